Source: an optimization exercise on an open RTL-to-GDS flow (aim: small area, a short achievable clock period and few clock cycles per item). Production flows keep margins and buffers that such runs may drop.
RTL that was checked went through simulation tests only; none was proved equivalent to the original.
The runs stand in the order in which they began. Some may have run side by side, so a run need not build on the results above it, and the first need not be the original design.
Not every run is shown, and edits may drop behaviour that the tests do not exercise.
No functional check of the RTL was part of runs 15, 16, 22, 24 and 25.
No activity file was given, so power comes from the tool's default toggle rates. The flow treats the clock pin as an ideal source, which a real chip does not have.

**design/flow/run.sh**
```bash
#!/bin/bash
# synth_recipe.tcl (not shown) runs the flow's synth.tcl, then flattens the netlist and writes it again
# the make line also repeats each setting of config.mk as NAME=value (left out here)
make -C /OpenROAD-flow-scripts/flow DESIGN_CONFIG=/design/flow/config.mk WORK_HOME=/design/flow/orfs CLKGATE_MAP_FILE= SYNTH_SCRIPT=/design/flow/synth_recipe.tcl finish
```
**design/flow/design.v**
```verilog
module rs_gf_mul (
    input  wire [7:0] a,
    input  wire [7:0] b,
    output wire [7:0] p
);
    reg [14:0] t;
    integer i;
    always @* begin
        t = 15'd0;
        for (i = 0; i < 8; i = i + 1)
            if (b[i]) t = t ^ ({7'd0, a} << i);
        for (i = 14; i >= 8; i = i - 1)
            if (t[i]) t = t ^ (15'h011d << (i - 8));
    end
    assign p = t[7:0];
endmodule
module rs_gf_inv (
    input  wire [7:0] a,
    output reg  [7:0] inv
);
    always @* begin
        case (a)
      8'h00: inv = 8'h00;
      8'h01: inv = 8'h01;
      8'h02: inv = 8'h8e;
      8'h03: inv = 8'hf4;
      8'h04: inv = 8'h47;
      8'h05: inv = 8'ha7;
      8'h06: inv = 8'h7a;
      8'h07: inv = 8'hba;
      8'h08: inv = 8'had;
      8'h09: inv = 8'h9d;
      8'h0a: inv = 8'hdd;
      8'h0b: inv = 8'h98;
      8'h0c: inv = 8'h3d;
      8'h0d: inv = 8'haa;
      8'h0e: inv = 8'h5d;
      8'h0f: inv = 8'h96;
      8'h10: inv = 8'hd8;
      8'h11: inv = 8'h72;
      8'h12: inv = 8'hc0;
      8'h13: inv = 8'h58;
      8'h14: inv = 8'he0;
      8'h15: inv = 8'h3e;
      8'h16: inv = 8'h4c;
      8'h17: inv = 8'h66;
      8'h18: inv = 8'h90;
      8'h19: inv = 8'hde;
      8'h1a: inv = 8'h55;
      8'h1b: inv = 8'h80;
      8'h1c: inv = 8'ha0;
      8'h1d: inv = 8'h83;
      8'h1e: inv = 8'h4b;
      8'h1f: inv = 8'h2a;
      8'h20: inv = 8'h6c;
      8'h21: inv = 8'hed;
      8'h22: inv = 8'h39;
      8'h23: inv = 8'h51;
      8'h24: inv = 8'h60;
      8'h25: inv = 8'h56;
      8'h26: inv = 8'h2c;
      8'h27: inv = 8'h8a;
      8'h28: inv = 8'h70;
      8'h29: inv = 8'hd0;
      8'h2a: inv = 8'h1f;
      8'h2b: inv = 8'h4a;
      8'h2c: inv = 8'h26;
      8'h2d: inv = 8'h8b;
      8'h2e: inv = 8'h33;
      8'h2f: inv = 8'h6e;
      8'h30: inv = 8'h48;
      8'h31: inv = 8'h89;
      8'h32: inv = 8'h6f;
      8'h33: inv = 8'h2e;
      8'h34: inv = 8'ha4;
      8'h35: inv = 8'hc3;
      8'h36: inv = 8'h40;
      8'h37: inv = 8'h5e;
      8'h38: inv = 8'h50;
      8'h39: inv = 8'h22;
      8'h3a: inv = 8'hcf;
      8'h3b: inv = 8'ha9;
      8'h3c: inv = 8'hab;
      8'h3d: inv = 8'h0c;
      8'h3e: inv = 8'h15;
      8'h3f: inv = 8'he1;
      8'h40: inv = 8'h36;
      8'h41: inv = 8'h5f;
      8'h42: inv = 8'hf8;
      8'h43: inv = 8'hd5;
      8'h44: inv = 8'h92;
      8'h45: inv = 8'h4e;
      8'h46: inv = 8'ha6;
      8'h47: inv = 8'h04;
      8'h48: inv = 8'h30;
      8'h49: inv = 8'h88;
      8'h4a: inv = 8'h2b;
      8'h4b: inv = 8'h1e;
      8'h4c: inv = 8'h16;
      8'h4d: inv = 8'h67;
      8'h4e: inv = 8'h45;
      8'h4f: inv = 8'h93;
      8'h50: inv = 8'h38;
      8'h51: inv = 8'h23;
      8'h52: inv = 8'h68;
      8'h53: inv = 8'h8c;
      8'h54: inv = 8'h81;
      8'h55: inv = 8'h1a;
      8'h56: inv = 8'h25;
      8'h57: inv = 8'h61;
      8'h58: inv = 8'h13;
      8'h59: inv = 8'hc1;
      8'h5a: inv = 8'hcb;
      8'h5b: inv = 8'h63;
      8'h5c: inv = 8'h97;
      8'h5d: inv = 8'h0e;
      8'h5e: inv = 8'h37;
      8'h5f: inv = 8'h41;
      8'h60: inv = 8'h24;
      8'h61: inv = 8'h57;
      8'h62: inv = 8'hca;
      8'h63: inv = 8'h5b;
      8'h64: inv = 8'hb9;
      8'h65: inv = 8'hc4;
      8'h66: inv = 8'h17;
      8'h67: inv = 8'h4d;
      8'h68: inv = 8'h52;
      8'h69: inv = 8'h8d;
      8'h6a: inv = 8'hef;
      8'h6b: inv = 8'hb3;
      8'h6c: inv = 8'h20;
      8'h6d: inv = 8'hec;
      8'h6e: inv = 8'h2f;
      8'h6f: inv = 8'h32;
      8'h70: inv = 8'h28;
      8'h71: inv = 8'hd1;
      8'h72: inv = 8'h11;
      8'h73: inv = 8'hd9;
      8'h74: inv = 8'he9;
      8'h75: inv = 8'hfb;
      8'h76: inv = 8'hda;
      8'h77: inv = 8'h79;
      8'h78: inv = 8'hdb;
      8'h79: inv = 8'h77;
      8'h7a: inv = 8'h06;
      8'h7b: inv = 8'hbb;
      8'h7c: inv = 8'h84;
      8'h7d: inv = 8'hcd;
      8'h7e: inv = 8'hfe;
      8'h7f: inv = 8'hfc;
      8'h80: inv = 8'h1b;
      8'h81: inv = 8'h54;
      8'h82: inv = 8'ha1;
      8'h83: inv = 8'h1d;
      8'h84: inv = 8'h7c;
      8'h85: inv = 8'hcc;
      8'h86: inv = 8'he4;
      8'h87: inv = 8'hb0;
      8'h88: inv = 8'h49;
      8'h89: inv = 8'h31;
      8'h8a: inv = 8'h27;
      8'h8b: inv = 8'h2d;
      8'h8c: inv = 8'h53;
      8'h8d: inv = 8'h69;
      8'h8e: inv = 8'h02;
      8'h8f: inv = 8'hf5;
      8'h90: inv = 8'h18;
      8'h91: inv = 8'hdf;
      8'h92: inv = 8'h44;
      8'h93: inv = 8'h4f;
      8'h94: inv = 8'h9b;
      8'h95: inv = 8'hbc;
      8'h96: inv = 8'h0f;
      8'h97: inv = 8'h5c;
      8'h98: inv = 8'h0b;
      8'h99: inv = 8'hdc;
      8'h9a: inv = 8'hbd;
      8'h9b: inv = 8'h94;
      8'h9c: inv = 8'hac;
      8'h9d: inv = 8'h09;
      8'h9e: inv = 8'hc7;
      8'h9f: inv = 8'ha2;
      8'ha0: inv = 8'h1c;
      8'ha1: inv = 8'h82;
      8'ha2: inv = 8'h9f;
      8'ha3: inv = 8'hc6;
      8'ha4: inv = 8'h34;
      8'ha5: inv = 8'hc2;
      8'ha6: inv = 8'h46;
      8'ha7: inv = 8'h05;
      8'ha8: inv = 8'hce;
      8'ha9: inv = 8'h3b;
      8'haa: inv = 8'h0d;
      8'hab: inv = 8'h3c;
      8'hac: inv = 8'h9c;
      8'had: inv = 8'h08;
      8'hae: inv = 8'hbe;
      8'haf: inv = 8'hb7;
      8'hb0: inv = 8'h87;
      8'hb1: inv = 8'he5;
      8'hb2: inv = 8'hee;
      8'hb3: inv = 8'h6b;
      8'hb4: inv = 8'heb;
      8'hb5: inv = 8'hf2;
      8'hb6: inv = 8'hbf;
      8'hb7: inv = 8'haf;
      8'hb8: inv = 8'hc5;
      8'hb9: inv = 8'h64;
      8'hba: inv = 8'h07;
      8'hbb: inv = 8'h7b;
      8'hbc: inv = 8'h95;
      8'hbd: inv = 8'h9a;
      8'hbe: inv = 8'hae;
      8'hbf: inv = 8'hb6;
      8'hc0: inv = 8'h12;
      8'hc1: inv = 8'h59;
      8'hc2: inv = 8'ha5;
      8'hc3: inv = 8'h35;
      8'hc4: inv = 8'h65;
      8'hc5: inv = 8'hb8;
      8'hc6: inv = 8'ha3;
      8'hc7: inv = 8'h9e;
      8'hc8: inv = 8'hd2;
      8'hc9: inv = 8'hf7;
      8'hca: inv = 8'h62;
      8'hcb: inv = 8'h5a;
      8'hcc: inv = 8'h85;
      8'hcd: inv = 8'h7d;
      8'hce: inv = 8'ha8;
      8'hcf: inv = 8'h3a;
      8'hd0: inv = 8'h29;
      8'hd1: inv = 8'h71;
      8'hd2: inv = 8'hc8;
      8'hd3: inv = 8'hf6;
      8'hd4: inv = 8'hf9;
      8'hd5: inv = 8'h43;
      8'hd6: inv = 8'hd7;
      8'hd7: inv = 8'hd6;
      8'hd8: inv = 8'h10;
      8'hd9: inv = 8'h73;
      8'hda: inv = 8'h76;
      8'hdb: inv = 8'h78;
      8'hdc: inv = 8'h99;
      8'hdd: inv = 8'h0a;
      8'hde: inv = 8'h19;
      8'hdf: inv = 8'h91;
      8'he0: inv = 8'h14;
      8'he1: inv = 8'h3f;
      8'he2: inv = 8'he6;
      8'he3: inv = 8'hf0;
      8'he4: inv = 8'h86;
      8'he5: inv = 8'hb1;
      8'he6: inv = 8'he2;
      8'he7: inv = 8'hf1;
      8'he8: inv = 8'hfa;
      8'he9: inv = 8'h74;
      8'hea: inv = 8'hf3;
      8'heb: inv = 8'hb4;
      8'hec: inv = 8'h6d;
      8'hed: inv = 8'h21;
      8'hee: inv = 8'hb2;
      8'hef: inv = 8'h6a;
      8'hf0: inv = 8'he3;
      8'hf1: inv = 8'he7;
      8'hf2: inv = 8'hb5;
      8'hf3: inv = 8'hea;
      8'hf4: inv = 8'h03;
      8'hf5: inv = 8'h8f;
      8'hf6: inv = 8'hd3;
      8'hf7: inv = 8'hc9;
      8'hf8: inv = 8'h42;
      8'hf9: inv = 8'hd4;
      8'hfa: inv = 8'he8;
      8'hfb: inv = 8'h75;
      8'hfc: inv = 8'h7f;
      8'hfd: inv = 8'hff;
      8'hfe: inv = 8'h7e;
      8'hff: inv = 8'hfd;
            default: inv = 8'h00;
        endcase
    end
endmodule
module rs_col_decoder (
    input  wire       clk,
    input  wire       rst,
    input  wire       in_valid,
    output wire       in_ready,
    input  wire [7:0] in_data,
    input  wire       in_erase,
    output reg        corr_valid,
    output reg  [7:0] corr_pos,
    output reg  [7:0] corr_val,
    output reg        res_valid,
    output reg        res_fail
);
    localparam [2:0] S_IN  = 3'd0,
                     S_BM  = 3'd1,
                     S_OM  = 3'd2,
                     S_CI  = 3'd3,
                     S_CH  = 3'd4,
                     S_FIN = 3'd5;
    localparam [33*8-1:0] POWJ  = {8'h9d, 8'hc0, 8'h60, 8'h30, 8'h18, 8'h0c, 8'h06, 8'h03, 8'h8f, 8'hc9, 8'hea, 8'h75, 8'hb4, 8'h5a, 8'h2d, 8'h98, 8'h4c, 8'h26, 8'h13, 8'h87, 8'hcd, 8'he8, 8'h74, 8'h3a, 8'h1d, 8'h80, 8'h40, 8'h20, 8'h10, 8'h08, 8'h04, 8'h02, 8'h01};
    localparam [33*8-1:0] POW8J = {8'h02, 8'h1b, 8'h2c, 8'hf7, 8'h12, 8'hc3, 8'h51, 8'h1c, 8'h82, 8'h95, 8'he3, 8'hfc, 8'he6, 8'h49, 8'ha8, 8'h4f, 8'h85, 8'h3b, 8'h81, 8'h0d, 8'hd9, 8'hfe, 8'hfd, 8'h65, 8'h5f, 8'h5d, 8'h46, 8'h6a, 8'h9d, 8'h8f, 8'h4c, 8'h1d, 8'h01};
    localparam [7:0] ALPHA_247 = 8'h83;    
    localparam [7:0] ALPHA_INV = 8'h8e;    
    reg  [2:0] state;
    reg  [7:0] cnt;         
    reg  [5:0] nera;        
    reg  [5:0] len;         
    reg  [7:0] gam;         
    reg  [7:0] xpos;        
    reg  [5:0] nroot;       
    reg  [7:0] syn [0:31];  
    reg  [7:0] win [0:31];  
    reg  [7:0] lam [0:32];  
    reg  [7:0] bb  [0:32];  
    reg  [7:0] om  [0:31];  
    wire       accept = in_valid && (state == S_IN);
    assign in_ready = (state == S_IN);
    wire [7:0] syn_mul [0:31];
    genvar g;
    generate
        for (g = 0; g < 32; g = g + 1) begin : g_syn
            rs_gf_mul u_mul (.a(syn[g]), .b(POWJ[8*g +: 8]), .p(syn_mul[g]));
        end
    endgenerate
    wire [7:0] xpos_next;
    rs_gf_mul u_xpos (.a(xpos), .b(ALPHA_INV), .p(xpos_next));
    wire [7:0] dprod [0:31];
    generate
        for (g = 0; g < 32; g = g + 1) begin : g_disc
            rs_gf_mul u_mul (.a(lam[g]), .b(win[g]), .p(dprod[g]));
        end
    endgenerate
    reg [7:0] delta;
    integer i;
    always @* begin
        delta = 8'd0;
        for (i = 0; i < 32; i = i + 1) delta = delta ^ dprod[i];
    end
    wire [7:0] fac = (state == S_IN) ? xpos : delta;
    wire [7:0] gam_l = (state == S_IN) ? 8'h01 : gam;
    wire [7:0] lam_g  [0:32];
    wire [7:0] fac_b  [0:32];
    generate
        for (g = 0; g < 33; g = g + 1) begin : g_lam
            rs_gf_mul u_mg (.a(lam[g]), .b(gam_l), .p(lam_g[g]));
            if (g == 0) begin : g_b0
                assign fac_b[g] = 8'd0;
            end else begin : g_bn
                wire [7:0] bsrc = (state == S_IN) ? lam[g-1] : bb[g-1];
                rs_gf_mul u_mb (.a(bsrc), .b(fac), .p(fac_b[g]));
            end
        end
    endgenerate
    wire [7:0] lam_step [0:32];
    wire [7:0] lam_init [0:32];
    wire [7:0] om_step  [0:31];
    wire [7:0] om_init  [0:31];
    generate
        for (g = 0; g < 33; g = g + 1) begin : g_chl
            rs_gf_mul u_ms (.a(lam[g]), .b(POWJ[8*g +: 8]),  .p(lam_step[g]));
            rs_gf_mul u_mi (.a(lam[g]), .b(POW8J[8*g +: 8]), .p(lam_init[g]));
        end
        for (g = 0; g < 32; g = g + 1) begin : g_cho
            rs_gf_mul u_ms (.a(om[g]), .b(POWJ[8*g +: 8]),  .p(om_step[g]));
            rs_gf_mul u_mi (.a(om[g]), .b(POW8J[8*g +: 8]), .p(om_init[g]));
        end
    endgenerate
    reg [7:0] lam_sum, lam_odd, om_sum;
    reg [5:0] lam_deg;
    always @* begin
        lam_sum = 8'd0;
        lam_odd = 8'd0;
        om_sum  = 8'd0;
        lam_deg = 6'd0;
        for (i = 0; i < 33; i = i + 1) begin
            lam_sum = lam_sum ^ lam[i];
            if (i % 2 == 1) lam_odd = lam_odd ^ lam[i];
            if (lam[i] != 8'd0) lam_deg = i[5:0];
        end
        for (i = 0; i < 32; i = i + 1) om_sum = om_sum ^ om[i];
    end
    wire [7:0] odd_inv;
    wire [7:0] err_val;
    rs_gf_inv u_inv (.a(lam_odd), .inv(odd_inv));
    rs_gf_mul u_forney (.a(om_sum), .b(odd_inv), .p(err_val));
    wire is_root = (lam_sum == 8'd0);
    wire [6:0] rf1 = {1'b0, cnt[5:0]} + {1'b0, nera};    
    wire       bm_active = ({2'b00, cnt} >= {4'd0, nera});   
    always @(posedge clk) begin
        corr_valid <= 1'b0;
        res_valid  <= 1'b0;
        if (rst) begin
            state    <= S_IN;
            cnt      <= 8'd0;
            nera     <= 6'd0;
            len      <= 6'd0;
            gam      <= 8'h01;
            xpos     <= ALPHA_247;
            nroot    <= 6'd0;
            res_fail <= 1'b0;
            for (i = 0; i < 32; i = i + 1) syn[i] <= 8'd0;
            for (i = 0; i < 33; i = i + 1) begin
                lam[i] <= (i == 0) ? 8'h01 : 8'h00;
                bb[i]  <= (i == 0) ? 8'h01 : 8'h00;
            end
        end else begin
            case (state)
            S_IN: if (accept) begin
                for (i = 0; i < 32; i = i + 1) syn[i] <= syn_mul[i] ^ in_data;
                xpos <= xpos_next;
                if (in_erase && nera != 6'd33) begin
                    nera <= nera + 6'd1;
                    if (nera != 6'd32) begin
                        len <= len + 6'd1;    
                        for (i = 0; i < 33; i = i + 1) begin
                            lam[i] <= lam_g[i] ^ fac_b[i];
                            bb[i]  <= lam_g[i] ^ fac_b[i];
                        end
                    end
                end
                win[0] <= syn_mul[0] ^ in_data;
                for (i = 1; i < 32; i = i + 1) win[i] <= 8'd0;
                if (cnt == 8'd247) begin
                    cnt   <= 8'd0;
                    state <= S_BM;
                end else begin
                    cnt <= cnt + 8'd1;
                end
            end
            S_BM: begin
                if (bm_active) begin
                    if (delta == 8'd0) begin
                        bb[0] <= 8'd0;
                        for (i = 1; i < 33; i = i + 1) bb[i] <= bb[i-1];
                    end else begin
                        for (i = 0; i < 33; i = i + 1) lam[i] <= lam_g[i] ^ fac_b[i];
                        if ({len, 1'b0} <= rf1) begin
                            for (i = 0; i < 33; i = i + 1) bb[i] <= lam[i];
                            len <= rf1[5:0] + 6'd1 - len;
                            gam <= delta;
                        end else begin
                            bb[0] <= 8'd0;
                            for (i = 1; i < 33; i = i + 1) bb[i] <= bb[i-1];
                        end
                    end
                end
                if (cnt == 8'd31) begin
                    cnt    <= 8'd0;
                    state  <= S_OM;
                    win[0] <= syn[0];
                    for (i = 1; i < 32; i = i + 1) win[i] <= 8'd0;
                end else begin
                    cnt    <= cnt + 8'd1;
                    win[0] <= syn[cnt[4:0] + 5'd1];
                    for (i = 1; i < 32; i = i + 1) win[i] <= win[i-1];
                end
            end
            S_OM: begin
                om[31] <= delta;
                for (i = 0; i < 31; i = i + 1) om[i] <= om[i+1];
                win[0] <= syn[cnt[4:0] + 5'd1];
                for (i = 1; i < 32; i = i + 1) win[i] <= win[i-1];
                if (cnt == 8'd31) begin
                    cnt   <= 8'd0;
                    state <= S_CI;
                end else begin
                    cnt <= cnt + 8'd1;
                end
            end
            S_CI: begin
                for (i = 0; i < 33; i = i + 1) lam[i] <= lam_init[i];
                for (i = 0; i < 32; i = i + 1) om[i]  <= om_init[i];
                nroot <= 6'd0;
                state <= S_CH;
            end
            S_CH: begin
                if (is_root) begin
                    if (nroot != 6'd63) nroot <= nroot + 6'd1;
                    if (err_val != 8'd0) begin
                        corr_valid <= 1'b1;
                        corr_pos   <= cnt;
                        corr_val   <= err_val;
                    end
                end
                for (i = 0; i < 33; i = i + 1) lam[i] <= lam_step[i];
                for (i = 0; i < 32; i = i + 1) om[i]  <= om_step[i];
                if (cnt == 8'd247) begin
                    cnt   <= 8'd0;
                    state <= S_FIN;
                end else begin
                    cnt <= cnt + 8'd1;
                end
            end
            S_FIN: begin
                res_valid <= 1'b1;
                res_fail  <= (nera > 6'd32) || (nroot != len) || (lam_deg != len) ||
                             ({len, 1'b0} > {1'b0, nera} + 7'd32);
                state <= S_IN;
                nera  <= 6'd0;
                len   <= 6'd0;
                gam   <= 8'h01;
                xpos  <= ALPHA_247;
                for (i = 0; i < 32; i = i + 1) syn[i] <= 8'd0;
                for (i = 0; i < 33; i = i + 1) begin
                    lam[i] <= (i == 0) ? 8'h01 : 8'h00;
                    bb[i]  <= (i == 0) ? 8'h01 : 8'h00;
                end
            end
            default: state <= S_IN;
            endcase
        end
    end
endmodule
```
**design/flow/constraint.sdc**
```tcl
create_clock -name core_clock -period 12.0 [get_ports {clk}]
set_input_delay 2.4000 -clock core_clock [delete_from_list [all_inputs] [get_ports {clk}]]
set_output_delay 2.4000 -clock core_clock [all_outputs]
set_load 0.01 [all_outputs]
```
**design/flow/config.mk**
```make
export PLATFORM = sky130hd
export DESIGN_NAME = rs_col_decoder
export DESIGN_NICKNAME = rs_col_decoder
export VERILOG_FILES = /design/flow/design.v
export SDC_FILE = /design/flow/constraint.sdc
export NUM_CORES = 8
export LEC_CHECK = 0
export CAP_MARGIN = 20
export CORE_MARGIN = 2
export CORE_UTILIZATION = 30
export SLEW_MARGIN = 20
```
==> summary.txt, run 1 <==
status no timing/DRC/antenna violations; CTS sink cnt 1352; CORE AREA 636000 µm²; Net Count, Synth 26229; Synth area leaders xnor2_1, nand2_1, dfxtp_1; reg-to-reg startpoint lam[25][7]$_SDFFE_PP0P_; final setup fails 0; GRT overflow 0; post-CTS setup buffers 0; vias in the first global route 175747; Max Clock Skew 0.145 ns; initial DRC count 31781; 1st-pass router iterations 9; Slew HR 7.59%; Mapped Cells 26061; CTS buffer count 182; Yosys reg bits 1352; crit-path max FO 36; number of flops mapped to enable cells by yosys 528; Syn Area/Cell 7.34 µm²; asr flop ratio synth 0%; CTS H-tree depth 4; Synth Flop Type dfxtp_1; Antenna Violating Nets Remaining 0; row count 293; CP endpoint lam[25][6]$_SDFFE_PP0P_; initial antenna violation count 117; Die X 802 µm; final wirelength 1080000 µm; Crit path arrival time 11.08 ns; reg2reg path depth 21; Starting Density 30.1%; Final Hold Viols 0; RSZ-0062 raised after global routing false; Resized cells post-CTS 0; die height 802 µm; Buffers on Ports 31; Worst-Margin Slew 1.38 ns; clock buffer depth 4; Worst EP required 12.75 ns; Max Slew Vio Count 0; unique cell type count in the Yosys netlist 97; sequential area share after synthesis 16.9%; Worst R2R Setup Slack 1.67 ns; WL/cell 32.5 µm; filler cell count 67650; critical path launch point lam[25][7]$_SDFFE_PP0P_; reg-to-reg endpoint lam[25][6]$_SDFFE_PP0P_; final worst path period need 10.33 ns; largest net degree at the start of global routing 207; Hold Crit Depth 2; startpoint type of the worst setup path flip-flop; Root Buffer clkbuf_16; Clock Latency Late Sink 1.03 ns; DP HPWL 771000 µm; Final period util 86.1%; vias 193066; Reg clk slew, reported paths 0.07 ns; DRC Markers 0; Die ar. 644000 µm²; layout cell share with drive strength beyond 1 5.99%; Fmax 96.8 MHz; CP Class reg -> reg; Total Nets Final 24855; first-pass GRT wire length 1470000 µm; setup TNS 0 ns; CTS tree built; Hold/Removal Path Class reg -> reg; post-DR vias/cell 5.79; Boundary Pins 32; Synth area leader xnor2_1; CP endpoint kind flip-flop; Post-CTS Hold Buffers 0; Max Cap Viol 0; Yosys warnings 13; gp weighted congestion 1.10; P&R area growth vs syn 8.05%; All-Layer GR Usage 31.9%; Synth top area share 32.3%; Post-Syn Area 191000 µm²
[synth_stat cells (60+ instances only)]
master and n:
mux2i_1 372, a211oi_1 278, xnor2_1 7047, nor2_1 2802, xor2_1 1855, a22oi_1 381, o22ai_1 164, nand2b_1 65
a21boi_0 72, nor3_1 302, dfxtp_1 824, a221o_1 123, a221oi_1 217, inv_1 255, buf_2 340, nand2_1 4805
clkbuf_1 1611, ha_1 154, and2_1 282, nand3_1 289, xnor2_2 90, o21a_1 77, edfxtp_1 528, a21oi_1 717
a222oi_1 60, buf_1 469, xnor3_1 156, o21ai_0 847, o221ai_1 137
[worst min path at each step]
stage                                  from                      end
floorplan                om[1][0]$_DFFE_PP_       om[0][0]$_DFFE_PP_
global placement     bb[19][1]$_SDFFE_PP0P_   bb[19][1]$_SDFFE_PP0P_
global route        syn[30][7]$_SDFFE_PP0P_  syn[30][7]$_SDFFE_PP0P_
CTS                  bb[19][1]$_SDFFE_PP0P_   bb[19][1]$_SDFFE_PP0P_
finish              syn[14][4]$_SDFFE_PP0P_  syn[14][4]$_SDFFE_PP0P_
detailed placement   bb[19][1]$_SDFFE_PP0P_   bb[19][1]$_SDFFE_PP0P_
[worst max-delay path, cell delays in order, from the launching register on]
cell,delay [ns]
dfxtp_1,0.53
buf_4,0.42
nand2_1,0.48
xnor2_1,0.38
xnor2_1,0.19
xnor2_1,0.14
xnor2_2,0.62
xnor3_1,0.73
xnor2_1,0.68
xnor3_1,0.58
xnor3_2,1.29
and4_1,0.38
nand4_1,0.41
o21ai_0,0.49
a21oi_4,0.16
inv_6,0.36
buf_4,0.48
buf_4,0.57
a21oi_1,0.08
a21oi_1,0.17
a21oi_1,0.05
a221oi_1,0.72
[layout make-up]
type	instances	area (µm²)	area share [%]
repair buffers	910	7680	3.72
diodes	97	243	0.117
inverters	270	1040	0.502
flip-flops and latches	1352	32400	15.7
clock buffers	260	5160	2.50
clock inverters	75	888	0.430
well taps	8407	10500	5.09
multi-input cells	21971	149000	72.0
[stage by stage]
stage	instances	utilization [%]	area, µm²	setup slack, ns	hold slack, ns
CTS	33238	32.4	206000	2.11	0.493
floorplan	26061	-	191000	3.39	0.424
detailed placement	32903	31.5	200000	2.21	0.484
finish	33342	32.5	207000	1.67	0.493
global route	33268	32.5	206000	1.98	0.509
global placement	32899	31.5	200000	1.73	0.477
[logic make-up (layout without fill, tap and decap cells)]
| kind of cell | count (synthesis) | after routing | share of synthesized area, % |
|---|---|---|---|
| adders and majority gates | 156 | 156 | 1.03 |
| buffers and inverters | 2738 | 1515 | 5.71 |
| muxes | 425 | 425 | 2.34 |
| and+or+nand+nor | 8751 | 8751 | 18.4 |
| other | 0 | 97 | 0 |
| DFF | 1352 | 1352 | 16.9 |
| AOI/OAI and AO/OA | 3473 | 3473 | 12.1 |
| xor gates and xnor gates | 9166 | 9166 | 43.6 |
[layout by cell type, fill, tap and decap left out, types with 49 or more instances in the layout]
| cell type | Yosys | layout |
|---|---|---|
| xnor2_1 | 7047 | 7021 |
| nand2_1 | 4805 | 4782 |
| nor2_1 | 2802 | 2789 |
| xor2_1 | 1855 | 1848 |
| o21ai_0 | 847 | 843 |
| dfxtp_1 | 824 | 813 |
| buf_4 | 39 | 811 |
| a21oi_1 | 717 | 714 |
| edfxtp_1 | 528 | 528 |
| a22oi_1 | 381 | 381 |
| mux2i_1 | 372 | 359 |
| nor3_1 | 302 | 296 |
| nand3_1 | 289 | 289 |
| a211oi_1 | 278 | 277 |
| and2_1 | 282 | 274 |
| inv_1 | 255 | 252 |
| a221oi_1 | 217 | 217 |
| clkbuf_16 | 0 | 184 |
| o22ai_1 | 164 | 164 |
| xnor3_1 | 156 | 155 |
| ha_1 | 154 | 154 |
| o221ai_1 | 137 | 136 |
| a221o_1 | 123 | 123 |
| xnor2_2 | 90 | 113 |
| diode_2 | 0 | 97 |
| o21a_1 | 77 | 77 |
| a21boi_0 | 72 | 72 |
| nand2b_1 | 65 | 64 |
| a222oi_1 | 60 | 60 |
| buf_12 | 0 | 60 |
| clkbuf_1 | 1611 | 49 |
[state kept, by name (all words and copies together), names as in the netlist]
signal / count
state: 3
res_valid: 1
om: 256
win: 256
syn: 256
corr_pos: 8
gam: 8
lam: 264
bb: 256
nroot: 6
res_fail: 1
len: 6
cnt: 8
corr_valid: 1
nera: 6
xpos: 8
corr_val: 8
[layer usage]
layer	global-route usage [%]	share of wire (%)	routed length, µm
met5	0	0.029	313
met4	22.3	8.5	92300
met3	9.16	13	136000
met2	46.0	41	439000
met1	40.9	38	416000
Testbench counts, summed over its fixed seeds: cycles 449,608, columns 800.
Power of run 1 is not shown: the default activity estimate is doubtful for this run.
==> inputs of run 2 (changes only) <==
==> design/flow/design.v (replaced) <==
module rs_gf_mul (
    input  wire [7:0] a,
    input  wire [7:0] b,
    output wire [7:0] p
);
    reg [14:0] t;
    integer i;
    always @* begin
        t = 15'd0;
        for (i = 0; i < 8; i = i + 1)
            if (b[i]) t = t ^ ({7'd0, a} << i);
        for (i = 14; i >= 8; i = i - 1)
            if (t[i]) t = t ^ (15'h011d << (i - 8));
    end
    assign p = t[7:0];
endmodule
module rs_gf_inv (
    input  wire [7:0] a,
    output reg  [7:0] inv
);
    always @* begin
        case (a)
      8'h00: inv = 8'h00;
      8'h01: inv = 8'h01;
      8'h02: inv = 8'h8e;
      8'h03: inv = 8'hf4;
      8'h04: inv = 8'h47;
      8'h05: inv = 8'ha7;
      8'h06: inv = 8'h7a;
      8'h07: inv = 8'hba;
      8'h08: inv = 8'had;
      8'h09: inv = 8'h9d;
      8'h0a: inv = 8'hdd;
      8'h0b: inv = 8'h98;
      8'h0c: inv = 8'h3d;
      8'h0d: inv = 8'haa;
      8'h0e: inv = 8'h5d;
      8'h0f: inv = 8'h96;
      8'h10: inv = 8'hd8;
      8'h11: inv = 8'h72;
      8'h12: inv = 8'hc0;
      8'h13: inv = 8'h58;
      8'h14: inv = 8'he0;
      8'h15: inv = 8'h3e;
      8'h16: inv = 8'h4c;
      8'h17: inv = 8'h66;
      8'h18: inv = 8'h90;
      8'h19: inv = 8'hde;
      8'h1a: inv = 8'h55;
      8'h1b: inv = 8'h80;
      8'h1c: inv = 8'ha0;
      8'h1d: inv = 8'h83;
      8'h1e: inv = 8'h4b;
      8'h1f: inv = 8'h2a;
      8'h20: inv = 8'h6c;
      8'h21: inv = 8'hed;
      8'h22: inv = 8'h39;
      8'h23: inv = 8'h51;
      8'h24: inv = 8'h60;
      8'h25: inv = 8'h56;
      8'h26: inv = 8'h2c;
      8'h27: inv = 8'h8a;
      8'h28: inv = 8'h70;
      8'h29: inv = 8'hd0;
      8'h2a: inv = 8'h1f;
      8'h2b: inv = 8'h4a;
      8'h2c: inv = 8'h26;
      8'h2d: inv = 8'h8b;
      8'h2e: inv = 8'h33;
      8'h2f: inv = 8'h6e;
      8'h30: inv = 8'h48;
      8'h31: inv = 8'h89;
      8'h32: inv = 8'h6f;
      8'h33: inv = 8'h2e;
      8'h34: inv = 8'ha4;
      8'h35: inv = 8'hc3;
      8'h36: inv = 8'h40;
      8'h37: inv = 8'h5e;
      8'h38: inv = 8'h50;
      8'h39: inv = 8'h22;
      8'h3a: inv = 8'hcf;
      8'h3b: inv = 8'ha9;
      8'h3c: inv = 8'hab;
      8'h3d: inv = 8'h0c;
      8'h3e: inv = 8'h15;
      8'h3f: inv = 8'he1;
      8'h40: inv = 8'h36;
      8'h41: inv = 8'h5f;
      8'h42: inv = 8'hf8;
      8'h43: inv = 8'hd5;
      8'h44: inv = 8'h92;
      8'h45: inv = 8'h4e;
      8'h46: inv = 8'ha6;
      8'h47: inv = 8'h04;
      8'h48: inv = 8'h30;
      8'h49: inv = 8'h88;
      8'h4a: inv = 8'h2b;
      8'h4b: inv = 8'h1e;
      8'h4c: inv = 8'h16;
      8'h4d: inv = 8'h67;
      8'h4e: inv = 8'h45;
      8'h4f: inv = 8'h93;
      8'h50: inv = 8'h38;
      8'h51: inv = 8'h23;
      8'h52: inv = 8'h68;
      8'h53: inv = 8'h8c;
      8'h54: inv = 8'h81;
      8'h55: inv = 8'h1a;
      8'h56: inv = 8'h25;
      8'h57: inv = 8'h61;
      8'h58: inv = 8'h13;
      8'h59: inv = 8'hc1;
      8'h5a: inv = 8'hcb;
      8'h5b: inv = 8'h63;
      8'h5c: inv = 8'h97;
      8'h5d: inv = 8'h0e;
      8'h5e: inv = 8'h37;
      8'h5f: inv = 8'h41;
      8'h60: inv = 8'h24;
      8'h61: inv = 8'h57;
      8'h62: inv = 8'hca;
      8'h63: inv = 8'h5b;
      8'h64: inv = 8'hb9;
      8'h65: inv = 8'hc4;
      8'h66: inv = 8'h17;
      8'h67: inv = 8'h4d;
      8'h68: inv = 8'h52;
      8'h69: inv = 8'h8d;
      8'h6a: inv = 8'hef;
      8'h6b: inv = 8'hb3;
      8'h6c: inv = 8'h20;
      8'h6d: inv = 8'hec;
      8'h6e: inv = 8'h2f;
      8'h6f: inv = 8'h32;
      8'h70: inv = 8'h28;
      8'h71: inv = 8'hd1;
      8'h72: inv = 8'h11;
      8'h73: inv = 8'hd9;
      8'h74: inv = 8'he9;
      8'h75: inv = 8'hfb;
      8'h76: inv = 8'hda;
      8'h77: inv = 8'h79;
      8'h78: inv = 8'hdb;
      8'h79: inv = 8'h77;
      8'h7a: inv = 8'h06;
      8'h7b: inv = 8'hbb;
      8'h7c: inv = 8'h84;
      8'h7d: inv = 8'hcd;
      8'h7e: inv = 8'hfe;
      8'h7f: inv = 8'hfc;
      8'h80: inv = 8'h1b;
      8'h81: inv = 8'h54;
      8'h82: inv = 8'ha1;
      8'h83: inv = 8'h1d;
      8'h84: inv = 8'h7c;
      8'h85: inv = 8'hcc;
      8'h86: inv = 8'he4;
      8'h87: inv = 8'hb0;
      8'h88: inv = 8'h49;
      8'h89: inv = 8'h31;
      8'h8a: inv = 8'h27;
      8'h8b: inv = 8'h2d;
      8'h8c: inv = 8'h53;
      8'h8d: inv = 8'h69;
      8'h8e: inv = 8'h02;
      8'h8f: inv = 8'hf5;
      8'h90: inv = 8'h18;
      8'h91: inv = 8'hdf;
      8'h92: inv = 8'h44;
      8'h93: inv = 8'h4f;
      8'h94: inv = 8'h9b;
      8'h95: inv = 8'hbc;
      8'h96: inv = 8'h0f;
      8'h97: inv = 8'h5c;
      8'h98: inv = 8'h0b;
      8'h99: inv = 8'hdc;
      8'h9a: inv = 8'hbd;
      8'h9b: inv = 8'h94;
      8'h9c: inv = 8'hac;
      8'h9d: inv = 8'h09;
      8'h9e: inv = 8'hc7;
      8'h9f: inv = 8'ha2;
      8'ha0: inv = 8'h1c;
      8'ha1: inv = 8'h82;
      8'ha2: inv = 8'h9f;
      8'ha3: inv = 8'hc6;
      8'ha4: inv = 8'h34;
      8'ha5: inv = 8'hc2;
      8'ha6: inv = 8'h46;
      8'ha7: inv = 8'h05;
      8'ha8: inv = 8'hce;
      8'ha9: inv = 8'h3b;
      8'haa: inv = 8'h0d;
      8'hab: inv = 8'h3c;
      8'hac: inv = 8'h9c;
      8'had: inv = 8'h08;
      8'hae: inv = 8'hbe;
      8'haf: inv = 8'hb7;
      8'hb0: inv = 8'h87;
      8'hb1: inv = 8'he5;
      8'hb2: inv = 8'hee;
      8'hb3: inv = 8'h6b;
      8'hb4: inv = 8'heb;
      8'hb5: inv = 8'hf2;
      8'hb6: inv = 8'hbf;
      8'hb7: inv = 8'haf;
      8'hb8: inv = 8'hc5;
      8'hb9: inv = 8'h64;
      8'hba: inv = 8'h07;
      8'hbb: inv = 8'h7b;
      8'hbc: inv = 8'h95;
      8'hbd: inv = 8'h9a;
      8'hbe: inv = 8'hae;
      8'hbf: inv = 8'hb6;
      8'hc0: inv = 8'h12;
      8'hc1: inv = 8'h59;
      8'hc2: inv = 8'ha5;
      8'hc3: inv = 8'h35;
      8'hc4: inv = 8'h65;
      8'hc5: inv = 8'hb8;
      8'hc6: inv = 8'ha3;
      8'hc7: inv = 8'h9e;
      8'hc8: inv = 8'hd2;
      8'hc9: inv = 8'hf7;
      8'hca: inv = 8'h62;
      8'hcb: inv = 8'h5a;
      8'hcc: inv = 8'h85;
      8'hcd: inv = 8'h7d;
      8'hce: inv = 8'ha8;
      8'hcf: inv = 8'h3a;
      8'hd0: inv = 8'h29;
      8'hd1: inv = 8'h71;
      8'hd2: inv = 8'hc8;
      8'hd3: inv = 8'hf6;
      8'hd4: inv = 8'hf9;
      8'hd5: inv = 8'h43;
      8'hd6: inv = 8'hd7;
      8'hd7: inv = 8'hd6;
      8'hd8: inv = 8'h10;
      8'hd9: inv = 8'h73;
      8'hda: inv = 8'h76;
      8'hdb: inv = 8'h78;
      8'hdc: inv = 8'h99;
      8'hdd: inv = 8'h0a;
      8'hde: inv = 8'h19;
      8'hdf: inv = 8'h91;
      8'he0: inv = 8'h14;
      8'he1: inv = 8'h3f;
      8'he2: inv = 8'he6;
      8'he3: inv = 8'hf0;
      8'he4: inv = 8'h86;
      8'he5: inv = 8'hb1;
      8'he6: inv = 8'he2;
      8'he7: inv = 8'hf1;
      8'he8: inv = 8'hfa;
      8'he9: inv = 8'h74;
      8'hea: inv = 8'hf3;
      8'heb: inv = 8'hb4;
      8'hec: inv = 8'h6d;
      8'hed: inv = 8'h21;
      8'hee: inv = 8'hb2;
      8'hef: inv = 8'h6a;
      8'hf0: inv = 8'he3;
      8'hf1: inv = 8'he7;
      8'hf2: inv = 8'hb5;
      8'hf3: inv = 8'hea;
      8'hf4: inv = 8'h03;
      8'hf5: inv = 8'h8f;
      8'hf6: inv = 8'hd3;
      8'hf7: inv = 8'hc9;
      8'hf8: inv = 8'h42;
      8'hf9: inv = 8'hd4;
      8'hfa: inv = 8'he8;
      8'hfb: inv = 8'h75;
      8'hfc: inv = 8'h7f;
      8'hfd: inv = 8'hff;
      8'hfe: inv = 8'h7e;
      8'hff: inv = 8'hfd;
            default: inv = 8'h00;
        endcase
    end
endmodule
module rs_col_decoder (
    input  wire       clk,
    input  wire       rst,
    input  wire       in_valid,
    output wire       in_ready,
    input  wire [7:0] in_data,
    input  wire       in_erase,
    output reg        corr_valid,
    output reg  [7:0] corr_pos,
    output reg  [7:0] corr_val,
    output reg        res_valid,
    output reg        res_fail
);
    localparam integer M  = 9;      
    localparam integer NR = 4;      
    localparam integer N  = 36;     
    localparam integer D  = 40;     
    localparam [33*8-1:0] POWJ = {8'h9d, 8'hc0, 8'h60, 8'h30, 8'h18, 8'h0c, 8'h06, 8'h03, 8'h8f, 8'hc9, 8'hea, 8'h75, 8'hb4, 8'h5a, 8'h2d, 8'h98, 8'h4c, 8'h26, 8'h13, 8'h87, 8'hcd, 8'he8, 8'h74, 8'h3a, 8'h1d, 8'h80, 8'h40, 8'h20, 8'h10, 8'h08, 8'h04, 8'h02, 8'h01};
    localparam [33*8-1:0] NEGJ = {8'h09, 8'h12, 8'h24, 8'h48, 8'h90, 8'h3d, 8'h7a, 8'hf4, 8'hf5, 8'hf7, 8'hf3, 8'hfb, 8'heb, 8'hcb, 8'h8b, 8'h0b, 8'h16, 8'h2c, 8'h58, 8'hb0, 8'h7d, 8'hfa, 8'he9, 8'hcf, 8'h83, 8'h1b, 8'h36, 8'h6c, 8'hd8, 8'had, 8'h47, 8'h8e, 8'h01};
    localparam [7:0] ALPHA_247 = 8'h83;    
    localparam [7:0] ALPHA_INV = 8'h8e;    
    integer i;
    genvar g;
    reg        rdy;
    reg  [7:0] cnt_a;       
    reg  [7:0] xa;          
    reg        v1;          
    reg  [7:0] d1;
    reg        e1;
    reg  [7:0] x1;
    reg        first1, last1;
    assign in_ready = rdy;
    wire       accept = in_valid & rdy;
    wire [7:0] xa_next;
    rs_gf_mul u_xa (.a(xa), .b(ALPHA_INV), .p(xa_next));
    reg  [7:0] s1 [0:31];
    reg  [5:0] ecnt1;                  
    wire       s2_idle;
    wire       proc1 = v1 & (~last1 | s2_idle);
    wire       hand  = proc1 & last1;
    wire [7:0] s1_mul [0:31];
    generate
        for (g = 0; g < 32; g = g + 1) begin : g_syn
            rs_gf_mul u_mul (.a(s1[g]), .b(POWJ[8*g +: 8]), .p(s1_mul[g]));
        end
    endgenerate
    wire [5:0] ecnt_b = first1 ? 6'd0 : ecnt1;              
    wire [5:0] ecnt_n = (e1 && ecnt_b != 6'd33) ? ecnt_b + 6'd1 : ecnt_b;
    wire       push   = proc1 & e1 & (ecnt_b < 6'd32);
    reg  [7:0] fq [0:D-1];
    reg  [5:0] occ;
    wire       pop;
    wire [7:0] fq_old = fq[occ - 6'd1];
    wire [5:0] occ_next = occ + {5'd0, push} - {5'd0, pop};
    localparam [2:0] K_IDLE = 3'd0, K_START = 3'd1, K_BM = 3'd2, K_ROT = 3'd3,
                     K_OM = 3'd4, K_DONE = 3'd5;
    reg  [2:0] kst;
    reg  [1:0] ph;           
    reg  [4:0] it;           
    reg  [5:0] f2;           
    reg  [5:0] f2e;          
    reg  [5:0] L2;
    reg  signed [6:0] k2;
    reg  [7:0] gam, dlt, dnx;
    reg        ers, chg;
    reg  [4:0] mpos;         
    reg  [5:0] jn;           
    reg  [7:0] capg, capd;
    reg  [7:0] cth0, cth1, csr;
    reg  [8*N-1:0] dr, tr, sr;    
    assign s2_idle = (kst == K_IDLE);
    wire   it0  = (kst == K_BM) && (it == 5'd0);
    wire   m_bm = (kst == K_BM);
    wire   m_om = (kst == K_OM);
    wire   om0  = m_om && (it == 5'd0);       
    wire [7:0] dnew [0:M-1];
    wire [7:0] tnew [0:M-1];
    wire [7:0] lane_d0 = dnew[0];
    generate
        for (g = 0; g < M; g = g + 1) begin : g_lane
            wire [5:0] idx = {2'b00, ph} * 6'd9 + g;      
            wire [7:0] rd0 = dr[8*g +: 8];
            wire [7:0] rd1 = dr[8*(g+1) +: 8];
            wire [7:0] rt0 = tr[8*g +: 8];
            wire [7:0] rs0 = sr[8*g +: 8];
            wire [7:0] rs1 = sr[8*(g+1) +: 8];
            wire [7:0] di  = it0 ? rs0 : rd0;
            wire [7:0] di1 = it0 ? rs1 : rd1;
            wire [7:0] ti  = it0 ? rs0 : rt0;
            wire       msk = (idx == {1'b0, mpos});
            wire [7:0] sm1, thm2;
            if (g == 0) begin : g_c0
                assign sm1  = (ph == 2'd0) ? 8'd0 : csr;
                assign thm2 = (ph == 2'd0 || om0) ? 8'd0 : cth0;
            end else if (g == 1) begin : g_c1
                assign sm1  = sr[8*(g-1) +: 8];
                assign thm2 = (ph == 2'd0 || om0) ? 8'd0 : cth1;
            end else begin : g_cn
                assign sm1  = sr[8*(g-1) +: 8];
                assign thm2 = om0 ? 8'd0 : tr[8*(g-2) +: 8];
            end
            wire [7:0] opa = m_om ? sm1 : di1;
            wire [7:0] opb = m_om ? rs0 : (msk ? 8'd0 : (ers ? di : ti));
            wire [7:0] pa, pb;
            rs_gf_mul u_ma (.a(gam), .b(opa), .p(pa));
            rs_gf_mul u_mb (.a(dlt), .b(opb), .p(pb));
            wire [7:0] dn = pa ^ pb;
            assign dnew[g] = m_bm ? ((idx == 6'd33) ? 8'd0 : dn) : rd0;
            assign tnew[g] = m_om ? (thm2 ^ dn) :
                             m_bm ? (ers ? dn : chg ? di1 : (msk ? 8'd0 : ti)) : rt0;
        end
    endgenerate
    wire [5:0] jg = jn + 6'd1;
    wire [1:0] cg = jg / 6'd9;
    wire [3:0] lg = jg % 6'd9;
    wire [1:0] cd = jn / 6'd9;
    wire [3:0] ld = jn % 6'd9;
    wire [7:0] hg = dr[8*lg +: 8];
    wire [7:0] hd = dr[8*ld +: 8];
    wire       last_ph = (ph == 2'd3);
    wire [4:0] it_n    = it + 5'd1;
    wire       ers_n   = ({1'b0, it_n} < f2e);
    wire       kge_n   = ers ? 1'b1 : (chg ? 1'b0 : (k2 >= -7'sd1));
    wire       chg_n   = (dnx != 8'd0) && kge_n;
    assign pop = ((kst == K_START) && (f2e != 6'd0)) ||
                 ((kst == K_BM) && last_ph && (it != 5'd31) && ers_n);
    reg  [7:0] lc [0:32];
    reg  [7:0] wc [0:31];
    reg        act3;
    reg  [7:0] pos3;       
    reg  [5:0] cnt3;
    reg        over3, bad3;
    wire       s3_ready = ~act3 | (pos3 == 8'd247);
    wire       load3    = (kst == K_DONE) && (ph == 2'd0) && s3_ready;
    wire [7:0] lc_step [0:32];
    wire [7:0] wc_step [0:31];
    generate
        for (g = 0; g < 33; g = g + 1) begin : g_chl
            rs_gf_mul u_ms (.a(lc[g]), .b(NEGJ[8*g +: 8]), .p(lc_step[g]));
        end
        for (g = 0; g < 32; g = g + 1) begin : g_cho
            rs_gf_mul u_ms (.a(wc[g]), .b(NEGJ[8*g +: 8]), .p(wc_step[g]));
        end
    endgenerate
    reg [7:0] lam_sum, lam_odd, om_sum;
    always @* begin
        lam_sum = 8'd0;
        lam_odd = 8'd0;
        om_sum  = 8'd0;
        for (i = 0; i < 33; i = i + 1) begin
            lam_sum = lam_sum ^ lc[i];
            if (i % 2 == 1) lam_odd = lam_odd ^ lc[i];
        end
        for (i = 0; i < 32; i = i + 1) om_sum = om_sum ^ wc[i];
    end
    wire root = act3 && (lam_sum == 8'd0);
    wire fin3 = act3 && (pos3 == 8'd247);
    wire fail3 = bad3 | over3 | (root ? (cnt3 != 6'd1) : (cnt3 != 6'd0));
    reg        p1v, p2v;
    reg  [7:0] p1odd, p1om, p1row, p2inv, p2om, p2row;
    reg        r1v, r1f, r2v, r2f;
    wire [7:0] odd_inv;
    wire [7:0] err_val;
    rs_gf_inv u_inv (.a(p1odd), .inv(odd_inv));
    rs_gf_mul u_forney (.a(p2om), .b(p2inv), .p(err_val));
    always @(posedge clk) begin
        dr <= {dnew[8], dnew[7], dnew[6], dnew[5], dnew[4], dnew[3], dnew[2], dnew[1], dnew[0],
               dr[8*N-1:8*M]};
        tr <= {tnew[8], tnew[7], tnew[6], tnew[5], tnew[4], tnew[3], tnew[2], tnew[1], tnew[0],
               tr[8*N-1:8*M]};
        if (kst == K_START) begin
            for (i = 0; i < N; i = i + 1)
                sr[8*i +: 8] <= (i < 32) ? s1[i] : ((i == 32) ? 8'h01 : 8'h00);
        end else begin
            sr <= {sr[8*M-1:0], sr[8*N-1:8*M]};
        end
        cth0 <= tr[8*(M-2) +: 8];
        cth1 <= tr[8*(M-1) +: 8];
        csr  <= sr[8*(M-1) +: 8];
        if (proc1) begin
            for (i = 0; i < 32; i = i + 1)
                s1[i] <= (first1 ? 8'd0 : s1_mul[i]) ^ d1;
            ecnt1 <= ecnt_n;
        end
        if (push) begin
            fq[0] <= x1;
            for (i = 1; i < D; i = i + 1) fq[i] <= fq[i-1];
        end
        if (accept) begin
            d1     <= in_data;
            e1     <= in_erase;
            x1     <= xa;
            first1 <= (cnt_a == 8'd0);
            last1  <= (cnt_a == 8'd247);
        end
        if (ph == 2'd0 && kst == K_BM) dnx <= lane_d0;
        if (ph == cg) capg <= hg;
        if (ph == cd) capd <= hd;
        case (kst)
        K_START: begin
            gam  <= 8'h01;
            k2   <= 7'sd0;
            L2   <= f2e;
            mpos <= 5'd31;
            ers  <= (f2e != 6'd0);
            dlt  <= (f2e != 6'd0) ? fq_old : s1[0];
            chg  <= (f2e == 6'd0) && (s1[0] != 8'd0);
        end
        K_BM: if (last_ph) begin
            if (!ers) begin
                if (chg) begin
                    gam <= dlt;
                    k2  <= -k2 - 7'sd1;
                    L2  <= {1'b0, it} + 6'd1 + f2e - L2;
                end else begin
                    k2  <= k2 + 7'sd1;
                end
            end
            mpos <= mpos - 5'd1;
            ers  <= ers_n;
            dlt  <= ers_n ? fq_old : dnx;
            chg  <= chg_n;
        end
        K_ROT, K_OM: if (last_ph) begin
            gam <= (cg == 2'd3) ? hg : capg;
            dlt <= (cd == 2'd3) ? hd : capd;
            jn  <= jn - 6'd2;
        end
        default: ;
        endcase
        if (kst == K_BM) jn <= 6'd32;
        if (load3) begin
            for (i = 0; i < 33; i = i + 1) lc[i] <= dr[8*i +: 8];
            for (i = 0; i < 32; i = i + 1) wc[i] <= tr[8*i +: 8];
            cnt3  <= L2;
            over3 <= 1'b0;
            bad3  <= (f2 > 6'd32) || ({L2, 1'b0} > {1'b0, f2} + 7'd32);
        end else begin
            for (i = 0; i < 33; i = i + 1) lc[i] <= lc_step[i];
            for (i = 0; i < 32; i = i + 1) wc[i] <= wc_step[i];
            if (root) begin
                cnt3 <= cnt3 - 6'd1;
                if (cnt3 == 6'd0) over3 <= 1'b1;
            end
        end
        p1odd <= lam_odd;
        p1om  <= om_sum;
        p1row <= 8'd247 - pos3;
        p2inv <= odd_inv;
        p2om  <= p1om;
        p2row <= p1row;
        corr_pos <= p2row;
        corr_val <= err_val;
        r2f <= r1f;
        res_fail <= r2f;
        r1f <= fail3;
        if (rst) begin
            rdy   <= 1'b1;
            cnt_a <= 8'd0;
            xa    <= ALPHA_247;
            v1    <= 1'b0;
            occ   <= 6'd0;
            kst   <= K_IDLE;
            ph    <= 2'd0;
            act3  <= 1'b0;
            p1v   <= 1'b0;
            p2v   <= 1'b0;
            r1v   <= 1'b0;
            r2v   <= 1'b0;
            corr_valid <= 1'b0;
            res_valid  <= 1'b0;
        end else begin
            if (accept) begin
                cnt_a <= (cnt_a == 8'd247) ? 8'd0 : cnt_a + 8'd1;
                xa    <= (cnt_a == 8'd247) ? ALPHA_247 : xa_next;
            end
            if (accept) v1 <= 1'b1;
            else if (proc1) v1 <= 1'b0;
            rdy <= ~((accept && cnt_a == 8'd247) || (v1 && last1 && !proc1)) &&
                   (occ_next <= D - 2);
            occ <= occ_next;
            ph <= ph + 2'd1;
            case (kst)
            K_IDLE: if (hand) begin
                kst <= K_START;
            end
            K_START: begin
                kst <= K_BM;
                ph  <= 2'd0;
                it  <= 5'd0;
            end
            K_BM: if (last_ph) begin
                it <= it_n;
                if (it == 5'd31) kst <= K_ROT;
            end
            K_ROT: if (last_ph) begin
                kst <= K_OM;
                it  <= 5'd0;
            end
            K_OM: if (last_ph) begin
                it <= it_n;
                if (it == 5'd16) kst <= K_DONE;
            end
            K_DONE: if (load3) kst <= K_IDLE;
            default: kst <= K_IDLE;
            endcase
            if (load3) begin
                act3 <= 1'b1;
                pos3 <= 8'd0;
            end else if (act3) begin
                pos3 <= pos3 + 8'd1;
                if (pos3 == 8'd247) act3 <= 1'b0;
            end
            p1v <= root;
            p2v <= p1v && (p1om != 8'd0) && (p1odd != 8'd0);
            corr_valid <= p2v;
            r1v <= fin3;
            r2v <= r1v;
            res_valid <= r2v;
        end
    end
    always @(posedge clk) begin
        if (hand) begin
            f2  <= ecnt_n;
            f2e <= (ecnt_n > 6'd32) ? 6'd32 : ecnt_n;
        end
    end
endmodule
==> run 2 against run 1 <==
  * Final cell count is 46% lower
  * Utilization is 1.2 points higher
  * Register-to-register slack better by 3.7 ns
  * Setup slack better by 3.7 ns
  * Routed wire length is 58% lower
==> summary.txt, run 2 <==
GRT overflow 0; Buffers on Ports 31; commonest non-fill, non-tap cell in the layout nand2_1; Biggest register fq; Mapped Cells 12644; slowest cell delay on critical path 0.90 ns; gp weighted congestion 1.03; CTS H-tree depth 4; CTS buffer count 236; placed cell count 17443; Die ar. 401000 µm²; Worst-Margin Slew 1.25 ns; final setup fails 0; Boundary Pins 32; first-pass GRT wire length 638000 µm; most frequent cell after synthesis nand2_1; Total Nets Final 12530; status no timing/DRC/antenna violations; Clock Latency Late Sink 0.98 ns; CP Class reg -> reg; Synth area leaders dfxtp_1, edfxtp_1, xnor2_1; Post-Layout Cell Count 17927; row count 231; Final period util 55.6%; clock buffer depth 4; hold_ws 0.301 ns; worst path cell trace inv_1 > ha_1 > or4b_4 > buf_4 > nor2_1 > o21ai_1 > a21boi_0 > o21ai_0 > xor2_1 > xnor3_1 > xnor2_1 > xnor3_1 > xnor2_1 > xor2_1 > a21oi_1; Starting Density 30.1%; Resized cells post-CTS 0; DRC Markers 0; Synth Flop Type dfxtp_1; Slew HR 16.6%; number of flip-flops in the largest register 320; Crit path arrival time 7.46 ns; unique cell type count in the Yosys netlist 104; final worst path period need 6.67 ns; WL/cell 25.2 µm; Net Count, Synth 12733; top post-synthesis cells by count nand2_1, xnor2_1, dfxtp_1; die height 633 µm; 1st-pass router iterations 9; Post-CTS Hold Buffers 0; post-CTS setup buffers 0; Die X 633 µm; Yosys reg bits 2210; final wirelength 451000 µm; CTS sink cnt 2210; sequential cell area 51800 µm²; Worst EP required 12.78 ns; slowest CP cell a21boi_0; All-Layer GR Usage 21.7%; initial DRC count 13621; Max Slew Vio Count 0; CORE AREA 395000 µm²; Post-Syn Area 119000 µm²; CP endpoint kind flip-flop; vias in the first global route 86972; Hold/Removal Path Class reg -> reg; DP HPWL 321000 µm; most frequent cells in the layout nand2_1, xnor2_1, dfxtp_1, xor2_1, edfxtp_1; Synth top area share 24.6%; Max Clock Skew 0.133 ns; RSZ-0062 raised after global routing false; initial antenna violation count 68; sequential area share after synthesis 43.6%; Yosys warnings 11; asr flop ratio synth 0%; crit-path max FO 67; number of flops mapped to enable cells by yosys 753; vias 93084; area of the multi-input gates 63900 µm²; Fmax 150 MHz; Root Buffer clkbuf_16; layout cell share with drive strength beyond 1 7.28%; Max Cap Viol 0; P&R area growth vs syn 12.2%; post-DR vias/cell 5.19; filler cell count 40097; setup TNS 0 ns; Reg clk slew, reported paths 0.07 ns; startpoint type of the worst setup path flip-flop; CTS tree built; Syn Area/Cell 9.40 µm²; Synth area leader dfxtp_1; Final Hold Viols 0; largest net degree at the start of global routing 183; Antenna Violating Nets Remaining 0
[run 2: cell types whose count changed in the layout (fill, tap and decap cells not counted), moves of 343 or more]
cell     change
dfxtp_1    +640
xnor2_1   -4897
nor2_1    -2092
xor2_1     -833
a22oi_1    -343
buf_4      -554
nand2_1   -2029
a21oi_1    -345
[run 2: routing by layer]
layer	track usage, %	up-vias	wire (µm)
li1	-	41923	-
met1	29.1	44672	185000
met2	31.7	5296	187000
met3	5.73	1163	51300
met4	11.7	30	28000
met5	0	-	206
[run 2: path summary, 6_finish.rpt]
check        slack (ns)                start              end  depth (start not counted)
max                5.33  it[0]$_SDFFCE_PN0P_  tr[245]$_DFF_P_                         15
min                0.30      dr[179]$_DFF_P_  dr[107]$_DFF_P_                          0
max reg2reg        5.33  it[0]$_SDFFCE_PN0P_  tr[245]$_DFF_P_                         15
min reg2reg        0.30      dr[179]$_DFF_P_  dr[107]$_DFF_P_                          0
[run 2: per-stage QoR]
stage,util [%],worst slack [ns],cell area [µm²]
finish,33.7,5.33,133000
global route,33.7,4.98,133000
CTS,33.7,5.54,133000
detailed placement,31.6,5.60,125000
global placement,31.6,5.61,125000
floorplan,-,0.00630,119000
[run 2: cell families after synthesis]
family / count (synthesis) / synth area share (%)
xor gates and xnor gates: 3303 / 26.1
buffers and inverters: 828 / 2.80
and+or+nand+nor: 4055 / 13.9
DFF: 2210 / 43.6
muxes: 205 / 2.36
AOI/OAI and AO/OA: 1966 / 10.4
adders and majority gates: 77 / 0.849
[run 2: cell type report]
cell class                      count  area share, %
Multi-Input combinational cell   9606           47.9
Sequential cell                  2210           38.8
Clock buffer                      318           5.21
Tap cell                         5242           4.92
Timing Repair Buffer              296           1.78
Clock inverter                    127          0.987
Inverter                           91          0.262
Antenna cell                       37         0.0695
[run 2: worst max-delay path, delay by kind of cell, from the launching register on]
family	cells	cell delay (ns)
xor gates and xnor gates	6	1.94
buffers and inverters	2	0.62
adders and majority gates	1	0.21
and+or+nand+nor	2	1.52
AOI/OAI and AO/OA	4	1.65
DFF	1	0.45
Testbench counts for the RTL of run 2, summed over its fixed seeds: cycles 202,824, columns 800.
Power of run 2 is not shown: default switching activity piles up to over one toggle a cycle in this logic, so the estimate is an artifact.
==> inputs of run 3 (changes only) <==
--- a/design/flow/design.v
+++ b/design/flow/design.v
@@ -295,5 +295,4 @@
 );
-    localparam integer M  = 9;      
-    localparam integer NR = 4;      
-    localparam integer N  = 36;     
+    localparam integer M  = 7;      
+    localparam integer N  = 35;     
     localparam integer D  = 40;     
@@ -303,2 +302,25 @@
     localparam [7:0] ALPHA_INV = 8'h8e;    
+    localparam [63:0] IDENT = 64'h8040201008040201;
+    function [7:0] xa1(input [7:0] v);
+        xa1 = {v[6:0], 1'b0} ^ (v[7] ? 8'h1d : 8'h00);
+    endfunction
+    function [63:0] mat(input [7:0] v);
+        reg [7:0] t;
+        integer q;
+        begin
+            t = v;
+            for (q = 0; q < 8; q = q + 1) begin
+                mat[8*q +: 8] = t;
+                t = xa1(t);
+            end
+        end
+    endfunction
+    function [7:0] mmul(input [63:0] m, input [7:0] x);
+        integer q;
+        begin
+            mmul = 8'd0;
+            for (q = 0; q < 8; q = q + 1)
+                mmul = mmul ^ (m[8*q +: 8] & {8{x[q]}});
+        end
+    endfunction
     integer i;
@@ -330,12 +352,14 @@
     wire [5:0] ecnt_n = (e1 && ecnt_b != 6'd33) ? ecnt_b + 6'd1 : ecnt_b;
-    wire       push   = proc1 & e1 & (ecnt_b < 6'd32);
     reg  [7:0] fq [0:D-1];
     reg  [5:0] occ;
-    wire       pop;
     wire [7:0] fq_old = fq[occ - 6'd1];
+    wire       take_h = hand && (ecnt_n != 6'd0);
+    wire       direct = take_h && (occ == 6'd0);
+    wire       push   = proc1 & e1 & (ecnt_b < 6'd32) & ~direct;
+    wire       pop_k;
+    wire       pop    = (take_h & ~direct) | pop_k;
     wire [5:0] occ_next = occ + {5'd0, push} - {5'd0, pop};
-    localparam [2:0] K_IDLE = 3'd0, K_START = 3'd1, K_BM = 3'd2, K_ROT = 3'd3,
-                     K_OM = 3'd4, K_DONE = 3'd5;
+    localparam [2:0] K_IDLE = 3'd0, K_START = 3'd1, K_BM = 3'd2, K_OM = 3'd3, K_DONE = 3'd4;
     reg  [2:0] kst;
-    reg  [1:0] ph;           
+    reg  [4:0] ph;           
     reg  [4:0] it;           
@@ -345,20 +369,23 @@
     reg  signed [6:0] k2;
-    reg  [7:0] gam, dlt, dnx;
-    reg        ers, chg;
-    reg  [4:0] mpos;         
-    reg  [5:0] jn;           
-    reg  [7:0] capg, capd;
-    reg  [7:0] cth0, cth1, csr;
+    reg  [63:0] gm, dm;      
+    reg  [7:0] dnx;          
+    reg  [7:0] xn;           
+    reg        ers, chg, it0, q0;
+    reg  [6:0] mln;          
+    reg  [4:0] mch;          
+    reg  [7:0] capa, capb;   
+    reg  [7:0] cs1, cs2;     
     reg  [8*N-1:0] dr, tr, sr;    
     assign s2_idle = (kst == K_IDLE);
-    wire   it0  = (kst == K_BM) && (it == 5'd0);
     wire   m_bm = (kst == K_BM);
     wire   m_om = (kst == K_OM);
-    wire   om0  = m_om && (it == 5'd0);       
+    wire   ph0  = ph[0];
+    wire   ph4  = ph[4];
+    wire   mhit = |(mch & ph);
+    wire [7:0] dn_l [0:M-1];
     wire [7:0] dnew [0:M-1];
     wire [7:0] tnew [0:M-1];
-    wire [7:0] lane_d0 = dnew[0];
+    wire [7:0] snew [0:M-1];
     generate
         for (g = 0; g < M; g = g + 1) begin : g_lane
-            wire [5:0] idx = {2'b00, ph} * 6'd9 + g;      
             wire [7:0] rd0 = dr[8*g +: 8];
@@ -368,36 +395,43 @@
             wire [7:0] rs1 = sr[8*(g+1) +: 8];
-            wire [7:0] di  = it0 ? rs0 : rd0;
-            wire [7:0] di1 = it0 ? rs1 : rd1;
-            wire [7:0] ti  = it0 ? rs0 : rt0;
-            wire       msk = (idx == {1'b0, mpos});
-            wire [7:0] sm1, thm2;
+            wire       msk = mhit & mln[g];
+            wire [7:0] tm1, tm2;
             if (g == 0) begin : g_c0
-                assign sm1  = (ph == 2'd0) ? 8'd0 : csr;
-                assign thm2 = (ph == 2'd0 || om0) ? 8'd0 : cth0;
+                assign tm1 = ph0 ? 8'd0 : cs1;
+                assign tm2 = ph0 ? 8'd0 : cs2;
             end else if (g == 1) begin : g_c1
-                assign sm1  = sr[8*(g-1) +: 8];
-                assign thm2 = (ph == 2'd0 || om0) ? 8'd0 : cth1;
+                assign tm1 = sr[8*(g-1) +: 8];
+                assign tm2 = ph0 ? 8'd0 : cs1;
             end else begin : g_cn
-                assign sm1  = sr[8*(g-1) +: 8];
-                assign thm2 = om0 ? 8'd0 : tr[8*(g-2) +: 8];
+                assign tm1 = sr[8*(g-1) +: 8];
+                assign tm2 = sr[8*(g-2) +: 8];
             end
-            wire [7:0] opa = m_om ? sm1 : di1;
-            wire [7:0] opb = m_om ? rs0 : (msk ? 8'd0 : (ers ? di : ti));
-            wire [7:0] pa, pb;
-            rs_gf_mul u_ma (.a(gam), .b(opa), .p(pa));
-            rs_gf_mul u_mb (.a(dlt), .b(opb), .p(pb));
-            wire [7:0] dn = pa ^ pb;
-            assign dnew[g] = m_bm ? ((idx == 6'd33) ? 8'd0 : dn) : rd0;
-            assign tnew[g] = m_om ? (thm2 ^ dn) :
-                             m_bm ? (ers ? dn : chg ? di1 : (msk ? 8'd0 : ti)) : rt0;
+            wire [7:0] di  = it0 ? rs0 : rd0;
+            wire [7:0] di1 = it0 ? rs1 : rd1;
+            wire [7:0] ti  = it0 ? rs0 : rt0;
+            wire [7:0] opa = m_om ? rs0 : di1;
+            wire [7:0] opb = m_om ? tm1 : (msk ? 8'd0 : (ers ? di : ti));
+            wire [7:0] dn  = mmul(gm, opa) ^ mmul(dm, opb);
+            assign dn_l[g] = dn;
+            wire [7:0] tkeep = m_bm ? (ers ? 8'd0 : (chg ? di1 : (msk ? 8'd0 : ti))) :
+                               m_om ? (q0 ? 8'd0 : rt0) : rt0;
+            wire       tuse  = (m_bm & ers) | m_om;
+            assign tnew[g] = tkeep ^ (tuse ? dn : 8'd0);
+            if (g == 5) begin : g_pad
+                assign dnew[g] = m_bm ? (ph4 ? 8'd0 : dn) : rd0;
+            end else begin : g_npad
+                assign dnew[g] = m_bm ? dn : rd0;
+            end
+            assign snew[g] = m_om ? tm2 : rs0;
         end
     endgenerate
-    wire [5:0] jg = jn + 6'd1;
-    wire [1:0] cg = jg / 6'd9;
-    wire [3:0] lg = jg % 6'd9;
-    wire [1:0] cd = jn / 6'd9;
-    wire [3:0] ld = jn % 6'd9;
-    wire [7:0] hg = dr[8*lg +: 8];
-    wire [7:0] hd = dr[8*ld +: 8];
-    wire       last_ph = (ph == 2'd3);
+    reg  [5:0] ja;                            
+    wire [5:0] jb = ja + 6'd1;
+    wire [2:0] ca = ja / 6'd7;
+    wire [2:0] la = ja % 6'd7;
+    wire [2:0] cb = jb / 6'd7;
+    wire [2:0] lb = jb % 6'd7;
+    wire [7:0] ha = dr[8*la +: 8];
+    wire [7:0] hb = dr[8*lb +: 8];
+    wire       cur_ca = ph[ca];
+    wire       cur_cb = ph[cb];
     wire [4:0] it_n    = it + 5'd1;
@@ -406,4 +440,3 @@
     wire       chg_n   = (dnx != 8'd0) && kge_n;
-    assign pop = ((kst == K_START) && (f2e != 6'd0)) ||
-                 ((kst == K_BM) && last_ph && (it != 5'd31) && ers_n);
+    assign pop_k = m_bm && ph4 && (it != 5'd31) && ers_n;
     reg  [7:0] lc [0:32];
@@ -415,3 +448,3 @@
     wire       s3_ready = ~act3 | (pos3 == 8'd247);
-    wire       load3    = (kst == K_DONE) && (ph == 2'd0) && s3_ready;
+    wire       load3    = (kst == K_DONE) && ph0 && s3_ready;
     wire [7:0] lc_step [0:32];
@@ -448,6 +481,4 @@
     always @(posedge clk) begin
-        dr <= {dnew[8], dnew[7], dnew[6], dnew[5], dnew[4], dnew[3], dnew[2], dnew[1], dnew[0],
-               dr[8*N-1:8*M]};
-        tr <= {tnew[8], tnew[7], tnew[6], tnew[5], tnew[4], tnew[3], tnew[2], tnew[1], tnew[0],
-               tr[8*N-1:8*M]};
+        dr <= {dnew[6], dnew[5], dnew[4], dnew[3], dnew[2], dnew[1], dnew[0], dr[8*N-1:8*M]};
+        tr <= {tnew[6], tnew[5], tnew[4], tnew[3], tnew[2], tnew[1], tnew[0], tr[8*N-1:8*M]};
         if (kst == K_START) begin
@@ -456,7 +487,6 @@
         end else begin
-            sr <= {sr[8*M-1:0], sr[8*N-1:8*M]};
+            sr <= {snew[6], snew[5], snew[4], snew[3], snew[2], snew[1], snew[0], sr[8*N-1:8*M]};
         end
-        cth0 <= tr[8*(M-2) +: 8];
-        cth1 <= tr[8*(M-1) +: 8];
-        csr  <= sr[8*(M-1) +: 8];
+        cs1 <= sr[8*(M-1) +: 8];
+        cs2 <= sr[8*(M-2) +: 8];
         if (proc1) begin
@@ -477,34 +507,60 @@
         end
-        if (ph == 2'd0 && kst == K_BM) dnx <= lane_d0;
-        if (ph == cg) capg <= hg;
-        if (ph == cd) capd <= hd;
+        if (hand) begin
+            f2  <= ecnt_n;
+            f2e <= (ecnt_n > 6'd32) ? 6'd32 : ecnt_n;
+            xn  <= direct ? x1 : fq_old;
+        end
+        if (m_bm && ph0) dnx <= dn_l[0];
+        if (m_bm && ph[3] && ers_n) xn <= fq_old;    
+        if (m_bm && ph0) begin
+            capa <= dn_l[0];
+            capb <= dn_l[1];
+        end else if (m_om) begin
+            if (cur_ca) capa <= ha;
+            if (cur_cb) capb <= hb;
+        end
         case (kst)
         K_START: begin
-            gam  <= 8'h01;
+            gm   <= IDENT;
+            dm   <= mat((f2e != 6'd0) ? xn : s1[0]);
             k2   <= 7'sd0;
             L2   <= f2e;
-            mpos <= 5'd31;
             ers  <= (f2e != 6'd0);
-            dlt  <= (f2e != 6'd0) ? fq_old : s1[0];
             chg  <= (f2e == 6'd0) && (s1[0] != 8'd0);
+            it0  <= 1'b1;
+            mln  <= 7'b0001000;          
+            mch  <= 5'b10000;
         end
-        K_BM: if (last_ph) begin
+        K_BM: if (ph4) begin
+            it0 <= 1'b0;
             if (!ers) begin
                 if (chg) begin
-                    gam <= dlt;
-                    k2  <= -k2 - 7'sd1;
-                    L2  <= {1'b0, it} + 6'd1 + f2e - L2;
+                    gm <= dm;
+                    k2 <= -k2 - 7'sd1;
+                    L2 <= {1'b0, it} + 6'd1 + f2e - L2;
                 end else begin
-                    k2  <= k2 + 7'sd1;
+                    k2 <= k2 + 7'sd1;
                 end
             end
-            mpos <= mpos - 5'd1;
-            ers  <= ers_n;
-            dlt  <= ers_n ? fq_old : dnx;
-            chg  <= chg_n;
-        end
-        K_ROT, K_OM: if (last_ph) begin
-            gam <= (cg == 2'd3) ? hg : capg;
-            dlt <= (cd == 2'd3) ? hd : capd;
-            jn  <= jn - 6'd2;
+            ers <= ers_n;
+            dm  <= mat(ers_n ? xn : dnx);
+            chg <= chg_n;
+            if (it == 5'd31) begin
+                gm <= mat(capa);
+                dm <= mat(capb);
+                q0 <= 1'b1;
+                ja <= 6'd2;
+            end
+            if (mln[0]) begin
+                mln <= 7'b1000000;
+                mch <= {1'b0, mch[4:1]};
+            end else begin
+                mln <= {1'b0, mln[6:1]};
+            end
+        end
+        K_OM: if (ph4) begin
+            q0 <= 1'b0;
+            gm <= mat((ca == 3'd4) ? ha : capa);
+            dm <= mat((cb == 3'd4) ? hb : capb);
+            ja <= ja + 6'd2;
         end
@@ -512,3 +568,2 @@
         endcase
-        if (kst == K_BM) jn <= 6'd32;
         if (load3) begin
@@ -535,5 +590,5 @@
         corr_val <= err_val;
+        r1f <= fail3;
         r2f <= r1f;
         res_fail <= r2f;
-        r1f <= fail3;
         if (rst) begin
@@ -545,3 +600,4 @@
             kst   <= K_IDLE;
-            ph    <= 2'd0;
+            ph    <= 5'b00001;
+            it    <= 5'd0;
             act3  <= 1'b0;
@@ -563,21 +619,15 @@
             occ <= occ_next;
-            ph <= ph + 2'd1;
+            ph <= {ph[3:0], ph[4]};
             case (kst)
-            K_IDLE: if (hand) begin
-                kst <= K_START;
-            end
+            K_IDLE: if (hand) kst <= K_START;
             K_START: begin
                 kst <= K_BM;
-                ph  <= 2'd0;
+                ph  <= 5'b00001;
                 it  <= 5'd0;
             end
-            K_BM: if (last_ph) begin
+            K_BM: if (ph4) begin
                 it <= it_n;
-                if (it == 5'd31) kst <= K_ROT;
-            end
-            K_ROT: if (last_ph) begin
-                kst <= K_OM;
-                it  <= 5'd0;
+                if (it == 5'd31) kst <= K_OM;
             end
-            K_OM: if (last_ph) begin
+            K_OM: if (ph4) begin
                 it <= it_n;
@@ -602,8 +652,2 @@
         end
-    end
-    always @(posedge clk) begin
-        if (hand) begin
-            f2  <= ecnt_n;
-            f2e <= (ecnt_n > 6'd32) ? 6'd32 : ecnt_n;
-        end
     end
==> run 3 against run 2 <==
  * Sequential share of layout area grew 3.2 points
  * Largest cell class unchanged
  * First-iteration DRC count shrank 22%
  * Flip-flop and latch count grew 30
  * Routed wire length shrank 16%
  * Final area shrank 5.4%
  * Global-route usage shrank 2.5 points
==> summary.txt, run 3 <==
status no timing/DRC/antenna violations; placed cell count 15815; row count 224; Die X 615 µm; All-Layer GR Usage 19.3%; Max Slew Vio Count 0; slowest cell delay on critical path 0.88 ns; initial antenna violation count 21; Yosys reg bits 2240; Mapped Cells 11225; final setup fails 0; WL/cell 23.3 µm; Root Buffer clkbuf_16; Crit path top cell by count buf_4; clock buffer depth 4; Post-CTS Hold Buffers 0; unique cell type count in the Yosys netlist 106; Buffers on Ports 31; Final period util 46.6%; gp weighted congestion 0.982; initial DRC count 10609; first-pass GRT wire length 545000 µm; Total Nets Final 11158; startpoint type of the worst setup path flip-flop; worst path cell trace nand2b_1 > inv_1 > ha_1 > or4b_2 > o21ai_0 > o21ai_0 > nor4_1 > a311oi_2 > buf_4 > or2_2 > clkinvlp_4 > buf_4 > buf_4; Post-Syn Area 112000 µm²; number of flops mapped to enable cells by yosys 812; Boundary Pins 32; Final Hold Viols 0; Synth area leader dfxtp_1; Net Count, Synth 11305; sequential area share after synthesis 47.3%; CTS buffer count 232; Post-Layout Cell Count 16260; Worst EP required 12.59 ns; Yosys warnings 11; Crit path arrival time 6.19 ns; Die ar. 379000 µm²; top post-synthesis cells by count xnor2_1, nand2_1, dfxtp_1; Max Clock Skew 0.0866 ns; vias 81047; largest net degree at the start of global routing 199; Synth area leaders dfxtp_1, edfxtp_1, xnor2_1; final worst path period need 5.60 ns; Max Cap Viol 0; vias in the first global route 76754; Fmax 179 MHz; Synth top area share 25.5%; most frequent cell after synthesis xnor2_1; RSZ-0062 raised after global routing false; CP Class reg -> reg; Clock Latency Late Sink 0.97 ns; Reg clk slew, reported paths 0.07 ns; commonest non-fill, non-tap cell in the layout xnor2_1; Resized cells post-CTS 0; GRT overflow 0; Syn Area/Cell 9.98 µm²; post-DR vias/cell 4.98; P&R area growth vs syn 12.5%; post-CTS setup buffers 0; 1st-pass router iterations 7; Antenna Violating Nets Remaining 0; asr flop ratio synth 0%; most frequent cells in the layout xnor2_1, nand2_1, dfxtp_1, xor2_1, edfxtp_1; Biggest register fq; CORE AREA 372000 µm²; WP buf/inv 5; final wirelength 378000 µm; number of flip-flops in the largest register 320; Hold/Removal Path Class reg -> reg; crit-path max FO 76; Slew HR 10.7%; CP endpoint kind flip-flop; die height 615 µm; Starting Density 30.1%; CTS sink cnt 2240; layout cell share with drive strength beyond 1 8.46%; Worst-Margin Slew 1.33 ns; slowest CP cell buf_4; CTS tree built; Synth Flop Type dfxtp_1; setup TNS 0 ns; Top delay family on crit path buffers and inverters; DRC Markers 0; CTS H-tree depth 4; DP HPWL 263000 µm
[run 3: cell count changes in the layout (fill, tap and decap cells not counted), moves of 59 or more]
cell / change
a211oi_1: -75
a21oi_1: -88
a22oi_1: +114
buf_4: -59
edfxtp_1: +59
mux2_2: +204
mux2i_1: +111
nand2_1: -902
nand3_1: -80
nor3_1: -75
o21ai_0: -136
xnor3_1: -126
[run 3: layout make-up]
type / count / area [µm²]
fillers: 37655 / 246000
multi-input cells: 8270 / 56500
flip-flops and latches: 2240 / 53000
clock buffers: 333 / 6930
well taps: 4972 / 6220
repair buffers: 236 / 1910
clock inverters: 105 / 1260
inverters: 98 / 384
diodes: 6 / 15.0
[run 3: worst reg2reg max path: cells and delay by family (launching register included)]
family          cells  cell delay, ns
buf+inv             5            2.13
simple gates        4            1.64
compound gates      3            0.81
flops               1            0.52
fa+ha+maj           1            0.14
[run 3: worst paths after layout]
check	start	to	slack [ns]	depth (start not counted)
setup / recovery	first1$_DFFE_PP_	fq[23][0]$_DFFE_PP_	6.40	13
hold / removal	tr[277]$_DFF_P_	tr[221]$_DFF_P_	0.31	0
setup reg to reg	first1$_DFFE_PP_	fq[23][0]$_DFFE_PP_	6.40	13
hold reg to reg	tr[277]$_DFF_P_	tr[221]$_DFF_P_	0.31	0
[run 3: cells by family (layout without fill, tap and decap cells)]
| group | count (synthesis) | in the layout | share of synthesized area, % |
|---|---|---|---|
| simple gates | 2902 | 2902 | 10.5 |
| flops | 2240 | 2240 | 47.3 |
| other cells | 0 | 6 | 0 |
| compound gates | 1587 | 1587 | 8.94 |
| buf+inv | 715 | 772 | 2.47 |
| fa+ha+maj | 68 | 68 | 0.799 |
| mux | 479 | 479 | 4.71 |
| xor+xnor | 3234 | 3234 | 25.3 |
[run 3: metrics by stage]
stage / utilization, % / worst slack (ns) / hold slack [ns] / cell area (µm²)
2_1_floorplan: - / 1.61 / 0.310 / 112000
3_3_place_gp: 31.7 / 6.46 / 0.311 / 118000
3_5_place_dp: 31.7 / 6.37 / 0.312 / 118000
4_1_cts: 33.9 / 6.45 / 0.305 / 126000
5_1_grt: 33.9 / 5.96 / 0.310 / 126000
6_report: 33.9 / 6.40 / 0.310 / 126000
[run 3: per-layer routing]
metal	routed length, µm	vias up	global-route usage (%)	share of wire [%]
met4	22100	15	9.53	5.8
met2	159000	3852	28.5	42
met5	201	-	0.215	0.053
met3	35800	913	3.97	9.5
li1	-	37210	-	-
met1	161000	39057	26.5	43
Testbench counts for the RTL of run 3, summed over its fixed seeds: cycles 203,184, columns 800.
Power of run 3 is not shown: the default activity estimate is doubtful for this run.
==> inputs of run 4 (changes only) <==
--- a/design/flow/design.v
+++ b/design/flow/design.v
@@ -297,3 +297,3 @@
     localparam integer N  = 35;     
-    localparam integer D  = 40;     
+    localparam integer D  = 34;     
     localparam [33*8-1:0] POWJ = {8'h9d, 8'hc0, 8'h60, 8'h30, 8'h18, 8'h0c, 8'h06, 8'h03, 8'h8f, 8'hc9, 8'hea, 8'h75, 8'hb4, 8'h5a, 8'h2d, 8'h98, 8'h4c, 8'h26, 8'h13, 8'h87, 8'hcd, 8'he8, 8'h74, 8'h3a, 8'h1d, 8'h80, 8'h40, 8'h20, 8'h10, 8'h08, 8'h04, 8'h02, 8'h01};
@@ -335,2 +335,4 @@
     reg        first1, last1;
+    reg  [5:0] ecnt_a;      
+    reg        pk1;         
     assign in_ready = rdy;
@@ -340,3 +342,2 @@
     reg  [7:0] s1 [0:31];
-    reg  [5:0] ecnt1;                  
     wire       s2_idle;
@@ -350,4 +351,2 @@
     endgenerate
-    wire [5:0] ecnt_b = first1 ? 6'd0 : ecnt1;              
-    wire [5:0] ecnt_n = (e1 && ecnt_b != 6'd33) ? ecnt_b + 6'd1 : ecnt_b;
     reg  [7:0] fq [0:D-1];
@@ -355,9 +354,7 @@
     wire [7:0] fq_old = fq[occ - 6'd1];
-    wire       take_h = hand && (ecnt_n != 6'd0);
-    wire       direct = take_h && (occ == 6'd0);
-    wire       push   = proc1 & e1 & (ecnt_b < 6'd32) & ~direct;
-    wire       pop_k;
-    wire       pop    = (take_h & ~direct) | pop_k;
+    wire       push   = proc1 & pk1;
+    wire       pop;
     wire [5:0] occ_next = occ + {5'd0, push} - {5'd0, pop};
-    localparam [2:0] K_IDLE = 3'd0, K_START = 3'd1, K_BM = 3'd2, K_OM = 3'd3, K_DONE = 3'd4;
+    localparam [2:0] K_IDLE = 3'd0, K_START = 3'd1, K_START2 = 3'd2, K_BM = 3'd3, K_OM = 3'd4,
+                     K_DONE = 3'd5;
     reg  [2:0] kst;
@@ -373,2 +370,3 @@
     reg        ers, chg, it0, q0;
+    reg        m_bm, m_om;   
     reg  [6:0] mln;          
@@ -379,4 +377,2 @@
     assign s2_idle = (kst == K_IDLE);
-    wire   m_bm = (kst == K_BM);
-    wire   m_om = (kst == K_OM);
     wire   ph0  = ph[0];
@@ -440,3 +436,4 @@
     wire       chg_n   = (dnx != 8'd0) && kge_n;
-    assign pop_k = m_bm && ph4 && (it != 5'd31) && ers_n;
+    assign pop = ((kst == K_START) && (f2e != 6'd0)) ||
+                 (m_bm && ph4 && (it != 5'd31) && ers_n);
     reg  [7:0] lc [0:32];
@@ -483,3 +480,3 @@
         tr <= {tnew[6], tnew[5], tnew[4], tnew[3], tnew[2], tnew[1], tnew[0], tr[8*N-1:8*M]};
-        if (kst == K_START) begin
+        if (kst == K_START2) begin
             for (i = 0; i < N; i = i + 1)
@@ -494,3 +491,2 @@
                 s1[i] <= (first1 ? 8'd0 : s1_mul[i]) ^ d1;
-            ecnt1 <= ecnt_n;
         end
@@ -506,8 +502,9 @@
             last1  <= (cnt_a == 8'd247);
+            pk1    <= in_erase && ((cnt_a == 8'd0) || (ecnt_a < 6'd32));
         end
         if (hand) begin
-            f2  <= ecnt_n;
-            f2e <= (ecnt_n > 6'd32) ? 6'd32 : ecnt_n;
-            xn  <= direct ? x1 : fq_old;
+            f2  <= ecnt_a;
+            f2e <= (ecnt_a > 6'd32) ? 6'd32 : ecnt_a;
         end
+        if (kst == K_START) xn <= fq_old;
         if (m_bm && ph0) dnx <= dn_l[0];
@@ -522,3 +519,3 @@
         case (kst)
-        K_START: begin
+        K_START2: begin
             gm   <= IDENT;
@@ -600,2 +597,4 @@
             kst   <= K_IDLE;
+            m_bm  <= 1'b0;
+            m_om  <= 1'b0;
             ph    <= 5'b00001;
@@ -611,4 +610,6 @@
             if (accept) begin
-                cnt_a <= (cnt_a == 8'd247) ? 8'd0 : cnt_a + 8'd1;
-                xa    <= (cnt_a == 8'd247) ? ALPHA_247 : xa_next;
+                cnt_a  <= (cnt_a == 8'd247) ? 8'd0 : cnt_a + 8'd1;
+                xa     <= (cnt_a == 8'd247) ? ALPHA_247 : xa_next;
+                ecnt_a <= (cnt_a == 8'd0) ? {5'd0, in_erase} :
+                          (in_erase && ecnt_a != 6'd33) ? ecnt_a + 6'd1 : ecnt_a;
             end
@@ -622,6 +623,8 @@
             K_IDLE: if (hand) kst <= K_START;
-            K_START: begin
-                kst <= K_BM;
-                ph  <= 5'b00001;
-                it  <= 5'd0;
+            K_START: kst <= K_START2;
+            K_START2: begin
+                kst  <= K_BM;
+                m_bm <= 1'b1;
+                ph   <= 5'b00001;
+                it   <= 5'd0;
             end
@@ -629,3 +632,7 @@
                 it <= it_n;
-                if (it == 5'd31) kst <= K_OM;
+                if (it == 5'd31) begin
+                    kst  <= K_OM;
+                    m_bm <= 1'b0;
+                    m_om <= 1'b1;
+                end
             end
@@ -633,3 +640,6 @@
                 it <= it_n;
-                if (it == 5'd16) kst <= K_DONE;
+                if (it == 5'd16) begin
+                    kst  <= K_DONE;
+                    m_om <= 1'b0;
+                end
             end
==> run 4 against run 3 <==
  * Area after synthesis decreased by 0.70%
  * Final area is 1.2% lower
  * Non-clock buffer count decreased by 28
  * Die area down 0.70%
  * Routed wire length decreased by 1.8%
  * Critical path depth up 5
  * Fmax decreased by 16%
==> summary.txt, run 4 <==
Hold/Removal Path Class reg -> reg; GRT met3 Usage 3.98%; slowest CP cell edfxtp_1; Starting Density 30.1%; CTS tree built; top post-synthesis cells by count nand2_1, xnor2_1, dfxtp_1; startpoint type of the worst setup path flip-flop; DRC Markers 0; Yosys warnings 11; Crit path arrival time 7.26 ns; All-Layer GR Usage 19.2%; initial antenna violation count 35; Final Hold Viols 0; Die ar. 376000 µm²; CP Class reg -> reg; Worst R2R Setup Slack 5.37 ns; grt met2 use 28.6%; CTS buffer count 226; most frequent cell after synthesis nand2_1; slowest cell delay on critical path 0.75 ns; post-DR vias/cell 4.94; fin worst setup slack 5.37 ns; initial DRC count 10140; Fmax 151 MHz; Buffers on Ports 31; first-pass GRT wire length 538000 µm; Total Nets Final 11592; vias in the first global route 77671; Synth area leaders dfxtp_1, edfxtp_1, xnor2_1; status no timing/DRC/antenna violations; Crit path top cell by count xor2_1; Max Clock Skew 0.141 ns; post-CTS setup buffers 0; vias 82422; final wirelength 372000 µm; worst path cell trace ha_1 > nor3b_1 > a31oi_1 > and2_1 > clkinv_1 > ha_1 > o2111a_1 > a41oi_1 > and3_1 > o211ai_1 > o22a_1 > or2_2 > a31oi_1 > xor2_1 > mux2i_1 > xor2_1 > xor2_1 > o221ai_1; layout cell share with drive strength beyond 1 6.56%; Synth Flop Type dfxtp_1; Yosys reg bits 2194; row count 223; Resized cells post-CTS 0; Clock Latency Late Sink 0.95 ns; P&R area growth vs syn 12.0%; final setup fails 0; commonest non-fill, non-tap cell in the layout nand2_1; Post-Syn Area 111000 µm²; crit-path max FO 22; DP HPWL 261000 µm; Reg clk slew, reported paths 0.06 ns; Antenna Violating Nets Remaining 0; GRT Max-Usage Layer met2; RSZ-0062 raised after global routing false; clock buffer depth 4; CORE AREA 369000 µm²; Root Buffer clkbuf_16; Final period util 55.2%; top flop regs dr x280, sr x280, tr x280; asr flop ratio synth 0%; Worst EP required 12.63 ns; Syn Area/Cell 9.50 µm²; Slew HR 12.2%; Net Count, Synth 11798; setup TNS 0 ns; Mapped Cells 11719; most frequent cells in the layout nand2_1, xnor2_1, dfxtp_1, xor2_1, edfxtp_1; Boundary Pins 32; Worst-Margin Slew 1.32 ns; GRT overflow 0; gp weighted congestion 0.981; final worst path period need 6.63 ns; Post-Layout Cell Count 16673; pre-CTS WS 5.54 ns; placed cell count 16234; WL/cell 22.3 µm; number of flops mapped to enable cells by yosys 764; Max Cap Viol 0; GRT met1 Usage 26.1%; unique cell type count in the Yosys netlist 96; 1st-pass router iterations 9; Post-CTS Hold Buffers 0; Synth top area share 25.7%; sequential area share after synthesis 46.3%; Synth area leader dfxtp_1; Max Slew Vio Count 0; CTS H-tree depth 4; CTS sink cnt 2194; die height 613 µm; CP endpoint kind flip-flop; largest net degree at the start of global routing 252; Die X 613 µm
==> run 4: cell count changes after synthesis, moves of 33 or more <==
| cell | before | now |
|---|---|---|
| xor2_1 | 1056 | 1096 |
| xnor2_1 | 2170 | 2132 |
| o22ai_1 | 61 | 28 |
| mux2_2 | 261 | 127 |
| a22o_1 | 103 | 29 |
| nand2_1 | 1852 | 2470 |
| edfxtp_1 | 812 | 764 |
| a21oi_1 | 284 | 331 |
==> run 4: final timing paths <==
kind                           end  cells after the start           startpoint
setup / recovery  dm[58]$_DFFE_PP_                     18  ja[3]$_SDFFCE_PN0P_
hold / removal     tr[213]$_DFF_P_                      0      tr[269]$_DFF_P_
setup reg to reg  dm[58]$_DFFE_PP_                     18  ja[3]$_SDFFCE_PN0P_
hold reg to reg    tr[213]$_DFF_P_                      0      tr[269]$_DFF_P_
==> run 4: logic make-up (layout without fill, tap and decap cells) <==
family                   after synthesis  in the layout  share of synthesized area, %
flip-flops                          2194           2194                          46.3
adder cells (fa/ha/maj)               67             67                         0.794
multiplexers                         349            349                          3.39
buffers and inverters                753            733                          2.59
AO/OA/AOI/OAI                       1562           1562                          8.64
XOR/XNOR                            3231           3231                          25.5
other                                  0             24                             0
AND/OR/NAND/NOR                     3563           3563                          12.8
==> run 4: layer usage <==
metal / share of wire (%) / wire, µm
met5: 0.054 / 201
met4: 5.7 / 21200
met3: 9.0 / 33500
met2: 42 / 158000
met1: 43 / 159000
==> run 4: worst max-delay path: cells and delay by family, from the launching register on <==
| kind | cells | cell delay, ns |
|---|---|---|
| flip-flops | 1 | 0.75 |
| adder cells (fa/ha/maj) | 2 | 0.97 |
| AND/OR/NAND/NOR | 4 | 1.46 |
| multiplexers | 1 | 0.47 |
| buffers and inverters | 1 | 0.29 |
| XOR/XNOR | 3 | 0.71 |
| AO/OA/AOI/OAI | 7 | 1.68 |
==> run 4: per-stage QoR <==
stage	cell area (µm²)	util [%]	hold WS [ns]
global placement	117000	31.7	0.310
CTS	125000	33.7	0.314
finish	125000	33.8	0.321
global route	125000	33.7	0.322
detailed placement	117000	31.7	0.312
floorplan	111000	-	0.310
==> run 4: cell type report <==
| cell class | instances | area [µm²] |
|---|---|---|
| antenna | 24 | 60.1 |
| clock buffer | 305 | 6370 |
| clock inverter | 109 | 1190 |
| fill | 37590 | 245000 |
| inverter | 111 | 432 |
| multi-input combinational | 8772 | 57100 |
| sequential | 2194 | 51600 |
| tap | 4950 | 6190 |
| timing repair buffer | 208 | 1710 |
Testbench counts for the RTL of run 4, summed over its fixed seeds: cycles 203,213, columns 800.
Power of run 4 is left out: the tool's default activity adds up to more than one toggle a clock period on the data nets, which glitch-free logic cannot reach.
==> inputs of run 5 (changes only) <==
--- a/design/flow/design.v
+++ b/design/flow/design.v
@@ -330,8 +330,7 @@
     reg  [7:0] xa;          
+    reg  [5:0] ecnt_a;      
     reg        v1;          
     reg  [7:0] d1;
-    reg        e1;
     reg  [7:0] x1;
     reg        first1, last1;
-    reg  [5:0] ecnt_a;      
     reg        pk1;         
@@ -339,2 +338,3 @@
     wire       accept = in_valid & rdy;
+    wire       lastpos = (cnt_a == 8'd247);
     wire [7:0] xa_next;
@@ -342,3 +342,3 @@
     reg  [7:0] s1 [0:31];
-    wire       s2_idle;
+    reg        s2_idle;
     wire       proc1 = v1 & (~last1 | s2_idle);
@@ -352,4 +352,4 @@
     reg  [7:0] fq [0:D-1];
-    reg  [5:0] occ;
-    wire [7:0] fq_old = fq[occ - 6'd1];
+    reg  [5:0] occ, occm1;
+    wire [7:0] fq_old = fq[occm1];
     wire       push   = proc1 & pk1;
@@ -362,2 +362,3 @@
     reg  [4:0] it;           
+    reg        itl;          
     reg  [5:0] f2;           
@@ -369,6 +370,12 @@
     reg  [7:0] xn;           
-    reg        ers, chg, it0, q0;
-    reg        m_bm, m_om;   
-    reg  [6:0] mln;          
-    reg  [4:0] mch;          
+    reg        ers, chg, ersn, chgn;
+    reg        m_bm, m_om, m_dn;
+    reg        a_s1, a_d1, a_s0;            
+    reg        b_s0, b_t0, b_tm;            
+    reg        k_s1, k_d1, k_s0, k_t0;      
+    reg        k_ok, tuse;
+    reg  [6:0] zln;          
+    reg  [4:0] zch;          
+    reg  [6:0] la, lb;       
+    reg  [4:0] ca, cb;       
     reg  [7:0] capa, capb;   
@@ -376,6 +383,5 @@
     reg  [8*N-1:0] dr, tr, sr;    
-    assign s2_idle = (kst == K_IDLE);
     wire   ph0  = ph[0];
     wire   ph4  = ph[4];
-    wire   mhit = |(mch & ph);
+    wire   zhit = |(zch & ph);
     wire [7:0] dn_l [0:M-1];
@@ -391,10 +397,9 @@
             wire [7:0] rs1 = sr[8*(g+1) +: 8];
-            wire       msk = mhit & mln[g];
             wire [7:0] tm1, tm2;
             if (g == 0) begin : g_c0
-                assign tm1 = ph0 ? 8'd0 : cs1;
-                assign tm2 = ph0 ? 8'd0 : cs2;
+                assign tm1 = cs1;
+                assign tm2 = cs2;
             end else if (g == 1) begin : g_c1
                 assign tm1 = sr[8*(g-1) +: 8];
-                assign tm2 = ph0 ? 8'd0 : cs1;
+                assign tm2 = cs1;
             end else begin : g_cn
@@ -403,13 +408,11 @@
             end
-            wire [7:0] di  = it0 ? rs0 : rd0;
-            wire [7:0] di1 = it0 ? rs1 : rd1;
-            wire [7:0] ti  = it0 ? rs0 : rt0;
-            wire [7:0] opa = m_om ? rs0 : di1;
-            wire [7:0] opb = m_om ? tm1 : (msk ? 8'd0 : (ers ? di : ti));
+            wire       m31 = (g == 3) ? ph4 : 1'b0;
+            wire [7:0] opa = ({8{a_s1}} & rs1) | ({8{a_d1}} & rd1) | ({8{a_s0}} & rs0);
+            wire [7:0] opb = ({8{b_s0 & ~m31}} & rs0) | ({8{b_t0}} & rt0) | ({8{b_tm}} & tm1);
             wire [7:0] dn  = mmul(gm, opa) ^ mmul(dm, opb);
             assign dn_l[g] = dn;
-            wire [7:0] tkeep = m_bm ? (ers ? 8'd0 : (chg ? di1 : (msk ? 8'd0 : ti))) :
-                               m_om ? (q0 ? 8'd0 : rt0) : rt0;
-            wire       tuse  = (m_bm & ers) | m_om;
-            assign tnew[g] = tkeep ^ (tuse ? dn : 8'd0);
+            wire       z   = zhit & zln[g];
+            wire [7:0] tkp = ({8{k_s1}} & rs1) | ({8{k_d1}} & rd1) |
+                             ({8{k_s0 & ~m31}} & rs0) | ({8{k_t0}} & rt0);
+            assign tnew[g] = ({8{~z | k_ok}} & tkp) ^ ({8{tuse & (~z | k_ok)}} & dn);
             if (g == 5) begin : g_pad
@@ -422,21 +425,20 @@
     endgenerate
-    reg  [5:0] ja;                            
-    wire [5:0] jb = ja + 6'd1;
-    wire [2:0] ca = ja / 6'd7;
-    wire [2:0] la = ja % 6'd7;
-    wire [2:0] cb = jb / 6'd7;
-    wire [2:0] lb = jb % 6'd7;
-    wire [7:0] ha = dr[8*la +: 8];
-    wire [7:0] hb = dr[8*lb +: 8];
-    wire       cur_ca = ph[ca];
-    wire       cur_cb = ph[cb];
-    wire [4:0] it_n    = it + 5'd1;
-    wire       ers_n   = ({1'b0, it_n} < f2e);
-    wire       kge_n   = ers ? 1'b1 : (chg ? 1'b0 : (k2 >= -7'sd1));
-    wire       chg_n   = (dnx != 8'd0) && kge_n;
+    wire [7:0] ha, hb;
+    reg  [7:0] ha_r, hb_r;
+    always @* begin
+        ha_r = 8'd0;
+        hb_r = 8'd0;
+        for (i = 0; i < M; i = i + 1) begin
+            ha_r = ha_r | ({8{la[i]}} & dr[8*i +: 8]);
+            hb_r = hb_r | ({8{lb[i]}} & dr[8*i +: 8]);
+        end
+    end
+    assign ha = ha_r;
+    assign hb = hb_r;
     assign pop = ((kst == K_START) && (f2e != 6'd0)) ||
-                 (m_bm && ph4 && (it != 5'd31) && ers_n);
+                 (m_bm && ph4 && !itl && ersn);
+    wire kge_n = ers ? 1'b1 : (chg ? 1'b0 : (k2 >= -7'sd1));
     reg  [7:0] lc [0:32];
     reg  [7:0] wc [0:31];
-    reg        act3;
+    reg        act3, pl3;
     reg  [7:0] pos3;       
@@ -444,4 +446,4 @@
     reg        over3, bad3;
-    wire       s3_ready = ~act3 | (pos3 == 8'd247);
-    wire       load3    = (kst == K_DONE) && ph0 && s3_ready;
+    wire       s3_ready = ~act3 | pl3;
+    wire       load3    = m_dn && ph0 && s3_ready;
     wire [7:0] lc_step [0:32];
@@ -467,4 +469,4 @@
     end
-    wire root = act3 && (lam_sum == 8'd0);
-    wire fin3 = act3 && (pos3 == 8'd247);
+    wire root  = act3 && (lam_sum == 8'd0);
+    wire fin3  = act3 && pl3;
     wire fail3 = bad3 | over3 | (root ? (cnt3 != 6'd1) : (cnt3 != 6'd0));
@@ -486,4 +488,4 @@
         end
-        cs1 <= sr[8*(M-1) +: 8];
-        cs2 <= sr[8*(M-2) +: 8];
+        cs1 <= ph4 ? 8'd0 : sr[8*(M-1) +: 8];
+        cs2 <= ph4 ? 8'd0 : sr[8*(M-2) +: 8];
         if (proc1) begin
@@ -498,6 +500,5 @@
             d1     <= in_data;
-            e1     <= in_erase;
             x1     <= xa;
             first1 <= (cnt_a == 8'd0);
-            last1  <= (cnt_a == 8'd247);
+            last1  <= lastpos;
             pk1    <= in_erase && ((cnt_a == 8'd0) || (ecnt_a < 6'd32));
@@ -509,4 +510,6 @@
         if (kst == K_START) xn <= fq_old;
+        if (m_bm && ph[3] && ersn) xn <= fq_old;    
         if (m_bm && ph0) dnx <= dn_l[0];
-        if (m_bm && ph[3] && ers_n) xn <= fq_old;    
+        if (m_bm && ph[1]) chgn <= (dnx != 8'd0) && kge_n;
+        if (m_bm && ph0) ersn <= ({1'b0, it} + 6'd1 < f2e);
         if (m_bm && ph0) begin
@@ -515,4 +518,4 @@
         end else if (m_om) begin
-            if (cur_ca) capa <= ha;
-            if (cur_cb) capb <= hb;
+            if (|(ca & ph)) capa <= ha;
+            if (|(cb & ph)) capb <= hb;
         end
@@ -526,11 +529,9 @@
             chg  <= (f2e == 6'd0) && (s1[0] != 8'd0);
-            it0  <= 1'b1;
-            mln  <= 7'b0001000;          
-            mch  <= 5'b10000;
+            ersn <= (f2e > 6'd1);
+            zln  <= 7'b0000100;          
+            zch  <= 5'b10000;
         end
         K_BM: if (ph4) begin
-            it0 <= 1'b0;
             if (!ers) begin
                 if (chg) begin
-                    gm <= dm;
                     k2 <= -k2 - 7'sd1;
@@ -541,16 +542,20 @@
             end
-            ers <= ers_n;
-            dm  <= mat(ers_n ? xn : dnx);
-            chg <= chg_n;
-            if (it == 5'd31) begin
+            ers <= ersn;
+            chg <= chgn;
+            if (itl) begin
                 gm <= mat(capa);
                 dm <= mat(capb);
-                q0 <= 1'b1;
-                ja <= 6'd2;
+                la <= 7'b0000100;        
+                ca <= 5'b00001;
+                lb <= 7'b0001000;        
+                cb <= 5'b00001;
+            end else begin
+                if (!ers && chg) gm <= dm;
+                dm <= mat(ersn ? xn : dnx);
             end
-            if (mln[0]) begin
-                mln <= 7'b1000000;
-                mch <= {1'b0, mch[4:1]};
+            if (zln[0]) begin
+                zln <= 7'b1000000;
+                zch <= {1'b0, zch[4:1]};
             end else begin
-                mln <= {1'b0, mln[6:1]};
+                zln <= {1'b0, zln[6:1]};
             end
@@ -558,6 +563,8 @@
         K_OM: if (ph4) begin
-            q0 <= 1'b0;
-            gm <= mat((ca == 3'd4) ? ha : capa);
-            dm <= mat((cb == 3'd4) ? hb : capb);
-            ja <= ja + 6'd2;
+            gm <= mat(ca[4] ? ha : capa);
+            dm <= mat(cb[4] ? hb : capb);
+            la <= {la[4:0], la[6:5]};
+            if (la[5] || la[6]) ca <= {ca[3:0], 1'b0};
+            lb <= {lb[4:0], lb[6:5]};
+            if (lb[5] || lb[6]) cb <= {cb[3:0], 1'b0};
         end
@@ -591,17 +598,21 @@
         if (rst) begin
-            rdy   <= 1'b1;
-            cnt_a <= 8'd0;
-            xa    <= ALPHA_247;
-            v1    <= 1'b0;
-            occ   <= 6'd0;
-            kst   <= K_IDLE;
-            m_bm  <= 1'b0;
-            m_om  <= 1'b0;
-            ph    <= 5'b00001;
-            it    <= 5'd0;
-            act3  <= 1'b0;
-            p1v   <= 1'b0;
-            p2v   <= 1'b0;
-            r1v   <= 1'b0;
-            r2v   <= 1'b0;
+            rdy     <= 1'b1;
+            cnt_a   <= 8'd0;
+            xa      <= ALPHA_247;
+            ecnt_a  <= 6'd0;
+            v1      <= 1'b0;
+            occ     <= 6'd0;
+            occm1   <= 6'd63;
+            kst     <= K_IDLE;
+            s2_idle <= 1'b1;
+            m_bm    <= 1'b0;
+            m_om    <= 1'b0;
+            m_dn    <= 1'b0;
+            ph      <= 5'b00001;
+            it      <= 5'd0;
+            act3    <= 1'b0;
+            p1v     <= 1'b0;
+            p2v     <= 1'b0;
+            r1v     <= 1'b0;
+            r2v     <= 1'b0;
             corr_valid <= 1'b0;
@@ -610,4 +621,4 @@
             if (accept) begin
-                cnt_a  <= (cnt_a == 8'd247) ? 8'd0 : cnt_a + 8'd1;
-                xa     <= (cnt_a == 8'd247) ? ALPHA_247 : xa_next;
+                cnt_a  <= lastpos ? 8'd0 : cnt_a + 8'd1;
+                xa     <= lastpos ? ALPHA_247 : xa_next;
                 ecnt_a <= (cnt_a == 8'd0) ? {5'd0, in_erase} :
@@ -617,8 +628,12 @@
             else if (proc1) v1 <= 1'b0;
-            rdy <= ~((accept && cnt_a == 8'd247) || (v1 && last1 && !proc1)) &&
+            rdy <= ~((accept && lastpos) || (v1 && last1 && !proc1)) &&
                    (occ_next <= D - 2);
-            occ <= occ_next;
+            occ   <= occ_next;
+            occm1 <= occ_next - 6'd1;
             ph <= {ph[3:0], ph[4]};
             case (kst)
-            K_IDLE: if (hand) kst <= K_START;
+            K_IDLE: if (hand) begin
+                kst     <= K_START;
+                s2_idle <= 1'b0;
+            end
             K_START: kst <= K_START2;
@@ -629,6 +644,16 @@
                 it   <= 5'd0;
+                itl  <= 1'b0;
+                a_s1 <= 1'b1; a_d1 <= 1'b0; a_s0 <= 1'b0;
+                b_s0 <= 1'b1; b_t0 <= 1'b0; b_tm <= 1'b0;
+                k_s1 <= (f2e == 6'd0) && (s1[0] != 8'd0);
+                k_d1 <= 1'b0;
+                k_s0 <= (f2e == 6'd0) && (s1[0] == 8'd0);
+                k_t0 <= 1'b0;
+                k_ok <= 1'b0;
+                tuse <= (f2e != 6'd0);
             end
             K_BM: if (ph4) begin
-                it <= it_n;
-                if (it == 5'd31) begin
+                it  <= it + 5'd1;
+                itl <= (it == 5'd30);
+                if (itl) begin
                     kst  <= K_OM;
@@ -636,2 +661,17 @@
                     m_om <= 1'b1;
+                    it   <= 5'd0;
+                    a_s1 <= 1'b0; a_d1 <= 1'b0; a_s0 <= 1'b1;
+                    b_s0 <= 1'b0; b_t0 <= 1'b0; b_tm <= 1'b1;
+                    k_s1 <= 1'b0; k_d1 <= 1'b0; k_s0 <= 1'b0; k_t0 <= 1'b0;
+                    k_ok <= 1'b1;
+                    tuse <= 1'b1;
+                end else begin
+                    a_s1 <= 1'b0; a_d1 <= 1'b1; a_s0 <= 1'b0;
+                    b_s0 <= 1'b0; b_t0 <= 1'b1; b_tm <= 1'b0;
+                    k_s1 <= 1'b0;
+                    k_d1 <= !ersn && chgn;
+                    k_s0 <= 1'b0;
+                    k_t0 <= !ersn && !chgn;
+                    k_ok <= 1'b0;
+                    tuse <= ersn;
                 end
@@ -639,9 +679,19 @@
             K_OM: if (ph4) begin
-                it <= it_n;
-                if (it == 5'd16) begin
+                it  <= it + 5'd1;
+                itl <= (it == 5'd14);
+                k_t0 <= 1'b1;
+                if (itl) begin
                     kst  <= K_DONE;
                     m_om <= 1'b0;
+                    m_dn <= 1'b1;
+                    a_s0 <= 1'b0;
+                    b_tm <= 1'b0;
+                    tuse <= 1'b0;
                 end
             end
-            K_DONE: if (load3) kst <= K_IDLE;
+            K_DONE: if (load3) begin
+                kst     <= K_IDLE;
+                s2_idle <= 1'b1;
+                m_dn    <= 1'b0;
+            end
             default: kst <= K_IDLE;
@@ -651,5 +701,7 @@
                 pos3 <= 8'd0;
+                pl3  <= 1'b0;
             end else if (act3) begin
                 pos3 <= pos3 + 8'd1;
-                if (pos3 == 8'd247) act3 <= 1'b0;
+                pl3  <= (pos3 == 8'd246);
+                if (pl3) act3 <= 1'b0;
             end
==> run 5 against run 4 <==
  * Still clean
  * Critical path depth is 10 lower
  * Via count grew 1.5%
  * Non-clock buffer count increased by 7
  * Flip-flop and latch count rose by 38
  * Final cell count decreased by 1.6%
  * Global-route usage increased by 0.78 points
  * Utilization increased by 0.076 points
  * Clock-buffer cell count increased by 18
  * Setup slack improved by 1.9 ns
  * Register-to-register slack better by 1.9 ns
  * Routed wire length up 4.6%
  * Hold slack got worse by 0.015 ns
==> summary.txt, run 5 <==
status no timing/DRC/antenna violations; largest net degree at the start of global routing 226; reg-to-reg endpoint dr[239]$_DFF_P_; CTS buffer count 236; DP HPWL 263000 µm; Yosys reg bits 2232; 1st-pass router iterations 11; Synth area leader dfxtp_1; startpoint type of the worst setup path flip-flop; vias in the first global route 78116; Clock Latency Late Sink 0.99 ns; sequential area share after synthesis 47.2%; critical path launch point b_s0$_DFFE_PP_; reg2reg path depth 8; Post-Syn Area 111000 µm²; row count 223; top flop regs dr x280, sr x280, tr x280; Final Hold Viols 0; Crit path top cell by count xnor2_1; Final period util 39.0%; met2 wire length 163000 µm; Top Metal Used met5; final wirelength 389000 µm; Antenna Violating Nets Remaining 0; Synth Flop Type dfxtp_1; sequential cell area 52600 µm²; CTS tree built; Syn Area/Cell 9.68 µm²; GRT overflow 0; crit-path max FO 77; Fmax 214 MHz; Top delay family on crit path compound AO/OA/AOI/OAI gates; first-pass GRT wire length 554000 µm; wire length on met3 44500 µm; Buffers on Ports 31; Total Nets Final 11304; Max Clock Skew 0.108 ns; Resized cells post-CTS 0; fin worst setup slack 7.32 ns; worst path cell trace buf_4 > a22o_1 > o21ai_0 > xor2_1 > xnor2_1 > xnor2_1 > xnor2_2 > a21oi_1; Root Buffer clkbuf_16; vias 83666; Net Count, Synth 11583; most frequent cells in the layout xnor2_1, nand2_1, dfxtp_1, xor2_1, o21ai_0; P&R area growth vs syn 12.2%; Worst R2R Setup Slack 7.32 ns; final worst path period need 4.68 ns; Worst EP required 12.75 ns; CTS H-tree depth 4; post-CTS setup buffers 0; Hold/Removal Path Class reg -> reg; met1 WL 159000 µm; CP endpoint kind flip-flop; most frequent cell after synthesis xnor2_1; Die X 613 µm; Starting Density 30.2%; clock buffer depth 4; Mapped Cells 11513; CP endpoint dr[239]$_DFF_P_; gp weighted congestion 1.04; final setup fails 0; top post-synthesis cells by count xnor2_1, nand2_1, dfxtp_1; CORE AREA 369000 µm²; Crit path arrival time 5.43 ns; unique cell type count in the Yosys netlist 70; Slew HR 16.6%; reg-to-reg startpoint b_s0$_DFFE_PP_; WP depth 8; asr flop ratio synth 0%; slowest CP cell a21oi_1; layout cell share with drive strength beyond 1 5.96%; commonest non-fill, non-tap cell in the layout xnor2_1; post-DR vias/cell 5.10; Yosys warnings 11; filler cell count 37618; Synth top area share 25.9%; pre-CTS WS 7.02 ns; Max Cap Viol 0; slowest cell delay on critical path 0.96 ns; WL/cell 23.7 µm; CP Class reg -> reg; initial DRC count 11924; area of the multi-input gates 55800 µm²; initial antenna violation count 47; Post-CTS Hold Buffers 0; Synth area leaders dfxtp_1, edfxtp_1, xnor2_1; RSZ-0062 raised after global routing false; Reg clk slew, reported paths 0.07 ns; CTS sink cnt 2232; setup TNS 0 ns; final core occ 33.8%; Die ar. 376000 µm²; DRC Markers 0; number of flops mapped to enable cells by yosys 788; die height 613 µm; Boundary Pins 32; Max Slew Vio Count 0; Worst-Margin Slew 1.25 ns; All-Layer GR Usage 19.9%; WP buf/inv 1
[run 5: how the worst min path moves through the flow]
stage,slack [ns],start,depth (start not counted),endpoint
2_1_floorplan,0.31,p2row[0]$_DFF_P_,0,corr_pos[0]$_DFF_P_
3_3_place_gp,0.31,tr[278]$_DFF_P_,0,tr[222]$_DFF_P_
3_5_place_dp,0.31,p1row[6]$_DFF_P_,0,p2row[6]$_DFF_P_
4_1_cts,0.31,dr[268]$_DFF_P_,0,dr[212]$_DFF_P_
5_1_grt,0.32,tr[118]$_DFF_P_,0,tr[62]$_DFF_P_
6_report,0.31,dr[268]$_DFF_P_,0,dr[212]$_DFF_P_
[run 5: final cells by class]
class                   instances  share of cell area, %
diodes                         27                 0.0541
multi-input cells            8450                   44.7
repair buffers                215                   1.44
inverters                      99                  0.309
clock buffers                 323                   5.57
flip-flops and latches       2232                   42.1
well taps                    4950                   4.96
clock inverters               116                  0.935
[run 5: cell families after synthesis]
family / share of synthesized area (%)
buf+inv: 2.87
xor+xnor: 25.3
fa+ha+maj: 0.692
simple gates: 12.1
flops: 47.2
compound gates: 10.6
mux: 1.33
[run 5: metrics by stage]
step                hold slack (ns)  area [µm²]  instances
floorplan                     0.310      111000      11513
global placement              0.310      117000      15943
detailed placement            0.312      117000      15945
CTS                           0.309      125000      16384
global route                  0.323      125000      16389
finish                        0.307      125000      16412
[run 5: worst register-to-register path: stages, from the launching register on]
cell	delay [ns]
edfxtp_1	0.59
buf_4	0.84
a22o_1	0.84
o21ai_0	0.24
xor2_1	0.23
xnor2_1	0.15
xnor2_1	0.40
xnor2_2	0.25
a21oi_1	0.96
[run 5: metal layers]
metal	global-route usage, %	up-vias
li1	-	37838
met1	26.4	40092
met2	29.4	4588
met3	6.05	1128
met4	9.50	20
met5	0	-
Testbench counts for the RTL of run 5, summed over its fixed seeds: cycles 203,173, columns 800.
Power of run 5 is left out for the same reason.
==> inputs of run 6 (changes only) <==
==> design/flow/flow/run.sh (new file) <==
#!/bin/bash
# Standard layout; port buffers taken as buf_4, and timing repair aimed at
# a setup slack of 8 ns (the design runs well below the 12 ns clock).
export BUFFER_PORTS_ARGS="-buffer_cell sky130_fd_sc_hd__buf_4"
export SETUP_SLACK_MARGIN=8
bash standard.sh > standard.log 2>&1
==> design/flow/standard.sh (new file) <==
#!/bin/bash
# synth_recipe.tcl (not shown) runs the flow's synth.tcl, then flattens the netlist and writes it again
# the make line also repeats each setting of config.mk as NAME=value (left out here)
make -C /OpenROAD-flow-scripts/flow DESIGN_CONFIG=/design/flow/config.mk WORK_HOME=/design/flow/orfs CLKGATE_MAP_FILE= SYNTH_SCRIPT=/design/flow/synth_recipe.tcl "${@:-finish}"
removed: design/flow/run.sh
==> run 6 against run 5 <==
  * First-iteration DRC count is 9.1% lower
  * Area after synthesis stayed put
  * Setup slack better by 0.63 ns
  * Critical endpoint is now dr[224]$_DFF_P_
==> summary.txt, run 6 <==
reg-to-reg startpoint b_t0$_DFFE_PP_; Synth area leader dfxtp_1; crit-path max FO 62; Yosys reg bits 2232; Syn Area/Cell 9.68 µm²; post-DR vias/cell 5.08; Worst R2R Setup Slack 7.95 ns; Synth area leaders dfxtp_1, edfxtp_1, xnor2_1; vias 83275; Antenna Violating Nets Remaining 0; final setup fails 0; Max Slew Vio Count 0; RSZ-0062 raised after global routing false; Starting Density 30.2%; Reg clk slew, reported paths 0.07 ns; most frequent cells in the layout xnor2_1, nand2_1, dfxtp_1, xor2_1, o21ai_0; grt met2 use 29.5%; Worst-Margin Slew 1.30 ns; DRC Markers 0; CTS buffer count 233; vias in the first global route 78337; sequential area share after synthesis 47.2%; Yosys warnings 11; CP Class reg -> reg; GRT met3 Usage 5.33%; reg-to-reg endpoint dr[224]$_DFF_P_; largest net degree at the start of global routing 208; Final period util 33.8%; top post-synthesis cells by count xnor2_1, nand2_1, dfxtp_1; WL/cell 24.2 µm; Root Buffer clkbuf_16; most frequent cell after synthesis xnor2_1; setup TNS 0 ns; Synth top area share 25.9%; GRT overflow 0; top flop regs dr x280, sr x280, tr x280; CTS tree built; clock buffer depth 4; gp weighted congestion 1.05; Fmax 247 MHz; Post-CTS Hold Buffers 0; Max Cap Viol 0; reg2reg path depth 9; Max Clock Skew 0.0930 ns; Clock Latency Late Sink 0.97 ns; layout cell share with drive strength beyond 1 6.37%; Worst EP required 12.72 ns; Hold Crit Depth 0; Boundary Pins 32; 1st-pass router iterations 9; final worst path period need 4.05 ns; Top delay family on crit path XOR/XNOR gates; initial antenna violation count 42; Slew HR 13.2%; Synth Flop Type dfxtp_1; asr flop ratio synth 0%; commonest non-fill, non-tap cell in the layout xnor2_1; die height 613 µm; CP endpoint kind flip-flop; Final Hold Viols 0; final wirelength 396000 µm; initial DRC count 10835; worst path cell trace buf_4 > buf_6 > and2_1 > o21ai_0 > xnor2_1 > xnor2_1 > xnor2_1 > xnor3_1 > a21oi_1; row count 223; status no timing/DRC/antenna violations; number of flops mapped to enable cells by yosys 788; Die ar. 376000 µm²; Crit path arrival time 4.77 ns; Post-Syn Area 111000 µm²; hold path start dr[271]$_DFF_P_; Hold Path End dr[215]$_DFF_P_; first-pass GRT wire length 564000 µm; Buffers on Ports 31; Total Nets Final 11292; Hold/Removal Path Class reg -> reg; unique cell type count in the Yosys netlist 70; All-Layer GR Usage 20.3%; Die X 613 µm; slowest cell delay on critical path 0.78 ns; CTS H-tree depth 4; WP buf/inv 2; slowest CP cell a21oi_1; startpoint type of the worst setup path flip-flop; post-CTS setup buffers 0; CORE AREA 369000 µm²; GRT Max-Usage Layer met2; Net Count, Synth 11583; P&R area growth vs syn 12.0%; Crit path top cell by count xnor2_1; CTS sink cnt 2232; DP HPWL 272000 µm; GRT met1 Usage 27.6%; Mapped Cells 11513
run 6: changes by cell type in the layout (fill, tap and decap cells not counted), moves of 6 or more:
cell and delta:
xnor2_2 +9, clkdlybuf4s50_1 -30, a22o_1 -8, clkbuf_8 -14
a21oi_2 +6, buf_6 +7, a22o_2 +8, diode_2 -6
xnor2_1 -7, clkbuf_1 +8, buf_4 +18
run 6: worst reg2reg max path: stages (launching register included):
cell and delay, ns:
edfxtp_1 0.32, buf_4 0.53, buf_6 0.52, and2_1 0.48, o21ai_0 0.20, xnor2_1 0.19
xnor2_1 0.25, xnor2_1 0.17, xnor3_1 0.43, a21oi_1 0.79
run 6: per-stage QoR:
step / std cells / worst slack [ns] / hold WS, ns / area, µm² / util [%]
after floorplan: 11513 / 5.79 / 0.310 / 111000 / -
after global placement: 15934 / 7.17 / 0.310 / 117000 / 31.5
after detailed placement: 15935 / 7.09 / 0.312 / 117000 / 31.6
after CTS: 16373 / 7.89 / 0.313 / 125000 / 33.8
after global routing: 16382 / 8.00 / 0.324 / 125000 / 33.8
final: 16395 / 7.95 / 0.306 / 125000 / 33.8
run 6: cell families (layout without fill, tap and decap cells):
| family | count (synthesis) | count (layout) | synth area share [%] |
|---|---|---|---|
| adders and majority gates | 58 | 58 | 0.692 |
| AOI/OAI and AO/OA | 1951 | 1951 | 10.6 |
| buffers and inverters | 831 | 741 | 2.87 |
| muxes | 136 | 136 | 1.33 |
| and+or+nand+nor | 3176 | 3177 | 12.1 |
| xor gates and xnor gates | 3129 | 3129 | 25.3 |
| DFF | 2232 | 2232 | 47.2 |
| other | 0 | 21 | 0 |
run 6: final cells by class:
type / instances / area, µm²
clock inverters: 118 / 1250
diodes: 21 / 52.6
repair buffers: 204 / 1610
multi-input cells: 8451 / 55900
flip-flops and latches: 2232 / 52600
well taps: 4950 / 6190
repair inverters: 1 / 5.00
fillers: 37650 / 245000
inverters: 99 / 392
clock buffers: 319 / 6830
run 6: what timing repair did:
item                       in CTS  in global routing
gates cloned                    1                  1
setup endpoints to repair     154                261
resized for setup              14                 19
run 6: how the worst max path moves through the flow:
| stage | endpoint | cells past startpoint | startpoint | slack (ns) |
|---|---|---|---|---|
| 2_1_floorplan | fq[0][0]$_DFFE_PP_ | 4 | s2_idle$_SDFFE_PP1P_ | 5.79 |
| 3_3_place_gp | xa[1]$_SDFFE_PP1P_ | 7 | in_valid | 7.17 |
| 3_5_place_dp | xa[1]$_SDFFE_PP1P_ | 7 | in_valid | 7.09 |
| 4_1_cts | occm1[5]$_SDFF_PP1_ | 14 | s2_idle$_SDFFE_PP1P_ | 7.89 |
| 5_1_grt | tr[265]$_DFF_P_ | 10 | b_t0$_DFFE_PP_ | 8.00 |
| 6_report | dr[224]$_DFF_P_ | 9 | b_t0$_DFFE_PP_ | 7.95 |
run 6: layer usage:
metal  wire (µm)  up-vias
met3       42200     1058
met1      166000    39955
met4       23900        6
met2      164000     4455
met5          52        -
li1            -    37801
Power of run 6 is left out for the same reason.
==> inputs of run 7 (changes only) <==
==> design/flow/flow/run.sh (replaced) <==
#!/bin/bash
# Standard layout; port buffers taken as buf_4, and timing repair aimed at
# a setup slack of 9 ns (the design runs well below the 12 ns clock).
export BUFFER_PORTS_ARGS="-buffer_cell sky130_fd_sc_hd__buf_4"
export SETUP_SLACK_MARGIN=9
bash standard.sh > standard.log 2>&1
==> run 7 against run 6 <==
  * First-iteration DRC count up 5.4%
  * Utilization up 1.4 points
  * Non-clock buffer count up 206
  * Register-to-register slack better by 0.88 ns
  * Hold slack worse by 0.016 ns
  * Synthesized cell count unchanged
  * Setup slack better by 0.21 ns
  * Area after synthesis unchanged
  * Clock-buffer cell count up 2
  * Global-route usage up 0.24 points
  * Routed wire length up 2.9%
  * Clock skew up 0.019 ns
  * Critical path type is now reg -> out
==> summary.txt, run 7 <==
placed cell count 15942; Post-CTS Hold Buffers 0; CTS tree built; Antenna Violating Nets Remaining 0; final worst path period need 3.84 ns; Top delay family on crit path flip-flops; Synth Flop Type dfxtp_1; most frequent cell after synthesis xnor2_1; Mapped Cells 11513; Buffers on Ports 31; Max Clock Skew 0.112 ns; Die X 613 µm; Final Hold Viols 0; Worst-Margin Slew 1.27 ns; Post-Syn Area 111000 µm²; Slew HR 15.1%; most frequent cells in the layout xnor2_1, nand2_1, dfxtp_1, xor2_1, nor2_1; asr flop ratio synth 0%; worst path cell trace buf_6; Root Buffer clkbuf_16; Synth area leader dfxtp_1; DP HPWL 267000 µm; met1 WL 164000 µm; Clock Latency Late Sink 1.00 ns; Fmax 260 MHz; Worst EP required 9.60 ns; setup TNS 0 ns; vias 85851; Yosys warnings 11; final setup fails 0; 1st-pass router iterations 11; sequential area share after synthesis 47.2%; status no timing/DRC/antenna violations; met2 wire length 168000 µm; slowest CP cell dfxtp_4; Top Metal Used met5; WL/cell 24.5 µm; GRT overflow 0; CP Class reg -> out; CTS sink cnt 2232; P&R area growth vs syn 16.5%; number of flops mapped to enable cells by yosys 788; Synth top area share 25.9%; top post-synthesis cells by count xnor2_1, nand2_1, dfxtp_1; initial DRC count 11419; WP buf/inv 1; RSZ-0062 raised after global routing true; Yosys reg bits 2232; Post-Layout Cell Count 16616; pre-CTS WS 7.65 ns; post-DR vias/cell 5.17; gp weighted congestion 1.03; CTS H-tree depth 4; Hold/Removal Path Class reg -> reg; DRC Markers 0; Final period util 32.0%; Boundary Pins 32; commonest non-fill, non-tap cell in the layout xnor2_1; top flop regs dr x280, sr x280, tr x280; Reg clk slew, reported paths 0.07 ns; startpoint type of the worst setup path flip-flop; Crit path arrival time 1.44 ns; Net Count, Synth 11583; row count 223; layout cell share with drive strength beyond 1 11.4%; fin worst setup slack 8.16 ns; vias in the first global route 79792; CTS buffer count 236; clock buffer depth 4; unique cell type count in the Yosys netlist 70; initial antenna violation count 27; final wirelength 407000 µm; CORE AREA 369000 µm²; Max Slew Vio Count 0; largest net degree at the start of global routing 213; Synth area leaders dfxtp_1, edfxtp_1, xnor2_1; Starting Density 30.2%; first-pass GRT wire length 569000 µm; All-Layer GR Usage 20.5%; Die ar. 376000 µm²; hold_ws 0.291 ns; CP endpoint kind output pin; Syn Area/Cell 9.68 µm²; crit-path max FO 1; die height 613 µm; Max Cap Viol 0; wire length on met3 49700 µm; Total Nets Final 11514; slowest cell delay on critical path 0.39 ns
run 7: cell counts after synthesis:
Identical to the previous run, type by type.
run 7: path summary, 6_finish.rpt:
path	startpoint	to	slack, ns	cells after the start
hold reg to reg	dr[141]$_DFF_P_	dr[85]$_DFF_P_	0.29	0
setup / recovery	res_valid$_SDFF_PP0_	res_valid	8.16	1
hold / removal	dr[141]$_DFF_P_	dr[85]$_DFF_P_	0.29	0
setup reg to reg	f2e[4]$_SDFFCE_PN0P_	occm1[5]$_SDFF_PP1_	8.83	16
run 7: per-layer routing:
layer / track usage, % / up-vias
li1: - / 38289
met1: 26.8 / 41235
met2: 30.0 / 4966
met3: 6.93 / 1343
met4: 10.5 / 18
met5: 0.362 / -
run 7: through the flow:
step	util, %	area, µm²
after floorplan	-	112000
after global routing	35.1	130000
after detailed placement	31.6	117000
after CTS	34.3	127000
after global placement	31.6	117000
final	35.1	130000
run 7: repair_timing:
action,4_1_cts,5_1_grt
gates resized for setup,313,463
hold endpoints to repair,0,0
cloned,16,30
setup endpoints to repair,1250,618
setup buffers,66,102
pin swaps,38,176
run 7: layout make-up:
class                           count  area, µm²
Antenna cell                       19       47.5
Clock buffer                      321       6800
Clock inverter                    120       1280
Fill cell                       37061     240000
Inverter                           99        423
Multi-Input combinational cell   8462      58100
Sequential cell                  2232      52700
Tap cell                         4950       6190
Timing Repair Buffer              410       4370
Timing Repair inverter              3       23.8
run 7: logic make-up after synthesis:
group	synth area share, %
compound gates	10.6
xor+xnor	25.3
fa+ha+maj	0.692
buf+inv	2.87
flops	47.2
mux	1.33
simple gates	12.1
Power of run 7 is left out for the same reason.
==> inputs of run 8 (changes only) <==
==> design/flow/run.sh (new file) <==
#!/bin/bash
# synth_recipe.tcl (not shown) runs the flow's synth.tcl, then flattens the netlist and writes it again
# the make line also repeats each setting of config.mk as NAME=value (left out here)
make -C /OpenROAD-flow-scripts/flow DESIGN_CONFIG=/design/flow/config.mk WORK_HOME=/design/flow/orfs CLKGATE_MAP_FILE= SYNTH_SCRIPT=/design/flow/synth_recipe.tcl finish
--- a/design/flow/config.mk
+++ b/design/flow/config.mk
@@ -9,3 +9,5 @@
 export CORE_MARGIN = 2
-export CORE_UTILIZATION = 30
+export CORE_UTILIZATION = 60
+export CTS_CLUSTER_DIAMETER = 60
+export CTS_CLUSTER_SIZE = 30
 export SLEW_MARGIN = 20
removed: design/flow/flow/run.sh
removed: design/flow/standard.sh
==> run 8 against run 7 <==
  * Sequential share of layout area increased by 3.6 points
  * Area after synthesis unchanged
  * Global-route usage increased by 19 points
  * Utilization up 29 points
==> summary.txt, run 8 <==
clock buffer depth 3; CTS buffer count 143; first-pass GRT wire length 555000 µm; Boundary Pins 32; asr flop ratio synth 0%; CTS sink cnt 2232; P&R area growth vs syn 6.91%; Max Clock Skew 0.0616 ns; number of flops mapped to enable cells by yosys 788; status no timing/DRC/antenna violations; Max Cap Viol 0; hold path start tr[274]$_DFF_P_; Final Hold Viols 0; WL/cell 28.1 µm; CORE AREA 185000 µm²; post-DR vias/cell 6.13; layout cell share with drive strength beyond 1 4.92%; Yosys reg bits 2232; Synth top area share 25.9%; vias in the first global route 80355; Die ar. 189000 µm²; Buffers on Ports 31; Resized cells post-CTS 0; Hold Path End tr[218]$_DFF_P_; Crit path arrival time 5.69 ns; Root Buffer clkbuf_16; Antenna Violating Nets Remaining 0; reg2reg path depth 7; most frequent cells in the layout xnor2_1, nand2_1, dfxtp_1, xor2_1, o21ai_0; Starting Density 60.2%; largest net degree at the start of global routing 251; Fmax 203 MHz; initial DRC count 11816; Total Nets Final 11216; worst path cell trace nand2b_1 > nand3_4 > buf_4 > buf_4 > buf_4 > buf_4 > mux2_2; Post-Layout Cell Count 13779; WP buf/inv 4; All-Layer GR Usage 39.8%; unique cell type count in the Yosys netlist 70; CTS tree built; final worst path period need 4.93 ns; DRC Markers 0; commonest non-fill, non-tap cell in the layout xnor2_1; hold_ws 0.304 ns; CTS H-tree depth 4; RSZ-0062 raised after global routing false; startpoint type of the worst setup path flip-flop; Slew HR 13.3%; initial antenna violation count 36; setup TNS 0 ns; top post-synthesis cells by count xnor2_1, nand2_1, dfxtp_1; Synth Flop Type dfxtp_1; 1st-pass router iterations 14; Post-CTS Hold Buffers 0; Post-Syn Area 111000 µm²; DP HPWL 265000 µm; Synth area leaders dfxtp_1, edfxtp_1, xnor2_1; top flop regs dr x280, sr x280, tr x280; sequential cell area 52600 µm²; post-CTS setup buffers 0; reg-to-reg startpoint act3$_SDFF_PP0_; slowest cell delay on critical path 0.91 ns; Hold/Removal Path Class reg -> reg; final setup fails 0; sequential area share after synthesis 47.2%; CP endpoint kind flip-flop; Reg clk slew, reported paths 0.10 ns; Syn Area/Cell 9.68 µm²; placed cell count 13480; Worst-Margin Slew 1.30 ns; filler cell count 15108; GRT overflow 0; gp weighted congestion 1.02; Max Slew Vio Count 0; final wirelength 387000 µm; crit-path max FO 102; Worst EP required 12.77 ns; Clock Latency Late Sink 0.87 ns; Hold Crit Depth 0; Worst R2R Setup Slack 7.07 ns; Crit path top cell by count buf_4; Net Count, Synth 11583; Final period util 41.1%; CP Class reg -> reg; Yosys warnings 11; slowest CP cell buf_4; Die X 435 µm; Mapped Cells 11513; die height 435 µm; most frequent cell after synthesis xnor2_1; reg-to-reg endpoint wc[14][2]$_DFF_P_; Synth area leader dfxtp_1; Top delay family on crit path buffers and inverters; vias 84482; row count 158; area of the multi-input gates 55800 µm²
-- run 8: area by class of cell --
cell class | count | share of cell area (%)
Multi-Input combinational cell | 8450 | 46.8
Inverter | 99 | 0.325
Clock inverter | 109 | 1.41
Clock buffer | 158 | 3.18
Antenna cell | 31 | 0.0651
Timing Repair Buffer | 220 | 1.46
Sequential cell | 2232 | 44.1
Tap cell | 2480 | 2.60
-- run 8: worst max-delay path by stage --
stage / start / end / slack (ns) / cells past startpoint
2_1_floorplan: last1$_DFFE_PP_ / fq[0][0]$_DFFE_PP_ / 2.17 / 4
3_3_place_gp: in_valid / cnt_a[7]$_SDFFE_PP0P_ / 6.94 / 9
3_5_place_dp: in_valid / cnt_a[7]$_SDFFE_PP0P_ / 6.96 / 9
4_1_cts: act3$_SDFF_PP0_ / wc[14][2]$_DFF_P_ / 7.14 / 7
5_1_grt: act3$_SDFF_PP0_ / wc[14][2]$_DFF_P_ / 6.79 / 7
6_report: act3$_SDFF_PP0_ / wc[14][2]$_DFF_P_ / 7.07 / 7
-- run 8: cell families after synthesis --
kind of cell / Yosys count / synth area share, %
xor gates and xnor gates: 3129 / 25.3
muxes: 136 / 1.33
buffers and inverters: 831 / 2.87
adders and majority gates: 58 / 0.692
and+or+nand+nor: 3176 / 12.1
DFF: 2232 / 47.2
AOI/OAI and AO/OA: 1951 / 10.6
-- run 8: metrics by stage --
stage	worst slack, ns	util, %	area (µm²)
3_3_place_gp	6.94	61.3	113000
4_1_cts	7.14	64.3	119000
2_1_floorplan	2.17	-	111000
6_report	7.07	64.4	119000
5_1_grt	6.79	64.3	119000
3_5_place_dp	6.96	61.4	114000
-- run 8: per-layer routing --
layer / up-vias / wire [µm] / GRT usage, % / share of wire [%]
met4: 34 / 27700 / 24.8 / 7.2
met1: 40561 / 150000 / 51.5 / 39
li1: 37619 / - / - / -
met5: - / 271 / 0 / 0.070
met2: 5024 / 165000 / 58.5 / 43
met3: 1244 / 45000 / 11.6 / 12
Power of run 8 is left out for the same reason.
==> inputs of run 9 (changes only) <==
--- a/design/flow/design.v
+++ b/design/flow/design.v
@@ -473,3 +473,4 @@
     reg        p1v, p2v;
-    reg  [7:0] p1odd, p1om, p1row, p2inv, p2om, p2row;
+    reg  [7:0] p1odd, p1om, p2inv, p2om;
+    reg        ld1, ld2, ld3;  
     reg        r1v, r1f, r2v, r2f;
@@ -588,7 +589,8 @@
         p1om  <= om_sum;
-        p1row <= 8'd247 - pos3;
         p2inv <= odd_inv;
         p2om  <= p1om;
-        p2row <= p1row;
-        corr_pos <= p2row;
+        corr_pos <= ld3 ? 8'd247 : corr_pos - 8'd1;
+        ld1 <= load3;
+        ld2 <= ld1;
+        ld3 <= ld2;
         corr_val <= err_val;
==> design/flow/flow/run.sh (new file) <==
#!/bin/bash
# Standard layout; port buffers taken as buf_4, and timing repair aimed at
# a setup slack of 8.5 ns (the design runs well below the 12 ns clock).
export BUFFER_PORTS_ARGS="-buffer_cell sky130_fd_sc_hd__buf_4"
export SETUP_SLACK_MARGIN=8.5
bash standard.sh > standard.log 2>&1
==> design/flow/standard.sh (new file) <==
#!/bin/bash
# synth_recipe.tcl (not shown) runs the flow's synth.tcl, then flattens the netlist and writes it again
# the make line also repeats each setting of config.mk as NAME=value (left out here)
make -C /OpenROAD-flow-scripts/flow DESIGN_CONFIG=/design/flow/config.mk WORK_HOME=/design/flow/orfs CLKGATE_MAP_FILE= SYNTH_SCRIPT=/design/flow/synth_recipe.tcl "${@:-finish}"
removed: design/flow/run.sh
==> run 9 against run 8 <==
  * First-iteration DRC count increased by 3.2%
  * Area after synthesis down 0.11%
  * Clock-buffer cell count increased by 1
  * Still clean on timing, DRC and antenna
  * Critical path depth decreased by 6
==> summary.txt, run 9 <==
CTS buffer count 143; grt met2 use 60.2%; Final period util 31.2%; CP endpoint kind output pin; Mapped Cells 11540; slowest CP cell dfxtp_4; asr flop ratio synth 0%; GRT Max-Usage Layer met2; CTS tree built; DRC Markers 0; Synth area leader dfxtp_1; vias in the first global route 81573; startpoint type of the worst setup path flip-flop; Net Count, Synth 11609; Max Clock Skew 0.0640 ns; filler cell count 14884; gp weighted congestion 1.07; Hold/Removal Path Class reg -> reg; 1st-pass router iterations 12; Post-Syn Area 111000 µm²; Die ar. 189000 µm²; Max Cap Viol 0; row count 158; top flop regs dr x280, sr x280, tr x280; Yosys reg bits 2219; initial antenna violation count 49; final wirelength 402000 µm; slowest cell delay on critical path 0.37 ns; sequential area share after synthesis 47.0%; worst path cell trace buf_6; initial DRC count 12196; status no timing/DRC/antenna violations; most frequent cell after synthesis xnor2_1; first-pass GRT wire length 573000 µm; number of flops mapped to enable cells by yosys 788; Clock Latency Late Sink 0.89 ns; Fmax 267 MHz; Boundary Pins 32; CTS sink cnt 2219; setup TNS 0 ns; Syn Area/Cell 9.65 µm²; Slew HR 13.6%; crit-path max FO 2; post-DR vias/cell 6.24; Total Nets Final 11280; layout cell share with drive strength beyond 1 6.39%; Reg clk slew, reported paths 0.10 ns; Post-CTS Hold Buffers 0; Synth Flop Type dfxtp_1; CORE AREA 185000 µm²; Root Buffer clkbuf_16; Synth area leaders dfxtp_1, edfxtp_1, xnor2_1; Max Slew Vio Count 0; clock buffer depth 3; Final Hold Viols 0; vias 86471; All-Layer GR Usage 41.3%; CP Class reg -> out; Starting Density 60.2%; Top delay family on crit path flip-flops; GRT met1 Usage 53.5%; final worst path period need 3.74 ns; P&R area growth vs syn 7.73%; Antenna Violating Nets Remaining 0; Synth top area share 25.7%; top post-synthesis cells by count xnor2_1, nand2_1, dfxtp_1; GRT overflow 0; Buffers on Ports 31; commonest non-fill, non-tap cell in the layout xnor2_1; Worst EP required 9.60 ns; largest net degree at the start of global routing 249; Yosys warnings 11; CTS H-tree depth 4; Worst-Margin Slew 1.29 ns; DP HPWL 277000 µm; Die X 435 µm; most frequent cells in the layout xnor2_1, nand2_1, dfxtp_1, o21ai_0, xor2_1; Crit path arrival time 1.34 ns; WP buf/inv 1; final setup fails 0; die height 435 µm; GRT met3 Usage 12.1%; unique cell type count in the Yosys netlist 77; RSZ-0062 raised after global routing true; WL/cell 29.0 µm
## run 9: through the flow
| stage | instance area [µm²] | setup slack (ns) | utilization (%) | instances | hold WS [ns] |
|---|---|---|---|---|---|
| 2_1_floorplan | 111000 | 5.79 | - | 11540 | 0.310 |
| 3_3_place_gp | 114000 | 7.33 | 61.4 | 13504 | 0.310 |
| 3_5_place_dp | 114000 | 7.52 | 61.4 | 13506 | 0.312 |
| 4_1_cts | 119000 | 8.23 | 64.6 | 13796 | 0.330 |
| 5_1_grt | 120000 | 8.22 | 64.8 | 13819 | 0.331 |
| 6_report | 120000 | 8.26 | 64.9 | 13857 | 0.330 |
## run 9: what timing repair did
action	CTS	global route
setup buffers	17	16
cloned	5	1
resized for setup	92	36
pin swaps	3	13
setup endpoints to repair	681	272
## run 9: area by class of cell
type | instances | area (µm²) | area share, %
repair inverters | 2 | 13.8 | 0.0115
flip-flops and latches | 2219 | 52400 | 43.7
clock buffers | 159 | 3800 | 3.17
repair buffers | 270 | 2290 | 1.91
well taps | 2480 | 3100 | 2.59
diodes | 43 | 108 | 0.0897
inverters | 93 | 379 | 0.316
multi-input cells | 8482 | 56200 | 46.8
clock inverters | 109 | 1710 | 1.42
## run 9: worst paths after layout
kind / from / endpoint / slack, ns / cells after the start
setup reg to reg: b_t0$_DFFE_PP_ / tr[226]$_DFF_P_ / 8.35 / 11
setup / recovery: corr_pos[0]$_SDFF_PP1_ / corr_pos[0] / 8.26 / 1
hold / removal: r2f$_DFF_P_ / res_fail$_DFF_P_ / 0.33 / 0
hold reg to reg: r2f$_DFF_P_ / res_fail$_DFF_P_ / 0.33 / 0
## run 9: cells by family after synthesis
group / Yosys count / share of synthesized area [%]
xor gates and xnor gates: 3159 / 25.2
and+or+nand+nor: 3027 / 11.6
DFF: 2219 / 47.0
AOI/OAI and AO/OA: 2099 / 11.3
buffers and inverters: 842 / 2.90
muxes: 137 / 1.31
adders and majority gates: 57 / 0.681
## run 9: per-layer routing
layer,vias up,routed length [µm],share of wire (%)
met4,30,30300,7.5
met3,1403,47100,12
met2,5320,170000,42
li1,37898,-,-
met1,41820,153000,38
met5,-,426,0.11
Testbench counts for the RTL of run 9, summed over its fixed seeds: cycles 203,173, columns 800.
Power of run 9 is left out for the same reason.
==> inputs of run 10 (changes only) <==
--- a/design/flow/design.v
+++ b/design/flow/design.v
@@ -20,262 +20,62 @@
 );
+    function [3:0] m16(input [3:0] p, input [3:0] q);
+        reg [6:0] t;
+        integer i;
+        begin
+            t = 7'd0;
+            for (i = 0; i < 4; i = i + 1)
+                if (q[i]) t = t ^ ({3'd0, p} << i);
+            for (i = 6; i >= 4; i = i - 1)
+                if (t[i]) t = t ^ (7'h13 << (i - 4));
+            m16 = t[3:0];
+        end
+    endfunction
+    reg [7:0] b, c;
+    reg [3:0] d, di, s1, s0;
     always @* begin
-        case (a)
-      8'h00: inv = 8'h00;
-      8'h01: inv = 8'h01;
-      8'h02: inv = 8'h8e;
-      8'h03: inv = 8'hf4;
-      8'h04: inv = 8'h47;
-      8'h05: inv = 8'ha7;
-      8'h06: inv = 8'h7a;
-      8'h07: inv = 8'hba;
-      8'h08: inv = 8'had;
-      8'h09: inv = 8'h9d;
-      8'h0a: inv = 8'hdd;
-      8'h0b: inv = 8'h98;
-      8'h0c: inv = 8'h3d;
-      8'h0d: inv = 8'haa;
-      8'h0e: inv = 8'h5d;
-      8'h0f: inv = 8'h96;
-      8'h10: inv = 8'hd8;
-      8'h11: inv = 8'h72;
-      8'h12: inv = 8'hc0;
-      8'h13: inv = 8'h58;
-      8'h14: inv = 8'he0;
-      8'h15: inv = 8'h3e;
-      8'h16: inv = 8'h4c;
-      8'h17: inv = 8'h66;
-      8'h18: inv = 8'h90;
-      8'h19: inv = 8'hde;
-      8'h1a: inv = 8'h55;
-      8'h1b: inv = 8'h80;
-      8'h1c: inv = 8'ha0;
-      8'h1d: inv = 8'h83;
-      8'h1e: inv = 8'h4b;
-      8'h1f: inv = 8'h2a;
-      8'h20: inv = 8'h6c;
-      8'h21: inv = 8'hed;
-      8'h22: inv = 8'h39;
-      8'h23: inv = 8'h51;
-      8'h24: inv = 8'h60;
-      8'h25: inv = 8'h56;
-      8'h26: inv = 8'h2c;
-      8'h27: inv = 8'h8a;
-      8'h28: inv = 8'h70;
-      8'h29: inv = 8'hd0;
-      8'h2a: inv = 8'h1f;
-      8'h2b: inv = 8'h4a;
-      8'h2c: inv = 8'h26;
-      8'h2d: inv = 8'h8b;
-      8'h2e: inv = 8'h33;
-      8'h2f: inv = 8'h6e;
-      8'h30: inv = 8'h48;
-      8'h31: inv = 8'h89;
-      8'h32: inv = 8'h6f;
-      8'h33: inv = 8'h2e;
-      8'h34: inv = 8'ha4;
-      8'h35: inv = 8'hc3;
-      8'h36: inv = 8'h40;
-      8'h37: inv = 8'h5e;
-      8'h38: inv = 8'h50;
-      8'h39: inv = 8'h22;
-      8'h3a: inv = 8'hcf;
-      8'h3b: inv = 8'ha9;
-      8'h3c: inv = 8'hab;
-      8'h3d: inv = 8'h0c;
-      8'h3e: inv = 8'h15;
-      8'h3f: inv = 8'he1;
-      8'h40: inv = 8'h36;
-      8'h41: inv = 8'h5f;
-      8'h42: inv = 8'hf8;
-      8'h43: inv = 8'hd5;
-      8'h44: inv = 8'h92;
-      8'h45: inv = 8'h4e;
-      8'h46: inv = 8'ha6;
-      8'h47: inv = 8'h04;
-      8'h48: inv = 8'h30;
-      8'h49: inv = 8'h88;
-      8'h4a: inv = 8'h2b;
-      8'h4b: inv = 8'h1e;
-      8'h4c: inv = 8'h16;
-      8'h4d: inv = 8'h67;
-      8'h4e: inv = 8'h45;
-      8'h4f: inv = 8'h93;
-      8'h50: inv = 8'h38;
-      8'h51: inv = 8'h23;
-      8'h52: inv = 8'h68;
-      8'h53: inv = 8'h8c;
-      8'h54: inv = 8'h81;
-      8'h55: inv = 8'h1a;
-      8'h56: inv = 8'h25;
-      8'h57: inv = 8'h61;
-      8'h58: inv = 8'h13;
-      8'h59: inv = 8'hc1;
-      8'h5a: inv = 8'hcb;
-      8'h5b: inv = 8'h63;
-      8'h5c: inv = 8'h97;
-      8'h5d: inv = 8'h0e;
-      8'h5e: inv = 8'h37;
-      8'h5f: inv = 8'h41;
-      8'h60: inv = 8'h24;
-      8'h61: inv = 8'h57;
-      8'h62: inv = 8'hca;
-      8'h63: inv = 8'h5b;
-      8'h64: inv = 8'hb9;
-      8'h65: inv = 8'hc4;
-      8'h66: inv = 8'h17;
-      8'h67: inv = 8'h4d;
-      8'h68: inv = 8'h52;
-      8'h69: inv = 8'h8d;
-      8'h6a: inv = 8'hef;
-      8'h6b: inv = 8'hb3;
-      8'h6c: inv = 8'h20;
-      8'h6d: inv = 8'hec;
-      8'h6e: inv = 8'h2f;
-      8'h6f: inv = 8'h32;
-      8'h70: inv = 8'h28;
-      8'h71: inv = 8'hd1;
-      8'h72: inv = 8'h11;
-      8'h73: inv = 8'hd9;
-      8'h74: inv = 8'he9;
-      8'h75: inv = 8'hfb;
-      8'h76: inv = 8'hda;
-      8'h77: inv = 8'h79;
-      8'h78: inv = 8'hdb;
-      8'h79: inv = 8'h77;
-      8'h7a: inv = 8'h06;
-      8'h7b: inv = 8'hbb;
-      8'h7c: inv = 8'h84;
-      8'h7d: inv = 8'hcd;
-      8'h7e: inv = 8'hfe;
-      8'h7f: inv = 8'hfc;
-      8'h80: inv = 8'h1b;
-      8'h81: inv = 8'h54;
-      8'h82: inv = 8'ha1;
-      8'h83: inv = 8'h1d;
-      8'h84: inv = 8'h7c;
-      8'h85: inv = 8'hcc;
-      8'h86: inv = 8'he4;
-      8'h87: inv = 8'hb0;
-      8'h88: inv = 8'h49;
-      8'h89: inv = 8'h31;
-      8'h8a: inv = 8'h27;
-      8'h8b: inv = 8'h2d;
-      8'h8c: inv = 8'h53;
-      8'h8d: inv = 8'h69;
-      8'h8e: inv = 8'h02;
-      8'h8f: inv = 8'hf5;
-      8'h90: inv = 8'h18;
-      8'h91: inv = 8'hdf;
-      8'h92: inv = 8'h44;
-      8'h93: inv = 8'h4f;
-      8'h94: inv = 8'h9b;
-      8'h95: inv = 8'hbc;
-      8'h96: inv = 8'h0f;
-      8'h97: inv = 8'h5c;
-      8'h98: inv = 8'h0b;
-      8'h99: inv = 8'hdc;
-      8'h9a: inv = 8'hbd;
-      8'h9b: inv = 8'h94;
-      8'h9c: inv = 8'hac;
-      8'h9d: inv = 8'h09;
-      8'h9e: inv = 8'hc7;
-      8'h9f: inv = 8'ha2;
-      8'ha0: inv = 8'h1c;
-      8'ha1: inv = 8'h82;
-      8'ha2: inv = 8'h9f;
-      8'ha3: inv = 8'hc6;
-      8'ha4: inv = 8'h34;
-      8'ha5: inv = 8'hc2;
-      8'ha6: inv = 8'h46;
-      8'ha7: inv = 8'h05;
-      8'ha8: inv = 8'hce;
-      8'ha9: inv = 8'h3b;
-      8'haa: inv = 8'h0d;
-      8'hab: inv = 8'h3c;
-      8'hac: inv = 8'h9c;
-      8'had: inv = 8'h08;
-      8'hae: inv = 8'hbe;
-      8'haf: inv = 8'hb7;
-      8'hb0: inv = 8'h87;
-      8'hb1: inv = 8'he5;
-      8'hb2: inv = 8'hee;
-      8'hb3: inv = 8'h6b;
-      8'hb4: inv = 8'heb;
-      8'hb5: inv = 8'hf2;
-      8'hb6: inv = 8'hbf;
-      8'hb7: inv = 8'haf;
-      8'hb8: inv = 8'hc5;
-      8'hb9: inv = 8'h64;
-      8'hba: inv = 8'h07;
-      8'hbb: inv = 8'h7b;
-      8'hbc: inv = 8'h95;
-      8'hbd: inv = 8'h9a;
-      8'hbe: inv = 8'hae;
-      8'hbf: inv = 8'hb6;
-      8'hc0: inv = 8'h12;
-      8'hc1: inv = 8'h59;
-      8'hc2: inv = 8'ha5;
-      8'hc3: inv = 8'h35;
-      8'hc4: inv = 8'h65;
-      8'hc5: inv = 8'hb8;
-      8'hc6: inv = 8'ha3;
-      8'hc7: inv = 8'h9e;
-      8'hc8: inv = 8'hd2;
-      8'hc9: inv = 8'hf7;
-      8'hca: inv = 8'h62;
-      8'hcb: inv = 8'h5a;
-      8'hcc: inv = 8'h85;
-      8'hcd: inv = 8'h7d;
-      8'hce: inv = 8'ha8;
-      8'hcf: inv = 8'h3a;
-      8'hd0: inv = 8'h29;
-      8'hd1: inv = 8'h71;
-      8'hd2: inv = 8'hc8;
-      8'hd3: inv = 8'hf6;
-      8'hd4: inv = 8'hf9;
-      8'hd5: inv = 8'h43;
-      8'hd6: inv = 8'hd7;
-      8'hd7: inv = 8'hd6;
-      8'hd8: inv = 8'h10;
-      8'hd9: inv = 8'h73;
-      8'hda: inv = 8'h76;
-      8'hdb: inv = 8'h78;
-      8'hdc: inv = 8'h99;
-      8'hdd: inv = 8'h0a;
-      8'hde: inv = 8'h19;
-      8'hdf: inv = 8'h91;
-      8'he0: inv = 8'h14;
-      8'he1: inv = 8'h3f;
-      8'he2: inv = 8'he6;
-      8'he3: inv = 8'hf0;
-      8'he4: inv = 8'h86;
-      8'he5: inv = 8'hb1;
-      8'he6: inv = 8'he2;
-      8'he7: inv = 8'hf1;
-      8'he8: inv = 8'hfa;
-      8'he9: inv = 8'h74;
-      8'hea: inv = 8'hf3;
-      8'heb: inv = 8'hb4;
-      8'hec: inv = 8'h6d;
-      8'hed: inv = 8'h21;
-      8'hee: inv = 8'hb2;
-      8'hef: inv = 8'h6a;
-      8'hf0: inv = 8'he3;
-      8'hf1: inv = 8'he7;
-      8'hf2: inv = 8'hb5;
-      8'hf3: inv = 8'hea;
-      8'hf4: inv = 8'h03;
-      8'hf5: inv = 8'h8f;
-      8'hf6: inv = 8'hd3;
-      8'hf7: inv = 8'hc9;
-      8'hf8: inv = 8'h42;
-      8'hf9: inv = 8'hd4;
-      8'hfa: inv = 8'he8;
-      8'hfb: inv = 8'h75;
-      8'hfc: inv = 8'h7f;
-      8'hfd: inv = 8'hff;
-      8'hfe: inv = 8'h7e;
-      8'hff: inv = 8'hfd;
-            default: inv = 8'h00;
+        b[0] = a[0] ^ a[1] ^ a[2] ^ a[3] ^ a[6];
+        b[1] = a[1] ^ a[2] ^ a[4] ^ a[6] ^ a[7];
+        b[2] = a[4] ^ a[5];
+        b[3] = a[3] ^ a[4] ^ a[6];
+        b[4] = a[4] ^ a[7];
+        b[5] = a[1] ^ a[3] ^ a[4];
+        b[6] = a[2] ^ a[5] ^ a[6];
+        b[7] = a[5];
+        s1[0] = b[6];
+        s1[1] = b[5] ^ b[6] ^ b[7];
+        s1[2] = b[5];
+        s1[3] = b[4] ^ b[6] ^ b[7];
+        s0[0] = b[0] ^ b[2];
+        s0[1] = b[2];
+        s0[2] = b[1] ^ b[3];
+        s0[3] = b[3];
+        d = s1 ^ s0 ^ m16(b[7:4], b[3:0]);
+        case (d)
+            4'h0: di = 4'h0;
+            4'h1: di = 4'h1;
+            4'h2: di = 4'h9;
+            4'h3: di = 4'he;
+            4'h4: di = 4'hd;
+            4'h5: di = 4'hb;
+            4'h6: di = 4'h7;
+            4'h7: di = 4'h6;
+            4'h8: di = 4'hf;
+            4'h9: di = 4'h2;
+            4'ha: di = 4'hc;
+            4'hb: di = 4'h5;
+            4'hc: di = 4'ha;
+            4'hd: di = 4'h4;
+            4'he: di = 4'h3;
+            4'hf: di = 4'h8;
+            default: di = 4'h0;
         endcase
+        c = {m16(b[7:4], di), m16(b[7:4] ^ b[3:0], di)};
+        inv[0] = c[0] ^ c[2] ^ c[5] ^ c[6];
+        inv[1] = c[1] ^ c[4] ^ c[6] ^ c[7];
+        inv[2] = c[1] ^ c[3] ^ c[4] ^ c[5];
+        inv[3] = c[1] ^ c[2] ^ c[4] ^ c[5] ^ c[6];
+        inv[4] = c[2] ^ c[7];
+        inv[5] = c[7];
+        inv[6] = c[1] ^ c[3] ^ c[4] ^ c[5] ^ c[6] ^ c[7];
+        inv[7] = c[2] ^ c[4] ^ c[7];
     end
==> design/flow/flow/run.sh (replaced) <==
#!/bin/bash
# Standard layout; port buffers taken as buf_4, and timing repair aimed at
# a setup slack of 9 ns (the design runs well below the 12 ns clock).
export BUFFER_PORTS_ARGS="-buffer_cell sky130_fd_sc_hd__buf_4"
export SETUP_SLACK_MARGIN=9
bash standard.sh > standard.log 2>&1
==> run 10 against run 9 <==
  * Synthesized cell count is 4.1% lower
  * Critical path depth is 17 higher
  * Utilization is 2.5 points higher
  * Critical path type is now reg -> reg
  * Largest cell class unchanged
  * Highest routed layer unchanged
==> summary.txt, run 10 <==
Synth Flop Type dfxtp_1; Fmax 232 MHz; Total Nets Final 11071; die height 427 µm; final wirelength 362000 µm; sequential area share after synthesis 48.6%; layout cell share with drive strength beyond 1 10.4%; GRT overflow 0; Reg clk slew, reported paths 0.07 ns; final setup fails 0; most frequent cell after synthesis nand2_1; Synth top area share 26.6%; reg2reg path depth 18; RSZ-0062 raised after global routing true; first-pass GRT wire length 517000 µm; Boundary Pins 32; Max Cap Viol 0; Final period util 35.8%; Syn Area/Cell 9.71 µm²; CORE AREA 178000 µm²; post-DR vias/cell 5.99; Yosys warnings 11; Hold/Removal Path Class reg -> reg; clock buffer depth 3; Net Count, Synth 11138; Synth area leader dfxtp_1; unique cell type count in the Yosys netlist 71; Post-Syn Area 108000 µm²; All-Layer GR Usage 38.7%; CTS tree built; Synth area leaders dfxtp_1, edfxtp_1, xnor2_1; final worst path period need 4.30 ns; Max Slew Vio Count 0; vias 80851; Worst-Margin Slew 1.29 ns; startpoint type of the worst setup path flip-flop; most frequent cells in the layout nand2_1, xnor2_1, dfxtp_1, xor2_1, edfxtp_1; Clock Latency Late Sink 0.88 ns; Slew HR 13.9%; P&R area growth vs syn 11.7%; CP Class reg -> reg; asr flop ratio synth 0%; Crit path arrival time 5.01 ns; initial antenna violation count 23; DRC Markers 0; vias in the first global route 75566; number of flops mapped to enable cells by yosys 788; Starting Density 60.3%; Die ar. 183000 µm²; Worst EP required 12.71 ns; largest net degree at the start of global routing 183; Final Hold Viols 0; CP endpoint kind flip-flop; Antenna Violating Nets Remaining 0; filler cell count 14192; Max Clock Skew 0.0567 ns; Root Buffer clkbuf_16; Die X 427 µm; Post-CTS Hold Buffers 0; CTS buffer count 143; top post-synthesis cells by count nand2_1, xnor2_1, dfxtp_1; CTS H-tree depth 4; commonest non-fill, non-tap cell in the layout nand2_1; status no timing/DRC/antenna violations; 1st-pass router iterations 12; initial DRC count 11204; Mapped Cells 11071; top flop regs dr x280, sr x280, tr x280; row count 155; Worst R2R Setup Slack 7.70 ns; Hold Crit Depth 0; gp weighted congestion 1.06; DP HPWL 245000 µm; crit-path max FO 5; Yosys reg bits 2219; Buffers on Ports 31; setup TNS 0 ns; WL/cell 26.8 µm; CTS sink cnt 2219
run 10: through the flow:
stage	hold WS (ns)	util [%]	setup slack [ns]	instances	instance area, µm²
finish	0.330	67.4	7.70	13487	120000
global route	0.333	67.4	7.54	13478	120000
CTS	0.330	66.5	7.72	13425	119000
detailed placement	0.312	61.7	6.65	13025	110000
global placement	0.311	61.7	6.68	13023	110000
floorplan	0.310	-	5.79	11071	108000
run 10: final cells by class:
| cell class | instances | area (µm²) | area share [%] |
|---|---|---|---|
| tap | 2355 | 2950 | 2.45 |
| clock buffer | 162 | 3870 | 3.22 |
| antenna | 10 | 25.0 | 0.0208 |
| sequential | 2219 | 52500 | 43.7 |
| timing repair inverter | 1 | 8.76 | 0.00729 |
| clock inverter | 101 | 1290 | 1.07 |
| timing repair buffer | 353 | 3620 | 3.01 |
| inverter | 83 | 383 | 0.319 |
| multi-input combinational | 8203 | 55500 | 46.2 |
run 10: what timing repair did:
item,CTS,global route
setup buffers,124,46
resized for setup,400,225
endpoints found under the setup margin,1331,484
pin swaps,85,71
gates cloned,13,6
run 10: final timing paths:
check | startpoint | endpoint
min reg2reg | ld1$_DFF_P_ | ld2$_DFF_P_
min | ld1$_DFF_P_ | ld2$_DFF_P_
max reg2reg | p1odd[4]$_DFF_P_ | p2inv[3]$_DFF_P_
max | p1odd[4]$_DFF_P_ | p2inv[3]$_DFF_P_
run 10: routing by layer:
| layer | track usage [%] | part of all wire, % |
|---|---|---|
| met4 | 19.9 | 6.3 |
| met2 | 55.9 | 42 |
| met3 | 11.1 | 12 |
| met5 | 0 | 0.069 |
| met1 | 52.6 | 40 |
run 10: cells by family (layout without fill, tap and decap cells):
group,Yosys count,after routing,share of synthesized area [%]
other cells,0,10,0
flops,2219,2219,48.6
compound gates,1171,1171,6.93
simple gates,3597,3602,13.4
buf+inv,654,700,2.31
fa+ha+maj,55,55,0.682
xor+xnor,3245,3245,26.7
mux,130,130,1.26
run 10: worst max-delay path: stages, from the launching register on:
cell,delay [ns]
dfxtp_4,0.36
buf_8,0.14
xnor2_1,0.14
or4_1,0.47
nand4_1,0.13
xnor3_2,0.35
xnor2_4,0.23
buf_6,0.13
ha_2,0.16
nor2_1,0.04
mux2_4,0.26
mux2i_4,0.17
buf_6,0.13
buf_6,0.11
nand2_2,0.06
xnor3_2,0.47
xnor2_2,0.22
xnor3_1,0.48
xnor2_1,0.15
Testbench counts for the RTL of run 10, summed over its fixed seeds: cycles 203,173, columns 800.
Power of run 10 is left out for the same reason.
==> inputs of run 11 (changes only) <==
--- a/design/flow/config.mk
+++ b/design/flow/config.mk
@@ -7,2 +7,3 @@
 export LEC_CHECK = 0
+export ABC_AREA = 1
 export CAP_MARGIN = 20
==> run 11 against run 10 <==
  * Clock-buffer cell count rose by 6
  * Flip-flop and latch count did not move
  * Utilization rose by 2.3 points
  * Largest cell class unchanged
  * Critical endpoint is now in_ready
==> summary.txt, run 11 <==
Max Clock Skew 0.0521 ns; fraction of synthesized cell area in xor and xnor cells 26.3%; Clock Latency Late Sink 0.88 ns; gp weighted congestion 1.09; CTS sink cnt 2219; top flop regs dr x280, sr x280, tr x280; GRT overflow 0; top post-synthesis cells by count nand2_1, xnor2_1, xor2_1; most frequent cell after synthesis nand2_1; All-Layer GR Usage 40.0%; CTS H-tree depth 4; CP Class reg -> out; Max Slew Vio Count 0; Max Cap Viol 0; final wirelength 405000 µm; Syn Area/Cell 8.89 µm²; post-DR vias/cell 5.91; RSZ-0062 raised after global routing true; largest family of logic cells by synthesized area XOR/XNOR gates; Synth top area share 25.0%; vias in the first global route 85404; slowest cell delay on critical path 0.37 ns; status no timing/DRC/antenna violations; Worst-Margin Slew 1.19 ns; Yosys reg bits 2219; worst path cell trace buf_6; Yosys warnings 11; row count 160; Final period util 31.3%; unique cell type count in the Yosys netlist 67; layout cell share with drive strength beyond 1 15.5%; Worst EP required 9.60 ns; CTS buffer count 152; slowest CP cell dfxtp_4; Hold/Removal Path Class reg -> reg; first-pass GRT wire length 573000 µm; number of flops mapped to enable cells by yosys 788; Adder-Cell Fraction of Synth Area 0.639%; clock buffer depth 3; Crit path arrival time 1.35 ns; Top delay family on crit path flip-flops; Post-CTS Hold Buffers 0; Buffers on Ports 31; CTS tree built; 1st-pass router iterations 9; DRC Markers 0; placed cell areas 117000 µm²; Post-Syn Area 115000 µm²; most frequent cells in the layout nand2_1, xnor2_1, xor2_1, dfxtp_1, edfxtp_1; WP buf/inv 1; Synth area leaders dfxtp_1, edfxtp_1, xnor2_1; final worst path period need 3.75 ns; Reg clk slew, reported paths 0.09 ns; initial antenna violation count 26; Final Hold Viols 0; CORE AREA 190000 µm²; Root Buffer clkbuf_16; Synth Flop Type dfxtp_1; Mapped Cells 12897; asr flop ratio synth 0%; final setup fails 0; Boundary Pins 32; WL/cell 26.0 µm; Total Nets Final 13012; Die ar. 195000 µm²; crit-path max FO 2; Fmax 267 MHz; initial DRC count 12089; DP HPWL 286000 µm; cell area after layout 132000 µm²; Net Count, Synth 12964; Starting Density 60.4%; commonest non-fill, non-tap cell in the layout nand2_1; CP endpoint kind output pin; Compound-Gate Fraction of Synth Area 8.47%; largest net degree at the start of global routing 201; Die X 441 µm; multiplexer share of the synthesized area 0.0884%; Simple-Gate Fraction of Synth Area 14.3%; die height 441 µm; startpoint type of the worst setup path flip-flop; P&R area growth vs syn 15.4%; sequential area share after synthesis 45.6%; Synth area leader dfxtp_1; Slew HR 19.8%; setup TNS 0 ns; Antenna Violating Nets Remaining 0; hold_ws 0.319 ns; vias 92176
## run 11: kinds of logic after synthesis
group,count (synthesis)
xor+xnor,3437
fa+ha+maj,55
flops,2219
simple gates,4096
buf+inv,1403
mux,10
compound gates,1677
## run 11: area by class of cell
type | instances | area (µm²)
fillers | 14839 | 57600
diodes | 9 | 22.5
well taps | 2511 | 3140
repair inverters | 4 | 26.3
flip-flops and latches | 2219 | 52400
repair buffers | 502 | 4920
clock inverters | 115 | 1650
clock buffers | 168 | 4010
multi-input cells | 9277 | 62900
inverters | 789 | 3250
## run 11: routing by layer
metal  part of all wire (%)  track usage (%)  up-vias
met5                  0.021                0        -
met4                    6.8             22.3        6
met3                     11             9.15     1331
met2                     43             59.7     5275
met1                     39             53.8    44199
li1                       -                -    41365
## run 11: worst paths after layout
| check | depth (start not counted) | from | slack, ns | endpoint |
|---|---|---|---|---|
| hold reg to reg | 0 | dr[279]$_DFF_P_ | 0.32 | dr[223]$_DFF_P_ |
| setup / recovery | 1 | rdy$_SDFF_PP1_ | 8.25 | in_ready |
| hold / removal | 0 | dr[279]$_DFF_P_ | 0.32 | dr[223]$_DFF_P_ |
| setup reg to reg | 29 | p1odd[1]$_DFF_P_ | 8.33 | p2inv[0]$_DFF_P_ |
## run 11: stage by stage
step | util (%) | worst slack (ns) | cells
final | 69.7 | 8.25 | 15594
after global routing | 69.6 | 8.14 | 15586
after CTS | 66.6 | 8.19 | 15380
after detailed placement | 61.7 | 7.49 | 14936
after global placement | 61.6 | 6.26 | 14935
after floorplan | - | 2.78 | 12897
## run 11: timing repair
action                     4_1_cts  5_1_grt
gates cloned                    15       10
hold endpoints to repair         0        0
pin swaps                      166      456
setup endpoints to repair      608      468
setup buffers                  146      194
gates resized for setup        564      927
Power of run 11 is left out for the same reason.
==> inputs of run 12 (changes only) <==
--- a/design/flow/config.mk
+++ b/design/flow/config.mk
@@ -7,6 +7,5 @@
 export LEC_CHECK = 0
-export ABC_AREA = 1
 export CAP_MARGIN = 20
 export CORE_MARGIN = 2
-export CORE_UTILIZATION = 60
+export CORE_UTILIZATION = 70
 export CTS_CLUSTER_DIAMETER = 60
==> run 12 against run 11 <==
  * Largest cell class unchanged
  * Fmax down 15%
  * Non-clock buffer count down 218
  * Global-route usage up 3.4 points
  * Final cell count down 16%
  * Via count down 11%
==> summary.txt, run 12 <==
status no timing/DRC/antenna violations; startpoint type of the worst setup path flip-flop; Synth area leader dfxtp_1; Max Slew Vio Count 0; vias 81694; Compound-Gate Fraction of Synth Area 6.93%; CP endpoint kind flip-flop; row count 143; CTS buffer count 132; Total Nets Final 10991; Slew HR 13.7%; clock buffer depth 3; Starting Density 70.6%; Synth area leaders dfxtp_1, edfxtp_1, xnor2_1; CP Class reg -> reg; number of flops mapped to enable cells by yosys 788; WL/cell 26.9 µm; 1st-pass router iterations 22; Max Clock Skew 0.0543 ns; vias in the first global route 77504; Final Hold Viols 0; Synth top area share 26.6%; CTS sink cnt 2219; unique cell type count in the Yosys netlist 71; Crit path arrival time 5.09 ns; initial antenna violation count 17; most frequent cell after synthesis nand2_1; Worst-Margin Slew 1.29 ns; DRC Markers 0; final wirelength 351000 µm; Die ar. 157000 µm²; largest net degree at the start of global routing 224; Adder-Cell Fraction of Synth Area 0.682%; Root Buffer clkbuf_16; top flop regs dr x280, sr x280, tr x280; Fmax 227 MHz; final setup fails 0; most frequent cells in the layout nand2_1, xnor2_1, dfxtp_1, xor2_1, edfxtp_1; multiplexer share of the synthesized area 1.26%; crit-path max FO 4; Buffers on Ports 31; first-pass GRT wire length 506000 µm; Boundary Pins 32; Die X 396 µm; post-DR vias/cell 6.25; die height 396 µm; Final period util 36.6%; Post-Syn Area 108000 µm²; Max Cap Viol 0; final worst path period need 4.40 ns; setup TNS 0 ns; Synth Flop Type dfxtp_1; Post-CTS Hold Buffers 0; Hold/Removal Path Class reg -> reg; Yosys warnings 11; top post-synthesis cells by count nand2_1, xnor2_1, dfxtp_1; Simple-Gate Fraction of Synth Area 13.4%; Clock Latency Late Sink 0.85 ns; sequential area share after synthesis 48.6%; filler cell count 9861; CTS H-tree depth 4; commonest non-fill, non-tap cell in the layout nand2_1; layout cell share with drive strength beyond 1 10.0%; initial DRC count 11940; Antenna Violating Nets Remaining 0; All-Layer GR Usage 43.5%; Yosys reg bits 2219; gp weighted congestion 1.10; Syn Area/Cell 9.71 µm²; asr flop ratio synth 0%; Net Count, Synth 11138; CORE AREA 152000 µm²; Reg clk slew, reported paths 0.09 ns; largest family of logic cells by synthesized area XOR/XNOR gates; GRT overflow 0; P&R area growth vs syn 10.6%; fraction of synthesized cell area in xor and xnor cells 26.7%; CTS tree built; Worst EP required 12.69 ns; RSZ-0062 raised after global routing true; Mapped Cells 11071; DP HPWL 235000 µm
run 12: cell types whose count changed in the layout (fill, tap and decap cells not counted), sizes merged, moves of 227 or more:
cell | previous run | this run
nand3 | 266 | 39
o21ai | 945 | 325
nand2 | 3273 | 2455
nor2 | 346 | 746
xor2 | 1595 | 1090
inv | 805 | 134
xnor2 | 1840 | 2144
run 12: worst max-delay path, stage by stage (launching register included):
cell,delay (ns)
dfxtp_4,0.35
inv_2,0.04
ha_4,0.25
buf_4,0.14
xnor2_1,0.18
mux2i_1,0.22
xnor3_2,0.51
xnor2_4,0.19
inv_2,0.09
ha_4,0.27
xnor2_2,0.16
mux2i_4,0.25
buf_4,0.16
nand2_1,0.05
xor2_1,0.21
xnor3_1,0.29
xnor2_2,0.24
xnor3_1,0.50
xnor2_1,0.15
run 12: routing by layer:
metal  GRT usage [%]  vias up  part of all wire [%]
li1                -    35789                     -
met1            56.3    38995                    37
met2            61.9     5417                    42
met3            15.5     1463                    13
met4            27.3       30                   7.9
met5            1.20        -                  0.14
run 12: area by class of cell:
type	count	area (µm²)	area share, %
diodes	14	35.0	0.0295
clock buffers	148	3490	2.94
clock inverters	94	1310	1.10
inverters	83	357	0.300
multi-input cells	8202	55800	46.9
flip-flops and latches	2219	52500	44.1
well taps	2030	2540	2.14
repair buffers	284	2860	2.41
repair inverters	2	17.5	0.0147
run 12: worst paths after layout:
kind	to	startpoint	cells past startpoint	slack, ns
worst min-delay path	r2f$_DFF_P_	r1f$_DFF_P_	0	0.33
worst min register to register	r2f$_DFF_P_	r1f$_DFF_P_	0	0.33
worst max register to register	p2inv[0]$_DFF_P_	p1odd[1]$_DFF_P_	18	7.60
worst max-delay path	p2inv[0]$_DFF_P_	p1odd[1]$_DFF_P_	18	7.60
run 12: repair_timing:
action,4_1_cts,5_1_grt
endpoints found under the hold margin,0,0
pin swaps,59,109
cloned,8,3
endpoints found under the setup margin,1229,544
setup buffers,73,60
gates resized for setup,330,349
run 12: logic make-up after synthesis:
logic type / after synthesis
XOR/XNOR: 3245
flip-flops: 2219
multiplexers: 130
AND/OR/NAND/NOR: 3597
adder cells (fa/ha/maj): 55
buffers and inverters: 654
AO/OA/AOI/OAI: 1171
run 12: per-stage QoR:
step	hold WS (ns)	instances	utilization (%)	area (µm²)	setup slack, ns
floorplan	0.310	11071	-	108000	5.79
global placement	0.311	12675	71.8	109000	6.67
detailed placement	0.312	12675	71.8	109000	6.67
CTS	0.321	12998	76.6	117000	7.64
global route	0.323	13067	78.1	119000	7.42
finish	0.328	13076	78.1	119000	7.60
Power of run 12 is left out for the same reason.
==> inputs of run 13 (changes only) <==
==> design/flow/design.v: back to that of run 9 <==
--- a/design/flow/config.mk
+++ b/design/flow/config.mk
@@ -9,3 +9,3 @@
 export CORE_MARGIN = 2
-export CORE_UTILIZATION = 70
+export CORE_UTILIZATION = 60
 export CTS_CLUSTER_DIAMETER = 60
==> run 13 against run 12 <==
  * Still clean
  * Critical path depth fell by 17
  * Hold slack better by 0.00059 ns
  * Via count is 6.5% higher
  * Global-route usage is 3.0 points lower
  * Clock skew increased by 0.0065 ns
  * Flip-flop and latch count unchanged
  * Final area grew 3.1%
  * Routed wire length increased by 13%
  * Final cell count is 7.0% higher
  * Largest cell class unchanged
  * Highest routed layer unchanged
==> summary.txt, run 13 <==
Net Count, Synth 11609; unique cell type count in the Yosys netlist 77; largest net degree at the start of global routing 207; Hold Crit Depth 0; placed cell count 13512; placed cell areas 114000 µm²; DRC Markers 0; Final period util 31.1%; Post-Syn Area 111000 µm²; gp weighted congestion 1.09; clock buffer depth 3; Antenna Violating Nets Remaining 0; row count 158; GRT overflow 0; CTS tree built; Starting Density 60.2%; Post-CTS Hold Buffers 0; top flop regs dr x280, sr x280, tr x280; Hold/Removal Path Class reg -> reg; DP HPWL 270000 µm; Syn Area/Cell 9.65 µm²; CP Class reg -> out; Clock Latency Late Sink 0.89 ns; sequential cell area 52400 µm²; Root Buffer clkbuf_16; WL/cell 28.3 µm; final setup fails 0; final wirelength 396000 µm; Final Hold Viols 0; Buffers on Ports 31; Synth area leaders dfxtp_1, edfxtp_1, xnor2_1; status no timing/DRC/antenna violations; Yosys warnings 11; Die ar. 189000 µm²; CTS H-tree depth 4; initial antenna violation count 67; CTS buffer count 146; Mapped Cells 11540; layout cell share with drive strength beyond 1 9.11%; commonest non-fill, non-tap cell in the layout xnor2_1; reg2reg path depth 12; 1st-pass router iterations 13; Reg clk slew, reported paths 0.09 ns; slowest CP cell dfxtp_4; Worst EP required 9.60 ns; filler cell count 14750; area of the multi-input gates 57400 µm²; startpoint type of the worst setup path flip-flop; number of flops mapped to enable cells by yosys 788; Fmax 268 MHz; worst path cell trace buf_6; vias in the first global route 81287; P&R area growth vs syn 10.2%; slowest cell delay on critical path 0.36 ns; Synth Flop Type dfxtp_1; setup TNS 0 ns; Slew HR 11.3%; post-DR vias/cell 6.22; Yosys reg bits 2219; die height 435 µm; Max Slew Vio Count 0; first-pass GRT wire length 564000 µm; All-Layer GR Usage 40.5%; Synth area leader dfxtp_1; most frequent cells in the layout xnor2_1, nand2_1, dfxtp_1, xor2_1, o21ai_0; WP depth 1; cell area after layout 123000 µm²; vias 87015; asr flop ratio synth 0%; Boundary Pins 32; Worst-Margin Slew 1.33 ns; final worst path period need 3.73 ns; Top delay family on crit path flip-flops; top post-synthesis cells by count xnor2_1, nand2_1, dfxtp_1; most frequent cell after synthesis xnor2_1; crit-path max FO 2; sequential area share after synthesis 47.0%; Post-Layout Cell Count 13990; WP buf/inv 1; Crit path arrival time 1.33 ns; CP endpoint kind output pin; CTS sink cnt 2219; Max Cap Viol 0; CORE AREA 185000 µm²; Synth top area share 25.7%; Max Clock Skew 0.0607 ns; RSZ-0062 raised after global routing true; initial DRC count 11854; Total Nets Final 11388; Die X 435 µm; final core occ 66.4%
[run 13: layer usage]
layer	routed length [µm]	vias to the layer above	global-route usage [%]	share of wire, %
li1	-	38200	-	-
met1	153000	41715	52.9	39
met2	167000	5609	58.9	42
met3	47200	1471	12.3	12
met4	28300	20	24.5	7.2
met5	287	-	0.580	0.073
[run 13: repair_timing]
item	4_1_cts	5_1_grt
gates cloned	12	10
pin swaps	31	121
gates resized for setup	229	310
setup buffers	44	71
endpoints found under the setup margin	1317	699
[run 13: layout make-up]
| type | instances | share of cell area (%) |
|---|---|---|
| Multi-Input combinational cell | 8484 | 46.8 |
| Sequential cell | 2219 | 42.7 |
| Clock buffer | 160 | 3.17 |
| Timing Repair Buffer | 372 | 2.95 |
| Tap cell | 2480 | 2.53 |
| Clock inverter | 112 | 1.34 |
| Inverter | 93 | 0.327 |
| Antenna cell | 67 | 0.137 |
| Timing Repair inverter | 3 | 0.0173 |
[run 13: path summary, 6_finish.rpt]
check	start	end	slack (ns)
worst min-delay path	r2f$_DFF_P_	res_fail$_DFF_P_	0.33
worst max-delay path	corr_pos[0]$_SDFF_PP1_	corr_pos[0]	8.27
worst min register to register	r2f$_DFF_P_	res_fail$_DFF_P_	0.33
worst max register to register	b_tm$_SDFFCE_PN0P_	dr[272]$_DFF_P_	8.76
[run 13: metrics by stage]
step | hold WS [ns] | setup WS, ns
after floorplan | 0.310 | 5.79
after global placement | 0.311 | 7.96
after detailed placement | 0.312 | 7.93
after CTS | 0.330 | 8.23
after global routing | 0.333 | 8.23
final | 0.329 | 8.27
[run 13: cells by family (layout without fill, tap and decap cells)]
logic type / after synthesis / after routing / synth area share [%]
mux: 137 / 137 / 1.31
simple gates: 3027 / 3030 / 11.6
compound gates: 2099 / 2101 / 11.3
fa+ha+maj: 57 / 57 / 0.681
xor+xnor: 3159 / 3159 / 25.2
buf+inv: 842 / 740 / 2.90
flops: 2219 / 2219 / 47.0
other cells: 0 / 67 / 0
Testbench counts for the RTL of run 13, summed over its fixed seeds: cycles 203,173, columns 800.
Power of run 13 is left out for the same reason.
==> inputs of run 14 (changes only) <==
==> design/flow/flow/run.sh (replaced) <==
#!/bin/bash
# Standard layout; port buffers taken as buf_4, and timing repair aimed at
# a setup slack of 8.75 ns (the design runs well below the 12 ns clock).
export BUFFER_PORTS_ARGS="-buffer_cell sky130_fd_sc_hd__buf_4"
export SETUP_SLACK_MARGIN=8.75
bash standard.sh > standard.log 2>&1
--- a/design/flow/config.mk
+++ b/design/flow/config.mk
@@ -9,3 +9,3 @@
 export CORE_MARGIN = 2
-export CORE_UTILIZATION = 60
+export CORE_UTILIZATION = 70
 export CTS_CLUSTER_DIAMETER = 60
==> run 14 against run 13 <==
  * Still clean
  * Clock-buffer cell count shrank 19
  * Die area shrank 14%
  * Sequential share of layout area grew 1.3 points
  * Routed wire length grew 0.86%
  * First-iteration DRC count grew 27%
  * Fmax is essentially flat
  * Clock skew shrank 0.0017 ns
  * Synthesized cell count is the same
  * Non-clock buffer count shrank 120
  * Area after synthesis is the same
  * Setup slack gained 0.0023 ns
==> summary.txt, run 14 <==
CTS sink cnt 2219; DRC Markers 0; final setup fails 0; CTS tree built; Buffers on Ports 31; GRT Max-Usage Layer met2; commonest non-fill, non-tap cell in the layout xnor2_1; P&R area growth vs syn 6.87%; row count 146; Final Hold Viols 0; Synth area leaders dfxtp_1, edfxtp_1, xnor2_1; RSZ-0062 raised after global routing true; top flop regs dr x280, sr x280, tr x280; placed cell areas 113000 µm²; unique cell type count in the Yosys netlist 77; Die X 403 µm; worst path cell trace buf_6; 1st-pass router iterations 14; slowest cell delay on critical path 0.37 ns; startpoint type of the worst setup path flip-flop; gp weighted congestion 1.07; Die ar. 162000 µm²; Crit path arrival time 1.33 ns; Starting Density 70.4%; clock buffer depth 3; WL/cell 29.7 µm; setup TNS 0 ns; largest net degree at the start of global routing 263; initial antenna violation count 60; layout cell share with drive strength beyond 1 6.44%; Total Nets Final 11249; Fmax 268 MHz; CTS buffer count 130; Hold/Removal Path Class reg -> reg; CP Class reg -> out; Final period util 31.1%; Max Slew Vio Count 0; Synth area leader dfxtp_1; initial DRC count 15030; Synth Flop Type dfxtp_1; vias in the first global route 84404; Slew HR 12.0%; Worst EP required 9.60 ns; post-DR vias/cell 6.67; CP endpoint kind output pin; Net Count, Synth 11609; Max Cap Viol 0; Top delay family on crit path flip-flops; placed cell count 13066; filler cell count 10273; Post-Syn Area 111000 µm²; CORE AREA 158000 µm²; Synth top area share 25.7%; Yosys reg bits 2219; Post-Layout Cell Count 13442; grt met2 use 69.9%; die height 403 µm; cell area after layout 119000 µm²; sequential cell area 52400 µm²; first-pass GRT wire length 568000 µm; final wirelength 399000 µm; most frequent cells in the layout xnor2_1, nand2_1, dfxtp_1, o21ai_0, xor2_1; crit-path max FO 2; Max Clock Skew 0.0590 ns; area of the multi-input gates 56300 µm²; Syn Area/Cell 9.65 µm²; asr flop ratio synth 0%; Yosys warnings 11; CTS H-tree depth 4; Mapped Cells 11540; GRT met3 Usage 16.4%; number of flops mapped to enable cells by yosys 788; WP buf/inv 1; sequential area share after synthesis 47.0%; Clock Latency Late Sink 0.86 ns; GRT overflow 0; GRT met1 Usage 58.8%; Root Buffer clkbuf_16; final worst path period need 3.73 ns; vias 89671; Worst-Margin Slew 1.31 ns; status no timing/DRC/antenna violations; Reg clk slew, reported paths 0.10 ns; Antenna Violating Nets Remaining 0; DP HPWL 269000 µm; top post-synthesis cells by count xnor2_1, nand2_1, dfxtp_1; Boundary Pins 32; slowest CP cell dfxtp_2; most frequent cell after synthesis xnor2_1; All-Layer GR Usage 47.6%
run 14: changes by cell type in the layout (fill, tap and decap cells not counted), moves of 11 or more:
cell / delta
buf_4: -73
nor2_2: -12
buf_12: -17
clkbuf_16: -21
o21ai_1: -55
dfxtp_1: +11
buf_6: -19
xnor2_1: +50
xnor2_2: -43
diode_2: +16
o21ai_0: +64
nor2_1: +12
nor3_1: +15
run 14: final timing paths:
path / start / endpoint / slack [ns] / cells past startpoint
setup / recovery: rdy$_SDFF_PP1_ / in_ready / 8.27 / 1
hold / removal: r1f$_DFF_P_ / r2f$_DFF_P_ / 0.33 / 0
setup reg to reg: sr[20]$_DFF_P_ / tr[255]$_DFF_P_ / 8.56 / 8
hold reg to reg: r1f$_DFF_P_ / r2f$_DFF_P_ / 0.33 / 0
run 14: timing repair:
action                                 4_1_cts  5_1_grt
pin swaps                                    8       10
setup endpoints to repair                  873      484
gates cloned                                 6        4
setup buffers                               22       22
hold buffers                                 0        0
endpoints found under the hold margin        0        0
resized for setup                          124       92
run 14: routing by layer:
metal | vias to the layer above | wire length [µm] | share of wire [%]
met4 | 20 | 34100 | 8.6
met5 | - | 142 | 0.036
met2 | 7105 | 170000 | 43
met3 | 1974 | 55200 | 14
met1 | 42669 | 140000 | 35
li1 | 37903 | - | -
run 14: metrics by stage:
stage / hold WS (ns) / utilization (%) / worst slack [ns]
floorplan: 0.310 / - / 5.79
global placement: 0.312 / 71.3 / 7.52
detailed placement: 0.312 / 71.3 / 7.47
CTS: 0.332 / 74.7 / 8.27
global route: 0.332 / 75.1 / 8.24
finish: 0.332 / 75.2 / 8.27
run 14: logic make-up (layout without fill, tap and decap cells):
group                      after synthesis  in the layout  synth area share, %
muxes                                  137            137                 1.31
and+or+nand+nor                       3027           3030                 11.6
DFF                                   2219           2219                 47.0
adders and majority gates               57             57                0.681
AOI/OAI and AO/OA                     2099           2099                 11.3
other                                    0             83                    0
xor gates and xnor gates              3159           3159                 25.2
buffers and inverters                  842            586                 2.90
run 14: cell type report:
class | instances | share of cell area [%]
inverter | 93 | 0.340
timing repair inverter | 2 | 0.0126
clock buffer | 141 | 2.84
tap | 2072 | 2.18
sequential | 2219 | 44.0
multi-input combinational | 8482 | 47.3
clock inverter | 98 | 1.18
antenna | 83 | 0.175
timing repair buffer | 252 | 1.91
Power of run 14 is left out for the same reason.
==> inputs of run 15 (changes only) <==
--- a/design/flow/design.v
+++ b/design/flow/design.v
@@ -302,3 +302,2 @@
     localparam [7:0] ALPHA_INV = 8'h8e;    
-    localparam [63:0] IDENT = 64'h8040201008040201;
     function [7:0] xa1(input [7:0] v);
@@ -357,4 +356,4 @@
     wire [5:0] occ_next = occ + {5'd0, push} - {5'd0, pop};
-    localparam [2:0] K_IDLE = 3'd0, K_START = 3'd1, K_START2 = 3'd2, K_BM = 3'd3, K_OM = 3'd4,
-                     K_DONE = 3'd5;
+    localparam [2:0] K_IDLE = 3'd0, K_START = 3'd1, K_START2 = 3'd2, K_LOAD = 3'd3, K_BM = 3'd4,
+                     K_OM = 3'd5, K_DONE = 3'd6;
     reg  [2:0] kst;
@@ -368,2 +367,5 @@
     reg  [63:0] gm, dm;      
+    reg  [7:0]  dv;          
+    reg  [7:0]  gsrc, dsrc;  
+    reg         gld, dld;    
     reg  [7:0] dnx;          
@@ -371,6 +373,4 @@
     reg        ers, chg, ersn, chgn;
-    reg        m_bm, m_om, m_dn;
-    reg        a_s1, a_d1, a_s0;            
-    reg        b_s0, b_t0, b_tm;            
-    reg        k_s1, k_d1, k_s0, k_t0;      
+    reg        m_ld, m_bm, m_om, m_dn;
+    reg        k_d1, k_s0, k_t0;            
     reg        k_ok, tuse;
@@ -409,4 +409,4 @@
             wire       m31 = (g == 3) ? ph4 : 1'b0;
-            wire [7:0] opa = ({8{a_s1}} & rs1) | ({8{a_d1}} & rd1) | ({8{a_s0}} & rs0);
-            wire [7:0] opb = ({8{b_s0 & ~m31}} & rs0) | ({8{b_t0}} & rt0) | ({8{b_tm}} & tm1);
+            wire [7:0] opa = m_om ? rs0 : rd1;
+            wire [7:0] opb = m_om ? tm1 : rt0;
             wire [7:0] dn  = mmul(gm, opa) ^ mmul(dm, opb);
@@ -414,9 +414,8 @@
             wire       z   = zhit & zln[g];
-            wire [7:0] tkp = ({8{k_s1}} & rs1) | ({8{k_d1}} & rd1) |
-                             ({8{k_s0 & ~m31}} & rs0) | ({8{k_t0}} & rt0);
+            wire [7:0] tkp = ({8{k_d1}} & rd1) | ({8{k_s0 & ~m31}} & rs0) | ({8{k_t0}} & rt0);
             assign tnew[g] = ({8{~z | k_ok}} & tkp) ^ ({8{tuse & (~z | k_ok)}} & dn);
             if (g == 5) begin : g_pad
-                assign dnew[g] = m_bm ? (ph4 ? 8'd0 : dn) : rd0;
+                assign dnew[g] = m_bm ? (ph4 ? 8'd0 : dn) : (m_ld ? rs0 : rd0);
             end else begin : g_npad
-                assign dnew[g] = m_bm ? dn : rd0;
+                assign dnew[g] = m_bm ? dn : (m_ld ? rs0 : rd0);
             end
@@ -437,2 +436,29 @@
     assign hb = hb_r;
+    always @* begin
+        gld  = 1'b0;
+        dld  = 1'b0;
+        gsrc = capa;
+        dsrc = capb;
+        case (kst)
+        K_START2: begin
+            gld  = 1'b1;
+            dld  = 1'b1;
+            gsrc = 8'h01;
+            dsrc = (f2e != 6'd0) ? xn : s1[0];
+        end
+        K_BM: if (ph4) begin
+            gld  = itl || (!ers && chg);
+            dld  = 1'b1;
+            gsrc = itl ? capa : dv;
+            dsrc = itl ? capb : (ersn ? xn : dnx);
+        end
+        K_OM: if (ph4) begin
+            gld  = 1'b1;
+            dld  = 1'b1;
+            gsrc = ca[4] ? ha : capa;
+            dsrc = cb[4] ? hb : capb;
+        end
+        default: ;
+        endcase
+    end
     assign pop = ((kst == K_START) && (f2e != 6'd0)) ||
@@ -510,2 +536,7 @@
         end
+        if (gld) gm <= mat(gsrc);
+        if (dld) begin
+            dm <= mat(dsrc);
+            dv <= dsrc;
+        end
         if (kst == K_START) xn <= fq_old;
@@ -524,4 +555,2 @@
         K_START2: begin
-            gm   <= IDENT;
-            dm   <= mat((f2e != 6'd0) ? xn : s1[0]);
             k2   <= 7'sd0;
@@ -546,4 +575,2 @@
             if (itl) begin
-                gm <= mat(capa);
-                dm <= mat(capb);
                 la <= 7'b0000100;        
@@ -552,5 +579,2 @@
                 cb <= 5'b00001;
-            end else begin
-                if (!ers && chg) gm <= dm;
-                dm <= mat(ersn ? xn : dnx);
             end
@@ -564,4 +588,2 @@
         K_OM: if (ph4) begin
-            gm <= mat(ca[4] ? ha : capa);
-            dm <= mat(cb[4] ? hb : capb);
             la <= {la[4:0], la[6:5]};
@@ -609,2 +631,3 @@
             s2_idle <= 1'b1;
+            m_ld    <= 1'b0;
             m_bm    <= 1'b0;
@@ -642,4 +665,4 @@
             K_START2: begin
-                kst  <= K_BM;
-                m_bm <= 1'b1;
+                kst  <= K_LOAD;
+                m_ld <= 1'b1;
                 ph   <= 5'b00001;
@@ -647,10 +670,17 @@
                 itl  <= 1'b0;
-                a_s1 <= 1'b1; a_d1 <= 1'b0; a_s0 <= 1'b0;
-                b_s0 <= 1'b1; b_t0 <= 1'b0; b_tm <= 1'b0;
-                k_s1 <= (f2e == 6'd0) && (s1[0] != 8'd0);
                 k_d1 <= 1'b0;
-                k_s0 <= (f2e == 6'd0) && (s1[0] == 8'd0);
+                k_s0 <= 1'b1;
                 k_t0 <= 1'b0;
+                k_ok <= 1'b1;
+                tuse <= 1'b0;
+            end
+            K_LOAD: if (ph4) begin
+                kst  <= K_BM;
+                m_ld <= 1'b0;
+                m_bm <= 1'b1;
+                k_d1 <= !ers && chg;
+                k_s0 <= 1'b0;
+                k_t0 <= !ers && !chg;
                 k_ok <= 1'b0;
-                tuse <= (f2e != 6'd0);
+                tuse <= ers;
             end
@@ -664,5 +694,3 @@
                     it   <= 5'd0;
-                    a_s1 <= 1'b0; a_d1 <= 1'b0; a_s0 <= 1'b1;
-                    b_s0 <= 1'b0; b_t0 <= 1'b0; b_tm <= 1'b1;
-                    k_s1 <= 1'b0; k_d1 <= 1'b0; k_s0 <= 1'b0; k_t0 <= 1'b0;
+                    k_d1 <= 1'b0; k_t0 <= 1'b0;
                     k_ok <= 1'b1;
@@ -670,9 +698,4 @@
                 end else begin
-                    a_s1 <= 1'b0; a_d1 <= 1'b1; a_s0 <= 1'b0;
-                    b_s0 <= 1'b0; b_t0 <= 1'b1; b_tm <= 1'b0;
-                    k_s1 <= 1'b0;
                     k_d1 <= !ersn && chgn;
-                    k_s0 <= 1'b0;
                     k_t0 <= !ersn && !chgn;
-                    k_ok <= 1'b0;
                     tuse <= ersn;
@@ -688,4 +711,2 @@
                     m_dn <= 1'b1;
-                    a_s0 <= 1'b0;
-                    b_tm <= 1'b0;
                     tuse <= 1'b0;
==> run 15 against run 14 <==
  * Final area down 3.2%
  * Clock-buffer cell count down 4
  * Via count shrank 9.0%
  * Global-route usage down 4.1 points
  * Final cell count fell by 3.9%
  * Still clean
  * Highest routed layer unchanged
  * Area after synthesis fell by 3.5%
  * Register-to-register slack lost 0.06 ns
==> summary.txt, run 15 <==
CTS H-tree depth 4; Final period util 30.9%; reg-to-reg endpoint tr[234]$_DFF_P_; top post-synthesis cells by count nand2_1, xnor2_1, dfxtp_1; Antenna Violating Nets Remaining 0; WP buf/inv 1; Worst EP required 9.60 ns; Yosys warnings 11; Buffers on Ports 31; WL/cell 27.0 µm; Die X 396 µm; post-DR vias/cell 6.32; Starting Density 70.6%; largest family of logic cells by synthesized area XOR/XNOR gates; initial DRC count 12362; initial antenna violation count 44; Slew HR 13.7%; Worst-Margin Slew 1.29 ns; Reg clk slew, reported paths 0.10 ns; DP HPWL 235000 µm; status no timing/DRC/antenna violations; crit-path max FO 2; Crit path arrival time 1.31 ns; Fmax 269 MHz; Yosys reg bits 2216; asr flop ratio synth 0%; Net Count, Synth 11068; Adder-Cell Fraction of Synth Area 0.706%; P&R area growth vs syn 7.22%; Root Buffer clkbuf_16; Simple-Gate Fraction of Synth Area 13.1%; Max Slew Vio Count 0; slowest cell delay on critical path 0.37 ns; CORE AREA 152000 µm²; cell area after layout 115000 µm²; final wirelength 349000 µm; Top delay family on crit path flip-flops; filler cell count 10408; most frequent cell after synthesis nand2_1; CP endpoint kind output pin; most frequent cells in the layout nand2_1, xnor2_1, dfxtp_1, xor2_1, edfxtp_1; vias 81591; CTS sink cnt 2216; Synth area leader dfxtp_1; CTS tree built; top flop regs dr x280, sr x280, tr x280; Die ar. 157000 µm²; placed cell areas 109000 µm²; Max Cap Viol 0; CP Class reg -> out; Boundary Pins 32; Synth top area share 26.7%; hold path start dr[263]$_DFF_P_; first-pass GRT wire length 507000 µm; sequential area share after synthesis 48.6%; Total Nets Final 10826; final setup fails 0; Hold/Removal Path Class reg -> reg; vias in the first global route 78274; RSZ-0062 raised after global routing true; Compound-Gate Fraction of Synth Area 7.38%; Final Hold Viols 0; Hold Crit Depth 0; reg2reg path depth 8; worst path cell trace buf_6; multiplexer share of the synthesized area 2.57%; die height 396 µm; Synth Flop Type dfxtp_1; Max Clock Skew 0.0541 ns; row count 143; Clock Latency Late Sink 0.85 ns; number of flops mapped to enable cells by yosys 784; largest net degree at the start of global routing 205; Post-CTS Hold Buffers 0; gp weighted congestion 1.06; All-Layer GR Usage 43.4%; commonest non-fill, non-tap cell in the layout nand2_1; Hold Path End dr[207]$_DFF_P_; setup TNS 0 ns; layout cell share with drive strength beyond 1 6.71%; DRC Markers 0; fraction of synthesized cell area in xor and xnor cells 25.2%; GRT overflow 0; startpoint type of the worst setup path flip-flop; Synth area leaders dfxtp_1, edfxtp_1, xnor2_1; Syn Area/Cell 9.77 µm²; clock buffer depth 3; Worst R2R Setup Slack 8.50 ns; CTS buffer count 130; reg-to-reg startpoint tr[8]$_DFF_P_; Post-Syn Area 107000 µm²; final worst path period need 3.71 ns; 1st-pass router iterations 17; unique cell type count in the Yosys netlist 82; slowest CP cell dfxtp_4; Mapped Cells 10999
-- run 15: what timing repair did --
action,CTS,global route
cloned,7,4
gates resized for setup,90,64
setup endpoints to repair,710,552
pin swaps,3,8
setup buffers,20,16
-- run 15: routing by layer --
layer  part of all wire [%]  up-vias  global-route usage [%]
met2                     43     5488                    64.0
met1                     37    38997                    54.8
met4                    7.9       36                    28.2
met5                   0.14        -                    1.45
li1                       -    35622                       -
met3                     13     1448                    14.1
-- run 15: per-stage QoR --
step | instances | util, % | hold slack, ns | worst slack (ns)
global placement | 12605 | 71.7 | 0.311 | 7.74
global route | 12899 | 75.7 | 0.326 | 8.26
finish | 12917 | 75.7 | 0.328 | 8.29
CTS | 12874 | 75.4 | 0.329 | 8.25
floorplan | 10999 | - | 0.310 | 5.79
detailed placement | 12607 | 71.8 | 0.312 | 7.75
-- run 15: worst max-delay path by stage --
stage,end,depth (start not counted),from
floorplan,fq[0][0]$_DFFE_PP_,4,s2_idle$_SDFFE_PP1P_
global placement,cnt_a[7]$_SDFFE_PP0P_,9,in_valid
detailed placement,cnt_a[7]$_SDFFE_PP0P_,9,in_valid
CTS,in_ready,1,rdy$_SDFF_PP1_
global route,corr_pos[2],1,corr_pos[2]$_SDFF_PP1_
finish,in_ready,1,rdy$_SDFF_PP1_
-- run 15: final cells by class --
cell class / count / area (µm²) / area share, %
timing repair inverter: 2 / 16.3 / 0.0141
antenna: 22 / 55.1 / 0.0478
clock buffer: 137 / 3360 / 2.92
clock inverter: 103 / 1560 / 1.35
inverter: 95 / 388 / 0.337
sequential: 2216 / 52300 / 45.4
multi-input combinational: 8108 / 53100 / 46.1
tap: 2030 / 2540 / 2.21
timing repair buffer: 204 / 1890 / 1.64
-- run 15: logic make-up (layout without fill, tap and decap cells) --
family	Yosys count	after routing
simple gates	3482	3488
fa+ha+maj	57	57
flops	2216	2216
other cells	0	22
mux	247	247
compound gates	1251	1251
xor+xnor	3065	3065
buf+inv	681	541
Power of run 15 is not shown: the default activity estimate is doubtful for this run.
==> inputs of run 16 (changes only) <==
--- a/design/flow/config.mk
+++ b/design/flow/config.mk
@@ -10,4 +10,4 @@
 export CORE_UTILIZATION = 70
-export CTS_CLUSTER_DIAMETER = 60
-export CTS_CLUSTER_SIZE = 30
+export CTS_CLUSTER_DIAMETER = 50
+export CTS_CLUSTER_SIZE = 40
 export SLEW_MARGIN = 20
==> run 16 against run 15 <==
  * Now fails the layout checks on capacitance limit
  * Flip-flop and latch count did not move
  * Synthesized cell count unchanged
  * First-iteration DRC count is 0.99% higher
  * Final area up 1.3%
  * Setup slack got worse by 0.038 ns
  * Clock skew grew 0.0060 ns
  * Die area stayed put
  * Non-clock buffer count is 8 higher
  * Area after synthesis did not move
  * Routed wire length is 0.93% higher
  * Utilization rose by 0.96 points
  * Critical endpoint unchanged
==> summary.txt, run 16 <==
Root Buffer clkbuf_16; CTS buffer count 161; GRT overflow 0; Slew HR 0.437%; final setup fails 0; DRC Markers 0; 1st-pass router iterations 13; crit-path max FO 2; Max Slew Vio Count 0; vias in the first global route 79197; WL/cell 27.1 µm; CP endpoint kind output pin; setup TNS 0 ns; pre-CTS WS 7.75 ns; slowest cell delay on critical path 0.37 ns; Final period util 31.3%; Die ar. 157000 µm²; Final Hold Viols 0; unique cell type count in the Yosys netlist 82; most frequent cell after synthesis nand2_1; Boundary Pins 32; startpoint type of the worst setup path flip-flop; Yosys warnings 11; DP HPWL 235000 µm; status complete, but fails checks; fin worst setup slack 8.25 ns; top flop regs dr x280, sr x280, tr x280; Yosys reg bits 2216; Worst-Margin Slew 1.48 ns; Buffers on Ports 31; Max Clock Skew 0.0601 ns; P&R area growth vs syn 8.58%; Net Count, Synth 11068; asr flop ratio synth 0%; initial antenna violation count 45; Mapped Cells 10999; initial DRC count 12485; Hold/Removal Path Class reg -> reg; Synth area leader dfxtp_1; vias 82027; Top delay family on crit path flip-flops; sequential area share after synthesis 48.6%; Fmax 267 MHz; Starting Density 70.6%; most frequent cells in the layout nand2_1, xnor2_1, dfxtp_1, xor2_1, edfxtp_1; All-Layer GR Usage 44.0%; Reg clk slew, reported paths 0.11 ns; Clock Latency Late Sink 0.87 ns; final worst path period need 3.75 ns; slowest CP cell dfxtp_4; row count 143; clock buffer depth 3; hold_ws 0.323 ns; Post-Syn Area 107000 µm²; RSZ-0062 raised after global routing true; WP buf/inv 1; Post-CTS Hold Buffers 0; die height 396 µm; CTS H-tree depth 4; CTS tree built; number of flops mapped to enable cells by yosys 784; Max Cap Viol 1; Synth area leaders dfxtp_1, edfxtp_1, xnor2_1; Syn Area/Cell 9.77 µm²; CTS sink cnt 2216; Violated Checks capacitance limit; Total Nets Final 10866; worst path cell trace buf_6; post-DR vias/cell 6.31; CP Class reg -> out; gp weighted congestion 1.06; Crit path arrival time 1.35 ns; Die X 396 µm; Antenna Violating Nets Remaining 0; Worst EP required 9.60 ns; Synth top area share 26.7%; top post-synthesis cells by count nand2_1, xnor2_1, dfxtp_1; first-pass GRT wire length 513000 µm; Synth Flop Type dfxtp_1; final wirelength 352000 µm; largest net degree at the start of global routing 205; layout cell share with drive strength beyond 1 7.34%; commonest non-fill, non-tap cell in the layout nand2_1; CORE AREA 152000 µm²
## run 16: cell counts after synthesis
No cell type changed its count.
## run 16: per-stage QoR
| step | instance area, µm² | util, % | cells |
|---|---|---|---|
| 3_5_place_dp | 109000 | 71.8 | 12607 |
| 3_3_place_gp | 109000 | 71.7 | 12605 |
| 2_1_floorplan | 108000 | - | 10999 |
| 4_1_cts | 116000 | 76.3 | 12942 |
| 6_report | 117000 | 76.7 | 13004 |
| 5_1_grt | 117000 | 76.7 | 12976 |
## run 16: cells by family (layout without fill, tap and decap cells)
| logic type | after synthesis | in the layout | share of synthesized area [%] |
|---|---|---|---|
| and+or+nand+nor | 3482 | 3489 | 13.1 |
| xor gates and xnor gates | 3065 | 3065 | 25.2 |
| DFF | 2216 | 2216 | 48.6 |
| AOI/OAI and AO/OA | 1251 | 1251 | 7.38 |
| buffers and inverters | 681 | 612 | 2.46 |
| muxes | 247 | 247 | 2.57 |
| adders and majority gates | 57 | 57 | 0.706 |
| other | 0 | 37 | 0 |
## run 16: final cells by class
type | instances | area, µm²
Antenna cell | 37 | 92.6
Clock buffer | 175 | 4230
Clock inverter | 128 | 1980
Fill cell | 10095 | 35400
Inverter | 95 | 388
Multi-Input combinational cell | 8109 | 53100
Sequential cell | 2216 | 52300
Tap cell | 2030 | 2540
Timing Repair Buffer | 212 | 1990
Timing Repair inverter | 2 | 16.3
## run 16: repair_timing
item,in CTS,in global routing
gates resized for setup,97,62
pin swaps,3,7
setup buffers,23,19
cloned,9,3
endpoints found under the setup margin,709,438
## run 16: final timing paths
check / end / depth (start not counted) / slack [ns] / from
hold reg to reg: tr[211]$_DFF_P_ / 0 / 0.32 / tr[267]$_DFF_P_
setup reg to reg: tr[232]$_DFF_P_ / 8 / 8.58 / tr[15]$_DFF_P_
setup / recovery: in_ready / 1 / 8.25 / rdy$_SDFF_PP1_
hold / removal: tr[211]$_DFF_P_ / 0 / 0.32 / tr[267]$_DFF_P_
## run 16: layer usage
metal | track usage, % | share of wire [%]
met4 | 29.0 | 8.5
met5 | 1.75 | 0.12
met1 | 54.9 | 36
met3 | 14.9 | 13
met2 | 64.7 | 42
Power of run 16 is not shown: the default activity estimate is doubtful for this run.
==> inputs of run 17 (changes only) <==
--- a/design/flow/design.v
+++ b/design/flow/design.v
@@ -299,3 +299,2 @@
     localparam [33*8-1:0] POWJ = {8'h9d, 8'hc0, 8'h60, 8'h30, 8'h18, 8'h0c, 8'h06, 8'h03, 8'h8f, 8'hc9, 8'hea, 8'h75, 8'hb4, 8'h5a, 8'h2d, 8'h98, 8'h4c, 8'h26, 8'h13, 8'h87, 8'hcd, 8'he8, 8'h74, 8'h3a, 8'h1d, 8'h80, 8'h40, 8'h20, 8'h10, 8'h08, 8'h04, 8'h02, 8'h01};
-    localparam [33*8-1:0] NEGJ = {8'h09, 8'h12, 8'h24, 8'h48, 8'h90, 8'h3d, 8'h7a, 8'hf4, 8'hf5, 8'hf7, 8'hf3, 8'hfb, 8'heb, 8'hcb, 8'h8b, 8'h0b, 8'h16, 8'h2c, 8'h58, 8'hb0, 8'h7d, 8'hfa, 8'he9, 8'hcf, 8'h83, 8'h1b, 8'h36, 8'h6c, 8'hd8, 8'had, 8'h47, 8'h8e, 8'h01};
     localparam [7:0] ALPHA_247 = 8'h83;    
@@ -466,4 +465,4 @@
     wire kge_n = ers ? 1'b1 : (chg ? 1'b0 : (k2 >= -7'sd1));
-    reg  [7:0] lc [0:32];
-    reg  [7:0] wc [0:31];
+    reg  [7:0] lc [0:32];      
+    reg  [7:0] wc [0:31];      
     reg        act3, pl3;
@@ -478,6 +477,6 @@
         for (g = 0; g < 33; g = g + 1) begin : g_chl
-            rs_gf_mul u_ms (.a(lc[g]), .b(NEGJ[8*g +: 8]), .p(lc_step[g]));
+            rs_gf_mul u_ms (.a(lc[g]), .b(POWJ[8*g +: 8]), .p(lc_step[g]));
         end
         for (g = 0; g < 32; g = g + 1) begin : g_cho
-            rs_gf_mul u_ms (.a(wc[g]), .b(NEGJ[8*g +: 8]), .p(wc_step[g]));
+            rs_gf_mul u_ms (.a(wc[g]), .b(POWJ[8*(g+1) +: 8]), .p(wc_step[g]));
         end
@@ -596,4 +595,4 @@
         if (load3) begin
-            for (i = 0; i < 33; i = i + 1) lc[i] <= dr[8*i +: 8];
-            for (i = 0; i < 32; i = i + 1) wc[i] <= tr[8*i +: 8];
+            for (i = 0; i < 33; i = i + 1) lc[i] <= dr[8*(32-i) +: 8];
+            for (i = 0; i < 32; i = i + 1) wc[i] <= tr[8*(31-i) +: 8];
             cnt3  <= L2;
--- a/design/flow/config.mk
+++ b/design/flow/config.mk
@@ -10,4 +10,4 @@
 export CORE_UTILIZATION = 70
-export CTS_CLUSTER_DIAMETER = 50
-export CTS_CLUSTER_SIZE = 40
+export CTS_CLUSTER_DIAMETER = 60
+export CTS_CLUSTER_SIZE = 30
 export SLEW_MARGIN = 20
==> run 17 against run 16 <==
  * Now clean on timing, DRC and antenna
  * Fmax grew 1.3%
  * Hold slack improved by 0.0027 ns
  * Final cell count fell by 1.8%
  * Critical path depth did not move
  * Final area is 2.5% lower
  * Critical endpoint is now corr_pos[0]
  * Clock-buffer cell count shrank 30
  * Die area shrank 1.1%
  * Non-clock buffer count shrank 36
  * Area after synthesis decreased by 1.1%
  * Clock skew shrank 0.0084 ns
==> summary.txt, run 17 <==
Max Clock Skew 0.0516 ns; most frequent cells in the layout nand2_1, xnor2_1, dfxtp_1, xor2_1, edfxtp_1; WP buf/inv 1; DP HPWL 238000 µm; Root Buffer clkbuf_16; gp weighted congestion 1.10; CTS tree built; cell area after layout 114000 µm²; first-pass GRT wire length 505000 µm; initial antenna violation count 29; Crit path arrival time 1.30 ns; Synth area leaders dfxtp_1, edfxtp_1, xnor2_1; Buffers on Ports 31; most frequent cell after synthesis nand2_1; Worst EP required 9.60 ns; Clock Latency Late Sink 0.84 ns; Max Cap Viol 0; worst path cell trace buf_6; Die X 394 µm; Syn Area/Cell 9.77 µm²; asr flop ratio synth 0%; post-DR vias/cell 6.30; final setup fails 0; top flop regs dr x280, sr x280, tr x280; final worst path period need 3.70 ns; final core occ 75.7%; sequential area share after synthesis 49.0%; Fmax 270 MHz; Total Nets Final 10682; 1st-pass router iterations 13; WL/cell 27.4 µm; final wirelength 350000 µm; Die ar. 155000 µm²; startpoint type of the worst setup path flip-flop; Antenna Violating Nets Remaining 0; Max Slew Vio Count 0; row count 142; vias in the first global route 76796; Starting Density 70.7%; Post-Syn Area 106000 µm²; CP Class reg -> out; All-Layer GR Usage 43.8%; Boundary Pins 32; Yosys warnings 11; Slew HR 11.3%; Hold/Removal Path Class reg -> reg; unique cell type count in the Yosys netlist 79; GRT overflow 0; crit-path max FO 2; fin worst setup slack 8.30 ns; CORE AREA 150000 µm²; die height 394 µm; P&R area growth vs syn 7.05%; CTS buffer count 131; initial DRC count 12351; Net Count, Synth 10944; CTS sink cnt 2216; Top delay family on crit path flip-flops; setup TNS 0 ns; Final period util 30.9%; placed cell areas 108000 µm²; layout cell share with drive strength beyond 1 6.44%; Worst-Margin Slew 1.33 ns; number of flops mapped to enable cells by yosys 764; filler cell count 10021; DRC Markers 0; pre-CTS WS 7.94 ns; status no timing/DRC/antenna violations; slowest cell delay on critical path 0.36 ns; Yosys reg bits 2216; largest net degree at the start of global routing 231; Final Hold Viols 0; vias 80471; CP endpoint kind output pin; top post-synthesis cells by count nand2_1, xnor2_1, dfxtp_1; commonest non-fill, non-tap cell in the layout nand2_1; Reg clk slew, reported paths 0.10 ns; CTS H-tree depth 4; Synth Flop Type dfxtp_1; Mapped Cells 10875; Post-CTS Hold Buffers 0; Synth area leader dfxtp_1; clock buffer depth 3; Synth top area share 27.4%; RSZ-0062 raised after global routing true; slowest CP cell dfxtp_4
==> run 17: cell count changes in the layout (fill, tap and decap cells not counted), sizes merged, moves of 21 or more <==
cell    delta
a22oi     -53
a21oi     -29
clkbuf    -28
a221oi    +31
a22o      +29
xnor2     -28
and3      -21
buf       -37
xor2      -44
==> run 17: repair_timing <==
action | 4_1_cts | 5_1_grt
cloned | 3 | 2
pin swaps | 0 | 3
setup buffers | 11 | 16
gates resized for setup | 77 | 49
endpoints found under the setup margin | 736 | 245
==> run 17: metal layers <==
| metal | up-vias | part of all wire [%] | wire (µm) | global-route usage [%] |
|---|---|---|---|---|
| li1 | 35155 | - | - | - |
| met1 | 38260 | 36 | 127000 | 55.2 |
| met2 | 5629 | 43 | 150000 | 64.8 |
| met3 | 1409 | 13 | 44500 | 13.2 |
| met4 | 18 | 8.2 | 28800 | 30.0 |
| met5 | - | 0.039 | 137 | 0.154 |
==> run 17: layout make-up <==
| type | count | area, µm² | share of cell area, % |
|---|---|---|---|
| Antenna cell | 34 | 85.1 | 0.0748 |
| Clock buffer | 145 | 3450 | 3.03 |
| Clock inverter | 97 | 1410 | 1.24 |
| Inverter | 91 | 367 | 0.322 |
| Multi-Input combinational cell | 7997 | 52100 | 45.8 |
| Sequential cell | 2216 | 52100 | 45.8 |
| Tap cell | 2016 | 2520 | 2.22 |
| Timing Repair Buffer | 176 | 1680 | 1.48 |
==> run 17: cells by family (layout without fill, tap and decap cells) <==
kind of cell	after synthesis	in the layout	synth area share [%]
AND/OR/NAND/NOR	3487	3489	13.3
buffers and inverters	664	509	2.39
flip-flops	2216	2216	49.0
other	0	34	0
multiplexers	252	252	2.57
adder cells (fa/ha/maj)	57	57	0.714
XOR/XNOR	2990	2990	24.8
AO/OA/AOI/OAI	1209	1209	7.33
==> run 17: path summary, 6_finish.rpt <==
path | from | end | slack [ns] | cells after the start
setup / recovery | corr_pos[0]$_SDFF_PP1_ | corr_pos[0] | 8.30 | 1
hold / removal | tr[268]$_DFF_P_ | tr[212]$_DFF_P_ | 0.33 | 0
setup reg to reg | m_om$_SDFFE_PP0P_ | tr[266]$_DFF_P_ | 8.70 | 9
hold reg to reg | tr[268]$_DFF_P_ | tr[212]$_DFF_P_ | 0.33 | 0
==> run 17: per-stage QoR <==
stage	hold WS [ns]	std cells
2_1_floorplan	0.310	10875
3_3_place_gp	0.311	12463
3_5_place_dp	0.313	12463
4_1_cts	0.322	12719
5_1_grt	0.326	12747
6_report	0.326	12772
Testbench counts for the RTL of run 17, summed over its fixed seeds: cycles 203,247, columns 800.
Power of run 17 is not shown: the default activity estimate is doubtful for this run.
==> inputs of run 18 (changes only) <==
==> design/flow/flow/run.sh (replaced) <==
#!/bin/bash
# Standard layout; port buffers taken as buf_4, and timing repair aimed at
# a setup slack of 8.4 ns (the design runs well below the 12 ns clock).
export BUFFER_PORTS_ARGS="-buffer_cell sky130_fd_sc_hd__buf_4"
export SETUP_SLACK_MARGIN=8.4
bash standard.sh > standard.log 2>&1
==> run 18 against run 17 <==
  * Largest cell class is now registers
  * Setup slack worse by 0.010 ns
  * Clock skew is 0.019 ns higher
  * Critical path depth stayed put
  * Final area is 0.55% lower
  * Final cell count hardly changed
  * Sequential share of layout area is 0.25 points higher
  * Flip-flop and latch count stayed put
  * Fmax is 0.27% lower
  * Utilization is 0.42 points lower
  * Hold slack worse by 0.0013 ns
  * Critical path type unchanged
  * Highest routed layer unchanged
  * Routed wire length is 0.28% higher
  * Still clean on timing, DRC and antenna
==> summary.txt, run 18 <==
status no timing/DRC/antenna violations; 1st-pass router iterations 17; Root Buffer clkbuf_16; clock buffer depth 3; WL/cell 27.5 µm; setup TNS 0 ns; fraction of synthesized cell area in xor and xnor cells 24.8%; CTS H-tree depth 3; WP buf/inv 1; CP Class reg -> out; CORE AREA 150000 µm²; DP HPWL 238000 µm; final wirelength 351000 µm; Worst EP required 9.60 ns; largest family of logic cells by synthesized area XOR/XNOR gates; Hold/Removal Path Class reg -> reg; first-pass GRT wire length 508000 µm; Worst-Margin Slew 1.30 ns; CP endpoint kind output pin; Total Nets Final 10680; Synth area leaders dfxtp_1, edfxtp_1, xnor2_1; Synth top area share 27.4%; Reg clk slew, reported paths 0.10 ns; Slew HR 13.3%; slowest cell delay on critical path 0.37 ns; asr flop ratio synth 0%; All-Layer GR Usage 43.9%; Max Clock Skew 0.0708 ns; Boundary Pins 32; Yosys reg bits 2216; Adder-Cell Fraction of Synth Area 0.714%; Synth area leader dfxtp_1; crit-path max FO 5; CTS buffer count 121; Syn Area/Cell 9.77 µm²; Mapped Cells 10875; post-DR vias/cell 6.31; pre-CTS WS 7.80 ns; Simple-Gate Fraction of Synth Area 13.3%; largest net degree at the start of global routing 225; worst path cell trace buf_6; final worst path period need 3.71 ns; sequential area share after synthesis 49.0%; top flop regs dr x280, sr x280, tr x280; Clock Latency Late Sink 0.83 ns; DRC Markers 0; gp weighted congestion 1.07; hold_ws 0.325 ns; GRT overflow 0; multiplexer share of the synthesized area 2.57%; layout cell share with drive strength beyond 1 5.96%; P&R area growth vs syn 6.46%; final setup fails 0; vias 80573; number of flops mapped to enable cells by yosys 764; die height 394 µm; Compound-Gate Fraction of Synth Area 7.33%; initial DRC count 12423; Buffers on Ports 31; most frequent cell after synthesis nand2_1; Post-CTS Hold Buffers 0; startpoint type of the worst setup path flip-flop; Fmax 269 MHz; Die ar. 155000 µm²; Synth Flop Type dfxtp_1; filler cell count 10194; RSZ-0062 raised after global routing true; Die X 394 µm; unique cell type count in the Yosys netlist 79; initial antenna violation count 31; most frequent cells in the layout nand2_1, xnor2_1, dfxtp_1, xor2_1, edfxtp_1; row count 142; Antenna Violating Nets Remaining 0; Net Count, Synth 10944; Starting Density 70.7%; slowest CP cell dfxtp_4; fin worst setup slack 8.29 ns; Crit path arrival time 1.31 ns; Yosys warnings 11; Max Slew Vio Count 0; Top delay family on crit path flip-flops; CTS tree built; Final period util 30.9%; Max Cap Viol 0; Post-Syn Area 106000 µm²; Final Hold Viols 0; commonest non-fill, non-tap cell in the layout nand2_1; top post-synthesis cells by count nand2_1, xnor2_1, dfxtp_1; vias in the first global route 77172; CTS sink cnt 2216
## run 18: cell counts after synthesis
No cell type changed its count.
## run 18: metrics by stage
stage                     utilization (%)  cells  area, µm²
after CTS                            75.1  12726     113000
after global placement               71.8  12484     108000
after floorplan                         -  10875     106000
final                                75.2  12768     113000
after global routing                 75.2  12737     113000
after detailed placement             71.9  12487     108000
## run 18: layer usage
metal / track usage, % / wire length (µm)
met5: 0 / 161
met4: 27.8 / 27200
met3: 12.8 / 44800
met2: 65.4 / 150000
met1: 56.1 / 128000
## run 18: what timing repair did
action | in CTS | in global routing
pin swaps | 1 | 0
gates resized for setup | 51 | 11
endpoints found under the setup margin | 348 | 376
setup buffers | 8 | 3
gates cloned | 1 | 3
## run 18: logic make-up (layout without fill, tap and decap cells)
| kind of cell | Yosys count | count (layout) |
|---|---|---|
| AND/OR/NAND/NOR | 3487 | 3488 |
| multiplexers | 252 | 252 |
| adder cells (fa/ha/maj) | 57 | 57 |
| buffers and inverters | 664 | 506 |
| other | 0 | 34 |
| flip-flops | 2216 | 2216 |
| AO/OA/AOI/OAI | 1209 | 1209 |
| XOR/XNOR | 2990 | 2990 |
## run 18: final cells by class
class / count / area [µm²] / share of cell area (%)
multi-input cells: 7996 / 51900 / 45.9
diodes: 34 / 85.1 / 0.0752
clock inverters: 101 / 1490 / 1.32
repair buffers: 183 / 1600 / 1.41
well taps: 2016 / 2520 / 2.23
repair inverters: 2 / 13.8 / 0.0122
clock buffers: 129 / 3100 / 2.74
flip-flops and latches: 2216 / 52100 / 46.0
inverters: 91 / 362 / 0.320
## run 18: final timing paths
check                               from              end  slack (ns)  depth (start not counted)
setup / recovery  corr_pos[4]$_SDFF_PP1_      corr_pos[4]        8.29                          1
hold / removal           tr[272]$_DFF_P_  tr[216]$_DFF_P_        0.32                          0
hold reg to reg          tr[272]$_DFF_P_  tr[216]$_DFF_P_        0.32                          0
setup reg to reg       m_om$_SDFFE_PP0P_  dr[243]$_DFF_P_        8.43                          9
Power of run 18 is not shown: the default activity estimate is doubtful for this run.
==> inputs of run 19 (changes only) <==
--- a/design/flow/design.v
+++ b/design/flow/design.v
@@ -16,266 +16,88 @@
 endmodule
-module rs_gf_inv (
-    input  wire [7:0] a,
-    output reg  [7:0] inv
+module rs_gf_inv1 (
+    input  wire [7:0]  a,
+    output reg  [11:0] q
 );
+    function [3:0] m16(input [3:0] p, input [3:0] r);
+        reg [6:0] t;
+        integer i;
+        begin
+            t = 7'd0;
+            for (i = 0; i < 4; i = i + 1)
+                if (r[i]) t = t ^ ({3'd0, p} << i);
+            for (i = 6; i >= 4; i = i - 1)
+                if (t[i]) t = t ^ (7'h13 << (i - 4));
+            m16 = t[3:0];
+        end
+    endfunction
+    reg [7:0] b;
+    reg [3:0] s1, s0;
+    always @* begin
+        b[0] = a[0] ^ a[1] ^ a[2] ^ a[3] ^ a[6];
+        b[1] = a[1] ^ a[2] ^ a[4] ^ a[6] ^ a[7];
+        b[2] = a[4] ^ a[5];
+        b[3] = a[3] ^ a[4] ^ a[6];
+        b[4] = a[4] ^ a[7];
+        b[5] = a[1] ^ a[3] ^ a[4];
+        b[6] = a[2] ^ a[5] ^ a[6];
+        b[7] = a[5];
+        s1[0] = b[6];
+        s1[1] = b[5] ^ b[6] ^ b[7];
+        s1[2] = b[5];
+        s1[3] = b[4] ^ b[6] ^ b[7];
+        s0[0] = b[0] ^ b[2];
+        s0[1] = b[2];
+        s0[2] = b[1] ^ b[3];
+        s0[3] = b[3];
+        q = {s1 ^ s0 ^ m16(b[7:4], b[3:0]), b};
+    end
+endmodule
+module rs_gf_inv2 (
+    input  wire [11:0] q,
+    output reg  [7:0]  inv
+);
+    function [3:0] m16(input [3:0] p, input [3:0] r);
+        reg [6:0] t;
+        integer i;
+        begin
+            t = 7'd0;
+            for (i = 0; i < 4; i = i + 1)
+                if (r[i]) t = t ^ ({3'd0, p} << i);
+            for (i = 6; i >= 4; i = i - 1)
+                if (t[i]) t = t ^ (7'h13 << (i - 4));
+            m16 = t[3:0];
+        end
+    endfunction
+    reg [7:0] b, c;
+    reg [3:0] di;
     always @* begin
-        case (a)
-      8'h00: inv = 8'h00;
-      8'h01: inv = 8'h01;
-      8'h02: inv = 8'h8e;
-      8'h03: inv = 8'hf4;
-      8'h04: inv = 8'h47;
-      8'h05: inv = 8'ha7;
-      8'h06: inv = 8'h7a;
-      8'h07: inv = 8'hba;
-      8'h08: inv = 8'had;
-      8'h09: inv = 8'h9d;
-      8'h0a: inv = 8'hdd;
-      8'h0b: inv = 8'h98;
-      8'h0c: inv = 8'h3d;
-      8'h0d: inv = 8'haa;
-      8'h0e: inv = 8'h5d;
-      8'h0f: inv = 8'h96;
-      8'h10: inv = 8'hd8;
-      8'h11: inv = 8'h72;
-      8'h12: inv = 8'hc0;
-      8'h13: inv = 8'h58;
-      8'h14: inv = 8'he0;
-      8'h15: inv = 8'h3e;
-      8'h16: inv = 8'h4c;
-      8'h17: inv = 8'h66;
-      8'h18: inv = 8'h90;
-      8'h19: inv = 8'hde;
-      8'h1a: inv = 8'h55;
-      8'h1b: inv = 8'h80;
-      8'h1c: inv = 8'ha0;
-      8'h1d: inv = 8'h83;
-      8'h1e: inv = 8'h4b;
-      8'h1f: inv = 8'h2a;
-      8'h20: inv = 8'h6c;
-      8'h21: inv = 8'hed;
-      8'h22: inv = 8'h39;
-      8'h23: inv = 8'h51;
-      8'h24: inv = 8'h60;
-      8'h25: inv = 8'h56;
-      8'h26: inv = 8'h2c;
-      8'h27: inv = 8'h8a;
-      8'h28: inv = 8'h70;
-      8'h29: inv = 8'hd0;
-      8'h2a: inv = 8'h1f;
-      8'h2b: inv = 8'h4a;
-      8'h2c: inv = 8'h26;
-      8'h2d: inv = 8'h8b;
-      8'h2e: inv = 8'h33;
-      8'h2f: inv = 8'h6e;
-      8'h30: inv = 8'h48;
-      8'h31: inv = 8'h89;
-      8'h32: inv = 8'h6f;
-      8'h33: inv = 8'h2e;
-      8'h34: inv = 8'ha4;
-      8'h35: inv = 8'hc3;
-      8'h36: inv = 8'h40;
-      8'h37: inv = 8'h5e;
-      8'h38: inv = 8'h50;
-      8'h39: inv = 8'h22;
-      8'h3a: inv = 8'hcf;
-      8'h3b: inv = 8'ha9;
-      8'h3c: inv = 8'hab;
-      8'h3d: inv = 8'h0c;
-      8'h3e: inv = 8'h15;
-      8'h3f: inv = 8'he1;
-      8'h40: inv = 8'h36;
-      8'h41: inv = 8'h5f;
-      8'h42: inv = 8'hf8;
-      8'h43: inv = 8'hd5;
-      8'h44: inv = 8'h92;
-      8'h45: inv = 8'h4e;
-      8'h46: inv = 8'ha6;
-      8'h47: inv = 8'h04;
-      8'h48: inv = 8'h30;
-      8'h49: inv = 8'h88;
-      8'h4a: inv = 8'h2b;
-      8'h4b: inv = 8'h1e;
-      8'h4c: inv = 8'h16;
-      8'h4d: inv = 8'h67;
-      8'h4e: inv = 8'h45;
-      8'h4f: inv = 8'h93;
-      8'h50: inv = 8'h38;
-      8'h51: inv = 8'h23;
-      8'h52: inv = 8'h68;
-      8'h53: inv = 8'h8c;
-      8'h54: inv = 8'h81;
-      8'h55: inv = 8'h1a;
-      8'h56: inv = 8'h25;
-      8'h57: inv = 8'h61;
-      8'h58: inv = 8'h13;
-      8'h59: inv = 8'hc1;
-      8'h5a: inv = 8'hcb;
-      8'h5b: inv = 8'h63;
-      8'h5c: inv = 8'h97;
-      8'h5d: inv = 8'h0e;
-      8'h5e: inv = 8'h37;
-      8'h5f: inv = 8'h41;
-      8'h60: inv = 8'h24;
-      8'h61: inv = 8'h57;
-      8'h62: inv = 8'hca;
-      8'h63: inv = 8'h5b;
-      8'h64: inv = 8'hb9;
-      8'h65: inv = 8'hc4;
-      8'h66: inv = 8'h17;
-      8'h67: inv = 8'h4d;
-      8'h68: inv = 8'h52;
-      8'h69: inv = 8'h8d;
-      8'h6a: inv = 8'hef;
-      8'h6b: inv = 8'hb3;
-      8'h6c: inv = 8'h20;
-      8'h6d: inv = 8'hec;
-      8'h6e: inv = 8'h2f;
-      8'h6f: inv = 8'h32;
-      8'h70: inv = 8'h28;
-      8'h71: inv = 8'hd1;
-      8'h72: inv = 8'h11;
-      8'h73: inv = 8'hd9;
-      8'h74: inv = 8'he9;
-      8'h75: inv = 8'hfb;
-      8'h76: inv = 8'hda;
-      8'h77: inv = 8'h79;
-      8'h78: inv = 8'hdb;
-      8'h79: inv = 8'h77;
-      8'h7a: inv = 8'h06;
-      8'h7b: inv = 8'hbb;
-      8'h7c: inv = 8'h84;
-      8'h7d: inv = 8'hcd;
-      8'h7e: inv = 8'hfe;
-      8'h7f: inv = 8'hfc;
-      8'h80: inv = 8'h1b;
-      8'h81: inv = 8'h54;
-      8'h82: inv = 8'ha1;
-      8'h83: inv = 8'h1d;
-      8'h84: inv = 8'h7c;
-      8'h85: inv = 8'hcc;
-      8'h86: inv = 8'he4;
-      8'h87: inv = 8'hb0;
-      8'h88: inv = 8'h49;
-      8'h89: inv = 8'h31;
-      8'h8a: inv = 8'h27;
-      8'h8b: inv = 8'h2d;
-      8'h8c: inv = 8'h53;
-      8'h8d: inv = 8'h69;
-      8'h8e: inv = 8'h02;
-      8'h8f: inv = 8'hf5;
-      8'h90: inv = 8'h18;
-      8'h91: inv = 8'hdf;
-      8'h92: inv = 8'h44;
-      8'h93: inv = 8'h4f;
-      8'h94: inv = 8'h9b;
-      8'h95: inv = 8'hbc;
-      8'h96: inv = 8'h0f;
-      8'h97: inv = 8'h5c;
-      8'h98: inv = 8'h0b;
-      8'h99: inv = 8'hdc;
-      8'h9a: inv = 8'hbd;
-      8'h9b: inv = 8'h94;
-      8'h9c: inv = 8'hac;
-      8'h9d: inv = 8'h09;
-      8'h9e: inv = 8'hc7;
-      8'h9f: inv = 8'ha2;
-      8'ha0: inv = 8'h1c;
-      8'ha1: inv = 8'h82;
-      8'ha2: inv = 8'h9f;
-      8'ha3: inv = 8'hc6;
-      8'ha4: inv = 8'h34;
-      8'ha5: inv = 8'hc2;
-      8'ha6: inv = 8'h46;
-      8'ha7: inv = 8'h05;
-      8'ha8: inv = 8'hce;
-      8'ha9: inv = 8'h3b;
-      8'haa: inv = 8'h0d;
-      8'hab: inv = 8'h3c;
-      8'hac: inv = 8'h9c;
-      8'had: inv = 8'h08;
-      8'hae: inv = 8'hbe;
-      8'haf: inv = 8'hb7;
-      8'hb0: inv = 8'h87;
-      8'hb1: inv = 8'he5;
-      8'hb2: inv = 8'hee;
-      8'hb3: inv = 8'h6b;
-      8'hb4: inv = 8'heb;
-      8'hb5: inv = 8'hf2;
-      8'hb6: inv = 8'hbf;
-      8'hb7: inv = 8'haf;
-      8'hb8: inv = 8'hc5;
-      8'hb9: inv = 8'h64;
-      8'hba: inv = 8'h07;
-      8'hbb: inv = 8'h7b;
-      8'hbc: inv = 8'h95;
-      8'hbd: inv = 8'h9a;
-      8'hbe: inv = 8'hae;
-      8'hbf: inv = 8'hb6;
-      8'hc0: inv = 8'h12;
-      8'hc1: inv = 8'h59;
-      8'hc2: inv = 8'ha5;
-      8'hc3: inv = 8'h35;
-      8'hc4: inv = 8'h65;
-      8'hc5: inv = 8'hb8;
-      8'hc6: inv = 8'ha3;
-      8'hc7: inv = 8'h9e;
-      8'hc8: inv = 8'hd2;
-      8'hc9: inv = 8'hf7;
-      8'hca: inv = 8'h62;
-      8'hcb: inv = 8'h5a;
-      8'hcc: inv = 8'h85;
-      8'hcd: inv = 8'h7d;
-      8'hce: inv = 8'ha8;
-      8'hcf: inv = 8'h3a;
-      8'hd0: inv = 8'h29;
-      8'hd1: inv = 8'h71;
-      8'hd2: inv = 8'hc8;
-      8'hd3: inv = 8'hf6;
-      8'hd4: inv = 8'hf9;
-      8'hd5: inv = 8'h43;
-      8'hd6: inv = 8'hd7;
-      8'hd7: inv = 8'hd6;
-      8'hd8: inv = 8'h10;
-      8'hd9: inv = 8'h73;
-      8'hda: inv = 8'h76;
-      8'hdb: inv = 8'h78;
-      8'hdc: inv = 8'h99;
-      8'hdd: inv = 8'h0a;
-      8'hde: inv = 8'h19;
-      8'hdf: inv = 8'h91;
-      8'he0: inv = 8'h14;
-      8'he1: inv = 8'h3f;
-      8'he2: inv = 8'he6;
-      8'he3: inv = 8'hf0;
-      8'he4: inv = 8'h86;
-      8'he5: inv = 8'hb1;
-      8'he6: inv = 8'he2;
-      8'he7: inv = 8'hf1;
-      8'he8: inv = 8'hfa;
-      8'he9: inv = 8'h74;
-      8'hea: inv = 8'hf3;
-      8'heb: inv = 8'hb4;
-      8'hec: inv = 8'h6d;
-      8'hed: inv = 8'h21;
-      8'hee: inv = 8'hb2;
-      8'hef: inv = 8'h6a;
-      8'hf0: inv = 8'he3;
-      8'hf1: inv = 8'he7;
-      8'hf2: inv = 8'hb5;
-      8'hf3: inv = 8'hea;
-      8'hf4: inv = 8'h03;
-      8'hf5: inv = 8'h8f;
-      8'hf6: inv = 8'hd3;
-      8'hf7: inv = 8'hc9;
-      8'hf8: inv = 8'h42;
-      8'hf9: inv = 8'hd4;
-      8'hfa: inv = 8'he8;
-      8'hfb: inv = 8'h75;
-      8'hfc: inv = 8'h7f;
-      8'hfd: inv = 8'hff;
-      8'hfe: inv = 8'h7e;
-      8'hff: inv = 8'hfd;
-            default: inv = 8'h00;
+        b = q[7:0];
+        case (q[11:8])
+            4'h0: di = 4'h0;
+            4'h1: di = 4'h1;
+            4'h2: di = 4'h9;
+            4'h3: di = 4'he;
+            4'h4: di = 4'hd;
+            4'h5: di = 4'hb;
+            4'h6: di = 4'h7;
+            4'h7: di = 4'h6;
+            4'h8: di = 4'hf;
+            4'h9: di = 4'h2;
+            4'ha: di = 4'hc;
+            4'hb: di = 4'h5;
+            4'hc: di = 4'ha;
+            4'hd: di = 4'h4;
+            4'he: di = 4'h3;
+            4'hf: di = 4'h8;
+            default: di = 4'h0;
         endcase
+        c = {m16(b[7:4], di), m16(b[7:4] ^ b[3:0], di)};
+        inv[0] = c[0] ^ c[2] ^ c[5] ^ c[6];
+        inv[1] = c[1] ^ c[4] ^ c[6] ^ c[7];
+        inv[2] = c[1] ^ c[3] ^ c[4] ^ c[5];
+        inv[3] = c[1] ^ c[2] ^ c[4] ^ c[5] ^ c[6];
+        inv[4] = c[2] ^ c[7];
+        inv[5] = c[7];
+        inv[6] = c[1] ^ c[3] ^ c[4] ^ c[5] ^ c[6] ^ c[7];
+        inv[7] = c[2] ^ c[4] ^ c[7];
     end
@@ -497,9 +319,12 @@
     wire fail3 = bad3 | over3 | (root ? (cnt3 != 6'd1) : (cnt3 != 6'd0));
-    reg        p1v, p2v;
-    reg  [7:0] p1odd, p1om, p2inv, p2om;
-    reg        ld1, ld2, ld3;  
-    reg        r1v, r1f, r2v, r2f;
+    reg        p1v, pav, p2v;
+    reg  [7:0] p1odd, p1om, paom, p2inv, p2om;
+    reg  [11:0] paq;
+    reg        ld1, ld2, ld3, ld4;  
+    reg        r1v, r1f, rav, raf, r2v, r2f;
+    wire [11:0] odd_q;
     wire [7:0] odd_inv;
     wire [7:0] err_val;
-    rs_gf_inv u_inv (.a(p1odd), .inv(odd_inv));
+    rs_gf_inv1 u_inv1 (.a(p1odd), .q(odd_q));
+    rs_gf_inv2 u_inv2 (.q(paq), .inv(odd_inv));
     rs_gf_mul u_forney (.a(p2om), .b(p2inv), .p(err_val));
@@ -610,5 +435,7 @@
         p1om  <= om_sum;
+        paq   <= odd_q;
+        paom  <= p1om;
         p2inv <= odd_inv;
-        p2om  <= p1om;
-        corr_pos <= ld3 ? 8'd247 : corr_pos - 8'd1;
+        p2om  <= paom;
+        corr_pos <= ld4 ? 8'd247 : corr_pos - 8'd1;
         ld1 <= load3;
@@ -616,5 +443,7 @@
         ld3 <= ld2;
+        ld4 <= ld3;
         corr_val <= err_val;
         r1f <= fail3;
-        r2f <= r1f;
+        raf <= r1f;
+        r2f <= raf;
         res_fail <= r2f;
@@ -638,4 +467,6 @@
             p1v     <= 1'b0;
+            pav     <= 1'b0;
             p2v     <= 1'b0;
             r1v     <= 1'b0;
+            rav     <= 1'b0;
             r2v     <= 1'b0;
@@ -730,6 +561,8 @@
             p1v <= root;
-            p2v <= p1v && (p1om != 8'd0) && (p1odd != 8'd0);
+            pav <= p1v && (p1om != 8'd0) && (p1odd != 8'd0);
+            p2v <= pav;
             corr_valid <= p2v;
             r1v <= fin3;
-            r2v <= r1v;
+            rav <= r1v;
+            r2v <= rav;
             res_valid <= r2v;
==> run 19 against run 18 <==
  * Area after synthesis is 0.97% lower
  * Critical path depth is 8 higher
  * Clock skew is 0.0091 ns lower
  * Via count is 3.8% lower
  * Clock-buffer cell count is 18 higher
  * Routed wire length is 3.9% lower
  * Highest routed layer unchanged
==> summary.txt, run 19 <==
status no timing/DRC/antenna violations; Starting Density 70.3%; WL/cell 26.9 µm; top post-synthesis cells by count nand2_1, xnor2_1, dfxtp_1; CP endpoint kind flip-flop; commonest non-fill, non-tap cell in the layout nand2_1; Buffers on Ports 31; Max Cap Viol 0; hold path start tr[262]$_DFF_P_; CTS tree built; layout cell share with drive strength beyond 1 5.91%; first-pass GRT wire length 484000 µm; Final Hold Viols 0; vias in the first global route 72860; GRT overflow 0; Total Nets Final 10414; gp weighted congestion 1.07; Syn Area/Cell 9.96 µm²; DRC Markers 0; initial DRC count 11519; Die X 392 µm; filler cell count 10488; post-DR vias/cell 6.19; Final period util 31.4%; hold_ws 0.314 ns; critical path launch point m_om$_SDFFE_PP0P_; CP Class reg -> reg; top flop regs dr x280, sr x280, tr x280; crit-path max FO 58; P&R area growth vs syn 6.78%; die height 392 µm; CORE AREA 150000 µm²; CTS sink cnt 2240; Post-Syn Area 105000 µm²; final worst path period need 3.77 ns; sequential area share after synthesis 49.9%; Crit path arrival time 4.39 ns; Hold/Removal Path Class reg -> reg; Slew HR 11.9%; vias 77500; Synth top area share 28.1%; Boundary Pins 32; setup TNS 0 ns; Max Slew Vio Count 0; row count 142; Antenna Violating Nets Remaining 0; most frequent cells in the layout nand2_1, xnor2_1, dfxtp_1, xor2_1, edfxtp_1; Worst-Margin Slew 1.32 ns; RSZ-0062 raised after global routing true; CTS buffer count 135; Net Count, Synth 10633; unique cell type count in the Yosys netlist 79; Synth area leaders dfxtp_1, edfxtp_1, xnor2_1; largest net degree at the start of global routing 251; Mapped Cells 10567; final wirelength 337000 µm; Post-CTS Hold Buffers 0; Root Buffer clkbuf_16; Yosys warnings 12; Worst EP required 12.61 ns; most frequent cell after synthesis nand2_1; Reg clk slew, reported paths 0.10 ns; clock buffer depth 3; Clock Latency Late Sink 0.85 ns; Yosys reg bits 2240; final setup fails 0; Synth Flop Type dfxtp_1; reg-to-reg startpoint m_om$_SDFFE_PP0P_; asr flop ratio synth 0%; CTS H-tree depth 4; startpoint type of the worst setup path flip-flop; number of flops mapped to enable cells by yosys 764; Synth area leader dfxtp_1; DP HPWL 229000 µm; Fmax 265 MHz; All-Layer GR Usage 43.1%; Max Clock Skew 0.0617 ns; Die ar. 153000 µm²; initial antenna violation count 34; 1st-pass router iterations 13
==> run 19: cell types whose count changed in the layout (fill, tap and decap cells not counted), sizes merged, moves of 23 or more <==
cell | previous run | this run
a21oi | 335 | 293
a221oi | 46 | 17
a22o | 40 | 8
a22oi | 91 | 141
buf | 181 | 148
dfxtp | 1452 | 1476
nand2 | 2257 | 2228
nand3 | 113 | 90
nor2 | 759 | 723
nor3 | 79 | 54
o21ai | 364 | 285
xnor2 | 2081 | 2108
xor2 | 902 | 937
==> run 19: through the flow <==
| step | cells | area, µm² | setup slack, ns | utilization, % |
|---|---|---|---|---|
| 2_1_floorplan | 10567 | 105000 | 5.79 | - |
| 3_3_place_gp | 12208 | 107000 | 7.06 | 71.5 |
| 3_5_place_dp | 12210 | 107000 | 6.98 | 71.5 |
| 4_1_cts | 12472 | 112000 | 8.20 | 74.9 |
| 5_1_grt | 12477 | 112000 | 8.21 | 75.0 |
| 6_report | 12513 | 112000 | 8.23 | 75.1 |
==> run 19: critical path: stages, from the launching register on <==
cell     delay (ns)
dfxtp_4        0.71
buf_8          0.49
mux2_2         0.52
nand2_1        0.13
xor2_1         0.20
xnor2_1        0.18
xnor2_1        0.17
xnor2_2        0.55
nand2_1        0.12
o21ai_0        0.43
==> run 19: cell type report <==
cell class | count | area (µm²) | area share, %
sequential | 2240 | 52500 | 46.8
multi-input combinational | 7723 | 50600 | 45.0
clock buffer | 147 | 3480 | 3.09
tap | 2016 | 2520 | 2.25
clock inverter | 101 | 1400 | 1.24
timing repair buffer | 149 | 1340 | 1.19
inverter | 98 | 393 | 0.350
antenna | 38 | 95.1 | 0.0846
timing repair inverter | 1 | 5.00 | 0.00446
==> run 19: worst paths after layout <==
check                          to  slack [ns]  depth (start not counted)
setup reg to reg  dr[258]$_DFF_P_        8.23                          9
setup / recovery  dr[258]$_DFF_P_        8.23                          9
hold / removal    tr[206]$_DFF_P_        0.31                          0
hold reg to reg   tr[206]$_DFF_P_        0.31                          0
==> run 19: repair_timing <==
item                       CTS  global route
pin swaps                    0             1
gates cloned                 3             1
resized for setup           63            18
setup endpoints to repair  514           306
setup buffers               11             1
==> run 19: cell families after synthesis <==
| group | Yosys count | share of synthesized area, % |
|---|---|---|
| buf+inv | 606 | 2.24 |
| xor+xnor | 3056 | 25.7 |
| compound gates | 1008 | 6.16 |
| simple gates | 3351 | 12.8 |
| fa+ha+maj | 54 | 0.685 |
| mux | 252 | 2.57 |
| flops | 2240 | 49.9 |
==> run 19: per-layer routing <==
| layer | GRT usage, % | vias up | wire [µm] |
|---|---|---|---|
| li1 | - | 34010 | - |
| met1 | 55.0 | 37141 | 125000 |
| met2 | 63.8 | 5004 | 145000 |
| met3 | 13.3 | 1333 | 41900 |
| met4 | 27.4 | 12 | 25400 |
| met5 | 0.128 | - | 113 |
Testbench counts for the RTL of run 19, summed over its fixed seeds: cycles 203,255, columns 800.
Power of run 19 is not shown: the default activity estimate is doubtful for this run.
==> inputs of run 20 (changes only) <==
--- a/design/flow/config.mk
+++ b/design/flow/config.mk
@@ -9,3 +9,3 @@
 export CORE_MARGIN = 2
-export CORE_UTILIZATION = 70
+export CORE_UTILIZATION = 75
 export CTS_CLUSTER_DIAMETER = 60
==> run 20 against run 19 <==
  * Highest routed layer unchanged
  * Final area shrank 0.48%
  * Clock-buffer cell count decreased by 15
  * Routed wire length up 1.5%
  * Setup slack improved by 0.070 ns
  * Flip-flop and latch count unchanged
  * Fmax up 1.9%
  * First-iteration DRC count is 7.9% higher
  * Area after synthesis unchanged
  * Sequential share of layout area increased by 0.22 points
  * Synthesized cell count stayed put
  * Largest cell class unchanged
==> summary.txt, run 20 <==
status no timing/DRC/antenna violations; commonest non-fill, non-tap cell in the layout nand2_1; critical path launch point rdy$_SDFF_PP1_; P&R area growth vs syn 6.27%; WP buf/inv 1; CORE AREA 139000 µm²; DP HPWL 231000 µm; Buffers on Ports 31; setup TNS 0 ns; final worst path period need 3.70 ns; CTS tree built; Die ar. 143000 µm²; Final Hold Viols 0; slowest CP cell dfxtp_4; sequential area share after synthesis 49.9%; Post-Syn Area 105000 µm²; Hold/Removal Path Class reg -> reg; asr flop ratio synth 0%; Worst-Margin Slew 1.32 ns; Mapped Cells 10567; All-Layer GR Usage 46.9%; clock buffer depth 3; Worst EP required 9.60 ns; initial antenna violation count 41; Slew HR 11.9%; Top delay family on crit path flip-flops; final wirelength 342000 µm; Yosys warnings 12; CTS H-tree depth 3; Clock Latency Late Sink 0.81 ns; Synth area leaders dfxtp_1, edfxtp_1, xnor2_1; startpoint type of the worst setup path flip-flop; Post-CTS Hold Buffers 0; Die X 379 µm; Max Cap Viol 0; Crit path arrival time 1.30 ns; reg2reg path depth 8; Yosys reg bits 2240; CTS sink cnt 2240; WL/cell 27.7 µm; Root Buffer clkbuf_16; Boundary Pins 32; Synth Flop Type dfxtp_1; most frequent cells in the layout nand2_1, xnor2_1, dfxtp_1, xor2_1, edfxtp_1; Net Count, Synth 10633; post-DR vias/cell 6.37; reg-to-reg endpoint dr[265]$_DFF_P_; Antenna Violating Nets Remaining 0; Starting Density 75.5%; crit-path max FO 2; Worst R2R Setup Slack 8.35 ns; reg-to-reg startpoint gm[41]$_DFFE_PP_; vias 78750; Fmax 270 MHz; Syn Area/Cell 9.96 µm²; DRC Markers 0; row count 137; CTS buffer count 120; Synth top area share 28.1%; worst path cell trace buf_6; CP endpoint kind output pin; gp weighted congestion 1.08; Final period util 30.9%; CP endpoint in_ready; Synth area leader dfxtp_1; vias in the first global route 74675; slowest cell delay on critical path 0.38 ns; 1st-pass router iterations 13; layout cell share with drive strength beyond 1 5.79%; Total Nets Final 10399; unique cell type count in the Yosys netlist 79; Max Clock Skew 0.0665 ns; RSZ-0062 raised after global routing true; CP Class reg -> out; Max Slew Vio Count 0; initial DRC count 12426; WP depth 1; die height 379 µm; largest net degree at the start of global routing 256; top flop regs dr x280, sr x280, tr x280; most frequent cell after synthesis nand2_1; first-pass GRT wire length 492000 µm; number of flops mapped to enable cells by yosys 764; final setup fails 0; GRT overflow 0; top post-synthesis cells by count nand2_1, xnor2_1, dfxtp_1; Reg clk slew, reported paths 0.10 ns; filler cell count 8370
run 20: routing by layer:
layer  up-vias  GRT usage (%)  routed length, µm
met1     37340           58.1             119000
met5         -          0.858                327
met2      5795           69.0             146000
li1      33942              -                  -
met3      1649           15.9              48000
met4        24           32.7              29800
run 20: cells by family (layout without fill, tap and decap cells):
group | after synthesis | after routing | share of synthesized area (%)
and+or+nand+nor | 3351 | 3353 | 12.8
xor gates and xnor gates | 3056 | 3056 | 25.7
DFF | 2240 | 2240 | 49.9
AOI/OAI and AO/OA | 1008 | 1008 | 6.16
buffers and inverters | 606 | 474 | 2.24
muxes | 252 | 252 | 2.57
adders and majority gates | 54 | 54 | 0.685
other | 0 | 43 | 0
run 20: how the worst min path moves through the flow:
stage                                from                to  cells past startpoint  slack [ns]
after floorplan           dr[264]$_DFF_P_   dr[208]$_DFF_P_                      0        0.31
after global placement        r2f$_DFF_P_  res_fail$_DFF_P_                      0        0.31
after detailed placement  dr[276]$_DFF_P_   dr[220]$_DFF_P_                      0        0.31
after CTS                 dr[268]$_DFF_P_   dr[212]$_DFF_P_                      0        0.32
after global routing      dr[265]$_DFF_P_   dr[209]$_DFF_P_                      0        0.33
final                     tr[259]$_DFF_P_   tr[203]$_DFF_P_                      0        0.32
run 20: timing repair:
item | CTS | global route
setup buffers | 10 | 3
resized for setup | 55 | 17
pin swaps | 2 | 1
cloned | 3 | 1
endpoints found under the setup margin | 381 | 354
run 20: area by class of cell:
type | count | area, µm² | share of cell area (%)
Multi-Input combinational cell | 7723 | 50600 | 45.2
Clock inverter | 94 | 1390 | 1.24
Antenna cell | 43 | 108 | 0.0962
Tap cell | 1876 | 2350 | 2.10
Inverter | 98 | 382 | 0.341
Timing Repair Buffer | 149 | 1300 | 1.16
Sequential cell | 2240 | 52500 | 47.0
Clock buffer | 132 | 3140 | 2.81
Timing Repair inverter | 1 | 7.51 | 0.00671
run 20: stage by stage:
| stage | std cells | hold slack [ns] | area, µm² | utilization [%] | worst slack [ns] |
|---|---|---|---|---|---|
| after floorplan | 10567 | 0.310 | 105000 | - | 5.79 |
| after global placement | 12065 | 0.310 | 107000 | 76.6 | 7.07 |
| after detailed placement | 12066 | 0.312 | 107000 | 76.6 | 7.05 |
| after CTS | 12305 | 0.322 | 112000 | 80.0 | 8.27 |
| after global routing | 12319 | 0.329 | 112000 | 80.2 | 8.28 |
| final | 12356 | 0.318 | 112000 | 80.2 | 8.30 |
Power of run 20 is not shown: the default activity estimate is doubtful for this run.
==> inputs of run 21 (changes only) <==
==> design/flow/flow/run.sh (replaced) <==
#!/bin/bash
# Standard layout; port buffers taken as buf_4, and timing repair aimed at
# a setup slack of 8.75 ns (the design runs well below the 12 ns clock).
export BUFFER_PORTS_ARGS="-buffer_cell sky130_fd_sc_hd__buf_4"
export SETUP_SLACK_MARGIN=8.75
bash standard.sh > standard.log 2>&1
--- a/design/flow/config.mk
+++ b/design/flow/config.mk
@@ -9,3 +9,3 @@
 export CORE_MARGIN = 2
-export CORE_UTILIZATION = 75
+export CORE_UTILIZATION = 70
 export CTS_CLUSTER_DIAMETER = 60
==> run 21 against run 20 <==
  * Still clean on timing, DRC and antenna
  * Non-clock buffer count grew 23
  * Via count shrank 2.4%
  * Utilization shrank 4.8 points
  * Global-route usage shrank 4.4 points
  * Final cell count grew 1.4%
  * Routed wire length shrank 3.6%
  * Synthesized cell count is the same
==> summary.txt, run 21 <==
final setup fails 0; filler cell count 10315; Hold/Removal Path Class reg -> reg; initial antenna violation count 32; CORE AREA 150000 µm²; P&R area growth vs syn 7.23%; slowest CP cell dfxtp_2; Net Count, Synth 10633; WP depth 1; crit-path max FO 2; Synth area leaders dfxtp_1, edfxtp_1, xnor2_1; post-DR vias/cell 6.14; CTS H-tree depth 4; slowest cell delay on critical path 0.37 ns; All-Layer GR Usage 42.5%; DRC Markers 0; Hold Crit Depth 0; setup TNS 0 ns; CP Class reg -> out; Buffers on Ports 31; asr flop ratio synth 0%; largest net degree at the start of global routing 216; top flop regs dr x280, sr x280, tr x280; Slew HR 11.2%; Final Hold Viols 0; Max Clock Skew 0.0618 ns; WL/cell 26.3 µm; CTS tree built; WP buf/inv 1; most frequent cells in the layout nand2_1, xnor2_1, dfxtp_1, xor2_1, edfxtp_1; Yosys reg bits 2240; status no timing/DRC/antenna violations; RSZ-0062 raised after global routing true; unique cell type count in the Yosys netlist 79; die height 392 µm; layout cell share with drive strength beyond 1 6.33%; GRT overflow 0; Root Buffer clkbuf_16; Die ar. 153000 µm²; most frequent cell after synthesis nand2_1; Worst R2R Setup Slack 8.61 ns; Yosys warnings 12; commonest non-fill, non-tap cell in the layout nand2_1; sequential area share after synthesis 49.9%; gp weighted congestion 1.12; Worst EP required 9.60 ns; worst path cell trace buf_6; reg-to-reg startpoint sr[4]$_DFF_P_; Fmax 270 MHz; vias in the first global route 72798; Max Cap Viol 0; reg2reg path depth 7; startpoint type of the worst setup path flip-flop; Crit path arrival time 1.30 ns; CTS sink cnt 2240; Total Nets Final 10440; CP endpoint kind output pin; Starting Density 70.3%; CP endpoint in_ready; 1st-pass router iterations 14; number of flops mapped to enable cells by yosys 764; initial DRC count 11834; Post-Layout Cell Count 12533; Antenna Violating Nets Remaining 0; Top delay family on crit path flip-flops; Boundary Pins 32; reg-to-reg endpoint dr[234]$_DFF_P_; Syn Area/Cell 9.96 µm²; final worst path period need 3.70 ns; CTS buffer count 137; DP HPWL 224000 µm; top post-synthesis cells by count nand2_1, xnor2_1, dfxtp_1; vias 76895; Synth Flop Type dfxtp_1; critical path launch point rdy$_SDFF_PP1_; Reg clk slew, reported paths 0.10 ns; Clock Latency Late Sink 0.85 ns; Post-Syn Area 105000 µm²; clock buffer depth 3; Final period util 30.8%; Max Slew Vio Count 0; Die X 392 µm; final wirelength 330000 µm; Synth top area share 28.1%; final core occ 75.4%; placed cell count 12215; Synth area leader dfxtp_1; first-pass GRT wire length 479000 µm; Mapped Cells 10567; Worst-Margin Slew 1.33 ns; row count 142
[run 21: cell counts after synthesis]
No cell type changed its count.
[run 21: final cells by class]
class | count | area (µm²) | share of cell area [%]
multi-input cells | 7725 | 50700 | 44.9
well taps | 2016 | 2520 | 2.24
repair buffers | 172 | 1590 | 1.41
clock inverters | 101 | 1370 | 1.21
clock buffers | 150 | 3630 | 3.22
inverters | 98 | 389 | 0.345
flip-flops and latches | 2240 | 52500 | 46.6
diodes | 31 | 77.6 | 0.0688
[run 21: what timing repair did]
action	CTS	global route
setup endpoints to repair	643	329
pin swaps	2	3
setup buffers	13	15
hold buffers	0	0
gates resized for setup	60	32
gates cloned	4	1
[run 21: per-layer routing]
layer  global-route usage, %  routed length (µm)
met5                       0                 169
met4                    28.8               26900
met3                    12.0               39800
met2                    63.1              142000
met1                    54.0              121000
[run 21: metrics by stage]
stage	setup WS [ns]	hold slack [ns]	area, µm²
floorplan	5.79	0.310	105000
global placement	7.61	0.310	107000
detailed placement	7.63	0.313	107000
CTS	8.26	0.332	112000
global route	8.27	0.338	113000
finish	8.30	0.331	113000
[run 21: logic make-up (layout without fill, tap and decap cells)]
group	count (synthesis)	after routing	share of synthesized area, %
AOI/OAI and AO/OA	1008	1008	6.16
xor gates and xnor gates	3056	3056	25.7
adders and majority gates	54	54	0.685
buffers and inverters	606	521	2.24
DFF	2240	2240	49.9
muxes	252	252	2.57
other	0	31	0
and+or+nand+nor	3351	3355	12.8
[run 21: worst min path at each step]
stage | from | end | slack, ns
2_1_floorplan | dr[264]$_DFF_P_ | dr[208]$_DFF_P_ | 0.31
3_3_place_gp | ld2$_DFF_P_ | ld3$_DFF_P_ | 0.31
3_5_place_dp | tr[260]$_DFF_P_ | tr[204]$_DFF_P_ | 0.31
4_1_cts | tr[106]$_DFF_P_ | tr[50]$_DFF_P_ | 0.33
5_1_grt | ld3$_DFF_P_ | ld4$_DFF_P_ | 0.34
6_report | tr[106]$_DFF_P_ | tr[50]$_DFF_P_ | 0.33
Power of run 21 is not shown: the default activity estimate is doubtful for this run.
==> inputs of run 22 (changes only) <==
--- a/design/flow/design.v
+++ b/design/flow/design.v
@@ -187,4 +187,5 @@
     reg  signed [6:0] k2;
-    reg  [63:0] gm, dm;      
-    reg  [7:0]  dv;          
+    reg  [7:0]  gv, dv;      
+    wire [63:0] gm = mat(gv);    
+    wire [63:0] dm = mat(dv);
     reg  [7:0]  gsrc, dsrc;  
@@ -360,7 +361,4 @@
         end
-        if (gld) gm <= mat(gsrc);
-        if (dld) begin
-            dm <= mat(dsrc);
-            dv <= dsrc;
-        end
+        if (gld) gv <= gsrc;
+        if (dld) dv <= dsrc;
         if (kst == K_START) xn <= fq_old;
==> design/flow/flow/run.sh (replaced) <==
#!/bin/bash
# Standard layout with three changes:
#  - the port buffers of buffer_ports are buf_4,
#  - timing repair aims at a setup slack of 8.75 ns (the design runs well
#    below the 12 ns clock),
#  - clock tree synthesis adds no dummy loads.
export BUFFER_PORTS_ARGS="-buffer_cell sky130_fd_sc_hd__buf_4"
export SETUP_SLACK_MARGIN=8.75
export CTS_ARGS="-sink_clustering_enable -repair_clock_nets -sink_clustering_size 30 -sink_clustering_max_diameter 60 -dont_use_dummy_load"
bash standard.sh > standard.log 2>&1
==> run 22 against run 21 <==
  * Setup slack improved by 0.023 ns
  * Final area increased by 1.5%
  * Final cell count up 0.47%
  * Utilization increased by 1.1 points
  * Die area increased by 0.38%
  * Routed wire length increased by 11%
  * Clock skew up 0.031 ns
  * Largest cell class is now multi-input combinational cells
  * Critical endpoint is now corr_pos[1]
  * First-iteration DRC count is 1.8% higher
==> summary.txt, run 22 <==
status no timing/DRC/antenna violations; WP buf/inv 1; Synth top area share 28.0%; unique cell type count in the Yosys netlist 70; Hold Crit Depth 0; clock buffer depth 3; number of flops mapped to enable cells by yosys 722; Post-CTS Hold Buffers 0; final wirelength 367000 µm; initial antenna violation count 37; Final Hold Viols 0; DP HPWL 242000 µm; slowest cell delay on critical path 0.34 ns; CTS H-tree depth 3; slowest CP cell dfxtp_2; first-pass GRT wire length 513000 µm; All-Layer GR Usage 46.1%; startpoint type of the worst setup path flip-flop; Hold Path End dr[141]$_DFF_P_; Crit path arrival time 1.28 ns; CORE AREA 150000 µm²; Final period util 30.6%; top post-synthesis cells by count xnor2_1, nand2_1, dfxtp_1; placed cell count 12262; hold_ws 0.294 ns; DRC Markers 0; Antenna Violating Nets Remaining 0; Die X 392 µm; Post-Syn Area 106000 µm²; commonest non-fill, non-tap cell in the layout xnor2_1; Yosys reg bits 2198; Yosys warnings 12; P&R area growth vs syn 8.45%; asr flop ratio synth 0%; Worst-Margin Slew 1.30 ns; reg-to-reg endpoint capb[4]$_DFFE_PP_; placed cell areas 108000 µm²; 1st-pass router iterations 17; CTS sink cnt 2198; GRT overflow 0; final setup fails 0; setup TNS 0 ns; gp weighted congestion 1.05; Boundary Pins 32; RSZ-0062 raised after global routing true; Hold/Removal Path Class reg -> reg; CTS tree built; Starting Density 70.5%; Max Clock Skew 0.0929 ns; reg2reg path depth 8; die height 392 µm; Synth area leader dfxtp_1; Post-Layout Cell Count 12592; post-DR vias/cell 6.36; worst path cell trace buf_6; Net Count, Synth 10651; row count 142; most frequent cell after synthesis xnor2_1; top flop regs dr x280, sr x280, tr x280; Fmax 272 MHz; Worst EP required 9.60 ns; Total Nets Final 10610; Reg clk slew, reported paths 0.10 ns; Buffers on Ports 31; vias 80084; Synth area leaders dfxtp_1, edfxtp_1, xnor2_1; Max Slew Vio Count 0; Die ar. 154000 µm²; final worst path period need 3.68 ns; initial DRC count 12045; Worst R2R Setup Slack 8.64 ns; Syn Area/Cell 9.98 µm²; Clock Latency Late Sink 0.84 ns; crit-path max FO 2; cell area after layout 115000 µm²; Mapped Cells 10585; Synth Flop Type dfxtp_1; vias in the first global route 75357; CP Class reg -> out; hold path start dr[197]$_DFF_P_; WL/cell 29.1 µm; reg-to-reg startpoint gv[0]$_DFFE_PP_; layout cell share with drive strength beyond 1 7.67%; Slew HR 13.1%; Root Buffer clkbuf_16; largest net degree at the start of global routing 224; Max Cap Viol 0; CTS buffer count 121; Top delay family on crit path flip-flops; CP endpoint kind output pin; most frequent cells in the layout xnor2_1, nand2_1, dfxtp_1, nor2_1, xor2_1; sequential area share after synthesis 48.5%
## run 22: final cells by class
| class | instances | area (µm²) |
|---|---|---|
| clock buffers | 121 | 3030 |
| fillers | 9785 | 35300 |
| inverters | 78 | 314 |
| diodes | 34 | 85.1 |
| flip-flops and latches | 2198 | 51300 |
| repair inverters | 1 | 7.51 |
| well taps | 2016 | 2520 |
| multi-input cells | 7774 | 53300 |
| repair buffers | 370 | 4010 |
## run 22: stage by stage
stage                     util, %  setup slack (ns)
after floorplan                 -              5.79
after global placement       71.9              7.65
after detailed placement     72.0              7.54
after CTS                    75.3              8.32
after global routing         76.4              8.29
final                        76.5              8.32
## run 22: cells by family (layout without fill, tap and decap cells)
kind of cell	Yosys count	count (layout)	share of synthesized area [%]
mux	314	314	3.10
buf+inv	617	570	2.36
compound gates	1011	1011	6.03
xor+xnor	2993	2994	26.4
other cells	0	34	0
fa+ha+maj	54	54	0.682
flops	2198	2198	48.5
simple gates	3398	3401	12.9
## run 22: repair_timing
action,in CTS,in global routing
setup endpoints to repair,942,499
pin swaps,17,36
resized for setup,204,137
gates cloned,19,10
setup buffers,56,90
## run 22: worst max path at each step
stage	cells past startpoint	slack, ns	end	start
CTS	1	8.32	corr_pos[1]	corr_pos[1]$_SDFF_PP1_
floorplan	4	5.79	fq[0][0]$_DFFE_PP_	s2_idle$_SDFFE_PP1P_
global placement	9	7.65	tr[254]$_DFF_P_	m_om$_SDFFE_PP0P_
detailed placement	6	7.54	fq[23][3]$_DFFE_PP_	last1$_DFFE_PP_
finish	1	8.32	corr_pos[1]	corr_pos[1]$_SDFF_PP1_
global route	1	8.29	corr_pos[4]	corr_pos[4]$_SDFF_PP1_
## run 22: per-layer routing
metal	wire length, µm	vias to the layer above	part of all wire [%]	GRT usage [%]
li1	-	34408	-	-
met1	132000	38334	36	58.6
met2	152000	5745	41	66.2
met3	51000	1577	14	15.7
met4	32000	20	8.7	31.8
met5	230	-	0.063	0.574
Power of run 22 is not shown: the default activity estimate is doubtful for this run.
==> inputs of run 23 (changes only) <==
--- a/design/flow/design.v
+++ b/design/flow/design.v
@@ -187,5 +187,4 @@
     reg  signed [6:0] k2;
-    reg  [7:0]  gv, dv;      
-    wire [63:0] gm = mat(gv);    
-    wire [63:0] dm = mat(dv);
+    reg  [63:0] gm, dm;      
+    reg  [7:0]  dv;          
     reg  [7:0]  gsrc, dsrc;  
@@ -361,4 +360,7 @@
         end
-        if (gld) gv <= gsrc;
-        if (dld) dv <= dsrc;
+        if (gld) gm <= mat(gsrc);
+        if (dld) begin
+            dm <= mat(dsrc);
+            dv <= dsrc;
+        end
         if (kst == K_START) xn <= fq_old;
==> run 23 against run 22 <==
  * Fmax shrank 1.1%
  * Critical path depth did not move
  * Hold slack gained 0.030 ns
  * Highest routed layer unchanged
  * Critical endpoint is now corr_pos[6]
==> summary.txt, run 23 <==
status no timing/DRC/antenna violations; Worst EP required 9.60 ns; Hold Crit Depth 0; vias in the first global route 72459; All-Layer GR Usage 42.3%; reg2reg path depth 7; WL/cell 26.4 µm; Total Nets Final 10436; RSZ-0062 raised after global routing true; final worst path period need 3.72 ns; Max Slew Vio Count 0; final setup fails 0; final wirelength 328000 µm; row count 142; Synth area leader dfxtp_1; pre-CTS WS 7.63 ns; wire length on met3 38700 µm; CORE AREA 150000 µm²; most frequent cells in the layout nand2_1, xnor2_1, dfxtp_1, xor2_1, edfxtp_1; Die X 392 µm; Buffers on Ports 31; Final Hold Viols 0; 1st-pass router iterations 12; Hold/Removal Path Class reg -> reg; Antenna Violating Nets Remaining 0; number of flops mapped to enable cells by yosys 764; CTS tree built; asr flop ratio synth 0%; layout cell share with drive strength beyond 1 5.31%; fin worst setup slack 8.28 ns; Max Cap Viol 0; Starting Density 70.3%; CP Class reg -> out; DRC Markers 0; Top delay family on crit path flip-flops; initial DRC count 11279; CTS H-tree depth 4; Slew HR 14.6%; GRT overflow 0; first-pass GRT wire length 476000 µm; Yosys warnings 12; Fmax 269 MHz; met2 wire length 141000 µm; most frequent cell after synthesis nand2_1; final core occ 74.3%; CTS sink cnt 2240; clock buffer depth 3; Max Clock Skew 0.104 ns; largest net degree at the start of global routing 216; Worst R2R Setup Slack 8.59 ns; Yosys reg bits 2240; Crit path arrival time 1.32 ns; Die ar. 153000 µm²; Clock Latency Late Sink 0.87 ns; P&R area growth vs syn 5.69%; commonest non-fill, non-tap cell in the layout nand2_1; post-DR vias/cell 6.13; top flop regs dr x280, sr x280, tr x280; Post-Syn Area 105000 µm²; slowest CP cell dfxtp_4; DP HPWL 224000 µm; Root Buffer clkbuf_16; Worst-Margin Slew 1.28 ns; reg-to-reg startpoint dm[33]$_DFFE_PP_; unique cell type count in the Yosys netlist 79; initial antenna violation count 29; Mapped Cells 10567; CTS buffer count 137; Final period util 31.0%; setup TNS 0 ns; met1 WL 121000 µm; top post-synthesis cells by count nand2_1, xnor2_1, dfxtp_1; Top Metal Used met5; WP buf/inv 1; Net Count, Synth 10633; Reg clk slew, reported paths 0.10 ns; hold path start dr[129]$_DFF_P_; vias 76154; gp weighted congestion 1.12; Synth area leaders dfxtp_1, edfxtp_1, xnor2_1; Synth Flop Type dfxtp_1; sequential area share after synthesis 49.9%; Hold Path End dr[73]$_DFF_P_; startpoint type of the worst setup path flip-flop; reg-to-reg endpoint dr[237]$_DFF_P_; worst path cell trace buf_6; crit-path max FO 4; Boundary Pins 32; die height 392 µm; slowest cell delay on critical path 0.36 ns; CP endpoint kind output pin; Syn Area/Cell 9.96 µm²; Synth top area share 28.1%
[run 23: changes by cell type after synthesis, moves of 42 or more]
cell and delta:
nand2_1 +528, edfxtp_1 +42, xnor2_1 +119, o21ai_0 -56, a21o_1 +45, xnor3_1 -102
nor2_1 -600, mux2_2 +47, mux2i_1 -106, xor2_1 +50
[run 23: kinds of logic (layout without fill, tap and decap cells)]
family | count (synthesis) | in the layout | share of synthesized area (%)
AND/OR/NAND/NOR | 3351 | 3355 | 12.8
XOR/XNOR | 3056 | 3056 | 25.7
flip-flops | 2240 | 2240 | 49.9
AO/OA/AOI/OAI | 1008 | 1008 | 6.16
buffers and inverters | 606 | 403 | 2.24
multiplexers | 252 | 252 | 2.57
adder cells (fa/ha/maj) | 54 | 54 | 0.685
other | 0 | 33 | 0
[run 23: routing by layer]
layer / track usage [%] / up-vias
met3: 12.3 / 1296
met1: 53.8 / 36303
met5: 0.893 / -
met2: 62.7 / 4636
li1: - / 33901
met4: 28.5 / 18
[run 23: repair_timing]
item,in CTS,in global routing
hold buffers,0,0
setup endpoints to repair,694,327
cloned,4,1
pin swaps,2,2
gates resized for setup,59,36
setup buffers,13,14
[run 23: through the flow]
step | instances | hold slack, ns | instance area, µm²
after CTS | 12369 | 0.317 | 111000
final | 12417 | 0.324 | 111000
after floorplan | 10567 | 0.310 | 105000
after detailed placement | 12215 | 0.313 | 107000
after global routing | 12391 | 0.318 | 111000
after global placement | 12215 | 0.310 | 107000
[run 23: worst max-delay path by stage]
stage,depth (start not counted),slack (ns),to,start
global route,1,8.25,corr_pos[4],corr_pos[4]$_SDFF_PP1_
CTS,1,8.28,corr_pos[6],corr_pos[6]$_SDFF_PP1_
finish,1,8.28,corr_pos[6],corr_pos[6]$_SDFF_PP1_
global placement,10,7.61,tr[279]$_DFF_P_,m_om$_SDFFE_PP0P_
floorplan,4,5.79,fq[0][0]$_DFFE_PP_,s2_idle$_SDFFE_PP1P_
detailed placement,10,7.63,tr[279]$_DFF_P_,m_om$_SDFFE_PP0P_
[run 23: final cells by class]
class | instances | area [µm²]
clock buffers | 137 | 3430
well taps | 2016 | 2520
fillers | 10623 | 38400
diodes | 33 | 82.6
flip-flops and latches | 2240 | 52500
multi-input cells | 7725 | 50700
repair buffers | 168 | 1530
inverters | 98 | 403
Testbench counts for the RTL of run 23, summed over its fixed seeds: cycles 203,255, columns 800.
Power of run 23 is not shown: the default activity estimate is doubtful for this run.
==> inputs of run 24 (changes only) <==
--- a/design/flow/design.v
+++ b/design/flow/design.v
@@ -195,3 +195,4 @@
     reg        m_ld, m_bm, m_om, m_dn;
-    reg        k_d1, k_s0, k_t0;            
+    reg        k_d1, k_t0;                  
+    reg        a_s;                         
     reg        k_ok, tuse;
@@ -229,5 +230,5 @@
             end
-            wire       m31 = (g == 3) ? ph4 : 1'b0;
-            wire [7:0] opa = m_om ? rs0 : rd1;
-            wire [7:0] opb = m_om ? tm1 : rt0;
+            wire       m31 = (g == 3) ? (m_ld & ph4) : 1'b0;
+            wire [7:0] opa = ({8{a_s}} & rs0) | ({8{m_bm}} & rd1);
+            wire [7:0] opb = ({8{m_om}} & tm1) | ({8{m_bm}} & rt0);
             wire [7:0] dn  = mmul(gm, opa) ^ mmul(dm, opb);
@@ -235,8 +236,8 @@
             wire       z   = zhit & zln[g];
-            wire [7:0] tkp = ({8{k_d1}} & rd1) | ({8{k_s0 & ~m31}} & rs0) | ({8{k_t0}} & rt0);
-            assign tnew[g] = ({8{~z | k_ok}} & tkp) ^ ({8{tuse & (~z | k_ok)}} & dn);
+            wire [7:0] tkp = ({8{k_d1}} & rd1) | ({8{k_t0}} & rt0);
+            assign tnew[g] = ({8{~z | k_ok}} & tkp) ^ ({8{tuse & (~z | k_ok) & ~m31}} & dn);
             if (g == 5) begin : g_pad
-                assign dnew[g] = m_bm ? (ph4 ? 8'd0 : dn) : (m_ld ? rs0 : rd0);
+                assign dnew[g] = m_bm ? (ph4 ? 8'd0 : dn) : (m_ld ? dn : rd0);
             end else begin : g_npad
-                assign dnew[g] = m_bm ? dn : (m_ld ? rs0 : rd0);
+                assign dnew[g] = (m_bm | m_ld) ? dn : rd0;
             end
@@ -460,2 +461,3 @@
             m_ld    <= 1'b0;
+            a_s     <= 1'b0;
             m_bm    <= 1'b0;
@@ -500,7 +502,7 @@
                 itl  <= 1'b0;
+                a_s  <= 1'b1;
                 k_d1 <= 1'b0;
-                k_s0 <= 1'b1;
                 k_t0 <= 1'b0;
                 k_ok <= 1'b1;
-                tuse <= 1'b0;
+                tuse <= 1'b1;
             end
@@ -510,4 +512,4 @@
                 m_bm <= 1'b1;
+                a_s  <= 1'b0;
                 k_d1 <= !ers && chg;
-                k_s0 <= 1'b0;
                 k_t0 <= !ers && !chg;
@@ -523,2 +525,3 @@
                     m_om <= 1'b1;
+                    a_s  <= 1'b1;
                     it   <= 5'd0;
@@ -540,2 +543,3 @@
                     m_om <= 1'b0;
+                    a_s  <= 1'b0;
                     m_dn <= 1'b1;
==> run 24 against run 23 <==
  * Clock skew is 0.011 ns higher
  * Still clean
  * Final cell count down 0.63%
  * Critical path type unchanged
  * Critical endpoint is now in_ready
  * Via count rose by 0.73%
  * Synthesized cell count is 0.14% higher
==> summary.txt, run 24 <==
final wirelength 340000 µm; CP endpoint kind output pin; Die X 391 µm; Net Count, Synth 10648; Starting Density 70.7%; Synth area leaders dfxtp_1, edfxtp_1, xnor2_1; Worst R2R Setup Slack 8.74 ns; Die ar. 153000 µm²; Final period util 31.9%; 1st-pass router iterations 9; Top delay family on crit path flip-flops; Max Cap Viol 0; Yosys warnings 12; Worst-Margin Slew 1.32 ns; top post-synthesis cells by count nand2_1, xnor2_1, dfxtp_1; Root Buffer clkbuf_16; sequential area share after synthesis 50.1%; vias in the first global route 73358; Synth top area share 28.2%; Max Clock Skew 0.115 ns; Total Nets Final 10464; WP buf/inv 1; startpoint type of the worst setup path flip-flop; number of flops mapped to enable cells by yosys 763; Antenna Violating Nets Remaining 0; Synth Flop Type dfxtp_1; worst path cell trace buf_6; Buffers on Ports 31; DRC Markers 0; CTS tree built; final worst path period need 3.82 ns; commonest non-fill, non-tap cell in the layout nand2_1; Yosys reg bits 2240; die height 391 µm; CTS H-tree depth 4; CP Class reg -> out; Post-Syn Area 105000 µm²; Slew HR 12.2%; vias 76710; CTS buffer count 132; asr flop ratio synth 0%; WL/cell 27.5 µm; CORE AREA 148000 µm²; Crit path arrival time 1.42 ns; RSZ-0062 raised after global routing true; slowest CP cell dfxtp_4; initial DRC count 9896; Reg clk slew, reported paths 0.10 ns; All-Layer GR Usage 43.7%; Worst EP required 9.60 ns; crit-path max FO 2; Mapped Cells 10582; initial antenna violation count 29; Fmax 261 MHz; CTS sink cnt 2240; P&R area growth vs syn 5.88%; Hold/Removal Path Class reg -> reg; top flop regs dr x280, sr x280, tr x280; clock buffer depth 3; first-pass GRT wire length 487000 µm; final setup fails 0; most frequent cell after synthesis nand2_1; Syn Area/Cell 9.90 µm²; Final Hold Viols 0; Clock Latency Late Sink 0.84 ns; post-DR vias/cell 6.22; status no timing/DRC/antenna violations; most frequent cells in the layout nand2_1, xnor2_1, dfxtp_1, xor2_1, edfxtp_1; Synth area leader dfxtp_1; DP HPWL 233000 µm; unique cell type count in the Yosys netlist 83; Boundary Pins 32; setup TNS 0 ns; gp weighted congestion 1.06; GRT overflow 0; slowest cell delay on critical path 0.47 ns; Max Slew Vio Count 0; largest net degree at the start of global routing 225; layout cell share with drive strength beyond 1 5.15%; row count 141
## run 24: cell families (layout without fill, tap and decap cells)
| kind of cell | Yosys count | after routing | share of synthesized area, % |
|---|---|---|---|
| other cells | 0 | 13 | 0 |
| simple gates | 3415 | 3421 | 13.1 |
| compound gates | 1062 | 1062 | 6.70 |
| flops | 2240 | 2240 | 50.1 |
| xor+xnor | 3052 | 3052 | 25.7 |
| fa+ha+maj | 55 | 55 | 0.699 |
| mux | 124 | 124 | 1.25 |
| buf+inv | 634 | 442 | 2.39 |
## run 24: path summary, 6_finish.rpt
kind	from	end	depth (start not counted)
worst max-delay path	rdy$_SDFF_PP1_	in_ready	1
worst min-delay path	tr[274]$_DFF_P_	tr[218]$_DFF_P_	0
worst max register to register	m_om$_SDFFE_PP0P_	dr[271]$_DFF_P_	9
worst min register to register	tr[274]$_DFF_P_	tr[218]$_DFF_P_	0
## run 24: through the flow
| stage | setup WS, ns | std cells | instance area [µm²] | utilization [%] | hold WS, ns |
|---|---|---|---|---|---|
| finish | 8.18 | 12339 | 111000 | 74.8 | 0.284 |
| floorplan | 5.79 | 10582 | 105000 | - | 0.310 |
| global route | 8.17 | 12328 | 111000 | 74.8 | 0.275 |
| detailed placement | 7.53 | 12147 | 107000 | 71.9 | 0.312 |
| CTS | 8.12 | 12302 | 110000 | 74.5 | 0.276 |
| global placement | 7.68 | 12146 | 106000 | 71.9 | 0.310 |
## run 24: routing by layer
layer	track usage, %	vias to the layer above	share of wire [%]
li1	-	33876	-
met1	56.1	36566	37
met2	64.5	4959	43
met3	11.5	1279	12
met4	30.6	30	8.4
met5	0	-	0.068
## run 24: cell type report
class	instances	area [µm²]
well taps	1930	2410
diodes	13	32.5
fillers	10126	37300
inverters	110	438
repair buffers	197	1850
clock buffers	132	3300
multi-input cells	7714	50300
flip-flops and latches	2240	52500
repair inverters	3	21.3
## run 24: repair_timing
action	CTS	global route
setup buffers	13	19
cloned	10	2
setup endpoints to repair	1096	165
hold endpoints to repair	0	0
pin swaps	3	5
gates resized for setup	89	49
hold buffers	0	0
Power of run 24 is not shown: the default activity estimate is doubtful for this run.
==> inputs of run 25 (changes only) <==
--- a/design/flow/design.v
+++ b/design/flow/design.v
@@ -119,3 +119,3 @@
     localparam integer N  = 35;     
-    localparam integer D  = 34;     
+    localparam integer D  = 33;     
     localparam [33*8-1:0] POWJ = {8'h9d, 8'hc0, 8'h60, 8'h30, 8'h18, 8'h0c, 8'h06, 8'h03, 8'h8f, 8'hc9, 8'hea, 8'h75, 8'hb4, 8'h5a, 8'h2d, 8'h98, 8'h4c, 8'h26, 8'h13, 8'h87, 8'hcd, 8'he8, 8'h74, 8'h3a, 8'h1d, 8'h80, 8'h40, 8'h20, 8'h10, 8'h08, 8'h04, 8'h02, 8'h01};
@@ -151,10 +151,8 @@
     reg  [5:0] ecnt_a;      
-    reg        v1;          
-    reg  [7:0] d1;
-    reg  [7:0] x1;
-    reg        first1, last1;
-    reg        pk1;         
     assign in_ready = rdy;
     wire       accept = in_valid & rdy;
-    wire       lastpos = (cnt_a == 8'd247);
+    wire       firstpos = (cnt_a == 8'd0);
+    wire       lastpos  = (cnt_a == 8'd247);
+    wire [5:0] ecnt_n = firstpos ? {5'd0, in_erase} :
+                        (in_erase && ecnt_a != 6'd33) ? ecnt_a + 6'd1 : ecnt_a;
     wire [7:0] xa_next;
@@ -163,4 +161,3 @@
     reg        s2_idle;
-    wire       proc1 = v1 & (~last1 | s2_idle);
-    wire       hand  = proc1 & last1;
+    wire       hand  = accept & lastpos;
     wire [7:0] s1_mul [0:31];
@@ -174,3 +171,3 @@
     wire [7:0] fq_old = fq[occm1];
-    wire       push   = proc1 & pk1;
+    wire       push   = accept & in_erase & (firstpos | (ecnt_a < 6'd32));
     wire       pop;
@@ -342,20 +339,13 @@
         cs2 <= ph4 ? 8'd0 : sr[8*(M-2) +: 8];
-        if (proc1) begin
+        if (accept) begin
             for (i = 0; i < 32; i = i + 1)
-                s1[i] <= (first1 ? 8'd0 : s1_mul[i]) ^ d1;
+                s1[i] <= (firstpos ? 8'd0 : s1_mul[i]) ^ in_data;
         end
         if (push) begin
-            fq[0] <= x1;
+            fq[0] <= xa;
             for (i = 1; i < D; i = i + 1) fq[i] <= fq[i-1];
         end
-        if (accept) begin
-            d1     <= in_data;
-            x1     <= xa;
-            first1 <= (cnt_a == 8'd0);
-            last1  <= lastpos;
-            pk1    <= in_erase && ((cnt_a == 8'd0) || (ecnt_a < 6'd32));
-        end
         if (hand) begin
-            f2  <= ecnt_a;
-            f2e <= (ecnt_a > 6'd32) ? 6'd32 : ecnt_a;
+            f2  <= ecnt_n;
+            f2e <= (ecnt_n > 6'd32) ? 6'd32 : ecnt_n;
         end
@@ -455,3 +445,2 @@
             ecnt_a  <= 6'd0;
-            v1      <= 1'b0;
             occ     <= 6'd0;
@@ -480,9 +469,8 @@
                 xa     <= lastpos ? ALPHA_247 : xa_next;
-                ecnt_a <= (cnt_a == 8'd0) ? {5'd0, in_erase} :
-                          (in_erase && ecnt_a != 6'd33) ? ecnt_a + 6'd1 : ecnt_a;
+                ecnt_a <= ecnt_n;
             end
-            if (accept) v1 <= 1'b1;
-            else if (proc1) v1 <= 1'b0;
-            rdy <= ~((accept && lastpos) || (v1 && last1 && !proc1)) &&
-                   (occ_next <= D - 2);
+            rdy <= ~(accept && lastpos) &&
+                   ~((accept ? (cnt_a == 8'd246) : lastpos) &&
+                     ~((s2_idle && !hand) || (m_dn && load3))) &&
+                   (occ_next <= D - 1);
             occ   <= occ_next;
==> run 25 against run 24 <==
  * Global-route usage down 1.2 points
  * Sequential share of layout area down 0.49 points
  * Clock-buffer cell count down 1
  * Largest cell class unchanged
  * Die area down 1.1%
  * Critical path type is now in -> reg
  * Non-clock buffer count up 17
==> summary.txt, run 25 <==
top post-synthesis cells by count nand2_1, xnor2_1, dfxtp_1; cell area after layout 110000 µm²; CTS tree built; initial DRC count 10509; Buffers on Ports 31; Boundary Pins 32; placed cell areas 106000 µm²; CP endpoint kind flip-flop; Synth area leaders dfxtp_1, edfxtp_1, xnor2_1; WL/cell 26.8 µm; 1st-pass router iterations 10; Net Count, Synth 10564; post-DR vias/cell 6.18; final worst path period need 3.79 ns; sequential area share after synthesis 49.8%; slowest cell delay on critical path 0.28 ns; Crit path top cell by count inv_2; die height 389 µm; Fmax 264 MHz; most frequent cell after synthesis nand2_1; most frequent cells in the layout nand2_1, xnor2_1, dfxtp_1, xor2_1, edfxtp_1; status no timing/DRC/antenna violations; CORE AREA 147000 µm²; slowest CP cell ha_4; first-pass GRT wire length 474000 µm; layout cell share with drive strength beyond 1 5.75%; Post-Syn Area 104000 µm²; commonest non-fill, non-tap cell in the layout nand2_1; Yosys reg bits 2212; Starting Density 70.4%; top flop regs dr x280, sr x280, tr x280; CTS buffer count 131; GRT overflow 0; number of flops mapped to enable cells by yosys 736; P&R area growth vs syn 6.46%; DP HPWL 224000 µm; Die ar. 151000 µm²; crit-path max FO 5; Syn Area/Cell 9.87 µm²; Slew HR 12.3%; Synth Flop Type dfxtp_1; Max Cap Viol 0; Final period util 31.6%; vias in the first global route 72280; largest net degree at the start of global routing 189; DRC Markers 0; clock buffer depth 3; final wirelength 329000 µm; Max Clock Skew 0.127 ns; Yosys warnings 12; initial antenna violation count 20; Hold/Removal Path Class reg -> reg; CTS sink cnt 2212; All-Layer GR Usage 42.5%; final setup fails 0; Clock Latency Late Sink 0.83 ns; CTS H-tree depth 4; row count 141; Root Buffer clkbuf_16; asr flop ratio synth 0%; Final Hold Viols 0; RSZ-0062 raised after global routing true; Max Slew Vio Count 0; Crit path arrival time 4.51 ns; vias 75894; Synth area leader dfxtp_1; Total Nets Final 10393; worst path cell trace buf_12 > nand2_8 > inv_16 > nand3_4 > ha_4 > inv_2 > ha_4 > inv_2 > fa_2 > inv_2 > a21o_1 > a21oi_2 > xor2_2 > nand4_1 > xnor2_1 > nand2b_1; Reg clk slew, reported paths 0.10 ns; Mapped Cells 10498; startpoint type of the worst setup path primary input; Worst-Margin Slew 1.31 ns; gp weighted congestion 1.05; Antenna Violating Nets Remaining 0; unique cell type count in the Yosys netlist 79; Post-Layout Cell Count 12275; Synth top area share 28.5%; Die X 389 µm; setup TNS 0 ns; Worst EP required 12.72 ns; CP Class in -> reg; placed cell count 12071
[run 25: area by class of cell]
class	count	area, µm²
clock buffer	131	3280
fill	10243	37000
timing repair inverter	4	33.8
sequential	2212	51700
antenna	20	50.0
inverter	84	365
tap	1930	2410
multi-input combinational	7680	50400
timing repair buffer	214	2050
[run 25: worst max-delay path: cells and delay by family]
| family | cells | cell delay, ns |
|---|---|---|
| compound gates | 2 | 0.33 |
| buf+inv | 5 | 0.28 |
| xor+xnor | 2 | 0.46 |
| simple gates | 4 | 0.36 |
| fa+ha+maj | 3 | 0.68 |
[run 25: repair_timing]
action	4_1_cts	5_1_grt
pin swaps	19	17
hold buffers	0	0
endpoints found under the setup margin	997	619
cloned	10	4
gates resized for setup	149	83
setup buffers	18	21
[run 25: cells by family after synthesis]
logic type	after synthesis	share of synthesized area (%)
AND/OR/NAND/NOR	3362	12.9
multiplexers	129	1.31
adder cells (fa/ha/maj)	54	0.695
XOR/XNOR	3070	26.2
AO/OA/AOI/OAI	1061	6.80
flip-flops	2212	49.8
buffers and inverters	610	2.25
[run 25: final timing paths]
check | end | slack [ns] | cells after the start | startpoint
setup / recovery | occm1[5]$_SDFF_PP1_ | 8.21 | 16 | in_valid
hold / removal | tr[182]$_DFF_P_ | 0.24 | 0 | tr[238]$_DFF_P_
setup reg to reg | occm1[5]$_SDFF_PP1_ | 8.42 | 16 | cnt_a[2]$_SDFFE_PP0P_
hold reg to reg | tr[182]$_DFF_P_ | 0.24 | 0 | tr[238]$_DFF_P_
[run 25: metrics by stage]
stage,hold WS (ns),util [%],worst slack [ns]
3_3_place_gp,0.314,71.6,6.27
5_1_grt,0.214,74.9,8.10
4_1_cts,0.221,74.5,8.24
2_1_floorplan,0.310,-,4.41
3_5_place_dp,0.312,71.6,6.33
6_report,0.241,74.9,8.21
[run 25: routing by layer]
metal	GRT usage [%]	vias up	routed length, µm
met3	13.1	1091	42500
met1	56.4	36492	125000
met4	23.8	14	22000
met2	61.6	4642	138000
li1	-	33655	-
met5	2.20	-	535
Power of run 25 is not shown: the default activity estimate is doubtful for this run.
==> inputs of run 26 (changes only) <==
--- a/design/flow/design.v
+++ b/design/flow/design.v
@@ -173,3 +173,6 @@
     wire       pop;
-    wire [5:0] occ_next = occ + {5'd0, push} - {5'd0, pop};
+    wire [5:0] occ_np = pop ? occm1 : occ;           
+    wire [5:0] occ_pp = pop ? occ : occ + 6'd1;      
+    wire [5:0] occ_next = push ? occ_pp : occ_np;
+    wire       fifo_ok  = push ? (occ_pp <= D - 1) : (occ_np <= D - 1);
     localparam [2:0] K_IDLE = 3'd0, K_START = 3'd1, K_START2 = 3'd2, K_LOAD = 3'd3, K_BM = 3'd4,
@@ -472,7 +475,7 @@
             rdy <= ~(accept && lastpos) &&
-                   ~((accept ? (cnt_a == 8'd246) : lastpos) &&
-                     ~((s2_idle && !hand) || (m_dn && load3))) &&
-                   (occ_next <= D - 1);
+                   ~(accept ? ((cnt_a == 8'd246) && ~((s2_idle && !lastpos) || (m_dn && load3)))
+                            : (lastpos && ~(s2_idle || (m_dn && load3)))) &&
+                   fifo_ok;
             occ   <= occ_next;
-            occm1 <= occ_next - 6'd1;
+            occm1 <= push ? (pop ? occm1 : occ) : (pop ? occm1 - 6'd1 : occm1);
             ph <= {ph[3:0], ph[4]};
==> run 26 against run 25 <==
  * Final area is 0.23% higher
  * Clock-buffer cell count up 3
  * Synthesized cell count rose by 1.0%
  * First-iteration DRC count shrank 4.4%
  * Via count shrank 0.39%
  * Area after synthesis grew 0.38%
  * Flip-flop and latch count unchanged
  * Setup slack improved by 0.11 ns
  * Critical endpoint is now corr_pos[1]
  * Fmax is 3.0% higher
==> summary.txt, run 26 <==
initial antenna violation count 18; CP endpoint kind output pin; Reg clk slew, reported paths 0.09 ns; Post-CTS Hold Buffers 0; placed cell count 12125; Post-Syn Area 104000 µm²; Top delay family on crit path flip-flops; Pwr Density 315 nW/µm²; WL/cell 25.9 µm; Mapped Cells 10604; Hold/Removal Path Class reg -> reg; Max Slew Vio Count 0; most frequent cell after synthesis nand2_1; Antenna Violating Nets Remaining 0; crit-path max FO 2; Final Hold Viols 0; P&R area growth vs syn 6.30%; top post-synthesis cells by count nand2_1, xnor2_1, dfxtp_1; Synth area leaders dfxtp_1, edfxtp_1, xnor2_1; unique cell type count in the Yosys netlist 81; Max Cap Viol 0; reg-to-reg startpoint m_bm$_SDFFE_PP0P_; CTS H-tree depth 4; post-DR vias/cell 6.14; slowest cell delay on critical path 0.36 ns; DRC Markers 0; asr flop ratio synth 0%; top flop regs dr x280, sr x280, tr x280; setup TNS 0 ns; Boundary Pins 32; CTS tree built; 1st-pass router iterations 9; row count 141; vias 75596; Fmax 272 MHz; worst path cell trace buf_6; Die ar. 152000 µm²; Buffers on Ports 31; filler cell count 10443; Worst-Margin Slew 1.37 ns; largest net degree at the start of global routing 209; first-pass GRT wire length 465000 µm; Yosys reg bits 2212; number of flops mapped to enable cells by yosys 736; sequential area share after synthesis 49.7%; status no timing/DRC/antenna violations; Starting Density 70.4%; Final period util 30.7%; commonest non-fill, non-tap cell in the layout nand2_1; clock buffer depth 3; final core occ 74.9%; final wirelength 319000 µm; Max Clock Skew 0.115 ns; CP Class reg -> out; Root Buffer clkbuf_16; Post-Layout Cell Count 12311; Die X 389 µm; All-Layer GR Usage 41.4%; most frequent cells in the layout nand2_1, xnor2_1, dfxtp_1, xor2_1, edfxtp_1; Total Nets Final 10435; startpoint type of the worst setup path flip-flop; Clock Latency Late Sink 0.81 ns; CORE AREA 148000 µm²; RSZ-0062 raised after global routing true; initial DRC count 10045; Syn Area/Cell 9.81 µm²; CTS sink cnt 2212; Crit path arrival time 1.28 ns; Slew HR 8.88%; slowest CP cell dfxtp_4; GRT overflow 0; Synth area leader dfxtp_1; Synth Flop Type dfxtp_1; gp weighted congestion 1.04; hold path start tr[275]$_DFF_P_; CTS buffer count 134; Yosys warnings 12; Worst EP required 9.60 ns; maximum VDD drop 555 µV; die height 389 µm; final worst path period need 3.68 ns; Net Count, Synth 10667; WP buf/inv 1; vias in the first global route 71959; layout cell share with drive strength beyond 1 5.61%; DP HPWL 224000 µm; Synth top area share 28.4%; final setup fails 0; critical path launch point corr_pos[1]$_SDFF_PP1_; Lkg Pwr 39.8 nW
==> run 26: final timing paths <==
| path | end | slack [ns] | depth (start not counted) |
|---|---|---|---|
| setup / recovery | corr_pos[1] | 8.32 | 1 |
| setup reg to reg | tr[256]$_DFF_P_ | 8.67 | 9 |
| hold reg to reg | tr[219]$_DFF_P_ | 0.25 | 0 |
| hold / removal | tr[219]$_DFF_P_ | 0.25 | 0 |
==> run 26: where the power goes <==
part / internal [mW] / switching, mW
registers: 10.3 / 2.77
clock network: 1.98 / 2.35
logic: 8.59 / 8.82
==> run 26: logic make-up (layout without fill, tap and decap cells) <==
| logic type | after synthesis | in the layout | synth area share (%) |
|---|---|---|---|
| XOR/XNOR | 3059 | 3059 | 25.9 |
| other | 0 | 11 | 0 |
| adder cells (fa/ha/maj) | 51 | 51 | 0.650 |
| AND/OR/NAND/NOR | 3424 | 3427 | 13.1 |
| AO/OA/AOI/OAI | 1064 | 1064 | 6.69 |
| flip-flops | 2212 | 2212 | 49.7 |
| multiplexers | 157 | 157 | 1.60 |
| buffers and inverters | 637 | 400 | 2.33 |
==> run 26: cell type report <==
type	count	area, µm²	area share, %
Timing Repair Buffer	164	1600	1.45
Timing Repair inverter	4	52.6	0.0475
Multi-Input combinational cell	7758	51000	46.1
Tap cell	1930	2410	2.18
Clock buffer	134	3350	3.03
Antenna cell	11	27.5	0.0249
Sequential cell	2212	51700	46.8
Inverter	98	443	0.401
==> run 26: metal layers <==
metal	global-route usage, %	up-vias	part of all wire (%)
met5	0.319	-	0.024
met4	22.7	12	6.7
met3	11.4	1139	13
met2	60.9	4449	42
met1	55.4	36157	38
li1	-	33839	-
==> run 26: repair_timing <==
action | in CTS | in global routing
cloned | 7 | 2
gates resized for setup | 170 | 85
setup buffers | 14 | 18
pin swaps | 5 | 13
setup endpoints to repair | 973 | 554
==> run 26: through the flow <==
step	total power, mW	hold WS [ns]	setup slack [ns]	instance area, µm²
after floorplan	25.4	0.310	8.03	104000
after global placement	29.2	0.310	6.39	106000
after detailed placement	29.8	0.312	6.31	106000
after CTS	34.5	0.245	8.28	110000
after global routing	36.6	0.246	8.28	111000
final	34.8	0.254	8.32	111000
Testbench counts for the RTL of run 26, summed over its fixed seeds: cycles 203,246, columns 800.
==> inputs of run 27 (changes only) <==
--- a/design/flow/flow/run.sh
+++ b/design/flow/flow/run.sh
@@ -8,3 +8,3 @@
 export SETUP_SLACK_MARGIN=8.75
-export CTS_ARGS="-sink_clustering_enable -repair_clock_nets -sink_clustering_size 30 -sink_clustering_max_diameter 60 -dont_use_dummy_load"
+export CTS_ARGS="-sink_clustering_enable -repair_clock_nets -sink_clustering_size 30 -sink_clustering_max_diameter 100 -dont_use_dummy_load"
 bash standard.sh > standard.log 2>&1
--- a/design/flow/config.mk
+++ b/design/flow/config.mk
@@ -10,3 +10,3 @@
 export CORE_UTILIZATION = 70
-export CTS_CLUSTER_DIAMETER = 60
+export CTS_CLUSTER_DIAMETER = 100
 export CTS_CLUSTER_SIZE = 30
==> run 27 against run 26 <==
  * Still clean
  * Clock power shrank about 20%
  * First-iteration DRC count grew 3.6%
  * Combinational power is essentially flat
  * Non-clock buffer count shrank 4
  * Highest routed layer unchanged
==> summary.txt, run 27 <==
final core occ 74.0%; Adder-Cell Fraction of Synth Area 0.649%; most frequent cells in the layout nand2_1, xnor2_1, dfxtp_1, xor2_1, edfxtp_1; Synth area leader dfxtp_1; 1st-pass router iterations 8; Die X 389 µm; Slew HR 11.9%; Lkg Pwr 39.2 nW; sequential area share after synthesis 49.7%; fraction of synthesized cell area in xor and xnor cells 25.9%; combinational share of power 51.4%; NetSw 13.8 mW; vias 75140; Worst-Margin Slew 1.32 ns; Boundary Pins 32; WP buf/inv 1; CP Class reg -> out; final worst path period need 3.65 ns; clock buffer depth 3; Mapped Cells 10604; Worst EP required 9.60 ns; Synth top area share 28.4%; number of flops mapped to enable cells by yosys 736; CORE AREA 148000 µm²; Synth Flop Type dfxtp_1; final setup fails 0; top post-synthesis cells by count nand2_1, xnor2_1, dfxtp_1; post-DR vias/cell 6.13; Starting Density 70.4%; Net Count, Synth 10667; Post-Syn Area 104000 µm²; reg-to-reg endpoint tr[275]$_DFF_P_; Yosys reg bits 2212; maximum VDD drop 547 µV; status no timing/DRC/antenna violations; commonest non-fill, non-tap cell in the layout nand2_1; CTS H-tree depth 3; Hold Crit Depth 0; Hold Path End tr[219]$_DFF_P_; Syn Area/Cell 9.81 µm²; GRT overflow 0; CTS tree built; startpoint type of the worst setup path flip-flop; Crit path arrival time 1.25 ns; DRC Markers 0; CTS buffer count 84; Post-CTS Hold Buffers 0; setup TNS 0 ns; Pwr Density 310 nW/µm²; Clk pwr share 10.2%; cell area after layout 109000 µm²; asr flop ratio synth 0%; P&R area growth vs syn 5.06%; Total Nets Final 10382; vias in the first global route 71665; slowest cell delay on critical path 0.37 ns; DP HPWL 224000 µm; first-pass GRT wire length 463000 µm; largest net degree at the start of global routing 209; multiplexer share of the synthesized area 1.60%; initial antenna violation count 16; Buffers on Ports 31; row count 141; worst path cell trace buf_6; total internal power 20.1 mW; reg-to-reg startpoint m_om$_SDFFE_PP0P_; WL/cell 26.0 µm; Top delay family on crit path flip-flops; Sequential Power Share 38.5%; hold_ws 0.290 ns; Clock Latency Late Sink 0.78 ns; layout cell share with drive strength beyond 1 5.09%; Die ar. 152000 µm²; Worst R2R Setup Slack 8.71 ns; Final period util 30.4%; All-Layer GR Usage 41.1%; Reg clk slew, reported paths 0.11 ns; CTS sink cnt 2212; Fmax 274 MHz; initial DRC count 10402; Max Clock Skew 0.105 ns; CP endpoint kind output pin; placed cell areas 106000 µm²; Root Buffer clkbuf_16; Compound-Gate Fraction of Synth Area 6.69%; Final Hold Viols 0; top flop regs dr x280, sr x280, tr x280; RSZ-0062 raised after global routing true; final wirelength 318000 µm; reg2reg path depth 9; gp weighted congestion 1.04; critical path launch point corr_pos[1]$_SDFF_PP1_; die height 389 µm; Synth area leaders dfxtp_1, edfxtp_1, xnor2_1; slowest CP cell dfxtp_4; unique cell type count in the Yosys netlist 81; largest family of logic cells by synthesized area XOR/XNOR gates; hold path start tr[275]$_DFF_P_; Yosys warnings 12; Antenna Violating Nets Remaining 0; Max Slew Vio Count 0; Max Cap Viol 0; Simple-Gate Fraction of Synth Area 13.1%; filler cell count 10625; switching part of the total 40.6%; Hold/Removal Path Class reg -> reg; most frequent cell after synthesis nand2_1; crit-path max FO 2
-- run 27: what timing repair did --
item / CTS / global route
gates resized for setup: 165 / 82
pin swaps: 6 / 8
gates cloned: 8 / 2
setup buffers: 17 / 10
endpoints found under the setup margin: 973 / 483
-- run 27: power by group through the flow --
| stage | registers (mW) | logic (mW) | clock network [mW] |
|---|---|---|---|
| final | 13.0 | 17.4 | 3.45 |
| after global routing | 13.2 | 18.8 | 3.70 |
| after CTS | 12.9 | 17.2 | 3.46 |
| after detailed placement | 13.1 | 16.7 | 0 |
| after global placement | 13.0 | 16.2 | 0 |
| after floorplan | 11.8 | 13.7 | 0 |
-- run 27: area by class of cell --
cell class              count  area [µm²]  area share [%]
diodes                      5        12.5          0.0114
repair buffers            160        1580            1.45
inverters                  98         443           0.405
flip-flops and latches   2212       51700            47.3
repair inverters            5        58.8          0.0538
multi-input cells        7758       51000            46.6
clock buffers              84        2100            1.92
well taps                1930        2410            2.21
-- run 27: worst max-delay path by stage --
stage | endpoint | cells past startpoint
after floorplan | occ[1]$_SDFF_PP0_ | 8
after global placement | fq[12][5]$_DFFE_PP_ | 6
after detailed placement | fq[22][4]$_DFFE_PP_ | 6
after CTS | res_fail | 1
after global routing | res_fail | 1
final | corr_pos[1] | 1
-- run 27: logic make-up (layout without fill, tap and decap cells) --
family                     count (synthesis)  count (layout)
DFF                                     2212            2212
and+or+nand+nor                         3424            3427
buffers and inverters                    637             347
xor gates and xnor gates                3059            3059
AOI/OAI and AO/OA                       1064            1064
muxes                                    157             157
adders and majority gates                 51              51
other                                      0               5
-- run 27: layer usage --
layer	track usage [%]	routed length, µm	up-vias	part of all wire [%]
li1	-	-	33714	-
met1	55.5	122000	36013	38
met2	60.7	135000	4290	42
met3	10.6	39500	1107	12
met4	22.5	21200	16	6.7
met5	0.319	173	-	0.054
-- run 27: metrics by stage --
step	instances	power [mW]	setup WS, ns
detailed placement	12125	29.8	6.31
floorplan	10604	25.4	8.03
global placement	12124	29.2	6.39
CTS	12234	33.6	8.31
global route	12247	35.7	8.30
finish	12252	33.9	8.35
==> inputs of run 28 (changes only) <==
--- a/design/flow/flow/run.sh
+++ b/design/flow/flow/run.sh
@@ -8,3 +8,3 @@
 export SETUP_SLACK_MARGIN=8.75
-export CTS_ARGS="-sink_clustering_enable -repair_clock_nets -sink_clustering_size 30 -sink_clustering_max_diameter 100 -dont_use_dummy_load"
+export CTS_ARGS="-sink_clustering_enable -repair_clock_nets -sink_clustering_size 25 -sink_clustering_max_diameter 80 -dont_use_dummy_load"
 bash standard.sh > standard.log 2>&1
--- a/design/flow/config.mk
+++ b/design/flow/config.mk
@@ -10,4 +10,4 @@
 export CORE_UTILIZATION = 70
-export CTS_CLUSTER_DIAMETER = 100
-export CTS_CLUSTER_SIZE = 30
+export CTS_CLUSTER_DIAMETER = 80
+export CTS_CLUSTER_SIZE = 25
 export SLEW_MARGIN = 20
==> run 28 against run 27 <==
  * Still clean
  * Global-route usage up 0.11 points
  * Area after synthesis unchanged
  * Hold slack worse by 0.030 ns
  * Register-to-register slack worse by 0.05 ns
==> summary.txt, run 28 <==
Yosys reg bits 2212; Boundary Pins 32; DP HPWL 224000 µm; most frequent cell after synthesis nand2_1; Hold/Removal Path Class reg -> reg; slowest cell delay on critical path 0.36 ns; largest net degree at the start of global routing 209; top post-synthesis cells by count nand2_1, xnor2_1, dfxtp_1; WL/cell 26.0 µm; Root Buffer clkbuf_16; total internal power 20.5 mW; gp weighted congestion 1.04; Reg clk slew, reported paths 0.10 ns; Mapped Cells 10604; CP endpoint kind output pin; Post-Layout Cell Count 12284; Antenna Violating Nets Remaining 0; Die X 389 µm; vias 75542; GRT overflow 0; Synth area leaders dfxtp_1, edfxtp_1, xnor2_1; Max Slew Vio Count 0; Synth top area share 28.4%; Starting Density 70.4%; WP buf/inv 1; Crit path arrival time 1.26 ns; Synth Flop Type dfxtp_1; Sequential Power Share 38.0%; final setup fails 0; row count 141; Post-Syn Area 104000 µm²; first-pass GRT wire length 464000 µm; number of flops mapped to enable cells by yosys 736; layout cell share with drive strength beyond 1 5.20%; top flop regs dr x280, sr x280, tr x280; startpoint type of the worst setup path flip-flop; CP Class reg -> out; Worst-Margin Slew 1.29 ns; sequential cell area 51700 µm²; 1st-pass router iterations 9; Final period util 30.5%; placed cell count 12125; initial DRC count 10298; NetSw 13.9 mW; clock buffer depth 3; CTS H-tree depth 3; area of the multi-input gates 50900 µm²; Total Nets Final 10412; Max Clock Skew 0.131 ns; setup TNS 0 ns; Net Count, Synth 10667; CORE AREA 148000 µm²; worst path cell trace buf_6; P&R area growth vs syn 5.65%; switching part of the total 40.4%; Max Cap Viol 0; Top delay family on crit path flip-flops; Worst EP required 9.60 ns; Clock Latency Late Sink 0.78 ns; status no timing/DRC/antenna violations; unique cell type count in the Yosys netlist 81; final wirelength 319000 µm; maximum VDD drop 655 µV; post-DR vias/cell 6.15; DRC Markers 0; Post-CTS Hold Buffers 0; Worst R2R Setup Slack 8.66 ns; crit-path max FO 2; Lkg Pwr 39.5 nW; Fmax 273 MHz; commonest non-fill, non-tap cell in the layout nand2_1; All-Layer GR Usage 41.2%; sequential area share after synthesis 49.7%; Die ar. 152000 µm²; vias in the first global route 71967; initial antenna violation count 20; Final Hold Viols 0; most frequent cells in the layout nand2_1, xnor2_1, dfxtp_1, xor2_1, edfxtp_1; final worst path period need 3.66 ns; CTS buffer count 109; Syn Area/Cell 9.81 µm²; Synth area leader dfxtp_1; die height 389 µm; asr flop ratio synth 0%; Slew HR 13.9%; CTS tree built; CTS sink cnt 2212; Buffers on Ports 31; RSZ-0062 raised after global routing true; Yosys warnings 12; slowest CP cell dfxtp_4; filler cell count 10567; combinational share of power 50.7%; Clk pwr share 11.3%; Pwr Density 312 nW/µm²
run 28: cell counts after synthesis:
Identical to the previous run, type by type.
run 28: layer usage:
layer | part of all wire (%) | GRT usage (%)
met5 | 0.026 | 0.319
met4 | 6.6 | 22.6
met3 | 13 | 10.9
met2 | 43 | 60.9
met1 | 38 | 55.4
run 28: stage by stage:
stage	instance area [µm²]	util, %	hold WS [ns]	worst slack [ns]	power, mW
3_5_place_dp	106000	71.5	0.312	6.31	29.8
6_report	110000	74.4	0.260	8.34	34.3
4_1_cts	109000	74.0	0.255	8.30	34.0
5_1_grt	110000	74.4	0.259	8.30	36.2
2_1_floorplan	104000	-	0.310	8.03	25.4
3_3_place_gp	106000	71.5	0.310	6.39	29.2
run 28: power groups by stage:
| stage | Sequential [mW] | Clock [mW] | Combinational, mW |
|---|---|---|---|
| after CTS | 12.9 | 3.90 | 17.2 |
| after global routing | 13.2 | 4.15 | 18.9 |
| after global placement | 13.0 | 0 | 16.2 |
| after floorplan | 11.8 | 0 | 13.7 |
| final | 13.0 | 3.88 | 17.4 |
| after detailed placement | 13.1 | 0 | 16.7 |
run 28: kinds of logic (layout without fill, tap and decap cells):
logic type	count (synthesis)	in the layout	synth area share [%]
DFF	2212	2212	49.7
xor gates and xnor gates	3059	3059	25.9
buffers and inverters	637	377	2.33
AOI/OAI and AO/OA	1064	1064	6.69
other	0	7	0
and+or+nand+nor	3424	3427	13.1
muxes	157	157	1.60
adders and majority gates	51	51	0.650
run 28: final timing paths:
kind | endpoint | start | cells after the start
setup / recovery | corr_pos[1] | corr_pos[1]$_SDFF_PP1_ | 1
setup reg to reg | tr[275]$_DFF_P_ | m_bm$_SDFFE_PP0P_ | 9
hold reg to reg | tr[219]$_DFF_P_ | tr[275]$_DFF_P_ | 0
hold / removal | tr[219]$_DFF_P_ | tr[275]$_DFF_P_ | 0
run 28: final cells by class:
cell class | instances | share of cell area [%]
Antenna cell | 7 | 0.0159
Clock buffer | 109 | 2.48
Inverter | 98 | 0.403
Tap cell | 1930 | 2.20
Sequential cell | 2212 | 47.0
Timing Repair inverter | 5 | 0.0535
Multi-Input combinational cell | 7758 | 46.3
Timing Repair Buffer | 165 | 1.46
run 28: what timing repair did:
action                                  in CTS  in global routing
gates resized for setup                    160                 71
endpoints found under the setup margin     974                665
pin swaps                                    5                 12
gates cloned                                 7                  2
setup buffers                               15                 18
==> inputs of run 29 (changes only) <==
==> design/flow/flow/run.sh (replaced) <==
#!/bin/bash
# Standard layout with three changes:
#  - the port buffers of buffer_ports are buf_4,
#  - timing repair aims at a setup slack of 8.55 ns (the design runs well
#    below the 12 ns clock),
#  - clock tree synthesis adds no dummy loads.
export BUFFER_PORTS_ARGS="-buffer_cell sky130_fd_sc_hd__buf_4"
export SETUP_SLACK_MARGIN=8.55
export CTS_ARGS="-sink_clustering_enable -repair_clock_nets -sink_clustering_size 25 -sink_clustering_max_diameter 80 -dont_use_dummy_load"
bash standard.sh > standard.log 2>&1
==> run 29 against run 28 <==
  * Clock-buffer cell count is 1 lower
  * Combinational power decreased by 2%
  * Non-clock buffer count is 11 lower
  * Still clean on timing, DRC and antenna
  * Clock power about the same
  * Hold slack better by 0.060 ns
  * Setup slack improved by 0.0085 ns
  * Global-route usage up 0.55 points
  * Total power down 1.3%
  * Critical path depth unchanged
  * Routed wire length grew 1.4%
  * Area after synthesis stayed put
  * Utilization fell by 0.36 points
  * Largest power group unchanged
==> summary.txt, run 29 <==
first-pass GRT wire length 469000 µm; Worst-Margin Slew 1.22 ns; Final Hold Viols 0; startpoint type of the worst setup path flip-flop; vias 75321; top post-synthesis cells by count nand2_1, xnor2_1, dfxtp_1; Top delay family on crit path flip-flops; Post-Syn Area 104000 µm²; Synth area leaders dfxtp_1, edfxtp_1, xnor2_1; gp weighted congestion 1.06; Slew HR 18.2%; WL/cell 26.3 µm; worst path cell trace buf_6; P&R area growth vs syn 5.13%; layout cell share with drive strength beyond 1 4.40%; DP HPWL 224000 µm; CTS H-tree depth 3; Crit path arrival time 1.25 ns; Pwr Density 310 nW/µm²; area of the multi-input gates 50500 µm²; Syn Area/Cell 9.81 µm²; setup TNS 0 ns; unique cell type count in the Yosys netlist 81; 1st-pass router iterations 8; CP endpoint kind output pin; most frequent cell after synthesis nand2_1; Buffers on Ports 31; top flop regs dr x280, sr x280, tr x280; Post-CTS Hold Buffers 0; number of flops mapped to enable cells by yosys 736; row count 141; final setup fails 0; GRT overflow 0; CTS sink cnt 2212; slowest CP cell dfxtp_4; sequential area share after synthesis 49.7%; CORE AREA 148000 µm²; Max Slew Vio Count 0; slowest cell delay on critical path 0.39 ns; Hold/Removal Path Class reg -> reg; Net Count, Synth 10667; final wirelength 323000 µm; Worst EP required 9.60 ns; commonest non-fill, non-tap cell in the layout nand2_1; sequential cell area 51700 µm²; filler cell count 10580; RSZ-0062 raised after global routing true; DRC Markers 0; final worst path period need 3.65 ns; Yosys reg bits 2212; Reg clk slew, reported paths 0.09 ns; Die ar. 152000 µm²; Starting Density 70.4%; Mapped Cells 10604; WP buf/inv 1; initial DRC count 9669; Pwr Total 33.9 mW; CTS buffer count 108; Antenna Violating Nets Remaining 0; CP Class reg -> out; vias in the first global route 72162; Yosys warnings 12; initial antenna violation count 27; asr flop ratio synth 0%; Synth top area share 28.4%; Total Nets Final 10395; maximum VDD drop 464 µV; status no timing/DRC/antenna violations; CTS tree built; Clock Latency Late Sink 0.78 ns; Synth Flop Type dfxtp_1; Synth area leader dfxtp_1; All-Layer GR Usage 41.8%; clock buffer depth 3; largest net degree at the start of global routing 224; Fmax 274 MHz; Final period util 30.4%; Die X 389 µm; Root Buffer clkbuf_16; Max Cap Viol 0; post-DR vias/cell 6.13; die height 389 µm; Max Clock Skew 0.115 ns; pre-CTS WS 6.39 ns; Lkg Pwr 39.2 nW; most frequent cells in the layout nand2_1, xnor2_1, dfxtp_1, xor2_1, edfxtp_1; fin worst setup slack 8.35 ns; crit-path max FO 2; Boundary Pins 32
run 29: cell counts after synthesis:
Identical to the previous run, type by type.
run 29: repair_timing:
item	in CTS	in global routing
resized for setup	108	42
setup buffers	11	17
cloned	4	1
pin swaps	2	6
setup endpoints to repair	935	464
run 29: area by class of cell:
type                            instances  share of cell area (%)
Antenna cell                           21                  0.0481
Clock buffer                          108                    2.47
Sequential cell                      2212                    47.3
Timing Repair inverter                  3                  0.0263
Multi-Input combinational cell       7755                    46.2
Timing Repair Buffer                  154                    1.39
Inverter                               98                   0.402
Tap cell                             1930                    2.21
run 29: worst paths after layout:
check / startpoint / endpoint / slack, ns / cells past startpoint
min reg2reg: tr[279]$_DFF_P_ / tr[223]$_DFF_P_ / 0.32 / 0
min: tr[279]$_DFF_P_ / tr[223]$_DFF_P_ / 0.32 / 0
max: rdy$_SDFF_PP1_ / in_ready / 8.35 / 1
max reg2reg: gm[49]$_DFFE_PP_ / tr[239]$_DFF_P_ / 8.44 / 8
run 29: cells by family after synthesis:
| kind of cell | count (synthesis) | share of synthesized area [%] |
|---|---|---|
| muxes | 157 | 1.60 |
| xor gates and xnor gates | 3059 | 25.9 |
| AOI/OAI and AO/OA | 1064 | 6.69 |
| adders and majority gates | 51 | 0.650 |
| DFF | 2212 | 49.7 |
| buffers and inverters | 637 | 2.33 |
| and+or+nand+nor | 3424 | 13.1 |
run 29: per-layer routing:
metal	track usage, %	wire length (µm)
met5	0	180
met4	27.5	26900
met3	11.6	36900
met2	63.4	140000
met1	52.4	119000
run 29: where the power goes:
part / total [mW] / switching [mW] / internal, mW
Combinational: 17.0 / 8.65 / 8.36
Clock: 3.87 / 2.27 / 1.60
Sequential: 13.0 / 2.76 / 10.3
Total: 33.9 / 13.7 / 20.2
run 29: stage by stage:
stage                     area (µm²)  hold slack [ns]  utilization [%]  cells
after CTS                     109000            0.313             73.8  12242
after floorplan               104000            0.310                -  10604
after global routing          109000            0.315             74.0  12260
after global placement        106000            0.311             71.4  12118
after detailed placement      106000            0.312             71.5  12119
final                         109000            0.320             74.1  12281
==> inputs of run 30 (changes only) <==
==> design/flow/flow/run.sh (replaced) <==
#!/bin/bash
# Standard layout with three changes:
#  - the port buffers of buffer_ports are buf_4,
#  - timing repair aims at a setup slack of 8.75 ns (the design runs well
#    below the 12 ns clock),
#  - clock tree synthesis adds no dummy loads.
export BUFFER_PORTS_ARGS="-buffer_cell sky130_fd_sc_hd__buf_4"
export SETUP_SLACK_MARGIN=8.75
export CTS_ARGS="-sink_clustering_enable -repair_clock_nets -sink_clustering_size 25 -sink_clustering_max_diameter 80 -dont_use_dummy_load -sink_clustering_levels 2"
bash standard.sh > standard.log 2>&1
==> run 30 against run 29 <==
  * Area after synthesis stayed put
  * Non-clock buffer count is 11 higher
  * Total power is 1.3% higher
  * Fmax is 0.23% lower
  * Flip-flop and latch count stayed put
  * Clock skew is 0.017 ns higher
  * Sequential share of layout area is 0.22 points lower
  * Setup slack worse by 0.0085 ns
  * Critical path type unchanged
  * Largest cell class unchanged
  * Highest routed layer unchanged
==> summary.txt, run 30 <==
Starting Density 70.4%; hold path start tr[275]$_DFF_P_; RSZ-0062 raised after global routing true; placed cell count 12125; sequential area share after synthesis 49.7%; Crit path arrival time 1.26 ns; top flop regs dr x280, sr x280, tr x280; asr flop ratio synth 0%; critical path launch point corr_pos[1]$_SDFF_PP1_; Synth Flop Type dfxtp_1; Syn Area/Cell 9.81 µm²; Synth area leader dfxtp_1; CORE AREA 148000 µm²; Hold/Removal Path Class reg -> reg; CP endpoint kind output pin; Max Cap Viol 0; CTS H-tree depth 3; setup TNS 0 ns; most frequent cells in the layout nand2_1, xnor2_1, dfxtp_1, xor2_1, edfxtp_1; Die ar. 152000 µm²; Die X 389 µm; Root Buffer clkbuf_16; vias in the first global route 71967; met2 wire length 136000 µm; post-DR vias/cell 6.15; startpoint type of the worst setup path flip-flop; met1 WL 122000 µm; Buffers on Ports 31; cell area after layout 110000 µm²; DP HPWL 224000 µm; most frequent cell after synthesis nand2_1; Antenna Violating Nets Remaining 0; CTS sink cnt 2212; WP buf/inv 1; slowest cell delay on critical path 0.36 ns; Lkg Pwr 39.5 nW; Final period util 30.5%; filler cell count 10567; slowest CP cell dfxtp_4; layout cell share with drive strength beyond 1 5.20%; GRT overflow 0; P&R area growth vs syn 5.65%; gp weighted congestion 1.04; worst path cell trace buf_6; final setup fails 0; final wirelength 319000 µm; status no timing/DRC/antenna violations; row count 141; Pwr Total 34.3 mW; Final Hold Viols 0; Top delay family on crit path flip-flops; unique cell type count in the Yosys netlist 81; Synth top area share 28.4%; Post-Syn Area 104000 µm²; vias 75542; Synth area leaders dfxtp_1, edfxtp_1, xnor2_1; CP Class reg -> out; Worst-Margin Slew 1.29 ns; Clock Latency Late Sink 0.78 ns; Net Count, Synth 10667; Worst EP required 9.60 ns; placed cell areas 106000 µm²; Pwr Density 312 nW/µm²; hold_ws 0.260 ns; number of flops mapped to enable cells by yosys 736; crit-path max FO 2; maximum VDD drop 655 µV; final worst path period need 3.66 ns; Top Metal Used met5; first-pass GRT wire length 464000 µm; wire length on met3 39900 µm; Yosys reg bits 2212; top post-synthesis cells by count nand2_1, xnor2_1, dfxtp_1; 1st-pass router iterations 9; All-Layer GR Usage 41.2%; Max Slew Vio Count 0; CTS tree built; DRC Markers 0; Yosys warnings 12; CTS buffer count 109; Reg clk slew, reported paths 0.10 ns; Fmax 273 MHz; commonest non-fill, non-tap cell in the layout nand2_1; largest net degree at the start of global routing 209; Slew HR 13.9%; reg-to-reg startpoint m_bm$_SDFFE_PP0P_; Post-Layout Cell Count 12284; initial antenna violation count 20; clock buffer depth 3; Max Clock Skew 0.131 ns; die height 389 µm; Boundary Pins 32; WL/cell 26.0 µm; Total Nets Final 10412; initial DRC count 10298; Mapped Cells 10604
run 30: final timing paths:
path / slack [ns] / end / cells past startpoint
hold / removal: 0.26 / tr[219]$_DFF_P_ / 0
hold reg to reg: 0.26 / tr[219]$_DFF_P_ / 0
setup / recovery: 8.34 / corr_pos[1] / 1
setup reg to reg: 8.66 / tr[275]$_DFF_P_ / 9
run 30: per-layer routing:
| metal | vias to the layer above | GRT usage [%] |
|---|---|---|
| met5 | - | 0.319 |
| met4 | 12 | 22.6 |
| met3 | 1124 | 10.9 |
| met2 | 4350 | 60.9 |
| met1 | 36264 | 55.4 |
| li1 | 33792 | - |
run 30: layout make-up:
type	instances	area, µm²	share of cell area, %
clock buffers	109	2730	2.48
multi-input cells	7758	50900	46.3
diodes	7	17.5	0.0159
well taps	1930	2410	2.20
flip-flops and latches	2212	51700	47.0
repair buffers	165	1600	1.46
repair inverters	5	58.8	0.0535
inverters	98	443	0.403
run 30: what timing repair did:
item | CTS | global route
resized for setup | 160 | 71
gates cloned | 7 | 2
setup endpoints to repair | 974 | 665
pin swaps | 5 | 12
hold buffers | 0 | 0
setup buffers | 15 | 18
run 30: cells by family (layout without fill, tap and decap cells):
family                     count (synthesis)  in the layout  share of synthesized area, %
and+or+nand+nor                         3424           3427                          13.1
DFF                                     2212           2212                          49.7
AOI/OAI and AO/OA                       1064           1064                          6.69
other                                      0              7                             0
buffers and inverters                    637            377                          2.33
muxes                                    157            157                          1.60
adders and majority gates                 51             51                         0.650
xor gates and xnor gates                3059           3059                          25.9
run 30: worst reg2reg max path, stage by stage (launching register included):
cell and delay [ns]:
dfxtp_4 0.60, buf_12 0.40, a22o_1 0.56, nand2_1 0.12, xor2_1 0.20, xnor2_1 0.23
xnor2_1 0.14, xnor2_2 0.41, a21oi_1 0.13, nor3_1 0.40
run 30: metrics by stage:
| stage | utilization (%) | worst slack [ns] |
|---|---|---|
| floorplan | - | 8.03 |
| global route | 74.4 | 8.30 |
| CTS | 74.0 | 8.30 |
| finish | 74.4 | 8.34 |
| global placement | 71.5 | 6.39 |
| detailed placement | 71.5 | 6.31 |
run 30: power breakdown:
part,switching (mW),internal [mW]
sequential,2.77,10.3
combinational,8.84,8.58
clock,2.27,1.61
==> inputs of run 31 (changes only) <==
--- a/design/flow/flow/run.sh
+++ b/design/flow/flow/run.sh
@@ -8,3 +8,3 @@
 export SETUP_SLACK_MARGIN=8.75
-export CTS_ARGS="-sink_clustering_enable -repair_clock_nets -sink_clustering_size 25 -sink_clustering_max_diameter 80 -dont_use_dummy_load -sink_clustering_levels 2"
+export CTS_ARGS="-sink_clustering_enable -repair_clock_nets -sink_clustering_size 25 -sink_clustering_max_diameter 80 -dont_use_dummy_load -balance_levels"
 bash standard.sh > standard.log 2>&1
==> run 31 against run 30 <==
  * Still clean
  * Utilization unchanged
  * Final cell count unchanged
  * Synthesized cell count unchanged
  * Clock skew unchanged
  * Fmax unchanged
  * Largest cell class unchanged
  * Highest routed layer unchanged
==> summary.txt, run 31 <==
CP endpoint kind output pin; Worst-Margin Slew 1.29 ns; RSZ-0062 raised after global routing true; CTS buffer count 109; most frequent cells in the layout nand2_1, xnor2_1, dfxtp_1, xor2_1, edfxtp_1; Hold/Removal Path Class reg -> reg; DP HPWL 224000 µm; initial DRC count 10298; commonest non-fill, non-tap cell in the layout nand2_1; number of flops mapped to enable cells by yosys 736; sequential area share after synthesis 49.7%; Total Nets Final 10412; unique cell type count in the Yosys netlist 81; die height 389 µm; Final Hold Viols 0; Pwr Density 312 nW/µm²; Top delay family on crit path flip-flops; P&R area growth vs syn 5.65%; Post-Syn Area 104000 µm²; setup TNS 0 ns; placed cell areas 106000 µm²; final wirelength 319000 µm; CTS sink cnt 2212; crit-path max FO 2; top post-synthesis cells by count nand2_1, xnor2_1, dfxtp_1; largest net degree at the start of global routing 209; post-DR vias/cell 6.15; Synth area leaders dfxtp_1, edfxtp_1, xnor2_1; Syn Area/Cell 9.81 µm²; worst path cell trace buf_6; cell area after layout 110000 µm²; WL/cell 26.0 µm; WP buf/inv 1; Yosys warnings 12; Antenna Violating Nets Remaining 0; Max Cap Viol 0; Max Clock Skew 0.131 ns; vias in the first global route 71967; CTS tree built; Buffers on Ports 31; Net Count, Synth 10667; initial antenna violation count 20; Slew HR 13.9%; status no timing/DRC/antenna violations; final setup fails 0; layout cell share with drive strength beyond 1 5.20%; startpoint type of the worst setup path flip-flop; Starting Density 70.4%; Die ar. 152000 µm²; Mapped Cells 10604; CP Class reg -> out; GRT overflow 0; Synth area leader dfxtp_1; Reg clk slew, reported paths 0.10 ns; vias 75542; final worst path period need 3.66 ns; Synth Flop Type dfxtp_1; CORE AREA 148000 µm²; asr flop ratio synth 0%; Clock Latency Late Sink 0.78 ns; most frequent cell after synthesis nand2_1; gp weighted congestion 1.04; DRC Markers 0; Crit path arrival time 1.26 ns; Synth top area share 28.4%; maximum VDD drop 655 µV; slowest CP cell dfxtp_4; top flop regs dr x280, sr x280, tr x280; Final period util 30.5%; Die X 389 µm; Lkg Pwr 39.5 nW; Yosys reg bits 2212; Root Buffer clkbuf_16; first-pass GRT wire length 464000 µm; Post-CTS Hold Buffers 0; row count 141; Worst EP required 9.60 ns; 1st-pass router iterations 9; Boundary Pins 32; clock buffer depth 3; CTS H-tree depth 3; slowest cell delay on critical path 0.36 ns; Max Slew Vio Count 0; All-Layer GR Usage 41.2%; Fmax 273 MHz
[run 31: cell counts in the layout (fill, tap and decap cells not counted)]
Identical to the previous run, type by type.
[run 31: logic make-up after synthesis]
| family | share of synthesized area (%) |
|---|---|
| compound gates | 6.69 |
| xor+xnor | 25.9 |
| fa+ha+maj | 0.650 |
| buf+inv | 2.33 |
| flops | 49.7 |
| mux | 1.60 |
| simple gates | 13.1 |
[run 31: what timing repair did]
item                       CTS  global route
setup endpoints to repair  974           665
pin swaps                    5            12
hold endpoints to repair     0             0
cloned                       7             2
resized for setup          160            71
setup buffers               15            18
[run 31: worst paths after layout]
| kind | cells after the start | endpoint | slack, ns | start |
|---|---|---|---|---|
| min reg2reg | 0 | tr[219]$_DFF_P_ | 0.26 | tr[275]$_DFF_P_ |
| max reg2reg | 9 | tr[275]$_DFF_P_ | 8.66 | m_bm$_SDFFE_PP0P_ |
| min | 0 | tr[219]$_DFF_P_ | 0.26 | tr[275]$_DFF_P_ |
| max | 1 | corr_pos[1] | 8.34 | corr_pos[1]$_SDFF_PP1_ |
[run 31: metrics by stage]
stage / util, % / hold slack [ns] / cells / worst slack, ns / power [mW]
after floorplan: - / 0.310 / 10604 / 8.03 / 25.4
after global placement: 71.5 / 0.310 / 12124 / 6.39 / 29.2
after detailed placement: 71.5 / 0.312 / 12125 / 6.31 / 29.8
after CTS: 74.0 / 0.255 / 12256 / 8.30 / 34.0
after global routing: 74.4 / 0.259 / 12278 / 8.30 / 36.2
final: 74.4 / 0.260 / 12284 / 8.34 / 34.3
[run 31: final cells by class]
cell class	count	area, µm²
clock buffers	109	2730
inverters	98	443
fillers	10567	37800
diodes	7	17.5
repair buffers	165	1600
flip-flops and latches	2212	51700
multi-input cells	7758	50900
well taps	1930	2410
repair inverters	5	58.8
[run 31: report_power, final]
group	leakage [nW]	switching, mW	total [mW]	internal, mW
sequential	19.2	2.77	13.0	10.3
clock	1.34	2.27	3.88	1.61
combinational	18.9	8.84	17.4	8.58
[run 31: per-layer routing]
| metal | part of all wire [%] | track usage [%] | vias to the layer above |
|---|---|---|---|
| met5 | 0.026 | 0.319 | - |
| met3 | 13 | 10.9 | 1124 |
| met1 | 38 | 55.4 | 36264 |
| met2 | 43 | 60.9 | 4350 |
| li1 | - | - | 33792 |
| met4 | 6.6 | 22.6 | 12 |

==> re-timing with driven ports <==
How much do the figures lean on ideal ports? The routed layouts below were timed once more, with nothing changed but the port constraints.
Step 1 assumes that a clkbuf_16 drives the clock port and a buf_2 every other input.
Step 2, shift: input delay + t, output delay - t, t = (earliest + latest rising clock arrival at the registers) / 2. This alone moves slack from input paths to output paths.
Three values: no drivers, after step 1, after step 2; two values: the first two.
run	t (ns)	setup slack, ns	worst setup path after step 2	clock arrival spread, ns	worst data-port slew with drivers (ns)
run 1	1.082	1.667 / 1.667 / 1.667	register to register	0.154 / 0.154	0.05
run 2	1.002	5.326 / 5.326 / 5.326	register to register	0.140 / 0.141	0.03
run 3	1.033	6.402 / 6.402 / 6.402	register to register	0.099 / 0.100	0.12
run 4	0.987	5.371 / 5.371 / 5.371	register to register	0.147 / 0.147	0.08
run 5	1.030	7.321 / 7.321 / 7.098	input to register	0.110 / 0.109	0.10
run 6	1.039	7.949 / 7.949 / 7.327	input to register	0.093 / 0.094	0.07
run 7	1.056	8.159 / 8.041 / 8.159	input to register	0.119 / 0.119	0.07
run 8	0.946	7.071 / 7.071 / 7.026	input to register	0.066 / 0.066	0.12
run 9	0.951	8.258 / 8.167 / 7.791	input to register	0.073 / 0.073	0.08
run 10	0.934	7.698 / 7.698 / 7.698	register to register	0.066 / 0.065	0.05
run 11	0.952	8.248 / 8.151 / 8.159	input to register	0.058 / 0.058	0.04
run 12	0.916	7.602 / 7.602 / 7.602	register to register	0.072 / 0.072	0.14
run 13	0.945	8.271 / 8.181 / 8.161	input to register	0.062 / 0.062	0.03
run 14	0.929	8.273 / 8.177 / 7.952	input to register	0.068 / 0.068	0.04
run 15	0.915	8.288 / 8.197 / 7.892	input to register	0.065 / 0.064	0.10
run 16	0.945	8.250 / 8.161 / 7.914	input to register	0.091 / 0.091	0.09
run 17	0.914	8.296 / 8.202 / 8.178	input to register	0.059 / 0.059	0.06
run 18	0.888	8.286 / 8.195 / 7.902	input to register	0.079 / 0.080	0.05
run 19	0.910	8.227 / 8.146 / 7.628	input to register	0.075 / 0.075	0.08
run 20	0.867	8.297 / 8.213 / 7.854	input to register	0.073 / 0.073	0.11
run 21	0.902	8.300 / 8.214 / 7.905	input to register	0.062 / 0.062	0.11
run 22	0.886	8.323 / 8.231 / 8.098	input to register	0.100 / 0.100	0.06
run 23	0.907	8.282 / 8.195 / 8.144	input to register	0.114 / 0.114	0.11
run 24	0.871	8.175 / 8.091 / 7.906	input to register	0.117 / 0.117	0.27
run 25	0.858	8.208 / 8.186 / 7.376	input to register	0.131 / 0.131	0.06
run 26	0.848	8.318 / 8.229 / 8.059	input to register	0.134 / 0.134	0.03
run 27	0.815	8.348 / 8.259 / 8.033	input to register	0.110 / 0.111	0.03
run 28	0.818	8.343 / 8.254 / 8.075	input to register	0.153 / 0.153	0.03
run 29	0.812	8.352 / 8.263 / 7.959	input to register	0.116 / 0.116	0.13
run 30	0.818	8.343 / 8.254 / 8.075	input to register	0.153 / 0.153	0.03
run 31	0.818	8.343 / 8.254 / 8.075	input to register	0.153 / 0.153	0.03
For run 25, which loses most, drivers alone change the setup slack by -0.022 ns; drivers and shift together by -0.832 ns.
